This is an optimization exercise on Yosys and OpenROAD, whose aim is small area, not a production implementation. RTL that was checked went through simulation tests only; none was proved equivalent to the original. Order is by start time. A run may have started before the one above it ended, and the first run may already hold edits. The series may have gaps, and a smaller design here may also do less where the tests do not look. Only the layout flow was run in run 1; the RTL was not checked for function there. Power figures rest on the tool's default switching activity, not on a simulated workload.

--- design/flow/run.sh ---
#!/bin/bash
# synth_recipe.tcl (not shown) runs the flow's synth.tcl, then flattens the netlist and writes it again
# the make line also repeats each setting of config.mk as NAME=value (left out here)
make -C /OpenROAD-flow-scripts/flow DESIGN_CONFIG=/design/flow/config.mk WORK_HOME=/design/flow/orfs CLKGATE_MAP_FILE= SYNTH_SCRIPT=/design/flow/synth_recipe.tcl finish
--- design/flow/config.mk ---
export PLATFORM = sky130hd
export DESIGN_NAME = servo_engine
export DESIGN_NICKNAME = servo_engine
export VERILOG_FILES = /design/flow/design.v
export SDC_FILE = /design/flow/constraint.sdc
export NUM_CORES = 4
export LEC_CHECK = 0
export CAP_MARGIN = 20
export CORE_MARGIN = 2
export CORE_UTILIZATION = 40
export SLEW_MARGIN = 20
--- design/flow/constraint.sdc ---
create_clock -name core_clock -period 15.0 [get_ports {clk}]
set_input_delay 3.0000 -clock core_clock [delete_from_list [all_inputs] [get_ports {clk}]]
set_output_delay 3.0000 -clock core_clock [all_outputs]
set_load 0.01 [all_outputs]
--- design/flow/design.v ---
module servo_lane (
    input  wire [31:0] slot,
    input  wire [39:0] acc,        
    input  wire        cf,         
    input  wire [15:0] d_da,       
    input  wire [15:0] d_xb,       
    input  wire [15:0] c_ca,       
    input  wire [15:0] c_xb,       
    input  wire [4:0]  flags,      
    input  wire        first,      
    output reg  [39:0] acc_nxt,
    output reg         cf_nxt,
    output reg         st_en,      
    output wire [15:0] st_data,
    output reg         out_en,     
    output wire [15:0] out_data,
    output reg         evt_en,     
    output reg         pl_en,      
    output reg         aovf,
    output reg         qsat,
    output reg         is_end
);
    localparam [3:0] OP_NOP = 4'h0, OP_MAC = 4'h1, OP_MSU = 4'h2, OP_MPY = 4'h3,
                     OP_MDD = 4'h4, OP_LDS = 4'h5, OP_LDC = 4'h6, OP_ADS = 4'h7,
                     OP_STS = 4'h8, OP_SAT = 4'h9, OP_CLMP = 4'hA, OP_SEL = 4'hB,
                     OP_CMP = 4'hC, OP_OUT = 4'hD, OP_EVT = 4'hE, OP_END = 4'hF;
    localparam signed [40:0] ACC_MAX = 41'sd549755813887;   
    localparam signed [40:0] ACC_MIN = -41'sd549755813888;  
    wire [3:0] op = slot[31:28];
    wire [3:0] m  = slot[27:24];
    wire [1:0] sh = m[1:0];
    reg cond_raw;
    always @(*) begin
        case (m[2:0])
            3'd0: cond_raw = flags[0];      
            3'd1: cond_raw = flags[1];      
            3'd2: cond_raw = flags[2];      
            3'd3: cond_raw = cf;            
            3'd4: cond_raw = flags[4];      
            3'd5: cond_raw = first;         
            3'd6: cond_raw = flags[3];      
            default: cond_raw = 1'b1;       
        endcase
    end
    wire cond = cond_raw ^ m[3];
    wire signed [15:0] mul_b   = (op == OP_MDD) ? d_xb : c_ca;
    wire signed [31:0] product = $signed(d_da) * mul_b;
    wire signed [34:0] term    = $signed(product) <<< sh;
    wire signed [40:0] acc_s   = {acc[39], acc};
    wire signed [40:0] sum_mac = acc_s + term;
    wire signed [40:0] sum_msu = acc_s - term;
    wire signed [40:0] sum_ads = acc_s + ($signed(d_da) <<< 15);
    function [39:0] sat40(input signed [40:0] v);
        if (v > ACC_MAX)      sat40 = ACC_MAX[39:0];
        else if (v < ACC_MIN) sat40 = ACC_MIN[39:0];
        else                  sat40 = v[39:0];
    endfunction
    function ovf40(input signed [40:0] v);
        ovf40 = (v > ACC_MAX) || (v < ACC_MIN);
    endfunction
    wire signed [40:0] q_in   = acc_s + (m[2] ? 41'sd16384 : 41'sd0);
    wire signed [25:0] q_shr  = q_in[40:15];
    wire               q_hi   = q_shr > 26'sd32767;
    wire               q_lo   = q_shr < -26'sd32768;
    assign st_data  = q_hi ? 16'h7FFF : q_lo ? 16'h8000 : q_shr[15:0];
    assign out_data = st_data;
    wire signed [40:0] c_ca_s = $signed(c_ca) <<< 15;
    wire signed [40:0] c_xb_s = $signed(c_xb) <<< 15;
    wire signed [40:0] d_da_s = $signed(d_da) <<< 15;
    wire signed [40:0] d_xb_s = $signed(d_xb) <<< 15;
    localparam signed [40:0] SAT_LO = -41'sd1073741824;            
    localparam signed [40:0] SAT_HI = 41'sd1073709056;             
    wire signed [40:0] clmp_lo = (acc_s < c_ca_s) ? c_ca_s : acc_s;
    wire signed [40:0] clmp    = (clmp_lo > c_xb_s) ? c_xb_s : clmp_lo;
    wire signed [40:0] acc_abs = acc_s[40] ? -acc_s : acc_s;
    always @(*) begin
        acc_nxt = acc;
        cf_nxt  = cf;
        st_en   = 1'b0;
        out_en  = 1'b0;
        evt_en  = 1'b0;
        pl_en   = 1'b0;
        aovf    = 1'b0;
        qsat    = 1'b0;
        is_end  = 1'b0;
        case (op)
            OP_MAC, OP_MDD: begin
                acc_nxt = sat40(sum_mac);
                aovf    = ovf40(sum_mac);
            end
            OP_MSU: begin
                acc_nxt = sat40(sum_msu);
                aovf    = ovf40(sum_msu);
            end
            OP_MPY: acc_nxt = {{5{term[34]}}, term};
            OP_LDS: acc_nxt = d_da_s[39:0];
            OP_LDC: acc_nxt = c_ca_s[39:0];
            OP_ADS: begin
                acc_nxt = sat40(sum_ads);
                aovf    = ovf40(sum_ads);
            end
            OP_STS: begin
                if (!(m[3] && flags[1])) begin
                    st_en = 1'b1;
                    qsat  = q_hi | q_lo;
                end
            end
            OP_SAT: begin
                if (acc_s < SAT_LO)      acc_nxt = SAT_LO[39:0];
                else if (acc_s > SAT_HI) acc_nxt = SAT_HI[39:0];
            end
            OP_CLMP: acc_nxt = clmp[39:0];
            OP_SEL:  acc_nxt = cond ? d_da_s[39:0] : d_xb_s[39:0];
            OP_CMP: begin
                cf_nxt = m[0] ? (acc_abs > c_ca_s) : (acc_s > c_ca_s);
                pl_en  = (m[3:2] != 2'd0);
            end
            OP_OUT: begin
                out_en = 1'b1;
                qsat   = q_hi | q_lo;
            end
            OP_EVT: evt_en = cond;
            OP_END: is_end = 1'b1;
            default: ;
        endcase
    end
endmodule
module servo_engine (
    input  wire        clk,
    input  wire        rst,          
    input  wire        start,        
    input  wire        slow,         
    input  wire [3:0]  out_dl,       
    input  wire [2:0]  head,         
    output reg  [6:0]  pc,           
    output reg         busy,         
    input  wire [63:0] bundle,       
    input  wire [4:0]  flags,        
    input  wire        first,        
    output wire [31:0] d_raddr,
    input  wire [63:0] d_rdata,
    output wire [1:0]  d_we,         
    output wire [15:0] d_waddr,
    output wire [31:0] d_wdata,
    output wire [31:0] c_raddr,
    input  wire [63:0] c_rdata,
    input  wire        stat_clr,     
    output reg         aovf,
    output reg         qsat,
    output reg         late,
    output reg         slow_trunc,
    output reg  [15:0] fwevt,        
    output reg  [2:0]  loop_evt,     
    output reg  [2:0]  pl_valid,     
    output reg  [2:0]  pl_fail,      
    output reg  [15:0] dac_focus,
    output reg  [15:0] dac_track,
    output reg  [15:0] dac_tilt,
    output reg  [15:0] sled_cmd,
    output reg  [15:0] spindle_cmd,
    output reg  [15:0] elevator_cmd,
    output reg  [15:0] picker_cmd,
    output reg  [15:0] ffpub_focus,
    output reg  [15:0] ffpub_track,
    output reg  [15:0] trace0,
    output reg  [15:0] trace1,
    output reg  [10:0] out_upd
);
    wire [31:0] slot_a = bundle[31:0];
    wire [31:0] slot_b = bundle[63:32];
    assign d_raddr = {slot_b[7:0], slot_b[23:16], slot_a[7:0], slot_a[23:16]};
    assign c_raddr = {slot_b[7:0], slot_b[15:8],  slot_a[7:0], slot_a[15:8]};
    reg  [39:0] acc_a, acc_b;
    reg         cf_a, cf_b;
    reg         run_a, run_b;        
    reg         slow_q;
    wire [39:0] acc_a_nxt, acc_b_nxt;
    wire        cf_a_nxt, cf_b_nxt;
    wire        st_a, st_b, out_a, out_b, evt_a, evt_b, pl_a, pl_b;
    wire        aovf_a, aovf_b, qsat_a, qsat_b, end_a, end_b;
    wire [15:0] st_data_a, st_data_b, out_data_a, out_data_b;
    servo_lane lane_a (
        .slot(slot_a), .acc(acc_a), .cf(cf_a),
        .d_da(d_rdata[15:0]),  .d_xb(d_rdata[31:16]),
        .c_ca(c_rdata[15:0]),  .c_xb(c_rdata[31:16]),
        .flags(flags), .first(first),
        .acc_nxt(acc_a_nxt), .cf_nxt(cf_a_nxt),
        .st_en(st_a), .st_data(st_data_a), .out_en(out_a), .out_data(out_data_a),
        .evt_en(evt_a), .pl_en(pl_a), .aovf(aovf_a), .qsat(qsat_a), .is_end(end_a)
    );
    servo_lane lane_b (
        .slot(slot_b), .acc(acc_b), .cf(cf_b),
        .d_da(d_rdata[47:32]), .d_xb(d_rdata[63:48]),
        .c_ca(c_rdata[47:32]), .c_xb(c_rdata[63:48]),
        .flags(flags), .first(first),
        .acc_nxt(acc_b_nxt), .cf_nxt(cf_b_nxt),
        .st_en(st_b), .st_data(st_data_b), .out_en(out_b), .out_data(out_data_b),
        .evt_en(evt_b), .pl_en(pl_b), .aovf(aovf_b), .qsat(qsat_b), .is_end(end_b)
    );
    wire ex_a = busy && run_a;
    wire ex_b = busy && run_b;
    wire last_bundle = (pc == 7'd127) || (slow_q && pc == 7'd47);
    wire run_a_nxt   = run_a && !(ex_a && end_a);
    wire run_b_nxt   = run_b && !(ex_b && end_b);
    always @(posedge clk) begin
        if (rst) begin
            busy   <= 1'b0;
            pc     <= 7'd0;
            run_a  <= 1'b0;
            run_b  <= 1'b0;
            slow_q <= 1'b0;
            acc_a  <= 40'd0;
            acc_b  <= 40'd0;
            cf_a   <= 1'b0;
            cf_b   <= 1'b0;
        end else if (start) begin
            busy   <= 1'b1;
            pc     <= 7'd0;
            run_a  <= 1'b1;
            run_b  <= 1'b1;
            slow_q <= slow;
            acc_a  <= 40'd0;
            acc_b  <= 40'd0;
            cf_a   <= 1'b0;
            cf_b   <= 1'b0;
        end else if (busy) begin
            if (ex_a) begin
                acc_a <= acc_a_nxt;
                cf_a  <= cf_a_nxt;
            end
            if (ex_b) begin
                acc_b <= acc_b_nxt;
                cf_b  <= cf_b_nxt;
            end
            run_a <= run_a_nxt;
            run_b <= run_b_nxt;
            if (last_bundle || (!run_a_nxt && !run_b_nxt)) begin
                busy <= 1'b0;
                pc   <= 7'd0;
            end else begin
                pc   <= pc + 7'd1;
            end
        end
    end
    assign d_we[0] = !rst && !start && ex_a && st_a && (slot_a[23:20] != 4'hF);
    assign d_we[1] = !rst && !start && ex_b && st_b && (slot_b[23:20] != 4'hF);
    assign d_waddr = {slot_b[23:16], slot_a[23:16]};
    assign d_wdata = {st_data_b, st_data_a};
    wire do_out_a = !start && ex_a && out_a;
    wire do_out_b = !start && ex_b && out_b;
    wire [3:0] port_a = slot_a[3:0];
    wire [3:0] port_b = slot_b[3:0];
    function port_ok(input [3:0] p, input [2:0] h);
        case (p)
            4'd4:    port_ok = (h == 3'd0);
            4'd5:    port_ok = (h == 3'd1);
            4'd6:    port_ok = (h == 3'd2);
            default: port_ok = (p <= 4'd10);
        endcase
    endfunction
    wire wr_port_a = do_out_a && port_ok(port_a, head);
    wire wr_port_b = do_out_b && port_ok(port_b, head);
    reg [10:0] upd;
    integer p;
    always @(*) begin
        for (p = 0; p < 11; p = p + 1) begin
            upd[p] = (wr_port_b && port_b == p[3:0]) || (wr_port_a && port_a == p[3:0]);
        end
    end
    always @(posedge clk) begin
        if (rst) begin
            dac_focus    <= 16'd0;
            dac_track    <= 16'd0;
            dac_tilt     <= 16'd0;
            sled_cmd     <= 16'd0;
            spindle_cmd  <= 16'd0;
            elevator_cmd <= 16'd0;
            picker_cmd   <= 16'd0;
            ffpub_focus  <= 16'd0;
            ffpub_track  <= 16'd0;
            trace0       <= 16'd0;
            trace1       <= 16'd0;
            out_upd      <= 11'd0;
        end else begin
            out_upd <= upd;
            if (upd[0])  dac_focus    <= (wr_port_b && port_b == 4'd0)  ? out_data_b : out_data_a;
            if (upd[1])  dac_track    <= (wr_port_b && port_b == 4'd1)  ? out_data_b : out_data_a;
            if (upd[2])  dac_tilt     <= (wr_port_b && port_b == 4'd2)  ? out_data_b : out_data_a;
            if (upd[3])  sled_cmd     <= (wr_port_b && port_b == 4'd3)  ? out_data_b : out_data_a;
            if (upd[4])  spindle_cmd  <= (wr_port_b && port_b == 4'd4)  ? out_data_b : out_data_a;
            if (upd[5])  elevator_cmd <= (wr_port_b && port_b == 4'd5)  ? out_data_b : out_data_a;
            if (upd[6])  picker_cmd   <= (wr_port_b && port_b == 4'd6)  ? out_data_b : out_data_a;
            if (upd[7])  ffpub_focus  <= (wr_port_b && port_b == 4'd7)  ? out_data_b : out_data_a;
            if (upd[8])  ffpub_track  <= (wr_port_b && port_b == 4'd8)  ? out_data_b : out_data_a;
            if (upd[9])  trace0       <= (wr_port_b && port_b == 4'd9)  ? out_data_b : out_data_a;
            if (upd[10]) trace1       <= (wr_port_b && port_b == 4'd10) ? out_data_b : out_data_a;
        end
    end
    wire do_evt_a = !start && ex_a && evt_a;
    wire do_evt_b = !start && ex_b && evt_b;
    wire do_pl_a  = !start && ex_a && pl_a;
    wire do_pl_b  = !start && ex_b && pl_b;
    wire [1:0] pl_loop_a = slot_a[27:26];
    wire [1:0] pl_loop_b = slot_b[27:26];
    wire late_a = do_out_a && !slow_q && (port_a <= 4'd2) && (pc > {3'd0, out_dl});
    wire late_b = do_out_b && !slow_q && (port_b <= 4'd2) && (pc > {3'd0, out_dl});
    wire trunc = !start && busy && slow_q && (pc == 7'd47) && (run_a_nxt || run_b_nxt);
    reg [15:0] fw_set;
    reg [2:0]  loop_set, pl_v_set, pl_f_set;
    integer k;
    always @(*) begin
        fw_set   = 16'd0;
        loop_set = 3'd0;
        pl_v_set = 3'd0;
        pl_f_set = 3'd0;
        for (k = 0; k < 16; k = k + 1) begin
            if ((do_evt_a && slot_a[4:0] == k[4:0] + 5'd16) ||
                (do_evt_b && slot_b[4:0] == k[4:0] + 5'd16))
                fw_set[k] = 1'b1;
        end
        for (k = 0; k < 3; k = k + 1) begin
            if ((do_evt_a && slot_a[4:0] == k[4:0]) ||
                (do_evt_b && slot_b[4:0] == k[4:0]))
                loop_set[k] = 1'b1;
        end
        for (k = 0; k < 3; k = k + 1) begin
            if (do_pl_b && pl_loop_b == k[1:0] + 2'd1) begin
                pl_v_set[k] = 1'b1;
                pl_f_set[k] = cf_b_nxt;
            end else if (do_pl_a && pl_loop_a == k[1:0] + 2'd1) begin
                pl_v_set[k] = 1'b1;
                pl_f_set[k] = cf_a_nxt;
            end
        end
    end
    always @(posedge clk) begin
        if (rst) begin
            aovf       <= 1'b0;
            qsat       <= 1'b0;
            late       <= 1'b0;
            slow_trunc <= 1'b0;
            fwevt      <= 16'd0;
            loop_evt   <= 3'd0;
            pl_valid   <= 3'd0;
            pl_fail    <= 3'd0;
        end else begin
            loop_evt <= loop_set;
            pl_valid <= pl_v_set;
            pl_fail  <= pl_f_set;
            if (stat_clr) begin
                aovf       <= 1'b0;
                qsat       <= 1'b0;
                late       <= 1'b0;
                slow_trunc <= 1'b0;
                fwevt      <= 16'd0;
            end else begin
                if (!start && ((ex_a && aovf_a) || (ex_b && aovf_b))) aovf <= 1'b1;
                if (!start && ((ex_a && qsat_a) || (ex_b && qsat_b))) qsat <= 1'b1;
                if (late_a || late_b) late <= 1'b1;
                if (trunc) slow_trunc <= 1'b1;
                fwevt <= fwevt | fw_set;
            end
        end
    end
endmodule
==> results of run 1 <==
-- cell families after synthesis --
logic type                 Yosys count
AOI/OAI and AO/OA                 2024
xor gates and xnor gates           350
adders and majority gates         1074
buffers and inverters             1466
DFF                                309
muxes                              122
other                                1
and+or+nand+nor                   2264
-- final cells by class --
cell class	count	area share
repair buffers	739	0.102
well taps	1903	0.0358
clock buffers	51	0.0170
clock inverters	22	0.00525
inverters	927	0.0523
diodes	6	0.000226
flip-flops and latches	309	0.0931
multi-input cells	5836	0.695
-- metal layers --
layer	global-route usage	up-vias	wire, um
met1	0.440	28700	105000
met3	0.0707	495	22900
met5	0.00390	-	165
met2	0.506	2764	108000
li1	-	26600	-
met4	0.122	16	10500
-- through the flow --
step           instances   util  hold WS (ns)  instance area (um^2)
2_1_floorplan       7611      -         0.463                 58100
3_3_place_gp        9714  0.451         0.450                 65000
3_5_place_dp        9714  0.451         0.465                 65000
4_1_cts             9787  0.461         0.486                 66400
5_1_grt             9792  0.462         0.502                 66500
6_report            9793  0.462         0.480                 66500
-- worst max-delay path: cells and delay by family --
| kind | cells | cell delay, ns |
|---|---|---|
| buffers and inverters | 9 | 1.72 |
| AO/OA/AOI/OAI | 13 | 3.18 |
| adder cells (fa/ha/maj) | 8 | 3.88 |
| AND/OR/NAND/NOR | 8 | 1.64 |
| multiplexers | 4 | 1.11 |
| XOR/XNOR | 1 | 0.41 |
-- path summary, 6_finish.rpt --
| kind | endpoint | slack (ns) | from |
|---|---|---|---|
| max | acc_b[10]$_SDFFE_PP0P_ | 0.50 | bundle[62] |
| min | late$_SDFFE_PP0P_ | 0.48 | late$_SDFFE_PP0P_ |
| min reg2reg | late$_SDFFE_PP0P_ | 0.48 | late$_SDFFE_PP0P_ |
| max reg2reg | pl_fail[1]$_SDFF_PP0_ | 7.15 | acc_b[2]$_SDFFE_PP0P_ |
-- Yosys cell counts (39+ instances only) --
| master | instances | area [um^2] |
|---|---|---|
| and2_1 | 135 | 845 |
| nor3_1 | 115 | 576 |
| xnor2_1 | 282 | 2470 |
| a21o_1 | 98 | 736 |
| ha_1 | 544 | 6810 |
| and3_1 | 39 | 244 |
| nor2b_1 | 196 | 1230 |
| o211ai_1 | 76 | 571 |
| fa_1 | 530 | 10600 |
| nor2_1 | 458 | 1720 |
| inv_1 | 919 | 3450 |
| a211oi_1 | 73 | 548 |
| nand2_1 | 793 | 2980 |
| nand4_1 | 87 | 544 |
| dfxtp_1 | 309 | 6190 |
| clkbuf_1 | 356 | 1340 |
| o31ai_1 | 67 | 503 |
| o21ai_0 | 505 | 2530 |
| o21a_1 | 42 | 315 |
| a31oi_1 | 48 | 300 |
| mux2i_1 | 98 | 981 |
| a21oi_1 | 465 | 2330 |
| nor4_1 | 56 | 350 |
| nand2b_1 | 84 | 526 |
| o21bai_1 | 44 | 330 |
| a222oi_1 | 39 | 390 |
| xor2_1 | 68 | 596 |
| or2_2 | 40 | 250 |
| o22ai_1 | 185 | 1160 |
| buf_2 | 77 | 385 |
| nand3_1 | 115 | 576 |
| buf_4 | 81 | 608 |
==> flow_summary.yaml, run 1 <==
run_status:
  status: "complete, no violations"
synthesis:
  synth.distinct_cells: 114
  avgSynthCellArea_um2: 7.64
  synth_compound_area_frac: 0.227
  postSynthCellCount: 7610
  synth_fa_ha_area_frac: 0.300
  synth_xor_area_frac: 0.0527
  synth_edf_count: 0
  ys_warn_count: 2
  synthArstFlopShare: 0
  synth_comb_area_leader: "adder cells"
  yosysSeqAreaShare: 0.106
  synth_mux_area_frac: 0.0221
  syn_area_um2: 58100
  synth-seq-cells: 309
  synthSimpleGateAreaFrac: 0.190
  synth_flop_cell: "dfxtp_1"
drt:
  route.detailed.drc: 0
  vias: 58600
  firstDrtPassIters: 9
  drtAntennaViolNets: 0
  drtIter0Drc: 6219
  post_drt_wl_per_cell_um: 25.3
  via_per_inst: 5.98
  drt_wl_total_mm: 247
hold_path:
  hold_depth: 2
  hold_class: "reg2reg"
critical_path:
  critPathLaunchType: "input port"
  crit_path_end_kind: "flip-flop"
  crit_fanout: 26
  reg2reg_depth: 20
  crit_slowest_cell: "clkdlybuf4s50_1"
  crit_path_max_incr_delay_ns: 0.61
  cp_common_cell: "fa_1"
  cp.required_ns: 15.49
  crit_arrival_ns: 14.99
  crit_type: "in2reg"
layout:
  fill_cells: 14500
  largestRegisters: "acc_a: 40 flops, acc_b: 40 flops"
  final_common_cell: "inv_1"
  final_cell_mix: "inv_1, nand2_1, ha_1, fa_1, o21ai_0"
  final_nets: 9137
  drive_gt1_frac: 0.0647
  area_growth_pct: 14.4
  multiInputGateArea_um2: 46200
  ff_latch_area_um2: 6190
grt:
  antenna_found_initial: 15
  grt_pass1_vias: 57400
  grt_max_degree: 61
  grt.overflow.total: 0
  grtUsageTotal: 0.325
  grt_pass1_wl_mm: 368
timing:
  max_freq_ghz: 0.0690
  grt_setup_unrepaired: "no"
  max-slew-margin-rel: 0.198
  hold_violations: 0
  tightest_slew_ns: 1.20
  skew_ns: 0.0563
  setup_viol: 0
  fin_crit_sh: 0.967
  fin_crit_ns: 14.50
  tns_ns: 0
  slew_viol_final: 0
  timing.final.ws_setup_ns: 0.500
place:
  hpwl_mm: 198
  io_buffers: 473
  place_ws_ns: 0.168
  routabilityCongestion: 1.02
clocking:
  cts.clk_slew.worst_paths_ns: 0.06
  cts_buffers: 40
  clock_path_buffers: 3
  root_buffer: "clkbuf_16"
  ctsHoldBuffers: 0
  htreeDepth: 2
  cts_tree: "done"
  cts-resized-gates: 0
  clock_latency_ns: 0.64
  cts_setup_buffers: 0
  cts.sinks: 309
die:
  io_pins: 548
  die_w_um: 385
  fp-row-count: 139
  fp.dieH_um: 385
  initial_core_util: 0.404
  floorplan.die_area_um2: 148000
  coreArea_um2: 144000
flow_run:
  max_cap_violations: 0
Power of run 1 is left out: the tool's default activity adds up to more than one toggle a clock period on the data nets, which glitch-free logic cannot reach.
==> run 2, diff against run 1 <==
==> design/flow/design.v (replaced) <==
module servo_lane (
    input  wire [31:0] slot,
    input  wire [39:0] acc,        
    input  wire        cf,         
    input  wire [15:0] d_da,       
    input  wire [15:0] d_xb,       
    input  wire [15:0] c_ca,       
    input  wire [15:0] c_xb,       
    input  wire [4:0]  flags,      
    input  wire        first,      
    input  wire        go,         
    input  wire        kill,       
    output wire        acc_en,     
    output wire [39:0] acc_nxt,
    output wire        cf_en,      
    output wire        cf_nxt,
    output wire        st_en,      
    output wire [15:0] q15,        
    output wire        out_en,     
    output wire        evt_en,     
    output wire        pl_en,      
    output wire        aovf,
    output wire        qsat,
    output wire        is_end
);
    wire [3:0] op = slot[31:28];
    wire [3:0] m  = slot[27:24];
    wire o_mac  = op == 4'h1;
    wire o_msu  = op == 4'h2;
    wire o_mpy  = op == 4'h3;
    wire o_mdd  = op == 4'h4;
    wire o_lds  = op == 4'h5;
    wire o_ldc  = op == 4'h6;
    wire o_ads  = op == 4'h7;
    wire o_sts  = op == 4'h8;
    wire o_sat  = op == 4'h9;
    wire o_clmp = op == 4'hA;
    wire o_sel  = op == 4'hB;
    wire o_cmp  = op == 4'hC;
    wire o_out  = op == 4'hD;
    wire o_evt  = op == 4'hE;
    wire o_end  = op == 4'hF;
    reg cond_raw;
    always @(*) begin
        case (m[2:0])
            3'd0: cond_raw = flags[0];      
            3'd1: cond_raw = flags[1];      
            3'd2: cond_raw = flags[2];      
            3'd3: cond_raw = cf;            
            3'd4: cond_raw = flags[4];      
            3'd5: cond_raw = first;         
            3'd6: cond_raw = flags[3];      
            default: cond_raw = 1'b1;       
        endcase
    end
    wire cond = cond_raw ^ m[3];
    wire live   = go && !kill;
    wire mulop  = o_mac | o_msu | o_mpy | o_mdd;
    wire cmp_ab = o_cmp & m[0] & acc[39];         
    wire a_k    = o_ldc | (o_sel & !cond) | o_cmp | o_clmp;
    wire b_c    = live & (o_mac | o_msu | o_mpy | o_ldc | o_cmp | o_clmp);
    wire b_dx   = live & (o_mdd | (o_sel & !cond));
    wire b_k    = live & (o_lds | o_ads | (o_sel & cond));
    wire negate = live & (o_msu | o_lds | o_ldc | o_ads | o_sel | cmp_ab);
    wire use_x  = live & (o_mac | o_msu | o_mdd | o_ads | o_cmp | o_clmp);
    wire [1:0] sh = mulop ? m[1:0] : 2'd0;
    wire [15:0] b = ({16{b_c}} & c_ca) | ({16{b_dx}} & d_xb) | {b_k, 15'd0};
    reg [18:0] a_sh;
    always @(*) begin
        case (sh)
            2'd0: a_sh = {{3{d_da[15]}}, d_da};
            2'd1: a_sh = {{2{d_da[15]}}, d_da, 1'b0};
            2'd2: a_sh = {d_da[15], d_da, 2'b0};
            default: a_sh = {d_da, 3'b0};
        endcase
    end
    wire [18:0] ap = a_k ? 19'h78000 : a_sh;
    wire [20:0] ape = {ap[18], ap, 1'b0};         
    wire [16:0] be = {b, 1'b0};
    wire [7:0] one, two, ng;
    genvar k;
    generate
        for (k = 0; k < 8; k = k + 1) begin : g_booth
            wire b2 = be[2*k+2], b1 = be[2*k+1], b0 = be[2*k];
            assign one[k] = b1 ^ b0;
            assign two[k] = (b2 & !b1 & !b0) | (!b2 & b1 & b0);
            assign ng[k]  = b2 ^ negate;
        end
    endgenerate
    wire [19:0] pp0, pp1, pp2, pp3, pp4, pp5, pp6, pp7;
    assign pp0 = (({20{one[0]}} & ape[20:1]) | ({20{two[0]}} & ape[19:0])) ^ {20{ng[0]}};
    assign pp1 = (({20{one[1]}} & ape[20:1]) | ({20{two[1]}} & ape[19:0])) ^ {20{ng[1]}};
    assign pp2 = (({20{one[2]}} & ape[20:1]) | ({20{two[2]}} & ape[19:0])) ^ {20{ng[2]}};
    assign pp3 = (({20{one[3]}} & ape[20:1]) | ({20{two[3]}} & ape[19:0])) ^ {20{ng[3]}};
    assign pp4 = (({20{one[4]}} & ape[20:1]) | ({20{two[4]}} & ape[19:0])) ^ {20{ng[4]}};
    assign pp5 = (({20{one[5]}} & ape[20:1]) | ({20{two[5]}} & ape[19:0])) ^ {20{ng[5]}};
    assign pp6 = (({20{one[6]}} & ape[20:1]) | ({20{two[6]}} & ape[19:0])) ^ {20{ng[6]}};
    assign pp7 = (({20{one[7]}} & ape[20:1]) | ({20{two[7]}} & ape[19:0])) ^ {20{ng[7]}};
    wire [40:0] xv = use_x ? {acc[39], acc} : 41'd0;
    wire [40:0] sum;
    wire s1 = xv[14] ^ pp0[14];
    wire c2 = xv[14] & pp0[14];
    wire s3 = xv[15] ^ pp0[15];
    wire c4 = xv[15] & pp0[15];
    wire s5 = xv[16] ^ pp0[16];
    wire c6 = xv[16] & pp0[16];
    wire s7 = xv[17] ^ pp0[17];
    wire c8 = xv[17] & pp0[17];
    wire s9 = xv[18] ^ pp0[18];
    wire c10 = xv[18] & pp0[18];
    wire s11 = xv[19] ^ ~pp0[19] ^ pp1[17];
    wire c12 = (xv[19] & ~pp0[19]) | (pp1[17] & (xv[19] ^ ~pp0[19]));
    wire s13 = xv[20] ^ pp1[18];
    wire c14 = xv[20] & pp1[18];
    wire s15 = xv[8] ^ pp0[8];
    wire c16 = xv[8] & pp0[8];
    wire s17 = xv[9] ^ pp0[9];
    wire c18 = xv[9] & pp0[9];
    wire s19 = xv[10] ^ pp0[10] ^ pp1[8];
    wire c20 = (xv[10] & pp0[10]) | (pp1[8] & (xv[10] ^ pp0[10]));
    wire s21 = pp2[6] ^ pp3[4];
    wire c22 = pp2[6] & pp3[4];
    wire s23 = xv[11] ^ pp0[11] ^ pp1[9];
    wire c24 = (xv[11] & pp0[11]) | (pp1[9] & (xv[11] ^ pp0[11]));
    wire s25 = pp2[7] ^ pp3[5];
    wire c26 = pp2[7] & pp3[5];
    wire s27 = xv[12] ^ pp0[12] ^ pp1[10];
    wire c28 = (xv[12] & pp0[12]) | (pp1[10] & (xv[12] ^ pp0[12]));
    wire s29 = pp2[8] ^ pp3[6] ^ pp4[4];
    wire c30 = (pp2[8] & pp3[6]) | (pp4[4] & (pp2[8] ^ pp3[6]));
    wire s31 = pp5[2] ^ pp6[0];
    wire c32 = pp5[2] & pp6[0];
    wire s33 = xv[13] ^ pp0[13] ^ pp1[11];
    wire c34 = (xv[13] & pp0[13]) | (pp1[11] & (xv[13] ^ pp0[13]));
    wire s35 = pp2[9] ^ pp3[7] ^ pp4[5];
    wire c36 = (pp2[9] & pp3[7]) | (pp4[5] & (pp2[9] ^ pp3[7]));
    wire s37 = pp5[3] ^ pp6[1];
    wire c38 = pp5[3] & pp6[1];
    wire s39 = s1 ^ pp1[12] ^ pp2[10];
    wire c40 = (s1 & pp1[12]) | (pp2[10] & (s1 ^ pp1[12]));
    wire s41 = pp3[8] ^ pp4[6] ^ pp5[4];
    wire c42 = (pp3[8] & pp4[6]) | (pp5[4] & (pp3[8] ^ pp4[6]));
    wire s43 = pp6[2] ^ pp7[0] ^ ng[7];
    wire c44 = (pp6[2] & pp7[0]) | (ng[7] & (pp6[2] ^ pp7[0]));
    wire s45 = s3 ^ pp1[13] ^ pp2[11];
    wire c46 = (s3 & pp1[13]) | (pp2[11] & (s3 ^ pp1[13]));
    wire s47 = pp3[9] ^ pp4[7] ^ pp5[5];
    wire c48 = (pp3[9] & pp4[7]) | (pp5[5] & (pp3[9] ^ pp4[7]));
    wire s49 = pp6[3] ^ pp7[1] ^ c2;
    wire c50 = (pp6[3] & pp7[1]) | (c2 & (pp6[3] ^ pp7[1]));
    wire s51 = s5 ^ pp1[14] ^ pp2[12];
    wire c52 = (s5 & pp1[14]) | (pp2[12] & (s5 ^ pp1[14]));
    wire s53 = pp3[10] ^ pp4[8] ^ pp5[6];
    wire c54 = (pp3[10] & pp4[8]) | (pp5[6] & (pp3[10] ^ pp4[8]));
    wire s55 = pp6[4] ^ pp7[2] ^ c4;
    wire c56 = (pp6[4] & pp7[2]) | (c4 & (pp6[4] ^ pp7[2]));
    wire s57 = s7 ^ pp1[15] ^ pp2[13];
    wire c58 = (s7 & pp1[15]) | (pp2[13] & (s7 ^ pp1[15]));
    wire s59 = pp3[11] ^ pp4[9] ^ pp5[7];
    wire c60 = (pp3[11] & pp4[9]) | (pp5[7] & (pp3[11] ^ pp4[9]));
    wire s61 = pp6[5] ^ pp7[3] ^ c6;
    wire c62 = (pp6[5] & pp7[3]) | (c6 & (pp6[5] ^ pp7[3]));
    wire s63 = s9 ^ pp1[16] ^ pp2[14];
    wire c64 = (s9 & pp1[16]) | (pp2[14] & (s9 ^ pp1[16]));
    wire s65 = pp3[12] ^ pp4[10] ^ pp5[8];
    wire c66 = (pp3[12] & pp4[10]) | (pp5[8] & (pp3[12] ^ pp4[10]));
    wire s67 = pp6[6] ^ pp7[4] ^ c8;
    wire c68 = (pp6[6] & pp7[4]) | (c8 & (pp6[6] ^ pp7[4]));
    wire s69 = s11 ^ pp2[15] ^ pp3[13];
    wire c70 = (s11 & pp2[15]) | (pp3[13] & (s11 ^ pp2[15]));
    wire s71 = pp4[11] ^ pp5[9] ^ pp6[7];
    wire c72 = (pp4[11] & pp5[9]) | (pp6[7] & (pp4[11] ^ pp5[9]));
    wire s73 = pp7[5] ^ 1'b1 ^ c10;
    wire c74 = (pp7[5] & 1'b1) | (c10 & (pp7[5] ^ 1'b1));
    wire s75 = s13 ^ pp2[16] ^ pp3[14];
    wire c76 = (s13 & pp2[16]) | (pp3[14] & (s13 ^ pp2[16]));
    wire s77 = pp4[12] ^ pp5[10] ^ pp6[8];
    wire c78 = (pp4[12] & pp5[10]) | (pp6[8] & (pp4[12] ^ pp5[10]));
    wire s79 = pp7[6] ^ 1'b1 ^ c12;
    wire c80 = (pp7[6] & 1'b1) | (c12 & (pp7[6] ^ 1'b1));
    wire s81 = xv[21] ^ ~pp1[19] ^ pp2[17];
    wire c82 = (xv[21] & ~pp1[19]) | (pp2[17] & (xv[21] ^ ~pp1[19]));
    wire s83 = pp3[15] ^ pp4[13] ^ pp5[11];
    wire c84 = (pp3[15] & pp4[13]) | (pp5[11] & (pp3[15] ^ pp4[13]));
    wire s85 = pp6[9] ^ pp7[7] ^ c14;
    wire c86 = (pp6[9] & pp7[7]) | (c14 & (pp6[9] ^ pp7[7]));
    wire s87 = xv[22] ^ pp2[18] ^ pp3[16];
    wire c88 = (xv[22] & pp2[18]) | (pp3[16] & (xv[22] ^ pp2[18]));
    wire s89 = pp4[14] ^ pp5[12] ^ pp6[10];
    wire c90 = (pp4[14] & pp5[12]) | (pp6[10] & (pp4[14] ^ pp5[12]));
    wire s91 = pp7[8] ^ 1'b1;
    wire c92 = pp7[8] & 1'b1;
    wire s93 = xv[23] ^ ~pp2[19] ^ pp3[17];
    wire c94 = (xv[23] & ~pp2[19]) | (pp3[17] & (xv[23] ^ ~pp2[19]));
    wire s95 = pp4[15] ^ pp5[13] ^ pp6[11];
    wire c96 = (pp4[15] & pp5[13]) | (pp6[11] & (pp4[15] ^ pp5[13]));
    wire s97 = xv[24] ^ pp3[18] ^ pp4[16];
    wire c98 = (xv[24] & pp3[18]) | (pp4[16] & (xv[24] ^ pp3[18]));
    wire s99 = pp5[14] ^ pp6[12];
    wire c100 = pp5[14] & pp6[12];
    wire s101 = xv[25] ^ ~pp3[19] ^ pp4[17];
    wire c102 = (xv[25] & ~pp3[19]) | (pp4[17] & (xv[25] ^ ~pp3[19]));
    wire s103 = xv[26] ^ pp4[18];
    wire c104 = xv[26] & pp4[18];
    wire s105 = xv[4] ^ pp0[4];
    wire c106 = xv[4] & pp0[4];
    wire s107 = xv[5] ^ pp0[5];
    wire c108 = xv[5] & pp0[5];
    wire s109 = xv[6] ^ pp0[6] ^ pp1[4];
    wire c110 = (xv[6] & pp0[6]) | (pp1[4] & (xv[6] ^ pp0[6]));
    wire s111 = pp2[2] ^ pp3[0];
    wire c112 = pp2[2] & pp3[0];
    wire s113 = xv[7] ^ pp0[7] ^ pp1[5];
    wire c114 = (xv[7] & pp0[7]) | (pp1[5] & (xv[7] ^ pp0[7]));
    wire s115 = pp2[3] ^ pp3[1];
    wire c116 = pp2[3] & pp3[1];
    wire s117 = s15 ^ pp1[6] ^ pp2[4];
    wire c118 = (s15 & pp1[6]) | (pp2[4] & (s15 ^ pp1[6]));
    wire s119 = pp3[2] ^ pp4[0] ^ ng[4];
    wire c120 = (pp3[2] & pp4[0]) | (ng[4] & (pp3[2] ^ pp4[0]));
    wire s121 = s17 ^ pp1[7] ^ pp2[5];
    wire c122 = (s17 & pp1[7]) | (pp2[5] & (s17 ^ pp1[7]));
    wire s123 = pp3[3] ^ pp4[1] ^ c16;
    wire c124 = (pp3[3] & pp4[1]) | (c16 & (pp3[3] ^ pp4[1]));
    wire s125 = s19 ^ s21 ^ pp4[2];
    wire c126 = (s19 & s21) | (pp4[2] & (s19 ^ s21));
    wire s127 = pp5[0] ^ ng[5] ^ c18;
    wire c128 = (pp5[0] & ng[5]) | (c18 & (pp5[0] ^ ng[5]));
    wire s129 = s23 ^ s25 ^ pp4[3];
    wire c130 = (s23 & s25) | (pp4[3] & (s23 ^ s25));
    wire s131 = pp5[1] ^ c20 ^ c22;
    wire c132 = (pp5[1] & c20) | (c22 & (pp5[1] ^ c20));
    wire s133 = s27 ^ s29 ^ s31;
    wire c134 = (s27 & s29) | (s31 & (s27 ^ s29));
    wire s135 = ng[6] ^ c24 ^ c26;
    wire c136 = (ng[6] & c24) | (c26 & (ng[6] ^ c24));
    wire s137 = s33 ^ s35 ^ s37;
    wire c138 = (s33 & s35) | (s37 & (s33 ^ s35));
    wire s139 = c28 ^ c30 ^ c32;
    wire c140 = (c28 & c30) | (c32 & (c28 ^ c30));
    wire s141 = s39 ^ s41 ^ s43;
    wire c142 = (s39 & s41) | (s43 & (s39 ^ s41));
    wire s143 = c34 ^ c36 ^ c38;
    wire c144 = (c34 & c36) | (c38 & (c34 ^ c36));
    wire s145 = s45 ^ s47 ^ s49;
    wire c146 = (s45 & s47) | (s49 & (s45 ^ s47));
    wire s147 = c40 ^ c42 ^ c44;
    wire c148 = (c40 & c42) | (c44 & (c40 ^ c42));
    wire s149 = s51 ^ s53 ^ s55;
    wire c150 = (s51 & s53) | (s55 & (s51 ^ s53));
    wire s151 = c46 ^ c48 ^ c50;
    wire c152 = (c46 & c48) | (c50 & (c46 ^ c48));
    wire s153 = s57 ^ s59 ^ s61;
    wire c154 = (s57 & s59) | (s61 & (s57 ^ s59));
    wire s155 = c52 ^ c54 ^ c56;
    wire c156 = (c52 & c54) | (c56 & (c52 ^ c54));
    wire s157 = s63 ^ s65 ^ s67;
    wire c158 = (s63 & s65) | (s67 & (s63 ^ s65));
    wire s159 = c58 ^ c60 ^ c62;
    wire c160 = (c58 & c60) | (c62 & (c58 ^ c60));
    wire s161 = s69 ^ s71 ^ s73;
    wire c162 = (s69 & s71) | (s73 & (s69 ^ s71));
    wire s163 = c64 ^ c66 ^ c68;
    wire c164 = (c64 & c66) | (c68 & (c64 ^ c66));
    wire s165 = s75 ^ s77 ^ s79;
    wire c166 = (s75 & s77) | (s79 & (s75 ^ s77));
    wire s167 = c70 ^ c72 ^ c74;
    wire c168 = (c70 & c72) | (c74 & (c70 ^ c72));
    wire s169 = s81 ^ s83 ^ s85;
    wire c170 = (s81 & s83) | (s85 & (s81 ^ s83));
    wire s171 = c76 ^ c78 ^ c80;
    wire c172 = (c76 & c78) | (c80 & (c76 ^ c78));
    wire s173 = s87 ^ s89 ^ s91;
    wire c174 = (s87 & s89) | (s91 & (s87 ^ s89));
    wire s175 = c82 ^ c84 ^ c86;
    wire c176 = (c82 & c84) | (c86 & (c82 ^ c84));
    wire s177 = s93 ^ s95 ^ pp7[9];
    wire c178 = (s93 & s95) | (pp7[9] & (s93 ^ s95));
    wire s179 = c88 ^ c90 ^ c92;
    wire c180 = (c88 & c90) | (c92 & (c88 ^ c90));
    wire s181 = s97 ^ s99 ^ pp7[10];
    wire c182 = (s97 & s99) | (pp7[10] & (s97 ^ s99));
    wire s183 = 1'b1 ^ c94 ^ c96;
    wire c184 = (1'b1 & c94) | (c96 & (1'b1 ^ c94));
    wire s185 = s101 ^ pp5[15] ^ pp6[13];
    wire c186 = (s101 & pp5[15]) | (pp6[13] & (s101 ^ pp5[15]));
    wire s187 = pp7[11] ^ c98 ^ c100;
    wire c188 = (pp7[11] & c98) | (c100 & (pp7[11] ^ c98));
    wire s189 = s103 ^ pp5[16] ^ pp6[14];
    wire c190 = (s103 & pp5[16]) | (pp6[14] & (s103 ^ pp5[16]));
    wire s191 = pp7[12] ^ 1'b1 ^ c102;
    wire c192 = (pp7[12] & 1'b1) | (c102 & (pp7[12] ^ 1'b1));
    wire s193 = xv[27] ^ ~pp4[19] ^ pp5[17];
    wire c194 = (xv[27] & ~pp4[19]) | (pp5[17] & (xv[27] ^ ~pp4[19]));
    wire s195 = pp6[15] ^ pp7[13] ^ c104;
    wire c196 = (pp6[15] & pp7[13]) | (c104 & (pp6[15] ^ pp7[13]));
    wire s197 = xv[28] ^ pp5[18] ^ pp6[16];
    wire c198 = (xv[28] & pp5[18]) | (pp6[16] & (xv[28] ^ pp5[18]));
    wire s199 = pp7[14] ^ 1'b1;
    wire c200 = pp7[14] & 1'b1;
    wire s201 = xv[29] ^ ~pp5[19] ^ pp6[17];
    wire c202 = (xv[29] & ~pp5[19]) | (pp6[17] & (xv[29] ^ ~pp5[19]));
    wire s203 = xv[30] ^ pp6[18];
    wire c204 = xv[30] & pp6[18];
    wire s205 = xv[2] ^ pp0[2];
    wire c206 = xv[2] & pp0[2];
    wire s207 = xv[3] ^ pp0[3];
    wire c208 = xv[3] & pp0[3];
    wire s209 = s105 ^ pp1[2] ^ pp2[0];
    wire c210 = (s105 & pp1[2]) | (pp2[0] & (s105 ^ pp1[2]));
    wire s211 = s107 ^ pp1[3] ^ pp2[1];
    wire c212 = (s107 & pp1[3]) | (pp2[1] & (s107 ^ pp1[3]));
    wire s213 = s109 ^ s111 ^ ng[3];
    wire c214 = (s109 & s111) | (ng[3] & (s109 ^ s111));
    wire s215 = s113 ^ s115 ^ c110;
    wire c216 = (s113 & s115) | (c110 & (s113 ^ s115));
    wire s217 = s117 ^ s119 ^ c114;
    wire c218 = (s117 & s119) | (c114 & (s117 ^ s119));
    wire s219 = s121 ^ s123 ^ c118;
    wire c220 = (s121 & s123) | (c118 & (s121 ^ s123));
    wire s221 = s125 ^ s127 ^ c122;
    wire c222 = (s125 & s127) | (c122 & (s125 ^ s127));
    wire s223 = s129 ^ s131 ^ c126;
    wire c224 = (s129 & s131) | (c126 & (s129 ^ s131));
    wire s225 = s133 ^ s135 ^ c130;
    wire c226 = (s133 & s135) | (c130 & (s133 ^ s135));
    wire s227 = s137 ^ s139 ^ c134;
    wire c228 = (s137 & s139) | (c134 & (s137 ^ s139));
    wire s229 = s141 ^ s143 ^ c138;
    wire c230 = (s141 & s143) | (c138 & (s141 ^ s143));
    wire s231 = s145 ^ s147 ^ c142;
    wire c232 = (s145 & s147) | (c142 & (s145 ^ s147));
    wire s233 = s149 ^ s151 ^ c146;
    wire c234 = (s149 & s151) | (c146 & (s149 ^ s151));
    wire s235 = s153 ^ s155 ^ c150;
    wire c236 = (s153 & s155) | (c150 & (s153 ^ s155));
    wire s237 = s157 ^ s159 ^ c154;
    wire c238 = (s157 & s159) | (c154 & (s157 ^ s159));
    wire s239 = s161 ^ s163 ^ c158;
    wire c240 = (s161 & s163) | (c158 & (s161 ^ s163));
    wire s241 = s165 ^ s167 ^ c162;
    wire c242 = (s165 & s167) | (c162 & (s165 ^ s167));
    wire s243 = s169 ^ s171 ^ c166;
    wire c244 = (s169 & s171) | (c166 & (s169 ^ s171));
    wire s245 = s173 ^ s175 ^ c170;
    wire c246 = (s173 & s175) | (c170 & (s173 ^ s175));
    wire s247 = s177 ^ s179 ^ c174;
    wire c248 = (s177 & s179) | (c174 & (s177 ^ s179));
    wire s249 = s181 ^ s183 ^ c178;
    wire c250 = (s181 & s183) | (c178 & (s181 ^ s183));
    wire s251 = s185 ^ s187 ^ c182;
    wire c252 = (s185 & s187) | (c182 & (s185 ^ s187));
    wire s253 = s189 ^ s191 ^ c186;
    wire c254 = (s189 & s191) | (c186 & (s189 ^ s191));
    wire s255 = s193 ^ s195 ^ c190;
    wire c256 = (s193 & s195) | (c190 & (s193 ^ s195));
    wire s257 = s197 ^ s199 ^ c194;
    wire c258 = (s197 & s199) | (c194 & (s197 ^ s199));
    wire s259 = s201 ^ pp7[15] ^ c198;
    wire c260 = (s201 & pp7[15]) | (c198 & (s201 ^ pp7[15]));
    wire s261 = s203 ^ pp7[16] ^ 1'b1;
    wire c262 = (s203 & pp7[16]) | (1'b1 & (s203 ^ pp7[16]));
    wire s263 = xv[31] ^ ~pp6[19] ^ pp7[17];
    wire c264 = (xv[31] & ~pp6[19]) | (pp7[17] & (xv[31] ^ ~pp6[19]));
    wire s265 = xv[32] ^ pp7[18];
    wire c266 = xv[32] & pp7[18];
    wire s267 = xv[0] ^ pp0[0];
    wire c268 = xv[0] & pp0[0];
    wire s269 = xv[1] ^ pp0[1];
    wire c270 = xv[1] & pp0[1];
    wire s271 = s205 ^ pp1[0] ^ ng[1];
    wire c272 = (s205 & pp1[0]) | (ng[1] & (s205 ^ pp1[0]));
    wire s273 = s207 ^ pp1[1] ^ c206;
    wire c274 = (s207 & pp1[1]) | (c206 & (s207 ^ pp1[1]));
    wire s275 = s209 ^ ng[2] ^ c208;
    wire c276 = (s209 & ng[2]) | (c208 & (s209 ^ ng[2]));
    wire s277 = s211 ^ c106 ^ c210;
    wire c278 = (s211 & c106) | (c210 & (s211 ^ c106));
    wire s279 = s213 ^ c108 ^ c212;
    wire c280 = (s213 & c108) | (c212 & (s213 ^ c108));
    wire s281 = s215 ^ c112 ^ c214;
    wire c282 = (s215 & c112) | (c214 & (s215 ^ c112));
    wire s283 = s217 ^ c116 ^ c216;
    wire c284 = (s217 & c116) | (c216 & (s217 ^ c116));
    wire s285 = s219 ^ c120 ^ c218;
    wire c286 = (s219 & c120) | (c218 & (s219 ^ c120));
    wire s287 = s221 ^ c124 ^ c220;
    wire c288 = (s221 & c124) | (c220 & (s221 ^ c124));
    wire s289 = s223 ^ c128 ^ c222;
    wire c290 = (s223 & c128) | (c222 & (s223 ^ c128));
    wire s291 = s225 ^ c132 ^ c224;
    wire c292 = (s225 & c132) | (c224 & (s225 ^ c132));
    wire s293 = s227 ^ c136 ^ c226;
    wire c294 = (s227 & c136) | (c226 & (s227 ^ c136));
    wire s295 = s229 ^ c140 ^ c228;
    wire c296 = (s229 & c140) | (c228 & (s229 ^ c140));
    wire s297 = s231 ^ c144 ^ c230;
    wire c298 = (s231 & c144) | (c230 & (s231 ^ c144));
    wire s299 = s233 ^ c148 ^ c232;
    wire c300 = (s233 & c148) | (c232 & (s233 ^ c148));
    wire s301 = s235 ^ c152 ^ c234;
    wire c302 = (s235 & c152) | (c234 & (s235 ^ c152));
    wire s303 = s237 ^ c156 ^ c236;
    wire c304 = (s237 & c156) | (c236 & (s237 ^ c156));
    wire s305 = s239 ^ c160 ^ c238;
    wire c306 = (s239 & c160) | (c238 & (s239 ^ c160));
    wire s307 = s241 ^ c164 ^ c240;
    wire c308 = (s241 & c164) | (c240 & (s241 ^ c164));
    wire s309 = s243 ^ c168 ^ c242;
    wire c310 = (s243 & c168) | (c242 & (s243 ^ c168));
    wire s311 = s245 ^ c172 ^ c244;
    wire c312 = (s245 & c172) | (c244 & (s245 ^ c172));
    wire s313 = s247 ^ c176 ^ c246;
    wire c314 = (s247 & c176) | (c246 & (s247 ^ c176));
    wire s315 = s249 ^ c180 ^ c248;
    wire c316 = (s249 & c180) | (c248 & (s249 ^ c180));
    wire s317 = s251 ^ c184 ^ c250;
    wire c318 = (s251 & c184) | (c250 & (s251 ^ c184));
    wire s319 = s253 ^ c188 ^ c252;
    wire c320 = (s253 & c188) | (c252 & (s253 ^ c188));
    wire s321 = s255 ^ c192 ^ c254;
    wire c322 = (s255 & c192) | (c254 & (s255 ^ c192));
    wire s323 = s257 ^ c196 ^ c256;
    wire c324 = (s257 & c196) | (c256 & (s257 ^ c196));
    wire s325 = s259 ^ c200 ^ c258;
    wire c326 = (s259 & c200) | (c258 & (s259 ^ c200));
    wire s327 = s261 ^ c202 ^ c260;
    wire c328 = (s261 & c202) | (c260 & (s261 ^ c202));
    wire s329 = s263 ^ c204 ^ c262;
    wire c330 = (s263 & c204) | (c262 & (s263 ^ c204));
    wire s331 = s265 ^ 1'b1 ^ c264;
    wire c332 = (s265 & 1'b1) | (c264 & (s265 ^ 1'b1));
    wire s333 = xv[33] ^ ~pp7[19] ^ c266;
    wire c334 = (xv[33] & ~pp7[19]) | (c266 & (xv[33] ^ ~pp7[19]));
    wire s335 = xv[34] ^ 1'b1;
    wire c336 = xv[34] & 1'b1;
    wire s337 = xv[35] ^ 1'b1;
    wire c338 = xv[35] & 1'b1;
    wire s339 = xv[36] ^ 1'b1;
    wire c340 = xv[36] & 1'b1;
    wire s341 = xv[37] ^ 1'b1;
    wire c342 = xv[37] & 1'b1;
    wire s343 = xv[38] ^ 1'b1;
    wire c344 = xv[38] & 1'b1;
    wire s345 = xv[39] ^ 1'b1;
    wire c346 = xv[39] & 1'b1;
    wire s347 = xv[40] ^ 1'b1;
    wire c348 = xv[40] & 1'b1;
    wire s349 = s267 ^ ng[0];
    wire c350 = s267 & ng[0];
    wire s351 = s269 ^ c268 ^ c350;
    wire c352 = (s269 & c268) | (c350 & (s269 ^ c268));
    wire s353 = s271 ^ c270 ^ c352;
    wire c354 = (s271 & c270) | (c352 & (s271 ^ c270));
    wire s355 = s273 ^ c272 ^ c354;
    wire c356 = (s273 & c272) | (c354 & (s273 ^ c272));
    wire s357 = s275 ^ c274 ^ c356;
    wire c358 = (s275 & c274) | (c356 & (s275 ^ c274));
    wire s359 = s277 ^ c276 ^ c358;
    wire c360 = (s277 & c276) | (c358 & (s277 ^ c276));
    wire s361 = s279 ^ c278 ^ c360;
    wire c362 = (s279 & c278) | (c360 & (s279 ^ c278));
    wire s363 = s281 ^ c280 ^ c362;
    wire c364 = (s281 & c280) | (c362 & (s281 ^ c280));
    wire s365 = s283 ^ c282 ^ c364;
    wire c366 = (s283 & c282) | (c364 & (s283 ^ c282));
    wire s367 = s285 ^ c284 ^ c366;
    wire c368 = (s285 & c284) | (c366 & (s285 ^ c284));
    wire s369 = s287 ^ c286 ^ c368;
    wire c370 = (s287 & c286) | (c368 & (s287 ^ c286));
    wire s371 = s289 ^ c288 ^ c370;
    wire c372 = (s289 & c288) | (c370 & (s289 ^ c288));
    wire s373 = s291 ^ c290 ^ c372;
    wire c374 = (s291 & c290) | (c372 & (s291 ^ c290));
    wire s375 = s293 ^ c292 ^ c374;
    wire c376 = (s293 & c292) | (c374 & (s293 ^ c292));
    wire s377 = s295 ^ c294 ^ c376;
    wire c378 = (s295 & c294) | (c376 & (s295 ^ c294));
    wire s379 = s297 ^ c296 ^ c378;
    wire c380 = (s297 & c296) | (c378 & (s297 ^ c296));
    wire s381 = s299 ^ c298 ^ c380;
    wire c382 = (s299 & c298) | (c380 & (s299 ^ c298));
    wire s383 = s301 ^ c300 ^ c382;
    wire c384 = (s301 & c300) | (c382 & (s301 ^ c300));
    wire s385 = s303 ^ c302 ^ c384;
    wire c386 = (s303 & c302) | (c384 & (s303 ^ c302));
    wire s387 = s305 ^ c304 ^ c386;
    wire c388 = (s305 & c304) | (c386 & (s305 ^ c304));
    wire s389 = s307 ^ c306 ^ c388;
    wire c390 = (s307 & c306) | (c388 & (s307 ^ c306));
    wire s391 = s309 ^ c308 ^ c390;
    wire c392 = (s309 & c308) | (c390 & (s309 ^ c308));
    wire s393 = s311 ^ c310 ^ c392;
    wire c394 = (s311 & c310) | (c392 & (s311 ^ c310));
    wire s395 = s313 ^ c312 ^ c394;
    wire c396 = (s313 & c312) | (c394 & (s313 ^ c312));
    wire s397 = s315 ^ c314 ^ c396;
    wire c398 = (s315 & c314) | (c396 & (s315 ^ c314));
    wire s399 = s317 ^ c316 ^ c398;
    wire c400 = (s317 & c316) | (c398 & (s317 ^ c316));
    wire s401 = s319 ^ c318 ^ c400;
    wire c402 = (s319 & c318) | (c400 & (s319 ^ c318));
    wire s403 = s321 ^ c320 ^ c402;
    wire c404 = (s321 & c320) | (c402 & (s321 ^ c320));
    wire s405 = s323 ^ c322 ^ c404;
    wire c406 = (s323 & c322) | (c404 & (s323 ^ c322));
    wire s407 = s325 ^ c324 ^ c406;
    wire c408 = (s325 & c324) | (c406 & (s325 ^ c324));
    wire s409 = s327 ^ c326 ^ c408;
    wire c410 = (s327 & c326) | (c408 & (s327 ^ c326));
    wire s411 = s329 ^ c328 ^ c410;
    wire c412 = (s329 & c328) | (c410 & (s329 ^ c328));
    wire s413 = s331 ^ c330 ^ c412;
    wire c414 = (s331 & c330) | (c412 & (s331 ^ c330));
    wire s415 = s333 ^ c332 ^ c414;
    wire c416 = (s333 & c332) | (c414 & (s333 ^ c332));
    wire s417 = s335 ^ c334 ^ c416;
    wire c418 = (s335 & c334) | (c416 & (s335 ^ c334));
    wire s419 = s337 ^ c336 ^ c418;
    wire c420 = (s337 & c336) | (c418 & (s337 ^ c336));
    wire s421 = s339 ^ c338 ^ c420;
    wire c422 = (s339 & c338) | (c420 & (s339 ^ c338));
    wire s423 = s341 ^ c340 ^ c422;
    wire c424 = (s341 & c340) | (c422 & (s341 ^ c340));
    wire s425 = s343 ^ c342 ^ c424;
    wire c426 = (s343 & c342) | (c424 & (s343 ^ c342));
    wire s427 = s345 ^ c344 ^ c426;
    wire c428 = (s345 & c344) | (c426 & (s345 ^ c344));
    wire s429 = s347 ^ c346 ^ c428;
    wire c430 = (s347 & c346) | (c428 & (s347 ^ c346));
    assign sum = {s429, s427, s425, s423, s421, s419, s417, s415, s413, s411, s409, s407, s405, s403, s401, s399, s397, s395, s393, s391, s389, s387, s385, s383, s381, s379, s377, s375, s373, s371, s369, s367, s365, s363, s361, s359, s357, s355, s353, s351, s349};
    wire ovf = sum[40] ^ sum[39];
    wire [39:0] sum_sat = ovf ? {sum[40], {39{!sum[40]}}} : sum[39:0];
    wire sum_neg = sum[40];
    wire sum_pos = !sum[40] && (sum != 41'd0);
    wire sat_lo = acc[39] & ~&acc[38:30];
    wire sat_hi = !acc[39] & (|acc[38:30] | (&acc[29:15] & |acc[14:0]));
    wire [24:0] ah = acc[39:15];
    wire [25:0] gc;
    assign gc[0] = |acc[14:0];
    genvar i;
    generate
        for (i = 0; i < 25; i = i + 1) begin : g_gt
            wire x = ah[i];
            wire y = ~c_xb[(i < 16) ? i : 15];
            assign gc[i+1] = (x & y) | (gc[i] & (x ^ y));
        end
    endgenerate
    wire gt_hi = !(ah[24] ^ ~c_xb[15] ^ gc[25]);
    wire [16:0] lc;
    assign lc[0] = 1'b0;
    generate
        for (i = 0; i < 16; i = i + 1) begin : g_lh
            wire x = c_ca[i];
            wire y = ~c_xb[i];
            assign lc[i+1] = (x & y) | (lc[i] & (x ^ y));
        end
    endgenerate
    wire lo_gt_hi = !(c_ca[15] ^ ~c_xb[15] ^ lc[16]);
    wire clmp_hi = lo_gt_hi | gt_hi;
    wire w_sel = live & (o_sat | o_clmp);
    wire [15:0] w = o_sat ? (sat_lo ? 16'h8000 : 16'h7FFF) : (clmp_hi ? c_xb : c_ca);
    assign acc_nxt = w_sel ? {{9{w[15]}}, w, 15'd0} : sum_sat;
    assign acc_en  = kill | (live & (mulop | o_lds | o_ldc | o_ads | o_sel |
                                     (o_sat & (sat_lo | sat_hi)) |
                                     (o_clmp & (clmp_hi | sum_neg))));
    assign cf_nxt = cmp_ab ? sum_neg : sum_pos;
    assign cf_en  = kill | (live & o_cmp);
    wire [25:0] qv;
    wire [25:0] qc;
    wire [25:0] qa = {acc[39], acc[39:15]};
    assign qc[0] = m[2] & acc[14];
    generate
        for (i = 0; i < 26; i = i + 1) begin : g_q
            assign qv[i] = qa[i] ^ qc[i];
            if (i < 25) begin : g_c
                assign qc[i+1] = qa[i] & qc[i];
            end
        end
    endgenerate
    wire q_hi = !qv[25] & |qv[24:15];
    wire q_lo = qv[25] & ~&qv[24:15];
    assign q15 = q_hi ? 16'h7FFF : q_lo ? 16'h8000 : qv[15:0];
    assign st_en  = o_sts & !(m[3] & flags[1]);
    assign out_en = o_out;
    assign evt_en = o_evt & cond;
    assign pl_en  = o_cmp & (m[3:2] != 2'd0);
    assign aovf   = (o_mac | o_msu | o_mdd | o_ads) & ovf;
    assign qsat   = (st_en | o_out) & (q_hi | q_lo);
    assign is_end = o_end;
endmodule
module servo_engine (
    input  wire        clk,
    input  wire        rst,          
    input  wire        start,        
    input  wire        slow,         
    input  wire [3:0]  out_dl,       
    input  wire [2:0]  head,         
    output reg  [6:0]  pc,           
    output reg         busy,         
    input  wire [63:0] bundle,       
    input  wire [4:0]  flags,        
    input  wire        first,        
    output wire [31:0] d_raddr,
    input  wire [63:0] d_rdata,
    output wire [1:0]  d_we,         
    output wire [15:0] d_waddr,
    output wire [31:0] d_wdata,
    output wire [31:0] c_raddr,
    input  wire [63:0] c_rdata,
    input  wire        stat_clr,     
    output reg         aovf,
    output reg         qsat,
    output reg         late,
    output reg         slow_trunc,
    output reg  [15:0] fwevt,        
    output reg  [2:0]  loop_evt,     
    output reg  [2:0]  pl_valid,     
    output reg  [2:0]  pl_fail,      
    output reg  [15:0] dac_focus,
    output reg  [15:0] dac_track,
    output reg  [15:0] dac_tilt,
    output reg  [15:0] sled_cmd,
    output reg  [15:0] spindle_cmd,
    output reg  [15:0] elevator_cmd,
    output reg  [15:0] picker_cmd,
    output reg  [15:0] ffpub_focus,
    output reg  [15:0] ffpub_track,
    output reg  [15:0] trace0,
    output reg  [15:0] trace1,
    output reg  [10:0] out_upd
);
    wire [31:0] slot_a = bundle[31:0];
    wire [31:0] slot_b = bundle[63:32];
    assign d_raddr = {slot_b[7:0], slot_b[23:16], slot_a[7:0], slot_a[23:16]};
    assign c_raddr = {slot_b[7:0], slot_b[15:8],  slot_a[7:0], slot_a[15:8]};
    reg  [39:0] acc_a, acc_b;
    reg         cf_a, cf_b;
    reg         run_a, run_b;        
    reg         slow_q;
    wire ex_a = busy && run_a;
    wire ex_b = busy && run_b;
    wire kill = rst || start;
    wire [39:0] acc_a_nxt, acc_b_nxt;
    wire        acc_a_en, acc_b_en, cf_a_en, cf_b_en;
    wire        cf_a_nxt, cf_b_nxt;
    wire        st_a, st_b, out_a, out_b, evt_a, evt_b, pl_a, pl_b;
    wire        aovf_a, aovf_b, qsat_a, qsat_b, end_a, end_b;
    wire [15:0] q_a, q_b;
    servo_lane lane_a (
        .slot(slot_a), .acc(acc_a), .cf(cf_a),
        .d_da(d_rdata[15:0]),  .d_xb(d_rdata[31:16]),
        .c_ca(c_rdata[15:0]),  .c_xb(c_rdata[31:16]),
        .flags(flags), .first(first), .go(ex_a), .kill(kill),
        .acc_en(acc_a_en), .acc_nxt(acc_a_nxt), .cf_en(cf_a_en), .cf_nxt(cf_a_nxt),
        .st_en(st_a), .q15(q_a), .out_en(out_a),
        .evt_en(evt_a), .pl_en(pl_a), .aovf(aovf_a), .qsat(qsat_a), .is_end(end_a)
    );
    servo_lane lane_b (
        .slot(slot_b), .acc(acc_b), .cf(cf_b),
        .d_da(d_rdata[47:32]), .d_xb(d_rdata[63:48]),
        .c_ca(c_rdata[47:32]), .c_xb(c_rdata[63:48]),
        .flags(flags), .first(first), .go(ex_b), .kill(kill),
        .acc_en(acc_b_en), .acc_nxt(acc_b_nxt), .cf_en(cf_b_en), .cf_nxt(cf_b_nxt),
        .st_en(st_b), .q15(q_b), .out_en(out_b),
        .evt_en(evt_b), .pl_en(pl_b), .aovf(aovf_b), .qsat(qsat_b), .is_end(end_b)
    );
    wire last_bundle = (pc == 7'd127) || (slow_q && pc == 7'd47);
    wire run_a_nxt   = run_a && !(ex_a && end_a);
    wire run_b_nxt   = run_b && !(ex_b && end_b);
    always @(posedge clk) begin
        if (acc_a_en) acc_a <= acc_a_nxt;
        if (acc_b_en) acc_b <= acc_b_nxt;
        if (cf_a_en)  cf_a  <= cf_a_nxt;
        if (cf_b_en)  cf_b  <= cf_b_nxt;
    end
    always @(posedge clk) begin
        if (rst) begin
            busy   <= 1'b0;
            pc     <= 7'd0;
            run_a  <= 1'b0;
            run_b  <= 1'b0;
            slow_q <= 1'b0;
        end else if (start) begin
            busy   <= 1'b1;
            pc     <= 7'd0;
            run_a  <= 1'b1;
            run_b  <= 1'b1;
            slow_q <= slow;
        end else if (busy) begin
            run_a <= run_a_nxt;
            run_b <= run_b_nxt;
            if (last_bundle || (!run_a_nxt && !run_b_nxt)) begin
                busy <= 1'b0;
                pc   <= 7'd0;
            end else begin
                pc   <= pc + 7'd1;
            end
        end
    end
    assign d_we[0] = !kill && ex_a && st_a && (slot_a[23:20] != 4'hF);
    assign d_we[1] = !kill && ex_b && st_b && (slot_b[23:20] != 4'hF);
    assign d_waddr = {slot_b[23:16], slot_a[23:16]};
    assign d_wdata = {q_b, q_a};
    wire do_out_a = !start && ex_a && out_a;
    wire do_out_b = !start && ex_b && out_b;
    wire [3:0] port_a = slot_a[3:0];
    wire [3:0] port_b = slot_b[3:0];
    function port_ok(input [3:0] p, input [2:0] h);
        case (p)
            4'd4:    port_ok = (h == 3'd0);
            4'd5:    port_ok = (h == 3'd1);
            4'd6:    port_ok = (h == 3'd2);
            default: port_ok = (p <= 4'd10);
        endcase
    endfunction
    wire wr_port_a = do_out_a && port_ok(port_a, head);
    wire wr_port_b = do_out_b && port_ok(port_b, head);
    reg [10:0] upd, upd_b;
    integer p;
    always @(*) begin
        for (p = 0; p < 11; p = p + 1) begin
            upd_b[p] = wr_port_b && port_b == p[3:0];
            upd[p]   = upd_b[p] || (wr_port_a && port_a == p[3:0]);
        end
    end
    always @(posedge clk) begin
        if (rst) begin
            dac_focus    <= 16'd0;
            dac_track    <= 16'd0;
            dac_tilt     <= 16'd0;
            sled_cmd     <= 16'd0;
            spindle_cmd  <= 16'd0;
            elevator_cmd <= 16'd0;
            picker_cmd   <= 16'd0;
            ffpub_focus  <= 16'd0;
            ffpub_track  <= 16'd0;
            trace0       <= 16'd0;
            trace1       <= 16'd0;
            out_upd      <= 11'd0;
        end else begin
            out_upd <= upd;
            if (upd[0])  dac_focus    <= upd_b[0]  ? q_b : q_a;
            if (upd[1])  dac_track    <= upd_b[1]  ? q_b : q_a;
            if (upd[2])  dac_tilt     <= upd_b[2]  ? q_b : q_a;
            if (upd[3])  sled_cmd     <= upd_b[3]  ? q_b : q_a;
            if (upd[4])  spindle_cmd  <= upd_b[4]  ? q_b : q_a;
            if (upd[5])  elevator_cmd <= upd_b[5]  ? q_b : q_a;
            if (upd[6])  picker_cmd   <= upd_b[6]  ? q_b : q_a;
            if (upd[7])  ffpub_focus  <= upd_b[7]  ? q_b : q_a;
            if (upd[8])  ffpub_track  <= upd_b[8]  ? q_b : q_a;
            if (upd[9])  trace0       <= upd_b[9]  ? q_b : q_a;
            if (upd[10]) trace1       <= upd_b[10] ? q_b : q_a;
        end
    end
    wire do_evt_a = !start && ex_a && evt_a;
    wire do_evt_b = !start && ex_b && evt_b;
    wire do_pl_a  = !start && ex_a && pl_a;
    wire do_pl_b  = !start && ex_b && pl_b;
    wire [1:0] pl_loop_a = slot_a[27:26];
    wire [1:0] pl_loop_b = slot_b[27:26];
    wire late_a = do_out_a && !slow_q && (port_a <= 4'd2) && (pc > {3'd0, out_dl});
    wire late_b = do_out_b && !slow_q && (port_b <= 4'd2) && (pc > {3'd0, out_dl});
    wire trunc = !start && busy && slow_q && (pc == 7'd47) && (run_a_nxt || run_b_nxt);
    reg [15:0] fw_set;
    reg [2:0]  loop_set, pl_v_set, pl_f_set;
    integer k;
    always @(*) begin
        fw_set   = 16'd0;
        loop_set = 3'd0;
        pl_v_set = 3'd0;
        pl_f_set = 3'd0;
        for (k = 0; k < 16; k = k + 1) begin
            if ((do_evt_a && slot_a[4:0] == k[4:0] + 5'd16) ||
                (do_evt_b && slot_b[4:0] == k[4:0] + 5'd16))
                fw_set[k] = 1'b1;
        end
        for (k = 0; k < 3; k = k + 1) begin
            if ((do_evt_a && slot_a[4:0] == k[4:0]) ||
                (do_evt_b && slot_b[4:0] == k[4:0]))
                loop_set[k] = 1'b1;
        end
        for (k = 0; k < 3; k = k + 1) begin
            if (do_pl_b && pl_loop_b == k[1:0] + 2'd1) begin
                pl_v_set[k] = 1'b1;
                pl_f_set[k] = cf_b_nxt;
            end else if (do_pl_a && pl_loop_a == k[1:0] + 2'd1) begin
                pl_v_set[k] = 1'b1;
                pl_f_set[k] = cf_a_nxt;
            end
        end
    end
    always @(posedge clk) begin
        if (rst) begin
            aovf       <= 1'b0;
            qsat       <= 1'b0;
            late       <= 1'b0;
            slow_trunc <= 1'b0;
            fwevt      <= 16'd0;
            loop_evt   <= 3'd0;
            pl_valid   <= 3'd0;
            pl_fail    <= 3'd0;
        end else begin
            loop_evt <= loop_set;
            pl_valid <= pl_v_set;
            pl_fail  <= pl_f_set;
            if (stat_clr) begin
                aovf       <= 1'b0;
                qsat       <= 1'b0;
                late       <= 1'b0;
                slow_trunc <= 1'b0;
                fwevt      <= 16'd0;
            end else begin
                if (!start && ((ex_a && aovf_a) || (ex_b && aovf_b))) aovf <= 1'b1;
                if (!start && ((ex_a && qsat_a) || (ex_b && qsat_b))) qsat <= 1'b1;
                if (late_a || late_b) late <= 1'b1;
                if (trunc) slow_trunc <= 1'b1;
                fwevt <= fwevt | fw_set;
            end
        end
    end
endmodule
==> flow_summary.yaml, run 2 <==
run_status:
  status: "complete, but fails checks"
  checkFailReasons: "negative setup slack"
drt:
  drtIter0Drc: 4002
  via_per_inst: 5.86
  firstDrtPassIters: 6
  post_drt_wl_per_cell_um: 24.6
  vias: 37600
  drt_wl_total_mm: 158
  drtAntennaViolNets: 0
  route.detailed.drc: 0
critical_path:
  cp.required_ns: 15.42
  crit_arrival_ns: 19.98
  crit_path_max_incr_delay_ns: 0.54
  cp_common_cell: "fa_2"
  critPathLaunchType: "input port"
  crit_slowest_cell: "mux4_2"
  crit_type: "in2reg"
  crit_path_end_kind: "flip-flop"
  crit_fanout: 8
timing:
  fin_crit_sh: 1.30
  timing.final.ws_setup_ns: -4.56
  max-slew-margin-rel: 0.260
  hold_ws_ns: 0.478
  setup_viol: 166
  fin_crit_ns: 19.56
  grt_setup_unrepaired: "yes"
  skew_ns: 0.0329
  max_freq_ghz: 0.0511
  slew_viol_final: 0
  hold_violations: 0
  tightest_slew_ns: 1.11
synthesis:
  avgSynthCellArea_um2: 8.43
  ys_top_cells_by_area: "fa_1, dfxtp_1, ha_1"
  postSynthCellCount: 4408
  synth_commonest_cells: "nor2_1, fa_1, a21oi_1"
  synth.distinct_cells: 107
  synth_flop_cell: "dfxtp_1"
  synth_edf_count: 82
  synth_most_common_cell: "nor2_1"
  syn_area_um2: 37200
  synth-seq-cells: 309
  yosysTopAreaCell: "fa_1"
  synth_top_area_share: 0.183
  yosysSeqAreaShare: 0.189
  ys_warn_count: 2
  synthArstFlopShare: 0
power_and_ir_drop:
  max-vdd-ir-drop_mv: 0.0927
  p_leak_nw: 20.5
  powerDensity_nw_per_um2: 110
clocking:
  clock_path_buffers: 3
  cts_tree: "done"
  clock_latency_ns: 0.60
  htreeDepth: 2
  cts_buffers: 38
  root_buffer: "clkbuf_16"
  cts.sinks: 309
  cts.clk_slew.worst_paths_ns: 0.07
  ctsHoldBuffers: 0
place:
  routabilityCongestion: 0.984
  dpl.cell_count: 6277
  io_buffers: 473
  hpwl_mm: 123
die:
  io_pins: 548
  die_w_um: 309
  coreArea_um2: 91800
  fp.dieH_um: 309
  floorplan.die_area_um2: 95300
  initial_core_util: 0.405
  fp-row-count: 111
layout:
  final_nets: 5889
  final_cell_mix: "buf_4, nor2_1, clkdlybuf4s50_1, inv_1, a21oi_1"
  final_common_cell: "buf_4"
  ff_latch_area_um2: 7010
  fin_util: 0.537
  multiInputGateArea_um2: 28100
  largestRegisters: "acc_a: 40 flops, acc_b: 40 flops"
  area_growth_pct: 32.7
  drive_gt1_frac: 0.218
  instances_no_fill: 6414
  fill_cells: 8500
hold_path:
  hold_class: "reg2reg"
grt:
  antenna_found_initial: 8
  grt_pass1_wl_mm: 232
  grt_max_degree: 200
  grt_pass1_vias: 35800
  grtUsageTotal: 0.323
  grt.overflow.total: 0
flow_run:
  max_cap_violations: 0
## run 2: changes by cell type in the layout (fill, tap and decap cells not counted), sizes merged, moves of 125 or more
cell / previous run / this run
fa: 530 / 340
inv: 925 / 299
a211oi: 75 / 200
ha: 544 / 197
a21oi: 466 / 301
o21ai: 525 / 125
buf: 271 / 675
nor2b: 196 / 25
nand2: 793 / 210
## run 2: worst paths after layout
check	from	endpoint	slack [ns]	cells after the start
hold / removal	fwevt[6]$_SDFF_PP0_	fwevt[6]$_SDFF_PP0_	0.48	2
setup reg to reg	cf_b$_DFFE_PP_	acc_b[38]$_DFFE_PP_	-2.26	64
setup / recovery	bundle[57]	acc_b[38]$_DFFE_PP_	-4.56	66
hold reg to reg	fwevt[6]$_SDFF_PP0_	fwevt[6]$_SDFF_PP0_	0.48	2
## run 2: per-stage QoR
stage / total power, mW / instance area [um^2] / setup slack (ns) / setup TNS, ns
after global placement: 4.07 / 46500 / -5.35 / -842.55
after floorplan: 2.89 / 37900 / -4.98 / -730.91
after global routing: 5.67 / 49300 / -4.98 / -756.32
final: 5.41 / 49300 / -4.56 / -692.38
after CTS: 5.23 / 48800 / -4.48 / -683.04
after detailed placement: 4.11 / 46600 / -5.54 / -862.54
## run 2: cell type report
cell class / instances / share of cell area
Timing Repair Buffer: 1143 / 0.209
Clock buffer: 59 / 0.0233
Inverter: 298 / 0.0227
Multi-Input combinational cell: 3352 / 0.569
Tap cell: 1243 / 0.0316
Clock inverter: 9 / 0.00231
Antenna cell: 1 / 0.0000508
Sequential cell: 309 / 0.142
## run 2: metal layers
| metal | track usage | share of wire |
|---|---|---|
| met5 | 0 | 0.00046 |
| met4 | 0.151 | 0.057 |
| met3 | 0.0684 | 0.10 |
| met2 | 0.502 | 0.44 |
| met1 | 0.429 | 0.40 |
## run 2: cell families (layout without fill, tap and decap cells)
family,after synthesis,count (layout),share of synthesized area
AO/OA/AOI/OAI,1181,1181,0.212
XOR/XNOR,370,370,0.0887
adder cells (fa/ha/maj),561,561,0.256
buffers and inverters,747,1509,0.0895
flip-flops,309,309,0.189
multiplexers,46,46,0.0149
other,0,1,0
AND/OR/NAND/NOR,1194,1194,0.150
## run 2: report_power, final
part / internal [mW] / switching, mW / total [mW] / leakage [nW]
Sequential: 1.05 / 0.173 / 1.22 / 2.68
Combinational: 1.38 / 1.85 / 3.23 / 17.2
Clock: 0.535 / 0.421 / 0.956 / 0.618
## run 2: critical path: cells and delay by family
kind	cells	cell delay, ns
buf+inv	13	1.16
compound gates	6	1.13
mux	3	0.88
fa+ha+maj	40	13.22
xor+xnor	1	0.23
simple gates	3	0.34
## run 2: repair_timing
action / CTS / global route
setup buffers: 48 / 17
gates resized for setup: 198 / 48
cloned: 6 / 2
pin swaps: 79 / 37
endpoints found under the setup margin: 166 / 166
==> run 3, diff against run 2 <==
--- a/design/flow/design.v
+++ b/design/flow/design.v
@@ -472,4 +472,4 @@
     wire c372 = (s289 & c288) | (c370 & (s289 ^ c288));
-    wire s373 = s291 ^ c290 ^ c372;
-    wire c374 = (s291 & c290) | (c372 & (s291 ^ c290));
+    wire s373 = s291 ^ c290;
+    wire c374 = s291 & c290;
     wire s375 = s293 ^ c292 ^ c374;
@@ -492,41 +492,100 @@
     wire c392 = (s309 & c308) | (c390 & (s309 ^ c308));
-    wire s393 = s311 ^ c310 ^ c392;
-    wire c394 = (s311 & c310) | (c392 & (s311 ^ c310));
-    wire s395 = s313 ^ c312 ^ c394;
-    wire c396 = (s313 & c312) | (c394 & (s313 ^ c312));
-    wire s397 = s315 ^ c314 ^ c396;
-    wire c398 = (s315 & c314) | (c396 & (s315 ^ c314));
-    wire s399 = s317 ^ c316 ^ c398;
-    wire c400 = (s317 & c316) | (c398 & (s317 ^ c316));
-    wire s401 = s319 ^ c318 ^ c400;
-    wire c402 = (s319 & c318) | (c400 & (s319 ^ c318));
-    wire s403 = s321 ^ c320 ^ c402;
-    wire c404 = (s321 & c320) | (c402 & (s321 ^ c320));
-    wire s405 = s323 ^ c322 ^ c404;
-    wire c406 = (s323 & c322) | (c404 & (s323 ^ c322));
-    wire s407 = s325 ^ c324 ^ c406;
-    wire c408 = (s325 & c324) | (c406 & (s325 ^ c324));
-    wire s409 = s327 ^ c326 ^ c408;
-    wire c410 = (s327 & c326) | (c408 & (s327 ^ c326));
-    wire s411 = s329 ^ c328 ^ c410;
-    wire c412 = (s329 & c328) | (c410 & (s329 ^ c328));
-    wire s413 = s331 ^ c330 ^ c412;
-    wire c414 = (s331 & c330) | (c412 & (s331 ^ c330));
-    wire s415 = s333 ^ c332 ^ c414;
-    wire c416 = (s333 & c332) | (c414 & (s333 ^ c332));
-    wire s417 = s335 ^ c334 ^ c416;
-    wire c418 = (s335 & c334) | (c416 & (s335 ^ c334));
-    wire s419 = s337 ^ c336 ^ c418;
-    wire c420 = (s337 & c336) | (c418 & (s337 ^ c336));
-    wire s421 = s339 ^ c338 ^ c420;
-    wire c422 = (s339 & c338) | (c420 & (s339 ^ c338));
-    wire s423 = s341 ^ c340 ^ c422;
-    wire c424 = (s341 & c340) | (c422 & (s341 ^ c340));
-    wire s425 = s343 ^ c342 ^ c424;
-    wire c426 = (s343 & c342) | (c424 & (s343 ^ c342));
-    wire s427 = s345 ^ c344 ^ c426;
-    wire c428 = (s345 & c344) | (c426 & (s345 ^ c344));
-    wire s429 = s347 ^ c346 ^ c428;
-    wire c430 = (s347 & c346) | (c428 & (s347 ^ c346));
-    assign sum = {s429, s427, s425, s423, s421, s419, s417, s415, s413, s411, s409, s407, s405, s403, s401, s399, s397, s395, s393, s391, s389, s387, s385, s383, s381, s379, s377, s375, s373, s371, s369, s367, s365, s363, s361, s359, s357, s355, s353, s351, s349};
+    wire x393 = s373 ^ c372;
+    wire p394 = c372 & s373;
+    wire x395 = s375 ^ p394;
+    wire p396 = p394 & s375;
+    wire x397 = s377 ^ p396;
+    wire p398 = p396 & s377;
+    wire x399 = s379 ^ p398;
+    wire p400 = p398 & s379;
+    wire x401 = s381 ^ p400;
+    wire p402 = p400 & s381;
+    wire x403 = s383 ^ p402;
+    wire p404 = p402 & s383;
+    wire x405 = s385 ^ p404;
+    wire p406 = p404 & s385;
+    wire x407 = s387 ^ p406;
+    wire p408 = p406 & s387;
+    wire x409 = s389 ^ p408;
+    wire p410 = p408 & s389;
+    wire x411 = s391 ^ p410;
+    wire p413 = p410 & s391;
+    wire k412 = c392 | p413;
+    wire s414 = s311 ^ c310;
+    wire c415 = s311 & c310;
+    wire s416 = s313 ^ c312 ^ c415;
+    wire c417 = (s313 & c312) | (c415 & (s313 ^ c312));
+    wire s418 = s315 ^ c314 ^ c417;
+    wire c419 = (s315 & c314) | (c417 & (s315 ^ c314));
+    wire s420 = s317 ^ c316 ^ c419;
+    wire c421 = (s317 & c316) | (c419 & (s317 ^ c316));
+    wire s422 = s319 ^ c318 ^ c421;
+    wire c423 = (s319 & c318) | (c421 & (s319 ^ c318));
+    wire s424 = s321 ^ c320 ^ c423;
+    wire c425 = (s321 & c320) | (c423 & (s321 ^ c320));
+    wire s426 = s323 ^ c322 ^ c425;
+    wire c427 = (s323 & c322) | (c425 & (s323 ^ c322));
+    wire s428 = s325 ^ c324 ^ c427;
+    wire c429 = (s325 & c324) | (c427 & (s325 ^ c324));
+    wire s430 = s327 ^ c326 ^ c429;
+    wire c431 = (s327 & c326) | (c429 & (s327 ^ c326));
+    wire s432 = s329 ^ c328 ^ c431;
+    wire c433 = (s329 & c328) | (c431 & (s329 ^ c328));
+    wire x434 = s414 ^ k412;
+    wire p435 = k412 & s414;
+    wire x436 = s416 ^ p435;
+    wire p437 = p435 & s416;
+    wire x438 = s418 ^ p437;
+    wire p439 = p437 & s418;
+    wire x440 = s420 ^ p439;
+    wire p441 = p439 & s420;
+    wire x442 = s422 ^ p441;
+    wire p443 = p441 & s422;
+    wire x444 = s424 ^ p443;
+    wire p445 = p443 & s424;
+    wire x446 = s426 ^ p445;
+    wire p447 = p445 & s426;
+    wire x448 = s428 ^ p447;
+    wire p449 = p447 & s428;
+    wire x450 = s430 ^ p449;
+    wire p451 = p449 & s430;
+    wire x452 = s432 ^ p451;
+    wire p454 = p451 & s432;
+    wire k453 = c433 | p454;
+    wire s455 = s331 ^ c330;
+    wire c456 = s331 & c330;
+    wire s457 = s333 ^ c332 ^ c456;
+    wire c458 = (s333 & c332) | (c456 & (s333 ^ c332));
+    wire s459 = s335 ^ c334 ^ c458;
+    wire c460 = (s335 & c334) | (c458 & (s335 ^ c334));
+    wire s461 = s337 ^ c336 ^ c460;
+    wire c462 = (s337 & c336) | (c460 & (s337 ^ c336));
+    wire s463 = s339 ^ c338 ^ c462;
+    wire c464 = (s339 & c338) | (c462 & (s339 ^ c338));
+    wire s465 = s341 ^ c340 ^ c464;
+    wire c466 = (s341 & c340) | (c464 & (s341 ^ c340));
+    wire s467 = s343 ^ c342 ^ c466;
+    wire c468 = (s343 & c342) | (c466 & (s343 ^ c342));
+    wire s469 = s345 ^ c344 ^ c468;
+    wire c470 = (s345 & c344) | (c468 & (s345 ^ c344));
+    wire s471 = s347 ^ c346 ^ c470;
+    wire c472 = (s347 & c346) | (c470 & (s347 ^ c346));
+    wire x473 = s455 ^ k453;
+    wire p474 = k453 & s455;
+    wire x475 = s457 ^ p474;
+    wire p476 = p474 & s457;
+    wire x477 = s459 ^ p476;
+    wire p478 = p476 & s459;
+    wire x479 = s461 ^ p478;
+    wire p480 = p478 & s461;
+    wire x481 = s463 ^ p480;
+    wire p482 = p480 & s463;
+    wire x483 = s465 ^ p482;
+    wire p484 = p482 & s465;
+    wire x485 = s467 ^ p484;
+    wire p486 = p484 & s467;
+    wire x487 = s469 ^ p486;
+    wire p488 = p486 & s469;
+    wire x489 = s471 ^ p488;
+    assign sum = {x489, x487, x485, x483, x481, x479, x477, x475, x473, x452, x450, x448, x446, x444, x442, x440, x438, x436, x434, x411, x409, x407, x405, x403, x401, x399, x397, x395, x393, s371, s369, s367, s365, s363, s361, s359, s357, s355, s353, s351, s349};
     wire ovf = sum[40] ^ sum[39];
@@ -538,2 +597,3 @@
     wire [24:0] ah = acc[39:15];
+    wire [15:0] ncx = ~c_xb;
     wire [25:0] gc;
@@ -543,8 +603,6 @@
         for (i = 0; i < 25; i = i + 1) begin : g_gt
-            wire x = ah[i];
-            wire y = ~c_xb[(i < 16) ? i : 15];
-            assign gc[i+1] = (x & y) | (gc[i] & (x ^ y));
+            se_maj u_m (.a(ah[i]), .b(ncx[(i < 16) ? i : 15]), .c(gc[i]), .y(gc[i+1]));
         end
     endgenerate
-    wire gt_hi = !(ah[24] ^ ~c_xb[15] ^ gc[25]);
+    wire gt_hi = !(ah[24] ^ ncx[15] ^ gc[25]);
     wire [16:0] lc;
@@ -553,8 +611,6 @@
         for (i = 0; i < 16; i = i + 1) begin : g_lh
-            wire x = c_ca[i];
-            wire y = ~c_xb[i];
-            assign lc[i+1] = (x & y) | (lc[i] & (x ^ y));
+            se_maj u_m (.a(c_ca[i]), .b(ncx[i]), .c(lc[i]), .y(lc[i+1]));
         end
     endgenerate
-    wire lo_gt_hi = !(c_ca[15] ^ ~c_xb[15] ^ lc[16]);
+    wire lo_gt_hi = !(c_ca[15] ^ ncx[15] ^ lc[16]);
     wire clmp_hi = lo_gt_hi | gt_hi;
@@ -591,2 +647,13 @@
 endmodule
+module se_fa (input wire a, input wire b, input wire c, output wire s, output wire co);
+    assign s  = a ^ b ^ c;
+    assign co = (a & b) | (c & (a ^ b));
+endmodule
+module se_ha (input wire a, input wire b, output wire s, output wire co);
+    assign s  = a ^ b;
+    assign co = a & b;
+endmodule
+module se_maj (input wire a, input wire b, input wire c, output wire y);
+    assign y = (a & b) | (c & (a | b));
+endmodule
 module servo_engine (
==> flow_summary.yaml, run 3 <==
run_status:
  status: "complete, but fails checks"
  checkFailReasons: "max-capacitance violations, max-slew violations, negative setup slack"
grt:
  antenna_found_initial: 9
  grt_pass1_wl_mm: 247
  grtUsageTotal: 0.332
  grt_max_degree: 89
  grt.overflow.total: 0
  grt_pass1_vias: 38000
critical_path:
  crit_arrival_ns: 15.79
  cp.buffers_inverters: 5
  crit_family: "adder cells"
  crit_fanout: 8
  crit_path_max_incr_delay_ns: 0.56
  cp.required_ns: 15.42
  crit_slowest_cell: "mux4_2"
  critPathLaunchType: "input port"
  cp_common_cell: "ha_4"
  crit_path_end_kind: "flip-flop"
  crit_type: "in2reg"
power_and_ir_drop:
  powerDensity_nw_per_um2: 104
  total_power_mw: 5.45
  p_clk_frac: 0.189
  switching_share: 0.437
  p_sw_mw: 2.38
  max-vdd-ir-drop_mv: 0.0945
  p_leak_nw: 22.1
  seqPwrFrac: 0.222
  pwr-share-comb: 0.589
  internal_power_mw: 3.06
layout:
  ff_latch_area_um2: 7010
  largestRegisters: "acc_a: 40 flops, acc_b: 40 flops"
  final_nets: 6128
  final_common_cell: "buf_4"
  area_growth_pct: 38.5
  fin_util: 0.561
  final_cell_mix: "buf_4, nor2_1, clkdlybuf4s50_1, inv_1, fa_1"
  fill_cells: 8640
  post-route-cell-area_um2: 52500
  multiInputGateArea_um2: 29800
  drive_gt1_frac: 0.237
die:
  io_pins: 548
  initial_core_util: 0.405
  coreArea_um2: 93600
  fp.dieH_um: 312
  fp-row-count: 112
  floorplan.die_area_um2: 97300
  die_w_um: 312
drt:
  firstDrtPassIters: 6
  vias: 38900
  met2_length_mm: 74.9
  post_drt_wl_per_cell_um: 24.9
  drtIter0Drc: 3987
  via_per_inst: 5.82
  drt_wl_total_mm: 167
  route.detailed.drc: 0
  met3_length_mm: 16.6
  met1_length_mm: 68.7
  dr.max_layer_used: "met5"
  drtAntennaViolNets: 0
synthesis:
  syn_area_um2: 37900
  synth_top_area_share: 0.176
  yosysSeqAreaShare: 0.185
  synth_comb_area_leader: "adder cells"
  postSynthCellCount: 4549
  synth_xor_area_frac: 0.0881
  synth_mux_area_frac: 0.0149
  yosysTopAreaCell: "fa_1"
  synth_edf_count: 82
  synth_fa_ha_area_frac: 0.241
  synth_flop_cell: "dfxtp_1"
  avgSynthCellArea_um2: 8.34
  ys_top_cells_by_area: "fa_1, dfxtp_1, edfxtp_1"
  synthSimpleGateAreaFrac: 0.177
  ys_warn_count: 2
  synth_commonest_cells: "nor2_1, fa_1, inv_1"
  synth.distinct_cells: 111
  synth_compound_area_frac: 0.204
  synth_most_common_cell: "nor2_1"
  synth-seq-cells: 309
  synthArstFlopShare: 0
clocking:
  htreeDepth: 2
  cts.clk_slew.worst_paths_ns: 0.06
  clock_latency_ns: 0.58
  clock_path_buffers: 3
  cts_tree: "done"
  root_buffer: "clkbuf_16"
  ctsHoldBuffers: 0
  cts_buffers: 37
  cts.sinks: 309
timing:
  tightest_slew_ns: 2.01
  fin_crit_sh: 1.02
  fin_crit_ns: 15.37
  grt_setup_unrepaired: "yes"
  slew_viol_final: 7
  max-slew-margin-rel: -0.356
  setup_viol: 144
  max_freq_ghz: 0.0651
  skew_ns: 0.0281
  timing.final.ws_setup_ns: -0.369
  hold_ws_ns: 0.475
  hold_violations: 0
place:
  place_ws_ns: -1.60
  hpwl_mm: 130
  place_area_um2: 48600
  io_buffers: 473
  routabilityCongestion: 0.997
hold_path:
  hold_class: "reg2reg"
flow_run:
  max_cap_violations: 1
[run 3: cell count changes after synthesis, moves of 18 or more]
cell	change
a21o_1	+23
a21oi_1	-27
buf_2	+23
nand2_1	-23
nor2_1	+130
nor2b_1	+18
o21a_1	-23
o21ai_0	-54
o22ai_1	-44
xnor2_1	-41
xor2_1	+51
[run 3: final cells by class]
| class | count | area share |
|---|---|---|
| inverters | 315 | 0.0226 |
| flip-flops and latches | 309 | 0.133 |
| clock buffers | 48 | 0.0206 |
| well taps | 1254 | 0.0299 |
| diodes | 1 | 0.0000476 |
| multi-input cells | 3470 | 0.568 |
| repair buffers | 1264 | 0.220 |
| clock inverters | 20 | 0.00543 |
[run 3: layer usage]
layer  GRT usage  vias to the layer above
li1            -                    17600
met1       0.441                    19000
met2       0.522                     1932
met3      0.0861                      302
met4       0.115                       16
met5           0                        -
[run 3: repair_timing]
item	in CTS	in global routing
setup buffers	67	19
gates resized for setup	242	158
gates cloned	12	6
setup endpoints to repair	166	166
pin swaps	119	124
[run 3: path summary, 6_finish.rpt]
kind / start / endpoint / slack, ns / depth (start not counted)
setup / recovery: bundle[56] / acc_b[35]$_DFFE_PP_ / -0.37 / 52
hold / removal: fwevt[15]$_SDFF_PP0_ / fwevt[15]$_SDFF_PP0_ / 0.47 / 1
setup reg to reg: cf_b$_DFFE_PP_ / acc_b[35]$_DFFE_PP_ / 1.58 / 51
hold reg to reg: fwevt[15]$_SDFF_PP0_ / fwevt[15]$_SDFF_PP0_ / 0.47 / 1
[run 3: cells by family after synthesis]
logic type | Yosys count
AND/OR/NAND/NOR | 1395
AO/OA/AOI/OAI | 1110
buffers and inverters | 772
flip-flops | 309
XOR/XNOR | 379
adder cells (fa/ha/maj) | 533
multiplexers | 51
[run 3: power by group through the flow]
stage                     Combinational (mW)  Sequential (mW)  Clock [mW]
after detailed placement                2.72             1.22           0
final                                   3.21             1.21        1.03
after floorplan                         1.57             1.13           0
after global routing                    3.40             1.22        1.07
after global placement                  2.70             1.22           0
after CTS                               2.90             1.20        1.04
[run 3: per-stage QoR]
step / setup TNS (ns) / std cells
detailed placement: -223.58 / 6515
global route: -62.59 / 6680
floorplan: -60.17 / 4549
global placement: -206.19 / 6515
finish: -25.19 / 6681
CTS: -13.89 / 6662
[run 3: worst register-to-register path, delay by kind of cell (launching register included)]
kind / cells / cell delay [ns]
AOI/OAI and AO/OA: 4 / 1.26
xor gates and xnor gates: 3 / 0.65
adders and majority gates: 33 / 8.37
buffers and inverters: 4 / 0.62
DFF: 1 / 0.52
muxes: 1 / 0.59
and+or+nand+nor: 6 / 1.28
==> run 4, diff against run 3 <==
--- a/design/flow/design.v
+++ b/design/flow/design.v
@@ -12,3 +12,2 @@
     input  wire        kill,       
-    output wire        acc_en,     
     output wire [39:0] acc_nxt,
@@ -59,8 +58,8 @@
     wire cmp_ab = o_cmp & m[0] & acc[39];         
-    wire a_k    = o_ldc | (o_sel & !cond) | o_cmp | o_clmp;
-    wire b_c    = live & (o_mac | o_msu | o_mpy | o_ldc | o_cmp | o_clmp);
+    wire a_k    = o_ldc | (o_sel & !cond);
+    wire b_c    = live & (o_mac | o_msu | o_mpy | o_ldc);
     wire b_dx   = live & (o_mdd | (o_sel & !cond));
     wire b_k    = live & (o_lds | o_ads | (o_sel & cond));
-    wire negate = live & (o_msu | o_lds | o_ldc | o_ads | o_sel | cmp_ab);
-    wire use_x  = live & (o_mac | o_msu | o_mdd | o_ads | o_cmp | o_clmp);
+    wire negate = live & (o_msu | o_lds | o_ldc | o_ads | o_sel);
+    wire use_x  = !kill & !(live & (o_mpy | o_lds | o_ldc | o_sel));
     wire [1:0] sh = mulop ? m[1:0] : 2'd0;
@@ -466,4 +465,4 @@
     wire c366 = (s283 & c282) | (c364 & (s283 ^ c282));
-    wire s367 = s285 ^ c284 ^ c366;
-    wire c368 = (s285 & c284) | (c366 & (s285 ^ c284));
+    wire s367 = s285 ^ c284;
+    wire c368 = s285 & c284;
     wire s369 = s287 ^ c286 ^ c368;
@@ -472,4 +471,4 @@
     wire c372 = (s289 & c288) | (c370 & (s289 ^ c288));
-    wire s373 = s291 ^ c290;
-    wire c374 = s291 & c290;
+    wire s373 = s291 ^ c290 ^ c372;
+    wire c374 = (s291 & c290) | (c372 & (s291 ^ c290));
     wire s375 = s293 ^ c292 ^ c374;
@@ -482,114 +481,120 @@
     wire c382 = (s299 & c298) | (c380 & (s299 ^ c298));
-    wire s383 = s301 ^ c300 ^ c382;
-    wire c384 = (s301 & c300) | (c382 & (s301 ^ c300));
-    wire s385 = s303 ^ c302 ^ c384;
-    wire c386 = (s303 & c302) | (c384 & (s303 ^ c302));
-    wire s387 = s305 ^ c304 ^ c386;
-    wire c388 = (s305 & c304) | (c386 & (s305 ^ c304));
-    wire s389 = s307 ^ c306 ^ c388;
-    wire c390 = (s307 & c306) | (c388 & (s307 ^ c306));
-    wire s391 = s309 ^ c308 ^ c390;
-    wire c392 = (s309 & c308) | (c390 & (s309 ^ c308));
-    wire x393 = s373 ^ c372;
-    wire p394 = c372 & s373;
-    wire x395 = s375 ^ p394;
-    wire p396 = p394 & s375;
-    wire x397 = s377 ^ p396;
-    wire p398 = p396 & s377;
-    wire x399 = s379 ^ p398;
-    wire p400 = p398 & s379;
-    wire x401 = s381 ^ p400;
-    wire p402 = p400 & s381;
-    wire x403 = s383 ^ p402;
-    wire p404 = p402 & s383;
-    wire x405 = s385 ^ p404;
-    wire p406 = p404 & s385;
-    wire x407 = s387 ^ p406;
-    wire p408 = p406 & s387;
-    wire x409 = s389 ^ p408;
-    wire p410 = p408 & s389;
-    wire x411 = s391 ^ p410;
-    wire p413 = p410 & s391;
-    wire k412 = c392 | p413;
-    wire s414 = s311 ^ c310;
-    wire c415 = s311 & c310;
-    wire s416 = s313 ^ c312 ^ c415;
-    wire c417 = (s313 & c312) | (c415 & (s313 ^ c312));
-    wire s418 = s315 ^ c314 ^ c417;
-    wire c419 = (s315 & c314) | (c417 & (s315 ^ c314));
-    wire s420 = s317 ^ c316 ^ c419;
-    wire c421 = (s317 & c316) | (c419 & (s317 ^ c316));
-    wire s422 = s319 ^ c318 ^ c421;
-    wire c423 = (s319 & c318) | (c421 & (s319 ^ c318));
-    wire s424 = s321 ^ c320 ^ c423;
-    wire c425 = (s321 & c320) | (c423 & (s321 ^ c320));
-    wire s426 = s323 ^ c322 ^ c425;
-    wire c427 = (s323 & c322) | (c425 & (s323 ^ c322));
-    wire s428 = s325 ^ c324 ^ c427;
-    wire c429 = (s325 & c324) | (c427 & (s325 ^ c324));
-    wire s430 = s327 ^ c326 ^ c429;
-    wire c431 = (s327 & c326) | (c429 & (s327 ^ c326));
-    wire s432 = s329 ^ c328 ^ c431;
-    wire c433 = (s329 & c328) | (c431 & (s329 ^ c328));
-    wire x434 = s414 ^ k412;
-    wire p435 = k412 & s414;
-    wire x436 = s416 ^ p435;
-    wire p437 = p435 & s416;
-    wire x438 = s418 ^ p437;
-    wire p439 = p437 & s418;
-    wire x440 = s420 ^ p439;
-    wire p441 = p439 & s420;
-    wire x442 = s422 ^ p441;
-    wire p443 = p441 & s422;
-    wire x444 = s424 ^ p443;
-    wire p445 = p443 & s424;
-    wire x446 = s426 ^ p445;
-    wire p447 = p445 & s426;
-    wire x448 = s428 ^ p447;
-    wire p449 = p447 & s428;
-    wire x450 = s430 ^ p449;
-    wire p451 = p449 & s430;
-    wire x452 = s432 ^ p451;
-    wire p454 = p451 & s432;
-    wire k453 = c433 | p454;
-    wire s455 = s331 ^ c330;
-    wire c456 = s331 & c330;
-    wire s457 = s333 ^ c332 ^ c456;
-    wire c458 = (s333 & c332) | (c456 & (s333 ^ c332));
-    wire s459 = s335 ^ c334 ^ c458;
-    wire c460 = (s335 & c334) | (c458 & (s335 ^ c334));
-    wire s461 = s337 ^ c336 ^ c460;
-    wire c462 = (s337 & c336) | (c460 & (s337 ^ c336));
-    wire s463 = s339 ^ c338 ^ c462;
-    wire c464 = (s339 & c338) | (c462 & (s339 ^ c338));
-    wire s465 = s341 ^ c340 ^ c464;
-    wire c466 = (s341 & c340) | (c464 & (s341 ^ c340));
-    wire s467 = s343 ^ c342 ^ c466;
-    wire c468 = (s343 & c342) | (c466 & (s343 ^ c342));
-    wire s469 = s345 ^ c344 ^ c468;
-    wire c470 = (s345 & c344) | (c468 & (s345 ^ c344));
-    wire s471 = s347 ^ c346 ^ c470;
-    wire c472 = (s347 & c346) | (c470 & (s347 ^ c346));
-    wire x473 = s455 ^ k453;
-    wire p474 = k453 & s455;
-    wire x475 = s457 ^ p474;
-    wire p476 = p474 & s457;
-    wire x477 = s459 ^ p476;
-    wire p478 = p476 & s459;
-    wire x479 = s461 ^ p478;
-    wire p480 = p478 & s461;
-    wire x481 = s463 ^ p480;
-    wire p482 = p480 & s463;
-    wire x483 = s465 ^ p482;
-    wire p484 = p482 & s465;
-    wire x485 = s467 ^ p484;
-    wire p486 = p484 & s467;
-    wire x487 = s469 ^ p486;
-    wire p488 = p486 & s469;
-    wire x489 = s471 ^ p488;
-    assign sum = {x489, x487, x485, x483, x481, x479, x477, x475, x473, x452, x450, x448, x446, x444, x442, x440, x438, x436, x434, x411, x409, x407, x405, x403, x401, x399, x397, x395, x393, s371, s369, s367, s365, s363, s361, s359, s357, s355, s353, s351, s349};
+    wire x383 = s367 ^ c366;
+    wire q384 = s367;
+    wire x385 = s369 ^ (c366 & q384);
+    wire q386 = s369 & q384;
+    wire x387 = s371 ^ (c366 & q386);
+    wire q388 = s371 & q386;
+    wire x389 = s373 ^ (c366 & q388);
+    wire q390 = s373 & q388;
+    wire x391 = s375 ^ (c366 & q390);
+    wire q392 = s375 & q390;
+    wire x393 = s377 ^ (c366 & q392);
+    wire q394 = s377 & q392;
+    wire x395 = s379 ^ (c366 & q394);
+    wire q396 = s379 & q394;
+    wire x397 = s381 ^ (c366 & q396);
+    wire q398 = s381 & q396;
+    wire k399 = c382 | (c366 & q398);
+    wire s400 = s301 ^ c300;
+    wire c401 = s301 & c300;
+    wire s402 = s303 ^ c302 ^ c401;
+    wire c403 = (s303 & c302) | (c401 & (s303 ^ c302));
+    wire s404 = s305 ^ c304 ^ c403;
+    wire c405 = (s305 & c304) | (c403 & (s305 ^ c304));
+    wire s406 = s307 ^ c306 ^ c405;
+    wire c407 = (s307 & c306) | (c405 & (s307 ^ c306));
+    wire s408 = s309 ^ c308 ^ c407;
+    wire c409 = (s309 & c308) | (c407 & (s309 ^ c308));
+    wire s410 = s311 ^ c310 ^ c409;
+    wire c411 = (s311 & c310) | (c409 & (s311 ^ c310));
+    wire s412 = s313 ^ c312 ^ c411;
+    wire c413 = (s313 & c312) | (c411 & (s313 ^ c312));
+    wire s414 = s315 ^ c314 ^ c413;
+    wire c415 = (s315 & c314) | (c413 & (s315 ^ c314));
+    wire x416 = s400 ^ k399;
+    wire q417 = s400;
+    wire x418 = s402 ^ (k399 & q417);
+    wire q419 = s402 & q417;
+    wire x420 = s404 ^ (k399 & q419);
+    wire q421 = s404 & q419;
+    wire x422 = s406 ^ (k399 & q421);
+    wire q423 = s406 & q421;
+    wire x424 = s408 ^ (k399 & q423);
+    wire q425 = s408 & q423;
+    wire x426 = s410 ^ (k399 & q425);
+    wire q427 = s410 & q425;
+    wire x428 = s412 ^ (k399 & q427);
+    wire q429 = s412 & q427;
+    wire x430 = s414 ^ (k399 & q429);
+    wire q431 = s414 & q429;
+    wire k432 = c415 | (k399 & q431);
+    wire s433 = s317 ^ c316;
+    wire c434 = s317 & c316;
+    wire s435 = s319 ^ c318 ^ c434;
+    wire c436 = (s319 & c318) | (c434 & (s319 ^ c318));
+    wire s437 = s321 ^ c320 ^ c436;
+    wire c438 = (s321 & c320) | (c436 & (s321 ^ c320));
+    wire s439 = s323 ^ c322 ^ c438;
+    wire c440 = (s323 & c322) | (c438 & (s323 ^ c322));
+    wire s441 = s325 ^ c324 ^ c440;
+    wire c442 = (s325 & c324) | (c440 & (s325 ^ c324));
+    wire s443 = s327 ^ c326 ^ c442;
+    wire c444 = (s327 & c326) | (c442 & (s327 ^ c326));
+    wire s445 = s329 ^ c328 ^ c444;
+    wire c446 = (s329 & c328) | (c444 & (s329 ^ c328));
+    wire s447 = s331 ^ c330 ^ c446;
+    wire c448 = (s331 & c330) | (c446 & (s331 ^ c330));
+    wire x449 = s433 ^ k432;
+    wire q450 = s433;
+    wire x451 = s435 ^ (k432 & q450);
+    wire q452 = s435 & q450;
+    wire x453 = s437 ^ (k432 & q452);
+    wire q454 = s437 & q452;
+    wire x455 = s439 ^ (k432 & q454);
+    wire q456 = s439 & q454;
+    wire x457 = s441 ^ (k432 & q456);
+    wire q458 = s441 & q456;
+    wire x459 = s443 ^ (k432 & q458);
+    wire q460 = s443 & q458;
+    wire x461 = s445 ^ (k432 & q460);
+    wire q462 = s445 & q460;
+    wire x463 = s447 ^ (k432 & q462);
+    wire q464 = s447 & q462;
+    wire k465 = c448 | (k432 & q464);
+    wire s466 = s333 ^ c332;
+    wire c467 = s333 & c332;
+    wire s468 = s335 ^ c334 ^ c467;
+    wire c469 = (s335 & c334) | (c467 & (s335 ^ c334));
+    wire s470 = s337 ^ c336 ^ c469;
+    wire c471 = (s337 & c336) | (c469 & (s337 ^ c336));
+    wire s472 = s339 ^ c338 ^ c471;
+    wire c473 = (s339 & c338) | (c471 & (s339 ^ c338));
+    wire s474 = s341 ^ c340 ^ c473;
+    wire c475 = (s341 & c340) | (c473 & (s341 ^ c340));
+    wire s476 = s343 ^ c342 ^ c475;
+    wire c477 = (s343 & c342) | (c475 & (s343 ^ c342));
+    wire s478 = s345 ^ c344 ^ c477;
+    wire c479 = (s345 & c344) | (c477 & (s345 ^ c344));
+    wire s480 = s347 ^ c346 ^ c479;
+    wire c481 = (s347 & c346) | (c479 & (s347 ^ c346));
+    wire x482 = s466 ^ k465;
+    wire q483 = s466;
+    wire x484 = s468 ^ (k465 & q483);
+    wire q485 = s468 & q483;
+    wire x486 = s470 ^ (k465 & q485);
+    wire q487 = s470 & q485;
+    wire x488 = s472 ^ (k465 & q487);
+    wire q489 = s472 & q487;
+    wire x490 = s474 ^ (k465 & q489);
+    wire q491 = s474 & q489;
+    wire x492 = s476 ^ (k465 & q491);
+    wire q493 = s476 & q491;
+    wire x494 = s478 ^ (k465 & q493);
+    wire q495 = s478 & q493;
+    wire x496 = s480 ^ (k465 & q495);
+    wire q497 = s480 & q495;
+    assign sum = {x496, x494, x492, x490, x488, x486, x484, x482, x463, x461, x459, x457, x455, x453, x451, x449, x430, x428, x426, x424, x422, x420, x418, x416, x397, x395, x393, x391, x389, x387, x385, x383, s365, s363, s361, s359, s357, s355, s353, s351, s349};
     wire ovf = sum[40] ^ sum[39];
     wire [39:0] sum_sat = ovf ? {sum[40], {39{!sum[40]}}} : sum[39:0];
-    wire sum_neg = sum[40];
-    wire sum_pos = !sum[40] && (sum != 41'd0);
     wire sat_lo = acc[39] & ~&acc[38:30];
@@ -615,10 +620,17 @@
     wire lo_gt_hi = !(c_ca[15] ^ ncx[15] ^ lc[16]);
+    wire [15:0] yc = cmp_ab ? c_ca : ~c_ca;
+    wire [25:0] kc;
+    assign kc[0] = o_cmp ? (!cmp_ab & gc[0]) : 1'b1;
+    generate
+        for (i = 0; i < 25; i = i + 1) begin : g_kc
+            se_maj u_m (.a(ah[i]), .b(yc[(i < 16) ? i : 15]), .c(kc[i]), .y(kc[i+1]));
+        end
+    endgenerate
+    wire k_neg = ah[24] ^ yc[15] ^ kc[25];
+    wire lt_lo = k_neg;
     wire clmp_hi = lo_gt_hi | gt_hi;
-    wire w_sel = live & (o_sat | o_clmp);
+    wire w_sel = live & ((o_sat & (sat_lo | sat_hi)) | (o_clmp & (clmp_hi | lt_lo)));
     wire [15:0] w = o_sat ? (sat_lo ? 16'h8000 : 16'h7FFF) : (clmp_hi ? c_xb : c_ca);
     assign acc_nxt = w_sel ? {{9{w[15]}}, w, 15'd0} : sum_sat;
-    assign acc_en  = kill | (live & (mulop | o_lds | o_ldc | o_ads | o_sel |
-                                     (o_sat & (sat_lo | sat_hi)) |
-                                     (o_clmp & (clmp_hi | sum_neg))));
-    assign cf_nxt = cmp_ab ? sum_neg : sum_pos;
+    assign cf_nxt = !kill & (cmp_ab ? k_neg : !k_neg);
     assign cf_en  = kill | (live & o_cmp);
@@ -711,3 +723,3 @@
     wire [39:0] acc_a_nxt, acc_b_nxt;
-    wire        acc_a_en, acc_b_en, cf_a_en, cf_b_en;
+    wire        cf_a_en, cf_b_en;
     wire        cf_a_nxt, cf_b_nxt;
@@ -721,3 +733,3 @@
         .flags(flags), .first(first), .go(ex_a), .kill(kill),
-        .acc_en(acc_a_en), .acc_nxt(acc_a_nxt), .cf_en(cf_a_en), .cf_nxt(cf_a_nxt),
+        .acc_nxt(acc_a_nxt), .cf_en(cf_a_en), .cf_nxt(cf_a_nxt),
         .st_en(st_a), .q15(q_a), .out_en(out_a),
@@ -730,3 +742,3 @@
         .flags(flags), .first(first), .go(ex_b), .kill(kill),
-        .acc_en(acc_b_en), .acc_nxt(acc_b_nxt), .cf_en(cf_b_en), .cf_nxt(cf_b_nxt),
+        .acc_nxt(acc_b_nxt), .cf_en(cf_b_en), .cf_nxt(cf_b_nxt),
         .st_en(st_b), .q15(q_b), .out_en(out_b),
@@ -738,4 +750,4 @@
     always @(posedge clk) begin
-        if (acc_a_en) acc_a <= acc_a_nxt;
-        if (acc_b_en) acc_b <= acc_b_nxt;
+        acc_a <= acc_a_nxt;
+        acc_b <= acc_b_nxt;
         if (cf_a_en)  cf_a  <= cf_a_nxt;
@@ -793,30 +805,22 @@
     end
+    wire [10:0] sel_b = upd_b & {11{!rst}};
+    wire [10:0] sel_a = upd & ~upd_b & {11{!rst}};
+    wire [10:0] hold  = ~upd & {11{!rst}};
+    function [15:0] port_d(input sa, input sb, input hd, input [15:0] cur,
+                           input [15:0] qa, input [15:0] qb);
+        port_d = ({16{sa}} & qa) | ({16{sb}} & qb) | ({16{hd}} & cur);
+    endfunction
     always @(posedge clk) begin
-        if (rst) begin
-            dac_focus    <= 16'd0;
-            dac_track    <= 16'd0;
-            dac_tilt     <= 16'd0;
-            sled_cmd     <= 16'd0;
-            spindle_cmd  <= 16'd0;
-            elevator_cmd <= 16'd0;
-            picker_cmd   <= 16'd0;
-            ffpub_focus  <= 16'd0;
-            ffpub_track  <= 16'd0;
-            trace0       <= 16'd0;
-            trace1       <= 16'd0;
-            out_upd      <= 11'd0;
-        end else begin
-            out_upd <= upd;
-            if (upd[0])  dac_focus    <= upd_b[0]  ? q_b : q_a;
-            if (upd[1])  dac_track    <= upd_b[1]  ? q_b : q_a;
-            if (upd[2])  dac_tilt     <= upd_b[2]  ? q_b : q_a;
-            if (upd[3])  sled_cmd     <= upd_b[3]  ? q_b : q_a;
-            if (upd[4])  spindle_cmd  <= upd_b[4]  ? q_b : q_a;
-            if (upd[5])  elevator_cmd <= upd_b[5]  ? q_b : q_a;
-            if (upd[6])  picker_cmd   <= upd_b[6]  ? q_b : q_a;
-            if (upd[7])  ffpub_focus  <= upd_b[7]  ? q_b : q_a;
-            if (upd[8])  ffpub_track  <= upd_b[8]  ? q_b : q_a;
-            if (upd[9])  trace0       <= upd_b[9]  ? q_b : q_a;
-            if (upd[10]) trace1       <= upd_b[10] ? q_b : q_a;
-        end
+        out_upd      <= upd & {11{!rst}};
+        dac_focus    <= port_d(sel_a[0],  sel_b[0],  hold[0],  dac_focus,    q_a, q_b);
+        dac_track    <= port_d(sel_a[1],  sel_b[1],  hold[1],  dac_track,    q_a, q_b);
+        dac_tilt     <= port_d(sel_a[2],  sel_b[2],  hold[2],  dac_tilt,     q_a, q_b);
+        sled_cmd     <= port_d(sel_a[3],  sel_b[3],  hold[3],  sled_cmd,     q_a, q_b);
+        spindle_cmd  <= port_d(sel_a[4],  sel_b[4],  hold[4],  spindle_cmd,  q_a, q_b);
+        elevator_cmd <= port_d(sel_a[5],  sel_b[5],  hold[5],  elevator_cmd, q_a, q_b);
+        picker_cmd   <= port_d(sel_a[6],  sel_b[6],  hold[6],  picker_cmd,   q_a, q_b);
+        ffpub_focus  <= port_d(sel_a[7],  sel_b[7],  hold[7],  ffpub_focus,  q_a, q_b);
+        ffpub_track  <= port_d(sel_a[8],  sel_b[8],  hold[8],  ffpub_track,  q_a, q_b);
+        trace0       <= port_d(sel_a[9],  sel_b[9],  hold[9],  trace0,       q_a, q_b);
+        trace1       <= port_d(sel_a[10], sel_b[10], hold[10], trace1,       q_a, q_b);
     end
==> flow_summary.yaml, run 4 <==
grt:
  grt_max_degree: 44
  antenna_found_initial: 8
  grt.overflow.total: 0
  grt_pass1_vias: 34100
  grt_pass1_wl_mm: 226
  grtUsageTotal: 0.317
clocking:
  root_buffer: "clkbuf_16"
  cts_buffers: 39
  htreeDepth: 2
  clock_path_buffers: 3
  cts-resized-gates: 0
  cts.sinks: 309
  cts_setup_buffers: 0
  clock_latency_ns: 0.59
  cts.clk_slew.worst_paths_ns: 0.06
  ctsHoldBuffers: 0
  cts_tree: "done"
synthesis:
  ys_warn_count: 2
  synthArstFlopShare: 0
  synth_most_common_cell: "inv_1"
  syn_area_um2: 36500
  avgSynthCellArea_um2: 8.29
  ys_top_cells_by_area: "fa_1, dfxtp_1, xnor2_1"
  yosysSeqAreaShare: 0.170
  synth_commonest_cells: "inv_1, xnor2_1, fa_1"
  postSynthCellCount: 4407
  synth-seq-cells: 309
  synth_top_area_share: 0.182
  yosysTopAreaCell: "fa_1"
  synth_edf_count: 2
  synth.distinct_cells: 105
  synth_flop_cell: "dfxtp_1"
critical_path:
  r2r-end: "acc_a[17]$_DFF_P_"
  cp_common_cell: "fa_1"
  reg2reg_depth: 36
  cp.required_ns: 15.50
  critPathLaunchType: "input port"
  crit_type: "in2reg"
  cp-startpoint: "bundle[24]"
  crit_path_end_kind: "flip-flop"
  crit_fanout: 23
  crit_slowest_cell: "clkdlybuf4s50_1"
  crit_arrival_ns: 14.86
  r2r_slack_ns: 3.23
  crit_path_max_incr_delay_ns: 0.83
  reg2reg_from: "busy$_SDFF_PP0_"
  cp-endpoint: "acc_a[17]$_DFF_P_"
die:
  io_pins: 548
  fp-row-count: 110
  fp.dieH_um: 306
  coreArea_um2: 90300
  floorplan.die_area_um2: 93800
  initial_core_util: 0.405
  die_w_um: 306
power_and_ir_drop:
  max-vdd-ir-drop_mv: 0.100
  total_power_mw: 4.93
  p_leak_nw: 17.9
  powerDensity_nw_per_um2: 112
drt:
  drt_wl_total_mm: 153
  firstDrtPassIters: 7
  vias: 35700
  via_per_inst: 6.03
  drtAntennaViolNets: 0
  post_drt_wl_per_cell_um: 25.9
  drtIter0Drc: 3890
  route.detailed.drc: 0
layout:
  final_common_cell: "clkdlybuf4s50_1"
  final_nets: 5397
  instances_no_fill: 5918
  area_growth_pct: 20.0
  drive_gt1_frac: 0.0778
  largestRegisters: "acc_a: 40 flops, acc_b: 40 flops"
  final_cell_mix: "clkdlybuf4s50_1, inv_1, fa_1, xnor2_1, dfxtp_1"
timing:
  fin_crit_sh: 0.957
  skew_ns: 0.0411
  fin_crit_ns: 14.35
  hold_violations: 0
  grt_setup_unrepaired: "no"
  tightest_slew_ns: 1.15
  max_freq_ghz: 0.0697
  timing.final.ws_setup_ns: 0.647
  max-slew-margin-rel: 0.225
  tns_ns: 0
  setup_viol: 0
  slew_viol_final: 0
place:
  hpwl_mm: 121
  dpl.cell_count: 5843
  routabilityCongestion: 1.02
  place_ws_ns: 0.274
  io_buffers: 473
flow_run:
  max_cap_violations: 0
hold_path:
  hold_class: "reg2reg"
run_status:
  status: "complete, no violations"
## run 4: critical path, delay by kind of cell
kind | cells | cell delay (ns)
adder cells (fa/ha/maj) | 11 | 5.01
buffers and inverters | 8 | 1.87
AND/OR/NAND/NOR | 6 | 1.74
AO/OA/AOI/OAI | 6 | 1.62
multiplexers | 2 | 0.80
XOR/XNOR | 3 | 0.76
## run 4: cell type report
class                           count  area, um^2
Fill cell                        8780       46400
Multi-Input combinational cell   3251       27000
Antenna cell                        2        5.00
Inverter                          437        1640
Tap cell                         1176        1470
Clock inverter                     15         170
Timing Repair Buffer              672        6250
Clock buffer                       56        1130
Sequential cell                   309        6210
## run 4: per-layer routing
| layer | track usage | vias up | routed length (um) |
|---|---|---|---|
| met3 | 0.0538 | 361 | 14600 |
| met2 | 0.498 | 1971 | 67800 |
| met1 | 0.428 | 17300 | 62700 |
| li1 | - | 16000 | - |
| met5 | 0 | - | 60 |
| met4 | 0.142 | 10 | 7870 |
## run 4: metrics by stage
step                      utilization  cell area (um^2)  hold slack (ns)
final                           0.486             43900            0.468
after global routing            0.486             43900            0.498
after CTS                       0.485             43800            0.465
after detailed placement        0.471             42500            0.446
after global placement          0.471             42500            0.442
after floorplan                     -             36500            0.479
## run 4: report_power, final
group | leakage [nW] | total [mW] | internal (mW) | switching (mW)
clock network | 0.632 | 0.959 | 0.551 | 0.408
logic | 14.7 | 2.80 | 1.10 | 1.69
registers | 2.52 | 1.18 | 0.949 | 0.227
## run 4: logic make-up after synthesis
logic type | share of synthesized area
muxes | 0.0206
buffers and inverters | 0.0988
AOI/OAI and AO/OA | 0.222
and+or+nand+nor | 0.141
adders and majority gates | 0.237
DFF | 0.170
xor gates and xnor gates | 0.111
## run 4: how the worst min path moves through the flow
| stage | depth (start not counted) | startpoint | endpoint |
|---|---|---|---|
| 5_1_grt | 2 | trace0[1]$_DFF_P_ | trace0[1]$_DFF_P_ |
| 6_report | 1 | fwevt[12]$_SDFF_PP0_ | fwevt[12]$_SDFF_PP0_ |
| 3_5_place_dp | 2 | trace1[15]$_DFF_P_ | trace1[15]$_DFF_P_ |
| 3_3_place_gp | 2 | ffpub_track[11]$_DFF_P_ | ffpub_track[11]$_DFF_P_ |
| 4_1_cts | 2 | trace1[15]$_DFF_P_ | trace1[15]$_DFF_P_ |
| 2_1_floorplan | 2 | aovf$_SDFFE_PP0P_ | aovf$_SDFFE_PP0P_ |
==> run 5, diff against run 4 <==
==> design/flow/flow/run.sh (new file) <==
#!/bin/bash
# The standard layout, with each input and output port buffered by the
# smallest buffer cell instead of the one buffer_ports picks by default.
set -euo pipefail
echo 'export BUFFER_PORTS_ARGS = -buffer_cell sky130_fd_sc_hd__buf_1' >> config.mk
bash standard.sh > standard.log 2>&1
==> design/flow/standard.sh (new file) <==
#!/bin/bash
# synth_recipe.tcl (not shown) runs the flow's synth.tcl, then flattens the netlist and writes it again
# the make line also repeats each setting of config.mk as NAME=value (left out here)
make -C /OpenROAD-flow-scripts/flow DESIGN_CONFIG=/design/flow/config.mk WORK_HOME=/design/flow/orfs CLKGATE_MAP_FILE= SYNTH_SCRIPT=/design/flow/synth_recipe.tcl "${@:-finish}"
--- a/design/flow/config.mk
+++ b/design/flow/config.mk
@@ -11 +11,2 @@
 export SLEW_MARGIN = 20
+export BUFFER_PORTS_ARGS = -buffer_cell sky130_fd_sc_hd__buf_1
removed: design/flow/run.sh
==> flow_summary.yaml, run 5 <==
run_status:
  status: "complete, no violations"
critical_path:
  crit_type: "in2reg"
  crit_fanout: 6
  cp_common_cell: "fa_1"
  cp.required_ns: 15.51
  crit_path_max_incr_delay_ns: 0.66
  crit_slowest_cell: "or4_1"
  crit_path_end_kind: "flip-flop"
  critPathLaunchType: "input port"
  r2r_slack_ns: 3.11
  crit_arrival_ns: 14.61
timing:
  fin_crit_ns: 14.11
  tns_ns: 0
  skew_ns: 0.0365
  slew_viol_final: 0
  tightest_slew_ns: 1.15
  fin_crit_sh: 0.940
  grt_setup_unrepaired: "no"
  max_freq_ghz: 0.0709
  hold_ws_ns: 0.462
  max-slew-margin-rel: 0.229
  setup_viol: 0
  timing.final.ws_setup_ns: 0.893
  hold_violations: 0
synthesis:
  synth_most_common_cell: "inv_1"
  yosysSeqAreaShare: 0.170
  synth-seq-cells: 309
  synthArstFlopShare: 0
  synth.distinct_cells: 105
  syn_area_um2: 36500
  synth_flop_cell: "dfxtp_1"
  postSynthCellCount: 4407
  synth_top_area_share: 0.182
  yosysTopAreaCell: "fa_1"
  ys_warn_count: 2
  synth_edf_count: 2
  ys_top_cells_by_area: "fa_1, dfxtp_1, xnor2_1"
  avgSynthCellArea_um2: 8.29
  synth_commonest_cells: "inv_1, xnor2_1, fa_1"
die:
  fp-row-count: 110
  initial_core_util: 0.405
  floorplan.die_area_um2: 93800
  io_pins: 548
  coreArea_um2: 90300
  fp.dieH_um: 306
  die_w_um: 306
place:
  io_buffers: 473
  routabilityCongestion: 1.02
  place_area_um2: 39500
  dpl.cell_count: 5839
  place_ws_ns: 0.544
  hpwl_mm: 118
drt:
  firstDrtPassIters: 10
  post_drt_wl_per_cell_um: 25.4
  vias: 35700
  drtIter0Drc: 4076
  drt_wl_total_mm: 150
  route.detailed.drc: 0
  via_per_inst: 6.04
  drtAntennaViolNets: 0
grt:
  grt_pass1_vias: 33500
  grt_pass1_wl_mm: 222
  grt.overflow.total: 0
  antenna_found_initial: 10
  grtUsageTotal: 0.310
  grt_max_degree: 41
clocking:
  cts_buffers: 38
  clock_path_buffers: 3
  htreeDepth: 2
  cts-resized-gates: 0
  cts.clk_slew.worst_paths_ns: 0.06
  cts.sinks: 309
  cts_tree: "done"
  clock_latency_ns: 0.60
  root_buffer: "clkbuf_16"
  cts_setup_buffers: 0
  ctsHoldBuffers: 0
layout:
  fill_cells: 9092
  post-route-cell-area_um2: 41000
  drive_gt1_frac: 0.0781
  fin_util: 0.454
  final_cell_mix: "buf_1, inv_1, fa_1, xnor2_1, dfxtp_1"
  final_nets: 5392
  instances_no_fill: 5915
  ff_latch_area_um2: 6210
  largestRegisters: "acc_a: 40 flops, acc_b: 40 flops"
  multiInputGateArea_um2: 27000
  area_growth_pct: 12.1
  final_common_cell: "buf_1"
hold_path:
  hold_class: "reg2reg"
power_and_ir_drop:
  p_leak_nw: 16.7
  powerDensity_nw_per_um2: 119
  total_power_mw: 4.89
  max-vdd-ir-drop_mv: 0.0954
flow_run:
  max_cap_violations: 0
[run 5: cell counts after synthesis]
Identical to the previous run, type by type.
[run 5: report_power, final]
part	internal, mW	switching, mW
combinational	0.983	1.69
sequential	0.949	0.221
clock	0.621	0.420
total	2.55	2.33
[run 5: layout make-up]
class	instances	area share
Tap cell	1176	0.0359
Sequential cell	309	0.151
Inverter	437	0.0400
Clock buffer	46	0.0252
Timing Repair Buffer	668	0.0797
Multi-Input combinational cell	3251	0.658
Clock inverter	24	0.00928
Antenna cell	4	0.000244
[run 5: worst max-delay path, delay by kind of cell]
| family | cells | cell delay, ns |
|---|---|---|
| AO/OA/AOI/OAI | 8 | 2.58 |
| XOR/XNOR | 4 | 0.96 |
| adder cells (fa/ha/maj) | 11 | 4.99 |
| buffers and inverters | 5 | 0.88 |
| multiplexers | 1 | 0.48 |
| AND/OR/NAND/NOR | 4 | 1.70 |
[run 5: cells by family (layout without fill, tap and decap cells)]
logic type	Yosys count	after routing	share of synthesized area
flops	309	309	0.170
compound gates	1184	1184	0.222
mux	72	72	0.0206
simple gates	1041	1041	0.141
xor+xnor	456	456	0.111
fa+ha+maj	498	498	0.237
buf+inv	847	1175	0.0988
other cells	0	4	0
[run 5: path summary, 6_finish.rpt]
path                           from                end  cells past startpoint
setup / recovery         bundle[26]  aovf$_SDFFE_PP0P_                     33
setup reg to reg     cf_a$_DFFE_PP_  aovf$_SDFFE_PP0P_                     33
hold reg to reg   trace0[8]$_DFF_P_  trace0[8]$_DFF_P_                      2
hold / removal    trace0[8]$_DFF_P_  trace0[8]$_DFF_P_                      2
[run 5: layer usage]
| layer | part of all wire | track usage | up-vias | routed length (um) |
|---|---|---|---|---|
| met5 | 0.00051 | 0 | - | 76 |
| met4 | 0.046 | 0.131 | 12 | 6920 |
| met3 | 0.11 | 0.0758 | 336 | 16700 |
| met2 | 0.44 | 0.474 | 2054 | 65400 |
| met1 | 0.41 | 0.417 | 17300 | 61000 |
| li1 | - | - | 16000 | - |
==> run 6, diff against run 5 <==
==> design/flow/design.v (replaced) <==
module servo_lane (
    input  wire [31:0] slot,
    input  wire [39:0] acc,        
    input  wire        cf,         
    input  wire [15:0] d_da,       
    input  wire [15:0] d_xb,       
    input  wire [15:0] c_ca,       
    input  wire [15:0] c_xb,       
    input  wire [4:0]  flags,      
    input  wire        first,      
    input  wire        go,         
    input  wire        kill,       
    output wire [39:0] acc_nxt,
    output wire        cf_en,      
    output wire        cf_nxt,
    output wire        st_en,      
    output wire [15:0] q15,        
    output wire        out_en,     
    output wire        evt_en,     
    output wire        pl_en,      
    output wire        aovf,
    output wire        qsat,
    output wire        is_end
);
    wire [3:0] op = slot[31:28];
    wire [3:0] m  = slot[27:24];
    wire o_mac  = op == 4'h1;
    wire o_msu  = op == 4'h2;
    wire o_mpy  = op == 4'h3;
    wire o_mdd  = op == 4'h4;
    wire o_lds  = op == 4'h5;
    wire o_ldc  = op == 4'h6;
    wire o_ads  = op == 4'h7;
    wire o_sts  = op == 4'h8;
    wire o_sat  = op == 4'h9;
    wire o_clmp = op == 4'hA;
    wire o_sel  = op == 4'hB;
    wire o_cmp  = op == 4'hC;
    wire o_out  = op == 4'hD;
    wire o_evt  = op == 4'hE;
    wire o_end  = op == 4'hF;
    reg cond_raw;
    always @(*) begin
        case (m[2:0])
            3'd0: cond_raw = flags[0];      
            3'd1: cond_raw = flags[1];      
            3'd2: cond_raw = flags[2];      
            3'd3: cond_raw = cf;            
            3'd4: cond_raw = flags[4];      
            3'd5: cond_raw = first;         
            3'd6: cond_raw = flags[3];      
            default: cond_raw = 1'b1;       
        endcase
    end
    wire cond = cond_raw ^ m[3];
    wire live   = go && !kill;
    wire mulop  = o_mac | o_msu | o_mpy | o_mdd;
    wire cmp_ab = o_cmp & m[0] & acc[39];         
    wire a_k    = o_ldc | (o_sel & !cond);
    wire b_c    = live & (o_mac | o_msu | o_mpy | o_ldc);
    wire b_dx   = live & (o_mdd | (o_sel & !cond));
    wire b_k    = live & (o_lds | o_ads | (o_sel & cond));
    wire negate = live & (o_msu | o_lds | o_ldc | o_ads | o_sel);
    wire use_x  = !kill & !(live & (o_mpy | o_lds | o_ldc | o_sel));
    wire [1:0] sh = mulop ? m[1:0] : 2'd0;
    wire [15:0] b = ({16{b_c}} & c_ca) | ({16{b_dx}} & d_xb) | {b_k, 15'd0};
    reg [18:0] a_sh;
    always @(*) begin
        case (sh)
            2'd0: a_sh = {{3{d_da[15]}}, d_da};
            2'd1: a_sh = {{2{d_da[15]}}, d_da, 1'b0};
            2'd2: a_sh = {d_da[15], d_da, 2'b0};
            default: a_sh = {d_da, 3'b0};
        endcase
    end
    wire [18:0] ap = a_k ? 19'h78000 : a_sh;
    wire [20:0] ape = {ap[18], ap, 1'b0};         
    wire [16:0] be = {b, 1'b0};
    wire [7:0] one, two, ng;
    genvar k;
    generate
        for (k = 0; k < 8; k = k + 1) begin : g_booth
            wire b2 = be[2*k+2], b1 = be[2*k+1], b0 = be[2*k];
            assign one[k] = b1 ^ b0;
            assign two[k] = (b2 & !b1 & !b0) | (!b2 & b1 & b0);
            assign ng[k]  = b2 ^ negate;
        end
    endgenerate
    wire [19:0] pp0, pp1, pp2, pp3, pp4, pp5, pp6, pp7;
    assign pp0 = (({20{one[0]}} & ape[20:1]) | ({20{two[0]}} & ape[19:0])) ^ {20{ng[0]}};
    assign pp1 = (({20{one[1]}} & ape[20:1]) | ({20{two[1]}} & ape[19:0])) ^ {20{ng[1]}};
    assign pp2 = (({20{one[2]}} & ape[20:1]) | ({20{two[2]}} & ape[19:0])) ^ {20{ng[2]}};
    assign pp3 = (({20{one[3]}} & ape[20:1]) | ({20{two[3]}} & ape[19:0])) ^ {20{ng[3]}};
    assign pp4 = (({20{one[4]}} & ape[20:1]) | ({20{two[4]}} & ape[19:0])) ^ {20{ng[4]}};
    assign pp5 = (({20{one[5]}} & ape[20:1]) | ({20{two[5]}} & ape[19:0])) ^ {20{ng[5]}};
    assign pp6 = (({20{one[6]}} & ape[20:1]) | ({20{two[6]}} & ape[19:0])) ^ {20{ng[6]}};
    assign pp7 = (({20{one[7]}} & ape[20:1]) | ({20{two[7]}} & ape[19:0])) ^ {20{ng[7]}};
    wire [40:0] xv = use_x ? {acc[39], acc} : 41'd0;
    wire [40:0] sum;
    wire s1 = xv[14] ^ pp0[14];
    wire c2 = xv[14] & pp0[14];
    wire s3 = xv[15] ^ pp0[15];
    wire c4 = xv[15] & pp0[15];
    wire s5 = xv[16] ^ pp0[16];
    wire c6 = xv[16] & pp0[16];
    wire s7 = xv[17] ^ pp0[17];
    wire c8 = xv[17] & pp0[17];
    wire s9 = xv[18] ^ pp0[18];
    wire c10 = xv[18] & pp0[18];
    wire s11 = xv[19] ^ ~pp0[19] ^ pp1[17];
    wire c12 = (xv[19] & ~pp0[19]) | (pp1[17] & (xv[19] ^ ~pp0[19]));
    wire s13 = xv[20] ^ pp1[18];
    wire c14 = xv[20] & pp1[18];
    wire s15 = xv[8] ^ pp0[8];
    wire c16 = xv[8] & pp0[8];
    wire s17 = xv[9] ^ pp0[9];
    wire c18 = xv[9] & pp0[9];
    wire s19 = xv[10] ^ pp0[10] ^ pp1[8];
    wire c20 = (xv[10] & pp0[10]) | (pp1[8] & (xv[10] ^ pp0[10]));
    wire s21 = pp2[6] ^ pp3[4];
    wire c22 = pp2[6] & pp3[4];
    wire s23 = xv[11] ^ pp0[11] ^ pp1[9];
    wire c24 = (xv[11] & pp0[11]) | (pp1[9] & (xv[11] ^ pp0[11]));
    wire s25 = pp2[7] ^ pp3[5];
    wire c26 = pp2[7] & pp3[5];
    wire s27 = xv[12] ^ pp0[12] ^ pp1[10];
    wire c28 = (xv[12] & pp0[12]) | (pp1[10] & (xv[12] ^ pp0[12]));
    wire s29 = pp2[8] ^ pp3[6] ^ pp4[4];
    wire c30 = (pp2[8] & pp3[6]) | (pp4[4] & (pp2[8] ^ pp3[6]));
    wire s31 = pp5[2] ^ pp6[0];
    wire c32 = pp5[2] & pp6[0];
    wire s33 = xv[13] ^ pp0[13] ^ pp1[11];
    wire c34 = (xv[13] & pp0[13]) | (pp1[11] & (xv[13] ^ pp0[13]));
    wire s35 = pp2[9] ^ pp3[7] ^ pp4[5];
    wire c36 = (pp2[9] & pp3[7]) | (pp4[5] & (pp2[9] ^ pp3[7]));
    wire s37 = pp5[3] ^ pp6[1];
    wire c38 = pp5[3] & pp6[1];
    wire s39 = s1 ^ pp1[12] ^ pp2[10];
    wire c40 = (s1 & pp1[12]) | (pp2[10] & (s1 ^ pp1[12]));
    wire s41 = pp3[8] ^ pp4[6] ^ pp5[4];
    wire c42 = (pp3[8] & pp4[6]) | (pp5[4] & (pp3[8] ^ pp4[6]));
    wire s43 = pp6[2] ^ pp7[0] ^ ng[7];
    wire c44 = (pp6[2] & pp7[0]) | (ng[7] & (pp6[2] ^ pp7[0]));
    wire s45 = s3 ^ pp1[13] ^ pp2[11];
    wire c46 = (s3 & pp1[13]) | (pp2[11] & (s3 ^ pp1[13]));
    wire s47 = pp3[9] ^ pp4[7] ^ pp5[5];
    wire c48 = (pp3[9] & pp4[7]) | (pp5[5] & (pp3[9] ^ pp4[7]));
    wire s49 = pp6[3] ^ pp7[1] ^ c2;
    wire c50 = (pp6[3] & pp7[1]) | (c2 & (pp6[3] ^ pp7[1]));
    wire s51 = s5 ^ pp1[14] ^ pp2[12];
    wire c52 = (s5 & pp1[14]) | (pp2[12] & (s5 ^ pp1[14]));
    wire s53 = pp3[10] ^ pp4[8] ^ pp5[6];
    wire c54 = (pp3[10] & pp4[8]) | (pp5[6] & (pp3[10] ^ pp4[8]));
    wire s55 = pp6[4] ^ pp7[2] ^ c4;
    wire c56 = (pp6[4] & pp7[2]) | (c4 & (pp6[4] ^ pp7[2]));
    wire s57 = s7 ^ pp1[15] ^ pp2[13];
    wire c58 = (s7 & pp1[15]) | (pp2[13] & (s7 ^ pp1[15]));
    wire s59 = pp3[11] ^ pp4[9] ^ pp5[7];
    wire c60 = (pp3[11] & pp4[9]) | (pp5[7] & (pp3[11] ^ pp4[9]));
    wire s61 = pp6[5] ^ pp7[3] ^ c6;
    wire c62 = (pp6[5] & pp7[3]) | (c6 & (pp6[5] ^ pp7[3]));
    wire s63 = s9 ^ pp1[16] ^ pp2[14];
    wire c64 = (s9 & pp1[16]) | (pp2[14] & (s9 ^ pp1[16]));
    wire s65 = pp3[12] ^ pp4[10] ^ pp5[8];
    wire c66 = (pp3[12] & pp4[10]) | (pp5[8] & (pp3[12] ^ pp4[10]));
    wire s67 = pp6[6] ^ pp7[4] ^ c8;
    wire c68 = (pp6[6] & pp7[4]) | (c8 & (pp6[6] ^ pp7[4]));
    wire s69 = s11 ^ pp2[15] ^ pp3[13];
    wire c70 = (s11 & pp2[15]) | (pp3[13] & (s11 ^ pp2[15]));
    wire s71 = pp4[11] ^ pp5[9] ^ pp6[7];
    wire c72 = (pp4[11] & pp5[9]) | (pp6[7] & (pp4[11] ^ pp5[9]));
    wire s73 = ~(pp7[5] ^ c10);
    wire c74 = pp7[5] | c10;
    wire s75 = s13 ^ pp2[16] ^ pp3[14];
    wire c76 = (s13 & pp2[16]) | (pp3[14] & (s13 ^ pp2[16]));
    wire s77 = pp4[12] ^ pp5[10] ^ pp6[8];
    wire c78 = (pp4[12] & pp5[10]) | (pp6[8] & (pp4[12] ^ pp5[10]));
    wire s79 = ~(pp7[6] ^ c12);
    wire c80 = pp7[6] | c12;
    wire s81 = xv[21] ^ ~pp1[19] ^ pp2[17];
    wire c82 = (xv[21] & ~pp1[19]) | (pp2[17] & (xv[21] ^ ~pp1[19]));
    wire s83 = pp3[15] ^ pp4[13] ^ pp5[11];
    wire c84 = (pp3[15] & pp4[13]) | (pp5[11] & (pp3[15] ^ pp4[13]));
    wire s85 = pp6[9] ^ pp7[7] ^ c14;
    wire c86 = (pp6[9] & pp7[7]) | (c14 & (pp6[9] ^ pp7[7]));
    wire s87 = xv[22] ^ pp2[18] ^ pp3[16];
    wire c88 = (xv[22] & pp2[18]) | (pp3[16] & (xv[22] ^ pp2[18]));
    wire s89 = pp4[14] ^ pp5[12] ^ pp6[10];
    wire c90 = (pp4[14] & pp5[12]) | (pp6[10] & (pp4[14] ^ pp5[12]));
    wire s91 = ~pp7[8];
    wire s92 = xv[23] ^ ~pp2[19] ^ pp3[17];
    wire c93 = (xv[23] & ~pp2[19]) | (pp3[17] & (xv[23] ^ ~pp2[19]));
    wire s94 = pp4[15] ^ pp5[13] ^ pp6[11];
    wire c95 = (pp4[15] & pp5[13]) | (pp6[11] & (pp4[15] ^ pp5[13]));
    wire s96 = xv[24] ^ pp3[18] ^ pp4[16];
    wire c97 = (xv[24] & pp3[18]) | (pp4[16] & (xv[24] ^ pp3[18]));
    wire s98 = pp5[14] ^ pp6[12];
    wire c99 = pp5[14] & pp6[12];
    wire s100 = xv[25] ^ ~pp3[19] ^ pp4[17];
    wire c101 = (xv[25] & ~pp3[19]) | (pp4[17] & (xv[25] ^ ~pp3[19]));
    wire s102 = xv[26] ^ pp4[18];
    wire c103 = xv[26] & pp4[18];
    wire s104 = xv[4] ^ pp0[4];
    wire c105 = xv[4] & pp0[4];
    wire s106 = xv[5] ^ pp0[5];
    wire c107 = xv[5] & pp0[5];
    wire s108 = xv[6] ^ pp0[6] ^ pp1[4];
    wire c109 = (xv[6] & pp0[6]) | (pp1[4] & (xv[6] ^ pp0[6]));
    wire s110 = pp2[2] ^ pp3[0];
    wire c111 = pp2[2] & pp3[0];
    wire s112 = xv[7] ^ pp0[7] ^ pp1[5];
    wire c113 = (xv[7] & pp0[7]) | (pp1[5] & (xv[7] ^ pp0[7]));
    wire s114 = pp2[3] ^ pp3[1];
    wire c115 = pp2[3] & pp3[1];
    wire s116 = s15 ^ pp1[6] ^ pp2[4];
    wire c117 = (s15 & pp1[6]) | (pp2[4] & (s15 ^ pp1[6]));
    wire s118 = pp3[2] ^ pp4[0] ^ ng[4];
    wire c119 = (pp3[2] & pp4[0]) | (ng[4] & (pp3[2] ^ pp4[0]));
    wire s120 = s17 ^ pp1[7] ^ pp2[5];
    wire c121 = (s17 & pp1[7]) | (pp2[5] & (s17 ^ pp1[7]));
    wire s122 = pp3[3] ^ pp4[1] ^ c16;
    wire c123 = (pp3[3] & pp4[1]) | (c16 & (pp3[3] ^ pp4[1]));
    wire s124 = s19 ^ s21 ^ pp4[2];
    wire c125 = (s19 & s21) | (pp4[2] & (s19 ^ s21));
    wire s126 = pp5[0] ^ ng[5] ^ c18;
    wire c127 = (pp5[0] & ng[5]) | (c18 & (pp5[0] ^ ng[5]));
    wire s128 = s23 ^ s25 ^ pp4[3];
    wire c129 = (s23 & s25) | (pp4[3] & (s23 ^ s25));
    wire s130 = pp5[1] ^ c20 ^ c22;
    wire c131 = (pp5[1] & c20) | (c22 & (pp5[1] ^ c20));
    wire s132 = s27 ^ s29 ^ s31;
    wire c133 = (s27 & s29) | (s31 & (s27 ^ s29));
    wire s134 = ng[6] ^ c24 ^ c26;
    wire c135 = (ng[6] & c24) | (c26 & (ng[6] ^ c24));
    wire s136 = s33 ^ s35 ^ s37;
    wire c137 = (s33 & s35) | (s37 & (s33 ^ s35));
    wire s138 = c28 ^ c30 ^ c32;
    wire c139 = (c28 & c30) | (c32 & (c28 ^ c30));
    wire s140 = s39 ^ s41 ^ s43;
    wire c141 = (s39 & s41) | (s43 & (s39 ^ s41));
    wire s142 = c34 ^ c36 ^ c38;
    wire c143 = (c34 & c36) | (c38 & (c34 ^ c36));
    wire s144 = s45 ^ s47 ^ s49;
    wire c145 = (s45 & s47) | (s49 & (s45 ^ s47));
    wire s146 = c40 ^ c42 ^ c44;
    wire c147 = (c40 & c42) | (c44 & (c40 ^ c42));
    wire s148 = s51 ^ s53 ^ s55;
    wire c149 = (s51 & s53) | (s55 & (s51 ^ s53));
    wire s150 = c46 ^ c48 ^ c50;
    wire c151 = (c46 & c48) | (c50 & (c46 ^ c48));
    wire s152 = s57 ^ s59 ^ s61;
    wire c153 = (s57 & s59) | (s61 & (s57 ^ s59));
    wire s154 = c52 ^ c54 ^ c56;
    wire c155 = (c52 & c54) | (c56 & (c52 ^ c54));
    wire s156 = s63 ^ s65 ^ s67;
    wire c157 = (s63 & s65) | (s67 & (s63 ^ s65));
    wire s158 = c58 ^ c60 ^ c62;
    wire c159 = (c58 & c60) | (c62 & (c58 ^ c60));
    wire s160 = s69 ^ s71 ^ s73;
    wire c161 = (s69 & s71) | (s73 & (s69 ^ s71));
    wire s162 = c64 ^ c66 ^ c68;
    wire c163 = (c64 & c66) | (c68 & (c64 ^ c66));
    wire s164 = s75 ^ s77 ^ s79;
    wire c165 = (s75 & s77) | (s79 & (s75 ^ s77));
    wire s166 = c70 ^ c72 ^ c74;
    wire c167 = (c70 & c72) | (c74 & (c70 ^ c72));
    wire s168 = s81 ^ s83 ^ s85;
    wire c169 = (s81 & s83) | (s85 & (s81 ^ s83));
    wire s170 = c76 ^ c78 ^ c80;
    wire c171 = (c76 & c78) | (c80 & (c76 ^ c78));
    wire s172 = s87 ^ s89 ^ s91;
    wire c173 = (s87 & s89) | (s91 & (s87 ^ s89));
    wire s174 = c82 ^ c84 ^ c86;
    wire c175 = (c82 & c84) | (c86 & (c82 ^ c84));
    wire s176 = s92 ^ s94 ^ pp7[9];
    wire c177 = (s92 & s94) | (pp7[9] & (s92 ^ s94));
    wire s178 = c88 ^ c90 ^ pp7[8];
    wire c179 = (c88 & c90) | (pp7[8] & (c88 ^ c90));
    wire s180 = s96 ^ s98 ^ pp7[10];
    wire c181 = (s96 & s98) | (pp7[10] & (s96 ^ s98));
    wire s182 = ~(c93 ^ c95);
    wire c183 = c93 | c95;
    wire s184 = s100 ^ pp5[15] ^ pp6[13];
    wire c185 = (s100 & pp5[15]) | (pp6[13] & (s100 ^ pp5[15]));
    wire s186 = pp7[11] ^ c97 ^ c99;
    wire c187 = (pp7[11] & c97) | (c99 & (pp7[11] ^ c97));
    wire s188 = s102 ^ pp5[16] ^ pp6[14];
    wire c189 = (s102 & pp5[16]) | (pp6[14] & (s102 ^ pp5[16]));
    wire s190 = ~(pp7[12] ^ c101);
    wire c191 = pp7[12] | c101;
    wire s192 = xv[27] ^ ~pp4[19] ^ pp5[17];
    wire c193 = (xv[27] & ~pp4[19]) | (pp5[17] & (xv[27] ^ ~pp4[19]));
    wire s194 = pp6[15] ^ pp7[13] ^ c103;
    wire c195 = (pp6[15] & pp7[13]) | (c103 & (pp6[15] ^ pp7[13]));
    wire s196 = xv[28] ^ pp5[18] ^ pp6[16];
    wire c197 = (xv[28] & pp5[18]) | (pp6[16] & (xv[28] ^ pp5[18]));
    wire s198 = ~pp7[14];
    wire s199 = xv[29] ^ ~pp5[19] ^ pp6[17];
    wire c200 = (xv[29] & ~pp5[19]) | (pp6[17] & (xv[29] ^ ~pp5[19]));
    wire s201 = xv[30] ^ pp6[18];
    wire c202 = xv[30] & pp6[18];
    wire s203 = xv[2] ^ pp0[2];
    wire c204 = xv[2] & pp0[2];
    wire s205 = xv[3] ^ pp0[3];
    wire c206 = xv[3] & pp0[3];
    wire s207 = s104 ^ pp1[2] ^ pp2[0];
    wire c208 = (s104 & pp1[2]) | (pp2[0] & (s104 ^ pp1[2]));
    wire s209 = s106 ^ pp1[3] ^ pp2[1];
    wire c210 = (s106 & pp1[3]) | (pp2[1] & (s106 ^ pp1[3]));
    wire s211 = s108 ^ s110 ^ ng[3];
    wire c212 = (s108 & s110) | (ng[3] & (s108 ^ s110));
    wire s213 = s112 ^ s114 ^ c109;
    wire c214 = (s112 & s114) | (c109 & (s112 ^ s114));
    wire s215 = s116 ^ s118 ^ c113;
    wire c216 = (s116 & s118) | (c113 & (s116 ^ s118));
    wire s217 = s120 ^ s122 ^ c117;
    wire c218 = (s120 & s122) | (c117 & (s120 ^ s122));
    wire s219 = s124 ^ s126 ^ c121;
    wire c220 = (s124 & s126) | (c121 & (s124 ^ s126));
    wire s221 = s128 ^ s130 ^ c125;
    wire c222 = (s128 & s130) | (c125 & (s128 ^ s130));
    wire s223 = s132 ^ s134 ^ c129;
    wire c224 = (s132 & s134) | (c129 & (s132 ^ s134));
    wire s225 = s136 ^ s138 ^ c133;
    wire c226 = (s136 & s138) | (c133 & (s136 ^ s138));
    wire s227 = s140 ^ s142 ^ c137;
    wire c228 = (s140 & s142) | (c137 & (s140 ^ s142));
    wire s229 = s144 ^ s146 ^ c141;
    wire c230 = (s144 & s146) | (c141 & (s144 ^ s146));
    wire s231 = s148 ^ s150 ^ c145;
    wire c232 = (s148 & s150) | (c145 & (s148 ^ s150));
    wire s233 = s152 ^ s154 ^ c149;
    wire c234 = (s152 & s154) | (c149 & (s152 ^ s154));
    wire s235 = s156 ^ s158 ^ c153;
    wire c236 = (s156 & s158) | (c153 & (s156 ^ s158));
    wire s237 = s160 ^ s162 ^ c157;
    wire c238 = (s160 & s162) | (c157 & (s160 ^ s162));
    wire s239 = s164 ^ s166 ^ c161;
    wire c240 = (s164 & s166) | (c161 & (s164 ^ s166));
    wire s241 = s168 ^ s170 ^ c165;
    wire c242 = (s168 & s170) | (c165 & (s168 ^ s170));
    wire s243 = s172 ^ s174 ^ c169;
    wire c244 = (s172 & s174) | (c169 & (s172 ^ s174));
    wire s245 = s176 ^ s178 ^ c173;
    wire c246 = (s176 & s178) | (c173 & (s176 ^ s178));
    wire s247 = s180 ^ s182 ^ c177;
    wire c248 = (s180 & s182) | (c177 & (s180 ^ s182));
    wire s249 = s184 ^ s186 ^ c181;
    wire c250 = (s184 & s186) | (c181 & (s184 ^ s186));
    wire s251 = s188 ^ s190 ^ c185;
    wire c252 = (s188 & s190) | (c185 & (s188 ^ s190));
    wire s253 = s192 ^ s194 ^ c189;
    wire c254 = (s192 & s194) | (c189 & (s192 ^ s194));
    wire s255 = s196 ^ s198 ^ c193;
    wire c256 = (s196 & s198) | (c193 & (s196 ^ s198));
    wire s257 = s199 ^ pp7[15] ^ c197;
    wire c258 = (s199 & pp7[15]) | (c197 & (s199 ^ pp7[15]));
    wire s259 = ~(s201 ^ pp7[16]);
    wire c260 = s201 | pp7[16];
    wire s261 = xv[31] ^ ~pp6[19] ^ pp7[17];
    wire c262 = (xv[31] & ~pp6[19]) | (pp7[17] & (xv[31] ^ ~pp6[19]));
    wire s263 = xv[32] ^ pp7[18];
    wire c264 = xv[32] & pp7[18];
    wire s265 = xv[0] ^ pp0[0];
    wire c266 = xv[0] & pp0[0];
    wire s267 = xv[1] ^ pp0[1];
    wire c268 = xv[1] & pp0[1];
    wire s269 = s203 ^ pp1[0] ^ ng[1];
    wire c270 = (s203 & pp1[0]) | (ng[1] & (s203 ^ pp1[0]));
    wire s271 = s205 ^ pp1[1] ^ c204;
    wire c272 = (s205 & pp1[1]) | (c204 & (s205 ^ pp1[1]));
    wire s273 = s207 ^ ng[2] ^ c206;
    wire c274 = (s207 & ng[2]) | (c206 & (s207 ^ ng[2]));
    wire s275 = s209 ^ c105 ^ c208;
    wire c276 = (s209 & c105) | (c208 & (s209 ^ c105));
    wire s277 = s211 ^ c107 ^ c210;
    wire c278 = (s211 & c107) | (c210 & (s211 ^ c107));
    wire s279 = s213 ^ c111 ^ c212;
    wire c280 = (s213 & c111) | (c212 & (s213 ^ c111));
    wire s281 = s215 ^ c115 ^ c214;
    wire c282 = (s215 & c115) | (c214 & (s215 ^ c115));
    wire s283 = s217 ^ c119 ^ c216;
    wire c284 = (s217 & c119) | (c216 & (s217 ^ c119));
    wire s285 = s219 ^ c123 ^ c218;
    wire c286 = (s219 & c123) | (c218 & (s219 ^ c123));
    wire s287 = s221 ^ c127 ^ c220;
    wire c288 = (s221 & c127) | (c220 & (s221 ^ c127));
    wire s289 = s223 ^ c131 ^ c222;
    wire c290 = (s223 & c131) | (c222 & (s223 ^ c131));
    wire s291 = s225 ^ c135 ^ c224;
    wire c292 = (s225 & c135) | (c224 & (s225 ^ c135));
    wire s293 = s227 ^ c139 ^ c226;
    wire c294 = (s227 & c139) | (c226 & (s227 ^ c139));
    wire s295 = s229 ^ c143 ^ c228;
    wire c296 = (s229 & c143) | (c228 & (s229 ^ c143));
    wire s297 = s231 ^ c147 ^ c230;
    wire c298 = (s231 & c147) | (c230 & (s231 ^ c147));
    wire s299 = s233 ^ c151 ^ c232;
    wire c300 = (s233 & c151) | (c232 & (s233 ^ c151));
    wire s301 = s235 ^ c155 ^ c234;
    wire c302 = (s235 & c155) | (c234 & (s235 ^ c155));
    wire s303 = s237 ^ c159 ^ c236;
    wire c304 = (s237 & c159) | (c236 & (s237 ^ c159));
    wire s305 = s239 ^ c163 ^ c238;
    wire c306 = (s239 & c163) | (c238 & (s239 ^ c163));
    wire s307 = s241 ^ c167 ^ c240;
    wire c308 = (s241 & c167) | (c240 & (s241 ^ c167));
    wire s309 = s243 ^ c171 ^ c242;
    wire c310 = (s243 & c171) | (c242 & (s243 ^ c171));
    wire s311 = s245 ^ c175 ^ c244;
    wire c312 = (s245 & c175) | (c244 & (s245 ^ c175));
    wire s313 = s247 ^ c179 ^ c246;
    wire c314 = (s247 & c179) | (c246 & (s247 ^ c179));
    wire s315 = s249 ^ c183 ^ c248;
    wire c316 = (s249 & c183) | (c248 & (s249 ^ c183));
    wire s317 = s251 ^ c187 ^ c250;
    wire c318 = (s251 & c187) | (c250 & (s251 ^ c187));
    wire s319 = s253 ^ c191 ^ c252;
    wire c320 = (s253 & c191) | (c252 & (s253 ^ c191));
    wire s321 = s255 ^ c195 ^ c254;
    wire c322 = (s255 & c195) | (c254 & (s255 ^ c195));
    wire s323 = s257 ^ pp7[14] ^ c256;
    wire c324 = (s257 & pp7[14]) | (c256 & (s257 ^ pp7[14]));
    wire s325 = s259 ^ c200 ^ c258;
    wire c326 = (s259 & c200) | (c258 & (s259 ^ c200));
    wire s327 = s261 ^ c202 ^ c260;
    wire c328 = (s261 & c202) | (c260 & (s261 ^ c202));
    wire s329 = ~(s263 ^ c262);
    wire c330 = s263 | c262;
    wire s331 = xv[33] ^ ~pp7[19] ^ c264;
    wire c332 = (xv[33] & ~pp7[19]) | (c264 & (xv[33] ^ ~pp7[19]));
    wire s333 = ~xv[34];
    wire s334 = ~xv[35];
    wire s335 = ~xv[36];
    wire s336 = ~xv[37];
    wire s337 = ~xv[38];
    wire s338 = ~xv[39];
    wire s339 = ~xv[40];
    wire s340 = s265 ^ ng[0];
    wire c341 = s265 & ng[0];
    wire s342 = s267 ^ c266 ^ c341;
    wire c343 = (s267 & c266) | (c341 & (s267 ^ c266));
    wire s344 = s269 ^ c268 ^ c343;
    wire c345 = (s269 & c268) | (c343 & (s269 ^ c268));
    wire s346 = s271 ^ c270 ^ c345;
    wire c347 = (s271 & c270) | (c345 & (s271 ^ c270));
    wire s348 = s273 ^ c272 ^ c347;
    wire c349 = (s273 & c272) | (c347 & (s273 ^ c272));
    wire s350 = s275 ^ c274 ^ c349;
    wire c351 = (s275 & c274) | (c349 & (s275 ^ c274));
    wire s352 = s277 ^ c276 ^ c351;
    wire c353 = (s277 & c276) | (c351 & (s277 ^ c276));
    wire s354 = s279 ^ c278 ^ c353;
    wire c355 = (s279 & c278) | (c353 & (s279 ^ c278));
    wire s356 = s281 ^ c280 ^ c355;
    wire c357 = (s281 & c280) | (c355 & (s281 ^ c280));
    wire s358 = s283 ^ c282;
    wire c359 = s283 & c282;
    wire s360 = s285 ^ c284 ^ c359;
    wire c361 = (s285 & c284) | (c359 & (s285 ^ c284));
    wire s362 = s287 ^ c286 ^ c361;
    wire c363 = (s287 & c286) | (c361 & (s287 ^ c286));
    wire s364 = s289 ^ c288 ^ c363;
    wire c365 = (s289 & c288) | (c363 & (s289 ^ c288));
    wire s366 = s291 ^ c290 ^ c365;
    wire c367 = (s291 & c290) | (c365 & (s291 ^ c290));
    wire s368 = s293 ^ c292 ^ c367;
    wire c369 = (s293 & c292) | (c367 & (s293 ^ c292));
    wire s370 = s295 ^ c294 ^ c369;
    wire c371 = (s295 & c294) | (c369 & (s295 ^ c294));
    wire s372 = s297 ^ c296 ^ c371;
    wire c373 = (s297 & c296) | (c371 & (s297 ^ c296));
    wire x374 = s358 ^ c357;
    wire q375 = s358;
    wire x376 = s360 ^ (c357 & q375);
    wire q377 = s360 & q375;
    wire x378 = s362 ^ (c357 & q377);
    wire q379 = s362 & q377;
    wire x380 = s364 ^ (c357 & q379);
    wire q381 = s364 & q379;
    wire x382 = s366 ^ (c357 & q381);
    wire q383 = s366 & q381;
    wire x384 = s368 ^ (c357 & q383);
    wire q385 = s368 & q383;
    wire x386 = s370 ^ (c357 & q385);
    wire q387 = s370 & q385;
    wire x388 = s372 ^ (c357 & q387);
    wire q389 = s372 & q387;
    wire k390 = c373 | (c357 & q389);
    wire s391 = s299 ^ c298;
    wire c392 = s299 & c298;
    wire s393 = s301 ^ c300 ^ c392;
    wire c394 = (s301 & c300) | (c392 & (s301 ^ c300));
    wire s395 = s303 ^ c302 ^ c394;
    wire c396 = (s303 & c302) | (c394 & (s303 ^ c302));
    wire s397 = s305 ^ c304 ^ c396;
    wire c398 = (s305 & c304) | (c396 & (s305 ^ c304));
    wire s399 = s307 ^ c306 ^ c398;
    wire c400 = (s307 & c306) | (c398 & (s307 ^ c306));
    wire s401 = s309 ^ c308 ^ c400;
    wire c402 = (s309 & c308) | (c400 & (s309 ^ c308));
    wire s403 = s311 ^ c310 ^ c402;
    wire c404 = (s311 & c310) | (c402 & (s311 ^ c310));
    wire s405 = s313 ^ c312 ^ c404;
    wire c406 = (s313 & c312) | (c404 & (s313 ^ c312));
    wire x407 = s391 ^ k390;
    wire q408 = s391;
    wire x409 = s393 ^ (k390 & q408);
    wire q410 = s393 & q408;
    wire x411 = s395 ^ (k390 & q410);
    wire q412 = s395 & q410;
    wire x413 = s397 ^ (k390 & q412);
    wire q414 = s397 & q412;
    wire x415 = s399 ^ (k390 & q414);
    wire q416 = s399 & q414;
    wire x417 = s401 ^ (k390 & q416);
    wire q418 = s401 & q416;
    wire x419 = s403 ^ (k390 & q418);
    wire q420 = s403 & q418;
    wire x421 = s405 ^ (k390 & q420);
    wire q422 = s405 & q420;
    wire k423 = c406 | (k390 & q422);
    wire s424 = s315 ^ c314;
    wire c425 = s315 & c314;
    wire s426 = s317 ^ c316 ^ c425;
    wire c427 = (s317 & c316) | (c425 & (s317 ^ c316));
    wire s428 = s319 ^ c318 ^ c427;
    wire c429 = (s319 & c318) | (c427 & (s319 ^ c318));
    wire s430 = s321 ^ c320 ^ c429;
    wire c431 = (s321 & c320) | (c429 & (s321 ^ c320));
    wire s432 = s323 ^ c322 ^ c431;
    wire c433 = (s323 & c322) | (c431 & (s323 ^ c322));
    wire s434 = s325 ^ c324 ^ c433;
    wire c435 = (s325 & c324) | (c433 & (s325 ^ c324));
    wire s436 = s327 ^ c326 ^ c435;
    wire c437 = (s327 & c326) | (c435 & (s327 ^ c326));
    wire s438 = s329 ^ c328 ^ c437;
    wire c439 = (s329 & c328) | (c437 & (s329 ^ c328));
    wire x440 = s424 ^ k423;
    wire q441 = s424;
    wire x442 = s426 ^ (k423 & q441);
    wire q443 = s426 & q441;
    wire x444 = s428 ^ (k423 & q443);
    wire q445 = s428 & q443;
    wire x446 = s430 ^ (k423 & q445);
    wire q447 = s430 & q445;
    wire x448 = s432 ^ (k423 & q447);
    wire q449 = s432 & q447;
    wire x450 = s434 ^ (k423 & q449);
    wire q451 = s434 & q449;
    wire x452 = s436 ^ (k423 & q451);
    wire q453 = s436 & q451;
    wire x454 = s438 ^ (k423 & q453);
    wire q455 = s438 & q453;
    wire k456 = c439 | (k423 & q455);
    wire s457 = s331 ^ c330;
    wire c458 = s331 & c330;
    wire s459 = s333 ^ c332 ^ c458;
    wire c460 = (s333 & c332) | (c458 & (s333 ^ c332));
    wire s461 = s334 ^ xv[34] ^ c460;
    wire c462 = (s334 & xv[34]) | (c460 & (s334 ^ xv[34]));
    wire s463 = s335 ^ xv[35] ^ c462;
    wire c464 = (s335 & xv[35]) | (c462 & (s335 ^ xv[35]));
    wire s465 = s336 ^ xv[36] ^ c464;
    wire c466 = (s336 & xv[36]) | (c464 & (s336 ^ xv[36]));
    wire s467 = s337 ^ xv[37] ^ c466;
    wire c468 = (s337 & xv[37]) | (c466 & (s337 ^ xv[37]));
    wire s469 = s338 ^ xv[38] ^ c468;
    wire c470 = (s338 & xv[38]) | (c468 & (s338 ^ xv[38]));
    wire s471 = s339 ^ xv[39] ^ c470;
    wire c472 = (s339 & xv[39]) | (c470 & (s339 ^ xv[39]));
    wire x473 = s457 ^ k456;
    wire q474 = s457;
    wire x475 = s459 ^ (k456 & q474);
    wire q476 = s459 & q474;
    wire x477 = s461 ^ (k456 & q476);
    wire q478 = s461 & q476;
    wire x479 = s463 ^ (k456 & q478);
    wire q480 = s463 & q478;
    wire x481 = s465 ^ (k456 & q480);
    wire q482 = s465 & q480;
    wire x483 = s467 ^ (k456 & q482);
    wire q484 = s467 & q482;
    wire x485 = s469 ^ (k456 & q484);
    wire q486 = s469 & q484;
    wire x487 = s471 ^ (k456 & q486);
    wire q488 = s471 & q486;
    assign sum = {x487, x485, x483, x481, x479, x477, x475, x473, x454, x452, x450, x448, x446, x444, x442, x440, x421, x419, x417, x415, x413, x411, x409, x407, x388, x386, x384, x382, x380, x378, x376, x374, s356, s354, s352, s350, s348, s346, s344, s342, s340};
    wire ovf = sum[40] ^ sum[39];
    wire [39:0] sum_sat = ovf ? {sum[40], {39{!sum[40]}}} : sum[39:0];
    wire ones_lo = &acc[29:15];
    wire sat_lo = acc[39] & ~&acc[38:30];
    wire sat_hi = !acc[39] & (|acc[38:30] | (ones_lo & |acc[14:0]));
    wire [24:0] ah = acc[39:15];
    wire [15:0] ncx = ~c_xb;
    wire [25:0] gc;
    assign gc[0] = |acc[14:0];
    genvar i;
    generate
        for (i = 0; i < 25; i = i + 1) begin : g_gt
            se_maj u_m (.a(ah[i]), .b(ncx[(i < 16) ? i : 15]), .c(gc[i]), .y(gc[i+1]));
        end
    endgenerate
    wire gt_hi = !(ah[24] ^ ncx[15] ^ gc[25]);
    wire [16:0] lc;
    assign lc[0] = 1'b0;
    generate
        for (i = 0; i < 16; i = i + 1) begin : g_lh
            se_maj u_m (.a(c_ca[i]), .b(ncx[i]), .c(lc[i]), .y(lc[i+1]));
        end
    endgenerate
    wire lo_gt_hi = !(c_ca[15] ^ ncx[15] ^ lc[16]);
    wire [15:0] yc = cmp_ab ? c_ca : ~c_ca;
    wire [25:0] kc;
    assign kc[0] = o_cmp ? (!cmp_ab & gc[0]) : 1'b1;
    generate
        for (i = 0; i < 25; i = i + 1) begin : g_kc
            se_maj u_m (.a(ah[i]), .b(yc[(i < 16) ? i : 15]), .c(kc[i]), .y(kc[i+1]));
        end
    endgenerate
    wire k_neg = ah[24] ^ yc[15] ^ kc[25];
    wire lt_lo = k_neg;
    wire clmp_hi = lo_gt_hi | gt_hi;
    wire w_sel = live & ((o_sat & (sat_lo | sat_hi)) | (o_clmp & (clmp_hi | lt_lo)));
    wire [15:0] w = o_sat ? (sat_lo ? 16'h8000 : 16'h7FFF) : (clmp_hi ? c_xb : c_ca);
    assign acc_nxt = w_sel ? {{9{w[15]}}, w, 15'd0} : sum_sat;
    assign cf_nxt = !kill & (cmp_ab ? k_neg : !k_neg);
    assign cf_en  = kill | (live & o_cmp);
    wire r = m[2] & acc[14];
    wire [15:0] qv;
    wire [16:0] qc;
    assign qc[0] = r;
    generate
        for (i = 0; i < 16; i = i + 1) begin : g_q
            se_ha u_h (.a(acc[15+i]), .b(qc[i]), .s(qv[i]), .co(qc[i+1]));
        end
    endgenerate
    wire q_hi = !acc[39] & (|acc[38:30] | (r & ones_lo));
    wire q_lo = acc[39] & !(&acc[38:30] | (r & &acc[38:31] & !acc[30] & ones_lo));
    assign q15 = q_hi ? 16'h7FFF : q_lo ? 16'h8000 : qv;
    assign st_en  = o_sts & !(m[3] & flags[1]);
    assign out_en = o_out;
    assign evt_en = o_evt & cond;
    assign pl_en  = o_cmp & (m[3:2] != 2'd0);
    assign aovf   = (o_mac | o_msu | o_mdd | o_ads) & ovf;
    assign qsat   = (st_en | o_out) & (q_hi | q_lo);
    assign is_end = o_end;
endmodule
module se_fa (input wire a, input wire b, input wire c, output wire s, output wire co);
    assign s  = a ^ b ^ c;
    assign co = (a & b) | (c & (a ^ b));
endmodule
module se_ha (input wire a, input wire b, output wire s, output wire co);
    assign s  = a ^ b;
    assign co = a & b;
endmodule
module se_maj (input wire a, input wire b, input wire c, output wire y);
    assign y = (a & b) | (c & (a | b));
endmodule
module servo_engine (
    input  wire        clk,
    input  wire        rst,          
    input  wire        start,        
    input  wire        slow,         
    input  wire [3:0]  out_dl,       
    input  wire [2:0]  head,         
    output reg  [6:0]  pc,           
    output reg         busy,         
    input  wire [63:0] bundle,       
    input  wire [4:0]  flags,        
    input  wire        first,        
    output wire [31:0] d_raddr,
    input  wire [63:0] d_rdata,
    output wire [1:0]  d_we,         
    output wire [15:0] d_waddr,
    output wire [31:0] d_wdata,
    output wire [31:0] c_raddr,
    input  wire [63:0] c_rdata,
    input  wire        stat_clr,     
    output reg         aovf,
    output reg         qsat,
    output reg         late,
    output reg         slow_trunc,
    output reg  [15:0] fwevt,        
    output reg  [2:0]  loop_evt,     
    output reg  [2:0]  pl_valid,     
    output reg  [2:0]  pl_fail,      
    output reg  [15:0] dac_focus,
    output reg  [15:0] dac_track,
    output reg  [15:0] dac_tilt,
    output reg  [15:0] sled_cmd,
    output reg  [15:0] spindle_cmd,
    output reg  [15:0] elevator_cmd,
    output reg  [15:0] picker_cmd,
    output reg  [15:0] ffpub_focus,
    output reg  [15:0] ffpub_track,
    output reg  [15:0] trace0,
    output reg  [15:0] trace1,
    output reg  [10:0] out_upd
);
    wire [31:0] slot_a = bundle[31:0];
    wire [31:0] slot_b = bundle[63:32];
    assign d_raddr = {slot_b[7:0], slot_b[23:16], slot_a[7:0], slot_a[23:16]};
    assign c_raddr = {slot_b[7:0], slot_b[15:8],  slot_a[7:0], slot_a[15:8]};
    reg  [39:0] acc_a, acc_b;
    reg         cf_a, cf_b;
    reg         run_a, run_b;        
    reg         slow_q;
    wire ex_a = busy && run_a;
    wire ex_b = busy && run_b;
    wire kill = rst || start;
    wire [39:0] acc_a_nxt, acc_b_nxt;
    wire        cf_a_en, cf_b_en;
    wire        cf_a_nxt, cf_b_nxt;
    wire        st_a, st_b, out_a, out_b, evt_a, evt_b, pl_a, pl_b;
    wire        aovf_a, aovf_b, qsat_a, qsat_b, end_a, end_b;
    wire [15:0] q_a, q_b;
    servo_lane lane_a (
        .slot(slot_a), .acc(acc_a), .cf(cf_a),
        .d_da(d_rdata[15:0]),  .d_xb(d_rdata[31:16]),
        .c_ca(c_rdata[15:0]),  .c_xb(c_rdata[31:16]),
        .flags(flags), .first(first), .go(ex_a), .kill(kill),
        .acc_nxt(acc_a_nxt), .cf_en(cf_a_en), .cf_nxt(cf_a_nxt),
        .st_en(st_a), .q15(q_a), .out_en(out_a),
        .evt_en(evt_a), .pl_en(pl_a), .aovf(aovf_a), .qsat(qsat_a), .is_end(end_a)
    );
    servo_lane lane_b (
        .slot(slot_b), .acc(acc_b), .cf(cf_b),
        .d_da(d_rdata[47:32]), .d_xb(d_rdata[63:48]),
        .c_ca(c_rdata[47:32]), .c_xb(c_rdata[63:48]),
        .flags(flags), .first(first), .go(ex_b), .kill(kill),
        .acc_nxt(acc_b_nxt), .cf_en(cf_b_en), .cf_nxt(cf_b_nxt),
        .st_en(st_b), .q15(q_b), .out_en(out_b),
        .evt_en(evt_b), .pl_en(pl_b), .aovf(aovf_b), .qsat(qsat_b), .is_end(end_b)
    );
    wire last_bundle = (pc == 7'd127) || (slow_q && pc == 7'd47);
    wire run_a_nxt   = run_a && !(ex_a && end_a);
    wire run_b_nxt   = run_b && !(ex_b && end_b);
    always @(posedge clk) begin
        acc_a <= acc_a_nxt;
        acc_b <= acc_b_nxt;
        if (cf_a_en)  cf_a  <= cf_a_nxt;
        if (cf_b_en)  cf_b  <= cf_b_nxt;
    end
    always @(posedge clk) begin
        if (rst) begin
            busy   <= 1'b0;
            pc     <= 7'd0;
            run_a  <= 1'b0;
            run_b  <= 1'b0;
            slow_q <= 1'b0;
        end else if (start) begin
            busy   <= 1'b1;
            pc     <= 7'd0;
            run_a  <= 1'b1;
            run_b  <= 1'b1;
            slow_q <= slow;
        end else if (busy) begin
            run_a <= run_a_nxt;
            run_b <= run_b_nxt;
            if (last_bundle || (!run_a_nxt && !run_b_nxt)) begin
                busy <= 1'b0;
                pc   <= 7'd0;
            end else begin
                pc   <= pc + 7'd1;
            end
        end
    end
    assign d_we[0] = !kill && ex_a && st_a && (slot_a[23:20] != 4'hF);
    assign d_we[1] = !kill && ex_b && st_b && (slot_b[23:20] != 4'hF);
    assign d_waddr = {slot_b[23:16], slot_a[23:16]};
    assign d_wdata = {q_b, q_a};
    wire do_out_a = !start && ex_a && out_a;
    wire do_out_b = !start && ex_b && out_b;
    wire [3:0] port_a = slot_a[3:0];
    wire [3:0] port_b = slot_b[3:0];
    function port_ok(input [3:0] p, input [2:0] h);
        case (p)
            4'd4:    port_ok = (h == 3'd0);
            4'd5:    port_ok = (h == 3'd1);
            4'd6:    port_ok = (h == 3'd2);
            default: port_ok = (p <= 4'd10);
        endcase
    endfunction
    wire wr_port_a = do_out_a && port_ok(port_a, head);
    wire wr_port_b = do_out_b && port_ok(port_b, head);
    reg [10:0] upd, upd_b;
    integer p;
    always @(*) begin
        for (p = 0; p < 11; p = p + 1) begin
            upd_b[p] = wr_port_b && port_b == p[3:0];
            upd[p]   = upd_b[p] || (wr_port_a && port_a == p[3:0]);
        end
    end
    wire [10:0] sel_b = upd_b & {11{!rst}};
    wire [10:0] sel_a = upd & ~upd_b & {11{!rst}};
    wire [10:0] hold  = ~upd & {11{!rst}};
    function [15:0] port_d(input sa, input sb, input hd, input [15:0] cur,
                           input [15:0] qa, input [15:0] qb);
        port_d = ({16{sa}} & qa) | ({16{sb}} & qb) | ({16{hd}} & cur);
    endfunction
    always @(posedge clk) begin
        out_upd      <= upd & {11{!rst}};
        dac_focus    <= port_d(sel_a[0],  sel_b[0],  hold[0],  dac_focus,    q_a, q_b);
        dac_track    <= port_d(sel_a[1],  sel_b[1],  hold[1],  dac_track,    q_a, q_b);
        dac_tilt     <= port_d(sel_a[2],  sel_b[2],  hold[2],  dac_tilt,     q_a, q_b);
        sled_cmd     <= port_d(sel_a[3],  sel_b[3],  hold[3],  sled_cmd,     q_a, q_b);
        spindle_cmd  <= port_d(sel_a[4],  sel_b[4],  hold[4],  spindle_cmd,  q_a, q_b);
        elevator_cmd <= port_d(sel_a[5],  sel_b[5],  hold[5],  elevator_cmd, q_a, q_b);
        picker_cmd   <= port_d(sel_a[6],  sel_b[6],  hold[6],  picker_cmd,   q_a, q_b);
        ffpub_focus  <= port_d(sel_a[7],  sel_b[7],  hold[7],  ffpub_focus,  q_a, q_b);
        ffpub_track  <= port_d(sel_a[8],  sel_b[8],  hold[8],  ffpub_track,  q_a, q_b);
        trace0       <= port_d(sel_a[9],  sel_b[9],  hold[9],  trace0,       q_a, q_b);
        trace1       <= port_d(sel_a[10], sel_b[10], hold[10], trace1,       q_a, q_b);
    end
    wire do_evt_a = !start && ex_a && evt_a;
    wire do_evt_b = !start && ex_b && evt_b;
    wire do_pl_a  = !start && ex_a && pl_a;
    wire do_pl_b  = !start && ex_b && pl_b;
    wire [1:0] pl_loop_a = slot_a[27:26];
    wire [1:0] pl_loop_b = slot_b[27:26];
    wire late_a = do_out_a && !slow_q && (port_a <= 4'd2) && (pc > {3'd0, out_dl});
    wire late_b = do_out_b && !slow_q && (port_b <= 4'd2) && (pc > {3'd0, out_dl});
    wire trunc = !start && busy && slow_q && (pc == 7'd47) && (run_a_nxt || run_b_nxt);
    reg [15:0] fw_set;
    reg [2:0]  loop_set, pl_v_set, pl_f_set;
    integer k;
    always @(*) begin
        fw_set   = 16'd0;
        loop_set = 3'd0;
        pl_v_set = 3'd0;
        pl_f_set = 3'd0;
        for (k = 0; k < 16; k = k + 1) begin
            if ((do_evt_a && slot_a[4:0] == k[4:0] + 5'd16) ||
                (do_evt_b && slot_b[4:0] == k[4:0] + 5'd16))
                fw_set[k] = 1'b1;
        end
        for (k = 0; k < 3; k = k + 1) begin
            if ((do_evt_a && slot_a[4:0] == k[4:0]) ||
                (do_evt_b && slot_b[4:0] == k[4:0]))
                loop_set[k] = 1'b1;
        end
        for (k = 0; k < 3; k = k + 1) begin
            if (do_pl_b && pl_loop_b == k[1:0] + 2'd1) begin
                pl_v_set[k] = 1'b1;
                pl_f_set[k] = cf_b_nxt;
            end else if (do_pl_a && pl_loop_a == k[1:0] + 2'd1) begin
                pl_v_set[k] = 1'b1;
                pl_f_set[k] = cf_a_nxt;
            end
        end
    end
    always @(posedge clk) begin
        if (rst) begin
            aovf       <= 1'b0;
            qsat       <= 1'b0;
            late       <= 1'b0;
            slow_trunc <= 1'b0;
            fwevt      <= 16'd0;
            loop_evt   <= 3'd0;
            pl_valid   <= 3'd0;
            pl_fail    <= 3'd0;
        end else begin
            loop_evt <= loop_set;
            pl_valid <= pl_v_set;
            pl_fail  <= pl_f_set;
            if (stat_clr) begin
                aovf       <= 1'b0;
                qsat       <= 1'b0;
                late       <= 1'b0;
                slow_trunc <= 1'b0;
                fwevt      <= 16'd0;
            end else begin
                if (!start && ((ex_a && aovf_a) || (ex_b && aovf_b))) aovf <= 1'b1;
                if (!start && ((ex_a && qsat_a) || (ex_b && qsat_b))) qsat <= 1'b1;
                if (late_a || late_b) late <= 1'b1;
                if (trunc) slow_trunc <= 1'b1;
                fwevt <= fwevt | fw_set;
            end
        end
    end
endmodule
--- a/design/flow/config.mk
+++ b/design/flow/config.mk
@@ -9,3 +9,6 @@
 export CORE_MARGIN = 2
-export CORE_UTILIZATION = 40
+export CORE_UTILIZATION = 55
+export CTS_BUF_LIST = sky130_fd_sc_hd__clkbuf_8
+export CTS_CLUSTER_DIAMETER = 60
+export CTS_CLUSTER_SIZE = 20
 export SLEW_MARGIN = 20
==> flow_summary.yaml, run 6 <==
run_status:
  status: "complete, no violations"
synthesis:
  synthArstFlopShare: 0
  ys_warn_count: 2
  synth_edf_count: 2
  synthSimpleGateAreaFrac: 0.143
  avgSynthCellArea_um2: 8.17
  synth_fa_ha_area_frac: 0.229
  syn_area_um2: 37300
  yosysTopAreaCell: "fa_1"
  synth_commonest_cells: "inv_1, nand2_1, fa_1, xnor2_1, dfxtp_1"
  synth_xor_area_frac: 0.110
  synth_compound_area_frac: 0.226
  synth.distinct_cells: 110
  synth_mux_area_frac: 0.0240
  postSynthCellCount: 4564
  synth_most_common_cell: "inv_1"
  synth_top_area_share: 0.178
  synth_comb_area_leader: "adder cells"
  ys_top_cells_by_area: "fa_1, dfxtp_1, xnor2_1"
  synth-seq-cells: 309
  yosysSeqAreaShare: 0.166
  synth_flop_cell: "dfxtp_1"
timing:
  hold_ws_ns: 0.475
  tns_ns: 0
  grt_setup_unrepaired: "no"
  fin_crit_sh: 0.934
  slew_viol_final: 0
  tightest_slew_ns: 1.04
  fin_crit_ns: 14.02
  max_freq_ghz: 0.0714
  setup_viol: 0
  skew_ns: 0.118
  max-slew-margin-rel: 0.304
  hold_violations: 0
place:
  routabilityCongestion: 1.00
  hpwl_mm: 116
  io_buffers: 473
drt:
  via_per_inst: 6.44
  route.detailed.drc: 0
  drtIter0Drc: 4611
  vias: 36800
  drtAntennaViolNets: 0
  drt_wl_total_mm: 149
  post_drt_wl_per_cell_um: 26.2
  firstDrtPassIters: 6
layout:
  fin_util: 0.600
  multiInputGateArea_um2: 27400
  drive_gt1_frac: 0.0832
  fill_cells: 6404
  final_nets: 5474
  ff_latch_area_um2: 6210
  largestRegisters: "acc_a: 40 flops, acc_b: 40 flops"
  final_cell_mix: "buf_1, inv_1, nand2_1, fa_1, xnor2_1"
  final_common_cell: "buf_1"
  area_growth_pct: 8.17
critical_path:
  cp-startpoint: "bundle[56]"
  cp_common_cell: "fa_1"
  crit_path_end_kind: "flip-flop"
  crit_fanout: 18
  crit_slowest_cell: "nor3_4"
  cp.buffers_inverters: 7
  crit_type: "in2reg"
  crit_arrival_ns: 14.52
  critPathLaunchType: "input port"
  crit_path_max_incr_delay_ns: 0.61
  reg2reg_from: "busy$_SDFF_PP0_"
  cp.required_ns: 15.50
  crit_family: "adder cells"
clocking:
  cts_setup_buffers: 0
  cts.clk_slew.worst_paths_ns: 0.12
  cts-resized-gates: 0
  htreeDepth: 2
  clock_latency_ns: 0.66
  cts_buffers: 34
  cts.sinks: 309
  ctsHoldBuffers: 0
  clock_path_buffers: 3
  cts_tree: "done"
  root_buffer: "clkbuf_8"
hold_path:
  min-delay-start: "dac_track[1]$_DFF_P_"
  hold_class: "reg2reg"
grt:
  grtUsageTotal: 0.421
  grt_pass1_vias: 34600
  grt.overflow.total: 0
  grt_pass1_wl_mm: 225
  antenna_found_initial: 6
  grt_max_degree: 58
die:
  die_w_um: 264
  fp-row-count: 95
  io_pins: 548
  coreArea_um2: 67200
  initial_core_util: 0.555
  fp.dieH_um: 264
  floorplan.die_area_um2: 69900
power_and_ir_drop:
  powerDensity_nw_per_um2: 111
  max-vdd-ir-drop_mv: 0.0983
  p_leak_nw: 16.8
flow_run:
  max_cap_violations: 0
-- run 6: cell families (layout without fill, tap and decap cells) --
kind of cell               Yosys count  count (layout)
AOI/OAI and AO/OA                 1222            1222
xor gates and xnor gates           459             459
adders and majority gates          488             488
buffers and inverters              877            1145
DFF                                309             309
muxes                               82              82
other                                0               4
and+or+nand+nor                   1127            1127
-- run 6: layout make-up --
class	count	area share
Sequential cell	309	0.154
Antenna cell	4	0.000248
Clock buffer	42	0.0143
Tap cell	873	0.0271
Inverter	425	0.0396
Timing Repair Buffer	659	0.0796
Clock inverter	19	0.00487
Multi-Input combinational cell	3378	0.680
-- run 6: stage by stage --
| stage | area [um^2] | setup slack (ns) | instances | total power, mW |
|---|---|---|---|---|
| after floorplan | 37300 | 2.22 | 4564 | 2.80 |
| after global placement | 39500 | 0.749 | 5644 | 3.72 |
| after detailed placement | 39500 | 0.472 | 5644 | 3.73 |
| after CTS | 40300 | 1.10 | 5705 | 4.40 |
| after global routing | 40300 | 0.391 | 5708 | 4.72 |
| final | 40300 | 0.985 | 5709 | 4.46 |
-- run 6: power breakdown --
group / switching, mW / total (mW) / internal, mW
sequential: 0.189 / 1.14 / 0.946
combinational: 1.73 / 2.68 / 0.950
clock: 0.376 / 0.652 / 0.276
-- run 6: final timing paths --
path              slack [ns]  cells past startpoint              endpoint
setup / recovery        0.98                     36   acc_b[6]$_SDFF_PP0_
hold / removal          0.48                      2  dac_track[1]$_DFF_P_
setup reg to reg        3.21                     36   acc_b[6]$_SDFF_PP0_
hold reg to reg         0.48                      2  dac_track[1]$_DFF_P_
-- run 6: routing by layer --
metal,vias up,GRT usage,wire length (um)
met2,2381,0.627,64000
met1,17800,0.588,60900
met4,6,0.176,7180
met5,-,0,35
li1,16300,-,-
met3,371,0.0954,17300
-- run 6: worst reg2reg max path: cells and delay by family, from the launching register on --
kind	cells	cell delay, ns
XOR/XNOR	1	0.20
adder cells (fa/ha/maj)	11	5.30
AO/OA/AOI/OAI	7	1.65
flip-flops	1	0.31
buffers and inverters	7	1.19
AND/OR/NAND/NOR	10	3.05
==> run 7, diff against run 6 <==
--- a/design/flow/config.mk
+++ b/design/flow/config.mk
@@ -10,5 +10,5 @@
 export CORE_UTILIZATION = 55
-export CTS_BUF_LIST = sky130_fd_sc_hd__clkbuf_8
-export CTS_CLUSTER_DIAMETER = 60
-export CTS_CLUSTER_SIZE = 20
+export CTS_BUF_LIST = sky130_fd_sc_hd__clkbuf_4
+export CTS_CLUSTER_DIAMETER = 40
+export CTS_CLUSTER_SIZE = 10
 export SLEW_MARGIN = 20
==> flow_summary.yaml, run 7 <==
timing:
  tns_ns: 0
  tightest_slew_ns: 1.04
  fin_crit_ns: 13.73
  timing.final.ws_setup_ns: 1.27
  fin_crit_sh: 0.916
  max-slew-margin-rel: 0.304
  hold_ws_ns: 0.473
  hold_violations: 0
  skew_ns: 0.0916
  grt_setup_unrepaired: "no"
  slew_viol_final: 0
  setup_viol: 0
  max_freq_ghz: 0.0728
clocking:
  cts_tree: "done"
  cts_buffers: 52
  root_buffer: "clkbuf_4"
  clock_path_buffers: 3
  cts-resized-gates: 0
  cts.clk_slew.worst_paths_ns: 0.09
  htreeDepth: 2
  cts_setup_buffers: 0
  cts.sinks: 309
  clock_latency_ns: 0.90
  ctsHoldBuffers: 0
drt:
  dr.max_layer_used: "met5"
  drtIter0Drc: 4877
  met3_length_mm: 17.3
  via_per_inst: 6.43
  met2_length_mm: 63.8
  vias: 36900
  post_drt_wl_per_cell_um: 26.1
  met1_length_mm: 61.0
  firstDrtPassIters: 8
  route.detailed.drc: 0
  drtAntennaViolNets: 0
  drt_wl_total_mm: 150
critical_path:
  crit_arrival_ns: 14.48
  crit_slowest_cell: "nor3_4"
  crit_type: "in2reg"
  crit_path_max_incr_delay_ns: 0.61
  crit_fanout: 18
  cp_common_cell: "fa_1"
  crit_path_end_kind: "flip-flop"
  r2r_slack_ns: 3.20
  cp.required_ns: 15.74
  critPathLaunchType: "input port"
synthesis:
  synth_mux_area_frac: 0.0240
  yosysSeqAreaShare: 0.166
  synth_fa_ha_area_frac: 0.229
  syn_area_um2: 37300
  postSynthCellCount: 4564
  synth-seq-cells: 309
  yosysTopAreaCell: "fa_1"
  synth.distinct_cells: 110
  synth_xor_area_frac: 0.110
  ys_warn_count: 2
  synth_commonest_cells: "inv_1, nand2_1, fa_1, xnor2_1, dfxtp_1"
  synth_most_common_cell: "inv_1"
  avgSynthCellArea_um2: 8.17
  synth_edf_count: 2
  synth_flop_cell: "dfxtp_1"
  synth_top_area_share: 0.178
  synth_comb_area_leader: "adder cells"
  synthSimpleGateAreaFrac: 0.143
  synthArstFlopShare: 0
  ys_top_cells_by_area: "fa_1, dfxtp_1, xnor2_1"
  synth_compound_area_frac: 0.226
power_and_ir_drop:
  p_leak_nw: 16.8
  total_power_mw: 4.51
  max-vdd-ir-drop_mv: 0.121
  powerDensity_nw_per_um2: 112
grt:
  grt_pass1_wl_mm: 225
  grt_max_degree: 58
  grt_pass1_vias: 34800
  antenna_found_initial: 8
  grt.overflow.total: 0
  grtUsageTotal: 0.421
hold_path:
  hold_class: "reg2reg"
layout:
  fill_cells: 6408
  fin_util: 0.601
  area_growth_pct: 8.35
  final_common_cell: "buf_1"
  largestRegisters: "acc_a: 40 flops, acc_b: 40 flops"
  final_nets: 5492
  drive_gt1_frac: 0.0887
  final_cell_mix: "buf_1, inv_1, nand2_1, fa_1, xnor2_1"
place:
  routabilityCongestion: 1.00
  io_buffers: 473
  place_ws_ns: 0.472
  hpwl_mm: 116
die:
  fp.dieH_um: 264
  coreArea_um2: 67200
  io_pins: 548
  floorplan.die_area_um2: 69900
  fp-row-count: 95
  die_w_um: 264
  initial_core_util: 0.555
run_status:
  status: "complete, no violations"
flow_run:
  max_cap_violations: 0
==> run 7: cell counts after synthesis <==
No cell type changed its count.
==> run 7: worst max-delay path: cells and delay by family <==
family	cells	cell delay [ns]
multiplexers	2	0.68
XOR/XNOR	2	0.39
adder cells (fa/ha/maj)	11	5.27
buffers and inverters	7	1.43
AND/OR/NAND/NOR	7	1.77
AO/OA/AOI/OAI	7	1.89
==> run 7: area by class of cell <==
cell class	instances	area, um^2	area share
clock buffers	57	428	0.0106
repair buffers	659	3210	0.0795
clock inverters	33	413	0.0102
flip-flops and latches	309	6210	0.154
inverters	425	1600	0.0395
multi-input cells	3378	27400	0.679
diodes	5	12.5	0.000310
well taps	873	1090	0.0270
==> run 7: per-stage QoR <==
step / std cells / instance area [um^2]
after floorplan: 4564 / 37300
after global placement: 5644 / 39500
after detailed placement: 5644 / 39500
after CTS: 5734 / 40400
after global routing: 5739 / 40400
final: 5739 / 40400
==> run 7: path summary, 6_finish.rpt <==
kind | cells after the start | end | startpoint
worst max-delay path | 36 | acc_b[6]$_SDFF_PP0_ | bundle[56]
worst min-delay path | 2 | ffpub_track[11]$_DFF_P_ | ffpub_track[11]$_DFF_P_
worst max register to register | 36 | acc_b[6]$_SDFF_PP0_ | busy$_SDFF_PP0_
worst min register to register | 2 | ffpub_track[11]$_DFF_P_ | ffpub_track[11]$_DFF_P_
==> run 7: layer usage <==
metal  global-route usage  vias to the layer above
li1                     -                    16300
met1                0.585                    17800
met2                0.628                     2324
met3               0.0993                      407
met4                0.174                       10
met5                    0                        -
==> run 7: cell families after synthesis <==
| logic type | count (synthesis) |
|---|---|
| adders and majority gates | 488 |
| muxes | 82 |
| and+or+nand+nor | 1127 |
| buffers and inverters | 877 |
| AOI/OAI and AO/OA | 1222 |
| DFF | 309 |
| xor gates and xnor gates | 459 |
==> run 7: power by group <==
part / internal (mW) / total [mW] / switching, mW
logic: 0.951 / 2.67 / 1.72
clock network: 0.323 / 0.705 / 0.382
registers: 0.946 / 1.14 / 0.190
==> run 8, diff against run 7 <==
--- a/design/flow/config.mk
+++ b/design/flow/config.mk
@@ -13,2 +13,3 @@
 export CTS_CLUSTER_SIZE = 10
+export GPL_TIMING_DRIVEN = 0
 export SLEW_MARGIN = 20
==> flow_summary.yaml, run 8 <==
synthesis:
  ys_warn_count: 2
  synth_top_area_share: 0.178
  synthArstFlopShare: 0
  syn_area_um2: 37300
  yosysTopAreaCell: "fa_1"
  synth_most_common_cell: "inv_1"
  avgSynthCellArea_um2: 8.17
  synth-seq-cells: 309
  ys_top_cells_by_area: "fa_1, dfxtp_1, xnor2_1"
  postSynthCellCount: 4564
  synth_flop_cell: "dfxtp_1"
  synth.distinct_cells: 110
  synth_edf_count: 2
  yosysSeqAreaShare: 0.166
  synth_commonest_cells: "inv_1, nand2_1, fa_1, xnor2_1, dfxtp_1"
critical_path:
  r2r-end: "acc_b[21]$_DFF_P_"
  critPathLaunchType: "input port"
  cp.buffers_inverters: 8
  crit_family: "adder cells"
  reg2reg_depth: 36
  crit_fanout: 10
  cp.depth: 34
  cp-endpoint: "acc_b[21]$_DFF_P_"
  crit_arrival_ns: 15.24
  r2r_slack_ns: 2.47
  reg2reg_from: "busy$_SDFF_PP0_"
  cp-startpoint: "bundle[61]"
  crit_path_max_incr_delay_ns: 0.87
  cp_common_cell: "fa_1"
  crit_slowest_cell: "o211ai_1"
  cp.required_ns: 15.68
  crit_type: "in2reg"
  crit_path_end_kind: "flip-flop"
clocking:
  cts.clk_slew.worst_paths_ns: 0.11
  clock_latency_ns: 0.79
  cts_tree: "done"
  htreeDepth: 2
  clock_path_buffers: 3
  cts_buffers: 42
  root_buffer: "clkbuf_4"
  ctsHoldBuffers: 0
  cts.sinks: 309
drt:
  drt_wl_total_mm: 157
  route.detailed.drc: 0
  vias: 38400
  post_drt_wl_per_cell_um: 26.2
  firstDrtPassIters: 6
  via_per_inst: 6.39
  drtAntennaViolNets: 0
  drtIter0Drc: 4956
layout:
  multiInputGateArea_um2: 27300
  ff_latch_area_um2: 6210
  fill_cells: 6334
  final_common_cell: "buf_1"
  drive_gt1_frac: 0.0758
  instances_no_fill: 6010
  final_nets: 5784
  final_cell_mix: "buf_1, inv_1, nand2_1, xnor2_1, fa_1"
  area_growth_pct: 9.39
  largestRegisters: "acc_a: 40 flops, acc_b: 40 flops"
power_and_ir_drop:
  p_leak_nw: 16.9
  max-vdd-ir-drop_mv: 0.0918
  powerDensity_nw_per_um2: 103
timing:
  setup_viol: 0
  slew_viol_final: 0
  hold_violations: 0
  fin_crit_ns: 14.56
  skew_ns: 0.0871
  tightest_slew_ns: 1.16
  max_freq_ghz: 0.0687
  fin_crit_sh: 0.971
  grt_setup_unrepaired: "no"
  max-slew-margin-rel: 0.225
  hold_ws_ns: 0.473
grt:
  grtUsageTotal: 0.438
  grt.overflow.total: 0
  grt_max_degree: 15
  grt_pass1_vias: 36000
  antenna_found_initial: 6
  grt_pass1_wl_mm: 232
die:
  fp-row-count: 95
  die_w_um: 264
  coreArea_um2: 67200
  fp.dieH_um: 264
  initial_core_util: 0.555
  floorplan.die_area_um2: 69900
  io_pins: 548
hold_path:
  hold_class: "reg2reg"
place:
  io_buffers: 502
  routabilityCongestion: 1.03
  hpwl_mm: 127
  dpl.cell_count: 5940
run_status:
  status: "complete, no violations"
flow_run:
  max_cap_violations: 0
-- run 8: cell counts after synthesis --
Identical to the previous run, type by type.
-- run 8: final cells by class --
| class | count | share of cell area |
|---|---|---|
| timing repair buffer | 509 | 0.0476 |
| multi-input combinational | 3378 | 0.669 |
| clock inverter | 16 | 0.00273 |
| tap | 873 | 0.0268 |
| antenna | 4 | 0.000245 |
| buffer | 452 | 0.0544 |
| inverter | 425 | 0.0391 |
| sequential | 309 | 0.152 |
| clock buffer | 44 | 0.00810 |
-- run 8: logic make-up (layout without fill, tap and decap cells) --
kind of cell / count (synthesis) / count (layout) / synth area share
AOI/OAI and AO/OA: 1222 / 1222 / 0.226
and+or+nand+nor: 1127 / 1127 / 0.143
buffers and inverters: 877 / 1446 / 0.102
adders and majority gates: 488 / 488 / 0.229
xor gates and xnor gates: 459 / 459 / 0.110
DFF: 309 / 309 / 0.166
muxes: 82 / 82 / 0.0240
other: 0 / 4 / 0
-- run 8: per-stage QoR --
stage	utilization	instance area (um^2)	setup WS, ns	total power, mW	setup TNS [ns]
after floorplan	-	37300	2.22	2.80	0
after global placement	0.599	40300	-0.493	3.63	-6.90
after detailed placement	0.600	40300	-0.394	3.66	-4.30
after CTS	0.606	40700	0.312	4.14	0
after global routing	0.607	40800	0.105	4.48	0
final	0.607	40800	0.436	4.22	0
-- run 8: metal layers --
| layer | GRT usage | vias to the layer above | wire length (um) |
|---|---|---|---|
| li1 | - | 16900 | - |
| met1 | 0.589 | 18500 | 61900 |
| met2 | 0.664 | 2500 | 67200 |
| met3 | 0.126 | 462 | 20500 |
| met4 | 0.174 | 6 | 7850 |
| met5 | 0 | - | 32 |
-- run 8: worst reg2reg max path: cells and delay by family, from the launching register on --
family	cells	cell delay, ns
simple gates	7	2.11
buf+inv	8	1.75
xor+xnor	1	0.21
mux	1	0.25
fa+ha+maj	11	5.32
compound gates	8	2.24
flops	1	0.58
-- run 8: repair_timing --
action,4_1_cts,5_1_grt
setup endpoints to repair,0,47
gates resized for setup,0,4
setup buffers,0,6
-- run 8: how the worst min path moves through the flow --
stage | from | cells past startpoint | endpoint | slack [ns]
2_1_floorplan | late$_SDFFE_PP0P_ | 2 | late$_SDFFE_PP0P_ | 0.50
3_3_place_gp | elevator_cmd[3]$_DFF_P_ | 2 | elevator_cmd[3]$_DFF_P_ | 0.44
3_5_place_dp | dac_track[14]$_DFF_P_ | 2 | dac_track[14]$_DFF_P_ | 0.44
4_1_cts | dac_track[2]$_DFF_P_ | 2 | dac_track[2]$_DFF_P_ | 0.48
5_1_grt | dac_focus[2]$_DFF_P_ | 2 | dac_focus[2]$_DFF_P_ | 0.50
6_report | dac_track[2]$_DFF_P_ | 2 | dac_track[2]$_DFF_P_ | 0.47
-- run 8: power by group --
group	internal [mW]	switching [mW]
clock	0.149	0.332
combinational	0.908	1.68
sequential	0.946	0.198
total	2.00	2.21
==> run 9, diff against run 8 <==
==> design/flow/flow/run.sh (replaced) <==
#!/bin/bash
# The standard layout with two changes:
#  - each input and output port is buffered by the smallest buffer cell
#    instead of the one buffer_ports picks by default;
#  - after synthesis, flow/polarity.py removes inverters between full adders
#    (a full adder is self-dual), then the standard flow continues.
set -euo pipefail
echo 'export BUFFER_PORTS_ARGS = -buffer_cell sky130_fd_sc_hd__buf_1' >> config.mk
R=$PWD/orfs/results/$FLOW_PLATFORM/servo_engine/base
bash standard.sh $R/1_2_yosys.v > synth.log 2>&1
cp $R/1_2_yosys.v 1_2_yosys_standard.v
python3 flow/polarity.py 1_2_yosys_standard.v $R/1_2_yosys.v > polarity.log 2>&1
bash standard.sh > standard.log 2>&1
==> design/flow/flow/polarity.py (new file) <==
#!/usr/bin/env python3
"""Removes inverters between full adders of a mapped netlist.

A full adder is self-dual: FA(~a, ~b, ~c) = (~s, ~co). Replacing a full
adder by its dual (inputs and outputs complemented) drops every inverter
that fed only one of its inputs or that one of its outputs fed, and needs a
new inverter for each other input and for the other loads of an output.
The script applies the replacement to one full adder at a time while it
removes more inverters than it adds.

usage: polarity.py IN.v OUT.v
"""
import re
import sys

FA = "sky130_fd_sc_hd__fa_1"
INV = "sky130_fd_sc_hd__inv_1"
INS = ("A", "B", "CIN")
OUTS = ("COUT", "SUM")

src = open(sys.argv[1]).read()
m = re.search(r"^module\s+\w+\s*\(.*?\);\n", src, re.S | re.M)
head_end = m.end()
end = src.rindex("endmodule")
body = src[head_end:end]

# split body into declarations and cell instances
inst_re = re.compile(r"^  (\S+) (\S+ ?)\((.*?)\);\n", re.S | re.M)
decls = []
cells = {}      # name -> [type, {pin: net}]
order = []
pos = 0
for mm in inst_re.finditer(body):
    pre = body[pos:mm.start()]
    decls.append(pre)
    typ, name = mm.group(1), mm.group(2).strip()
    if typ in ("wire", "input", "output", "assign", "inout"):
        decls.append(mm.group(0))
        pos = mm.end()
        continue
    pins = {}
    for pm in re.finditer(r"\.(\w+)\(([^()]*)\)", mm.group(3)):
        pins[pm.group(1)] = pm.group(2).strip()
    cells[name] = [typ, pins]
    order.append(name)
    pos = mm.end()
tail = body[pos:]
decl_text = "".join(decls) + tail
if re.search(r"^\s*assign ", decl_text, re.M):
    sys.exit("netlist has assign statements")

ports = set()
for mm in re.finditer(r"^\s*(?:input|output|inout)\s+(?:\[(\d+):(\d+)\]\s+)?(\S+);", src[:end], re.M):
    if mm.group(1) is not None:
        hi, lo = int(mm.group(1)), int(mm.group(2))
        for i in range(min(hi, lo), max(hi, lo) + 1):
            ports.add(f"{mm.group(3)}[{i}]")
    ports.add(mm.group(3))

OUTPINS = {"X", "Y", "Q", "Q_N", "SUM", "COUT", "HI", "LO"}
drv = {}
loads = {}
def rebuild():
    drv.clear(); loads.clear()
    for n, (t, p) in cells.items():
        for pin, net in p.items():
            if pin in OUTPINS:
                drv[net] = (n, pin)
            else:
                loads.setdefault(net, []).append((n, pin))
rebuild()

cnt = [0]
def newname(prefix):
    cnt[0] += 1
    return f"_pol{prefix}{cnt[0]}_"
new_wires = []

def inv_of(net):
    """An existing inverter whose input is net, if any."""
    for (c, pin) in loads.get(net, []):
        if cells[c][0] == INV:
            return c
    return None

def gain(x):
    t, p = cells[x]
    g = 0
    for pin in INS:
        n = p[pin]
        d = drv.get(n)
        if n.startswith("1'b") or n in ports and d is None:
            if n.startswith("1'b"):
                pass  # constant: flip it for free
            else:
                g -= 0 if inv_of(n) else 1
            continue
        if d and cells[d[0]][0] == INV:
            if len(loads.get(n, [])) == 1 and n not in ports:
                g += 1
        else:
            if not inv_of(n):
                g -= 1
    for pin in OUTS:
        n = p.get(pin)
        if n is None:
            continue
        if n in ports:
            return -99
        ls = loads.get(n, [])
        invs = [c for c, _ in ls if cells[c][0] == INV]
        other = [c for c, _ in ls if cells[c][0] != INV]
        for c in invs:
            if cells[c][1]["Y"] in ports:
                return -99
        g += len(invs)
        if other:
            g -= 1
    return g

def dualize(x):
    t, p = cells[x]
    for pin in INS:
        n = p[pin]
        if n == "1'b0":
            p[pin] = "1'b1"; continue
        if n == "1'b1":
            p[pin] = "1'b0"; continue
        d = drv.get(n)
        if d and cells[d[0]][0] == INV:
            a = cells[d[0]][1]["A"]
            p[pin] = a
            if len(loads.get(n, [])) == 1 and n not in ports:
                del cells[d[0]]
        else:
            c = inv_of(n)
            if c:
                p[pin] = cells[c][1]["Y"]
            else:
                w = newname("w"); new_wires.append(w)
                c = newname("i")
                cells[c] = [INV, {"A": n, "Y": w}]
                p[pin] = w
        rebuild()
    for pin in OUTS:
        n = p.get(pin)
        if n is None:
            continue
        ls = list(loads.get(n, []))
        invs = [c for c, _ in ls if cells[c][0] == INV]
        other = [(c, q) for c, q in ls if cells[c][0] != INV]
        # n now carries the complement of its old value
        for c in invs:
            o = cells[c][1]["Y"]
            for (lc, lp) in list(loads.get(o, [])):
                cells[lc][1][lp] = n
            del cells[c]
        if other:
            w = newname("w"); new_wires.append(w)
            c = newname("i")
            cells[c] = [INV, {"A": n, "Y": w}]
            for (lc, lp) in other:
                cells[lc][1][lp] = w
        rebuild()

before = sum(1 for c in cells.values() if c[0] == INV)
changed = True
rounds = 0
while changed and rounds < 50:
    changed = False
    rounds += 1
    for x in list(cells):
        if x in cells and cells[x][0] == FA and gain(x) > 0:
            dualize(x)
            changed = True
after = sum(1 for c in cells.values() if c[0] == INV)
sys.stderr.write(f"polarity: inverters {before} -> {after}\n")

# drop wires no longer used
used = set()
for t, p in cells.values():
    used.update(p.values())
out = [src[:head_end]]
for line in decl_text.splitlines(keepends=True):
    mm = re.match(r"^\s*wire (\S+);\s*$", line)
    if mm and mm.group(1) not in used and mm.group(1) not in ports:
        continue
    out.append(line)
body_out = "".join(out)
body_out += "".join(f"  wire {w};\n" for w in new_wires if w in used)
for n in order + [c for c in cells if c not in order]:
    if n not in cells:
        continue
    t, p = cells[n]
    conns = ",\n".join(f"    .{k}({v}{' ' if v.startswith(chr(92)) else ''})" for k, v in p.items())
    body_out += f"  {t} {n} (\n{conns}\n  );\n"
body_out += "endmodule\n"
open(sys.argv[2], "w").write(body_out)
==> flow_summary.yaml, run 9 <==
layout:
  final_nets: 5590
  largestRegisters: "acc_a: 40 flops, acc_b: 40 flops"
  fin_util: 0.614
  final_cell_mix: "buf_1, nand2_1, xnor2_1, fa_1, dfxtp_1"
  final_common_cell: "buf_1"
  area_growth_pct: 10.5
  drive_gt1_frac: 0.0828
  post-route-cell-area_um2: 40400
grt:
  grt_pass1_vias: 35300
  use_met2: 0.670
  antenna_found_initial: 12
  grt_use_met3: 0.124
  grt_pass1_wl_mm: 230
  grtUsageTotal: 0.448
  busiest_layer: "met2"
  grt_max_degree: 16
  grt.overflow.total: 0
  gr-usage-met1: 0.600
synthesis:
  postSynthCellCount: 4362
  avgSynthCellArea_um2: 8.37
  ys_warn_count: 2
  syn_area_um2: 36500
critical_path:
  crit_type: "in2reg"
  crit_path_end_kind: "flip-flop"
  cp-startpoint: "bundle[61]"
  crit_slowest_cell: "o211ai_1"
  cp-endpoint: "acc_b[8]$_SDFF_PP0_"
  cp_common_cell: "fa_1"
  r2r-end: "acc_b[8]$_SDFF_PP0_"
  crit_arrival_ns: 15.23
  reg2reg_from: "busy$_SDFF_PP0_"
  r2r_slack_ns: 2.45
  critPathLaunchType: "input port"
  crit_fanout: 10
  crit_path_max_incr_delay_ns: 0.96
  cp.required_ns: 15.69
  reg2reg_depth: 35
clocking:
  ctsHoldBuffers: 0
  cts.sinks: 309
  clock_latency_ns: 0.86
  htreeDepth: 2
  cts.clk_slew.worst_paths_ns: 0.10
  root_buffer: "clkbuf_4"
  cts_buffers: 49
  cts_tree: "done"
  clock_path_buffers: 3
die:
  fp.dieH_um: 262
  floorplan.die_area_um2: 68500
  fp-row-count: 94
  coreArea_um2: 65700
  die_w_um: 262
  initial_core_util: 0.555
  io_pins: 548
timing:
  fin_crit_ns: 14.55
  slew_viol_final: 0
  hold_ws_ns: 0.470
  setup_viol: 0
  fin_crit_sh: 0.970
  max-slew-margin-rel: 0.234
  hold_violations: 0
  skew_ns: 0.0938
  tightest_slew_ns: 1.14
  grt_setup_unrepaired: "no"
  timing.final.ws_setup_ns: 0.454
  max_freq_ghz: 0.0687
hold_path:
  hold_class: "reg2reg"
place:
  hpwl_mm: 126
  place_ws_ns: -0.482
  routabilityCongestion: 1.05
  io_buffers: 502
  place_area_um2: 39500
power_and_ir_drop:
  powerDensity_nw_per_um2: 109
  p_leak_nw: 16.5
  max-vdd-ir-drop_mv: 0.0892
drt:
  drt_wl_total_mm: 157
  vias: 38000
  route.detailed.drc: 0
  drtIter0Drc: 4662
  via_per_inst: 6.52
  drtAntennaViolNets: 0
  post_drt_wl_per_cell_um: 27.0
  firstDrtPassIters: 8
flow_run:
  max_cap_violations: 0
run_status:
  status: "complete, no violations"
-- run 9: through the flow --
step	setup TNS, ns	instances	power (mW)
floorplan	0	4362	2.79
global placement	-8.65	5728	3.62
detailed placement	-12.62	5729	3.64
CTS	0	5810	4.32
global route	0	5824	4.67
finish	0	5825	4.41
-- run 9: area by class of cell --
cell class	instances	area, um^2
Inverter	223	837
Multi-Input combinational cell	3378	27300
Antenna cell	8	20.0
Clock inverter	32	404
Sequential cell	309	6210
Tap cell	864	1080
Fill cell	6195	25400
Timing Repair Buffer	510	1940
Clock buffer	49	368
Buffer	452	2220
-- run 9: how the worst min path moves through the flow --
stage / startpoint / slack, ns / depth (start not counted) / to
2_1_floorplan: late$_SDFFE_PP0P_ / 0.50 / 2 / late$_SDFFE_PP0P_
3_3_place_gp: elevator_cmd[0]$_DFF_P_ / 0.44 / 2 / elevator_cmd[0]$_DFF_P_
3_5_place_dp: picker_cmd[12]$_DFF_P_ / 0.45 / 2 / picker_cmd[12]$_DFF_P_
4_1_cts: dac_track[4]$_DFF_P_ / 0.47 / 2 / dac_track[4]$_DFF_P_
5_1_grt: dac_track[5]$_DFF_P_ / 0.49 / 2 / dac_track[5]$_DFF_P_
6_report: dac_focus[2]$_DFF_P_ / 0.47 / 2 / dac_focus[2]$_DFF_P_
-- run 9: what timing repair did --
action	4_1_cts	5_1_grt
endpoints found under the setup margin	0	37
resized for setup	0	7
setup buffers	0	6
-- run 9: critical path, delay by kind of cell --
kind / cells / cell delay (ns)
AO/OA/AOI/OAI: 4 / 1.69
adder cells (fa/ha/maj): 11 / 5.14
buffers and inverters: 7 / 2.40
XOR/XNOR: 1 / 0.22
AND/OR/NAND/NOR: 11 / 2.76
-- run 9: routing by layer --
metal | vias up | routed length, um
met4 | 12 | 8610
met1 | 18300 | 60900
met2 | 2634 | 67400
li1 | 16500 | -
met3 | 513 | 20100
met5 | - | 77
-- run 9: report_power, final --
part           switching, mW  internal (mW)
sequential             0.214          0.946
clock                  0.365          0.312
combinational           1.66          0.909
total                   2.24           2.17
==> run 10, diff against run 9 <==
--- a/design/flow/config.mk
+++ b/design/flow/config.mk
@@ -7,3 +7,3 @@
 export LEC_CHECK = 0
-export CAP_MARGIN = 20
+export CAP_MARGIN = 0
 export CORE_MARGIN = 2
@@ -13,4 +13,3 @@
 export CTS_CLUSTER_SIZE = 10
-export GPL_TIMING_DRIVEN = 0
-export SLEW_MARGIN = 20
+export SLEW_MARGIN = 0
 export BUFFER_PORTS_ARGS = -buffer_cell sky130_fd_sc_hd__buf_1
==> flow_summary.yaml, run 10 <==
critical_path:
  crit_path_end_kind: "flip-flop"
  crit_type: "in2reg"
  cp_common_cell: "fa_1"
  r2r-end: "acc_b[30]$_DFF_P_"
  r2r_slack_ns: 3.12
  crit_path_max_incr_delay_ns: 0.82
  crit_arrival_ns: 14.44
  reg2reg_depth: 34
  crit_slowest_cell: "nor4_1"
  cp.required_ns: 15.71
  reg2reg_from: "busy$_SDFF_PP0_"
  critPathLaunchType: "input port"
  crit_fanout: 19
clocking:
  ctsHoldBuffers: 0
  clock_latency_ns: 0.79
  cts_setup_buffers: 0
  cts.sinks: 309
  cts_buffers: 42
  htreeDepth: 2
  cts_tree: "done"
  clock_path_buffers: 3
  cts-resized-gates: 0
  cts.clk_slew.worst_paths_ns: 0.11
  root_buffer: "clkbuf_4"
drt:
  firstDrtPassIters: 6
  route.detailed.drc: 0
  post_drt_wl_per_cell_um: 26.7
  dr.max_layer_used: "met5"
  vias: 35900
  met1_length_mm: 59.8
  drtIter0Drc: 4734
  met2_length_mm: 61.9
  drtAntennaViolNets: 0
  drt_wl_total_mm: 147
  via_per_inst: 6.53
  met3_length_mm: 18.0
place:
  routabilityCongestion: 0.991
  place_area_um2: 38700
  place_ws_ns: 0.552
  io_buffers: 473
  hpwl_mm: 115
  dpl.cell_count: 5432
grt:
  antenna_found_initial: 7
  grtUsageTotal: 0.419
  grt_pass1_wl_mm: 216
  grt.overflow.total: 0
  grt_max_degree: 59
  grt_pass1_vias: 32600
power_and_ir_drop:
  powerDensity_nw_per_um2: 110
  total_power_mw: 4.31
  max-vdd-ir-drop_mv: 0.0990
  p_leak_nw: 16.1
timing:
  max_freq_ghz: 0.0729
  skew_ns: 0.0764
  timing.final.ws_setup_ns: 1.28
  fin_crit_ns: 13.72
  grt_setup_unrepaired: "no"
  fin_crit_sh: 0.915
  hold_violations: 0
  max-slew-margin-rel: 0.215
  setup_viol: 0
  tightest_slew_ns: 1.17
  tns_ns: 0
  hold_ws_ns: 0.472
  slew_viol_final: 0
layout:
  drive_gt1_frac: 0.0863
  final_nets: 5279
  fin_util: 0.597
  instances_no_fill: 5499
  area_growth_pct: 7.50
  final_common_cell: "buf_1"
  post-route-cell-area_um2: 39300
  final_cell_mix: "buf_1, nand2_1, fa_1, xnor2_1, dfxtp_1"
  largestRegisters: "acc_a: 40 flops, acc_b: 40 flops"
  fill_cells: 6139
run_status:
  status: "complete, no violations"
flow_run:
  max_cap_violations: 0
die:
  die_w_um: 262
  coreArea_um2: 65700
  floorplan.die_area_um2: 68500
  initial_core_util: 0.555
  io_pins: 548
  fp.dieH_um: 262
  fp-row-count: 94
hold_path:
  hold-path-endpoint: "picker_cmd[1]$_DFF_P_"
  min-delay-start: "picker_cmd[1]$_DFF_P_"
  hold_depth: 2
  hold_class: "reg2reg"
synthesis:
  ys_warn_count: 2
  syn_area_um2: 36500
  avgSynthCellArea_um2: 8.37
  postSynthCellCount: 4362
[run 10: changes by cell type in the layout (fill, tap and decap cells not counted), moves of 4 or more]
cell / before / now
buf_6: 6 / 0
nor3_1: 58 / 54
bufinv_16: 8 / 3
clkinv_2: 7 / 2
inv_6: 7 / 1
buf_1: 522 / 472
nor3_2: 3 / 7
o21ai_1: 21 / 17
o21ai_2: 1 / 5
diode_2: 8 / 2
clkbuf_1: 238 / 0
nor2_1: 285 / 281
buf_2: 89 / 0
buf_4: 104 / 184
[run 10: routing by layer]
| metal | vias up | GRT usage |
|---|---|---|
| li1 | 15900 | - |
| met1 | 17400 | 0.596 |
| met2 | 2292 | 0.606 |
| met3 | 316 | 0.106 |
| met4 | 4 | 0.170 |
| met5 | - | 0.00278 |
[run 10: power breakdown]
part           switching [mW]  total (mW)  internal [mW]
Sequential              0.196        1.14          0.946
Clock                   0.325       0.538          0.213
Combinational            1.68        2.63          0.949
[run 10: cell type report]
| type | count | area, um^2 | share of cell area |
|---|---|---|---|
| Tap cell | 864 | 1080 | 0.0275 |
| Antenna cell | 2 | 5.00 | 0.000127 |
| Inverter | 223 | 837 | 0.0213 |
| Sequential cell | 309 | 6210 | 0.158 |
| Timing Repair Buffer | 658 | 3180 | 0.0810 |
| Clock buffer | 50 | 375 | 0.00956 |
| Clock inverter | 15 | 165 | 0.00421 |
| Multi-Input combinational cell | 3378 | 27400 | 0.698 |
[run 10: how the worst max path moves through the flow]
stage / start / to / cells past startpoint
2_1_floorplan: bundle[56] / acc_b[5]$_SDFF_PP0_ / 37
3_3_place_gp: bundle[56] / acc_b[31]$_DFF_P_ / 32
3_5_place_dp: bundle[56] / acc_b[31]$_DFF_P_ / 32
4_1_cts: bundle[56] / acc_b[31]$_DFF_P_ / 32
5_1_grt: bundle[56] / acc_b[35]$_DFF_P_ / 32
6_report: bundle[31] / acc_a[33]$_DFF_P_ / 33
[run 10: critical path: cells and delay by family]
family,cells,cell delay (ns)
AOI/OAI and AO/OA,6,1.60
adders and majority gates,13,5.42
and+or+nand+nor,10,3.16
xor gates and xnor gates,1,0.21
buffers and inverters,3,1.01
==> run 11, diff against run 10 <==
--- a/design/flow/config.mk
+++ b/design/flow/config.mk
@@ -7,5 +7,5 @@
 export LEC_CHECK = 0
-export CAP_MARGIN = 0
+export CAP_MARGIN = 10
 export CORE_MARGIN = 2
-export CORE_UTILIZATION = 55
+export CORE_UTILIZATION = 70
 export CTS_BUF_LIST = sky130_fd_sc_hd__clkbuf_4
@@ -13,3 +13,3 @@
 export CTS_CLUSTER_SIZE = 10
-export SLEW_MARGIN = 0
+export SLEW_MARGIN = 10
 export BUFFER_PORTS_ARGS = -buffer_cell sky130_fd_sc_hd__buf_1
==> flow_summary.yaml, run 11 <==
clocking:
  cts_buffers: 45
  cts.clk_slew.worst_paths_ns: 0.11
  root_buffer: "clkbuf_4"
  ctsHoldBuffers: 0
  htreeDepth: 2
  cts_setup_buffers: 0
  clock_latency_ns: 0.82
  cts_tree: "done"
  clock_path_buffers: 3
  cts.sinks: 309
  cts-resized-gates: 0
drt:
  via_per_inst: 7.00
  firstDrtPassIters: 8
  drtAntennaViolNets: 0
  route.detailed.drc: 0
  vias: 37100
  post_drt_wl_per_cell_um: 26.5
  drtIter0Drc: 5576
  drt_wl_total_mm: 141
place:
  io_buffers: 473
  place_area_um2: 38300
  hpwl_mm: 109
  place_ws_ns: 0.344
  routabilityCongestion: 1.05
timing:
  fin_crit_sh: 0.933
  tightest_slew_ns: 1.22
  grt_setup_unrepaired: "no"
  slew_viol_final: 0
  skew_ns: 0.0625
  max-slew-margin-rel: 0.186
  hold_violations: 0
  max_freq_ghz: 0.0714
  setup_viol: 0
  timing.final.ws_setup_ns: 0.999
  tns_ns: 0
  fin_crit_ns: 14.00
critical_path:
  crit_path_end_kind: "flip-flop"
  r2r_slack_ns: 2.84
  reg2reg_from: "busy$_SDFF_PP0_"
  cp_common_cell: "fa_1"
  crit_slowest_cell: "o31ai_2"
  crit_path_max_incr_delay_ns: 0.70
  crit_type: "in2reg"
  crit_fanout: 17
  crit_arrival_ns: 14.69
  critPathLaunchType: "input port"
  r2r-end: "acc_b[31]$_DFF_P_"
  cp.required_ns: 15.69
  reg2reg_depth: 30
layout:
  final_common_cell: "buf_1"
  final_cell_mix: "buf_1, nand2_1, fa_1, xnor2_1, dfxtp_1"
  post-route-cell-area_um2: 38900
  final_nets: 5257
  largestRegisters: "acc_a: 40 flops, acc_b: 40 flops"
  drive_gt1_frac: 0.0828
  area_growth_pct: 6.50
power_and_ir_drop:
  powerDensity_nw_per_um2: 111
  total_power_mw: 4.32
  max-vdd-ir-drop_mv: 0.122
  p_leak_nw: 16.0
die:
  fp.dieH_um: 232
  initial_core_util: 0.710
  die_w_um: 232
  fp-row-count: 83
  coreArea_um2: 51400
  floorplan.die_area_um2: 54000
  io_pins: 548
grt:
  grtUsageTotal: 0.510
  grt_pass1_vias: 34300
  antenna_found_initial: 15
  grt_max_degree: 48
  grt_pass1_wl_mm: 210
  grt.overflow.total: 0
run_status:
  status: "complete, no violations"
synthesis:
  syn_area_um2: 36500
  avgSynthCellArea_um2: 8.37
  ys_warn_count: 2
  postSynthCellCount: 4362
hold_path:
  min-delay-start: "elevator_cmd[4]$_DFF_P_"
  hold_depth: 2
  hold-path-endpoint: "elevator_cmd[4]$_DFF_P_"
  hold_class: "reg2reg"
flow_run:
  max_cap_violations: 0
==> run 11: changes by cell type in the layout (fill, tap and decap cells not counted) <==
cell and delta:
o21ai_1 +1, clkbuf_4 -1, a21oi_2 +1, a21oi_1 -1, inv_8 +1, clkinv_2 +4
inv_6 +3, o21ai_2 -1, diode_2 +6, buf_4 -24, buf_12 -1
==> run 11: worst max path at each step <==
stage,startpoint,to,slack [ns],cells after the start
global placement,bundle[56],acc_b[31]$_DFF_P_,0.59,32
detailed placement,bundle[56],acc_b[31]$_DFF_P_,0.34,32
finish,bundle[56],acc_b[31]$_DFF_P_,1.0,32
global route,bundle[56],acc_b[34]$_DFF_P_,0.53,32
floorplan,bundle[56],acc_b[5]$_SDFF_PP0_,2.26,37
CTS,bundle[56],acc_b[31]$_DFF_P_,1.18,32
==> run 11: routing by layer <==
metal  up-vias  wire [um]  global-route usage  part of all wire
li1      15900          -                   -                 -
met2      3079      58300               0.738              0.41
met1     17400      49400               0.641              0.35
met4        16      11200               0.318             0.079
met5         -        224              0.0202            0.0016
met3       725      21600               0.191              0.15
==> run 11: power by group <==
group | internal [mW] | leakage (nW) | switching, mW
clock network | 0.219 | 0.334 | 0.342
registers | 0.946 | 2.52 | 0.194
logic | 0.952 | 13.2 | 1.67
==> run 11: through the flow <==
stage,instances,hold slack (ns),utilization
after global routing,5302,0.491,0.757
after detailed placement,5222,0.445,0.745
after global placement,5222,0.441,0.745
after CTS,5294,0.471,0.756
after floorplan,4362,0.502,-
final,5303,0.469,0.757
==> run 11: cell type report <==
class                      instances  area (um^2)
tap                              680          851
fill                            3963        12500
antenna                            8         20.0
clock buffer                      49          368
clock inverter                    23          223
sequential                       309         6210
timing repair buffer             633         2980
inverter                         223          837
multi-input combinational       3378        27400
==> run 11: worst max-delay path: cells and delay by family <==
kind                       cells  cell delay (ns)
muxes                          3             0.97
adders and majority gates     12             5.47
AOI/OAI and AO/OA              8             3.18
buffers and inverters          3             0.92
xor gates and xnor gates       2             0.43
and+or+nand+nor                4             0.69
==> run 12, diff against run 11 <==
--- a/design/flow/flow/polarity.py
+++ b/design/flow/flow/polarity.py
@@ -27,3 +27,3 @@
 # split body into declarations and cell instances
-inst_re = re.compile(r"^  (\S+) (\S+ ?)\((.*?)\);\n", re.S | re.M)
+inst_re = re.compile(r"^  (\S+) (\S+)\s*\((.*?)\);\n", re.S | re.M)
 decls = []
@@ -165,3 +165,6 @@
 
-before = sum(1 for c in cells.values() if c[0] == INV)
+def ninv():
+    return sum(1 for c in cells.values() if c[0] == INV)
+
+before = ninv()
 changed = True
@@ -175,4 +178,21 @@
             changed = True
-after = sum(1 for c in cells.values() if c[0] == INV)
-sys.stderr.write(f"polarity: inverters {before} -> {after}\n")
+
+# remove cells whose outputs drive nothing (dead logic left by synthesis)
+COMB_OUT = ("X", "Y")
+dead = 0
+changed = True
+while changed:
+    changed = False
+    for n in list(cells):
+        t, p = cells[n]
+        outs = [v for k, v in p.items() if k in OUTPINS]
+        if not outs or any(k in ("Q", "Q_N", "HI", "LO") for k in p):
+            continue
+        if all(not loads.get(v) and v not in ports for v in outs):
+            del cells[n]
+            dead += 1
+            changed = True
+    rebuild()
+after = ninv()
+sys.stderr.write(f"polarity: inverters {before} -> {after}, dead cells removed {dead}\n")
 
--- a/design/flow/config.mk
+++ b/design/flow/config.mk
@@ -7,3 +7,3 @@
 export LEC_CHECK = 0
-export CAP_MARGIN = 10
+export CAP_MARGIN = 0
 export CORE_MARGIN = 2
@@ -13,3 +13,3 @@
 export CTS_CLUSTER_SIZE = 10
-export SLEW_MARGIN = 10
+export SLEW_MARGIN = 0
 export BUFFER_PORTS_ARGS = -buffer_cell sky130_fd_sc_hd__buf_1
==> flow_summary.yaml, run 12 <==
run_status:
  status: "complete, no violations"
clocking:
  root_buffer: "clkbuf_4"
  cts_setup_buffers: 0
  cts-resized-gates: 0
  cts_tree: "done"
  clock_path_buffers: 3
  cts.sinks: 309
  ctsHoldBuffers: 0
  cts.clk_slew.worst_paths_ns: 0.11
  htreeDepth: 2
  clock_latency_ns: 0.82
  cts_buffers: 45
power_and_ir_drop:
  max-vdd-ir-drop_mv: 0.123
  powerDensity_nw_per_um2: 111
  p_leak_nw: 16.0
timing:
  grt_setup_unrepaired: "no"
  setup_viol: 0
  max-slew-margin-rel: 0.179
  tns_ns: 0
  skew_ns: 0.0560
  max_freq_ghz: 0.0714
  slew_viol_final: 0
  tightest_slew_ns: 1.23
  fin_crit_ns: 14.00
  hold_violations: 0
  fin_crit_sh: 0.934
die:
  coreArea_um2: 51400
  fp.dieH_um: 232
  fp-row-count: 83
  io_pins: 548
  initial_core_util: 0.710
  floorplan.die_area_um2: 54000
  die_w_um: 232
drt:
  via_per_inst: 6.99
  firstDrtPassIters: 8
  post_drt_wl_per_cell_um: 26.5
  drt_wl_total_mm: 141
  vias: 37100
  drtAntennaViolNets: 0
  drtIter0Drc: 5262
  route.detailed.drc: 0
critical_path:
  crit_slowest_cell: "o31ai_2"
  cp_common_cell: "fa_1"
  crit_fanout: 17
  crit_arrival_ns: 14.70
  cp.required_ns: 15.69
  crit_path_max_incr_delay_ns: 0.70
  crit_path_end_kind: "flip-flop"
  crit_type: "in2reg"
  critPathLaunchType: "input port"
place:
  hpwl_mm: 109
  routabilityCongestion: 1.05
  io_buffers: 473
  dpl.cell_count: 5222
layout:
  final_nets: 5256
  final_cell_mix: "buf_1, nand2_1, fa_1, xnor2_1, dfxtp_1"
  final_common_cell: "buf_1"
  area_growth_pct: 6.48
  drive_gt1_frac: 0.0826
  fill_cells: 3964
  largestRegisters: "acc_a: 40 flops, acc_b: 40 flops"
  instances_no_fill: 5302
grt:
  antenna_found_initial: 15
  grt_pass1_wl_mm: 210
  grt_max_degree: 48
  grt.overflow.total: 0
  grtUsageTotal: 0.510
  grt_pass1_vias: 34300
hold_path:
  hold_class: "reg2reg"
synthesis:
  postSynthCellCount: 4362
  ys_warn_count: 2
  syn_area_um2: 36500
  avgSynthCellArea_um2: 8.37
flow_run:
  max_cap_violations: 0
==> run 12: cell type report <==
cell class / count / area, um^2 / share of cell area
Multi-Input combinational cell: 3378 / 27400 / 0.705
Sequential cell: 309 / 6210 / 0.160
Timing Repair Buffer: 632 / 2970 / 0.0764
Tap cell: 680 / 851 / 0.0219
Inverter: 223 / 837 / 0.0215
Clock buffer: 49 / 368 / 0.00946
Clock inverter: 23 / 223 / 0.00573
Antenna cell: 8 / 20.0 / 0.000515
==> run 12: report_power, final <==
| group | switching, mW | internal [mW] | total, mW |
|---|---|---|---|
| clock network | 0.339 | 0.219 | 0.558 |
| registers | 0.195 | 0.946 | 1.14 |
| logic | 1.67 | 0.950 | 2.62 |
==> run 12: critical path, delay by kind of cell <==
| family | cells | cell delay [ns] |
|---|---|---|
| buffers and inverters | 3 | 0.92 |
| AO/OA/AOI/OAI | 8 | 3.19 |
| multiplexers | 3 | 0.95 |
| AND/OR/NAND/NOR | 4 | 0.70 |
| XOR/XNOR | 2 | 0.43 |
| adder cells (fa/ha/maj) | 12 | 5.47 |
==> run 12: final timing paths <==
check                                from                       to  slack [ns]  depth (start not counted)
setup / recovery               bundle[56]        acc_b[34]$_DFF_P_         1.0                         32
hold / removal    elevator_cmd[4]$_DFF_P_  elevator_cmd[4]$_DFF_P_        0.47                          2
setup reg to reg          busy$_SDFF_PP0_        acc_b[34]$_DFF_P_        2.84                         30
hold reg to reg   elevator_cmd[4]$_DFF_P_  elevator_cmd[4]$_DFF_P_        0.47                          2
==> run 12: stage by stage <==
stage | power [mW] | setup WS [ns] | utilization | area, um^2 | hold slack, ns
after global placement | 3.59 | 0.591 | 0.745 | 38300 | 0.441
after floorplan | 2.79 | 2.26 | - | 36500 | 0.502
after detailed placement | 3.64 | 0.344 | 0.745 | 38300 | 0.445
after CTS | 4.20 | 1.18 | 0.756 | 38900 | 0.471
final | 4.32 | 0.997 | 0.756 | 38900 | 0.471
after global routing | 4.52 | 0.532 | 0.756 | 38900 | 0.491
==> run 12: routing by layer <==
layer / GRT usage / vias to the layer above / part of all wire
li1: - / 15900 / -
met1: 0.641 / 17400 / 0.35
met2: 0.738 / 3059 / 0.41
met3: 0.191 / 748 / 0.16
met4: 0.318 / 16 / 0.080
met5: 0.0202 / - / 0.0016
==> run 13, diff against run 12 <==
--- a/design/flow/config.mk
+++ b/design/flow/config.mk
@@ -9,3 +9,3 @@
 export CORE_MARGIN = 2
-export CORE_UTILIZATION = 70
+export CORE_UTILIZATION = 60
 export CTS_BUF_LIST = sky130_fd_sc_hd__clkbuf_4
==> flow_summary.yaml, run 13 <==
timing:
  grt_setup_unrepaired: "no"
  hold_violations: 0
  max_freq_ghz: 0.0730
  fin_crit_sh: 0.913
  fin_crit_ns: 13.69
  skew_ns: 0.0699
  slew_viol_final: 0
  timing.final.ws_setup_ns: 1.31
  tightest_slew_ns: 1.22
  setup_viol: 0
  tns_ns: 0
  max-slew-margin-rel: 0.181
layout:
  area_growth_pct: 7.39
  ff_latch_area_um2: 6210
  drive_gt1_frac: 0.0857
  final_cell_mix: "buf_1, nand2_1, fa_1, xnor2_1, dfxtp_1"
  multiInputGateArea_um2: 27400
  fill_cells: 5489
  final_common_cell: "buf_1"
  post-route-cell-area_um2: 39200
  fin_util: 0.651
  largestRegisters: "acc_a: 40 flops, acc_b: 40 flops"
  final_nets: 5269
grt:
  antenna_found_initial: 6
  grt_max_degree: 49
  grt.overflow.total: 0
  grt_pass1_vias: 34000
  grt_pass1_wl_mm: 213
  grtUsageTotal: 0.444
place:
  place_ws_ns: 0.610
  hpwl_mm: 111
  routabilityCongestion: 1.01
  place_area_um2: 38500
  io_buffers: 473
clocking:
  htreeDepth: 2
  clock_path_buffers: 3
  cts_setup_buffers: 0
  root_buffer: "clkbuf_4"
  cts.clk_slew.worst_paths_ns: 0.10
  cts_tree: "done"
  cts-resized-gates: 0
  ctsHoldBuffers: 0
  clock_latency_ns: 0.83
  cts_buffers: 47
  cts.sinks: 309
synthesis:
  postSynthCellCount: 4362
  syn_area_um2: 36500
  avgSynthCellArea_um2: 8.37
  ys_warn_count: 2
drt:
  drtIter0Drc: 4638
  drt_wl_total_mm: 142
  firstDrtPassIters: 6
  post_drt_wl_per_cell_um: 26.3
  vias: 36100
  via_per_inst: 6.67
  route.detailed.drc: 0
  drtAntennaViolNets: 0
die:
  die_w_um: 251
  coreArea_um2: 60200
  fp-row-count: 90
  io_pins: 548
  floorplan.die_area_um2: 62900
  fp.dieH_um: 251
  initial_core_util: 0.606
critical_path:
  critPathLaunchType: "input port"
  cp.required_ns: 15.69
  crit_family: "adder cells"
  cp.buffers_inverters: 3
  crit_fanout: 20
  crit_type: "in2reg"
  crit_arrival_ns: 14.38
  crit_path_end_kind: "flip-flop"
  cp_common_cell: "fa_1"
  crit_slowest_cell: "xnor2_2"
  crit_path_max_incr_delay_ns: 1.00
power_and_ir_drop:
  p_leak_nw: 16.2
  max-vdd-ir-drop_mv: 0.0997
  powerDensity_nw_per_um2: 112
flow_run:
  max_cap_violations: 0
run_status:
  status: "complete, no violations"
hold_path:
  hold_class: "reg2reg"
-- run 13: worst paths after layout --
path / end / cells after the start / slack, ns / startpoint
setup reg to reg: acc_b[31]$_DFF_P_ / 32 / 3.58 / run_b$_SDFFE_PP0P_
hold reg to reg: dac_focus[4]$_DFF_P_ / 2 / 0.47 / dac_focus[4]$_DFF_P_
setup / recovery: acc_b[31]$_DFF_P_ / 31 / 1.31 / bundle[56]
hold / removal: dac_focus[4]$_DFF_P_ / 2 / 0.47 / dac_focus[4]$_DFF_P_
-- run 13: where the power goes --
part	switching [mW]	leakage, nW	internal (mW)
Combinational	1.66	13.2	0.950
Clock	0.349	0.390	0.284
Sequential	0.194	2.52	0.946
-- run 13: cell type report --
| class | instances | share of cell area |
|---|---|---|
| Antenna cell | 3 | 0.000191 |
| Inverter | 223 | 0.0213 |
| Multi-Input combinational cell | 3378 | 0.699 |
| Clock buffer | 53 | 0.0101 |
| Tap cell | 782 | 0.0249 |
| Timing Repair Buffer | 643 | 0.0782 |
| Clock inverter | 26 | 0.00804 |
| Sequential cell | 309 | 0.158 |
-- run 13: metrics by stage --
| step | hold WS [ns] | std cells | power, mW |
|---|---|---|---|
| final | 0.474 | 5417 | 4.38 |
| after global placement | 0.442 | 5335 | 3.64 |
| after floorplan | 0.502 | 4362 | 2.79 |
| after CTS | 0.474 | 5414 | 4.30 |
| after detailed placement | 0.444 | 5335 | 3.66 |
| after global routing | 0.498 | 5416 | 4.61 |
-- run 13: worst reg2reg max path: cells and delay by family, from the launching register on --
kind / cells / cell delay, ns
AO/OA/AOI/OAI: 8 / 2.35
XOR/XNOR: 1 / 0.19
adder cells (fa/ha/maj): 12 / 5.42
buffers and inverters: 3 / 0.76
flip-flops: 1 / 0.40
multiplexers: 1 / 0.30
AND/OR/NAND/NOR: 7 / 1.90
-- run 13: per-layer routing --
metal | global-route usage | wire [um] | vias up
li1 | - | - | 15900
met1 | 0.580 | 54700 | 17300
met2 | 0.661 | 61100 | 2456
met3 | 0.151 | 18800 | 472
met4 | 0.207 | 7810 | 4
met5 | 0.00232 | 27 | -
==> run 14, diff against run 13 <==
==> design/flow/flow/run.sh (replaced) <==
#!/bin/bash
# The standard layout with these changes:
#  - each input and output port is buffered by the smallest buffer cell
#    instead of the one buffer_ports picks by default;
#  - after the standard synthesis, flow/polarity.py removes inverters between
#    full adders (a full adder is self-dual);
#  - the combinational cells other than the adders are then mapped again by
#    ABC with an area-recovering script (flow/remap.abc); flip-flops, full
#    and half adders stay as they are;
#  - then the standard flow continues from the new netlist.
set -euo pipefail
echo 'export BUFFER_PORTS_ARGS = -buffer_cell sky130_fd_sc_hd__buf_1' >> config.mk
R=$PWD/orfs/results/$FLOW_PLATFORM/servo_engine/base
LOGD=$PWD/orfs/logs/$FLOW_PLATFORM/servo_engine/base
OBJ=$PWD/orfs/objects/$FLOW_PLATFORM/servo_engine/base
LIB=$FLOW_HOME/platforms/$FLOW_PLATFORM/lib/sky130_fd_sc_hd__tt_025C_1v80.lib
bash standard.sh $R/1_2_yosys.v > synth.log 2>&1
cp $R/1_2_yosys.v 1_2_yosys_standard.v
python3 flow/polarity.py 1_2_yosys_standard.v 1_2_yosys_polarity.v > polarity.log 2>&1
python3 flow/unmap.py $LIB 1_2_yosys_polarity.v 1_2_yosys_generic.v > unmap.log 2>&1
DU=$(grep -o -- "-dont_use [A-Za-z0-9_]*" $LOGD/1_2_yosys.log | sort -u | tr '\n' ' ')
PS=$(python3 -c "print(int(round(float('$FLOW_PERIOD_NS') * 1000)))")
cat > remap.ys <<EOF
read_liberty -lib $LIB
read_verilog 1_2_yosys_generic.v
hierarchy -check -top $FLOW_TOP
proc
simplemap
opt -fast
opt_clean
abc -script $PWD/flow/remap.abc -liberty $LIB $DU -constr $OBJ/abc.constr -D $PS
opt_clean -purge
hilomap -singleton -hicell sky130_fd_sc_hd__conb_1 HI -locell sky130_fd_sc_hd__conb_1 LO
insbuf -buf sky130_fd_sc_hd__buf_4 A X
splitnets
opt_clean -purge
tee -o remap_stat.txt stat -liberty $LIB
write_verilog -noattr -noexpr -nohex -nodec $R/1_2_yosys.v
EOF
yosys -s remap.ys > remap.log 2>&1
bash standard.sh > standard.log 2>&1
==> design/flow/flow/remap.abc (new file) <==
&get -n
&st
&dch
&nf -R 1000
&put
buffer -c
topo
stime -c
upsize -c
dnsize -c
==> design/flow/flow/unmap.py (new file) <==
#!/usr/bin/env python3
"""Turns a mapped netlist back into generic logic for a new ABC run.

Every single-output combinational cell becomes an assign with its liberty
function; full adders, half adders, flip-flops and tie cells stay as cell
instances.

usage: unmap.py LIB IN.v OUT.v
"""
import re
import sys

KEEP = ("fa_", "ha_", "dfxtp_", "edfxtp_", "conb_", "dfrtp_", "dfstp_", "sdf", "dl")
lib = open(sys.argv[1]).read()
func = {}
outpin = {}
for m in re.finditer(r'cell\s*\(\s*"?(\w+)"?\s*\)\s*\{', lib):
    name = m.group(1)
    start = m.end()
    nxt = lib.find("\n    cell (", start)
    body = lib[start:nxt if nxt > 0 else len(lib)]
    outs = re.findall(r'pin\s*\(\s*"?(\w+)"?\s*\)\s*\{[^{}]*?direction\s*:\s*"?output"?\s*;', body)
    fns = re.findall(r'pin\s*\(\s*"?(\w+)"?\s*\)\s*\{(?:(?!pin\s*\().)*?function\s*:\s*"([^"]*)"', body, re.S)
    if len(fns) == 1:
        func[name] = fns[0][1]
        outpin[name] = fns[0][0]

src = open(sys.argv[2]).read()
inst_re = re.compile(r"^  (\S+) (\S+)\s*\((.*?)\);\n", re.S | re.M)
out = []
pos = 0
n_conv = 0
for mm in inst_re.finditer(src):
    typ = mm.group(1)
    if typ in ("wire", "input", "output", "inout", "assign", "module"):
        continue
    cell = typ.replace("sky130_fd_sc_hd__", "")
    if any(cell.startswith(k) for k in KEEP) or typ not in func:
        continue
    pins = {p: v.strip() for p, v in re.findall(r"\.(\w+)\(([^()]*)\)", mm.group(3))}
    op = outpin[typ]
    if op not in pins:
        continue
    def sub(t):
        v = pins[t.group(0)]
        if v.startswith("\\"):
            v = v + " "
        return "(" + v + ")"
    expr = re.sub(r"[A-Za-z_][A-Za-z0-9_]*", sub, func[typ])
    expr = expr.replace("!", "~").replace("*", "&").replace("+", "|")
    lhs = pins[op] + (" " if pins[op].startswith("\\") else "")
    out.append(src[pos:mm.start()])
    out.append(f"  assign {lhs} = {expr};\n")
    pos = mm.end()
    n_conv += 1
out.append(src[pos:])
open(sys.argv[3], "w").write("".join(out))
sys.stderr.write(f"unmap: {n_conv} cells turned into logic\n")
==> flow_summary.yaml, run 14 <==
layout:
  largestRegisters: "acc_a: 40 flops, acc_b: 40 flops"
  final_nets: 5218
  fill_cells: 5075
  post-route-cell-area_um2: 37500
  fin_util: 0.665
  drive_gt1_frac: 0.0798
  final_cell_mix: "buf_1, nand2_1, nor2_1, fa_1, dfxtp_1"
  area_growth_pct: 9.48
  final_common_cell: "buf_1"
drt:
  post_drt_wl_per_cell_um: 24.9
  vias: 34800
  via_per_inst: 6.51
  drtIter0Drc: 4516
  drt_wl_total_mm: 133
  firstDrtPassIters: 6
  drtAntennaViolNets: 0
  route.detailed.drc: 0
clocking:
  cts.sinks: 309
  clock_path_buffers: 3
  cts-resized-gates: 0
  cts_setup_buffers: 0
  root_buffer: "clkbuf_4"
  cts.clk_slew.worst_paths_ns: 0.11
  htreeDepth: 2
  cts_tree: "done"
  ctsHoldBuffers: 0
  cts_buffers: 47
  clock_latency_ns: 0.86
grt:
  grt_pass1_vias: 32300
  antenna_found_initial: 16
  grt.overflow.total: 0
  grt_max_degree: 71
  grtUsageTotal: 0.439
  grt_pass1_wl_mm: 199
timing:
  tightest_slew_ns: 1.22
  max_freq_ghz: 0.0704
  fin_crit_sh: 0.947
  grt_setup_unrepaired: "no"
  setup_viol: 0
  skew_ns: 0.0832
  hold_violations: 0
  fin_crit_ns: 14.21
  tns_ns: 0
  slew_viol_final: 0
  hold_ws_ns: 0.444
  max-slew-margin-rel: 0.185
  timing.final.ws_setup_ns: 0.792
die:
  coreArea_um2: 56400
  floorplan.die_area_um2: 59100
  io_pins: 548
  initial_core_util: 0.608
  die_w_um: 243
  fp-row-count: 87
  fp.dieH_um: 243
place:
  io_buffers: 473
  hpwl_mm: 104
  routabilityCongestion: 1.04
  place_ws_ns: 0.103
  place_area_um2: 36900
critical_path:
  crit_fanout: 22
  crit_path_max_incr_delay_ns: 0.82
  cp.required_ns: 15.71
  critPathLaunchType: "input port"
  crit_arrival_ns: 14.91
  crit_type: "in2reg"
  crit_slowest_cell: "a21oi_1"
  cp_common_cell: "fa_1"
  crit_path_end_kind: "flip-flop"
power_and_ir_drop:
  p_leak_nw: 16.2
  powerDensity_nw_per_um2: 111
  max-vdd-ir-drop_mv: 0.0906
hold_path:
  hold_class: "reg2reg"
synthesis:
  avgSynthCellArea_um2: 8.13
  syn_area_um2: 34300
  postSynthCellCount: 4217
  ys_warn_count: 2
flow_run:
  max_cap_violations: 0
run_status:
  status: "complete, no violations"
## run 14: cell count changes in the layout (fill, tap and decap cells not counted), moves of 35 or more
| cell | change |
|---|---|
| a21oi_1 | -50 |
| a22oi_1 | +35 |
| mux2i_1 | -35 |
| nor2_1 | +77 |
| o211ai_1 | +84 |
| o21ai_0 | +111 |
| o221ai_1 | -119 |
| xnor2_1 | -114 |
| xor2_1 | +95 |
## run 14: worst max-delay path, delay by kind of cell
family	cells	cell delay (ns)
buffers and inverters	5	1.18
adders and majority gates	12	5.22
xor gates and xnor gates	2	0.40
and+or+nand+nor	12	2.35
AOI/OAI and AO/OA	12	2.72
## run 14: final cells by class
class / instances / area (um^2) / share of cell area
antenna: 17 / 42.5 / 0.00113
tap: 756 / 946 / 0.0252
sequential: 309 / 6210 / 0.165
clock inverter: 23 / 228 / 0.00607
multi-input combinational: 3303 / 25600 / 0.683
timing repair buffer: 672 / 3270 / 0.0872
inverter: 218 / 818 / 0.0218
clock buffer: 51 / 383 / 0.0102
## run 14: metrics by stage
stage	power (mW)	instances
after global routing	4.40	5342
after detailed placement	3.52	5258
after floorplan	2.65	4217
after CTS	4.09	5332
final	4.17	5349
after global placement	3.48	5258
## run 14: routing by layer
layer	vias up	share of wire	global-route usage	wire length (um)
met5	-	0.00021	0	28
met4	6	0.061	0.232	8160
met3	416	0.12	0.0923	15400
met2	2343	0.44	0.676	58700
met1	16700	0.38	0.580	51000
li1	15400	-	-	-
## run 14: worst paths after layout
path                                        startpoint                     end  slack [ns]  cells past startpoint
worst max-delay path                        bundle[24]       acc_a[29]$_DFF_P_        0.79                     43
worst min register to register  spindle_cmd[9]$_DFF_P_  spindle_cmd[9]$_DFF_P_        0.44                      2
worst max register to register          cf_a$_DFFE_PP_       acc_a[29]$_DFF_P_        2.92                     42
worst min-delay path            spindle_cmd[9]$_DFF_P_  spindle_cmd[9]$_DFF_P_        0.44                      2
## run 14: power by group
group	switching, mW	internal [mW]	leakage (nW)	total [mW]
sequential	0.160	0.942	2.52	1.10
combinational	1.62	0.873	13.4	2.50
clock	0.350	0.225	0.336	0.575
==> run 15, diff against run 14 <==
==> design/flow/flow/run.sh (replaced) <==
#!/bin/bash
# The standard layout with two changes:
#  - each input and output port is buffered by the smallest buffer cell
#    instead of the one buffer_ports picks by default;
#  - after synthesis, flow/polarity.py removes inverters between full adders
#    (a full adder is self-dual), then the standard flow continues.
set -euo pipefail
echo 'export BUFFER_PORTS_ARGS = -buffer_cell sky130_fd_sc_hd__buf_1' >> config.mk
echo 'export GPL_KEEP_OVERFLOW = 0' >> config.mk
R=$PWD/orfs/results/$FLOW_PLATFORM/servo_engine/base
bash standard.sh $R/1_2_yosys.v > synth.log 2>&1
cp $R/1_2_yosys.v 1_2_yosys_standard.v
python3 flow/polarity.py 1_2_yosys_standard.v $R/1_2_yosys.v > polarity.log 2>&1
bash standard.sh > standard.log 2>&1
--- a/design/flow/config.mk
+++ b/design/flow/config.mk
@@ -15 +15,2 @@
 export BUFFER_PORTS_ARGS = -buffer_cell sky130_fd_sc_hd__buf_1
+export GPL_KEEP_OVERFLOW = 0
removed: design/flow/flow/remap.abc
removed: design/flow/flow/unmap.py
==> flow_summary.yaml, run 15 <==
run_status:
  status: "complete, but fails checks"
  checkFailReasons: "max-capacitance violations, max-slew violations"
layout:
  instances_no_fill: 5339
  final_nets: 5184
  final_common_cell: "buf_1"
  post-route-cell-area_um2: 39200
  drive_gt1_frac: 0.0767
  fin_util: 0.651
  final_cell_mix: "buf_1, nand2_1, fa_1, xnor2_1, dfxtp_1"
  area_growth_pct: 7.35
  largestRegisters: "acc_a: 40 flops, acc_b: 40 flops"
  fill_cells: 5383
drt:
  drtIter0Drc: 5101
  firstDrtPassIters: 7
  vias: 36100
  drt_wl_total_mm: 144
  drtAntennaViolNets: 0
  post_drt_wl_per_cell_um: 27.0
  via_per_inst: 6.77
  route.detailed.drc: 0
flow_run:
  max_cap_violations: 3
hold_path:
  hold_depth: 2
  hold-path-endpoint: "dac_focus[15]$_DFF_P_"
  hold_class: "reg2reg"
  min-delay-start: "dac_focus[15]$_DFF_P_"
clocking:
  cts.sinks: 309
  htreeDepth: 2
  clock_latency_ns: 0.89
  cts_buffers: 50
  clock_path_buffers: 3
  cts.clk_slew.worst_paths_ns: 0.11
  root_buffer: "clkbuf_4"
  ctsHoldBuffers: 0
  cts_tree: "done"
timing:
  fin_crit_sh: 0.970
  tns_ns: 0
  skew_ns: 0.119
  timing.final.ws_setup_ns: 0.447
  setup_viol: 0
  max_freq_ghz: 0.0687
  tightest_slew_ns: 1.54
  grt_setup_unrepaired: "no"
  slew_viol_final: 13
  max-slew-margin-rel: -0.0275
  fin_crit_ns: 14.55
  hold_violations: 0
critical_path:
  crit_slowest_cell: "a32oi_1"
  critPathLaunchType: "input port"
  r2r-end: "acc_b[37]$_DFF_P_"
  reg2reg_from: "busy$_SDFF_PP0_"
  r2r_slack_ns: 2.30
  crit_path_max_incr_delay_ns: 1.13
  crit_arrival_ns: 15.25
  crit_path_end_kind: "flip-flop"
  crit_fanout: 28
  cp_common_cell: "fa_1"
  cp.required_ns: 15.70
  crit_type: "in2reg"
  reg2reg_depth: 30
power_and_ir_drop:
  max-vdd-ir-drop_mv: 0.0848
  p_leak_nw: 16.0
  powerDensity_nw_per_um2: 111
grt:
  antenna_found_initial: 10
  grtUsageTotal: 0.451
  grt.overflow.total: 0
  grt_pass1_wl_mm: 217
  grt_max_degree: 44
  grt_pass1_vias: 34200
die:
  io_pins: 548
  coreArea_um2: 60200
  floorplan.die_area_um2: 62900
  fp.dieH_um: 251
  initial_core_util: 0.606
  fp-row-count: 90
  die_w_um: 251
place:
  place_ws_ns: -1.61
  dpl.cell_count: 5235
  io_buffers: 473
  hpwl_mm: 111
  routabilityCongestion: 1.00
  place_area_um2: 38300
synthesis:
  postSynthCellCount: 4362
  avgSynthCellArea_um2: 8.37
  syn_area_um2: 36500
  ys_warn_count: 2
==> run 15: stage by stage <==
| stage | hold WS, ns | total power [mW] |
|---|---|---|
| floorplan | 0.502 | 2.79 |
| global placement | 0.441 | 3.54 |
| detailed placement | 0.445 | 3.64 |
| CTS | 0.474 | 4.25 |
| global route | 0.492 | 4.59 |
| finish | 0.473 | 4.34 |
==> run 15: power by group <==
group          switching, mW  internal, mW
Sequential             0.196         0.946
Combinational           1.66         0.931
Clock                  0.365         0.243
==> run 15: repair_timing <==
item / in CTS / in global routing
pin swaps: 0 / 1
setup endpoints to repair: 38 / 39
gates resized for setup: 4 / 8
setup buffers: 0 / 2
==> run 15: worst max path at each step <==
stage	depth (start not counted)	from	slack [ns]	end
CTS	31	start	0.002	acc_a[8]$_SDFF_PP0_
floorplan	37	bundle[56]	2.26	acc_b[5]$_SDFF_PP0_
finish	31	bundle[24]	0.45	acc_a[8]$_SDFF_PP0_
global placement	27	rst	-10.48	acc_a[21]$_DFF_P_
global route	32	bundle[60]	0.05	acc_b[25]$_DFF_P_
detailed placement	31	start	-1.61	acc_a[33]$_DFF_P_
==> run 15: routing by layer <==
layer / vias to the layer above / wire [um] / track usage
li1: 15700 / - / -
met4: 6 / 8590 / 0.221
met1: 17400 / 55100 / 0.594
met2: 2510 / 62000 / 0.681
met5: - / 43 / 0
met3: 457 / 18500 / 0.127
==> run 15: critical path: cells and delay by family <==
kind / cells / cell delay, ns
XOR/XNOR: 1 / 0.46
adder cells (fa/ha/maj): 11 / 5.16
multiplexers: 1 / 0.67
AO/OA/AOI/OAI: 8 / 2.95
AND/OR/NAND/NOR: 9 / 2.40
buffers and inverters: 1 / 0.52
==> run 15: cell type report <==
| type | instances | area (um^2) | area share |
|---|---|---|---|
| diodes | 8 | 20.0 | 0.000511 |
| clock buffers | 55 | 413 | 0.0105 |
| clock inverters | 29 | 272 | 0.00693 |
| inverters | 223 | 837 | 0.0214 |
| multi-input cells | 3378 | 27600 | 0.705 |
| flip-flops and latches | 309 | 6210 | 0.158 |
| well taps | 782 | 978 | 0.0250 |
| repair buffers | 555 | 2830 | 0.0721 |
==> run 16, diff against run 15 <==
==> design/flow/flow/run.sh (replaced) <==
#!/bin/bash
# The standard layout with these changes:
#  - each input and output port is buffered by the smallest buffer cell
#    instead of the one buffer_ports picks by default;
#  - after the standard synthesis, flow/polarity.py removes inverters between
#    full adders (a full adder is self-dual);
#  - the combinational cells other than the adders are then mapped again by
#    ABC with an area-recovering script (flow/remap.abc, with a
#    time-limited &deepsyn pass); flip-flops, full
#    and half adders stay as they are;
#  - then the standard flow continues from the new netlist.
set -euo pipefail
echo 'export BUFFER_PORTS_ARGS = -buffer_cell sky130_fd_sc_hd__buf_1' >> config.mk
R=$PWD/orfs/results/$FLOW_PLATFORM/servo_engine/base
LOGD=$PWD/orfs/logs/$FLOW_PLATFORM/servo_engine/base
OBJ=$PWD/orfs/objects/$FLOW_PLATFORM/servo_engine/base
LIB=$FLOW_HOME/platforms/$FLOW_PLATFORM/lib/sky130_fd_sc_hd__tt_025C_1v80.lib
bash standard.sh $R/1_2_yosys.v > synth.log 2>&1
cp $R/1_2_yosys.v 1_2_yosys_standard.v
python3 flow/polarity.py 1_2_yosys_standard.v 1_2_yosys_polarity.v > polarity.log 2>&1
python3 flow/unmap.py $LIB 1_2_yosys_polarity.v 1_2_yosys_generic.v > unmap.log 2>&1
DU=$(grep -o -- "-dont_use [A-Za-z0-9_]*" $LOGD/1_2_yosys.log | sort -u | tr '\n' ' ')
PS=$(python3 -c "print(int(round(float('$FLOW_PERIOD_NS') * 1000)))")
cat > remap.ys <<EOF
read_liberty -lib $LIB
read_verilog 1_2_yosys_generic.v
hierarchy -check -top $FLOW_TOP
proc
simplemap
opt -fast
opt_clean
abc -script $PWD/flow/remap.abc -liberty $LIB $DU -constr $OBJ/abc.constr -D $PS
opt_clean -purge
hilomap -singleton -hicell sky130_fd_sc_hd__conb_1 HI -locell sky130_fd_sc_hd__conb_1 LO
insbuf -buf sky130_fd_sc_hd__buf_4 A X
splitnets
opt_clean -purge
tee -o remap_stat.txt stat -liberty $LIB
write_verilog -noattr -noexpr -nohex -nodec $R/1_2_yosys.v
EOF
yosys -s remap.ys > remap.log 2>&1
bash standard.sh > standard.log 2>&1
==> design/flow/flow/remap.abc (new file) <==
&get -n
&st
&deepsyn -T 60
&st
&dch
&nf -R 1000
&put
buffer -c
topo
stime -c
upsize -c
dnsize -c
==> design/flow/flow/unmap.py (new file) <==
#!/usr/bin/env python3
"""Turns a mapped netlist back into generic logic for a new ABC run.

Every single-output combinational cell becomes an assign with its liberty
function; full adders, half adders, flip-flops and tie cells stay as cell
instances.

usage: unmap.py LIB IN.v OUT.v
"""
import re
import sys

KEEP = ("fa_", "ha_", "dfxtp_", "edfxtp_", "conb_", "dfrtp_", "dfstp_", "sdf", "dl")
lib = open(sys.argv[1]).read()
func = {}
outpin = {}
for m in re.finditer(r'cell\s*\(\s*"?(\w+)"?\s*\)\s*\{', lib):
    name = m.group(1)
    start = m.end()
    nxt = lib.find("\n    cell (", start)
    body = lib[start:nxt if nxt > 0 else len(lib)]
    outs = re.findall(r'pin\s*\(\s*"?(\w+)"?\s*\)\s*\{[^{}]*?direction\s*:\s*"?output"?\s*;', body)
    fns = re.findall(r'pin\s*\(\s*"?(\w+)"?\s*\)\s*\{(?:(?!pin\s*\().)*?function\s*:\s*"([^"]*)"', body, re.S)
    if len(fns) == 1:
        func[name] = fns[0][1]
        outpin[name] = fns[0][0]

src = open(sys.argv[2]).read()
inst_re = re.compile(r"^  (\S+) (\S+)\s*\((.*?)\);\n", re.S | re.M)
out = []
pos = 0
n_conv = 0
for mm in inst_re.finditer(src):
    typ = mm.group(1)
    if typ in ("wire", "input", "output", "inout", "assign", "module"):
        continue
    cell = typ.replace("sky130_fd_sc_hd__", "")
    if any(cell.startswith(k) for k in KEEP) or typ not in func:
        continue
    pins = {p: v.strip() for p, v in re.findall(r"\.(\w+)\(([^()]*)\)", mm.group(3))}
    op = outpin[typ]
    if op not in pins:
        continue
    def sub(t):
        v = pins[t.group(0)]
        if v.startswith("\\"):
            v = v + " "
        return "(" + v + ")"
    expr = re.sub(r"[A-Za-z_][A-Za-z0-9_]*", sub, func[typ])
    expr = expr.replace("!", "~").replace("*", "&").replace("+", "|")
    lhs = pins[op] + (" " if pins[op].startswith("\\") else "")
    out.append(src[pos:mm.start()])
    out.append(f"  assign {lhs} = {expr};\n")
    pos = mm.end()
    n_conv += 1
out.append(src[pos:])
open(sys.argv[3], "w").write("".join(out))
sys.stderr.write(f"unmap: {n_conv} cells turned into logic\n")
--- a/design/flow/config.mk
+++ b/design/flow/config.mk
@@ -9,3 +9,3 @@
 export CORE_MARGIN = 2
-export CORE_UTILIZATION = 60
+export CORE_UTILIZATION = 70
 export CTS_BUF_LIST = sky130_fd_sc_hd__clkbuf_4
@@ -15,2 +15 @@
 export BUFFER_PORTS_ARGS = -buffer_cell sky130_fd_sc_hd__buf_1
-export GPL_KEEP_OVERFLOW = 0
==> flow_summary.yaml, run 16 <==
synthesis:
  ys_warn_count: 2
  avgSynthCellArea_um2: 8.35
  syn_area_um2: 32600
  postSynthCellCount: 3907
hold_path:
  hold_depth: 1
  min-delay-start: "fwevt[12]$_SDFF_PP0_"
  hold-path-endpoint: "fwevt[12]$_SDFF_PP0_"
  hold_class: "reg2reg"
critical_path:
  cp-startpoint: "bundle[26]"
  critPathLaunchType: "input port"
  crit_fanout: 17
  cp.required_ns: 15.74
  crit_path_end_kind: "flip-flop"
  cp_common_cell: "fa_1"
  r2r-end: "acc_a[15]$_DFF_P_"
  crit_slowest_cell: "a21oi_1"
  crit_type: "in2reg"
  crit_path_max_incr_delay_ns: 1.08
  reg2reg_from: "cf_a$_DFFE_PP_"
  r2r_slack_ns: 2.50
  reg2reg_depth: 42
  crit_arrival_ns: 15.40
die:
  initial_core_util: 0.706
  coreArea_um2: 46300
  io_pins: 548
  fp-row-count: 79
  die_w_um: 220
  fp.dieH_um: 220
  floorplan.die_area_um2: 48400
timing:
  slew_viol_final: 0
  skew_ns: 0.0633
  grt_setup_unrepaired: "no"
  tightest_slew_ns: 1.42
  setup_viol: 0
  fin_crit_ns: 14.66
  max-slew-margin-rel: 0.0510
  fin_crit_sh: 0.977
  max_freq_ghz: 0.0682
  hold_violations: 0
power_and_ir_drop:
  p_clk_frac: 0.131
  p_leak_nw: 15.1
  internal_power_mw: 2.28
  pwr-share-comb: 0.629
  seqPwrFrac: 0.240
  p_sw_mw: 2.40
  switching_share: 0.512
  powerDensity_nw_per_um2: 130
  max-vdd-ir-drop_mv: 0.106
layout:
  largestRegisters: "acc_a: 40 flops, acc_b: 40 flops"
  drive_gt1_frac: 0.0901
  area_growth_pct: 9.99
  post-route-cell-area_um2: 35900
  final_cell_mix: "buf_1, nand2_1, fa_1, dfxtp_1, nor2_1"
  instances_no_fill: 4914
  final_common_cell: "buf_1"
  final_nets: 4930
  fill_cells: 3343
run_status:
  status: "complete, no violations"
place:
  dpl.cell_count: 4819
  routabilityCongestion: 1.15
  hpwl_mm: 105
  place_area_um2: 35100
  io_buffers: 473
clocking:
  cts_buffers: 49
  htreeDepth: 2
  clock_path_buffers: 3
  ctsHoldBuffers: 0
  cts_tree: "done"
  root_buffer: "clkbuf_4"
  cts.clk_slew.worst_paths_ns: 0.09
  clock_latency_ns: 0.88
  cts.sinks: 309
grt:
  grt_max_degree: 31
  grt_pass1_vias: 34400
  grtUsageTotal: 0.557
  antenna_found_initial: 10
  grt_pass1_wl_mm: 204
  grt.overflow.total: 0
drt:
  vias: 35600
  drtIter0Drc: 5604
  firstDrtPassIters: 7
  route.detailed.drc: 0
  drt_wl_total_mm: 137
  post_drt_wl_per_cell_um: 27.9
  drtAntennaViolNets: 0
  via_per_inst: 7.25
flow_run:
  max_cap_violations: 0
==> run 16: per-stage QoR <==
stage | utilization | setup slack (ns) | hold slack, ns | TNS, ns | power (mW)
finish | 0.776 | 0.339 | 0.469 | 0 | 4.68
global route | 0.776 | 0.0353 | 0.488 | 0 | 4.86
CTS | 0.773 | 0.253 | 0.467 | 0 | 4.48
detailed placement | 0.758 | -0.584 | 0.445 | -30.67 | 3.86
global placement | 0.758 | -0.158 | 0.436 | -6.56 | 3.76
floorplan | - | 0.810 | 0.449 | 0 | 2.93
==> run 16: worst max path at each step <==
stage | end | slack [ns] | cells past startpoint
after floorplan | acc_a[29]$_DFF_P_ | 0.81 | 51
after global placement | acc_a[30]$_DFF_P_ | -0.16 | 45
after detailed placement | acc_a[32]$_DFF_P_ | -0.58 | 45
after CTS | acc_a[15]$_DFF_P_ | 0.25 | 44
after global routing | aovf$_SDFFE_PP0P_ | 0.04 | 43
final | acc_a[15]$_DFF_P_ | 0.34 | 42
==> run 16: critical path, delay by kind of cell <==
| kind | cells | cell delay, ns |
|---|---|---|
| AOI/OAI and AO/OA | 9 | 2.66 |
| buffers and inverters | 4 | 0.59 |
| muxes | 1 | 0.52 |
| adders and majority gates | 11 | 4.94 |
| and+or+nand+nor | 16 | 3.34 |
| xor gates and xnor gates | 1 | 0.31 |
==> run 16: power groups by stage <==
stage | logic (mW) | registers [mW] | clock network (mW)
final | 2.94 | 1.12 | 0.614
after global routing | 3.09 | 1.13 | 0.641
after CTS | 2.77 | 1.11 | 0.605
after detailed placement | 2.74 | 1.13 | 0
after global placement | 2.64 | 1.12 | 0
after floorplan | 1.88 | 1.05 | 0
==> run 16: final cells by class <==
type | instances | area (um^2) | area share
Sequential cell | 309 | 6210 | 0.173
Antenna cell | 13 | 32.5 | 0.000906
Multi-Input combinational cell | 3007 | 24100 | 0.670
Clock buffer | 59 | 443 | 0.0123
Tap cell | 607 | 759 | 0.0212
Timing Repair Buffer | 677 | 3330 | 0.0926
Clock inverter | 23 | 240 | 0.00669
Inverter | 219 | 822 | 0.0229
==> run 16: repair_timing <==
item / in CTS / in global routing
resized for setup: 0 / 22
setup buffers: 0 / 0
setup endpoints to repair: 0 / 80
==> run 16: layer usage <==
layer,up-vias,global-route usage,share of wire
met4,6,0.445,0.10
met1,16600,0.656,0.32
met5,-,0.0219,0.0011
met3,1036,0.240,0.17
li1,14600,-,-
met2,3462,0.788,0.40
==> run 17, diff against run 16 <==
--- a/design/flow/flow/run.sh
+++ b/design/flow/flow/run.sh
@@ -7,4 +7,3 @@
 #  - the combinational cells other than the adders are then mapped again by
-#    ABC with an area-recovering script (flow/remap.abc, with a
-#    time-limited &deepsyn pass); flip-flops, full
+#    ABC with an area-recovering script (flow/remap.abc); flip-flops, full
 #    and half adders stay as they are;
==> design/flow/flow/remap.abc (replaced) <==
&get -n
&st
&dch
&nf -R 1000
&put
buffer -c
topo
stime -c
upsize -c
dnsize -c
==> flow_summary.yaml, run 17 <==
power_and_ir_drop:
  p_leak_nw: 16.1
  switching_share: 0.510
  seqPwrFrac: 0.255
  internal_power_mw: 2.10
  max-vdd-ir-drop_mv: 0.0965
  powerDensity_nw_per_um2: 115
  p_sw_mw: 2.19
  p_clk_frac: 0.145
  pwr-share-comb: 0.599
timing:
  grt_setup_unrepaired: "no"
  skew_ns: 0.0766
  slew_viol_final: 0
  max-slew-margin-rel: 0.113
  tightest_slew_ns: 1.32
  max_freq_ghz: 0.0691
  fin_crit_sh: 0.964
  tns_ns: 0
  fin_crit_ns: 14.46
  setup_viol: 0
  hold_violations: 0
hold_path:
  hold_class: "reg2reg"
critical_path:
  cp_common_cell: "fa_1"
  crit_arrival_ns: 15.13
  crit_family: "adder cells"
  crit_type: "in2reg"
  cp.buffers_inverters: 4
  critPathLaunchType: "input port"
  crit_fanout: 24
  crit_slowest_cell: "xnor2_1"
  crit_path_max_incr_delay_ns: 1.01
  cp.required_ns: 15.66
  crit_path_end_kind: "flip-flop"
die:
  fp-row-count: 81
  die_w_um: 225
  coreArea_um2: 48600
  io_pins: 548
  floorplan.die_area_um2: 50800
  initial_core_util: 0.705
  fp.dieH_um: 225
clocking:
  htreeDepth: 2
  root_buffer: "clkbuf_4"
  cts_setup_buffers: 0
  cts.sinks: 309
  ctsHoldBuffers: 0
  clock_path_buffers: 3
  cts_tree: "done"
  cts-resized-gates: 0
  cts_buffers: 45
  clock_latency_ns: 0.84
  cts.clk_slew.worst_paths_ns: 0.10
drt:
  via_per_inst: 6.92
  drtIter0Drc: 5294
  firstDrtPassIters: 7
  route.detailed.drc: 0
  post_drt_wl_per_cell_um: 25.7
  vias: 36000
  drtAntennaViolNets: 0
  drt_wl_total_mm: 134
layout:
  final_nets: 5198
  drive_gt1_frac: 0.0758
  final_common_cell: "buf_1"
  largestRegisters: "acc_a: 40 flops, acc_b: 40 flops"
  instances_no_fill: 5201
  final_cell_mix: "buf_1, nand2_1, nor2_1, fa_1, dfxtp_1"
  area_growth_pct: 8.80
grt:
  grt_pass1_wl_mm: 201
  grt.overflow.total: 0
  grt_max_degree: 43
  antenna_found_initial: 24
  grt_pass1_vias: 33600
  grtUsageTotal: 0.521
run_status:
  status: "complete, no violations"
place:
  dpl.cell_count: 5106
  io_buffers: 473
  routabilityCongestion: 1.06
  hpwl_mm: 102
synthesis:
  postSynthCellCount: 4217
  avgSynthCellArea_um2: 8.13
  ys_warn_count: 2
  syn_area_um2: 34300
flow_run:
  max_cap_violations: 0
==> run 17: power groups by stage <==
stage	Combinational [mW]	Sequential (mW)	Clock, mW
CTS	2.43	1.08	0.615
global placement	2.35	1.10	0
global route	2.71	1.10	0.651
finish	2.57	1.10	0.623
detailed placement	2.41	1.10	0
floorplan	1.61	1.04	0
==> run 17: final timing paths <==
path                                             start                      to  slack, ns  cells after the start
worst min-delay path            spindle_cmd[6]$_DFF_P_  spindle_cmd[6]$_DFF_P_       0.45                      2
worst min register to register  spindle_cmd[6]$_DFF_P_  spindle_cmd[6]$_DFF_P_       0.45                      2
worst max-delay path                        bundle[25]       acc_a[19]$_DFF_P_       0.54                     42
worst max register to register          cf_a$_DFFE_PP_       acc_a[19]$_DFF_P_       2.84                     40
==> run 17: area by class of cell <==
type	instances	area [um^2]
clock inverters	22	317
inverters	218	818
flip-flops and latches	309	6210
multi-input cells	3303	25600
fillers	3751	11400
clock buffers	47	353
repair buffers	654	3140
well taps	622	778
diodes	26	65.1
==> run 17: through the flow <==
stage | power [mW] | instance area, um^2 | utilization | worst slack [ns] | hold WS [ns]
after global placement | 3.45 | 36600 | 0.752 | 0.314 | 0.428
after detailed placement | 3.51 | 36600 | 0.752 | 0.0908 | 0.435
after global routing | 4.47 | 37300 | 0.766 | 0.154 | 0.462
final | 4.29 | 37300 | 0.767 | 0.535 | 0.448
after CTS | 4.13 | 37200 | 0.765 | 0.860 | 0.449
after floorplan | 2.65 | 34300 | - | 0.304 | 0.448
==> run 17: tightest hold or removal path: cells and delay by family, from the launching register on <==
family,cells,cell delay (ns)
flip-flops,1,0.32
AND/OR/NAND/NOR,2,0.09
==> run 17: layer usage <==
metal,vias up,track usage,part of all wire,wire [um]
li1,15400,-,-,-
met4,6,0.349,0.084,11300
met2,3039,0.760,0.42,55700
met1,16800,0.656,0.35,46400
met3,700,0.176,0.15,20400
met5,-,0,0.00028,38
==> run 18, diff against run 17 <==
--- a/design/flow/flow/run.sh
+++ b/design/flow/flow/run.sh
@@ -7,5 +7,8 @@
 #  - the combinational cells other than the adders are then mapped again by
-#    ABC with an area-recovering script (flow/remap.abc); flip-flops, full
+#    ABC with an area-recovering script (flow/remap.abc, with a
+#    time-limited &deepsyn pass); flip-flops, full
 #    and half adders stay as they are;
-#  - then the standard flow continues from the new netlist.
+#  - then the standard flow continues from the new netlist, with the larger
+#    plain buffers (buf_4 and up) left out of placement and timing repair,
+#    so that repair buffers nets with buf_1 and buf_2.
 set -euo pipefail
@@ -40,2 +43,3 @@
 yosys -s remap.ys > remap.log 2>&1
+echo 'export DONT_USE_CELLS += sky130_fd_sc_hd__buf_4 sky130_fd_sc_hd__buf_6 sky130_fd_sc_hd__buf_8 sky130_fd_sc_hd__buf_12 sky130_fd_sc_hd__buf_16' >> config.mk
 bash standard.sh > standard.log 2>&1
==> design/flow/flow/remap.abc (replaced) <==
&get -n
&st
&deepsyn -T 60
&st
&dch
&nf -R 1000
&put
buffer -c
topo
stime -c
upsize -c
dnsize -c
--- a/design/flow/config.mk
+++ b/design/flow/config.mk
@@ -15 +15,2 @@
 export BUFFER_PORTS_ARGS = -buffer_cell sky130_fd_sc_hd__buf_1
+export DONT_USE_CELLS += sky130_fd_sc_hd__buf_4 sky130_fd_sc_hd__buf_6 sky130_fd_sc_hd__buf_8 sky130_fd_sc_hd__buf_12 sky130_fd_sc_hd__buf_16
==> flow_summary.yaml, run 18 <==
clocking:
  clock_path_buffers: 3
  ctsHoldBuffers: 0
  root_buffer: "clkbuf_4"
  htreeDepth: 2
  cts_tree: "done"
  clock_latency_ns: 0.87
  cts_buffers: 52
  cts.sinks: 309
  cts.clk_slew.worst_paths_ns: 0.09
place:
  routabilityCongestion: 1.17
  hpwl_mm: 106
  io_buffers: 473
layout:
  area_growth_pct: 11.7
  final_nets: 4946
  largestRegisters: "acc_a: 40 flops, acc_b: 40 flops"
  final_cell_mix: "buf_1, nand2_1, fa_1, dfxtp_1, nor2_1"
  final_common_cell: "buf_1"
  drive_gt1_frac: 0.0524
power_and_ir_drop:
  powerDensity_nw_per_um2: 129
  max-vdd-ir-drop_mv: 0.139
  p_leak_nw: 15.5
  total_power_mw: 4.71
grt:
  grt_max_degree: 31
  grt_pass1_vias: 34800
  gr-usage-met1: 0.660
  grtUsageTotal: 0.559
  busiest_layer: "met2"
  antenna_found_initial: 9
  grt.overflow.total: 0
  use_met2: 0.804
  grt_pass1_wl_mm: 205
  grt_use_met3: 0.237
die:
  initial_core_util: 0.706
  coreArea_um2: 46300
  fp-row-count: 79
  floorplan.die_area_um2: 48400
  io_pins: 548
  fp.dieH_um: 220
  die_w_um: 220
drt:
  drtAntennaViolNets: 0
  drtIter0Drc: 5912
  via_per_inst: 7.31
  post_drt_wl_per_cell_um: 27.7
  drt_wl_total_mm: 137
  route.detailed.drc: 0
  vias: 36000
  firstDrtPassIters: 13
timing:
  skew_ns: 0.0632
  max_freq_ghz: 0.0688
  hold_ws_ns: 0.476
  grt_setup_unrepaired: "no"
  slew_viol_final: 0
  tightest_slew_ns: 1.35
  setup_viol: 0
  max-slew-margin-rel: 0.0942
  fin_crit_sh: 0.970
  hold_violations: 0
  fin_crit_ns: 14.54
  tns_ns: 0
hold_path:
  hold_depth: 2
  min-delay-start: "spindle_cmd[14]$_DFF_P_"
  hold-path-endpoint: "spindle_cmd[14]$_DFF_P_"
  hold_class: "reg2reg"
critical_path:
  crit_slowest_cell: "a221oi_1"
  crit_type: "in2reg"
  r2r-end: "acc_b[32]$_DFF_P_"
  crit_path_max_incr_delay_ns: 0.95
  r2r_slack_ns: 2.75
  crit_fanout: 17
  critPathLaunchType: "input port"
  reg2reg_depth: 42
  cp_common_cell: "fa_1"
  crit_path_end_kind: "flip-flop"
  cp.required_ns: 15.71
  reg2reg_from: "cf_b$_DFFE_PP_"
  crit_arrival_ns: 15.25
run_status:
  status: "complete, no violations"
synthesis:
  syn_area_um2: 32600
  postSynthCellCount: 3907
  avgSynthCellArea_um2: 8.35
  ys_warn_count: 2
flow_run:
  max_cap_violations: 0
[run 18: cell type report]
type,count,area (um^2)
multi-input cells,3007,24000
well taps,607,759
flip-flops and latches,309,6210
diodes,7,17.5
repair buffers,690,3910
fillers,3248,9800
inverters,219,822
clock buffers,56,420
clock inverters,31,328
[run 18: worst max path at each step]
stage,endpoint,startpoint,depth (start not counted),slack (ns)
after detailed placement,acc_b[32]$_DFF_P_,bundle[60],38,-0.57
after CTS,acc_b[32]$_DFF_P_,bundle[60],38,0.27
after floorplan,acc_a[29]$_DFF_P_,bundle[24],51,0.81
after global routing,acc_b[32]$_DFF_P_,bundle[57],46,0.02
final,acc_a[31]$_DFF_P_,bundle[24],40,0.46
after global placement,acc_b[32]$_DFF_P_,bundle[60],38,-0.26
[run 18: through the flow]
| stage | worst slack [ns] | std cells | area (um^2) | utilization |
|---|---|---|---|---|
| floorplan | 0.810 | 3907 | 32600 | - |
| global placement | -0.260 | 4830 | 35600 | 0.770 |
| detailed placement | -0.570 | 4830 | 35600 | 0.770 |
| CTS | 0.265 | 4917 | 36400 | 0.787 |
| global route | 0.0229 | 4923 | 36500 | 0.788 |
| finish | 0.457 | 4926 | 36500 | 0.788 |
[run 18: report_power, final]
group          total, mW  internal (mW)  switching, mW
registers           1.14          0.950          0.190
clock network      0.655          0.280          0.374
logic               2.92           1.06           1.86
total               4.71           2.29           2.42
[run 18: routing by layer]
metal / share of wire / up-vias
li1: - / 14600
met4: 0.10 / 12
met1: 0.32 / 16700
met5: 0.0020 / -
met3: 0.17 / 1100
met2: 0.41 / 3603
[run 18: critical path: cells and delay by family]
kind	cells	cell delay [ns]
XOR/XNOR	2	0.36
multiplexers	1	0.39
buffers and inverters	3	1.11
AND/OR/NAND/NOR	16	3.31
AO/OA/AOI/OAI	8	2.28
adder cells (fa/ha/maj)	10	4.79
[run 18: what timing repair did]
item                                   4_1_cts  5_1_grt
endpoints found under the hold margin        0        0
resized for setup                            0        9
setup buffers                                0        2
setup endpoints to repair                    0       56
==> run 19, diff against run 18 <==
--- a/design/flow/flow/run.sh
+++ b/design/flow/flow/run.sh
@@ -10,7 +10,5 @@
 #    and half adders stay as they are;
-#  - then the standard flow continues from the new netlist, with the larger
-#    plain buffers (buf_4 and up) left out of placement and timing repair,
-#    so that repair buffers nets with buf_1 and buf_2.
 set -euo pipefail
 echo 'export BUFFER_PORTS_ARGS = -buffer_cell sky130_fd_sc_hd__buf_1' >> config.mk
+echo 'export CTS_ARGS = -sink_clustering_enable -repair_clock_nets -sink_clustering_size 10 -sink_clustering_max_diameter 40 -buf_list sky130_fd_sc_hd__clkbuf_4 -dont_use_dummy_load' >> config.mk
 R=$PWD/orfs/results/$FLOW_PLATFORM/servo_engine/base
@@ -43,3 +41,2 @@
 yosys -s remap.ys > remap.log 2>&1
-echo 'export DONT_USE_CELLS += sky130_fd_sc_hd__buf_4 sky130_fd_sc_hd__buf_6 sky130_fd_sc_hd__buf_8 sky130_fd_sc_hd__buf_12 sky130_fd_sc_hd__buf_16' >> config.mk
 bash standard.sh > standard.log 2>&1
--- a/design/flow/config.mk
+++ b/design/flow/config.mk
@@ -15,2 +15,2 @@
 export BUFFER_PORTS_ARGS = -buffer_cell sky130_fd_sc_hd__buf_1
-export DONT_USE_CELLS += sky130_fd_sc_hd__buf_4 sky130_fd_sc_hd__buf_6 sky130_fd_sc_hd__buf_8 sky130_fd_sc_hd__buf_12 sky130_fd_sc_hd__buf_16
+export CTS_ARGS = -sink_clustering_enable -repair_clock_nets -sink_clustering_size 10 -sink_clustering_max_diameter 40 -buf_list sky130_fd_sc_hd__clkbuf_4 -dont_use_dummy_load
==> flow_summary.yaml, run 19 <==
drt:
  firstDrtPassIters: 10
  via_per_inst: 7.28
  route.detailed.drc: 0
  drt_wl_total_mm: 136
  drtAntennaViolNets: 0
  vias: 35500
  post_drt_wl_per_cell_um: 27.9
  drtIter0Drc: 5764
power_and_ir_drop:
  seqPwrFrac: 0.249
  p_sw_mw: 2.34
  internal_power_mw: 2.17
  switching_share: 0.519
  p_leak_nw: 15.0
  powerDensity_nw_per_um2: 127
  pwr-share-comb: 0.650
  max-vdd-ir-drop_mv: 0.101
  total_power_mw: 4.51
  p_clk_frac: 0.101
hold_path:
  hold_depth: 1
  hold-path-endpoint: "fwevt[12]$_SDFF_PP0_"
  hold_class: "reg2reg"
  min-delay-start: "fwevt[12]$_SDFF_PP0_"
synthesis:
  ys_warn_count: 2
  avgSynthCellArea_um2: 8.35
  syn_area_um2: 32600
  postSynthCellCount: 3907
flow_run:
  max_cap_violations: 0
critical_path:
  r2r-end: "acc_a[15]$_DFF_P_"
  crit_slowest_cell: "or2_1"
  crit_path_end_kind: "flip-flop"
  r2r_slack_ns: 2.69
  critPathLaunchType: "input port"
  cp_common_cell: "fa_1"
  crit_fanout: 17
  crit_type: "in2reg"
  crit_path_max_incr_delay_ns: 0.68
  reg2reg_from: "busy$_SDFF_PP0_"
  cp.required_ns: 15.70
  reg2reg_depth: 40
  crit_arrival_ns: 15.15
timing:
  max_freq_ghz: 0.0692
  tightest_slew_ns: 1.39
  max-slew-margin-rel: 0.0688
  skew_ns: 0.114
  timing.final.ws_setup_ns: 0.543
  fin_crit_ns: 14.46
  hold_violations: 0
  slew_viol_final: 0
  fin_crit_sh: 0.964
  setup_viol: 0
  grt_setup_unrepaired: "no"
clocking:
  clock_path_buffers: 3
  cts.clk_slew.worst_paths_ns: 0.08
  cts.sinks: 309
  root_buffer: "clkbuf_4"
  clock_latency_ns: 0.89
  htreeDepth: 2
  cts_buffers: 49
  cts_tree: "done"
die:
  fp.dieH_um: 220
  coreArea_um2: 46300
  fp-row-count: 79
  floorplan.die_area_um2: 48400
  die_w_um: 220
  initial_core_util: 0.706
  io_pins: 548
layout:
  drive_gt1_frac: 0.0843
  final_cell_mix: "buf_1, nand2_1, fa_1, dfxtp_1, nor2_1"
  final_common_cell: "buf_1"
  ff_latch_area_um2: 6210
  area_growth_pct: 9.00
  fill_cells: 3403
  largestRegisters: "acc_a: 40 flops, acc_b: 40 flops"
  multiInputGateArea_um2: 24100
  final_nets: 4930
grt:
  grt_pass1_wl_mm: 203
  antenna_found_initial: 13
  grt_max_degree: 31
  grt.overflow.total: 0
  grtUsageTotal: 0.554
  grt_pass1_vias: 34200
place:
  io_buffers: 473
  hpwl_mm: 105
  place_ws_ns: -0.584
  routabilityCongestion: 1.15
run_status:
  status: "complete, no violations"
==> run 19: changes by cell type in the layout (fill, tap and decap cells not counted), sizes merged <==
cell | before | now
diode | 7 | 13
clkdlybuf4s15 | 4 | 0
dlygate4sd1 | 164 | 0
inv | 222 | 217
buf | 472 | 675
clkdlybuf4s18 | 29 | 0
bufbuf | 19 | 0
clkinvlp | 7 | 0
bufinv | 5 | 0
clkbuf | 58 | 51
clkinv | 16 | 2
==> run 19: layer usage <==
layer / GRT usage / vias to the layer above / part of all wire / wire length (um)
li1: - / 14500 / - / -
met1: 0.657 / 16500 / 0.32 / 44000
met2: 0.789 / 3434 / 0.41 / 55400
met3: 0.236 / 1020 / 0.17 / 23000
met4: 0.429 / 10 / 0.10 / 13700
met5: 0.0219 / - / 0.0013 / 179
==> run 19: power groups by stage <==
stage	registers [mW]	clock network [mW]	logic [mW]
final	1.12	0.454	2.93
after global routing	1.13	0.476	3.08
after CTS	1.11	0.445	2.76
after detailed placement	1.13	0	2.74
after global placement	1.12	0	2.64
after floorplan	1.05	0	1.88
==> run 19: worst max-delay path by stage <==
| stage | endpoint | slack (ns) | depth (start not counted) | from |
|---|---|---|---|---|
| global route | acc_b[17]$_DFF_P_ | 0.02 | 41 | bundle[57] |
| detailed placement | acc_a[32]$_DFF_P_ | -0.58 | 45 | bundle[26] |
| finish | acc_a[15]$_DFF_P_ | 0.54 | 44 | bundle[26] |
| floorplan | acc_a[29]$_DFF_P_ | 0.81 | 51 | bundle[24] |
| global placement | acc_a[30]$_DFF_P_ | -0.16 | 45 | bundle[26] |
| CTS | acc_a[15]$_DFF_P_ | 0.20 | 44 | bundle[26] |
==> run 19: final cells by class <==
cell class,count,share of cell area
Multi-Input combinational cell,3007,0.676
Antenna cell,13,0.000914
Tap cell,607,0.0213
Sequential cell,309,0.174
Timing Repair Buffer,677,0.0934
Clock buffer,49,0.0103
Inverter,219,0.0231
==> run 19: timing repair <==
action	CTS	global route
hold buffers	0	0
endpoints found under the setup margin	0	80
setup buffers	0	0
resized for setup	0	21
==> run 19: metrics by stage <==
stage | cell area (um^2) | util | TNS, ns | hold slack (ns) | instances
after floorplan | 32600 | - | 0 | 0.449 | 3907
after global placement | 35100 | 0.758 | -6.56 | 0.436 | 4819
after detailed placement | 35100 | 0.758 | -30.67 | 0.445 | 4819
after CTS | 35400 | 0.766 | 0 | 0.464 | 4868
after global routing | 35600 | 0.769 | 0 | 0.486 | 4877
final | 35600 | 0.769 | 0 | 0.465 | 4881
==> run 19: worst max-delay path: cells and delay by family <==
kind / cells / cell delay [ns]
adders and majority gates: 11 / 5.14
and+or+nand+nor: 17 / 3.75
AOI/OAI and AO/OA: 9 / 1.74
xor gates and xnor gates: 2 / 0.54
muxes: 1 / 0.51
buffers and inverters: 4 / 0.46
==> run 20, diff against run 19 <==
--- a/design/flow/flow/run.sh
+++ b/design/flow/flow/run.sh
@@ -6,6 +6,6 @@
 #    full adders (a full adder is self-dual);
-#  - the combinational cells other than the adders are then mapped again by
+#  - the combinational cells other than the full adders are then mapped again by
 #    ABC with an area-recovering script (flow/remap.abc, with a
-#    time-limited &deepsyn pass); flip-flops, full
-#    and half adders stay as they are;
+#    time-limited &deepsyn pass); flip-flops and
+#    full adders stay as they are;
 set -euo pipefail
--- a/design/flow/flow/unmap.py
+++ b/design/flow/flow/unmap.py
@@ -4,4 +4,4 @@
 Every single-output combinational cell becomes an assign with its liberty
-function; full adders, half adders, flip-flops and tie cells stay as cell
-instances.
+function, and each half adder two assigns; full adders, flip-flops and tie
+cells stay as cell instances.
 
@@ -12,3 +12,3 @@
 
-KEEP = ("fa_", "ha_", "dfxtp_", "edfxtp_", "conb_", "dfrtp_", "dfstp_", "sdf", "dl")
+KEEP = ("fa_", "dfxtp_", "edfxtp_", "conb_", "dfrtp_", "dfstp_", "sdf", "dl")
 lib = open(sys.argv[1]).read()
@@ -37,2 +37,14 @@
     cell = typ.replace("sky130_fd_sc_hd__", "")
+    if cell.startswith("ha_"):
+        pins = {p: v.strip() for p, v in re.findall(r"\.(\w+)\(([^()]*)\)", mm.group(3))}
+        def nm(v):
+            return v + (" " if v.startswith("\\") else "")
+        out.append(src[pos:mm.start()])
+        if "SUM" in pins:
+            out.append(f"  assign {nm(pins['SUM'])} = {nm(pins['A'])} ^ {nm(pins['B'])};\n")
+        if "COUT" in pins:
+            out.append(f"  assign {nm(pins['COUT'])} = {nm(pins['A'])} & {nm(pins['B'])};\n")
+        pos = mm.end()
+        n_conv += 1
+        continue
     if any(cell.startswith(k) for k in KEEP) or typ not in func:
==> flow_summary.yaml, run 20 <==
clocking:
  cts_buffers: 44
  cts.clk_slew.worst_paths_ns: 0.11
  clock_latency_ns: 0.83
  root_buffer: "clkbuf_4"
  ctsHoldBuffers: 0
  htreeDepth: 2
  cts.sinks: 309
  clock_path_buffers: 3
  cts_tree: "done"
layout:
  area_growth_pct: 9.60
  post-route-cell-area_um2: 35600
  largestRegisters: "acc_a: 40 flops, acc_b: 40 flops"
  final_cell_mix: "buf_1, nand2_1, nor2_1, fa_1, dfxtp_1"
  drive_gt1_frac: 0.0892
  final_nets: 4929
  fin_util: 0.781
  final_common_cell: "buf_1"
timing:
  hold_ws_ns: 0.469
  slew_viol_final: 0
  timing.final.ws_setup_ns: 0.369
  max_freq_ghz: 0.0683
  tightest_slew_ns: 1.33
  tns_ns: 0
  max-slew-margin-rel: 0.108
  fin_crit_sh: 0.975
  hold_violations: 0
  fin_crit_ns: 14.63
  skew_ns: 0.136
  setup_viol: 0
power_and_ir_drop:
  seqPwrFrac: 0.255
  switching_share: 0.524
  internal_power_mw: 2.17
  p_leak_nw: 14.3
  pwr-share-comb: 0.648
  p_clk_frac: 0.096
  max-vdd-ir-drop_mv: 0.102
  powerDensity_nw_per_um2: 128
  p_sw_mw: 2.39
die:
  io_pins: 548
  coreArea_um2: 45600
  floorplan.die_area_um2: 48100
  fp.dieH_um: 219
  fp-row-count: 78
  initial_core_util: 0.713
  die_w_um: 219
drt:
  route.detailed.drc: 0
  drtAntennaViolNets: 0
  via_per_inst: 7.11
  drtIter0Drc: 6056
  post_drt_wl_per_cell_um: 27.2
  vias: 35600
  firstDrtPassIters: 10
  drt_wl_total_mm: 136
place:
  place_area_um2: 35200
  place_ws_ns: -0.463
  routabilityCongestion: 1.11
  hpwl_mm: 106
  io_buffers: 473
critical_path:
  crit_path_end_kind: "flip-flop"
  crit_fanout: 11
  cp_common_cell: "fa_1"
  crit_path_max_incr_delay_ns: 0.80
  crit_arrival_ns: 15.36
  crit_slowest_cell: "o31ai_1"
  critPathLaunchType: "input port"
  crit_type: "in2reg"
  cp.required_ns: 15.73
flow_run:
  max_cap_violations: 0
synthesis:
  ys_warn_count: 2
  avgSynthCellArea_um2: 8.09
  syn_area_um2: 32500
  postSynthCellCount: 4013
run_status:
  status: "complete, no violations"
grt:
  grtUsageTotal: 0.555
  grt_pass1_vias: 33100
  grt_pass1_wl_mm: 200
  grt_max_degree: 46
  antenna_found_initial: 22
  grt.overflow.total: 0
hold_path:
  hold_class: "reg2reg"
[run 20: power groups by stage]
stage          clock [mW]  combinational [mW]  sequential (mW)
6_report            0.440                2.95             1.16
5_1_grt             0.453                3.14             1.17
4_1_cts             0.421                2.79             1.14
3_5_place_dp            0                2.77             1.16
3_3_place_gp            0                2.70             1.16
2_1_floorplan           0                1.98             1.03
[run 20: area by class of cell]
cell class	count	area (um^2)
Antenna cell	17	42.5
Clock buffer	44	330
Fill cell	3445	9980
Inverter	175	657
Multi-Input combinational cell	3152	24100
Sequential cell	309	6210
Tap cell	600	751
Timing Repair Buffer	705	3550
[run 20: timing repair]
action,in CTS,in global routing
endpoints found under the setup margin,0,45
setup buffers,0,1
gates resized for setup,0,14
[run 20: per-layer routing]
metal  routed length, um  vias to the layer above  global-route usage
li1                    -                    14800                   -
met5                 123                        -             0.00625
met1               45100                    16500               0.686
met4               11900                       16               0.379
met2               54400                     3432               0.766
met3               24600                      875               0.258
[run 20: worst paths after layout]
path / slack, ns / endpoint / from / cells past startpoint
max: 0.37 / acc_a[28]$_DFF_P_ / bundle[30] / 48
min: 0.47 / picker_cmd[9]$_DFF_P_ / picker_cmd[9]$_DFF_P_ / 1
max reg2reg: 2.55 / acc_a[28]$_DFF_P_ / cf_a$_DFFE_PP_ / 50
min reg2reg: 0.47 / picker_cmd[9]$_DFF_P_ / picker_cmd[9]$_DFF_P_ / 1
[run 20: critical path, delay by kind of cell]
family                   cells  cell delay, ns
AO/OA/AOI/OAI                7            1.62
XOR/XNOR                     2            0.79
adder cells (fa/ha/maj)     10            4.44
buffers and inverters        2            0.83
AND/OR/NAND/NOR             27            4.63
[run 20: through the flow]
stage / power, mW / cells
after floorplan: 3.01 / 4013
after global placement: 3.86 / 4940
after detailed placement: 3.93 / 4940
after CTS: 4.35 / 4984
after global routing: 4.76 / 5000
final: 4.56 / 5002
==> run 21, diff against run 20 <==
--- a/design/flow/flow/run.sh
+++ b/design/flow/flow/run.sh
@@ -6,6 +6,6 @@
 #    full adders (a full adder is self-dual);
-#  - the combinational cells other than the full adders are then mapped again by
+#  - the combinational cells other than the adders are then mapped again by
 #    ABC with an area-recovering script (flow/remap.abc, with a
-#    time-limited &deepsyn pass); flip-flops and
-#    full adders stay as they are;
+#    time-limited &deepsyn pass); flip-flops, full
+#    and half adders stay as they are;
 set -euo pipefail
--- a/design/flow/flow/unmap.py
+++ b/design/flow/flow/unmap.py
@@ -4,4 +4,4 @@
 Every single-output combinational cell becomes an assign with its liberty
-function, and each half adder two assigns; full adders, flip-flops and tie
-cells stay as cell instances.
+function; full adders, half adders, flip-flops and tie cells stay as cell
+instances.
 
@@ -12,3 +12,3 @@
 
-KEEP = ("fa_", "dfxtp_", "edfxtp_", "conb_", "dfrtp_", "dfstp_", "sdf", "dl")
+KEEP = ("fa_", "ha_", "dfxtp_", "edfxtp_", "conb_", "dfrtp_", "dfstp_", "sdf", "dl")
 lib = open(sys.argv[1]).read()
@@ -37,14 +37,2 @@
     cell = typ.replace("sky130_fd_sc_hd__", "")
-    if cell.startswith("ha_"):
-        pins = {p: v.strip() for p, v in re.findall(r"\.(\w+)\(([^()]*)\)", mm.group(3))}
-        def nm(v):
-            return v + (" " if v.startswith("\\") else "")
-        out.append(src[pos:mm.start()])
-        if "SUM" in pins:
-            out.append(f"  assign {nm(pins['SUM'])} = {nm(pins['A'])} ^ {nm(pins['B'])};\n")
-        if "COUT" in pins:
-            out.append(f"  assign {nm(pins['COUT'])} = {nm(pins['A'])} & {nm(pins['B'])};\n")
-        pos = mm.end()
-        n_conv += 1
-        continue
     if any(cell.startswith(k) for k in KEEP) or typ not in func:
--- a/design/flow/config.mk
+++ b/design/flow/config.mk
@@ -9,3 +9,3 @@
 export CORE_MARGIN = 2
-export CORE_UTILIZATION = 70
+export CORE_UTILIZATION = 76
 export CTS_BUF_LIST = sky130_fd_sc_hd__clkbuf_4
==> flow_summary.yaml, run 21 <==
power_and_ir_drop:
  max-vdd-ir-drop_mv: 0.102
  total_power_mw: 4.47
  powerDensity_nw_per_um2: 127
  p_leak_nw: 14.9
layout:
  drive_gt1_frac: 0.0773
  instances_no_fill: 4798
  area_growth_pct: 8.16
  largestRegisters: "acc_a: 40 flops, acc_b: 40 flops"
  final_common_cell: "buf_1"
  final_nets: 4913
  final_cell_mix: "buf_1, nand2_1, fa_1, dfxtp_1, nor2_1"
  fin_util: 0.838
drt:
  drtAntennaViolNets: 0
  via_per_inst: 7.42
  route.detailed.drc: 0
  vias: 35600
  drtIter0Drc: 6602
  firstDrtPassIters: 13
  drt_wl_total_mm: 133
  post_drt_wl_per_cell_um: 27.7
clocking:
  cts_tree: "done"
  clock_latency_ns: 0.83
  cts_buffers: 44
  htreeDepth: 2
  cts.clk_slew.worst_paths_ns: 0.08
  ctsHoldBuffers: 0
  root_buffer: "clkbuf_4"
  clock_path_buffers: 3
  cts.sinks: 309
grt:
  grt.overflow.total: 0
  grt_pass1_vias: 33500
  grt_pass1_wl_mm: 198
  antenna_found_initial: 17
  grt_max_degree: 31
  grtUsageTotal: 0.586
die:
  io_pins: 548
  coreArea_um2: 42100
  fp-row-count: 75
  die_w_um: 211
  floorplan.die_area_um2: 44600
  fp.dieH_um: 211
  initial_core_util: 0.775
place:
  routabilityCongestion: 1.13
  dpl.cell_count: 4739
  hpwl_mm: 102
  io_buffers: 473
critical_path:
  crit_fanout: 17
  crit_path_max_incr_delay_ns: 0.67
  cp_common_cell: "fa_1"
  crit_type: "in2reg"
  crit_slowest_cell: "or2_1"
  crit_path_end_kind: "flip-flop"
  crit_arrival_ns: 15.17
  cp.required_ns: 15.65
  critPathLaunchType: "input port"
run_status:
  status: "complete, no violations"
synthesis:
  ys_warn_count: 2
  syn_area_um2: 32600
  postSynthCellCount: 3907
  avgSynthCellArea_um2: 8.35
timing:
  max_freq_ghz: 0.0689
  max-slew-margin-rel: 0.143
  fin_crit_ns: 14.52
  setup_viol: 0
  skew_ns: 0.127
  tightest_slew_ns: 1.28
  slew_viol_final: 0
  hold_violations: 0
  fin_crit_sh: 0.968
hold_path:
  hold_class: "reg2reg"
flow_run:
  max_cap_violations: 0
## run 21: through the flow
step / setup WS [ns] / TNS (ns) / hold WS [ns] / area [um^2]
CTS: 0.581 / 0 / 0.468 / 35200
finish: 0.479 / 0 / 0.467 / 35300
floorplan: 0.810 / 0 / 0.449 / 32600
detailed placement: -0.183 / -5.63 / 0.439 / 34900
global route: -0.0655 / -0.424 / 0.494 / 35300
global placement: 0.235 / 0 / 0.438 / 34900
## run 21: power breakdown
group | total, mW | internal [mW] | switching [mW]
clock | 0.428 | 0.134 | 0.294
combinational | 2.91 | 1.07 | 1.84
sequential | 1.13 | 0.950 | 0.185
total | 4.47 | 2.15 | 2.32
## run 21: what timing repair did
| item | in CTS | in global routing |
|---|---|---|
| gates resized for setup | 0 | 7 |
| setup buffers | 0 | 0 |
| endpoints found under the hold margin | 0 | 0 |
| endpoints found under the setup margin | 0 | 40 |
## run 21: final timing paths
path,start,cells after the start,endpoint,slack [ns]
max,bundle[24],43,acc_a[35]$_DFF_P_,0.48
min,spindle_cmd[0]$_DFF_P_,2,spindle_cmd[0]$_DFF_P_,0.47
max reg2reg,busy$_SDFF_PP0_,38,acc_a[35]$_DFF_P_,2.71
min reg2reg,spindle_cmd[0]$_DFF_P_,2,spindle_cmd[0]$_DFF_P_,0.47
## run 21: layout make-up
type / instances / area, um^2
sequential: 309 / 6210
antenna: 15 / 37.5
clock buffer: 44 / 330
inverter: 219 / 822
timing repair buffer: 665 / 3240
fill: 2693 / 6840
multi-input combinational: 3007 / 24000
tap: 539 / 674
## run 21: layer usage
metal	track usage	part of all wire	vias to the layer above
met4	0.474	0.11	6
met1	0.687	0.31	16300
li1	-	-	14500
met3	0.263	0.18	1115
met2	0.825	0.40	3653
met5	0.0145	0.00056	-
## run 21: worst max-delay path: cells and delay by family
kind	cells	cell delay (ns)
buffers and inverters	3	0.79
adders and majority gates	11	4.72
and+or+nand+nor	18	3.76
xor gates and xnor gates	2	0.68
muxes	1	0.39
AOI/OAI and AO/OA	8	1.81
==> run 22, diff against run 21 <==
==> design/flow/flow/remap.abc (replaced) <==
&get -n
&st
&deepsyn -T 60
&st
&dch
&nf -R 100
&put
buffer -c
topo
stime -c
upsize -c
dnsize -c
--- a/design/flow/config.mk
+++ b/design/flow/config.mk
@@ -9,3 +9,3 @@
 export CORE_MARGIN = 2
-export CORE_UTILIZATION = 76
+export CORE_UTILIZATION = 70
 export CTS_BUF_LIST = sky130_fd_sc_hd__clkbuf_4
==> flow_summary.yaml, run 22 <==
run_status:
  status: "complete, no violations"
drt:
  drtAntennaViolNets: 0
  firstDrtPassIters: 10
  via_per_inst: 7.28
  post_drt_wl_per_cell_um: 27.9
  drt_wl_total_mm: 136
  route.detailed.drc: 0
  drtIter0Drc: 5764
  vias: 35500
die:
  coreArea_um2: 46300
  die_w_um: 220
  floorplan.die_area_um2: 48400
  fp-row-count: 79
  fp.dieH_um: 220
  initial_core_util: 0.706
  io_pins: 548
critical_path:
  crit_arrival_ns: 15.15
  crit_path_end_kind: "flip-flop"
  cp_common_cell: "fa_1"
  cp.required_ns: 15.70
  crit_path_max_incr_delay_ns: 0.68
  reg2reg_depth: 40
  crit_fanout: 17
  crit_type: "in2reg"
  critPathLaunchType: "input port"
  crit_slowest_cell: "or2_1"
timing:
  tightest_slew_ns: 1.39
  fin_crit_sh: 0.964
  skew_ns: 0.114
  setup_viol: 0
  tns_ns: 0
  max-slew-margin-rel: 0.0688
  slew_viol_final: 0
  grt_setup_unrepaired: "no"
  fin_crit_ns: 14.46
  hold_violations: 0
  timing.final.ws_setup_ns: 0.543
  max_freq_ghz: 0.0692
  hold_ws_ns: 0.465
layout:
  fill_cells: 3403
  multiInputGateArea_um2: 24100
  drive_gt1_frac: 0.0843
  post-route-cell-area_um2: 35600
  ff_latch_area_um2: 6210
  area_growth_pct: 9.00
  instances_no_fill: 4881
  final_cell_mix: "buf_1, nand2_1, fa_1, dfxtp_1, nor2_1"
  final_nets: 4930
  final_common_cell: "buf_1"
  largestRegisters: "acc_a: 40 flops, acc_b: 40 flops"
synthesis:
  postSynthCellCount: 3907
  ys_warn_count: 2
  syn_area_um2: 32600
  avgSynthCellArea_um2: 8.35
place:
  hpwl_mm: 105
  place_area_um2: 35100
  place_ws_ns: -0.584
  io_buffers: 473
  routabilityCongestion: 1.15
  dpl.cell_count: 4819
clocking:
  root_buffer: "clkbuf_4"
  cts.clk_slew.worst_paths_ns: 0.08
  htreeDepth: 2
  cts_setup_buffers: 0
  cts-resized-gates: 0
  clock_path_buffers: 3
  cts_tree: "done"
  cts_buffers: 49
  ctsHoldBuffers: 0
  cts.sinks: 309
  clock_latency_ns: 0.89
power_and_ir_drop:
  p_leak_nw: 15.0
  powerDensity_nw_per_um2: 127
  max-vdd-ir-drop_mv: 0.101
flow_run:
  max_cap_violations: 0
grt:
  antenna_found_initial: 13
  grt.overflow.total: 0
  grt_max_degree: 31
  grtUsageTotal: 0.554
  grt_pass1_vias: 34200
  grt_pass1_wl_mm: 203
hold_path:
  hold_depth: 1
  hold_class: "reg2reg"
run 22: stage by stage:
stage	power, mW	util
6_report	4.51	0.769
5_1_grt	4.69	0.769
4_1_cts	4.31	0.766
3_5_place_dp	3.86	0.758
3_3_place_gp	3.76	0.758
2_1_floorplan	2.93	-
run 22: critical path: cells and delay by family:
kind / cells / cell delay (ns)
multiplexers: 1 / 0.51
AND/OR/NAND/NOR: 17 / 3.75
AO/OA/AOI/OAI: 9 / 1.74
XOR/XNOR: 2 / 0.54
adder cells (fa/ha/maj): 11 / 5.14
buffers and inverters: 4 / 0.46
run 22: final timing paths:
path              slack (ns)                 start                    to
setup / recovery        0.54            bundle[26]     acc_a[15]$_DFF_P_
hold / removal          0.47  fwevt[12]$_SDFF_PP0_  fwevt[12]$_SDFF_PP0_
setup reg to reg        2.69       busy$_SDFF_PP0_     acc_a[15]$_DFF_P_
hold reg to reg         0.47  fwevt[12]$_SDFF_PP0_  fwevt[12]$_SDFF_PP0_
run 22: per-layer routing:
metal,up-vias,track usage,wire length [um]
met5,-,0.0219,179
met4,10,0.429,13700
met3,1020,0.236,23000
met2,3434,0.789,55400
met1,16500,0.657,44000
li1,14500,-,-
run 22: power breakdown:
| group | internal [mW] | leakage (nW) | switching (mW) | total (mW) |
|---|---|---|---|---|
| registers | 0.950 | 2.52 | 0.172 | 1.12 |
| logic | 1.07 | 12.2 | 1.86 | 2.93 |
| clock network | 0.148 | 0.226 | 0.306 | 0.454 |
| total | 2.17 | 15.0 | 2.34 | 4.51 |
run 22: area by class of cell:
class                      instances  area share
multi-input combinational       3007       0.676
sequential                       309       0.174
timing repair buffer             677      0.0934
inverter                         219      0.0231
tap                              607      0.0213
clock buffer                      49      0.0103
antenna                           13    0.000914
==> run 23, diff against run 22 <==
==> design/flow/flow/remap.abc (replaced) <==
&get -n
&st
&deepsyn -T 60
&st
&dch
&nf -R 1000
&put
buffer -c
topo
stime -c
upsize -c
dnsize -c
--- a/design/flow/config.mk
+++ b/design/flow/config.mk
@@ -9,3 +9,3 @@
 export CORE_MARGIN = 2
-export CORE_UTILIZATION = 70
+export CORE_UTILIZATION = 79
 export CTS_BUF_LIST = sky130_fd_sc_hd__clkbuf_4
==> flow_summary.yaml, run 23 <==
die:
  die_w_um: 207
  fp.dieH_um: 207
  floorplan.die_area_um2: 43000
  initial_core_util: 0.799
  io_pins: 548
  fp-row-count: 74
  coreArea_um2: 40800
power_and_ir_drop:
  p_leak_nw: 14.9
  p_sw_mw: 2.39
  seqPwrFrac: 0.246
  internal_power_mw: 2.17
  max-vdd-ir-drop_mv: 0.137
  switching_share: 0.524
  p_clk_frac: 0.100
  pwr-share-comb: 0.654
  powerDensity_nw_per_um2: 129
grt:
  grt_max_degree: 31
  antenna_found_initial: 15
  grt_pass1_wl_mm: 197
  grtUsageTotal: 0.593
  grt.overflow.total: 0
  grt_pass1_vias: 34400
timing:
  tns_ns: 0
  skew_ns: 0.181
  fin_crit_ns: 14.51
  slew_viol_final: 0
  hold_ws_ns: 0.464
  hold_violations: 0
  fin_crit_sh: 0.967
  tightest_slew_ns: 1.38
  grt_setup_unrepaired: "no"
  max_freq_ghz: 0.0689
  max-slew-margin-rel: 0.0722
  setup_viol: 0
place:
  hpwl_mm: 101
  io_buffers: 473
  routabilityCongestion: 1.17
clocking:
  clock_latency_ns: 0.90
  clock_path_buffers: 3
  cts_buffers: 49
  htreeDepth: 2
  cts.clk_slew.worst_paths_ns: 0.08
  ctsHoldBuffers: 0
  root_buffer: "clkbuf_4"
  cts_tree: "done"
  cts.sinks: 309
critical_path:
  cp_common_cell: "fa_1"
  crit_type: "in2reg"
  crit_path_max_incr_delay_ns: 0.61
  cp.required_ns: 15.58
  crit_path_end_kind: "flip-flop"
  r2r-end: "acc_b[4]$_SDFF_PP0_"
  critPathLaunchType: "input port"
  reg2reg_depth: 36
  crit_arrival_ns: 15.10
  reg2reg_from: "busy$_SDFF_PP0_"
  crit_fanout: 30
  crit_slowest_cell: "fa_1"
  r2r_slack_ns: 2.57
drt:
  drtAntennaViolNets: 0
  route.detailed.drc: 0
  firstDrtPassIters: 15
  via_per_inst: 7.47
  drt_wl_total_mm: 131
  vias: 35800
  post_drt_wl_per_cell_um: 27.4
  drtIter0Drc: 7058
layout:
  final_nets: 4919
  final_common_cell: "buf_1"
  final_cell_mix: "buf_1, nand2_1, fa_1, dfxtp_1, nor2_1"
  area_growth_pct: 8.36
  drive_gt1_frac: 0.0809
  fill_cells: 2390
  largestRegisters: "acc_a: 40 flops, acc_b: 40 flops"
synthesis:
  ys_warn_count: 2
  postSynthCellCount: 3907
  syn_area_um2: 32600
  avgSynthCellArea_um2: 8.35
hold_path:
  hold_depth: 2
  min-delay-start: "dac_focus[0]$_DFF_P_"
  hold_class: "reg2reg"
  hold-path-endpoint: "dac_focus[0]$_DFF_P_"
flow_run:
  max_cap_violations: 0
run_status:
  status: "complete, no violations"
[run 23: power by group through the flow]
stage,logic (mW),clock network [mW],registers [mW]
global route,3.10,0.472,1.12
finish,2.98,0.455,1.12
CTS,2.78,0.439,1.10
detailed placement,2.75,0,1.12
global placement,2.64,0,1.12
floorplan,1.88,0,1.05
[run 23: worst max path at each step]
stage	from	end	slack, ns	cells past startpoint
finish	bundle[60]	acc_b[4]$_SDFF_PP0_	0.49	39
global route	bundle[57]	acc_b[36]$_DFF_P_	0.02	44
CTS	bundle[24]	acc_a[36]$_DFF_P_	0.16	44
detailed placement	bundle[24]	acc_a[36]$_DFF_P_	-0.61	44
global placement	bundle[24]	acc_a[31]$_DFF_P_	-0.19	44
floorplan	bundle[24]	acc_a[29]$_DFF_P_	0.81	51
[run 23: routing by layer]
metal  track usage  vias to the layer above  part of all wire
met5       0.00556                        -           0.00035
li1              -                    14500                 -
met4         0.465                        6              0.11
met1         0.687                    16200              0.30
met3         0.289                     1272              0.18
met2         0.839                     3882              0.40
[run 23: per-stage QoR]
step / setup WS (ns) / std cells / utilization / power [mW] / cell area (um^2)
6_report: 0.489 / 4798 / 0.866 / 4.56 / 35400
4_1_cts: 0.165 / 4781 / 0.864 / 4.32 / 35300
3_3_place_gp: -0.194 / 4732 / 0.855 / 3.76 / 34900
2_1_floorplan: 0.810 / 3907 / - / 2.93 / 32600
5_1_grt: 0.0206 / 4793 / 0.866 / 4.69 / 35400
3_5_place_dp: -0.605 / 4732 / 0.855 / 3.87 / 34900
[run 23: layout make-up]
| cell class | count | area [um^2] | area share |
|---|---|---|---|
| inverter | 219 | 822 | 0.0232 |
| multi-input combinational | 3007 | 24000 | 0.679 |
| tap | 532 | 666 | 0.0188 |
| timing repair buffer | 666 | 3240 | 0.0916 |
| antenna | 16 | 40.0 | 0.00113 |
| clock buffer | 49 | 368 | 0.0104 |
| sequential | 309 | 6210 | 0.175 |
[run 23: critical path, delay by kind of cell]
family	cells	cell delay, ns
compound gates	7	2.04
fa+ha+maj	11	5.28
buf+inv	5	1.06
simple gates	16	3.67
[run 23: what timing repair did]
item                       in CTS  in global routing
gates resized for setup         0                 14
setup endpoints to repair       0                 80
setup buffers                   0                  0

## static timing again, ports no longer ideal
How much do the figures lean on ideal ports? The routed layouts below were timed once more, with nothing changed but the port constraints. Step 1 (the two cells are an assumption about what drives the block):
set clk [get_ports {clk}]
set_driving_cell -lib_cell sky130_fd_sc_hd__clkbuf_16 $clk
set_driving_cell -lib_cell sky130_fd_sc_hd__buf_2 [delete_from_list [all_inputs] $clk]
Step 2 adds t to the input delays and takes it off the output delays; t is the mean of the earliest and latest rising clock arrival at the registers after step 1. Input paths then give back, and output paths get back, about the clock's delay inside the block. Three values: no drivers, after step 1, after step 2; two values: the first two.
run	t (ns)	slack for setup (ns)	worst data-port slew with drivers (ns)
run 1	0.693	0.500 / 0.549 / -0.144	0.21
run 2	0.648	-4.557 / -4.537 / -5.185	0.11
run 3	0.633	-0.369 / -0.357 / -0.990	0.13
run 4	0.641	0.647 / 0.661 / 0.052	0.21
run 5	0.650	0.893 / 0.888 / 0.238	0.27
run 6	0.662	0.985 / 1.021 / 0.358	0.18
run 7	0.922	1.267 / 1.307 / 0.385	0.18
run 8	0.805	0.436 / 0.351 / -0.454	0.16
run 9	0.878	0.454 / 0.493 / -0.385	0.12
run 10	0.811	1.276 / 1.270 / 0.459	0.21
run 11	0.843	0.999 / 1.019 / 0.177	0.31
run 12	0.840	0.997 / 1.017 / 0.177	0.32
run 13	0.855	1.309 / 1.345 / 0.490	0.29
run 14	0.885	0.792 / 0.836 / -0.048	0.27
run 15	0.891	0.447 / 0.489 / -0.402	0.28
run 16	0.907	0.339 / 0.376 / -0.532	0.16
run 17	0.871	0.535 / 0.573 / -0.297	0.16
run 18	0.900	0.457 / 0.480 / -0.420	0.16
run 19	0.889	0.543 / 0.583 / -0.306	0.16
run 20	0.809	0.369 / 0.193 / -0.616	0.24
run 21	0.824	0.479 / 0.511 / -0.312	0.14
run 22	0.889	0.543 / 0.583 / -0.306	0.16
run 23	0.856	0.489 / 0.498 / -0.358	0.15
The setup slack of run 20, which loses most, moves by -0.176 ns with the drivers and by -0.985 ns with both steps.
